What follows belongs to an exercise in optimizing a design on an open flow for small area and a short achievable clock period; a production flow would make more cautious choices.
Where RTL was checked, it was by simulation tests only, not by an equivalence proof against the original.
Runs are listed by start time; runs that overlapped did not see each other's results, and the first one shown may already differ from the original design.
The series may have gaps, and a smaller design here may also do less where the tests do not look.
Function not checked in runs 10 to 12, 15, 19, 21, 24 to 26, 31 and 38 to 42: the RTL went through the layout flow alone.
Power figures rest on the tool's default switching activity, not on a simulated workload.

==> design/flow/run.sh <==
#!/bin/bash
# synth_recipe.tcl (not shown) runs the flow's synth.tcl, then flattens the netlist and writes it again
# the make line also repeats each setting of config.mk as NAME=value (left out here)
make -C /OpenROAD-flow-scripts/flow DESIGN_CONFIG=/design/flow/config.mk WORK_HOME=/design/flow/orfs CLKGATE_MAP_FILE= SYNTH_SCRIPT=/design/flow/synth_recipe.tcl finish
==> design/flow/config.mk <==
export PLATFORM = sky130hd
export DESIGN_NAME = le_fpu
export DESIGN_NICKNAME = le_fpu
export VERILOG_FILES = /design/flow/design.v
export SDC_FILE = /design/flow/constraint.sdc
export NUM_CORES = 4
export LEC_CHECK = 0
export ABC_CLOCK_PERIOD_IN_PS = 13000
export CAP_MARGIN = 20
export CORE_MARGIN = 2
export CORE_UTILIZATION = 30
export SETUP_SLACK_MARGIN = 0.3
export SLEW_MARGIN = 20
==> design/flow/constraint.sdc <==
create_clock -name core_clock -period 16.0 [get_ports {clk}]
set_input_delay 3.2000 -clock core_clock [delete_from_list [all_inputs] [get_ports {clk}]]
set_output_delay 3.2000 -clock core_clock [all_outputs]
set_load 0.01 [all_outputs]
==> design/flow/design.v <==
module le_fpu_round (
    input  wire        sign,
    input  wire signed [11:0] exp,
    input  wire [26:0] sig,
    output reg  [31:0] y
);
    wire [23:0] keep   = sig[26:3];
    wire        guard  = sig[2];
    wire        sticky = |sig[1:0];
    wire        up     = guard && (sticky || keep[0]);
    wire [24:0] sum    = {1'b0, keep} + {24'd0, up};
    wire [23:0]        m_out = sum[24] ? sum[24:1] : sum[23:0];
    wire signed [11:0] e_out = sum[24] ? exp + 12'sd1 : exp;
    always @(*) begin
        if (e_out >= 12'sd255)
            y = {sign, 8'hFF, 23'd0};
        else if (e_out <= 12'sd0)
            y = {sign, 31'd0};
        else
            y = {sign, e_out[7:0], m_out[22:0]};
    end
endmodule
module le_fpu (
    input  wire        clk,
    input  wire        rst,         
    input  wire        in_valid,
    input  wire [31:0] in_insn,
    input  wire [31:0] in_a,        
    input  wire [31:0] in_b,        
    output reg         out_valid,
    output reg         out_fault,   
    output reg         out_wen,     
    output reg  [4:0]  out_rd,
    output reg  [31:0] out_data
);
    localparam [31:0] QNAN = 32'h7FC0_0000;
    wire [5:0] op   = in_insn[31:26];
    wire [4:0] f_rd = in_insn[25:21];
    wire [4:0] f_rb = in_insn[15:11];
    wire [4:0] f_rc = in_insn[10:6];
    wire [5:0] func = in_insn[5:0];
    reg legal;
    always @(*) begin
        legal = 1'b0;
        if (op == 6'h04) begin
            case (func)
                6'h00, 6'h01, 6'h02, 6'h07, 6'h08:
                    legal = (f_rc == 5'd0);                        
                6'h09, 6'h0A, 6'h0B, 6'h0C, 6'h0D, 6'h0E:
                    legal = (f_rb == 5'd0) && (f_rc == 5'd0);      
                default:
                    legal = 1'b0;
            endcase
        end
    end
    wire       sa = in_a[31];
    wire [7:0] ea = in_a[30:23];
    wire [22:0] fa = in_a[22:0];
    wire       a_zero = (ea == 8'd0);                  
    wire       a_inf  = (ea == 8'hFF) && (fa == 23'd0);
    wire       a_nan  = (ea == 8'hFF) && (fa != 23'd0);
    wire       sb = in_b[31];
    wire [7:0] eb = in_b[30:23];
    wire [22:0] fb = in_b[22:0];
    wire       b_zero = (eb == 8'd0);
    wire       b_inf  = (eb == 8'hFF) && (fb == 23'd0);
    wire       b_nan  = (eb == 8'hFF) && (fb != 23'd0);
    wire        sb_eff = sb ^ (func == 6'h01);        
    wire        a_big  = (in_a[30:0] >= in_b[30:0]);
    wire        s_big  = a_big ? sa : sb_eff;
    wire [7:0]  e_big  = a_big ? ea : eb;
    wire [7:0]  e_sml  = a_big ? eb : ea;
    wire [23:0] m_big  = a_big ? {1'b1, fa} : {1'b1, fb};
    wire [23:0] m_sml  = a_big ? {1'b1, fb} : {1'b1, fa};
    wire        eff_sub = sa ^ sb_eff;
    wire [7:0]   e_diff = e_big - e_sml;
    wire [5:0]   sh_amt = (e_diff > 8'd63) ? 6'd63 : e_diff[5:0];
    wire [101:0] sml_sh = {1'b0, m_sml, 26'd0, 51'd0} >> sh_amt;
    wire [50:0]  add_x  = {1'b0, m_big, 26'd0};
    wire [50:0]  add_y  = {sml_sh[101:52], sml_sh[51] | (|sml_sh[50:0])};
    wire [50:0]  add_z  = eff_sub ? (add_x - add_y) : (add_x + add_y);
    reg [5:0] add_lead;
    integer i;
    always @(*) begin
        add_lead = 6'd0;
        for (i = 0; i < 51; i = i + 1)
            if (add_z[i])
                add_lead = i[5:0];
    end
    wire [50:0]        add_n   = add_z << (6'd50 - add_lead);
    wire [26:0]        add_sig = {add_n[50:25], |add_n[24:0]};
    wire signed [11:0] add_exp = $signed({4'd0, e_big}) + $signed({6'd0, add_lead}) - 12'sd49;
    wire [31:0]        add_rnd;
    le_fpu_round u_round_add (
        .sign(s_big),
        .exp (add_exp),
        .sig (add_sig),
        .y   (add_rnd)
    );
    reg [31:0] add_y_out;
    always @(*) begin
        if (a_nan || b_nan)
            add_y_out = QNAN;
        else if (a_inf && b_inf)
            add_y_out = (sa != sb_eff) ? QNAN : {sa, 8'hFF, 23'd0};
        else if (a_inf)
            add_y_out = {sa, 8'hFF, 23'd0};
        else if (b_inf)
            add_y_out = {sb_eff, 8'hFF, 23'd0};
        else if (a_zero && b_zero)
            add_y_out = {sa & sb_eff, 31'd0};
        else if (a_zero)
            add_y_out = {sb_eff, in_b[30:0]};
        else if (b_zero)
            add_y_out = in_a;
        else if (add_z == 51'd0)
            add_y_out = 32'd0;                         
        else
            add_y_out = add_rnd;
    end
    wire [47:0]        mul_p   = {1'b1, fa} * {1'b1, fb};
    wire [26:0]        mul_sig = mul_p[47] ? {mul_p[47:22], |mul_p[21:0]}
                                           : {mul_p[46:21], |mul_p[20:0]};
    wire signed [11:0] mul_exp = $signed({4'd0, ea}) + $signed({4'd0, eb}) - 12'sd127
                                 + (mul_p[47] ? 12'sd1 : 12'sd0);
    wire               s_mul   = sa ^ sb;
    wire [31:0]        mul_rnd;
    le_fpu_round u_round_mul (
        .sign(s_mul),
        .exp (mul_exp),
        .sig (mul_sig),
        .y   (mul_rnd)
    );
    reg [31:0] mul_y_out;
    always @(*) begin
        if (a_nan || b_nan)
            mul_y_out = QNAN;
        else if ((a_inf && b_zero) || (b_inf && a_zero))
            mul_y_out = QNAN;
        else if (a_inf || b_inf)
            mul_y_out = {s_mul, 8'hFF, 23'd0};
        else if (a_zero || b_zero)
            mul_y_out = {s_mul, 31'd0};
        else
            mul_y_out = mul_rnd;
    end
    wire [30:0] a_mag = a_zero ? 31'd0 : in_a[30:0];
    wire [30:0] b_mag = b_zero ? 31'd0 : in_b[30:0];
    wire signed [31:0] a_key = sa ? ~{1'b0, a_mag} : {1'b0, a_mag};
    wire signed [31:0] b_key = sb ? ~{1'b0, b_mag} : {1'b0, b_mag};
    wire [31:0] a_flush = {sa, a_mag};
    wire [31:0] b_flush = {sb, b_mag};
    reg [31:0] minmax_y;
    always @(*) begin
        if (a_nan && b_nan)
            minmax_y = QNAN;
        else if (a_nan)
            minmax_y = b_flush;
        else if (b_nan)
            minmax_y = a_flush;
        else if (func == 6'h07)
            minmax_y = (a_key <= b_key) ? a_flush : b_flush;
        else
            minmax_y = (a_key >= b_key) ? a_flush : b_flush;
    end
    wire [31:0] abs_y = a_nan ? QNAN : {1'b0, a_mag};
    wire [31:0] neg_y = a_nan ? QNAN : {~sa, a_mag};
    wire [31:0] cvi_mag = sa ? (32'd0 - in_a) : in_a;
    reg [4:0] cvi_lead;
    always @(*) begin
        cvi_lead = 5'd0;
        for (i = 0; i < 32; i = i + 1)
            if (cvi_mag[i])
                cvi_lead = i[4:0];
    end
    wire [31:0]        cvi_n   = cvi_mag << (5'd31 - cvi_lead);
    wire [26:0]        cvi_sig = {cvi_n[31:6], |cvi_n[5:0]};
    wire signed [11:0] cvi_exp = 12'sd127 + $signed({7'd0, cvi_lead})
                                 - ((func == 6'h0D) ? 12'sd31 : 12'sd0);
    wire [31:0]        cvi_rnd;
    le_fpu_round u_round_cvt (
        .sign(sa),
        .exp (cvi_exp),
        .sig (cvi_sig),
        .y   (cvi_rnd)
    );
    wire [31:0] cvi_y = (in_a == 32'd0) ? 32'd0 : cvi_rnd;
    wire signed [11:0] cvf_k  = $signed({4'd0, ea}) - 12'sd127 + ((func == 6'h0E) ? 12'sd31 : 12'sd0);
    wire [4:0]         cvf_sh = 5'd30 - cvf_k[4:0];
    wire [62:0]        cvf_x  = {{1'b1, fa}, 39'd0} >> cvf_sh;    
    wire [30:0]        cvf_i  = cvf_x[62:32];
    wire               cvf_up = cvf_x[31] && ((|cvf_x[30:0]) || cvf_i[0]);
    wire [31:0]        cvf_r  = {1'b0, cvf_i} + {31'd0, cvf_up};
    reg [31:0] cvf_y;
    always @(*) begin
        if (a_nan)
            cvf_y = 32'd0;
        else if (a_inf)
            cvf_y = sa ? 32'h8000_0000 : 32'h7FFF_FFFF;
        else if (a_zero || cvf_k < -12'sd1)
            cvf_y = 32'd0;
        else if (cvf_k >= 12'sd31)
            cvf_y = sa ? 32'h8000_0000 : 32'h7FFF_FFFF;
        else if (cvf_r[31])
            cvf_y = sa ? 32'h8000_0000 : 32'h7FFF_FFFF;    
        else
            cvf_y = sa ? (32'd0 - cvf_r) : cvf_r;
    end
    reg [31:0] result;
    always @(*) begin
        case (func)
            6'h00, 6'h01: result = add_y_out;
            6'h02:        result = mul_y_out;
            6'h07, 6'h08: result = minmax_y;
            6'h09:        result = abs_y;
            6'h0A:        result = neg_y;
            6'h0B, 6'h0D: result = cvi_y;
            default:      result = cvf_y;
        endcase
    end
    always @(posedge clk) begin
        if (rst)
            out_valid <= 1'b0;
        else
            out_valid <= in_valid;
    end
    always @(posedge clk) begin
        if (in_valid && !rst) begin
            out_fault <= !legal;
            out_wen   <= legal;
            out_rd    <= f_rd;
            out_data  <= result;
        end
    end
endmodule
==> impl_metrics.toml, run 1 <==
[sta]
setup_viol = 0
rsz0062_at_grt = "true"
worst_pin_slew_ns = 1.25
maxSlewHeadroom_pct = 15.6
slew_viol_final = 0
timing.fmax_mhz = 64.5
fin_crit_sh_pct = 96.9
hold_slack_ns = 3.45
min_period_ns = 15.50
hold_viol = 0

[synthesis]
yosysUniqueCellTypes = 136
yosysWarningCount = 2
yosys_register_bits = 40
async_reset_ff_share_pct = 0
synthTopCellsByArea = "fa_1 (20%), ha_1 (9.3%), nand2_1 (6.0%), inv_1 (5.5%), mux2i_1 (4.3%)"
syn_area_per_cell_sq_um = 7.43
yosysSeqAreaShare_pct = 2.42
yosysTopAreaCellShare_pct = 19.8
syn_inst = 6627
synth_area_sq_mm = 0.0493
synth_edf_count = 39
ys.flop_type = "edfxtp_1"
yosysTopAreaCell = "fa_1"

[cts]
cts.sinks = 40
cts_tree = "done"
clockBufferDepth = 2
cts_root_buf = "clkbuf_16"
clkTransAtPathRegs_ns = 0.07
hold_buffers = 0
cts_buffers = 5
htreeDepth = 2

[die]
fp.dieArea_sq_mm = 0.167
design.portCount = 139
rows = 148
die_h_microns = 409
start_util_pct = 30.2
die_w_microns = 409
coreArea_sq_mm = 0.163

[global_route]
grt_max_degree = 69
grt_pass1_wl_microns = 347000
grt_antenna_before_repair = 5
grt_usage_pct = 27.0
grt_pass1_vias = 54200
grt_remaining_overflow = 0

[critical_path]
arrival_ns = 15.54
end_kind = "flip-flop"
crit_required_ns = 16.05
critical_path.startpoint = "in_b[4]"
setup.worst_path.class = "input port to flip-flop"
start_kind = "input port"
crit_path_max_fanout = 8
critPathMaxStageDelay_ns = 0.56
critPathMostFrequentCell = "buf_4"
cpMaxStageDelayCell = "mux4_2"

[final_layout]
final_nets = 8496
layout-drive-gt1-share_pct = 22.6
area_delta_synth_final_pct = 26.4

[job]
maxCapViolCount = 0

[min_path]
worstHoldPathType = "input port to flip-flop"
min-delay-start = "in_insn[22]"
whs_path_depth = 1
holdPathEnd = "out_rd[1]"

[routing]
drt.antenna.violating_nets = 0
wl_microns = 234000
drc_errors = 0
wl_per_cell_microns = 24.1
first_iter_violations = 5746
vias_per_cell = 5.69
vias = 55300
dr.pass1.iters = 9

[place]
dp_hpwl_microns = 188000
numPortBuffers = 133
finalWeightedCongestion = 1.04

[status]
status = "complete, no violations"
[stage by stage]
| step | std cells | utilization, % | setup TNS (ns) | setup slack, ns | instance area (sq um) |
|---|---|---|---|---|---|
| finish | 9724 | 38.2 | 0 | 0.504 | 62200 |
| global route | 9721 | 38.2 | 0 | 0.150 | 62200 |
| CTS | 9685 | 37.4 | 0 | 0.306 | 61000 |
| detailed placement | 9651 | 37.0 | -15.80 | -0.748 | 60300 |
| global placement | 9651 | 37.0 | -15.69 | -0.733 | 60300 |
| floorplan | 6627 | - | 0 | 0.309 | 49600 |
[repair_timing]
action	CTS	global route
gates cloned	0	0
setup endpoints to repair	31	31
pin swaps	32	74
resized for setup	77	326
setup buffers	26	35
[cells by family (layout without fill, tap and decap cells)]
logic type	count (synthesis)	in the layout	share of synthesized area [%]
buf+inv	1175	2094	9.86
compound gates	1654	1654	22.9
xor+xnor	350	350	6.31
simple gates	2252	2252	22.2
mux	304	304	7.26
fa+ha+maj	852	852	29.1
flops	40	40	2.42
other cells	0	3	0
[layout make-up]
cell class,count,area [sq um]
antenna,3,7.51
clock buffer,5,125
clock inverter,3,46.3
fill,17100,101000
inverter,738,2810
multi-input combinational,5412,44500
sequential,40,1190
tap,2175,2720
timing repair buffer,1348,10800
[layer usage]
| metal | vias up | global-route usage (%) | share of wire (%) |
|---|---|---|---|
| li1 | 25000 | - | - |
| met1 | 27200 | 36.4 | 42 |
| met2 | 2684 | 41.3 | 43 |
| met3 | 515 | 4.74 | 9.2 |
| met4 | 4 | 13.3 | 6.0 |
| met5 | - | 0 | 0.0090 |
[cells in the mapped netlist (41+ instances only)]
| master | n |
|---|---|
| nor3_1 | 132 |
| nand3_1 | 162 |
| nor2_1 | 477 |
| nand2_1 | 793 |
| nor4_1 | 42 |
| or3_1 | 69 |
| a211oi_1 | 71 |
| buf_1 | 41 |
| and3_1 | 55 |
| a21oi_1 | 399 |
| xnor2_1 | 224 |
| a21o_1 | 76 |
| ha_1 | 365 |
| clkbuf_1 | 292 |
| nand4_1 | 74 |
| and2_1 | 215 |
| o211ai_1 | 69 |
| o31ai_1 | 46 |
| o21ai_0 | 303 |
| fa_1 | 487 |
| mux2i_1 | 212 |
| inv_1 | 728 |
| o21bai_1 | 49 |
| a31oi_1 | 81 |
| mux2_2 | 50 |
| o22ai_1 | 45 |
| xor2_1 | 122 |
[placed cells by master, fill, tap and decap left out, drive strengths merged, types with 56 or more instances in the layout]
cell type and n:
buf 1246, nand2 797, inv 734, fa 487, nor2 480, a21oi 403, ha 365, o21ai 325
xnor2 228, and2 217, mux2i 212, nand3 164, nor3 140, xor2 122, a31oi 82, a211oi 77
a21o 76, nand4 75, o211ai 73, clkdlybuf4s50 70, or3 69, mux2 56
[worst max-delay path: cells and delay by family]
kind / cells / cell delay [ns]
AO/OA/AOI/OAI: 23 / 5.00
AND/OR/NAND/NOR: 12 / 2.67
adder cells (fa/ha/maj): 4 / 1.15
multiplexers: 3 / 0.97
buffers and inverters: 17 / 2.49
[state kept, by name, summed over array words and instances (netlist names)]
register,flops
out_rd,5
out_wen,1
out_data,32
out_fault,1
out_valid,1
[worst max-delay path by stage]
stage / endpoint / slack (ns) / cells past startpoint
after global placement: out_data[10] / -0.73 / 60
final: out_data[15] / 0.50 / 59
after CTS: out_data[2] / 0.31 / 65
after detailed placement: out_data[10] / -0.75 / 60
after global routing: out_data[11] / 0.15 / 67
after floorplan: out_data[10] / 0.31 / 74
Power of run 1 is not shown: the default activity estimate is doubtful for this run.
==> run 2, diff against run 1 <==
==> design/flow/design.v (replaced) <==
module le_fpu_round (
    input  wire        sign,
    input  wire signed [9:0] exp,
    input  wire [23:0] m,
    input  wire        g,
    input  wire        s,
    output wire [31:0] y,
    output wire        ovf,
    output wire        unf
);
    wire        up  = g & (s | m[0]);
    wire [24:0] sum = {1'b0, m} + {24'd0, up};
    wire signed [9:0] e_out = exp + {9'd0, sum[24]};
    assign ovf = (e_out >= 10'sd255);
    assign unf = (e_out <= 10'sd0);
    assign y   = {sign, e_out[7:0], sum[22:0]};
endmodule
module le_fpu (
    input  wire        clk,
    input  wire        rst,         
    input  wire        in_valid,
    input  wire [31:0] in_insn,
    input  wire [31:0] in_a,        
    input  wire [31:0] in_b,        
    output reg         out_valid,
    output reg         out_fault,   
    output reg         out_wen,     
    output reg  [4:0]  out_rd,
    output reg  [31:0] out_data
);
    wire [5:0] op   = in_insn[31:26];
    wire [4:0] f_rb = in_insn[15:11];
    wire [4:0] f_rc = in_insn[10:6];
    wire [5:0] func = in_insn[5:0];
    reg legal;
    always @(*) begin
        legal = 1'b0;
        if (op == 6'h04) begin
            case (func)
                6'h00, 6'h01, 6'h02, 6'h07, 6'h08:
                    legal = (f_rc == 5'd0);
                6'h09, 6'h0A, 6'h0B, 6'h0C, 6'h0D, 6'h0E:
                    legal = (f_rb == 5'd0) && (f_rc == 5'd0);
                default:
                    legal = 1'b0;
            endcase
        end
    end
    wire f_add  = (func[5:1] == 5'b00000);              
    wire f_sub  = func[0];
    wire f_mul  = (func == 6'h02);
    wire f_mm   = (func == 6'h07) || (func == 6'h08);
    wire f_min  = (func == 6'h07);
    wire f_abs  = (func == 6'h09);
    wire f_neg  = (func == 6'h0A);
    wire f_cif  = (func == 6'h0B) || (func == 6'h0D);   
    wire f_qif  = func[2];                               
    wire f_qfi  = func[1];                               
    wire f_cfi  = (func == 6'h0C) || (func == 6'h0E);   
    wire        sa = in_a[31];
    wire [7:0]  ea = in_a[30:23];
    wire [22:0] fa = in_a[22:0];
    wire        a_zero = (ea == 8'd0);
    wire        a_emax = (ea == 8'hFF);
    wire        a_fnz  = (fa != 23'd0);
    wire        a_inf  = a_emax & ~a_fnz;
    wire        a_nan  = a_emax & a_fnz;
    wire        sb = in_b[31];
    wire [7:0]  eb = in_b[30:23];
    wire [22:0] fb = in_b[22:0];
    wire        b_zero = (eb == 8'd0);
    wire        b_emax = (eb == 8'hFF);
    wire        b_fnz  = (fb != 23'd0);
    wire        b_inf  = b_emax & ~b_fnz;
    wire        b_nan  = b_emax & b_fnz;
    wire a_ge = (in_a[30:0] >= in_b[30:0]);
    wire a_eq = (in_a[30:0] == in_b[30:0]);
    wire        sb_eff  = sb ^ f_sub;
    wire        eff_sub = sa ^ sb_eff;
    wire        sel_a   = ~f_add | ~a_ge;
    wire        z_sel   = sel_a ? a_zero : b_zero;
    wire [22:0] f_sel   = sel_a ? fa : fb;
    wire [31:0] s_in    = f_cif ? in_a : {1'b0, ~z_sel, f_sel & {23{~z_sel}}, 7'd0};
    wire [8:0]  d_ab    = {1'b0, ea} - {1'b0, eb};
    wire [8:0]  d_ba    = {1'b0, eb} - {1'b0, ea};
    wire [7:0]  d_add   = a_ge ? d_ab[7:0] : d_ba[7:0];
    wire [8:0]  t_cvt   = (f_qfi ? 9'd126 : 9'd157) - {1'b0, ea};
    wire        cvt_sat = t_cvt[8];                      
    wire [7:0]  sh_full = f_add ? d_add : (f_cif ? 8'd0 : t_cvt[7:0]);
    wire        sh_big  = (sh_full[7:5] != 3'd0);
    wire [4:0]  sh      = sh_full[4:0];
    wire [64:0] sh_x    = {s_in, 33'd0} >> sh;
    wire [32:0] w       = sh_big ? 33'd0 : sh_x[64:32];
    wire        stk     = sh_big ? (s_in != 32'd0) : (sh_x[31:0] != 32'd0);
    wire [31:0] x_add = f_add ? {1'b0, 1'b1, (a_ge ? fa : fb), 7'd0} : 32'd0;
    wire [31:0] y_add = {w[32:2], w[1] | (f_add & (w[0] | stk))};
    wire        cfi_up = w[0] & (stk | w[1]);
    wire        inv    = f_add ? eff_sub : sa;
    wire        cin    = f_add ? eff_sub : (f_cif ? sa : (sa ^ cfi_up));
    wire [32:0] add_t  = {x_add, 1'b1} + {y_add ^ {32{inv}}, cin};
    wire [31:0] sum    = add_t[32:1];
    wire        z4 = (sum[31:16] == 16'd0);
    wire [31:0] n4 = z4 ? {sum[15:0], 16'd0} : sum;
    wire        z3 = (n4[31:24] == 8'd0);
    wire [31:0] n3 = z3 ? {n4[23:0], 8'd0} : n4;
    wire        z2 = (n3[31:28] == 4'd0);
    wire [31:0] n2 = z2 ? {n3[27:0], 4'd0} : n3;
    wire        z1 = (n2[31:30] == 2'd0);
    wire [31:0] n1 = z1 ? {n2[29:0], 2'd0} : n2;
    wire        z0 = ~n1[31];
    wire [31:0] nn = z0 ? {n1[30:0], 1'b0} : n1;
    wire [4:0]  lz = {z4, z3, z2, z1, z0};
    wire        sum_zero = ~nn[31];
    wire [7:0]  e_big  = a_ge ? ea : eb;
    wire [8:0]  base   = f_add ? ({1'b0, e_big} + 9'd1) : (f_qif ? 9'd127 : 9'd158);
    wire signed [9:0] e_n = $signed({1'b0, base}) - $signed({5'd0, lz});
    wire        s_n    = f_add ? (a_ge ? sa : sb_eff) : sa;
    wire [31:0] r_n;
    wire        ovf_n, unf_n;
    le_fpu_round u_round_n (
        .sign(s_n),
        .exp (e_n),
        .m   (nn[31:8]),
        .g   (nn[7]),
        .s   (nn[6:0] != 7'd0),
        .y   (r_n),
        .ovf (ovf_n),
        .unf (unf_n)
    );
    wire [47:0]       mul_p = {1'b1, fa} * {1'b1, fb};
    wire              s_mul = sa ^ sb;
    wire signed [9:0] e_m   = $signed({2'd0, ea}) + $signed({2'd0, eb}) - 10'sd127
                              + $signed({9'd0, mul_p[47]});
    wire [23:0]       m_m   = mul_p[47] ? mul_p[47:24] : mul_p[46:23];
    wire              g_m   = mul_p[47] ? mul_p[23] : mul_p[22];
    wire              s_m   = (mul_p[21:0] != 22'd0) | (mul_p[47] & mul_p[22]);
    wire [31:0] r_m;
    wire        ovf_m, unf_m;
    le_fpu_round u_round_m (
        .sign(s_mul),
        .exp (e_m),
        .m   (m_m),
        .g   (g_m),
        .s   (s_m),
        .y   (r_m),
        .ovf (ovf_m),
        .unf (unf_m)
    );
    wire mag_a_ge = b_zero | (~a_zero & a_ge);
    wire mag_a_le = a_zero | (~b_zero & (~a_ge | a_eq));
    wire a_le_b = (sa & ~sb) | (~sa & ~sb & mag_a_le) | (sa & sb & mag_a_ge);
    wire a_ge_b = (~sa & sb) | (~sa & ~sb & mag_a_ge) | (sa & sb & mag_a_le);
    wire mm_a   = b_nan | (~a_nan & (f_min ? a_le_b : a_ge_b));
    reg [31:0] result;
    always @(*) begin
        result = r_n;
        if (f_add) begin
            if (a_nan | b_nan | (a_inf & b_inf & eff_sub))
                result = 32'h7FC0_0000;
            else if (a_inf | b_inf)
                result = {a_inf ? sa : sb_eff, 8'hFF, 23'd0};
            else if (a_zero & b_zero)
                result = {sa & sb_eff, 31'd0};
            else if (sum_zero)
                result = 32'd0;
            else if (ovf_n)
                result = {s_n, 8'hFF, 23'd0};
            else if (unf_n)
                result = {s_n, 31'd0};
            else
                result = r_n;
        end else if (f_mul) begin
            if (a_nan | b_nan | (a_inf & b_zero) | (b_inf & a_zero))
                result = 32'h7FC0_0000;
            else if (a_inf | b_inf)
                result = {s_mul, 8'hFF, 23'd0};
            else if (a_zero | b_zero)
                result = {s_mul, 31'd0};
            else if (ovf_m)
                result = {s_mul, 8'hFF, 23'd0};
            else if (unf_m)
                result = {s_mul, 31'd0};
            else
                result = r_m;
        end else if (f_mm) begin
            if (a_nan & b_nan)
                result = 32'h7FC0_0000;
            else if (mm_a)
                result = {sa, a_zero ? 31'd0 : in_a[30:0]};
            else
                result = {sb, b_zero ? 31'd0 : in_b[30:0]};
        end else if (f_abs | f_neg) begin
            if (a_nan)
                result = 32'h7FC0_0000;
            else
                result = {f_neg & ~sa, a_zero ? 31'd0 : in_a[30:0]};
        end else if (f_cif) begin
            result = sum_zero ? 32'd0 : r_n;
        end else begin
            if (a_nan)
                result = 32'd0;
            else if (a_inf | cvt_sat | (~sa & sum[31]))
                result = {sa, {31{~sa}}};
            else
                result = sum;
        end
    end
    always @(posedge clk) begin
        if (rst)
            out_valid <= 1'b0;
        else
            out_valid <= in_valid;
    end
    always @(posedge clk) begin
        out_fault <= ~legal;
        out_wen   <= legal;
        out_rd    <= in_insn[25:21];
        out_data  <= result;
    end
endmodule
==> run 2 against run 1 <==
Flip-flop and latch count did not move. First-iteration DRC count fell by 42%. Critical path depth rose by 10. Sequential share of layout area decreased by 0.22 points. Critical endpoint is now out_data[16].
==> impl_metrics.toml, run 2 <==
[status]
status = "complete, no violations"

[final_layout]
diodes = 0
layout-drive-gt1-share_pct = 25.9
final_nets = 6373
area_delta_synth_final_pct = 34.5
fillCellCount = 11900
largest_reg_flops = 32
largest_register = "out_data"
layout_common_cells = "buf_4 (926), inv_1 (629), nand2_1 (564)"
layout_commonest_cell = "buf_4"
reg.largest.list = "out_data x32, out_rd x5"

[synthesis]
synthTopCellsByArea = "fa_1 (28%), ha_1 (11%), inv_1 (7.0%), nand2_1 (6.2%), a21oi_1 (3.8%)"
synth_area_sq_mm = 0.0351
yosysUniqueCellTypes = 125
synth_compound_area_share_pct = 20.1
yosysTopAreaCell = "fa_1"
ys.flop_type = "dfxtp_1"
synth-xor-area-share_pct = 3.92
syn_area_per_cell_sq_um = 7.60
synth_mux_area_share_pct = 3.38
synth_comb_area_leader = "adder cells"
synth-simple-area-share_pct = 21.1
synthTopCellsByCount = "inv_1 (657), nand2_1 (575), fa_1 (488)"
yosysSeqAreaShare_pct = 2.28
yosys_register_bits = 40
yosys.area_share.adder_pct = 38.6
yosysWarningCount = 1
yosysTopAreaCellShare_pct = 27.9
syn_inst = 4614
async_reset_ff_share_pct = 0
yosysMostFrequentCell = "inv_1"
synth_edf_count = 0

[min_path]
min-delay-start = "in_insn[24]"
worstHoldPathType = "input port to flip-flop"

[critical_path]
setup.worst_path.class = "input port to flip-flop"
critPathMostFrequentCell = "buf_4"
crit_end = "out_data[16]"
crit_path_max_fanout = 9
cpMaxStageDelayCell = "or4_4"
crit_required_ns = 16.22
critPathMaxStageDelay_ns = 0.54
end_kind = "flip-flop"
critical_path.top_delay_family = "compound AO/OA/AOI/OAI gates"
start_kind = "input port"
cp.depth = 69
arrival_ns = 15.94
critical_path.startpoint = "in_a[2]"
cp_num_buf_inv = 18

[routing]
vias_per_cell = 5.44
drc_errors = 0
vias = 38100
dr.pass1.iters = 5
wl_per_cell_microns = 22.1
wl_microns = 155000
first_iter_violations = 3341
drt.antenna.violating_nets = 0

[global_route]
grt_max_degree = 43
grt_antenna_before_repair = 7
grt_pass1_wl_microns = 235000
grt_pass1_vias = 38300
grt_remaining_overflow = 0
grt_usage_pct = 25.3

[die]
die_w_microns = 346
die_h_microns = 346
rows = 125
coreArea_sq_mm = 0.116
start_util_pct = 30.2
design.portCount = 139
fp.dieArea_sq_mm = 0.120

[place]
finalWeightedCongestion = 1.01
dp_hpwl_microns = 121000
numPortBuffers = 133

[sta]
worst_pin_slew_ns = 0.831
hold_slack_ns = 3.34
hold_viol = 0
maxSlewHeadroom_pct = 44.2
min_period_ns = 15.72
rsz0062_at_grt = "true"
timing.fmax_mhz = 63.6
slew_viol_final = 0
fin_crit_sh_pct = 98.3
setup_viol = 0

[cts]
clkTransAtPathRegs_ns = 0.07
clockBufferDepth = 2
cts_buffers = 5
hold_buffers = 0
htreeDepth = 2
cts.sinks = 40
cts_tree = "done"
cts_root_buf = "clkbuf_16"

[job]
maxCapViolCount = 0
## run 2: cell count changes in the layout (fill, tap and decap cells not counted), moves of 77 or more
| cell | before | now |
|---|---|---|
| xnor2_1 | 220 | 108 |
| o21ai_0 | 283 | 133 |
| xor2_1 | 119 | 40 |
| a21oi_1 | 372 | 248 |
| buf_4 | 1151 | 926 |
| nand3_1 | 157 | 80 |
| mux2i_1 | 194 | 76 |
| nand2_1 | 789 | 564 |
| nor2_1 | 468 | 271 |
## run 2: how the worst min path moves through the flow
stage	endpoint	slack, ns	cells after the start
detailed placement	out_rd[3]	3.65	1
floorplan	out_rd[0]	3.23	0
CTS	out_rd[3]	3.34	1
global route	out_rd[3]	3.34	1
global placement	out_rd[0]	3.65	1
finish	out_rd[3]	3.34	1
## run 2: area by class of cell
class	count	area, sq um	share of cell area [%]
timing repair buffer	1153	9680	20.5
clock inverter	3	46.3	0.0982
inverter	666	2550	5.41
clock buffer	5	125	0.265
sequential	40	801	1.70
multi-input combinational	3619	32000	68.0
tap	1524	1910	4.04
## run 2: logic make-up after synthesis
group,after synthesis
mux,112
buf+inv,955
compound gates,1024
flops,40
simple gates,1537
xor+xnor,157
fa+ha+maj,789
## run 2: through the flow
| stage | worst slack, ns | setup TNS [ns] | util, % | std cells | area [sq um] |
|---|---|---|---|---|---|
| 3_3_place_gp | -1.06 | -22.94 | 38.5 | 6917 | 44700 |
| 5_1_grt | -0.202 | -1.20 | 40.6 | 7010 | 47200 |
| 4_1_cts | 0.290 | 0 | 40.1 | 6981 | 46500 |
| 6_report | 0.280 | 0 | 40.6 | 7010 | 47200 |
| 2_1_floorplan | 0.300 | 0 | - | 4614 | 35600 |
| 3_5_place_dp | -1.12 | -23.82 | 38.5 | 6917 | 44700 |
## run 2: what timing repair did
action	4_1_cts	5_1_grt
endpoints found under the hold margin	0	0
gates cloned	9	1
gates resized for setup	319	241
setup buffers	47	28
pin swaps	74	88
endpoints found under the setup margin	31	31
## run 2: metal layers
metal  routed length (microns)  vias to the layer above  track usage [%]
met5                        81                        -                0
met4                      6210                       12             8.45
met3                     16100                      322             6.05
met2                     65000                     1783             38.0
met1                     67400                    18700             35.5
li1                          -                    17300                -
Power of run 2 is not shown: default switching activity piles up to over one toggle a cycle in this logic, so the estimate is an artifact.
==> run 3, diff against run 2 <==
==> design/flow/design.v (replaced) <==
module le_fpu_round (
    input  wire        sign,
    input  wire signed [9:0] exp,
    input  wire [23:0] m,
    input  wire        g,
    input  wire        s,
    output wire [31:0] y,
    output wire        ovf,
    output wire        unf
);
    wire        up  = g & (s | m[0]);
    wire [24:0] sum = {1'b0, m} + {24'd0, up};
    wire        cy  = sum[24];                  
    wire signed [9:0] exp1 = exp + 10'sd1;
    assign ovf = cy ? (exp1 >= 10'sd255) : (exp >= 10'sd255);
    assign unf = cy ? (exp1 <= 10'sd0)   : (exp <= 10'sd0);
    assign y   = {sign, cy ? exp1[7:0] : exp[7:0], sum[22:0]};
endmodule
module le_fpu_rshift (
    input  wire [31:0] x,
    input  wire [4:0]  sh,
    input  wire        big,
    output wire [32:0] w,
    output wire        stk
);
    wire [64:0] t = {x, 33'd0} >> sh;
    assign w   = big ? 33'd0 : t[64:32];
    assign stk = big ? (x != 32'd0) : (t[31:0] != 32'd0);
endmodule
module le_fpu_norm (
    input  wire [31:0] x,
    output wire [31:0] n,
    output wire [4:0]  lz
);
    wire        z4 = (x[31:16] == 16'd0);
    wire [31:0] n4 = z4 ? {x[15:0], 16'd0} : x;
    wire        z3 = (n4[31:24] == 8'd0);
    wire [31:0] n3 = z3 ? {n4[23:0], 8'd0} : n4;
    wire        z2 = (n3[31:28] == 4'd0);
    wire [31:0] n2 = z2 ? {n3[27:0], 4'd0} : n3;
    wire        z1 = (n2[31:30] == 2'd0);
    wire [31:0] n1 = z1 ? {n2[29:0], 2'd0} : n2;
    wire        z0 = ~n1[31];
    assign n  = z0 ? {n1[30:0], 1'b0} : n1;
    assign lz = {z4, z3, z2, z1, z0};
endmodule
module le_fpu (
    input  wire        clk,
    input  wire        rst,         
    input  wire        in_valid,
    input  wire [31:0] in_insn,
    input  wire [31:0] in_a,        
    input  wire [31:0] in_b,        
    output reg         out_valid,
    output reg         out_fault,   
    output reg         out_wen,     
    output reg  [4:0]  out_rd,
    output reg  [31:0] out_data
);
    wire [5:0] op   = in_insn[31:26];
    wire [4:0] f_rb = in_insn[15:11];
    wire [4:0] f_rc = in_insn[10:6];
    wire [5:0] func = in_insn[5:0];
    reg legal;
    always @(*) begin
        legal = 1'b0;
        if (op == 6'h04) begin
            case (func)
                6'h00, 6'h01, 6'h02, 6'h07, 6'h08:
                    legal = (f_rc == 5'd0);
                6'h09, 6'h0A, 6'h0B, 6'h0C, 6'h0D, 6'h0E:
                    legal = (f_rb == 5'd0) && (f_rc == 5'd0);
                default:
                    legal = 1'b0;
            endcase
        end
    end
    wire f_add  = (func[5:1] == 5'b00000);              
    wire f_sub  = func[0];
    wire f_mul  = (func == 6'h02);
    wire f_mm   = (func == 6'h07) || (func == 6'h08);
    wire f_min  = (func == 6'h07);
    wire f_abs  = (func == 6'h09);
    wire f_neg  = (func == 6'h0A);
    wire f_cif  = (func == 6'h0B) || (func == 6'h0D);   
    wire f_qif  = func[2];                               
    wire f_cfi  = (func == 6'h0C) || (func == 6'h0E);   
    wire f_qfi  = func[1];                               
    wire f_pass = f_mm | f_abs | f_neg;
    wire        sa = in_a[31];
    wire [7:0]  ea = in_a[30:23];
    wire [22:0] fa = in_a[22:0];
    wire        a_zero = (ea == 8'd0);
    wire        a_emax = (ea == 8'hFF);
    wire        a_fnz  = (fa != 23'd0);
    wire        a_inf  = a_emax & ~a_fnz;
    wire        a_nan  = a_emax & a_fnz;
    wire        sb = in_b[31];
    wire [7:0]  eb = in_b[30:23];
    wire [22:0] fb = in_b[22:0];
    wire        b_zero = (eb == 8'd0);
    wire        b_emax = (eb == 8'hFF);
    wire        b_fnz  = (fb != 23'd0);
    wire        b_inf  = b_emax & ~b_fnz;
    wire        b_nan  = b_emax & b_fnz;
    wire a_ge = (in_a[30:0] >= in_b[30:0]);
    wire a_eq = (in_a[30:0] == in_b[30:0]);
    wire        sb_eff  = sb ^ f_sub;
    wire        eff_sub = sa ^ sb_eff;
    wire        sel_a   = ~f_add | ~a_ge;
    wire        z_sel   = sel_a ? a_zero : b_zero;
    wire [22:0] f_sel   = sel_a ? fa : fb;
    wire [31:0] s_in    = f_cif ? in_a : {1'b0, ~z_sel, f_sel & {23{~z_sel}}, 7'd0};
    wire [7:0]  d_ab    = ea - eb;
    wire [7:0]  d_ba    = eb - ea;
    wire [8:0]  t_cvt   = (f_qfi ? 9'd126 : 9'd157) - {1'b0, ea};
    wire        cvt_sat = t_cvt[8];                      
    wire [7:0]  sh_a    = f_add ? d_ab : (f_cif ? 8'd0 : t_cvt[7:0]);
    wire [7:0]  sh_full = (f_add & ~a_ge) ? d_ba : sh_a;
    wire [32:0] w;
    wire        stk;
    le_fpu_rshift u_rshift (
        .x  (s_in),
        .sh (sh_full[4:0]),
        .big(sh_full[7:5] != 3'd0),
        .w  (w),
        .stk(stk)
    );
    wire [31:0] x_add  = f_add ? {1'b0, 1'b1, (a_ge ? fa : fb), 7'd0} : 32'd0;
    wire [31:0] y_add  = {w[32:2], w[1] | (f_add & (w[0] | stk))};
    wire        cfi_up = w[0] & (stk | w[1]);
    wire        inv    = f_add ? eff_sub : sa;
    wire        cin    = f_add ? eff_sub : (f_cif ? sa : (sa ^ cfi_up));
    wire [32:0] add_t  = {x_add, 1'b1} + {y_add ^ {32{inv}}, cin};
    wire [31:0] sum    = add_t[32:1];
    wire [47:0] mul_p  = {1'b1, fa} * {1'b1, fb};
    wire        mul_st = (mul_p[21:0] != 22'd0);
    wire mag_a_ge = b_zero | (~a_zero & a_ge);
    wire mag_a_le = a_zero | (~b_zero & (~a_ge | a_eq));
    wire a_le_b = (sa & ~sb) | (~sa & ~sb & mag_a_le) | (sa & sb & mag_a_ge);
    wire a_ge_b = (~sa & sb) | (~sa & ~sb & mag_a_ge) | (sa & sb & mag_a_le);
    wire pick_a = ~f_mm | b_nan | (~a_nan & (f_min ? a_le_b : a_ge_b));
    wire        p_sign = pick_a ? (f_abs ? 1'b0 : (sa ^ f_neg)) : sb;
    wire [30:0] p_mag  = pick_a ? (a_zero ? 31'd0 : in_a[30:0])
                                : (b_zero ? 31'd0 : in_b[30:0]);
    reg        c_rnd, c_sign, c_nan, c_inf, c_zero, c_sat, c_cfi;
    reg [9:0]  c_exp;
    reg [31:0] c_val;
    always @(*) begin
        c_rnd  = 1'b0;
        c_nan  = 1'b0;
        c_inf  = 1'b0;
        c_zero = 1'b0;
        c_sat  = 1'b0;
        c_cfi  = 1'b0;
        c_sign = sa;
        c_exp  = 10'd0;
        c_val  = sum;
        if (f_add) begin
            c_sign = a_ge ? sa : sb_eff;
            c_exp  = {2'd0, (a_ge ? ea : eb)} + 10'd1;
            if (a_nan | b_nan | (a_inf & b_inf & eff_sub))
                c_nan = 1'b1;
            else if (a_inf | b_inf) begin
                c_inf  = 1'b1;
                c_sign = a_inf ? sa : sb_eff;
            end else if (a_zero & b_zero) begin
                c_zero = 1'b1;
                c_sign = sa & sb_eff;
            end else
                c_rnd = 1'b1;
        end else if (f_mul) begin
            c_sign = sa ^ sb;
            c_exp  = {2'd0, ea} + {2'd0, eb} - 10'd126;
            c_val  = {mul_p[47:22], mul_st, 5'd0};
            if (a_nan | b_nan | (a_inf & b_zero) | (b_inf & a_zero))
                c_nan = 1'b1;
            else if (a_inf | b_inf)
                c_inf = 1'b1;
            else if (a_zero | b_zero)
                c_zero = 1'b1;
            else
                c_rnd = 1'b1;
        end else if (f_pass) begin
            c_val = {p_sign, p_mag};
            c_nan = f_mm ? (a_nan & b_nan) : a_nan;
        end else if (f_cif) begin
            c_exp = f_qif ? 10'd127 : 10'd158;
            c_rnd = 1'b1;
        end else begin
            c_cfi = 1'b1;
            if (a_nan) begin
                c_zero = 1'b1;
                c_sign = 1'b0;
            end else if (a_inf | cvt_sat)
                c_sat = 1'b1;
        end
    end
    reg        r_rnd, r_sign, r_nan, r_inf, r_zero, r_sat, r_cfi;
    reg [9:0]  r_exp;
    reg [31:0] r_val;
    reg        r_valid, r_fault, r_wen;
    reg [4:0]  r_rd;
    always @(posedge clk) begin
        if (rst)
            r_valid <= 1'b0;
        else
            r_valid <= in_valid;
    end
    always @(posedge clk) begin
        r_fault <= ~legal;
        r_wen   <= legal;
        r_rd    <= in_insn[25:21];
        r_rnd   <= c_rnd;
        r_sign  <= c_sign;
        r_nan   <= c_nan;
        r_inf   <= c_inf;
        r_zero  <= c_zero;
        r_sat   <= c_sat;
        r_cfi   <= c_cfi;
        r_exp   <= c_exp;
        r_val   <= c_val;
    end
    wire [31:0] nn;
    wire [4:0]  lz;
    le_fpu_norm u_norm (
        .x (r_val),
        .n (nn),
        .lz(lz)
    );
    wire [31:0] r_n;
    wire        ovf, unf;
    le_fpu_round u_round (
        .sign(r_sign),
        .exp ($signed(r_exp) - $signed({5'd0, lz})),
        .m   (nn[31:8]),
        .g   (nn[7]),
        .s   (nn[6:0] != 7'd0),
        .y   (r_n),
        .ovf (ovf),
        .unf (unf)
    );
    wire val_zero = ~nn[31];
    always @(*) begin
        out_valid = r_valid;
        out_fault = r_fault;
        out_wen   = r_wen;
        out_rd    = r_rd;
        if (r_nan)
            out_data = 32'h7FC0_0000;
        else if (r_inf | (r_rnd & ~val_zero & ovf))
            out_data = {r_sign, 8'hFF, 23'd0};
        else if (r_rnd & val_zero)
            out_data = 32'd0;
        else if (r_zero | (r_rnd & unf))
            out_data = {r_sign, 31'd0};
        else if (r_sat | (r_cfi & ~r_sign & r_val[31]))
            out_data = {r_sign, {31{~r_sign}}};
        else if (r_rnd)
            out_data = r_n;
        else
            out_data = r_val;
    end
endmodule
==> run 3 against run 2 <==
Routed wire length down 26%. Critical path depth is 39 lower. Synthesized area shrank 7.6%. Flip-flop and latch count increased by 17. First-iteration DRC count shrank 22%. Sequential share of layout area rose by 1.5 points. Design area decreased by 25%. Largest cell class unchanged. Via count decreased by 21%. Synthesized cell count decreased by 10%. Core utilization is 7.6 points lower. Setup slack improved by 2.9 ns. Still clean. Non-clock buffer count shrank 942.
==> impl_metrics.toml, run 3 <==
[status]
status = "complete, no violations"

[place]
dp.cells = 5513
numPortBuffers = 133
dp_hpwl_microns = 87800
finalWeightedCongestion = 0.954

[final_layout]
reg.largest.list = "r_val x32, r_exp x10, r_rd x5"
layout-drive-gt1-share_pct = 4.75
diodes = 0
area_delta_synth_final_pct = 9.19
largest_register = "r_val"
layout_commonest_cell = "inv_1"
multiInputGateArea_sq_mm = 0.0278
layout_common_cells = "inv_1 (634), nand2_1 (549), fa_1 (487)"
largest_reg_flops = 32
final_nets = 5003
final_cells = 5529
seq_area_sq_mm = 0.00114
fillCellCount = 11500

[critical_path]
cpMaxStageDelayCell = "clkdlybuf4s50_1"
setup.worst_path.class = "input port to flip-flop"
crit_required_ns = 16.20
cp_num_buf_inv = 5
end_kind = "flip-flop"
critPathMostFrequentCell = "fa_1"
crit_path_max_fanout = 16
critical_path.top_delay_family = "adder cells"
critPathMaxStageDelay_ns = 1.12
arrival_ns = 13.04
start_kind = "input port"

[global_route]
grt_max_degree = 50
grt_pass1_wl_microns = 180000
grt_antenna_before_repair = 0
grt_remaining_overflow = 0
grt_pass1_vias = 30200
grt_usage_pct = 20.6

[min_path]
min-delay-start = "in_insn[25]"
holdPathEnd = "r_rd[4]"
worstHoldPathType = "input port to flip-flop"
whs_path_depth = 1

[synthesis]
syn_inst = 4146
syn_area_per_cell_sq_um = 7.82
ys.flop_type = "dfxtp_1"
yosysSeqAreaShare_pct = 3.52
synth_area_sq_mm = 0.0324
async_reset_ff_share_pct = 0
synthTopCellsByArea = "fa_1 (30%), ha_1 (11%), inv_1 (7.3%), nand2_1 (6.4%), a21oi_1 (4.0%)"
yosysMostFrequentCell = "inv_1"
yosysTopAreaCellShare_pct = 30.1
synthTopCellsByCount = "inv_1 (634), nand2_1 (549), fa_1 (487)"
yosys_register_bits = 57
yosysUniqueCellTypes = 113
yosysWarningCount = 1
yosysTopAreaCell = "fa_1"
synth_edf_count = 0

[sta]
slew_viol_final = 0
worst_pin_slew_ns = 1.14
fin_tns_setup_ns = 0
hold_slack_ns = 3.31
min_period_ns = 12.84
setup_viol = 0
hold_viol = 0
maxSlewHeadroom_pct = 24.0
fin_crit_sh_pct = 80.3
rsz0062_at_grt = "false"
timing.fmax_mhz = 77.9

[cts]
cts_buffers = 9
cts_tree = "done"
htreeDepth = 3
cts_root_buf = "clkbuf_16"
hold_buffers = 0
clockBufferDepth = 2
cts_setup_buffers = 0
cts.sinks = 57
cts_repair_resize_count = 0
clkTransAtPathRegs_ns = 0.05

[job]
maxCapViolCount = 0

[routing]
drt.antenna.violating_nets = 0
wl_per_cell_microns = 20.8
drc_errors = 0
vias_per_cell = 5.44
first_iter_violations = 2606
dr.pass1.iters = 5
wl_microns = 115000
vias = 30100

[die]
start_util_pct = 30.3
design.portCount = 139
die_h_microns = 333
rows = 120
die_w_microns = 333
coreArea_sq_mm = 0.107
fp.dieArea_sq_mm = 0.111
run 3: changes by cell type in the layout (fill, tap and decap cells not counted), sizes merged, moves of 15 or more:
cell           previous run  this run
o211ai                   52        28
and2                    213       167
dfxtp                    40        57
nor3                    135        79
clkdlybuf4s50            69       132
nand2                   576       550
mux2i                    90       109
clkbuf                   36        11
nor2                    282       267
inv                     665       638
nand3                    82        57
a211oi                   56        40
buf                    1031        79
run 3: metal layers:
metal | vias to the layer above | global-route usage (%) | routed length (microns)
li1 | 13600 | - | -
met1 | 15000 | 29.6 | 51800
met2 | 1305 | 32.5 | 50600
met3 | 191 | 2.94 | 10100
met4 | 0 | 4.82 | 2780
met5 | - | 0 | 0
run 3: per-stage QoR:
stage | cell area [sq um] | util, % | setup WS (ns)
after floorplan | 32400 | - | 5.09
after global routing | 35400 | 33.1 | 2.72
after CTS | 35400 | 33.1 | 3.28
after detailed placement | 35000 | 32.7 | 2.93
after global placement | 35000 | 32.7 | 3.04
final | 35400 | 33.1 | 3.16
run 3: cell type report:
| cell class | count | area share, % |
|---|---|---|
| multi-input combinational | 3202 | 78.6 |
| inverter | 640 | 6.79 |
| timing repair buffer | 211 | 5.40 |
| tap | 1403 | 4.96 |
| sequential | 57 | 3.22 |
| clock buffer | 11 | 0.686 |
| clock inverter | 5 | 0.290 |
run 3: how the worst max path moves through the flow:
| stage | to | from | depth (start not counted) |
|---|---|---|---|
| final | r_val[29] | in_a[13] | 30 |
| after global routing | r_val[31] | in_a[13] | 30 |
| after CTS | r_val[29] | in_a[13] | 30 |
| after detailed placement | r_val[29] | in_a[13] | 30 |
| after global placement | r_val[29] | in_a[13] | 30 |
| after floorplan | r_val[28] | in_a[13] | 32 |
run 3: kinds of logic (layout without fill, tap and decap cells):
family	after synthesis	count (layout)	share of synthesized area, %
fa+ha+maj	783	783	41.5
xor+xnor	145	145	3.92
flops	57	57	3.52
simple gates	1319	1319	19.0
compound gates	833	833	17.3
mux	122	122	3.90
buf+inv	887	867	10.8
Power of run 3 is not shown: the default activity estimate is doubtful for this run.
==> run 4: too many edits to list; what changed since run 3 <==
design/flow/design.v: 264 -> 1510 lines; modules unchanged: 1
  le_fpu_rshift: edited, 11 -> 16 lines
  le_fpu_mul: new, 1231 lines, not shown
  le_fpu_fa: new, 4 lines
  le_fpu_ha: new, 4 lines
  le_fpu_bpp: new, 3 lines
  le_fpu: edited, 218 -> 235 lines, not shown
  removed: le_fpu_round
==> module le_fpu_rshift as of run 4 <==
module le_fpu_rshift (
    input  wire [31:0] x,
    input  wire [4:0]  sh,
    input  wire        big,
    output wire [32:0] w,
    output wire        stk
);
    wire [64:0] t = {x, 33'd0} >> sh;
    reg [31:0] lost;
    integer j;
    always @(*)
        for (j = 0; j < 32; j = j + 1)
            lost[j] = big | ({1'b0, sh} >= j + 2);
    assign w   = big ? 33'd0 : t[64:32];
    assign stk = ((x & lost) != 32'd0);
endmodule
==> module le_fpu_fa as of run 4 <==
module le_fpu_fa (input wire a, input wire b, input wire c, output wire s, output wire co);
    assign s  = a ^ b ^ c;
    assign co = (a & b) | (a & c) | (b & c);
endmodule
==> module le_fpu_ha as of run 4 <==
module le_fpu_ha (input wire a, input wire b, output wire s, output wire co);
    assign s  = a ^ b;
    assign co = a & b;
endmodule
==> module le_fpu_bpp as of run 4 <==
module le_fpu_bpp (input wire one, input wire two, input wire neg, input wire a1, input wire a0, output wire pp);
    assign pp = ((one & a1) | (two & a0)) ^ neg;
endmodule
--- a/design/flow/config.mk
+++ b/design/flow/config.mk
@@ -12,2 +12,4 @@
 export SETUP_SLACK_MARGIN = 0.3
 export SLEW_MARGIN = 20
+export SYNTH_HIERARCHICAL = 1
+export SYNTH_MINIMUM_KEEP_SIZE = 0
==> run 4 against run 3 <==
Routed wire length grew 7.5%. Die area decreased by 4.0%. Core utilization fell by 0.22 points. Synthesized area is 4.0% lower. Sequential share of layout area is 0.21 points higher. Still clean. First-iteration DRC count rose by 28%. Non-clock buffer count grew 24. Cell count decreased by 8.3%.
==> impl_metrics.toml, run 4 <==
[routing]
vias_per_cell = 5.96
wl_microns = 124000
drc_errors = 0
drt.antenna.violating_nets = 0
first_iter_violations = 3323
wl_per_cell_microns = 24.4
dr.pass1.iters = 5
vias = 30200

[job]
maxCapViolCount = 0

[final_layout]
layout_commonest_cell = "xnor2_1"
area_delta_synth_final_pct = 8.95
largest_register = "r_val"
reg.largest.list = "r_val x32, r_exp x10, r_rd x5"
largest_reg_flops = 32
layout_common_cells = "xnor2_1 (397), a22oi_2 (276), fa_1 (270)"
fillCellCount = 10800
layout-drive-gt1-share_pct = 15.8
diodes = 0
final_nets = 4221

[min_path]
holdPathEnd = "r_rd[0]"
min-delay-start = "in_insn[21]"
whs_path_depth = 1
worstHoldPathType = "input port to flip-flop"

[synthesis]
async_reset_ff_share_pct = 0
yosys_register_bits = 58
syn_area_per_cell_sq_um = 8.47
yosysSeqAreaShare_pct = 3.73
ys.flop_type = "dfxtp_1"
synth_edf_count = 0
yosysWarningCount = 8
synthTopCellsByCount = "xnor2_1 (397), a22oi_2 (276), fa_1 (270)"
yosysTopAreaCell = "fa_1"
synth_area_sq_mm = 0.0311
yosysMostFrequentCell = "xnor2_1"
yosysUniqueCellTypes = 112
synthTopCellsByArea = "fa_1 (17%), xnor2_1 (11%), a22oi_2 (11%), ha_1 (6.8%), a21oi_1 (4.2%)"
syn_inst = 3673
yosysTopAreaCellShare_pct = 17.4

[place]
numPortBuffers = 133
dp_hpwl_microns = 89300
finalWeightedCongestion = 0.958

[die]
die_h_microns = 326
start_util_pct = 30.1
die_w_microns = 326
fp.dieArea_sq_mm = 0.106
rows = 118
design.portCount = 139
coreArea_sq_mm = 0.103

[critical_path]
crit_path_max_fanout = 28
crit_required_ns = 16.16
critical_path.startpoint = "in_b[16]"
end_kind = "flip-flop"
critPathMaxStageDelay_ns = 1.05
arrival_ns = 13.31
setup.worst_path.class = "input port to flip-flop"
cpMaxStageDelayCell = "o21ai_0"
start_kind = "input port"

[sta]
setup_viol = 0
maxSlewHeadroom_pct = 27.2
fin_crit_sh_pct = 82.2
hold_slack_ns = 3.32
fin_tns_setup_ns = 0
hold_viol = 0
slew_viol_final = 0
rsz0062_at_grt = "false"
worst_pin_slew_ns = 1.08
min_period_ns = 13.15
timing.fmax_mhz = 76.0

[cts]
cts_setup_buffers = 0
hold_buffers = 0
cts_tree = "done"
cts_root_buf = "clkbuf_16"
cts.sinks = 58
htreeDepth = 3
clkTransAtPathRegs_ns = 0.05
clockBufferDepth = 2
cts_buffers = 9
cts_repair_resize_count = 0

[global_route]
grt_antenna_before_repair = 1
grt_remaining_overflow = 0
grt_usage_pct = 22.4
grt_pass1_vias = 29400
grt_max_degree = 67
grt_pass1_wl_microns = 187000

[status]
status = "complete, no violations"
-- run 4: cell types whose count changed in the layout (fill, tap and decap cells not counted), moves of 47 or more --
| cell | previous run | this run |
|---|---|---|
| and2_1 | 165 | 40 |
| xor2_1 | 38 | 87 |
| o21ai_0 | 153 | 200 |
| xnor2_1 | 107 | 397 |
| ha_1 | 296 | 168 |
| fa_1 | 487 | 270 |
| nand2_1 | 549 | 258 |
| a22oi_2 | 0 | 276 |
| inv_1 | 634 | 118 |
-- run 4: kinds of logic (layout without fill, tap and decap cells) --
logic type	Yosys count	count (layout)	share of synthesized area (%)
xor gates and xnor gates	495	495	14.2
buffers and inverters	403	376	6.71
adders and majority gates	439	439	24.2
other	2	45	0.0241
AOI/OAI and AO/OA	1179	1179	29.9
and+or+nand+nor	915	915	14.5
DFF	58	58	3.73
muxes	182	182	6.83
-- run 4: critical path: cells and delay by family --
family / cells / cell delay (ns)
AO/OA/AOI/OAI: 15 / 4.65
AND/OR/NAND/NOR: 6 / 2.34
buffers and inverters: 3 / 1.50
adder cells (fa/ha/maj): 2 / 0.70
multiplexers: 2 / 0.60
XOR/XNOR: 2 / 0.26
-- run 4: worst max path at each step --
stage | cells after the start | slack [ns] | to
after floorplan | 23 | 4.78 | r_val[30]
after global placement | 32 | 2.65 | r_val[30]
after detailed placement | 31 | 2.67 | r_val[30]
after CTS | 31 | 2.95 | r_val[30]
after global routing | 32 | 2.49 | r_val[30]
final | 30 | 2.85 | r_val[30]
-- run 4: area by class of cell --
class                   instances  area [sq um]  area share, %
repair buffers                235          1940           5.73
clock buffers                  12           267          0.786
multi-input cells            3255         28200           83.3
flip-flops and latches         58          1160           3.43
clock inverters                 4          72.6          0.214
inverters                     125           474           1.40
well taps                    1380          1730           5.09
-- run 4: per-module statistics from Yosys (local to each module, per instance) --
module / cell area, sq um / times used / cells inside / flops+latches
le_fpu_mul: 1910 / 1 / 276 / 0
le_fpu_rshift: 2460 / 1 / 329 / 0
le_fpu_norm: 1820 / 1 / 245 / 0
le_fpu: 13500 / 1 / 1985 / 58
le_fpu_ha: 12.5 / 22 / 1 / 0
le_fpu_bpp: 21.3 / 276 / 2 / 0
le_fpu_fa: 20.0 / 264 / 1 / 0
-- run 4: routing by layer --
| metal | share of wire, % | up-vias | track usage [%] |
|---|---|---|---|
| met5 | 0 | - | 0 |
| met4 | 5.4 | 0 | 10.6 |
| met3 | 9.0 | 306 | 3.29 |
| met2 | 45 | 1688 | 35.8 |
| met1 | 41 | 14900 | 29.7 |
| li1 | - | 13300 | - |
-- run 4: stage by stage --
stage	cell area [sq um]	util (%)	worst slack (ns)	cells
after global placement	33500	32.5	2.65	5052
after floorplan	31300	-	4.78	3716
after global routing	33900	32.8	2.49	5069
after detailed placement	33500	32.5	2.67	5052
final	33900	32.8	2.85	5069
after CTS	33900	32.8	2.95	5068
Power of run 4 is not shown: the default activity estimate is doubtful for this run.
==> run 5, diff against run 4 <==
--- a/design/flow/config.mk
+++ b/design/flow/config.mk
@@ -9,5 +9,5 @@
 export CAP_MARGIN = 20
 export CORE_MARGIN = 2
-export CORE_UTILIZATION = 30
+export CORE_UTILIZATION = 65
 export SETUP_SLACK_MARGIN = 0.3
 export SLEW_MARGIN = 20
==> run 5 against run 4 <==
Synthesized cell count stayed put. Worst hold slack worse by 0.011 ns. Clock-buffer cell count down 1. Critical path type unchanged. Flip-flop and latch count is the same. Critical endpoint unchanged. Synthesized area unchanged. Non-clock buffer count fell by 12. Critical path depth did not move. Routed wire length is 4.1% lower. Via count up 3.8%. Still clean on timing, DRC and antenna. Cell count shrank 15%.
==> impl_metrics.toml, run 5 <==
[status]
status = "complete, no violations"

[routing]
dr_wl_met2_microns = 51000
vias_per_cell = 7.30
met1_length_microns = 44200
first_iter_violations = 4148
wl_per_cell_microns = 27.7
top_layer = "met5"
dr.pass1.iters = 6
wl_met3_microns = 15100
vias = 31400
drt.antenna.violating_nets = 0
wl_microns = 119000
drc_errors = 0

[global_route]
grt_max_degree = 70
grt_remaining_overflow = 0
grt_pass1_wl_microns = 180000
grt_antenna_before_repair = 3
grt_pass1_vias = 31100
grt_usage_pct = 46.6

[job]
maxCapViolCount = 0

[die]
die_w_microns = 223
design.portCount = 139
start_util_pct = 65.6
coreArea_sq_mm = 0.0474
rows = 80
fp.dieArea_sq_mm = 0.0496
die_h_microns = 223

[min_path]
whs_path_depth = 1
worstHoldPathType = "input port to flip-flop"
holdPathEnd = "r_rd[1]"
min-delay-start = "in_insn[22]"

[sta]
slew_viol_final = 0
rsz0062_at_grt = "false"
min_period_ns = 13.32
maxSlewHeadroom_pct = 23.0
fin_crit_sh_pct = 83.2
fin_tns_setup_ns = 0
worst_pin_slew_ns = 1.16
hold_viol = 0
setup_viol = 0
timing.fmax_mhz = 75.1
hold_slack_ns = 3.31

[critical_path]
setup.worst_path.class = "input port to flip-flop"
arrival_ns = 13.49
cpMaxStageDelayCell = "o21ai_0"
start_kind = "input port"
end_kind = "flip-flop"
crit_path_max_fanout = 47
critPathMaxStageDelay_ns = 0.94
crit_required_ns = 16.17

[synthesis]
async_reset_ff_share_pct = 0
syn_inst = 3673
ys.flop_type = "dfxtp_1"
yosysUniqueCellTypes = 112
yosysTopAreaCell = "fa_1"
syn_area_per_cell_sq_um = 8.47
synthTopCellsByArea = "fa_1 (17%), xnor2_1 (11%), a22oi_2 (11%), ha_1 (6.8%), a21oi_1 (4.2%)"
synthTopCellsByCount = "xnor2_1 (397), a22oi_2 (276), fa_1 (270)"
synth_edf_count = 0
yosysMostFrequentCell = "xnor2_1"
synth_area_sq_mm = 0.0311
yosysTopAreaCellShare_pct = 17.4
yosysSeqAreaShare_pct = 3.73
yosys_register_bits = 58
yosysWarningCount = 8

[cts]
clkTransAtPathRegs_ns = 0.05
clockBufferDepth = 2
cts_repair_resize_count = 0
cts_root_buf = "clkbuf_16"
cts_tree = "done"
htreeDepth = 3
cts_buffers = 9
cts_setup_buffers = 0
hold_buffers = 0
cts.sinks = 58

[final_layout]
layout-drive-gt1-share_pct = 15.5
final_nets = 4209
largest_reg_flops = 32
area_delta_synth_final_pct = 5.23
reg.largest.list = "r_val x32, r_exp x10, r_rd x5"
final_cells = 4294
fillCellCount = 3957
stdcell_area_sq_mm = 0.0327
layout_commonest_cell = "xnor2_1"
layout_common_cells = "xnor2_1 (397), a22oi_2 (276), fa_1 (270)"
largest_register = "r_val"

[place]
place_area_sq_mm = 0.0324
numPortBuffers = 133
dp_hpwl_microns = 80000
dp.cells = 4276
finalWeightedCongestion = 1.02
==> run 5: cell counts after synthesis <==
No cell type changed its count.
==> run 5: cell families (layout without fill, tap and decap cells) <==
kind of cell	after synthesis	after routing	share of synthesized area, %
AOI/OAI and AO/OA	1179	1179	29.9
and+or+nand+nor	915	915	14.5
xor gates and xnor gates	495	495	14.2
adders and majority gates	439	439	24.2
buffers and inverters	403	364	6.71
muxes	182	182	6.83
DFF	58	58	3.73
other	2	47	0.0241
==> run 5: worst max path at each step <==
stage	from	endpoint	slack (ns)
after global placement	in_a[23]	r_val[30]	3.03
after CTS	in_a[23]	r_val[30]	3.23
final	in_a[29]	r_val[30]	2.68
after global routing	in_a[29]	r_val[30]	2.57
after detailed placement	in_a[23]	r_val[30]	2.92
after floorplan	in_b[3]	r_val[30]	4.78
==> run 5: per-stage QoR <==
stage / setup WS [ns] / utilization (%)
final: 2.68 / 69.0
after global routing: 2.57 / 69.0
after CTS: 3.23 / 69.0
after detailed placement: 2.92 / 68.3
after global placement: 3.03 / 68.3
after floorplan: 4.78 / -
==> run 5: metal layers <==
metal / vias up / GRT usage [%]
met5: - / 0
met4: 4 / 26.9
met3: 653 / 11.9
met2: 2484 / 70.9
met1: 14900 / 60.0
li1: 13300 / -
==> run 5: modules after synthesis (local to each module, per instance) <==
| module | area, sq um | copies in the design | cells | flip-flops and latches |
|---|---|---|---|---|
| le_fpu_ha | 12.5 | 22 | 1 | 0 |
| le_fpu_bpp | 21.3 | 276 | 2 | 0 |
| le_fpu_norm | 1820 | 1 | 245 | 0 |
| le_fpu_rshift | 2460 | 1 | 329 | 0 |
| le_fpu_mul | 1910 | 1 | 276 | 0 |
| le_fpu_fa | 20.0 | 264 | 1 | 0 |
| le_fpu | 13500 | 1 | 1985 | 58 |
==> run 5: area by class of cell <==
cell class,instances,area (sq um),area share (%)
repair buffers,223,1830,5.60
multi-input cells,3255,28200,86.0
clock inverters,5,77.6,0.237
well taps,615,769,2.35
inverters,125,474,1.45
diodes,2,5.00,0.0153
clock buffers,11,243,0.741
flip-flops and latches,58,1170,3.57
==> run 5: worst max-delay path: cells and delay by family <==
| family | cells | cell delay (ns) |
|---|---|---|
| AOI/OAI and AO/OA | 12 | 3.91 |
| and+or+nand+nor | 8 | 2.99 |
| buffers and inverters | 4 | 1.54 |
| adders and majority gates | 2 | 0.83 |
| muxes | 2 | 0.65 |
| xor gates and xnor gates | 2 | 0.26 |
Power of run 5 is not shown: the default activity estimate is doubtful for this run.
==> run 6, diff against run 5 <==
--- a/design/flow/design.v
+++ b/design/flow/design.v
@@ -1372,6 +1372,9 @@
         .c(mul_c)
     );
-    wire [47:0] mul_p  = mul_s + mul_c;
-    wire        mul_st = (mul_p[21:0] != 22'd0);
+    wire [22:0] mul_lo = {1'b0, mul_s[21:0]} + {1'b0, mul_c[21:0]};
+    wire        mul_cy = mul_lo[22];
+    wire [21:0] mul_t  = mul_s[21:0] ^ mul_c[21:0];
+    wire [21:0] mul_o  = {mul_s[20:0] | mul_c[20:0], 1'b0};
+    wire        mul_st = (mul_t != mul_o);
     wire mag_a_ge = b_zero | (~a_zero & a_ge);
     wire mag_a_le = a_zero | (~b_zero & (~a_ge | a_eq));
@@ -1382,5 +1385,5 @@
     wire [30:0] p_mag  = pick_a ? (a_zero ? 31'd0 : in_a[30:0])
                                 : (b_zero ? 31'd0 : in_b[30:0]);
-    reg        c_rnd, c_sign, c_nan, c_inf, c_zero, c_sat, c_cfi, c_inc;
+    reg        c_rnd, c_sign, c_nan, c_inf, c_zero, c_sat, c_cfi, c_inc, c_mul;
     reg [9:0]  c_exp;
     reg [31:0] c_val;
@@ -1393,4 +1396,5 @@
         c_cfi  = 1'b0;
         c_inc  = cfi_inc;
+        c_mul  = f_mul;
         c_sign = sa;
         c_exp  = 10'd0;
@@ -1412,5 +1416,5 @@
             c_sign = sa ^ sb;
             c_exp  = {2'd0, ea} + {2'd0, eb} - 10'd126;
-            c_val  = {mul_p[47:22], mul_st, 5'd0};
+            c_val  = {mul_s[47:22], mul_cy, mul_st, 4'd0};
             if (a_nan | b_nan | (a_inf & b_zero) | (b_inf & a_zero))
                 c_nan = 1'b1;
@@ -1437,7 +1441,8 @@
         end
     end
-    reg        r_rnd, r_sign, r_nan, r_inf, r_zero, r_sat, r_cfi, r_inc;
+    reg        r_rnd, r_sign, r_nan, r_inf, r_zero, r_sat, r_cfi, r_inc, r_mul;
     reg [9:0]  r_exp;
     reg [31:0] r_val;
+    reg [25:0] r_mc;                     
     reg        r_valid, r_fault, r_wen;
     reg [4:0]  r_rd;
@@ -1460,14 +1465,20 @@
         r_cfi   <= c_cfi;
         r_inc   <= c_inc;
+        r_mul   <= c_mul;
         r_exp   <= c_exp;
         r_val   <= c_val;
+        r_mc    <= mul_c[47:22];
     end
-    wire [31:0] nn;
-    wire [4:0]  lz;
+    wire [31:0] nz;
+    wire [4:0]  lz_n;
     le_fpu_norm u_norm (
         .x (r_val),
-        .n (nn),
-        .lz(lz)
+        .n (nz),
+        .lz(lz_n)
     );
+    wire [25:0] mp   = r_val[31:6] + r_mc + {25'd0, r_val[5]};
+    wire [31:0] nm   = mp[25] ? {mp, r_val[4], 5'd0} : {mp[24:0], r_val[4], 6'd0};
+    wire [31:0] nn   = r_mul ? nm : nz;
+    wire [4:0]  lz   = r_mul ? {4'd0, ~mp[25]} : lz_n;
     wire        g_n  = nn[7];
     wire        s_n  = (nn[6:0] != 7'd0);
@@ -1481,6 +1492,8 @@
     wire        ex_eq254 = (r_exp == 10'd254);
     wire        ex_eq255 = (r_exp == 10'd255);
-    wire        ovf = r_val[31] ? (ex_ge255 | (cy & ex_eq254))
-                    : (r_val[30] & (ex_ge256 | (cy & ex_eq255)));
+    wire        top1 = r_mul ? mp[25] : r_val[31];
+    wire        top2 = r_mul | r_val[30];
+    wire        ovf = top1 ? (ex_ge255 | (cy & ex_eq254))
+                    : (top2 & (ex_ge256 | (cy & ex_eq255)));
     wire        ex_neg = r_exp[9];
     wire        ex_big = ~r_exp[9] & (r_exp[8:5] != 4'd0);
--- a/design/flow/config.mk
+++ b/design/flow/config.mk
@@ -6,9 +6,8 @@
 export NUM_CORES = 4
 export LEC_CHECK = 0
-export ABC_CLOCK_PERIOD_IN_PS = 13000
 export CAP_MARGIN = 20
 export CORE_MARGIN = 2
-export CORE_UTILIZATION = 65
-export SETUP_SLACK_MARGIN = 0.3
+export CORE_UTILIZATION = 45
+export SETUP_SLACK_MARGIN = 5
 export SLEW_MARGIN = 20
 export SYNTH_HIERARCHICAL = 1
==> run 6 against run 5 <==
Synthesized area is 4.5% higher. Critical path type is now flip-flop to output pin. Core utilization is 19 points lower. Cell count is 12% higher. Maximum frequency is 23% higher. Via count is 0.16% lower. First-iteration DRC count is 16% lower. Die area is 50% higher. Sequential share of layout area is 1.2 points higher.
==> impl_metrics.toml, run 6 <==
[global_route]
grt_pass1_vias = 29900
grt_antenna_before_repair = 3
grt_pass1_wl_microns = 191000
grt_max_degree = 53
grt_usage_pct = 33.3
grt_remaining_overflow = 0

[cts]
htreeDepth = 3
clockBufferDepth = 2
cts.sinks = 85
cts_root_buf = "clkbuf_16"
cts_buffers = 9
cts_tree = "done"
hold_buffers = 0
clkTransAtPathRegs_ns = 0.07

[place]
finalWeightedCongestion = 0.937
dp_hpwl_microns = 88200
place_ws_ns = 2.72
numPortBuffers = 133

[critical_path]
critical_path.top_delay_family = "simple AND/OR/NAND/NOR gates"
critical_path.startpoint = "r_val[16]"
end_kind = "output pin"
arrival_ns = 7.65
crit_chain = "or4_4, o41a_1, o31ai_2, buf_4, inv_4, o41ai_4, nand2_4, inv_4, mux2_1, mux2_2, mux2_2, a221oi_1, or4_1, nor2_1, a311o_1, a21oi_4, nand2_2, nor2_1, clkdlybuf4s50_1"
setup.worst_path.class = "flip-flop to output pin"
cp_num_buf_inv = 4
critPathMaxStageDelay_ns = 0.70
start_kind = "flip-flop"
cpMaxStageDelayCell = "or4_4"
cp.depth = 19
crit_end = "out_data[9]"
crit_required_ns = 12.80
crit_path_max_fanout = 28

[synthesis]
yosys_register_bits = 85
synth_area_sq_mm = 0.0325
synthTopCellsByCount = "xnor2_1 (405), a22oi_2 (276), fa_1 (271)"
syn_area_per_cell_sq_um = 8.56
async_reset_ff_share_pct = 0
synth_edf_count = 0
yosysTopAreaCell = "fa_1"
yosysTopAreaCellShare_pct = 16.7
syn_inst = 3798
synthTopCellsByArea = "fa_1 (17%), xnor2_1 (11%), a22oi_2 (11%), ha_1 (7.2%), dfxtp_1 (5.2%)"
yosysMostFrequentCell = "xnor2_1"
yosysWarningCount = 8
yosysUniqueCellTypes = 121
ys.flop_type = "dfxtp_1"
yosysSeqAreaShare_pct = 5.23

[min_path]
worstHoldPathType = "input port to flip-flop"

[sta]
fin_tns_setup_ns = 0
min_period_ns = 10.85
timing.fmax_mhz = 92.1
rsz0062_at_grt = "false"
hold_slack_ns = 3.28
maxSlewHeadroom_pct = 32.2
fin_crit_sh_pct = 67.8
hold_viol = 0
setup_viol = 0
slew_viol_final = 0
timing.final.ws_setup_ns = 5.15
worst_pin_slew_ns = 1.01

[pwr]
p_seq_share_pct = 7.0
power_switching_mw = 2.97
switching_share_pct = 55.5
power.total_mw = 5.35
p_int_mw = 2.38
power_density_mw_per_mm2 = 151
pwr-share-clk_pct = 4.2
ir_worst_vdd_mv = 0.180
power_frac_comb_pct = 88.8
power.leakage_nw = 13.5

[status]
status = "complete, no violations"

[die]
coreArea_sq_mm = 0.0715
die_h_microns = 273
design.portCount = 139
rows = 98
start_util_pct = 45.5
fp.dieArea_sq_mm = 0.0744
die_w_microns = 273

[routing]
drt.antenna.violating_nets = 0
first_iter_violations = 3488
dr.pass1.iters = 8
vias = 31300
wl_per_cell_microns = 26.6
vias_per_cell = 6.54
drc_errors = 0
wl_microns = 127000

[final_layout]
reg.largest.list = "r_val x32, r_mc x26, r_exp x10"
final_nets = 4388
area_delta_synth_final_pct = 9.15
utilization_pct = 49.6
layout_commonest_cell = "xnor2_1"
layout_common_cells = "xnor2_1 (405), a22oi_2 (276), fa_1 (271)"
largest_register = "r_val"
fillCellCount = 6964
layout-drive-gt1-share_pct = 18.0
largest_reg_flops = 32

[job]
maxCapViolCount = 0
-- run 6: final cells by class --
type	count	area (sq um)	share of cell area, %
Clock buffer	9	225	0.635
Inverter	170	648	1.83
Sequential cell	85	1700	4.80
Multi-Input combinational cell	3312	29500	83.0
Antenna cell	3	7.51	0.0212
Clock inverter	7	104	0.293
Tap cell	950	1190	3.35
Timing Repair Buffer	253	2150	6.05
-- run 6: Yosys stat by module (local to each module, per instance) --
| module | times used | flops+latches |
|---|---|---|
| le_fpu | 1 | 85 |
| le_fpu_bpp | 276 | 0 |
| le_fpu_fa | 264 | 0 |
| le_fpu_ha | 22 | 0 |
| le_fpu_mul | 1 | 0 |
| le_fpu_norm | 1 | 0 |
| le_fpu_rshift | 1 | 0 |
-- run 6: worst min path at each step --
stage,from,to,cells after the start
6_report,in_insn[24],r_rd[3],1
5_1_grt,in_insn[23],r_rd[2],1
4_1_cts,in_insn[24],r_rd[3],1
3_5_place_dp,in_insn[24],r_rd[3],1
3_3_place_gp,in_insn[25],r_rd[4],1
2_1_floorplan,in_insn[21],r_rd[0],0
-- run 6: what timing repair did --
item / CTS / global route
setup buffers: 7 / 6
gates cloned: 2 / 3
resized for setup: 108 / 77
pin swaps: 9 / 8
endpoints found under the setup margin: 38 / 42
-- run 6: layer usage --
| metal | GRT usage [%] | wire length, microns | up-vias |
|---|---|---|---|
| li1 | - | - | 13800 |
| met1 | 44.4 | 51700 | 15300 |
| met2 | 52.7 | 57000 | 1793 |
| met5 | 0 | 13 | - |
| met3 | 5.68 | 12200 | 373 |
| met4 | 15.3 | 6640 | 2 |
-- run 6: per-stage QoR --
step,instance area [sq um],instances
6_report,35500,4789
5_1_grt,35500,4786
4_1_cts,35200,4777
3_5_place_dp,34400,4752
3_3_place_gp,34400,4752
2_1_floorplan,32700,3841
-- run 6: kinds of logic (layout without fill, tap and decap cells) --
| group | Yosys count | after routing | share of synthesized area, % |
|---|---|---|---|
| flops | 85 | 85 | 5.23 |
| buf+inv | 444 | 439 | 6.97 |
| fa+ha+maj | 458 | 458 | 23.9 |
| simple gates | 953 | 953 | 14.7 |
| mux | 199 | 199 | 7.07 |
| xor+xnor | 480 | 480 | 13.2 |
| compound gates | 1177 | 1177 | 29.0 |
| other cells | 2 | 48 | 0.0231 |
-- run 6: power groups by stage --
stage / sequential (mW) / clock (mW) / combinational (mW)
after global placement: 0.371 / 0 / 4.60
after CTS: 0.366 / 0.231 / 4.66
after detailed placement: 0.371 / 0 / 4.62
after floorplan: 0.338 / 0 / 3.70
final: 0.372 / 0.227 / 4.75
after global routing: 0.373 / 0.240 / 5.13
==> run 7, diff against run 6 <==
--- a/design/flow/config.mk
+++ b/design/flow/config.mk
@@ -9,5 +9,5 @@
 export CORE_MARGIN = 2
 export CORE_UTILIZATION = 45
-export SETUP_SLACK_MARGIN = 5
+export SETUP_SLACK_MARGIN = 0.3
 export SLEW_MARGIN = 20
 export SYNTH_HIERARCHICAL = 1
==> run 7 against run 6 <==
Still clean on timing, DRC and antenna. Routed wire length decreased by 0.83%. First-iteration DRC count is 2.5% lower. Clock-buffer cell count did not move. Synthesized cell count did not move. Design area decreased by 2.1%. Worst hold slack hardly changed. Clock power hardly changed. Total power is 0.60% lower. Setup slack worse by 2.2 ns. Core utilization decreased by 1.0 points. Global-route usage down 0.19 points. Via count decreased by 0.45%. Largest cell class unchanged. Largest power group unchanged. Highest routed layer unchanged.
==> impl_metrics.toml, run 7 <==
[sta]
hold_viol = 0
setup_viol = 0
timing.final.ws_setup_ns = 2.93
fin_crit_sh_pct = 81.7
timing.fmax_mhz = 76.5
worst_pin_slew_ns = 1.05
min_period_ns = 13.07
maxSlewHeadroom_pct = 29.5
slew_viol_final = 0
rsz0062_at_grt = "false"
fin_tns_setup_ns = 0

[synthesis]
yosysMostFrequentCell = "xnor2_1"
syn_inst = 3798
synth_comb_area_leader = "compound AO/OA/AOI/OAI gates"
yosys_register_bits = 85
synth_compound_area_share_pct = 29.0
synth-xor-area-share_pct = 13.2
synth_edf_count = 0
yosysTopAreaCellShare_pct = 16.7
yosysTopAreaCell = "fa_1"
synth_area_sq_mm = 0.0325
synth_mux_area_share_pct = 7.07
ys.flop_type = "dfxtp_1"
yosysUniqueCellTypes = 121
synth-simple-area-share_pct = 14.7
synthTopCellsByArea = "fa_1 (17%), xnor2_1 (11%), a22oi_2 (11%), ha_1 (7.2%), dfxtp_1 (5.2%)"
synthTopCellsByCount = "xnor2_1 (405), a22oi_2 (276), fa_1 (271)"
async_reset_ff_share_pct = 0
yosys.area_share.adder_pct = 23.9
yosysWarningCount = 8
yosysSeqAreaShare_pct = 5.23
syn_area_per_cell_sq_um = 8.56

[routing]
wl_microns = 126000
vias = 31200
wl_per_cell_microns = 26.5
vias_per_cell = 6.54
drc_errors = 0
first_iter_violations = 3402
dr.pass1.iters = 7
drt.antenna.violating_nets = 0

[pwr]
power.total_mw = 5.32
power_density_mw_per_mm2 = 153
ir_worst_vdd_mv = 0.178
power.leakage_nw = 13.1

[final_layout]
largest_register = "r_val"
fillCellCount = 7003
layout-drive-gt1-share_pct = 15.5
reg.largest.list = "r_val x32, r_mc x26, r_exp x10"
utilization_pct = 48.6
area_delta_synth_final_pct = 6.90
final_cells = 4769
layout_commonest_cell = "xnor2_1"
layout_common_cells = "xnor2_1 (405), a22oi_2 (276), fa_1 (271)"
final_nets = 4370
largest_reg_flops = 32

[place]
place_ws_ns = 2.72
dp_hpwl_microns = 88200
numPortBuffers = 133
finalWeightedCongestion = 0.937
dp.cells = 4752

[min_path]
whs_path_depth = 1
worstHoldPathType = "input port to flip-flop"

[global_route]
grt_pass1_wl_microns = 190000
grt_pass1_vias = 29800
grt_antenna_before_repair = 3
grt_remaining_overflow = 0
grt_usage_pct = 33.1
grt_max_degree = 53

[critical_path]
end_kind = "flip-flop"
cpMaxStageDelayCell = "clkdlybuf4s50_1"
critPathMaxStageDelay_ns = 0.79
crit_required_ns = 16.27
setup.worst_path.class = "input port to flip-flop"
arrival_ns = 13.34
crit_path_max_fanout = 47
start_kind = "input port"

[cts]
cts_repair_resize_count = 0
cts_tree = "done"
cts.sinks = 85
cts_setup_buffers = 0
hold_buffers = 0
clockBufferDepth = 2
htreeDepth = 3
cts_root_buf = "clkbuf_16"
clkTransAtPathRegs_ns = 0.07
cts_buffers = 9

[die]
rows = 98
design.portCount = 139
die_w_microns = 273
fp.dieArea_sq_mm = 0.0744
start_util_pct = 45.5
die_h_microns = 273
coreArea_sq_mm = 0.0715

[job]
maxCapViolCount = 0

[status]
status = "complete, no violations"
## run 7: worst paths after layout
path,from,endpoint,slack (ns)
min,in_insn[24],r_rd[3],3.28
max,in_a[27],r_val[31],2.93
## run 7: critical path: cells and delay by family
kind	cells	cell delay, ns
buffers and inverters	6	1.96
AOI/OAI and AO/OA	13	4.49
and+or+nand+nor	10	2.58
xor gates and xnor gates	1	0.13
adders and majority gates	1	0.37
muxes	2	0.59
## run 7: routing by layer
metal | GRT usage, % | up-vias | routed length [microns]
met4 | 15.7 | 2 | 6600
met2 | 52.0 | 1814 | 56300
met3 | 5.85 | 373 | 11900
met5 | 0 | - | 13
li1 | - | 13800 | -
met1 | 44.1 | 15200 | 51500
## run 7: modules after synthesis, one instance, submodules excluded
| module | flip-flops and latches | cells | times used |
|---|---|---|---|
| le_fpu | 85 | 2110 | 1 |
| le_fpu_bpp | 0 | 2 | 276 |
| le_fpu_fa | 0 | 1 | 264 |
| le_fpu_ha | 0 | 1 | 22 |
| le_fpu_mul | 0 | 276 | 1 |
| le_fpu_norm | 0 | 245 | 1 |
| le_fpu_rshift | 0 | 329 | 1 |
## run 7: report_power, final
group	internal, mW	total (mW)	switching (mW)
clock network	0.139	0.227	0.0883
registers	0.291	0.371	0.0797
logic	1.94	4.72	2.78
total	2.37	5.32	2.95
## run 7: cell families after synthesis
| logic type | count (synthesis) |
|---|---|
| compound gates | 1177 |
| fa+ha+maj | 458 |
| xor+xnor | 480 |
| mux | 199 |
| buf+inv | 444 |
| simple gates | 953 |
| other cells | 2 |
| flops | 85 |
## run 7: cell type report
| class | count | area (sq um) | share of cell area [%] |
|---|---|---|---|
| Antenna cell | 1 | 2.50 | 0.00720 |
| Clock buffer | 9 | 225 | 0.648 |
| Clock inverter | 7 | 104 | 0.299 |
| Inverter | 170 | 643 | 1.85 |
| Multi-Input combinational cell | 3312 | 29000 | 83.3 |
| Sequential cell | 85 | 1700 | 4.90 |
| Tap cell | 950 | 1190 | 3.42 |
| Timing Repair Buffer | 235 | 1920 | 5.53 |
## run 7: stage by stage
step / hold slack [ns] / instance area, sq um
CTS: 3.27 / 34700
global placement: 3.65 / 34400
detailed placement: 3.65 / 34400
global route: 3.27 / 34800
floorplan: 3.23 / 32700
finish: 3.28 / 34800
==> run 8, diff against run 7 <==
==> design/flow/flow/run.sh (new file) <==
#!/bin/bash
set -euo pipefail
export SETUP_SLACK_MARGIN=${SETUP_SLACK_MARGIN:-8}
export BUFFER_PORTS_ARGS="-buffer_cell sky130_fd_sc_hd__buf_2"
bash standard.sh > run.log 2>&1
==> design/flow/standard.sh (new file) <==
#!/bin/bash
# synth_recipe.tcl (not shown) runs the flow's synth.tcl, then flattens the netlist and writes it again
# the make line also repeats each setting of config.mk as NAME=value (left out here)
make -C /OpenROAD-flow-scripts/flow DESIGN_CONFIG=/design/flow/config.mk WORK_HOME=/design/flow/orfs CLKGATE_MAP_FILE= SYNTH_SCRIPT=/design/flow/synth_recipe.tcl "${@:-finish}"
--- a/design/flow/config.mk
+++ b/design/flow/config.mk
@@ -9,5 +9,4 @@
 export CORE_MARGIN = 2
 export CORE_UTILIZATION = 45
-export SETUP_SLACK_MARGIN = 0.3
 export SLEW_MARGIN = 20
 export SYNTH_HIERARCHICAL = 1
removed: design/flow/run.sh
==> run 8 against run 7 <==
Maximum frequency grew 31%. Combinational power rose by 6.8%. Critical path depth rose by 4. Synthesized cell count stayed put. Clock power down 7%. Via count up 6.1%. Setup slack improved by 3.1 ns. Die area did not move. First-iteration DRC count is 20% higher. Still clean on timing, DRC and antenna.
==> impl_metrics.toml, run 8 <==
[status]
status = "complete, no violations"

[global_route]
grt_pass1_vias = 31700
grt_pass1_wl_microns = 198000
grt_remaining_overflow = 0
grt_antenna_before_repair = 7
grt_usage_pct = 34.5
grt_max_degree = 70

[synthesis]
synth_comb_area_leader = "compound AO/OA/AOI/OAI gates"
yosysUniqueCellTypes = 121
yosysTopAreaCell = "fa_1"
yosysWarningCount = 8
yosysSeqAreaShare_pct = 5.23
yosys_register_bits = 85
ys.flop_type = "dfxtp_1"
yosys.area_share.adder_pct = 23.9
synth_mux_area_share_pct = 7.07
synth-simple-area-share_pct = 14.7
synthTopCellsByCount = "xnor2_1 (405), a22oi_2 (276), fa_1 (271)"
syn_area_per_cell_sq_um = 8.56
yosysTopAreaCellShare_pct = 16.7
async_reset_ff_share_pct = 0
synth_compound_area_share_pct = 29.0
synth-xor-area-share_pct = 13.2
syn_inst = 3798
synth_edf_count = 0
synth_area_sq_mm = 0.0325
synthTopCellsByArea = "fa_1 (17%), xnor2_1 (11%), a22oi_2 (11%), ha_1 (7.2%), dfxtp_1 (5.2%)"
yosysMostFrequentCell = "xnor2_1"

[min_path]
worstHoldPathType = "input port to flip-flop"
holdPathEnd = "r_rd[3]"
min-delay-start = "in_insn[24]"
whs_path_depth = 1

[sta]
rsz0062_at_grt = "true"
worst_pin_slew_ns = 1.01
timing.final.ws_setup_ns = 6.05
timing.fmax_mhz = 101
hold_viol = 0
fin_tns_setup_ns = 0
fin_crit_sh_pct = 62.2
hold_slack_ns = 2.93
slew_viol_final = 0
min_period_ns = 9.95
maxSlewHeadroom_pct = 32.3
setup_viol = 0

[critical_path]
crit_path_max_fanout = 7
cpMaxStageDelayCell = "mux4_2"
end_kind = "flip-flop"
critical_path.startpoint = "in_a[27]"
critPathMaxStageDelay_ns = 0.48
start_kind = "input port"
crit_required_ns = 16.24
arrival_ns = 10.19
setup.worst_path.class = "input port to flip-flop"

[pwr]
power_frac_comb_pct = 89.6
power_switching_mw = 3.10
switching_share_pct = 55.2
power.leakage_nw = 15.2
p_seq_share_pct = 6.6
power_density_mw_per_mm2 = 143
pwr-share-clk_pct = 3.8
p_int_mw = 2.52
power.total_mw = 5.63
ir_worst_vdd_mv = 0.155

[final_layout]
reg.largest.list = "r_val x32, r_mc x26, r_exp x10"
utilization_pct = 55.0
largest_reg_flops = 32
layout_common_cells = "xnor2_1 (396), a22oi_2 (276), fa_1 (270)"
final_nets = 4626
layout-drive-gt1-share_pct = 29.9
area_delta_synth_final_pct = 20.9
largest_register = "r_val"
layout_commonest_cell = "xnor2_1"

[cts]
clkTransAtPathRegs_ns = 0.07
clockBufferDepth = 2
cts_root_buf = "clkbuf_16"
cts_tree = "done"
cts.sinks = 85
cts_buffers = 9
hold_buffers = 0
htreeDepth = 3

[place]
finalWeightedCongestion = 0.950
dp_hpwl_microns = 87000
place_ws_ns = 3.68
numPortBuffers = 133

[routing]
wl_per_cell_microns = 27.0
wl_microns = 136000
dr.pass1.iters = 9
first_iter_violations = 4077
vias = 33100
vias_per_cell = 6.58
drt.antenna.violating_nets = 0
drc_errors = 0

[die]
die_h_microns = 273
fp.dieArea_sq_mm = 0.0744
start_util_pct = 45.5
die_w_microns = 273
coreArea_sq_mm = 0.0715
design.portCount = 139
rows = 98

[job]
maxCapViolCount = 0
[run 8: cell counts after synthesis]
Identical to the previous run, type by type.
[run 8: critical path: cells and delay by family]
kind / cells / cell delay (ns)
AO/OA/AOI/OAI: 14 / 2.54
adder cells (fa/ha/maj): 2 / 0.53
XOR/XNOR: 1 / 0.11
buffers and inverters: 8 / 0.97
multiplexers: 2 / 0.79
AND/OR/NAND/NOR: 10 / 2.04
[run 8: power by group through the flow]
| stage | clock, mW | combinational [mW] | sequential (mW) |
|---|---|---|---|
| floorplan | 0 | 3.72 | 0.338 |
| global placement | 0 | 4.60 | 0.375 |
| detailed placement | 0 | 4.62 | 0.375 |
| CTS | 0.213 | 4.83 | 0.367 |
| global route | 0.221 | 5.44 | 0.372 |
| finish | 0.212 | 5.04 | 0.372 |
[run 8: worst max-delay path by stage]
stage / end / slack [ns] / depth (start not counted)
after floorplan: r_val[30] / 6.58 / 33
after global placement: r_val[30] / 3.71 / 36
after detailed placement: r_val[30] / 3.68 / 36
after CTS: r_val[31] / 6.18 / 32
after global routing: r_val[20] / 5.81 / 39
final: r_val[20] / 6.05 / 37
[run 8: cell type report]
class | count | area [sq um]
antenna | 3 | 7.51
clock buffer | 10 | 229
clock inverter | 6 | 72.6
fill | 6472 | 32200
inverter | 170 | 709
multi-input combinational | 3316 | 30900
sequential | 85 | 1750
tap | 950 | 1190
timing repair buffer | 485 | 4390
timing repair inverter | 2 | 17.5
[run 8: modules after synthesis (local to each module, per instance)]
module / area [sq um] / flip-flops and latches
le_fpu: 14900 / 85
le_fpu_bpp: 21.3 / 0
le_fpu_fa: 20.0 / 0
le_fpu_ha: 12.5 / 0
le_fpu_mul: 1910 / 0
le_fpu_norm: 1820 / 0
le_fpu_rshift: 2460 / 0
[run 8: logic make-up (layout without fill, tap and decap cells)]
group	Yosys count	after routing
buf+inv	444	673
xor+xnor	480	480
other cells	2	48
flops	85	85
simple gates	953	957
compound gates	1177	1177
fa+ha+maj	458	458
mux	199	199
[run 8: stage by stage]
stage	std cells	cell area [sq um]
after CTS	4886	37200
after global routing	5025	39300
after floorplan	3841	33300
after global placement	4744	34300
after detailed placement	4744	34300
final	5027	39300
[run 8: layer usage]
layer	GRT usage, %	wire length [microns]
met5	0.257	126
met4	17.9	8790
met3	6.50	13800
met2	54.4	59600
met1	44.8	53300
[run 8: what timing repair did]
item,4_1_cts,5_1_grt
resized for setup,343,205
pin swaps,96,114
setup buffers,112,129
setup endpoints to repair,65,64
gates cloned,14,9
==> run 9, diff against run 8 <==
==> design/flow/flow/run.sh (replaced) <==
#!/bin/bash
set -euo pipefail
export SETUP_SLACK_MARGIN=${SETUP_SLACK_MARGIN:-5}
export BUFFER_PORTS_ARGS="-buffer_cell sky130_fd_sc_hd__buf_2"
bash standard.sh > run.log 2>&1
==> run 9 against run 8 <==
Highest routed layer is now met4. Cell count shrank 5.0%. Still clean. Setup slack lost 0.84 ns. Clock-buffer cell count is the same. Worst hold slack gained 0.013 ns. Critical path type unchanged. Routed wire length shrank 8.1%. Total power shrank 6.7%. Design area shrank 12%. Synthesized cell count is the same. Non-clock buffer count shrank 242.
==> impl_metrics.toml, run 9 <==
[die]
start_util_pct = 45.5
fp.dieArea_sq_mm = 0.0744
design.portCount = 139
coreArea_sq_mm = 0.0715
rows = 98
die_h_microns = 273
die_w_microns = 273

[routing]
first_iter_violations = 3366
drc_errors = 0
wl_microns = 125000
vias_per_cell = 6.51
drt.antenna.violating_nets = 0
dr.pass1.iters = 7
vias = 31100
wl_per_cell_microns = 26.1

[synthesis]
async_reset_ff_share_pct = 0
ys.flop_type = "dfxtp_1"
synthTopCellsByArea = "fa_1 (17%), xnor2_1 (11%), a22oi_2 (11%), ha_1 (7.2%), dfxtp_1 (5.2%)"
synth_edf_count = 0
yosysTopAreaCell = "fa_1"
synth_area_sq_mm = 0.0325
yosysUniqueCellTypes = 121
yosysMostFrequentCell = "xnor2_1"
synthTopCellsByCount = "xnor2_1 (405), a22oi_2 (276), fa_1 (271)"
yosysSeqAreaShare_pct = 5.23
yosys_register_bits = 85
yosysWarningCount = 8
syn_inst = 3798
syn_area_per_cell_sq_um = 8.56
yosysTopAreaCellShare_pct = 16.7

[critical_path]
crit_path_max_fanout = 26
critPathMaxStageDelay_ns = 0.53
setup.worst_path.class = "input port to flip-flop"
crit_end = "r_val[30]"
critical_path.startpoint = "in_a[27]"
arrival_ns = 11.01
end_kind = "flip-flop"
start_kind = "input port"
crit_required_ns = 16.22
cpMaxStageDelayCell = "mux4_2"

[cts]
cts.sinks = 85
cts_tree = "done"
clkTransAtPathRegs_ns = 0.07
clockBufferDepth = 2
cts_root_buf = "clkbuf_16"
htreeDepth = 3
hold_buffers = 0
cts_buffers = 9

[status]
status = "complete, no violations"

[global_route]
globalRouteMet2Util_pct = 51.3
grt_usage_pct = 32.6
grt_use_met1_pct = 42.7
grt_pass1_vias = 30000
grt_max_degree = 70
met3_usage_pct = 5.48
grt.busiest_layer = "met2"
grt_antenna_before_repair = 4
grt_remaining_overflow = 0
grt_pass1_wl_microns = 188000

[sta]
maxSlewHeadroom_pct = 30.8
min_period_ns = 10.79
fin_crit_sh_pct = 67.4
slew_viol_final = 0
rsz0062_at_grt = "false"
timing.fmax_mhz = 92.7
hold_viol = 0
worst_pin_slew_ns = 1.03
setup_viol = 0
fin_tns_setup_ns = 0
timing.final.ws_setup_ns = 5.21

[place]
place_ws_ns = 3.31
finalWeightedCongestion = 0.954
numPortBuffers = 133
place_area_sq_mm = 0.0339
dp_hpwl_microns = 87100

[final_layout]
reg.largest.list = "r_val x32, r_mc x26, r_exp x10"
layout-drive-gt1-share_pct = 19.4
layout_commonest_cell = "xnor2_1"
largest_reg_flops = 32
final_nets = 4378
area_delta_synth_final_pct = 6.43
stdcell_area_sq_mm = 0.0346
largest_register = "r_val"
layout_common_cells = "xnor2_1 (405), a22oi_2 (276), fa_1 (271)"

[pwr]
power_density_mw_per_mm2 = 152
ir_worst_vdd_mv = 0.226
power.total_mw = 5.25
power.leakage_nw = 13.2

[min_path]
worstHoldPathType = "input port to flip-flop"

[job]
maxCapViolCount = 0
-- run 9: cell counts after synthesis --
Identical to the previous run, type by type.
-- run 9: report_power, final --
group	switching (mW)	internal [mW]
Clock	0.0872	0.112
Sequential	0.0765	0.291
Combinational	2.78	1.91
Total	2.94	2.31
-- run 9: worst max-delay path: cells and delay by family --
family | cells | cell delay [ns]
compound gates | 15 | 3.32
xor+xnor | 1 | 0.19
fa+ha+maj | 2 | 0.56
buf+inv | 5 | 0.87
mux | 2 | 0.92
simple gates | 9 | 1.88
-- run 9: timing repair --
item	in CTS	in global routing
resized for setup	34	53
setup buffers	0	10
endpoints found under the setup margin	20	39
pin swaps	3	8
gates cloned	0	1
-- run 9: layout make-up --
type | instances | area, sq um
Antenna cell | 2 | 5.00
Tap cell | 950 | 1190
Clock buffer | 10 | 239
Clock inverter | 6 | 53.8
Multi-Input combinational cell | 3312 | 29300
Timing Repair Buffer | 243 | 1510
Inverter | 170 | 646
Sequential cell | 85 | 1700
Fill cell | 7062 | 36900
-- run 9: routing by layer --
metal	vias up	part of all wire, %
li1	13800	-
met1	15200	40
met2	1788	45
met3	349	9.4
met4	0	5.9
met5	-	0
-- run 9: worst min path at each step --
stage                start       to  slack [ns]  depth (start not counted)
6_report       in_insn[23]  r_rd[2]        2.95                          1
2_1_floorplan  in_insn[21]  r_rd[0]        3.23                          0
3_3_place_gp   in_insn[23]  r_rd[2]        3.30                          1
3_5_place_dp   in_insn[23]  r_rd[2]        3.30                          1
4_1_cts        in_insn[22]  r_rd[1]        2.93                          1
5_1_grt        in_insn[23]  r_rd[2]        2.93                          1
-- run 9: logic make-up after synthesis --
group,synth area share (%)
other,0.0231
and+or+nand+nor,14.7
muxes,7.07
xor gates and xnor gates,13.2
AOI/OAI and AO/OA,29.0
DFF,5.23
buffers and inverters,6.97
adders and majority gates,23.9
-- run 9: modules after synthesis (local to each module, per instance) --
module	cell area [sq um]	times used	cells	flip-flops and latches
le_fpu	14900	1	2110	85
le_fpu_mul	1910	1	276	0
le_fpu_bpp	21.3	276	2	0
le_fpu_ha	12.5	22	1	0
le_fpu_norm	1820	1	245	0
le_fpu_rshift	2460	1	329	0
le_fpu_fa	20.0	264	1	0
-- run 9: through the flow --
stage	cells	util [%]	hold slack (ns)
final	4778	48.4	2.95
after global routing	4777	48.4	2.93
after CTS	4765	48.0	2.93
after detailed placement	4749	47.4	3.30
after global placement	4748	47.4	3.30
after floorplan	3841	-	3.23
==> run 10, diff against run 9 <==
--- a/design/flow/design.v
+++ b/design/flow/design.v
@@ -1337,23 +1337,30 @@
     wire        sb_eff  = sb ^ f_sub;
     wire        eff_sub = sa ^ sb_eff;
-    wire        sel_a   = ~f_add | ~a_ge;
-    wire        z_sel   = sel_a ? a_zero : b_zero;
-    wire [22:0] f_sel   = sel_a ? fa : fb;
-    wire [31:0] s_in    = f_cif ? in_a : {1'b0, ~z_sel, f_sel & {23{~z_sel}}, 7'd0};
     wire [8:0]  d_ab    = {1'b0, ea} - {1'b0, eb};
-    wire [7:0]  d_ba    = eb - ea;
-    wire [7:0]  d_exp   = d_ab[8] ? d_ba : d_ab[7:0];
+    wire [8:0]  d_ba    = {1'b0, eb} - {1'b0, ea};
     wire [8:0]  t_cvt   = (f_qfi ? 9'd126 : 9'd157) - {1'b0, ea};
     wire        cvt_sat = t_cvt[8];                      
-    wire [7:0]  sh_full = f_add ? d_exp : (f_cif ? 8'd0 : t_cvt[7:0]);
-    wire [32:0] w;
-    wire        stk;
-    le_fpu_rshift u_rshift (
-        .x  (s_in),
-        .sh (sh_full[4:0]),
-        .big(sh_full[7:5] != 3'd0),
-        .w  (w),
-        .stk(stk)
+    wire [7:0]  sh_a    = f_add ? d_ba[7:0] : (f_cif ? 8'd0 : t_cvt[7:0]);
+    wire [31:0] xa_in   = f_cif ? in_a : {1'b0, ~a_zero, fa & {23{~a_zero}}, 7'd0};
+    wire [31:0] xb_in   = {1'b0, ~b_zero, fb & {23{~b_zero}}, 7'd0};
+    wire [32:0] wa, wb;
+    wire        stka, stkb;
+    le_fpu_rshift u_rshift_a (
+        .x  (xa_in),
+        .sh (sh_a[4:0]),
+        .big(sh_a[7:5] != 3'd0),
+        .w  (wa),
+        .stk(stka)
     );
+    le_fpu_rshift u_rshift_b (
+        .x  (xb_in),
+        .sh (d_ab[4:0]),
+        .big(d_ab[7:5] != 3'd0),
+        .w  (wb),
+        .stk(stkb)
+    );
+    wire        sel_a = ~f_add | ~a_ge;
+    wire [32:0] w     = sel_a ? wa : wb;
+    wire        stk   = sel_a ? stka : stkb;
     wire [31:0] x_add  = f_add ? {1'b0, 1'b1, (a_ge ? fa : fb), 7'd0} : 32'd0;
     wire [31:0] y_add  = {w[32:2], w[1] | (f_add & (w[0] | stk))};
==> design/flow/run.sh (new file) <==
#!/bin/bash
# synth_recipe.tcl (not shown) runs the flow's synth.tcl, then flattens the netlist and writes it again
# the make line also repeats each setting of config.mk as NAME=value (left out here)
make -C /OpenROAD-flow-scripts/flow DESIGN_CONFIG=/design/flow/config.mk WORK_HOME=/design/flow/orfs CLKGATE_MAP_FILE= SYNTH_SCRIPT=/design/flow/synth_recipe.tcl finish
--- a/design/flow/config.mk
+++ b/design/flow/config.mk
@@ -9,4 +9,5 @@
 export CORE_MARGIN = 2
 export CORE_UTILIZATION = 45
+export SETUP_SLACK_MARGIN = 5
 export SLEW_MARGIN = 20
 export SYNTH_HIERARCHICAL = 1
removed: design/flow/flow/run.sh
removed: design/flow/standard.sh
==> run 10 against run 9 <==
Still clean on timing, DRC and antenna. Combinational power increased by 4%. Total power rose by 4.0%. Sequential power up 2%. Critical path depth down 13. Core utilization is 0.47 points higher. Sequential share of layout area down 0.34 points. Via count rose by 8.9%. Clock power rose by about 10%.
==> impl_metrics.toml, run 10 <==
[final_layout]
layout_commonest_cell = "xnor2_1"
reg.largest.list = "r_val x32, r_mc x26, r_exp x10"
final_nets = 4741
layout-drive-gt1-share_pct = 15.3
diodes = 0
layout_common_cells = "xnor2_1 (443), nand2_1 (360), a22oi_2 (276)"
utilization_pct = 48.9
largest_reg_flops = 32
area_delta_synth_final_pct = 7.19
largest_register = "r_val"

[synthesis]
yosysSeqAreaShare_pct = 4.91
ys.flop_type = "dfxtp_1"
yosysMostFrequentCell = "xnor2_1"
yosysTopAreaCellShare_pct = 15.6
yosysWarningCount = 8
yosys_register_bits = 85
synth_edf_count = 0
syn_area_per_cell_sq_um = 8.38
yosysUniqueCellTypes = 115
synthTopCellsByCount = "xnor2_1 (446), nand2_1 (363), a22oi_2 (276)"
synth_area_sq_mm = 0.0347
syn_inst = 4138
yosysTopAreaCell = "fa_1"
synthTopCellsByArea = "fa_1 (16%), xnor2_1 (11%), a22oi_2 (10%), ha_1 (6.8%), dfxtp_1 (4.9%)"
async_reset_ff_share_pct = 0

[cts]
cts_root_buf = "clkbuf_16"
cts.sinks = 85
clkTransAtPathRegs_ns = 0.08
cts_buffers = 9
htreeDepth = 3
clockBufferDepth = 2
cts_tree = "done"
hold_buffers = 0

[pwr]
power.total_mw = 5.46
p_int_mw = 2.43
ir_worst_vdd_mv = 0.159
p_seq_share_pct = 6.8
power_density_mw_per_mm2 = 147
power_switching_mw = 3.03
power.leakage_nw = 14.1
pwr-share-clk_pct = 4.0
power_frac_comb_pct = 89.1
switching_share_pct = 55.4

[min_path]
min-delay-start = "in_insn[24]"
holdPathEnd = "r_rd[3]"
whs_path_depth = 1
worstHoldPathType = "input port to flip-flop"

[critical_path]
arrival_ns = 7.43
start_kind = "flip-flop"
critPathMostFrequentCell = "a21oi_1"
crit_chain = "or4_4, a211oi_2, nand2b_2, inv_2, a221o_1, a21oi_1, a21o_1, inv_6, o41ai_1, a21oi_1, nand3_1, nand2_1, ha_1, o2111ai_1, nor4_1, and4b_2, a21o_1, a211oi_4, nand2_4, a21oi_1, clkdlybuf4s50_1"
crit_required_ns = 12.80
cpMaxStageDelayCell = "or4_4"
critPathMaxStageDelay_ns = 0.69
cp_num_buf_inv = 3
crit_path_max_fanout = 35
setup.worst_path.class = "flip-flop to output pin"
end_kind = "output pin"
critical_path.top_delay_family = "compound AO/OA/AOI/OAI gates"
cp.depth = 21

[routing]
drc_errors = 0
wl_met3_microns = 13200
first_iter_violations = 3855
vias_per_cell = 6.50
dr.pass1.iters = 6
met1_length_microns = 54600
wl_microns = 136000
dr_wl_met2_microns = 60600
top_layer = "met5"
drt.antenna.violating_nets = 0
vias = 33900
wl_per_cell_microns = 26.1

[die]
rows = 101
fp.dieArea_sq_mm = 0.0793
design.portCount = 139
coreArea_sq_mm = 0.0761
die_h_microns = 282
die_w_microns = 282
start_util_pct = 45.6

[sta]
maxSlewHeadroom_pct = 24.2
fin_tns_setup_ns = 0
worst_pin_slew_ns = 1.14
timing.fmax_mhz = 94.0
setup_viol = 0
hold_viol = 0
fin_crit_sh_pct = 66.5
min_period_ns = 10.63
slew_viol_final = 0
rsz0062_at_grt = "false"

[status]
status = "complete, no violations"

[place]
numPortBuffers = 133
finalWeightedCongestion = 0.997
dp_hpwl_microns = 96400

[global_route]
grt_pass1_vias = 32700
grt_antenna_before_repair = 2
grt_pass1_wl_microns = 205000
grt_remaining_overflow = 0
grt_max_degree = 58
grt_usage_pct = 33.8

[job]
maxCapViolCount = 0
[run 10: worst max-delay path by stage]
stage              endpoint       from  slack (ns)
2_1_floorplan      r_val[5]    in_b[3]        6.23
3_3_place_gp   out_data[16]  r_val[31]        4.94
3_5_place_dp   out_data[16]  r_val[31]        4.97
4_1_cts        out_data[16]  r_val[31]        5.04
5_1_grt        out_data[20]  r_val[20]        5.01
6_report       out_data[20]  r_val[20]        5.37
[run 10: per-layer routing]
| metal | vias to the layer above | GRT usage (%) |
|---|---|---|
| met5 | - | 0 |
| met3 | 434 | 6.82 |
| met2 | 1965 | 52.8 |
| met1 | 16400 | 44.1 |
| met4 | 4 | 17.5 |
| li1 | 15100 | - |
[run 10: cell type report]
type / count / area (sq um)
clock buffers: 9 / 225
clock inverters: 7 / 80.1
fillers: 7579 / 38900
inverters: 175 / 667
multi-input cells: 3654 / 31100
flip-flops and latches: 85 / 1700
well taps: 1030 / 1290
repair buffers: 258 / 2090
[run 10: through the flow]
step / instance area, sq um / hold WS (ns) / setup slack (ns) / std cells
final: 37200 / 3.27 / 5.37 / 5218
after global routing: 37200 / 3.26 / 5.01 / 5218
after CTS: 37100 / 3.25 / 5.04 / 5213
after detailed placement: 36800 / 3.65 / 4.97 / 5197
after global placement: 36800 / 3.65 / 4.94 / 5197
after floorplan: 35000 / 3.23 / 6.23 / 4225
[run 10: cells by family after synthesis]
logic type	after synthesis	synth area share, %
AO/OA/AOI/OAI	1293	28.9
AND/OR/NAND/NOR	1089	15.1
XOR/XNOR	497	12.8
buffers and inverters	486	7.23
adder cells (fa/ha/maj)	460	22.5
multiplexers	225	8.58
flip-flops	85	4.91
other	3	0.0325
[run 10: power groups by stage]
stage               Sequential (mW)  Combinational, mW  Clock [mW]
global placement              0.373               4.72           0
global route                  0.375               5.29       0.231
detailed placement            0.373               4.73           0
CTS                           0.368               4.78       0.223
finish                        0.374               4.87       0.219
floorplan                     0.338               3.86           0
[run 10: timing repair]
action                                  4_1_cts  5_1_grt
gates resized for setup                       2        9
setup buffers                                 0        5
pin swaps                                     0        1
endpoints found under the hold margin         0        0
endpoints found under the setup margin       22       32
[run 10: per-module statistics from Yosys, one instance, submodules excluded]
module         cell area [sq um]  copies in the design  cells  flip-flops and latches
le_fpu_fa                   20.0                   264      1                       0
le_fpu_norm                 1820                     1    245                       0
le_fpu                     15100                     1   2185                      85
le_fpu_rshift               2220                     2    297                       0
le_fpu_bpp                  21.3                   276      2                       0
le_fpu_ha                   12.5                    22      1                       0
le_fpu_mul                  1910                     1    276                       0
==> run 11, diff against run 10 <==
--- a/design/flow/design.v
+++ b/design/flow/design.v
@@ -15,20 +15,34 @@
     assign stk = ((x & lost) != 32'd0);
 endmodule
-module le_fpu_norm (
+module le_fpu_lzc (
     input  wire [31:0] x,
-    output wire [31:0] n,
     output wire [4:0]  lz
 );
-    wire        z4 = (x[31:16] == 16'd0);
-    wire [31:0] n4 = z4 ? {x[15:0], 16'd0} : x;
-    wire        z3 = (n4[31:24] == 8'd0);
-    wire [31:0] n3 = z3 ? {n4[23:0], 8'd0} : n4;
-    wire        z2 = (n3[31:28] == 4'd0);
-    wire [31:0] n2 = z2 ? {n3[27:0], 4'd0} : n3;
-    wire        z1 = (n2[31:30] == 2'd0);
-    wire [31:0] n1 = z1 ? {n2[29:0], 2'd0} : n2;
-    wire        z0 = ~n1[31];
-    assign n  = z0 ? {n1[30:0], 1'b0} : n1;
-    assign lz = {z4, z3, z2, z1, z0};
+    reg [15:0] v1;  reg [15:0] c1;
+    reg [7:0]  v2;  reg [15:0] c2;
+    reg [3:0]  v3;  reg [11:0] c3;
+    reg [1:0]  v4;  reg [7:0]  c4;
+    reg [4:0]  c5;
+    integer i;
+    always @(*) begin
+        for (i = 0; i < 16; i = i + 1) begin
+            v1[i] = x[2*i+1] | x[2*i];
+            c1[i] = ~x[2*i+1];
+        end
+        for (i = 0; i < 8; i = i + 1) begin
+            v2[i] = v1[2*i+1] | v1[2*i];
+            c2[2*i +: 2] = v1[2*i+1] ? {1'b0, c1[2*i+1]} : {1'b1, c1[2*i]};
+        end
+        for (i = 0; i < 4; i = i + 1) begin
+            v3[i] = v2[2*i+1] | v2[2*i];
+            c3[3*i +: 3] = v2[2*i+1] ? {1'b0, c2[4*i+2 +: 2]} : {1'b1, c2[4*i +: 2]};
+        end
+        for (i = 0; i < 2; i = i + 1) begin
+            v4[i] = v3[2*i+1] | v3[2*i];
+            c4[4*i +: 4] = v3[2*i+1] ? {1'b0, c3[6*i+3 +: 3]} : {1'b1, c3[6*i +: 3]};
+        end
+        c5 = v4[1] ? {1'b0, c4[7:4]} : {1'b1, c4[3:0]};
+    end
+    assign lz = c5;
 endmodule
 module le_fpu_mul (
@@ -1372,4 +1386,9 @@
     wire [32:0] add_t  = {x_add, 1'b1} + {y_add ^ {32{inv}}, cin};
     wire [31:0] sum    = add_t[32:1];
+    wire [4:0]  sum_lz;
+    le_fpu_lzc u_lzc (
+        .x (sum),
+        .lz(sum_lz)
+    );
     wire [47:0] mul_s, mul_c;
     le_fpu_mul u_mul (
@@ -1452,4 +1471,5 @@
     reg [31:0] r_val;
     reg [25:0] r_mc;                     
+    reg [4:0]  r_lz;
     reg        r_valid, r_fault, r_wen;
     reg [4:0]  r_rd;
@@ -1476,16 +1496,11 @@
         r_val   <= c_val;
         r_mc    <= mul_c[47:22];
+        r_lz    <= sum_lz;
     end
-    wire [31:0] nz;
-    wire [4:0]  lz_n;
-    le_fpu_norm u_norm (
-        .x (r_val),
-        .n (nz),
-        .lz(lz_n)
-    );
+    wire [31:0] nz   = r_val << r_lz;
+    wire [4:0]  lz_n = r_lz;
     wire [25:0] mp   = r_val[31:6] + r_mc + {25'd0, r_val[5]};
     wire [31:0] nm   = mp[25] ? {mp, r_val[4], 5'd0} : {mp[24:0], r_val[4], 6'd0};
     wire [31:0] nn   = r_mul ? nm : nz;
-    wire [4:0]  lz   = r_mul ? {4'd0, ~mp[25]} : lz_n;
     wire        g_n  = nn[7];
     wire        s_n  = (nn[6:0] != 7'd0);
@@ -1493,6 +1508,11 @@
     wire [24:0] m_r  = {1'b0, nn[31:8]} + {24'd0, up};
     wire        cy   = m_r[24];                  
-    wire signed [9:0] e0 = $signed(r_exp) - $signed({5'd0, lz});
-    wire [7:0]  e_out = cy ? (e0[7:0] + 8'd1) : e0[7:0];
+    wire [7:0]  ef0 = r_exp[7:0] - {3'd0, lz_n};
+    wire [7:0]  ef1 = r_exp[7:0] - {3'd0, lz_n} + 8'd1;
+    wire [7:0]  em0 = r_exp[7:0] - 8'd1;
+    wire [7:0]  em1 = r_exp[7:0];
+    wire [7:0]  em2 = r_exp[7:0] + 8'd1;
+    wire [7:0]  e_out = r_mul ? (mp[25] ? (cy ? em2 : em1) : (cy ? em1 : em0))
+                              : (cy ? ef1 : ef0);
     wire        ex_ge255 = ($signed(r_exp) >= 10'sd255);
     wire        ex_ge256 = ($signed(r_exp) >= 10'sd256);
@@ -1505,5 +1525,9 @@
     wire        ex_neg = r_exp[9];
     wire        ex_big = ~r_exp[9] & (r_exp[8:5] != 4'd0);
-    wire        unf = ex_neg | (~ex_big & (cy ? (r_exp[4:0] < lz) : (r_exp[4:0] <= lz)));
+    wire        ex_le0 = ex_neg | (r_exp == 10'd0);
+    wire        ex_le1 = ex_le0 | (r_exp == 10'd1);
+    wire        unf_f  = ex_neg | (~ex_big & (cy ? (r_exp[4:0] < lz_n) : (r_exp[4:0] <= lz_n)));
+    wire        unf_m  = mp[25] ? (cy ? ex_neg : ex_le0) : (cy ? ex_le0 : ex_le1);
+    wire        unf    = r_mul ? unf_m : unf_f;
     wire        val_zero = (r_val == 32'd0);
     wire [31:0] cfi_r = r_val + {31'd0, r_inc};
==> design/flow/flow/run.sh (new file) <==
#!/bin/bash
set -euo pipefail
export SETUP_SLACK_MARGIN=${SETUP_SLACK_MARGIN:-5}
export BUFFER_PORTS_ARGS="-buffer_cell sky130_fd_sc_hd__buf_2"
bash standard.sh > run.log 2>&1
==> design/flow/standard.sh (new file) <==
#!/bin/bash
# synth_recipe.tcl (not shown) runs the flow's synth.tcl, then flattens the netlist and writes it again
# the make line also repeats each setting of config.mk as NAME=value (left out here)
make -C /OpenROAD-flow-scripts/flow DESIGN_CONFIG=/design/flow/config.mk WORK_HOME=/design/flow/orfs CLKGATE_MAP_FILE= SYNTH_SCRIPT=/design/flow/synth_recipe.tcl "${@:-finish}"
--- a/design/flow/config.mk
+++ b/design/flow/config.mk
@@ -9,5 +9,4 @@
 export CORE_MARGIN = 2
 export CORE_UTILIZATION = 45
-export SETUP_SLACK_MARGIN = 5
 export SLEW_MARGIN = 20
 export SYNTH_HIERARCHICAL = 1
removed: design/flow/run.sh
==> run 11 against run 10 <==
Core utilization down 0.74 points. Clock-buffer cell count up 2. Via count up 3.7%. Flip-flop and latch count up 5. Cell count up 3.2%. Worst hold slack worse by 0.36 ns. First-iteration DRC count up 1.9%. Clock power up 6%. Synthesized cell count up 4.2%. Design area up 2.6%.
==> impl_metrics.toml, run 11 <==
[routing]
first_iter_violations = 3929
wl_microns = 145000
dr.pass1.iters = 6
vias_per_cell = 6.53
drc_errors = 0
drt.antenna.violating_nets = 0
wl_per_cell_microns = 26.9
vias = 35200

[synthesis]
yosys_register_bits = 90
yosysSeqAreaShare_pct = 4.99
synthTopCellsByArea = "fa_1 (15%), xnor2_1 (11%), a22oi_2 (9.6%), ha_1 (6.6%), dfxtp_1 (5.0%)"
yosysMostFrequentCell = "xnor2_1"
synthTopCellsByCount = "xnor2_1 (449), nand2_1 (335), nor2_1 (305)"
yosysWarningCount = 9
synth_area_sq_mm = 0.0361
yosysTopAreaCell = "fa_1"
yosysTopAreaCellShare_pct = 15.0
yosysUniqueCellTypes = 109
synth_edf_count = 0
async_reset_ff_share_pct = 0
ys.flop_type = "dfxtp_1"
syn_inst = 4311
syn_area_per_cell_sq_um = 8.38

[pwr]
power.leakage_nw = 14.8
power_density_mw_per_mm2 = 142
p_int_mw = 2.42
p_seq_share_pct = 7.2
pwr-share-clk_pct = 4.3
power_switching_mw = 3.01
switching_share_pct = 55.4
ir_worst_vdd_mv = 0.437
power_frac_comb_pct = 88.5

[sta]
min_period_ns = 10.62
timing.final.ws_setup_ns = 5.38
fin_crit_sh_pct = 66.4
setup_viol = 0
hold_viol = 0
slew_viol_final = 0
maxSlewHeadroom_pct = 16.0
fin_tns_setup_ns = 0
rsz0062_at_grt = "true"
worst_pin_slew_ns = 1.25
timing.fmax_mhz = 94.2

[critical_path]
cpMaxStageDelayCell = "dfxtp_1"
crit_chain = "ha_1, a21oi_2, o211ai_1, a21o_1, or3_1, o211a_4, xnor2_4, buf_4, nand2_1, o21ai_0, a21o_1, ha_1, o31ai_1, nand4bb_1, nor3_2, nand3_2, a22o_1, nor2_2, nand2_1, a2111oi_0, buf_2"
critPathMaxStageDelay_ns = 0.79
arrival_ns = 7.42
crit_path_max_fanout = 32
crit_required_ns = 12.80
setup.worst_path.class = "flip-flop to output pin"
end_kind = "output pin"
start_kind = "flip-flop"

[die]
coreArea_sq_mm = 0.0793
start_util_pct = 45.6
design.portCount = 139
die_h_microns = 287
die_w_microns = 287
fp.dieArea_sq_mm = 0.0826
rows = 103

[global_route]
grt_pass1_vias = 33500
grt_pass1_wl_microns = 216000
grt_antenna_before_repair = 6
grt_usage_pct = 34.2
grt_max_degree = 70
grt_remaining_overflow = 0

[final_layout]
stdcell_area_sq_mm = 0.0381
layout_commonest_cell = "xnor2_1"
layout_common_cells = "xnor2_1 (445), nand2_1 (334), nor2_1 (302)"
largest_register = "r_val"
utilization_pct = 48.1
reg.largest.list = "r_val x32, r_mc x26, r_exp x10"
largest_reg_flops = 32
final_nets = 4888
area_delta_synth_final_pct = 5.59
layout-drive-gt1-share_pct = 17.1
fillCellCount = 7821

[cts]
clockBufferDepth = 2
cts_root_buf = "clkbuf_16"
cts_tree = "done"
clkTransAtPathRegs_ns = 0.08
htreeDepth = 3
cts.sinks = 90
hold_buffers = 0
cts_buffers = 9

[status]
status = "complete, no violations"

[job]
maxCapViolCount = 0

[place]
numPortBuffers = 133
place_ws_ns = 4.10
dp_hpwl_microns = 107000
finalWeightedCongestion = 0.981
place_area_sq_mm = 0.0377

[min_path]
worstHoldPathType = "input port to flip-flop"
-- run 11: cell count changes in the layout (fill, tap and decap cells not counted), sizes merged, moves of 17 or more --
cell / before / now
nand2b: 44 / 64
clkdlybuf4s50: 98 / 0
mux4: 52 / 69
nor2: 268 / 307
mux2: 30 / 48
o31ai: 17 / 38
buf: 160 / 256
o22ai: 65 / 41
nor3: 39 / 60
nand2: 365 / 336
a21oi: 276 / 255
-- run 11: worst paths after layout --
path | start | endpoint | slack (ns) | cells past startpoint
setup / recovery | r_val[20] | out_data[9] | 5.38 | 21
hold / removal | in_insn[25] | r_rd[4] | 2.91 | 1
-- run 11: cells by family (layout without fill, tap and decap cells) --
kind of cell	count (synthesis)	in the layout	share of synthesized area, %
compound gates	1298	1299	27.8
simple gates	1144	1144	15.3
buf+inv	528	456	7.22
xor+xnor	517	517	12.8
fa+ha+maj	463	463	21.7
mux	268	268	10.2
flops	90	90	4.99
other cells	3	96	0.0312
-- run 11: metal layers --
layer / track usage, % / wire length, microns
met1: 45.8 / 59300
met3: 6.37 / 13900
met4: 17.5 / 8310
met2: 52.4 / 63000
met5: 0 / 46
-- run 11: final cells by class --
class                           instances  area (sq um)  area share, %
Antenna cell                            2          5.00         0.0131
Clock buffer                           11           243          0.636
Clock inverter                          5          67.6          0.177
Inverter                              183           698           1.83
Multi-Input combinational cell       3785         32400           84.9
Sequential cell                        90          1800           4.73
Tap cell                             1050          1310           3.44
Timing Repair Buffer                  257          1630           4.26
-- run 11: metrics by stage --
stage / instances / hold WS, ns / total power [mW]
4_1_cts: 5378 / 2.90 / 5.33
6_report: 5383 / 2.91 / 5.43
2_1_floorplan: 4402 / 3.23 / 4.24
3_5_place_dp: 5358 / 3.30 / 5.07
5_1_grt: 5381 / 2.90 / 5.84
3_3_place_gp: 5358 / 3.30 / 5.06
-- run 11: critical path: cells and delay by family (launching register included) --
kind / cells / cell delay (ns)
AOI/OAI and AO/OA: 9 / 2.26
xor gates and xnor gates: 1 / 0.21
adders and majority gates: 2 / 0.64
buffers and inverters: 2 / 0.63
DFF: 1 / 0.79
and+or+nand+nor: 7 / 2.47
-- run 11: repair_timing --
item / CTS / global route
hold endpoints to repair: 0 / 0
gates resized for setup: 7 / 19
endpoints found under the setup margin: 5 / 13
setup buffers: 3 / 3
gates cloned: 1 / 0
pin swaps: 2 / 3
-- run 11: power by group through the flow --
stage          sequential, mW  combinational [mW]  clock [mW]
2_1_floorplan           0.331                3.91           0
3_3_place_gp            0.389                4.67           0
3_5_place_dp            0.392                4.68           0
4_1_cts                 0.386                4.71       0.235
5_1_grt                 0.392                5.20       0.244
6_report                0.392                4.81       0.232
-- run 11: modules after synthesis (local to each module, per instance) --
module,cells,flops+latches,copies in the design
le_fpu,2512,90,1
le_fpu_bpp,2,0,276
le_fpu_fa,1,0,264
le_fpu_ha,1,0,22
le_fpu_lzc,55,0,1
le_fpu_mul,276,0,1
le_fpu_rshift,315,0,2
## Run 12: large edit since run 11, in outline
design/flow/design.v: 1554 -> 1998 lines; modules unchanged: 6
  le_fpu_add32: new, 173 lines, shown in part
  le_fpu_add26: new, 127 lines, not shown
  le_fpu_add22: new, 103 lines, not shown
  le_fpu_pc: new, 11 lines
  le_fpu_gc: new, 8 lines
  le_fpu: edited, 265 -> 287 lines, not shown
==> module le_fpu_add32 as of run 12, first 37 of 173 lines <==
module le_fpu_add32 (
    input  wire [31:0] x,
    input  wire [31:0] y,
    input  wire        cin,
    output wire [31:0] s,
    output wire        cout
);
    wire [31:0] p0 = x ^ y;
    wire [31:0] g0 = x & y;
    wire gc0 = g0[0] | (p0[0] & cin);
    wire g1_1;
    le_fpu_gc u_g1_1 (.gh(g0[1]), .ph(p0[1]), .gl(gc0), .g(g1_1));
    wire g1_3, p1_3;
    le_fpu_pc u_g1_3 (.gh(g0[3]), .ph(p0[3]), .gl(g0[2]), .pl(p0[2]), .g(g1_3), .p(p1_3));
    wire g1_5, p1_5;
    le_fpu_pc u_g1_5 (.gh(g0[5]), .ph(p0[5]), .gl(g0[4]), .pl(p0[4]), .g(g1_5), .p(p1_5));
    wire g1_7, p1_7;
    le_fpu_pc u_g1_7 (.gh(g0[7]), .ph(p0[7]), .gl(g0[6]), .pl(p0[6]), .g(g1_7), .p(p1_7));
    wire g1_9, p1_9;
    le_fpu_pc u_g1_9 (.gh(g0[9]), .ph(p0[9]), .gl(g0[8]), .pl(p0[8]), .g(g1_9), .p(p1_9));
    wire g1_11, p1_11;
    le_fpu_pc u_g1_11 (.gh(g0[11]), .ph(p0[11]), .gl(g0[10]), .pl(p0[10]), .g(g1_11), .p(p1_11));
    wire g1_13, p1_13;
    le_fpu_pc u_g1_13 (.gh(g0[13]), .ph(p0[13]), .gl(g0[12]), .pl(p0[12]), .g(g1_13), .p(p1_13));
    wire g1_15, p1_15;
    le_fpu_pc u_g1_15 (.gh(g0[15]), .ph(p0[15]), .gl(g0[14]), .pl(p0[14]), .g(g1_15), .p(p1_15));
    wire g1_17, p1_17;
    le_fpu_pc u_g1_17 (.gh(g0[17]), .ph(p0[17]), .gl(g0[16]), .pl(p0[16]), .g(g1_17), .p(p1_17));
    wire g1_19, p1_19;
    le_fpu_pc u_g1_19 (.gh(g0[19]), .ph(p0[19]), .gl(g0[18]), .pl(p0[18]), .g(g1_19), .p(p1_19));
    wire g1_21, p1_21;
    le_fpu_pc u_g1_21 (.gh(g0[21]), .ph(p0[21]), .gl(g0[20]), .pl(p0[20]), .g(g1_21), .p(p1_21));
    wire g1_23, p1_23;
    le_fpu_pc u_g1_23 (.gh(g0[23]), .ph(p0[23]), .gl(g0[22]), .pl(p0[22]), .g(g1_23), .p(p1_23));
    wire g1_25, p1_25;
    le_fpu_pc u_g1_25 (.gh(g0[25]), .ph(p0[25]), .gl(g0[24]), .pl(p0[24]), .g(g1_25), .p(p1_25));
    wire g1_27, p1_27;
==> module le_fpu_pc as of run 12 <==
module le_fpu_pc (
    input  wire gh,
    input  wire ph,
    input  wire gl,
    input  wire pl,
    output wire g,
    output wire p
);
    assign g = gh | (ph & gl);
    assign p = ph & pl;
endmodule
==> module le_fpu_gc as of run 12 <==
module le_fpu_gc (
    input  wire gh,
    input  wire ph,
    input  wire gl,
    output wire g
);
    assign g = gh | (ph & gl);
endmodule
==> run 12 against run 11 <==
Synthesized cell count is 2.4% lower. Die area is 0.73% higher. Critical endpoint is now r_lz[0]. Routed wire length is 3.7% lower. Flip-flop and latch count stayed put. Global-route usage shrank 1.2 points. Setup slack better by 0.037 ns.
==> impl_metrics.toml, run 12 <==
[status]
status = "complete, no violations"

[routing]
dr.pass1.iters = 6
drt.antenna.violating_nets = 0
first_iter_violations = 3580
vias_per_cell = 6.45
drc_errors = 0
vias = 34100
wl_microns = 139000
wl_per_cell_microns = 26.3

[sta]
slew_viol_final = 0
setup_viol = 0
hold_viol = 0
fin_tns_setup_ns = 0
fin_crit_sh_pct = 66.1
min_period_ns = 10.58
rsz0062_at_grt = "false"
timing.fmax_mhz = 94.5
worst_pin_slew_ns = 1.17
maxSlewHeadroom_pct = 21.0

[pwr]
power_density_mw_per_mm2 = 146
ir_worst_vdd_mv = 0.201
power.leakage_nw = 15.5

[synthesis]
yosysWarningCount = 9
syn_area_per_cell_sq_um = 8.65
syn_inst = 4207
synth_area_sq_mm = 0.0364

[global_route]
grt_pass1_wl_microns = 210000
grt_remaining_overflow = 0
grt_usage_pct = 33.0
grt_pass1_vias = 33100
grt_max_degree = 93
grt_antenna_before_repair = 4

[cts]
cts.sinks = 90
clockBufferDepth = 2
clkTransAtPathRegs_ns = 0.07
cts_buffers = 9
cts_tree = "done"
cts_root_buf = "clkbuf_16"
htreeDepth = 3

[die]
die_h_microns = 288
design.portCount = 139
coreArea_sq_mm = 0.0803
rows = 104
fp.dieArea_sq_mm = 0.0832
start_util_pct = 45.3
die_w_microns = 288

[critical_path]
crit_required_ns = 16.24
critPathMaxStageDelay_ns = 0.53
crit_path_max_fanout = 27
arrival_ns = 10.82
cp_num_buf_inv = 3
end_kind = "flip-flop"
cpMaxStageDelayCell = "or4_1"
start_kind = "input port"
setup.worst_path.class = "input port to flip-flop"
critical_path.top_delay_family = "compound AO/OA/AOI/OAI gates"

[place]
finalWeightedCongestion = 0.998
numPortBuffers = 133
dp_hpwl_microns = 99600
dp.cells = 5262

[final_layout]
largest_register = "r_val"
reg.largest.list = "r_val x32, r_mc x26, r_exp x10"
layout_common_cells = "xnor2_1 (411), nand2_1 (290), a22oi_2 (276)"
final_cells = 5285
layout-drive-gt1-share_pct = 19.7
largest_reg_flops = 32
final_nets = 4786
layout_commonest_cell = "xnor2_1"
area_delta_synth_final_pct = 5.29

[min_path]
worstHoldPathType = "input port to flip-flop"

[job]
maxCapViolCount = 0
==> run 12: final timing paths <==
check / start / cells after the start / to
worst max-delay path: in_b[23] / 33 / r_lz[0]
worst min-delay path: in_insn[25] / 1 / r_rd[4]
==> run 12: report_power, final <==
group	internal, mW	switching [mW]	leakage (nW)
Clock	0.113	0.0986	0.144
Sequential	0.305	0.0955	0.752
Combinational	2.15	2.82	14.6
Total	2.56	3.01	15.5
==> run 12: layout make-up <==
cell class,count,area [sq um]
antenna,3,7.51
clock buffer,10,239
clock inverter,6,56.3
fill,7890,42000
inverter,181,686
multi-input combinational,3697,32700
sequential,90,1810
tap,1060,1330
timing repair buffer,238,1470
==> run 12: metal layers <==
layer,global-route usage [%],up-vias,wire (microns)
met3,5.49,439,12300
li1,-,15100,-
met5,0,-,57
met1,43.7,16700,56700
met2,51.8,1833,62200
met4,17.2,4,8050
==> run 12: stage by stage <==
stage | area (sq um) | hold slack (ns) | setup WS, ns | utilization [%] | total power [mW]
4_1_cts | 38200 | 2.93 | 5.02 | 47.6 | 5.55
3_3_place_gp | 37900 | 3.30 | 3.96 | 47.2 | 5.24
5_1_grt | 38300 | 2.93 | 5.02 | 47.7 | 6.05
2_1_floorplan | 36800 | 3.23 | 6.14 | - | 4.40
6_report | 38300 | 2.94 | 5.42 | 47.7 | 5.58
3_5_place_dp | 37900 | 3.30 | 3.83 | 47.2 | 5.30
==> run 12: timing repair <==
item,4_1_cts,5_1_grt
resized for setup,10,20
endpoints found under the setup margin,19,16
setup buffers,1,3
hold endpoints to repair,0,0
hold buffers,0,0
pin swaps,2,3
==> run 13, diff against run 12 <==
==> design/flow/design.v: back to that of run 6 <==
--- a/design/flow/config.mk
+++ b/design/flow/config.mk
@@ -8,5 +8,5 @@
 export CAP_MARGIN = 20
 export CORE_MARGIN = 2
-export CORE_UTILIZATION = 45
+export CORE_UTILIZATION = 60
 export SLEW_MARGIN = 20
 export SYNTH_HIERARCHICAL = 1
==> run 13 against run 12 <==
Still clean on timing, DRC and antenna. Clock-buffer cell count is the same. Routed wire length shrank 6.2%. Via count shrank 3.7%. Clock power grew 3%. Worst hold slack lost 0.013 ns. Flip-flop and latch count shrank 5. Critical path type unchanged. Largest cell class unchanged.
==> impl_metrics.toml, run 13 <==
[synthesis]
synthTopCellsByArea = "fa_1 (17%), xnor2_1 (11%), a22oi_2 (11%), ha_1 (7.2%), dfxtp_1 (5.2%)"
synth_edf_count = 0
yosysUniqueCellTypes = 121
syn_area_per_cell_sq_um = 8.56
async_reset_ff_share_pct = 0
yosysWarningCount = 8
yosysMostFrequentCell = "xnor2_1"
yosysSeqAreaShare_pct = 5.23
yosysTopAreaCellShare_pct = 16.7
yosysTopAreaCell = "fa_1"
yosys_register_bits = 85
synth_area_sq_mm = 0.0325
synthTopCellsByCount = "xnor2_1 (405), a22oi_2 (276), fa_1 (271)"
syn_inst = 3798
ys.flop_type = "dfxtp_1"

[die]
die_w_microns = 237
die_h_microns = 237
fp.dieArea_sq_mm = 0.0561
design.portCount = 139
start_util_pct = 60.5
coreArea_sq_mm = 0.0537
rows = 85

[cts]
cts_buffers = 9
cts_root_buf = "clkbuf_16"
clkTransAtPathRegs_ns = 0.07
cts_tree = "done"
clockBufferDepth = 2
cts.sinks = 85
htreeDepth = 3
hold_buffers = 0

[routing]
wl_per_cell_microns = 28.7
drc_errors = 0
dr.pass1.iters = 6
wl_microns = 131000
first_iter_violations = 4231
drt.antenna.violating_nets = 0
vias_per_cell = 7.22
vias = 32800

[final_layout]
fillCellCount = 4618
utilization_pct = 64.6
final_cells = 4547
reg.largest.list = "r_val x32, r_mc x26, r_exp x10"
largest_reg_flops = 32
layout-drive-gt1-share_pct = 20.2
largest_register = "r_val"
stdcell_area_sq_mm = 0.0347
area_delta_synth_final_pct = 6.66
layout_commonest_cell = "xnor2_1"
layout_common_cells = "xnor2_1 (405), a22oi_2 (276), fa_1 (271)"
final_nets = 4401

[pwr]
power.leakage_nw = 13.4
power_density_mw_per_mm2 = 153
power.total_mw = 5.29
ir_worst_vdd_mv = 0.221

[sta]
timing.fmax_mhz = 92.1
hold_viol = 0
rsz0062_at_grt = "false"
setup_viol = 0
fin_crit_sh_pct = 67.9
hold_slack_ns = 2.93
timing.final.ws_setup_ns = 5.14
min_period_ns = 10.86
fin_tns_setup_ns = 0
maxSlewHeadroom_pct = 34.3
slew_viol_final = 0
worst_pin_slew_ns = 0.979

[critical_path]
critical_path.top_delay_family = "compound AO/OA/AOI/OAI gates"
cp_num_buf_inv = 7
arrival_ns = 11.08
critPathMostFrequentCell = "buf_4"
crit_path_max_fanout = 47
cpMaxStageDelayCell = "mux4_2"
crit_required_ns = 16.21
setup.worst_path.class = "input port to flip-flop"
critPathMaxStageDelay_ns = 0.50
end_kind = "flip-flop"
start_kind = "input port"

[global_route]
grt_pass1_wl_microns = 193000
grt_usage_pct = 44.7
grt_antenna_before_repair = 3
grt_max_degree = 70
grt_pass1_vias = 32200
grt_remaining_overflow = 0

[status]
status = "complete, no violations"

[job]
maxCapViolCount = 0

[place]
finalWeightedCongestion = 0.989
place_area_sq_mm = 0.0335
dp.cells = 4493
place_ws_ns = 3.15
dp_hpwl_microns = 88200
numPortBuffers = 133

[min_path]
worstHoldPathType = "input port to flip-flop"
[run 13: repair_timing]
action / 4_1_cts / 5_1_grt
endpoints found under the hold margin: 0 / 0
gates resized for setup: 72 / 75
gates cloned: 2 / 5
endpoints found under the setup margin: 20 / 18
pin swaps: 4 / 14
setup buffers: 4 / 25
[run 13: worst paths after layout]
kind | startpoint | slack [ns] | to | depth (start not counted)
worst max-delay path | in_a[30] | 5.14 | r_val[28] | 35
worst min-delay path | in_insn[24] | 2.93 | r_rd[3] | 1
[run 13: cell families after synthesis]
group           after synthesis  share of synthesized area, %
fa+ha+maj                   458                          23.9
mux                         199                          7.07
buf+inv                     444                          6.97
simple gates                953                          14.7
other cells                   2                        0.0231
xor+xnor                    480                          13.2
flops                        85                          5.23
compound gates             1177                          29.0
[run 13: power by group]
group	leakage [nW]	switching (mW)	total (mW)	internal (mW)
Combinational	12.6	2.78	4.69	1.91
Sequential	0.712	0.0901	0.381	0.291
Clock	0.143	0.0953	0.218	0.122
[run 13: layer usage]
metal	GRT usage (%)	wire (microns)	vias to the layer above
met1	57.0	49300	15800
li1	-	-	13800
met3	12.6	16600	616
met2	68.4	56300	2521
met5	0	0	-
met4	24.2	8370	0
[run 13: area by class of cell]
| type | instances | area, sq um | area share, % |
|---|---|---|---|
| Multi-Input combinational cell | 3312 | 29200 | 84.4 |
| Clock inverter | 6 | 72.6 | 0.209 |
| Inverter | 170 | 653 | 1.88 |
| Timing Repair Buffer | 266 | 1890 | 5.46 |
| Sequential cell | 85 | 1700 | 4.91 |
| Antenna cell | 2 | 5.00 | 0.0144 |
| Clock buffer | 10 | 229 | 0.660 |
| Tap cell | 696 | 871 | 2.51 |
[run 13: Yosys stat by module (local to each module, per instance)]
module         times used  area, sq um  flip-flops and latches
le_fpu_norm             1         1820                       0
le_fpu                  1        14900                      85
le_fpu_bpp            276         21.3                       0
le_fpu_ha              22         12.5                       0
le_fpu_mul              1         1910                       0
le_fpu_rshift           1         2460                       0
le_fpu_fa             264         20.0                       0
==> run 14, diff against run 13 <==
==> design/flow/flow/run.sh (replaced) <==
#!/bin/bash
set -euo pipefail
export SETUP_SLACK_MARGIN=${SETUP_SLACK_MARGIN:-7}
export BUFFER_PORTS_ARGS="-buffer_cell sky130_fd_sc_hd__buf_2"
bash standard.sh > run.log 2>&1
--- a/design/flow/config.mk
+++ b/design/flow/config.mk
@@ -8,5 +8,5 @@
 export CAP_MARGIN = 20
 export CORE_MARGIN = 2
-export CORE_UTILIZATION = 60
+export CORE_UTILIZATION = 45
 export SLEW_MARGIN = 20
 export SYNTH_HIERARCHICAL = 1
==> run 14 against run 13 <==
Still clean on timing, DRC and antenna. Sequential power hardly changed. Core utilization decreased by 12 points. Worst hold slack improved by 0.0094 ns. Clock power increased by 15%. Critical path depth shrank 1. Clock-buffer cell count decreased by 1. Synthesized cell count did not move. Combinational power is 5.1% higher. Design area rose by 9.2%. First-iteration DRC count is 14% lower. Setup slack better by 0.91 ns. Non-clock buffer count up 140. Largest cell class unchanged. Highest routed layer is now met5.
==> impl_metrics.toml, run 14 <==
[routing]
first_iter_violations = 3633
vias = 32600
drc_errors = 0
drt.antenna.violating_nets = 0
wl_microns = 133000
dr.pass1.iters = 6
vias_per_cell = 6.58
wl_per_cell_microns = 26.9

[critical_path]
end_kind = "flip-flop"
critPathMaxStageDelay_ns = 0.47
crit_path_max_fanout = 6
crit_required_ns = 16.22
start_kind = "input port"
cpMaxStageDelayCell = "mux4_2"
setup.worst_path.class = "input port to flip-flop"
arrival_ns = 10.18
critPathMostFrequentCell = "buf_12"

[sta]
fin_crit_sh_pct = 62.2
maxSlewHeadroom_pct = 29.0
fin_tns_setup_ns = 0
rsz0062_at_grt = "true"
timing.fmax_mhz = 100
min_period_ns = 9.96
slew_viol_final = 0
setup_viol = 0
hold_viol = 0
timing.final.ws_setup_ns = 6.04
worst_pin_slew_ns = 1.06

[pwr]
power.total_mw = 5.55
power.leakage_nw = 14.6
ir_worst_vdd_mv = 0.185
power_density_mw_per_mm2 = 147

[cts]
cts_buffers = 9
cts.sinks = 85
hold_buffers = 0
clockBufferDepth = 2
cts_tree = "done"
cts_root_buf = "clkbuf_16"
clkTransAtPathRegs_ns = 0.07
htreeDepth = 3

[final_layout]
layout_commonest_cell = "xnor2_1"
largest_reg_flops = 32
layout-drive-gt1-share_pct = 26.8
stdcell_area_sq_mm = 0.0379
area_delta_synth_final_pct = 16.5
reg.largest.list = "r_val x32, r_mc x26, r_exp x10"
final_nets = 4550
largest_register = "r_val"
layout_common_cells = "xnor2_1 (401), a22oi_2 (277), fa_1 (270)"

[synthesis]
synth_area_sq_mm = 0.0325
yosysTopAreaCell = "fa_1"
yosysUniqueCellTypes = 121
yosysMostFrequentCell = "xnor2_1"
syn_inst = 3798
async_reset_ff_share_pct = 0
synth_edf_count = 0
yosysWarningCount = 8
yosysSeqAreaShare_pct = 5.23
synthTopCellsByArea = "fa_1 (17%), xnor2_1 (11%), a22oi_2 (11%), ha_1 (7.2%), dfxtp_1 (5.2%)"
syn_area_per_cell_sq_um = 8.56
yosys_register_bits = 85
ys.flop_type = "dfxtp_1"
yosysTopAreaCellShare_pct = 16.7
synthTopCellsByCount = "xnor2_1 (405), a22oi_2 (276), fa_1 (271)"

[job]
maxCapViolCount = 0

[status]
status = "complete, no violations"

[place]
dp_hpwl_microns = 88100
finalWeightedCongestion = 0.986
numPortBuffers = 133
place_area_sq_mm = 0.0342
place_ws_ns = 3.86

[global_route]
grt_antenna_before_repair = 4
grt_usage_pct = 34.4
grt_pass1_vias = 31300
grt_max_degree = 70
grt_remaining_overflow = 0
grt_pass1_wl_microns = 197000

[die]
rows = 98
die_w_microns = 273
fp.dieArea_sq_mm = 0.0744
design.portCount = 139
die_h_microns = 273
coreArea_sq_mm = 0.0715
start_util_pct = 45.5

[min_path]
whs_path_depth = 1
worstHoldPathType = "input port to flip-flop"
-- run 14: metrics by stage --
stage | utilization, % | cells | hold WS [ns]
finish | 53.0 | 4950 | 2.94
global placement | 47.9 | 4745 | 3.30
CTS | 51.0 | 4866 | 2.93
detailed placement | 47.9 | 4745 | 3.30
global route | 53.0 | 4948 | 2.93
floorplan | - | 3841 | 3.23
-- run 14: cells by family (layout without fill, tap and decap cells) --
group                      after synthesis  in the layout  synth area share, %
adders and majority gates              458            458                 23.9
buffers and inverters                  444            594                 6.97
and+or+nand+nor                        953            959                 14.7
muxes                                  199            199                 7.07
DFF                                     85             85                 5.23
AOI/OAI and AO/OA                     1177           1177                 29.0
other                                    2             47               0.0231
xor gates and xnor gates               480            481                 13.2
-- run 14: critical path, delay by kind of cell --
family          cells  cell delay (ns)
fa+ha+maj           1             0.29
xor+xnor            1             0.15
compound gates     14             2.84
mux                 2             0.77
buf+inv             7             0.93
simple gates        9             2.00
-- run 14: worst paths after layout --
check | from | endpoint | slack (ns)
max | in_a[28] | r_val[31] | 6.04
min | in_insn[21] | r_rd[0] | 2.94
-- run 14: repair_timing --
action                                  4_1_cts  5_1_grt
pin swaps                                    63       87
cloned                                       11        6
endpoints found under the setup margin       65       60
setup buffers                                94       76
gates resized for setup                     238      154
-- run 14: Yosys stat by module (local to each module, per instance) --
module         cells inside  flip-flops and latches  times used  cell area [sq um]
le_fpu                 2110                      85           1              14900
le_fpu_bpp                2                       0         276               21.3
le_fpu_fa                 1                       0         264               20.0
le_fpu_ha                 1                       0          22               12.5
le_fpu_mul              276                       0           1               1910
le_fpu_norm             245                       0           1               1820
le_fpu_rshift           329                       0           1               2460
-- run 14: layout make-up --
cell class | count | area [sq um]
timing repair inverter | 2 | 17.5
fill | 6634 | 33600
clock buffer | 9 | 225
inverter | 170 | 698
multi-input combinational | 3319 | 30500
clock inverter | 7 | 125
tap | 950 | 1190
sequential | 85 | 1750
timing repair buffer | 406 | 3370
antenna | 2 | 5.00
-- run 14: routing by layer --
metal	up-vias	track usage, %	wire (microns)
li1	14200	-	-
met1	16000	44.0	52100
met2	1963	55.5	59900
met3	473	6.18	13100
met4	4	17.5	7970
met5	-	0	25
-- run 14: power breakdown --
group	switching, mW	internal, mW	total, mW
Combinational	2.88	2.05	4.93
Clock	0.0947	0.155	0.250
Sequential	0.0833	0.294	0.378
## Run 15: large edit since run 14, in outline
design/flow/design.v: 1523 -> 2049 lines; modules unchanged: 5
  le_fpu_lzc: new, 31 lines, not shown
  le_fpu_add8: new, 37 lines, not shown
  le_fpu_add32: new, 173 lines, shown in part
  le_fpu_add26: new, 127 lines, not shown
  le_fpu_add22: new, 103 lines, not shown
  le_fpu_pc: new, 11 lines
  le_fpu_gc: new, 8 lines
  le_fpu: edited, 248 -> 301 lines, not shown
  removed: le_fpu_norm
==> module le_fpu_add32 as of run 15, first 37 of 173 lines <==
module le_fpu_add32 (
    input  wire [31:0] x,
    input  wire [31:0] y,
    input  wire        cin,
    output wire [31:0] s,
    output wire        cout
);
    wire [31:0] p0 = x ^ y;
    wire [31:0] g0 = x & y;
    wire gc0 = g0[0] | (p0[0] & cin);
    wire g1_1;
    le_fpu_gc u_g1_1 (.gh(g0[1]), .ph(p0[1]), .gl(gc0), .g(g1_1));
    wire g1_3, p1_3;
    le_fpu_pc u_g1_3 (.gh(g0[3]), .ph(p0[3]), .gl(g0[2]), .pl(p0[2]), .g(g1_3), .p(p1_3));
    wire g1_5, p1_5;
    le_fpu_pc u_g1_5 (.gh(g0[5]), .ph(p0[5]), .gl(g0[4]), .pl(p0[4]), .g(g1_5), .p(p1_5));
    wire g1_7, p1_7;
    le_fpu_pc u_g1_7 (.gh(g0[7]), .ph(p0[7]), .gl(g0[6]), .pl(p0[6]), .g(g1_7), .p(p1_7));
    wire g1_9, p1_9;
    le_fpu_pc u_g1_9 (.gh(g0[9]), .ph(p0[9]), .gl(g0[8]), .pl(p0[8]), .g(g1_9), .p(p1_9));
    wire g1_11, p1_11;
    le_fpu_pc u_g1_11 (.gh(g0[11]), .ph(p0[11]), .gl(g0[10]), .pl(p0[10]), .g(g1_11), .p(p1_11));
    wire g1_13, p1_13;
    le_fpu_pc u_g1_13 (.gh(g0[13]), .ph(p0[13]), .gl(g0[12]), .pl(p0[12]), .g(g1_13), .p(p1_13));
    wire g1_15, p1_15;
    le_fpu_pc u_g1_15 (.gh(g0[15]), .ph(p0[15]), .gl(g0[14]), .pl(p0[14]), .g(g1_15), .p(p1_15));
    wire g1_17, p1_17;
    le_fpu_pc u_g1_17 (.gh(g0[17]), .ph(p0[17]), .gl(g0[16]), .pl(p0[16]), .g(g1_17), .p(p1_17));
    wire g1_19, p1_19;
    le_fpu_pc u_g1_19 (.gh(g0[19]), .ph(p0[19]), .gl(g0[18]), .pl(p0[18]), .g(g1_19), .p(p1_19));
    wire g1_21, p1_21;
    le_fpu_pc u_g1_21 (.gh(g0[21]), .ph(p0[21]), .gl(g0[20]), .pl(p0[20]), .g(g1_21), .p(p1_21));
    wire g1_23, p1_23;
    le_fpu_pc u_g1_23 (.gh(g0[23]), .ph(p0[23]), .gl(g0[22]), .pl(p0[22]), .g(g1_23), .p(p1_23));
    wire g1_25, p1_25;
    le_fpu_pc u_g1_25 (.gh(g0[25]), .ph(p0[25]), .gl(g0[24]), .pl(p0[24]), .g(g1_25), .p(p1_25));
    wire g1_27, p1_27;
==> module le_fpu_pc as of run 15 <==
module le_fpu_pc (
    input  wire gh,
    input  wire ph,
    input  wire gl,
    input  wire pl,
    output wire g,
    output wire p
);
    assign g = gh | (ph & gl);
    assign p = ph & pl;
endmodule
==> module le_fpu_gc as of run 15 <==
module le_fpu_gc (
    input  wire gh,
    input  wire ph,
    input  wire gl,
    output wire g
);
    assign g = gh | (ph & gl);
endmodule
==> design/flow/flow/run.sh (replaced) <==
#!/bin/bash
set -euo pipefail
export SETUP_SLACK_MARGIN=${SETUP_SLACK_MARGIN:-6}
export BUFFER_PORTS_ARGS="-buffer_cell sky130_fd_sc_hd__buf_2"
bash standard.sh > run.log 2>&1
==> run 15 against run 14 <==
Core utilization decreased by 4.6 points. Die area rose by 12%. Maximum frequency down 0.60%. Setup slack worse by 0.060 ns. Flip-flop and latch count is 5 higher. Combinational power rose by 5.1%. Global-route usage down 1.1 points. Synthesized area increased by 13%. Sequential power grew 5.3%. Total power rose by 4.6%. Synthesized cell count up 9.8%.
==> impl_metrics.toml, run 15 <==
[routing]
vias_per_cell = 6.56
dr.pass1.iters = 9
drc_errors = 0
wl_microns = 143000
vias = 34700
drt.antenna.violating_nets = 0
first_iter_violations = 3624
wl_per_cell_microns = 27.0

[cts]
clockBufferDepth = 2
clkTransAtPathRegs_ns = 0.07
hold_buffers = 0
htreeDepth = 3
cts_tree = "done"
cts.sinks = 90
cts_buffers = 9
cts_root_buf = "clkbuf_16"

[global_route]
grt_max_degree = 65
grt_remaining_overflow = 0
grt_usage_pct = 33.3
grt_pass1_wl_microns = 213000
grt_antenna_before_repair = 5
globalRouteMet2Util_pct = 53.0
grt_pass1_vias = 33400
met3_usage_pct = 5.50
grt.busiest_layer = "met2"
grt_use_met1_pct = 44.0

[die]
fp.dieArea_sq_mm = 0.0837
start_util_pct = 45.5
coreArea_sq_mm = 0.0805
rows = 104
design.portCount = 139
die_h_microns = 289
die_w_microns = 289

[sta]
fin_crit_sh_pct = 62.6
worst_pin_slew_ns = 1.09
rsz0062_at_grt = "true"
hold_viol = 0
fin_tns_setup_ns = 0
maxSlewHeadroom_pct = 27.4
setup_viol = 0
timing.final.ws_setup_ns = 5.98
min_period_ns = 10.02
timing.fmax_mhz = 99.8
slew_viol_final = 0

[critical_path]
critPathMaxStageDelay_ns = 0.54
crit_path_max_fanout = 26
setup.worst_path.class = "input port to flip-flop"
critPathMostFrequentCell = "a21o_1"
end_kind = "flip-flop"
cpMaxStageDelayCell = "or4_4"
start_kind = "input port"
crit_required_ns = 16.25
arrival_ns = 10.27

[min_path]
worstHoldPathType = "input port to flip-flop"

[synthesis]
syn_inst = 4172
syn_area_per_cell_sq_um = 8.78
synth_area_sq_mm = 0.0366
yosysWarningCount = 9

[final_layout]
seq_area_sq_mm = 0.00181
final_nets = 4790
multiInputGateArea_sq_mm = 0.0331
layout_commonest_cell = "xnor2_1"
utilization_pct = 48.3
largest_reg_flops = 32
largest_register = "r_val"
layout_common_cells = "xnor2_1 (416), a22oi_2 (276), fa_1 (268)"
fillCellCount = 7982
layout-drive-gt1-share_pct = 19.7
area_delta_synth_final_pct = 6.32
reg.largest.list = "r_val x32, r_mc x26, r_exp x10"

[pwr]
ir_worst_vdd_mv = 0.262
power_density_mw_per_mm2 = 149
power.total_mw = 5.81
power.leakage_nw = 15.5

[place]
finalWeightedCongestion = 0.983
dp_hpwl_microns = 102000
place_ws_ns = 4.73
numPortBuffers = 133

[job]
maxCapViolCount = 0

[status]
status = "complete, no violations"
==> run 15: worst max-delay path: cells and delay by family <==
kind            cells  cell delay (ns)
compound gates     13             2.52
xor+xnor            3             0.52
simple gates        9             2.66
fa+ha+maj           2             0.76
buf+inv             3             0.59
==> run 15: timing repair <==
action / in CTS / in global routing
cloned: 0 / 1
setup buffers: 2 / 10
pin swaps: 3 / 15
setup endpoints to repair: 55 / 58
resized for setup: 27 / 46
==> run 15: area by class of cell <==
cell class                      count  share of cell area [%]
Sequential cell                    90                    4.65
Multi-Input combinational cell   3683                    85.1
Inverter                          169                    1.66
Tap cell                         1060                    3.41
Antenna cell                        1                 0.00643
Clock inverter                      7                   0.244
Clock buffer                        9                   0.579
Timing Repair Buffer              262                    4.39
==> run 15: metal layers <==
metal / wire length [microns] / vias to the layer above / share of wire [%]
met1: 57700 / 17100 / 40
li1: - / 15200 / -
met3: 13000 / 404 / 9.1
met4: 7520 / 0 / 5.3
met2: 64500 / 2002 / 45
met5: 0 / - / 0
==> run 15: stage by stage <==
| stage | hold slack [ns] | instance area [sq um] | cells |
|---|---|---|---|
| 3_3_place_gp | 3.30 | 38200 | 5251 |
| 3_5_place_dp | 3.30 | 38200 | 5251 |
| 6_report | 2.93 | 38900 | 5281 |
| 4_1_cts | 2.91 | 38600 | 5269 |
| 2_1_floorplan | 3.23 | 37000 | 4274 |
| 5_1_grt | 2.92 | 38900 | 5280 |
==> run 15: power breakdown <==
part / total [mW] / internal [mW] / switching, mW
clock network: 0.230 / 0.126 / 0.104
logic: 5.18 / 2.25 / 2.94
registers: 0.398 / 0.306 / 0.0929
total: 5.81 / 2.68 / 3.13
==> run 15: worst paths after layout <==
check,to,depth (start not counted),slack (ns),start
worst max-delay path,r_lz[0],30,5.98,in_a[25]
worst min-delay path,r_rd[4],1,2.93,in_insn[25]
==> run 16, diff against run 15 <==
==> design/flow/design.v: back to that of run 6 <==
==> run 16 against run 15 <==
Synthesized cell count decreased by 9.0%. Cell count decreased by 7.7%. Still clean. Combinational power decreased by 7.7%. Worst hold slack improved by 0.013 ns. Clock-buffer cell count increased by 1. Flip-flop and latch count decreased by 5. First-iteration DRC count decreased by 3.4%. Critical path type unchanged. Sequential power decreased by 4%. Sequential share of layout area about the same. Synthesized area decreased by 11%. Global-route usage increased by 0.18 points.
==> impl_metrics.toml, run 16 <==
[routing]
wl_microns = 130000
first_iter_violations = 3501
drt.antenna.violating_nets = 0
dr.pass1.iters = 9
vias = 32100
drc_errors = 0
vias_per_cell = 6.59
wl_per_cell_microns = 26.7

[sta]
fin_crit_sh_pct = 62.7
slew_viol_final = 0
setup_viol = 0
hold_viol = 0
timing.final.ws_setup_ns = 5.97
fin_tns_setup_ns = 0
maxSlewHeadroom_pct = 33.3
min_period_ns = 10.03
timing.fmax_mhz = 99.7
rsz0062_at_grt = "true"
worst_pin_slew_ns = 0.995

[cts]
htreeDepth = 3
clockBufferDepth = 2
cts_buffers = 9
cts_tree = "done"
cts.sinks = 85
clkTransAtPathRegs_ns = 0.07
cts_root_buf = "clkbuf_16"

[min_path]
holdPathEnd = "r_rd[3]"
whs_path_depth = 1
min-delay-start = "in_insn[24]"
worstHoldPathType = "input port to flip-flop"

[synthesis]
synth_edf_count = 0
ys.flop_type = "dfxtp_1"
synthTopCellsByCount = "xnor2_1 (405), a22oi_2 (276), fa_1 (271)"
synth_area_sq_mm = 0.0325
synthTopCellsByArea = "fa_1 (17%), xnor2_1 (11%), a22oi_2 (11%), ha_1 (7.2%), dfxtp_1 (5.2%)"
yosysWarningCount = 8
yosysTopAreaCell = "fa_1"
async_reset_ff_share_pct = 0
yosys_register_bits = 85
yosysSeqAreaShare_pct = 5.23
yosysUniqueCellTypes = 121
syn_area_per_cell_sq_um = 8.56
syn_inst = 3798
yosysMostFrequentCell = "xnor2_1"
yosysTopAreaCellShare_pct = 16.7

[pwr]
power.leakage_nw = 14.0
ir_worst_vdd_mv = 0.193
power.total_mw = 5.37
power_density_mw_per_mm2 = 147

[final_layout]
largest_register = "r_val"
layout_commonest_cell = "xnor2_1"
layout_common_cells = "xnor2_1 (404), a22oi_2 (276), fa_1 (270)"
layout-drive-gt1-share_pct = 23.4
largest_reg_flops = 32
reg.largest.list = "r_val x32, r_mc x26, r_exp x10"
final_nets = 4478
final_cells = 4877
utilization_pct = 51.1
fillCellCount = 6815
area_delta_synth_final_pct = 12.4

[die]
coreArea_sq_mm = 0.0715
die_w_microns = 273
design.portCount = 139
start_util_pct = 45.5
fp.dieArea_sq_mm = 0.0744
rows = 98
die_h_microns = 273

[place]
numPortBuffers = 133
dp_hpwl_microns = 87600
finalWeightedCongestion = 0.977
place_ws_ns = 3.60
dp.cells = 4745

[global_route]
grt_usage_pct = 33.5
grt_remaining_overflow = 0
grt_max_degree = 70
grt_antenna_before_repair = 3
grt_pass1_wl_microns = 192000
grt_pass1_vias = 30600

[critical_path]
crit_required_ns = 16.21
cpMaxStageDelayCell = "mux4_2"
start_kind = "input port"
cp_num_buf_inv = 7
critPathMostFrequentCell = "buf_4"
critPathMaxStageDelay_ns = 0.49
arrival_ns = 10.24
critical_path.top_delay_family = "compound AO/OA/AOI/OAI gates"
setup.worst_path.class = "input port to flip-flop"
crit_path_max_fanout = 6
end_kind = "flip-flop"

[status]
status = "complete, no violations"

[job]
maxCapViolCount = 0
-- run 16: cell count changes in the layout (fill, tap and decap cells not counted), moves of 25 or more --
cell      change
a21o_1      -126
and2_1       -98
conb_1       -60
buf_4        +53
mux4_2       -36
mux2_2       -32
mux4_1       -27
ha_1         -26
o311ai_0     -25
xor2_1       -25
-- run 16: how the worst max path moves through the flow --
stage / slack, ns / end / cells past startpoint / from
2_1_floorplan: 6.01 / r_val[31] / 31 / in_a[27]
3_3_place_gp: 3.65 / r_val[31] / 32 / in_a[29]
3_5_place_dp: 3.60 / r_val[30] / 37 / in_a[29]
4_1_cts: 6.01 / r_val[30] / 36 / in_a[27]
5_1_grt: 5.61 / r_val[24] / 38 / in_a[26]
6_report: 5.97 / r_val[24] / 35 / in_a[30]
-- run 16: what timing repair did --
action,in CTS,in global routing
pin swaps,26,68
gates resized for setup,163,165
setup endpoints to repair,59,49
hold endpoints to repair,0,0
setup buffers,27,76
hold buffers,0,0
cloned,4,7
-- run 16: cell families (layout without fill, tap and decap cells) --
logic type,Yosys count,after routing,synth area share [%]
muxes,199,199,7.07
and+or+nand+nor,953,953,14.7
xor gates and xnor gates,480,480,13.2
AOI/OAI and AO/OA,1177,1177,29.0
other,2,47,0.0231
adders and majority gates,458,458,23.9
buffers and inverters,444,528,6.97
DFF,85,85,5.23
-- run 16: layout make-up --
type / instances / area, sq um / share of cell area, %
Antenna cell: 2 / 5.00 / 0.0137
Clock buffer: 10 / 239 / 0.654
Clock inverter: 5 / 60.1 / 0.164
Inverter: 170 / 688 / 1.88
Multi-Input combinational cell: 3312 / 29800 / 81.6
Sequential cell: 85 / 1710 / 4.67
Tap cell: 950 / 1190 / 3.25
Timing Repair Buffer: 343 / 2850 / 7.81
-- run 16: layer usage --
metal | track usage [%] | share of wire, % | up-vias
li1 | - | - | 14000
met3 | 5.55 | 9.3 | 422
met2 | 52.6 | 44 | 1919
met4 | 17.0 | 5.7 | 2
met5 | 0 | 0.064 | -
met1 | 44.4 | 40 | 15800
-- run 16: modules after synthesis (local to each module, per instance) --
module / cell area, sq um / cells / times used / flip-flops and latches
le_fpu: 14900 / 2110 / 1 / 85
le_fpu_rshift: 2460 / 329 / 1 / 0
le_fpu_mul: 1910 / 276 / 1 / 0
le_fpu_norm: 1820 / 245 / 1 / 0
le_fpu_bpp: 21.3 / 2 / 276 / 0
le_fpu_fa: 20.0 / 1 / 264 / 0
le_fpu_ha: 12.5 / 1 / 22 / 0
-- run 16: where the power goes --
part           internal, mW  leakage, nW  switching [mW]
clock network         0.125        0.145          0.0860
registers             0.292        0.712          0.0899
logic                  1.97         13.2            2.81
-- run 16: stage by stage --
step,hold slack (ns),area (sq um)
floorplan,3.23,32700
global route,2.94,36500
finish,2.94,36500
detailed placement,3.30,33900
global placement,3.30,33900
CTS,2.93,35100
==> run 17: too many edits to list; what changed since run 16 <==
design/flow/design.v: 1523 -> 2018 lines; modules unchanged: 6
  le_fpu_add8: new, 37 lines, not shown
  le_fpu_add32: new, 173 lines, shown in part
  le_fpu_add26: new, 127 lines, not shown
  le_fpu_add22: new, 103 lines, not shown
  le_fpu_pc: new, 11 lines
  le_fpu_gc: new, 8 lines
  le_fpu: edited, 248 -> 284 lines, not shown
==> module le_fpu_add32 as of run 17, first 37 of 173 lines <==
module le_fpu_add32 (
    input  wire [31:0] x,
    input  wire [31:0] y,
    input  wire        cin,
    output wire [31:0] s,
    output wire        cout
);
    wire [31:0] p0 = x ^ y;
    wire [31:0] g0 = x & y;
    wire gc0 = g0[0] | (p0[0] & cin);
    wire g1_1;
    le_fpu_gc u_g1_1 (.gh(g0[1]), .ph(p0[1]), .gl(gc0), .g(g1_1));
    wire g1_3, p1_3;
    le_fpu_pc u_g1_3 (.gh(g0[3]), .ph(p0[3]), .gl(g0[2]), .pl(p0[2]), .g(g1_3), .p(p1_3));
    wire g1_5, p1_5;
    le_fpu_pc u_g1_5 (.gh(g0[5]), .ph(p0[5]), .gl(g0[4]), .pl(p0[4]), .g(g1_5), .p(p1_5));
    wire g1_7, p1_7;
    le_fpu_pc u_g1_7 (.gh(g0[7]), .ph(p0[7]), .gl(g0[6]), .pl(p0[6]), .g(g1_7), .p(p1_7));
    wire g1_9, p1_9;
    le_fpu_pc u_g1_9 (.gh(g0[9]), .ph(p0[9]), .gl(g0[8]), .pl(p0[8]), .g(g1_9), .p(p1_9));
    wire g1_11, p1_11;
    le_fpu_pc u_g1_11 (.gh(g0[11]), .ph(p0[11]), .gl(g0[10]), .pl(p0[10]), .g(g1_11), .p(p1_11));
    wire g1_13, p1_13;
    le_fpu_pc u_g1_13 (.gh(g0[13]), .ph(p0[13]), .gl(g0[12]), .pl(p0[12]), .g(g1_13), .p(p1_13));
    wire g1_15, p1_15;
    le_fpu_pc u_g1_15 (.gh(g0[15]), .ph(p0[15]), .gl(g0[14]), .pl(p0[14]), .g(g1_15), .p(p1_15));
    wire g1_17, p1_17;
    le_fpu_pc u_g1_17 (.gh(g0[17]), .ph(p0[17]), .gl(g0[16]), .pl(p0[16]), .g(g1_17), .p(p1_17));
    wire g1_19, p1_19;
    le_fpu_pc u_g1_19 (.gh(g0[19]), .ph(p0[19]), .gl(g0[18]), .pl(p0[18]), .g(g1_19), .p(p1_19));
    wire g1_21, p1_21;
    le_fpu_pc u_g1_21 (.gh(g0[21]), .ph(p0[21]), .gl(g0[20]), .pl(p0[20]), .g(g1_21), .p(p1_21));
    wire g1_23, p1_23;
    le_fpu_pc u_g1_23 (.gh(g0[23]), .ph(p0[23]), .gl(g0[22]), .pl(p0[22]), .g(g1_23), .p(p1_23));
    wire g1_25, p1_25;
    le_fpu_pc u_g1_25 (.gh(g0[25]), .ph(p0[25]), .gl(g0[24]), .pl(p0[24]), .g(g1_25), .p(p1_25));
    wire g1_27, p1_27;
==> module le_fpu_pc as of run 17 <==
module le_fpu_pc (
    input  wire gh,
    input  wire ph,
    input  wire gl,
    input  wire pl,
    output wire g,
    output wire p
);
    assign g = gh | (ph & gl);
    assign p = ph & pl;
endmodule
==> module le_fpu_gc as of run 17 <==
module le_fpu_gc (
    input  wire gh,
    input  wire ph,
    input  wire gl,
    output wire g
);
    assign g = gh | (ph & gl);
endmodule
==> design/flow/flow/run.sh (replaced) <==
#!/bin/bash
set -euo pipefail
export SETUP_SLACK_MARGIN=${SETUP_SLACK_MARGIN:-6.5}
export BUFFER_PORTS_ARGS="-buffer_cell sky130_fd_sc_hd__buf_2"
bash standard.sh > run.log 2>&1
==> run 17 against run 16 <==
First-iteration DRC count decreased by 1.1%. Via count decreased by 3.1%. Combinational power increased by 4%. Clock-buffer cell count decreased by 1. Core utilization increased by 1.1 points. Critical path type unchanged.
==> impl_metrics.toml, run 17 <==
[cts]
clockBufferDepth = 2
cts.sinks = 85
htreeDepth = 3
clkTransAtPathRegs_ns = 0.07
cts_root_buf = "clkbuf_16"
cts_tree = "done"
cts_buffers = 9

[synthesis]
syn_inst = 3720
yosysWarningCount = 8
synth_area_sq_mm = 0.0326
syn_area_per_cell_sq_um = 8.78

[final_layout]
final_nets = 4469
area_delta_synth_final_pct = 14.5
largest_register = "r_val"
utilization_pct = 52.2
layout_commonest_cell = "xnor2_1"
seq_area_sq_mm = 0.00172
layout-drive-gt1-share_pct = 25.4
layout_common_cells = "xnor2_1 (411), a22oi_2 (276), fa_1 (271)"
multiInputGateArea_sq_mm = 0.0302
largest_reg_flops = 32
fillCellCount = 6747
reg.largest.list = "r_val x32, r_mc x26, r_exp x10"

[die]
rows = 98
coreArea_sq_mm = 0.0716
die_h_microns = 273
fp.dieArea_sq_mm = 0.0747
die_w_microns = 273
design.portCount = 139
start_util_pct = 45.6

[routing]
drc_errors = 0
vias = 31100
dr.pass1.iters = 6
drt.antenna.violating_nets = 0
vias_per_cell = 6.42
wl_per_cell_microns = 26.6
first_iter_violations = 3462
wl_microns = 129000

[sta]
hold_viol = 0
timing.fmax_mhz = 105
min_period_ns = 9.50
slew_viol_final = 0
maxSlewHeadroom_pct = 25.2
setup_viol = 0
fin_crit_sh_pct = 59.4
hold_slack_ns = 2.94
worst_pin_slew_ns = 1.11
fin_tns_setup_ns = 0
rsz0062_at_grt = "true"

[global_route]
grt_usage_pct = 32.8
grt_max_degree = 77
grt_pass1_vias = 29400
grt_pass1_wl_microns = 188000
grt_remaining_overflow = 0
grt_antenna_before_repair = 4

[pwr]
power_density_mw_per_mm2 = 148
ir_worst_vdd_mv = 0.261
power.leakage_nw = 15.4

[min_path]
worstHoldPathType = "input port to flip-flop"

[place]
numPortBuffers = 133
finalWeightedCongestion = 0.955
dp_hpwl_microns = 83500

[critical_path]
crit_path_max_fanout = 12
start_kind = "input port"
cpMaxStageDelayCell = "or4_1"
end_kind = "flip-flop"
setup.worst_path.class = "input port to flip-flop"
critPathMostFrequentCell = "buf_4"
arrival_ns = 9.70
crit_required_ns = 16.20
critPathMaxStageDelay_ns = 0.56

[job]
maxCapViolCount = 0

[status]
status = "complete, no violations"
==> run 17: routing by layer <==
layer | up-vias | wire length (microns) | global-route usage [%]
met5 | - | 0 | 0
met4 | 0 | 8060 | 17.0
met3 | 431 | 14000 | 5.97
met2 | 1831 | 56400 | 51.7
met1 | 15200 | 50500 | 42.7
li1 | 13700 | - | -
==> run 17: area by class of cell <==
type,instances,share of cell area (%)
diodes,2,0.0134
clock buffers,9,0.602
clock inverters,7,0.154
inverters,143,1.57
multi-input cells,3279,80.8
flip-flops and latches,85,4.60
well taps,950,3.18
repair buffers,380,9.09
==> run 17: per-stage QoR <==
stage	setup WS (ns)	instance area, sq um	total power [mW]	cells
floorplan	6.50	32900	4.17	3773
global placement	3.72	34000	4.96	4672
detailed placement	3.67	34000	4.99	4672
CTS	6.46	35600	5.33	4741
global route	6.37	37400	5.92	4854
finish	6.50	37400	5.54	4855
==> run 17: what timing repair did <==
action	CTS	global route
pin swaps	24	61
setup buffers	39	105
cloned	14	7
hold endpoints to repair	0	0
resized for setup	187	203
setup endpoints to repair	65	60
hold buffers	0	0
==> run 17: final timing paths <==
check	cells past startpoint	startpoint	to	slack (ns)
min	1	in_insn[21]	r_rd[0]	2.94
max	32	in_b[22]	r_val[25]	6.50
==> run 17: critical path: cells and delay by family <==
kind            cells  cell delay [ns]
mux                 1             0.24
fa+ha+maj           2             0.67
buf+inv             7             1.25
compound gates     13             2.35
xor+xnor            2             0.32
simple gates        7             1.64
==> run 17: power by group <==
group          leakage, nW  switching, mW  internal [mW]
sequential           0.712         0.0981          0.292
combinational         14.5           2.77           2.18
clock                0.134         0.0907          0.107
total                 15.4           2.96           2.58
==> run 18, diff against run 17 <==
==> design/flow/flow/run.sh (replaced) <==
#!/bin/bash
set -euo pipefail
export SETUP_SLACK_MARGIN=${SETUP_SLACK_MARGIN:-7}
export BUFFER_PORTS_ARGS="-buffer_cell sky130_fd_sc_hd__buf_2"
bash standard.sh > run.log 2>&1
==> run 18 against run 17 <==
Flip-flop and latch count is the same. Sequential power down 2%. Design area rose by 2.9%. Via count is 2.6% higher. Core utilization increased by 1.5 points. Still clean on timing, DRC and antenna. Combinational power up 2%. Worst hold slack better by 0.0064 ns. Maximum frequency down 2.4%. Synthesized area stayed put. Cell count up 0.78%. Largest power group unchanged.
==> impl_metrics.toml, run 18 <==
[status]
status = "complete, no violations"

[routing]
drt.antenna.violating_nets = 0
first_iter_violations = 3791
vias_per_cell = 6.53
drc_errors = 0
wl_microns = 134000
wl_per_cell_microns = 27.4
dr.pass1.iters = 7
vias = 32000

[cts]
hold_buffers = 0
htreeDepth = 3
cts.sinks = 85
cts_buffers = 9
cts_root_buf = "clkbuf_16"
cts_tree = "done"
clkTransAtPathRegs_ns = 0.07
clockBufferDepth = 2

[critical_path]
critPathMaxStageDelay_ns = 0.50
critPathMostFrequentCell = "buf_12"
start_kind = "input port"
crit_required_ns = 16.22
cpMaxStageDelayCell = "mux4_2"
crit_path_max_fanout = 8
arrival_ns = 9.95
setup.worst_path.class = "input port to flip-flop"
end_kind = "flip-flop"

[final_layout]
layout_common_cells = "xnor2_1 (410), a22oi_2 (276), fa_1 (271)"
fillCellCount = 6598
reg.largest.list = "r_val x32, r_mc x26, r_exp x10"
multiInputGateArea_sq_mm = 0.0305
seq_area_sq_mm = 0.00175
layout-drive-gt1-share_pct = 27.3
final_nets = 4502
largest_register = "r_val"
stdcell_area_sq_mm = 0.0385
area_delta_synth_final_pct = 17.9
layout_commonest_cell = "xnor2_1"
largest_reg_flops = 32

[sta]
worst_pin_slew_ns = 1.15
hold_viol = 0
rsz0062_at_grt = "true"
fin_tns_setup_ns = 0
fin_crit_sh_pct = 60.8
maxSlewHeadroom_pct = 23.1
min_period_ns = 9.73
setup_viol = 0
slew_viol_final = 0
timing.fmax_mhz = 103

[synthesis]
synth_area_sq_mm = 0.0326
syn_area_per_cell_sq_um = 8.78
syn_inst = 3720
yosysWarningCount = 8

[pwr]
power_density_mw_per_mm2 = 147
power.leakage_nw = 15.9
ir_worst_vdd_mv = 0.283

[die]
rows = 98
die_h_microns = 273
start_util_pct = 45.6
design.portCount = 139
die_w_microns = 273
coreArea_sq_mm = 0.0716
fp.dieArea_sq_mm = 0.0747

[place]
dp_hpwl_microns = 83600
finalWeightedCongestion = 0.954
place_area_sq_mm = 0.0341
numPortBuffers = 133

[global_route]
grt_pass1_vias = 31000
grt_antenna_before_repair = 8
grt_usage_pct = 34.6
grt_max_degree = 70
grt_remaining_overflow = 0
grt_pass1_wl_microns = 198000

[min_path]
worstHoldPathType = "input port to flip-flop"

[job]
maxCapViolCount = 0
==> run 18: cell types whose count changed in the layout (fill, tap and decap cells not counted), sizes merged, moves of 2 or more <==
cell and change:
buf +39, bufbuf +9, clkbuf -13, clkinvlp -2, diode +5, nand2b -3
==> run 18: routing by layer <==
metal | vias up | share of wire, % | track usage [%] | routed length [microns]
li1 | 13800 | - | - | -
met1 | 15400 | 37 | 43.3 | 50200
met2 | 2170 | 43 | 53.2 | 58200
met3 | 540 | 12 | 9.01 | 15700
met4 | 6 | 7.3 | 21.4 | 9780
met5 | - | 0.034 | 0 | 46
==> run 18: area by class of cell <==
cell class,instances,share of cell area [%]
Clock inverter,6,0.179
Timing Repair Buffer,414,10.6
Antenna cell,7,0.0455
Inverter,143,1.56
Tap cell,950,3.09
Multi-Input combinational cell,3277,79.4
Clock buffer,10,0.621
Sequential cell,85,4.54
Timing Repair inverter,1,0.0228
==> run 18: critical path, delay by kind of cell <==
kind / cells / cell delay, ns
AO/OA/AOI/OAI: 18 / 3.33
multiplexers: 2 / 0.78
XOR/XNOR: 2 / 0.37
AND/OR/NAND/NOR: 3 / 0.63
adder cells (fa/ha/maj): 2 / 0.64
buffers and inverters: 6 / 0.95
==> run 18: repair_timing <==
action,4_1_cts,5_1_grt
endpoints found under the setup margin,64,64
setup buffers,120,49
pin swaps,72,66
resized for setup,347,143
gates cloned,23,5
==> run 18: metrics by stage <==
step                      std cells  hold WS [ns]  util, %  power, mW  setup slack, ns
final                          4893          2.95     53.7       5.67             6.27
after global routing           4888          2.93     53.7       6.03             6.14
after CTS                      4832          2.94     52.2       5.36             6.62
after detailed placement       4673          3.30     47.6       4.96             4.57
after global placement         4673          3.30     47.6       4.97             4.57
after floorplan                3773          3.23        -       4.18             6.99
==> run 18: path summary, 6_finish.rpt <==
| check | end | slack, ns | cells after the start | start |
|---|---|---|---|---|
| worst max-delay path | r_val[18] | 6.27 | 33 | in_a[14] |
| worst min-delay path | r_rd[1] | 2.95 | 1 | in_insn[22] |
==> run 18: power by group <==
group,switching [mW],leakage (nW),internal [mW],total (mW)
logic,2.85,15.0,2.22,5.07
registers,0.0908,0.714,0.295,0.385
clock network,0.0839,0.150,0.126,0.210
==> run 19: too many edits to list; what changed since run 18 <==
design/flow/design.v: 2018 -> 2514 lines; modules unchanged: 12
  le_fpu_add31: new, 163 lines, shown in part
  le_fpu_inc24: new, 114 lines, not shown
  le_fpu_inc32: new, 170 lines, not shown
  le_fpu_ac: new, 7 lines
  le_fpu: edited, 284 -> 326 lines, not shown
==> module le_fpu_add31 as of run 19, first 37 of 163 lines <==
module le_fpu_add31 (
    input  wire [30:0] x,
    input  wire [30:0] y,
    input  wire        cin,
    output wire [30:0] s,
    output wire        cout
);
    wire [30:0] p0 = x ^ y;
    wire [30:0] g0 = x & y;
    wire gc0 = g0[0] | (p0[0] & cin);
    wire g1_1;
    le_fpu_gc u_g1_1 (.gh(g0[1]), .ph(p0[1]), .gl(gc0), .g(g1_1));
    wire g1_3, p1_3;
    le_fpu_pc u_g1_3 (.gh(g0[3]), .ph(p0[3]), .gl(g0[2]), .pl(p0[2]), .g(g1_3), .p(p1_3));
    wire g1_5, p1_5;
    le_fpu_pc u_g1_5 (.gh(g0[5]), .ph(p0[5]), .gl(g0[4]), .pl(p0[4]), .g(g1_5), .p(p1_5));
    wire g1_7, p1_7;
    le_fpu_pc u_g1_7 (.gh(g0[7]), .ph(p0[7]), .gl(g0[6]), .pl(p0[6]), .g(g1_7), .p(p1_7));
    wire g1_9, p1_9;
    le_fpu_pc u_g1_9 (.gh(g0[9]), .ph(p0[9]), .gl(g0[8]), .pl(p0[8]), .g(g1_9), .p(p1_9));
    wire g1_11, p1_11;
    le_fpu_pc u_g1_11 (.gh(g0[11]), .ph(p0[11]), .gl(g0[10]), .pl(p0[10]), .g(g1_11), .p(p1_11));
    wire g1_13, p1_13;
    le_fpu_pc u_g1_13 (.gh(g0[13]), .ph(p0[13]), .gl(g0[12]), .pl(p0[12]), .g(g1_13), .p(p1_13));
    wire g1_15, p1_15;
    le_fpu_pc u_g1_15 (.gh(g0[15]), .ph(p0[15]), .gl(g0[14]), .pl(p0[14]), .g(g1_15), .p(p1_15));
    wire g1_17, p1_17;
    le_fpu_pc u_g1_17 (.gh(g0[17]), .ph(p0[17]), .gl(g0[16]), .pl(p0[16]), .g(g1_17), .p(p1_17));
    wire g1_19, p1_19;
    le_fpu_pc u_g1_19 (.gh(g0[19]), .ph(p0[19]), .gl(g0[18]), .pl(p0[18]), .g(g1_19), .p(p1_19));
    wire g1_21, p1_21;
    le_fpu_pc u_g1_21 (.gh(g0[21]), .ph(p0[21]), .gl(g0[20]), .pl(p0[20]), .g(g1_21), .p(p1_21));
    wire g1_23, p1_23;
    le_fpu_pc u_g1_23 (.gh(g0[23]), .ph(p0[23]), .gl(g0[22]), .pl(p0[22]), .g(g1_23), .p(p1_23));
    wire g1_25, p1_25;
    le_fpu_pc u_g1_25 (.gh(g0[25]), .ph(p0[25]), .gl(g0[24]), .pl(p0[24]), .g(g1_25), .p(p1_25));
    wire g1_27, p1_27;
==> module le_fpu_ac as of run 19 <==
module le_fpu_ac (
    input  wire a,
    input  wire b,
    output wire y
);
    assign y = a & b;
endmodule
==> design/flow/flow/run.sh (replaced) <==
#!/bin/bash
set -euo pipefail
export SETUP_SLACK_MARGIN=${SETUP_SLACK_MARGIN:-6}
export BUFFER_PORTS_ARGS="-buffer_cell sky130_fd_sc_hd__buf_2"
bash standard.sh > run.log 2>&1
==> run 19 against run 18 <==
Sequential share of layout area is 0.11 points higher. Global-route usage is 4.2 points lower. Setup slack worse by 0.15 ns. Non-clock buffer count is 139 lower. Synthesized area is 4.6% higher. Clock-buffer cell count stayed put. Worst hold slack better by 0.0069 ns. Design area is 3.3% lower. Clock power is 2% lower. Total power is 6.7% lower. Maximum frequency is 1.5% lower. Largest cell class unchanged. Largest power group unchanged.
==> impl_metrics.toml, run 19 <==
[routing]
wl_per_cell_microns = 24.8
first_iter_violations = 3026
vias_per_cell = 6.26
drc_errors = 0
dr.pass1.iters = 8
vias = 30800
wl_microns = 122000
drt.antenna.violating_nets = 0

[min_path]
holdPathEnd = "r_rd[0]"
whs_path_depth = 1
worstHoldPathType = "input port to flip-flop"
min-delay-start = "in_insn[21]"

[die]
die_h_microns = 279
design.portCount = 139
rows = 101
start_util_pct = 45.2
die_w_microns = 279
coreArea_sq_mm = 0.0756
fp.dieArea_sq_mm = 0.0781

[final_layout]
layout_commonest_cell = "xnor2_1"
final_nets = 4529
largest_register = "r_val"
largest_reg_flops = 32
layout_common_cells = "xnor2_1 (458), and2_1 (292), a22oi_2 (276)"
utilization_pct = 49.2
reg.largest.list = "r_val x32, r_mc x26, r_exp x10"
area_delta_synth_final_pct = 8.99
layout-drive-gt1-share_pct = 20.3

[global_route]
grt_pass1_vias = 29400
grt_pass1_wl_microns = 184000
grt_max_degree = 78
grt_antenna_before_repair = 3
grt_usage_pct = 30.4
grt_remaining_overflow = 0

[cts]
clockBufferDepth = 2
hold_buffers = 0
clkTransAtPathRegs_ns = 0.06
cts_tree = "done"
cts.sinks = 85
cts_root_buf = "clkbuf_16"
htreeDepth = 3
cts_buffers = 9

[critical_path]
critical_path.startpoint = "in_a[8]"
setup.worst_path.class = "input port to flip-flop"
start_kind = "input port"
critPathMaxStageDelay_ns = 0.42
cpMaxStageDelayCell = "fa_2"
crit_path_max_fanout = 32
arrival_ns = 10.05
end_kind = "flip-flop"
crit_required_ns = 16.17

[pwr]
pwr-share-clk_pct = 3.9
power_switching_mw = 2.80
switching_share_pct = 52.9
power_density_mw_per_mm2 = 142
power.total_mw = 5.29
p_seq_share_pct = 7.3
ir_worst_vdd_mv = 0.172
power.leakage_nw = 15.7
p_int_mw = 2.49
power_frac_comb_pct = 88.8

[sta]
timing.final.ws_setup_ns = 6.12
worst_pin_slew_ns = 1.13
hold_viol = 0
fin_tns_setup_ns = 0
fin_crit_sh_pct = 61.8
rsz0062_at_grt = "false"
setup_viol = 0
hold_slack_ns = 2.96
min_period_ns = 9.88
timing.fmax_mhz = 101
slew_viol_final = 0
maxSlewHeadroom_pct = 24.4

[synthesis]
synth_area_sq_mm = 0.0341
yosysWarningCount = 8
syn_area_per_cell_sq_um = 8.85
syn_inst = 3857

[status]
status = "complete, no violations"

[job]
maxCapViolCount = 0

[place]
numPortBuffers = 133
finalWeightedCongestion = 0.965
place_ws_ns = 4.05
dp_hpwl_microns = 82000
## run 19: worst max-delay path by stage
stage	to	slack, ns	cells past startpoint
floorplan	r_val[20]	6.17	31
global placement	r_val[25]	4.13	31
detailed placement	r_val[25]	4.05	31
CTS	r_val[25]	6.00	32
global route	r_val[17]	5.93	32
finish	r_val[21]	6.12	32
## run 19: through the flow
step,cells,instance area [sq um]
after floorplan,3919,34400
after global placement,4855,35600
after detailed placement,4855,35600
after CTS,4891,36500
after global routing,4925,37200
final,4925,37200
## run 19: routing by layer
metal / vias up / part of all wire [%] / GRT usage [%]
li1: 13900 / - / -
met1: 15100 / 42 / 40.8
met2: 1577 / 45 / 48.6
met3: 291 / 8.4 / 4.60
met4: 2 / 4.6 / 12.8
met5: - / 0.011 / 0
## run 19: final cells by class
cell class / count / area [sq um]
antenna: 1 / 2.50
tap: 978 / 1220
inverter: 137 / 564
fill: 7268 / 38400
multi-input combinational: 3432 / 31300
clock buffer: 10 / 229
sequential: 85 / 1730
clock inverter: 6 / 71.3
timing repair buffer: 275 / 2100
timing repair inverter: 1 / 8.76
## run 19: power groups by stage
stage               Clock, mW  Combinational (mW)  Sequential (mW)
floorplan                   0                3.84            0.338
global placement            0                4.50            0.383
detailed placement          0                4.55            0.383
CTS                     0.212                4.61            0.381
global route            0.219                5.14            0.389
finish                  0.206                4.70            0.385
## run 19: critical path, delay by kind of cell
kind	cells	cell delay, ns
AO/OA/AOI/OAI	17	4.04
XOR/XNOR	2	0.34
adder cells (fa/ha/maj)	2	0.75
buffers and inverters	4	0.82
multiplexers	1	0.25
AND/OR/NAND/NOR	6	0.58
## run 19: timing repair
| item | 4_1_cts | 5_1_grt |
|---|---|---|
| gates resized for setup | 139 | 91 |
| pin swaps | 7 | 13 |
| setup endpoints to repair | 61 | 56 |
| cloned | 5 | 4 |
| hold endpoints to repair | 0 | 0 |
| setup buffers | 15 | 29 |
==> run 20, diff against run 19 <==
==> design/flow/design.v: back to that of run 17 <==
==> run 20 against run 19 <==
Largest power group unchanged. Core utilization grew 1.2 points. Critical path type unchanged. Sequential power is essentially flat. Clock-buffer cell count grew 1. Synthesized cell count shrank 3.6%. Synthesized area shrank 4.4%. Flip-flop and latch count is the same. Non-clock buffer count grew 22.
==> impl_metrics.toml, run 20 <==
[status]
status = "complete, no violations"

[min_path]
holdPathEnd = "r_rd[3]"
worstHoldPathType = "input port to flip-flop"
min-delay-start = "in_insn[24]"
whs_path_depth = 1

[final_layout]
layout_common_cells = "xnor2_1 (411), a22oi_2 (276), fa_1 (271)"
largest_register = "r_val"
final_nets = 4386
multiInputGateArea_sq_mm = 0.0298
seq_area_sq_mm = 0.00171
reg.largest.list = "r_val x32, r_mc x26, r_exp x10"
layout_commonest_cell = "xnor2_1"
largest_reg_flops = 32
area_delta_synth_final_pct = 10.5
layout-drive-gt1-share_pct = 21.7
utilization_pct = 50.4
fillCellCount = 6850
final_cells = 4775

[cts]
cts.sinks = 85
cts_root_buf = "clkbuf_16"
htreeDepth = 3
cts_tree = "done"
clkTransAtPathRegs_ns = 0.06
clockBufferDepth = 2
cts_buffers = 9

[critical_path]
crit_required_ns = 16.18
critPathMaxStageDelay_ns = 0.61
start_kind = "input port"
end_kind = "flip-flop"
arrival_ns = 10.00
cpMaxStageDelayCell = "a221oi_1"
crit_path_max_fanout = 6
setup.worst_path.class = "input port to flip-flop"

[routing]
vias_per_cell = 6.44
first_iter_violations = 3265
drt.antenna.violating_nets = 0
vias = 30700
wl_microns = 126000
wl_per_cell_microns = 26.3
drc_errors = 0
dr.pass1.iters = 6

[pwr]
power.total_mw = 5.44
p_int_mw = 2.53
power_density_mw_per_mm2 = 151
p_seq_share_pct = 7.1
pwr-share-clk_pct = 3.8
power_switching_mw = 2.91
power_frac_comb_pct = 89.1
ir_worst_vdd_mv = 0.232
power.leakage_nw = 14.9
switching_share_pct = 53.5

[die]
coreArea_sq_mm = 0.0716
start_util_pct = 45.6
rows = 98
die_h_microns = 273
design.portCount = 139
fp.dieArea_sq_mm = 0.0747
die_w_microns = 273

[synthesis]
syn_inst = 3720
syn_area_per_cell_sq_um = 8.78
yosysWarningCount = 8
synth_area_sq_mm = 0.0326

[sta]
worst_pin_slew_ns = 1.04
timing.final.ws_setup_ns = 6.18
rsz0062_at_grt = "true"
fin_tns_setup_ns = 0
hold_viol = 0
maxSlewHeadroom_pct = 30.9
setup_viol = 0
fin_crit_sh_pct = 61.4
timing.fmax_mhz = 102
slew_viol_final = 0
min_period_ns = 9.82

[place]
dp_hpwl_microns = 82500
dp.cells = 4671
numPortBuffers = 133
finalWeightedCongestion = 0.964
place_ws_ns = 3.11

[job]
maxCapViolCount = 0

[global_route]
grt_usage_pct = 32.2
grt_max_degree = 77
grt_remaining_overflow = 0
grt_pass1_vias = 29700
grt_antenna_before_repair = 5
grt_pass1_wl_microns = 186000
[run 20: timing repair]
item	CTS	global route
hold buffers	0	0
gates resized for setup	123	125
gates cloned	9	11
pin swaps	4	27
setup endpoints to repair	59	55
setup buffers	15	48
[run 20: power by group through the flow]
stage	Combinational [mW]	Clock, mW	Sequential, mW
floorplan	3.84	0	0.338
global placement	4.60	0	0.382
detailed placement	4.61	0	0.383
CTS	4.69	0.215	0.379
global route	5.22	0.224	0.388
finish	4.85	0.209	0.384
[run 20: area by class of cell]
type / instances / area share (%)
tap: 950 / 3.29
clock inverter: 5 / 0.163
antenna: 5 / 0.0347
inverter: 143 / 1.55
timing repair buffer: 297 / 7.10
clock buffer: 11 / 0.673
multi-input combinational: 3279 / 82.4
sequential: 85 / 4.74
[run 20: per-layer routing]
| metal | vias to the layer above | part of all wire (%) | routed length, microns | track usage [%] |
|---|---|---|---|---|
| met3 | 420 | 10 | 12700 | 5.67 |
| met2 | 1795 | 45 | 56100 | 52.2 |
| li1 | 13600 | - | - | - |
| met1 | 14900 | 40 | 50100 | 42.2 |
| met5 | - | 0.045 | 57 | 0 |
| met4 | 4 | 5.3 | 6690 | 13.1 |
[run 20: worst max-delay path by stage]
| stage | start | end | slack, ns |
|---|---|---|---|
| floorplan | in_b[28] | r_val[22] | 6.06 |
| global placement | in_b[7] | r_val[23] | 3.18 |
| detailed placement | in_b[7] | r_val[26] | 3.11 |
| CTS | in_b[23] | r_val[27] | 6.01 |
| global route | in_b[22] | r_val[27] | 5.93 |
| finish | in_a[14] | r_val[13] | 6.18 |
[run 20: critical path, delay by kind of cell]
kind                     cells  cell delay, ns
AO/OA/AOI/OAI               13            2.85
adder cells (fa/ha/maj)      2            0.68
XOR/XNOR                     2            0.37
buffers and inverters        6            1.08
AND/OR/NAND/NOR              6            1.16
multiplexers                 3            0.62
[run 20: through the flow]
step | hold slack, ns | cell area, sq um
2_1_floorplan | 3.23 | 32800
3_3_place_gp | 3.30 | 34000
3_5_place_dp | 3.30 | 34000
4_1_cts | 2.94 | 35000
5_1_grt | 2.94 | 36100
6_report | 2.96 | 36100
==> run 21, diff against run 20 <==
--- a/design/flow/design.v
+++ b/design/flow/design.v
@@ -242,5 +242,5 @@
     assign cout = g5_31;
 endmodule
-module le_fpu_add26 (
+module le_fpu_add26l (
     input  wire [25:0] x,
     input  wire [25:0] y,
@@ -251,7 +251,6 @@
     wire [25:0] p0 = x ^ y;
     wire [25:0] g0 = x & y;
-    wire gc0 = g0[0] | (p0[0] & cin);
-    wire g1_1;
-    le_fpu_gc u_g1_1 (.gh(g0[1]), .ph(p0[1]), .gl(gc0), .g(g1_1));
+    wire g1_1, p1_1;
+    le_fpu_pc u_g1_1 (.gh(g0[1]), .ph(p0[1]), .gl(g0[0]), .pl(p0[0]), .g(g1_1), .p(p1_1));
     wire g1_3, p1_3;
     le_fpu_pc u_g1_3 (.gh(g0[3]), .ph(p0[3]), .gl(g0[2]), .pl(p0[2]), .g(g1_3), .p(p1_3));
@@ -278,8 +277,8 @@
     wire g1_25, p1_25;
     le_fpu_pc u_g1_25 (.gh(g0[25]), .ph(p0[25]), .gl(g0[24]), .pl(p0[24]), .g(g1_25), .p(p1_25));
-    wire g2_2;
-    le_fpu_gc u_g2_2 (.gh(g0[2]), .ph(p0[2]), .gl(g1_1), .g(g2_2));
-    wire g2_3;
-    le_fpu_gc u_g2_3 (.gh(g1_3), .ph(p1_3), .gl(g1_1), .g(g2_3));
+    wire g2_2, p2_2;
+    le_fpu_pc u_g2_2 (.gh(g0[2]), .ph(p0[2]), .gl(g1_1), .pl(p1_1), .g(g2_2), .p(p2_2));
+    wire g2_3, p2_3;
+    le_fpu_pc u_g2_3 (.gh(g1_3), .ph(p1_3), .gl(g1_1), .pl(p1_1), .g(g2_3), .p(p2_3));
     wire g2_6, p2_6;
     le_fpu_pc u_g2_6 (.gh(g0[6]), .ph(p0[6]), .gl(g1_5), .pl(p1_5), .g(g2_6), .p(p2_6));
@@ -302,12 +301,12 @@
     wire g2_23, p2_23;
     le_fpu_pc u_g2_23 (.gh(g1_23), .ph(p1_23), .gl(g1_21), .pl(p1_21), .g(g2_23), .p(p2_23));
-    wire g3_4;
-    le_fpu_gc u_g3_4 (.gh(g0[4]), .ph(p0[4]), .gl(g2_3), .g(g3_4));
-    wire g3_5;
-    le_fpu_gc u_g3_5 (.gh(g1_5), .ph(p1_5), .gl(g2_3), .g(g3_5));
-    wire g3_6;
-    le_fpu_gc u_g3_6 (.gh(g2_6), .ph(p2_6), .gl(g2_3), .g(g3_6));
-    wire g3_7;
-    le_fpu_gc u_g3_7 (.gh(g2_7), .ph(p2_7), .gl(g2_3), .g(g3_7));
+    wire g3_4, p3_4;
+    le_fpu_pc u_g3_4 (.gh(g0[4]), .ph(p0[4]), .gl(g2_3), .pl(p2_3), .g(g3_4), .p(p3_4));
+    wire g3_5, p3_5;
+    le_fpu_pc u_g3_5 (.gh(g1_5), .ph(p1_5), .gl(g2_3), .pl(p2_3), .g(g3_5), .p(p3_5));
+    wire g3_6, p3_6;
+    le_fpu_pc u_g3_6 (.gh(g2_6), .ph(p2_6), .gl(g2_3), .pl(p2_3), .g(g3_6), .p(p3_6));
+    wire g3_7, p3_7;
+    le_fpu_pc u_g3_7 (.gh(g2_7), .ph(p2_7), .gl(g2_3), .pl(p2_3), .g(g3_7), .p(p3_7));
     wire g3_12, p3_12;
     le_fpu_pc u_g3_12 (.gh(g0[12]), .ph(p0[12]), .gl(g2_11), .pl(p2_11), .g(g3_12), .p(p3_12));
@@ -326,46 +325,98 @@
     wire g3_23, p3_23;
     le_fpu_pc u_g3_23 (.gh(g2_23), .ph(p2_23), .gl(g2_19), .pl(p2_19), .g(g3_23), .p(p3_23));
-    wire g4_8;
-    le_fpu_gc u_g4_8 (.gh(g0[8]), .ph(p0[8]), .gl(g3_7), .g(g4_8));
-    wire g4_9;
-    le_fpu_gc u_g4_9 (.gh(g1_9), .ph(p1_9), .gl(g3_7), .g(g4_9));
-    wire g4_10;
-    le_fpu_gc u_g4_10 (.gh(g2_10), .ph(p2_10), .gl(g3_7), .g(g4_10));
-    wire g4_11;
-    le_fpu_gc u_g4_11 (.gh(g2_11), .ph(p2_11), .gl(g3_7), .g(g4_11));
-    wire g4_12;
-    le_fpu_gc u_g4_12 (.gh(g3_12), .ph(p3_12), .gl(g3_7), .g(g4_12));
-    wire g4_13;
-    le_fpu_gc u_g4_13 (.gh(g3_13), .ph(p3_13), .gl(g3_7), .g(g4_13));
-    wire g4_14;
-    le_fpu_gc u_g4_14 (.gh(g3_14), .ph(p3_14), .gl(g3_7), .g(g4_14));
-    wire g4_15;
-    le_fpu_gc u_g4_15 (.gh(g3_15), .ph(p3_15), .gl(g3_7), .g(g4_15));
+    wire g4_8, p4_8;
+    le_fpu_pc u_g4_8 (.gh(g0[8]), .ph(p0[8]), .gl(g3_7), .pl(p3_7), .g(g4_8), .p(p4_8));
+    wire g4_9, p4_9;
+    le_fpu_pc u_g4_9 (.gh(g1_9), .ph(p1_9), .gl(g3_7), .pl(p3_7), .g(g4_9), .p(p4_9));
+    wire g4_10, p4_10;
+    le_fpu_pc u_g4_10 (.gh(g2_10), .ph(p2_10), .gl(g3_7), .pl(p3_7), .g(g4_10), .p(p4_10));
+    wire g4_11, p4_11;
+    le_fpu_pc u_g4_11 (.gh(g2_11), .ph(p2_11), .gl(g3_7), .pl(p3_7), .g(g4_11), .p(p4_11));
+    wire g4_12, p4_12;
+    le_fpu_pc u_g4_12 (.gh(g3_12), .ph(p3_12), .gl(g3_7), .pl(p3_7), .g(g4_12), .p(p4_12));
+    wire g4_13, p4_13;
+    le_fpu_pc u_g4_13 (.gh(g3_13), .ph(p3_13), .gl(g3_7), .pl(p3_7), .g(g4_13), .p(p4_13));
+    wire g4_14, p4_14;
+    le_fpu_pc u_g4_14 (.gh(g3_14), .ph(p3_14), .gl(g3_7), .pl(p3_7), .g(g4_14), .p(p4_14));
+    wire g4_15, p4_15;
+    le_fpu_pc u_g4_15 (.gh(g3_15), .ph(p3_15), .gl(g3_7), .pl(p3_7), .g(g4_15), .p(p4_15));
     wire g4_24, p4_24;
     le_fpu_pc u_g4_24 (.gh(g0[24]), .ph(p0[24]), .gl(g3_23), .pl(p3_23), .g(g4_24), .p(p4_24));
     wire g4_25, p4_25;
     le_fpu_pc u_g4_25 (.gh(g1_25), .ph(p1_25), .gl(g3_23), .pl(p3_23), .g(g4_25), .p(p4_25));
-    wire g5_16;
-    le_fpu_gc u_g5_16 (.gh(g0[16]), .ph(p0[16]), .gl(g4_15), .g(g5_16));
-    wire g5_17;
-    le_fpu_gc u_g5_17 (.gh(g1_17), .ph(p1_17), .gl(g4_15), .g(g5_17));
-    wire g5_18;
-    le_fpu_gc u_g5_18 (.gh(g2_18), .ph(p2_18), .gl(g4_15), .g(g5_18));
-    wire g5_19;
-    le_fpu_gc u_g5_19 (.gh(g2_19), .ph(p2_19), .gl(g4_15), .g(g5_19));
-    wire g5_20;
-    le_fpu_gc u_g5_20 (.gh(g3_20), .ph(p3_20), .gl(g4_15), .g(g5_20));
-    wire g5_21;
-    le_fpu_gc u_g5_21 (.gh(g3_21), .ph(p3_21), .gl(g4_15), .g(g5_21));
-    wire g5_22;
-    le_fpu_gc u_g5_22 (.gh(g3_22), .ph(p3_22), .gl(g4_15), .g(g5_22));
-    wire g5_23;
-    le_fpu_gc u_g5_23 (.gh(g3_23), .ph(p3_23), .gl(g4_15), .g(g5_23));
-    wire g5_24;
-    le_fpu_gc u_g5_24 (.gh(g4_24), .ph(p4_24), .gl(g4_15), .g(g5_24));
-    wire g5_25;
-    le_fpu_gc u_g5_25 (.gh(g4_25), .ph(p4_25), .gl(g4_15), .g(g5_25));
-    assign s = p0 ^ {g5_24, g5_23, g5_22, g5_21, g5_20, g5_19, g5_18, g5_17, g5_16, g4_15, g4_14, g4_13, g4_12, g4_11, g4_10, g4_9, g4_8, g3_7, g3_6, g3_5, g3_4, g2_3, g2_2, g1_1, gc0, cin};
-    assign cout = g5_25;
+    wire g5_16, p5_16;
+    le_fpu_pc u_g5_16 (.gh(g0[16]), .ph(p0[16]), .gl(g4_15), .pl(p4_15), .g(g5_16), .p(p5_16));
+    wire g5_17, p5_17;
+    le_fpu_pc u_g5_17 (.gh(g1_17), .ph(p1_17), .gl(g4_15), .pl(p4_15), .g(g5_17), .p(p5_17));
+    wire g5_18, p5_18;
+    le_fpu_pc u_g5_18 (.gh(g2_18), .ph(p2_18), .gl(g4_15), .pl(p4_15), .g(g5_18), .p(p5_18));
+    wire g5_19, p5_19;
+    le_fpu_pc u_g5_19 (.gh(g2_19), .ph(p2_19), .gl(g4_15), .pl(p4_15), .g(g5_19), .p(p5_19));
+    wire g5_20, p5_20;
+    le_fpu_pc u_g5_20 (.gh(g3_20), .ph(p3_20), .gl(g4_15), .pl(p4_15), .g(g5_20), .p(p5_20));
+    wire g5_21, p5_21;
+    le_fpu_pc u_g5_21 (.gh(g3_21), .ph(p3_21), .gl(g4_15), .pl(p4_15), .g(g5_21), .p(p5_21));
+    wire g5_22, p5_22;
+    le_fpu_pc u_g5_22 (.gh(g3_22), .ph(p3_22), .gl(g4_15), .pl(p4_15), .g(g5_22), .p(p5_22));
+    wire g5_23, p5_23;
+    le_fpu_pc u_g5_23 (.gh(g3_23), .ph(p3_23), .gl(g4_15), .pl(p4_15), .g(g5_23), .p(p5_23));
+    wire g5_24, p5_24;
+    le_fpu_pc u_g5_24 (.gh(g4_24), .ph(p4_24), .gl(g4_15), .pl(p4_15), .g(g5_24), .p(p5_24));
+    wire g5_25, p5_25;
+    le_fpu_pc u_g5_25 (.gh(g4_25), .ph(p4_25), .gl(g4_15), .pl(p4_15), .g(g5_25), .p(p5_25));
+    wire c1;
+    le_fpu_gc u_c1 (.gh(g0[0]), .ph(p0[0]), .gl(cin), .g(c1));
+    wire c2;
+    le_fpu_gc u_c2 (.gh(g1_1), .ph(p1_1), .gl(cin), .g(c2));
+    wire c3;
+    le_fpu_gc u_c3 (.gh(g2_2), .ph(p2_2), .gl(cin), .g(c3));
+    wire c4;
+    le_fpu_gc u_c4 (.gh(g2_3), .ph(p2_3), .gl(cin), .g(c4));
+    wire c5;
+    le_fpu_gc u_c5 (.gh(g3_4), .ph(p3_4), .gl(cin), .g(c5));
+    wire c6;
+    le_fpu_gc u_c6 (.gh(g3_5), .ph(p3_5), .gl(cin), .g(c6));
+    wire c7;
+    le_fpu_gc u_c7 (.gh(g3_6), .ph(p3_6), .gl(cin), .g(c7));
+    wire c8;
+    le_fpu_gc u_c8 (.gh(g3_7), .ph(p3_7), .gl(cin), .g(c8));
+    wire c9;
+    le_fpu_gc u_c9 (.gh(g4_8), .ph(p4_8), .gl(cin), .g(c9));
+    wire c10;
+    le_fpu_gc u_c10 (.gh(g4_9), .ph(p4_9), .gl(cin), .g(c10));
+    wire c11;
+    le_fpu_gc u_c11 (.gh(g4_10), .ph(p4_10), .gl(cin), .g(c11));
+    wire c12;
+    le_fpu_gc u_c12 (.gh(g4_11), .ph(p4_11), .gl(cin), .g(c12));
+    wire c13;
+    le_fpu_gc u_c13 (.gh(g4_12), .ph(p4_12), .gl(cin), .g(c13));
+    wire c14;
+    le_fpu_gc u_c14 (.gh(g4_13), .ph(p4_13), .gl(cin), .g(c14));
+    wire c15;
+    le_fpu_gc u_c15 (.gh(g4_14), .ph(p4_14), .gl(cin), .g(c15));
+    wire c16;
+    le_fpu_gc u_c16 (.gh(g4_15), .ph(p4_15), .gl(cin), .g(c16));
+    wire c17;
+    le_fpu_gc u_c17 (.gh(g5_16), .ph(p5_16), .gl(cin), .g(c17));
+    wire c18;
+    le_fpu_gc u_c18 (.gh(g5_17), .ph(p5_17), .gl(cin), .g(c18));
+    wire c19;
+    le_fpu_gc u_c19 (.gh(g5_18), .ph(p5_18), .gl(cin), .g(c19));
+    wire c20;
+    le_fpu_gc u_c20 (.gh(g5_19), .ph(p5_19), .gl(cin), .g(c20));
+    wire c21;
+    le_fpu_gc u_c21 (.gh(g5_20), .ph(p5_20), .gl(cin), .g(c21));
+    wire c22;
+    le_fpu_gc u_c22 (.gh(g5_21), .ph(p5_21), .gl(cin), .g(c22));
+    wire c23;
+    le_fpu_gc u_c23 (.gh(g5_22), .ph(p5_22), .gl(cin), .g(c23));
+    wire c24;
+    le_fpu_gc u_c24 (.gh(g5_23), .ph(p5_23), .gl(cin), .g(c24));
+    wire c25;
+    le_fpu_gc u_c25 (.gh(g5_24), .ph(p5_24), .gl(cin), .g(c25));
+    wire c26;
+    le_fpu_gc u_c26 (.gh(g5_25), .ph(p5_25), .gl(cin), .g(c26));
+    assign s = p0 ^ {c25, c24, c23, c22, c21, c20, c19, c18, c17, c16, c15, c14, c13, c12, c11, c10, c9, c8, c7, c6, c5, c4, c3, c2, c1, cin};
+    assign cout = c26;
 endmodule
 module le_fpu_add22 (
@@ -1861,4 +1912,13 @@
         .cout(mul_cy)
     );
+    wire [25:0] mul_hi;
+    wire        mul_hi_co;
+    le_fpu_add26l u_mul_hi (
+        .x   (mul_s[47:22]),
+        .y   (mul_c[47:22]),
+        .cin (mul_cy),
+        .s   (mul_hi),
+        .cout(mul_hi_co)
+    );
     wire [21:0] mul_t  = mul_s[21:0] ^ mul_c[21:0];
     wire [21:0] mul_o  = {mul_s[20:0] | mul_c[20:0], 1'b0};
@@ -1903,5 +1963,5 @@
             c_sign = sa ^ sb;
             c_exp  = {2'd0, ea} + {2'd0, eb} - 10'd126;
-            c_val  = {mul_s[47:22], mul_cy, mul_st, 4'd0};
+            c_val  = {mul_hi, 1'b0, mul_st, 4'd0};
             if (a_nan | b_nan | (a_inf & b_zero) | (b_inf & a_zero))
                 c_nan = 1'b1;
@@ -1931,5 +1991,4 @@
     reg [9:0]  r_exp;
     reg [31:0] r_val;
-    reg [25:0] r_mc;                     
     reg        r_valid, r_fault, r_wen;
     reg [4:0]  r_rd;
@@ -1955,5 +2014,4 @@
         r_exp   <= c_exp;
         r_val   <= c_val;
-        r_mc    <= mul_c[47:22];
     end
     wire [31:0] nz;
@@ -1964,13 +2022,5 @@
         .lz(lz_n)
     );
-    wire [25:0] mp;
-    wire        mp_co;
-    le_fpu_add26 u_mul_hi (
-        .x   (r_val[31:6]),
-        .y   (r_mc),
-        .cin (r_val[5]),
-        .s   (mp),
-        .cout(mp_co)
-    );
+    wire [25:0] mp   = r_val[31:6];
     wire [31:0] nm   = mp[25] ? {mp, r_val[4], 5'd0} : {mp[24:0], r_val[4], 6'd0};
     wire [31:0] nn   = r_mul ? nm : nz;
==> run 21 against run 20 <==
Still clean on timing, DRC and antenna. Maximum frequency down 3.1%. Routed wire length up 2.0%. Synthesized cell count is 0.35% higher. Synthesized area fell by 0.71%.
==> impl_metrics.toml, run 21 <==
[status]
status = "complete, no violations"

[die]
coreArea_sq_mm = 0.0714
fp.dieArea_sq_mm = 0.0742
design.portCount = 139
die_w_microns = 272
rows = 98
die_h_microns = 272
start_util_pct = 45.4

[cts]
cts.sinks = 59
cts_tree = "done"
cts_buffers = 9
cts_root_buf = "clkbuf_16"
clkTransAtPathRegs_ns = 0.06
htreeDepth = 3
hold_buffers = 0
clockBufferDepth = 2

[critical_path]
critPathMaxStageDelay_ns = 0.56
arrival_ns = 10.27
crit_required_ns = 16.13
setup.worst_path.class = "input port to flip-flop"
cpMaxStageDelayCell = "or4b_4"
end_kind = "flip-flop"
crit_path_max_fanout = 9
cp_num_buf_inv = 6
start_kind = "input port"
critical_path.top_delay_family = "compound AO/OA/AOI/OAI gates"

[routing]
dr.pass1.iters = 10
vias_per_cell = 6.50
vias = 31300
drt.antenna.violating_nets = 0
first_iter_violations = 3614
drc_errors = 0
wl_per_cell_microns = 26.6
wl_microns = 128000

[synthesis]
yosysWarningCount = 8
synth_area_sq_mm = 0.0324
syn_inst = 3733
syn_area_per_cell_sq_um = 8.68

[global_route]
met3_usage_pct = 7.77
globalRouteMet2Util_pct = 52.2
grt_remaining_overflow = 0
grt_antenna_before_repair = 7
grt_max_degree = 70
grt_pass1_vias = 30600
grt.busiest_layer = "met2"
grt_pass1_wl_microns = 191000
grt_usage_pct = 33.3
grt_use_met1_pct = 43.5

[job]
maxCapViolCount = 0

[final_layout]
layout-drive-gt1-share_pct = 23.7
final_nets = 4428
largest_reg_flops = 32
layout_commonest_cell = "xnor2_1"
layout_common_cells = "xnor2_1 (388), a22oi_2 (276), fa_1 (270)"
fillCellCount = 6721
area_delta_synth_final_pct = 14.5
reg.largest.list = "r_val x32, r_exp x10, r_rd x5"
largest_register = "r_val"

[sta]
min_period_ns = 10.14
worst_pin_slew_ns = 1.18
setup_viol = 0
maxSlewHeadroom_pct = 21.3
fin_crit_sh_pct = 63.4
timing.fmax_mhz = 98.6
slew_viol_final = 0
fin_tns_setup_ns = 0
rsz0062_at_grt = "true"
hold_viol = 0

[place]
numPortBuffers = 133
finalWeightedCongestion = 0.976
dp_hpwl_microns = 82800

[min_path]
worstHoldPathType = "input port to flip-flop"
==> run 21: repair_timing <==
action                                  CTS  global route
pin swaps                                33            70
setup buffers                            45            44
endpoints found under the setup margin   55            48
cloned                                   19             4
resized for setup                       266           190
==> run 21: through the flow <==
stage / hold slack (ns) / util, % / cell area [sq um] / instances / worst slack, ns
2_1_floorplan: 3.23 / - / 32600 / 3786 / 6.15
3_3_place_gp: 3.30 / 47.2 / 33700 / 4684 / 4.01
3_5_place_dp: 3.30 / 47.2 / 33700 / 4684 / 3.99
4_1_cts: 2.97 / 50.3 / 35900 / 4764 / 6.00
5_1_grt: 2.97 / 52.0 / 37100 / 4812 / 5.72
6_report: 2.97 / 52.0 / 37100 / 4813 / 5.86
==> run 21: path summary, 6_finish.rpt <==
kind,cells after the start,from,end
worst max-delay path,33,in_b[8],r_val[23]
worst min-delay path,1,in_insn[24],r_rd[3]
==> run 21: layout make-up <==
cell class / count / area, sq um / area share, %
sequential: 59 / 1190 / 3.20
tap: 950 / 1190 / 3.20
inverter: 142 / 596 / 1.60
clock buffer: 12 / 256 / 0.691
antenna: 1 / 2.50 / 0.00674
multi-input combinational: 3313 / 30500 / 82.2
timing repair buffer: 332 / 3370 / 9.07
clock inverter: 4 / 25.0 / 0.0674
==> run 21: metal layers <==
layer,vias to the layer above,part of all wire (%),routed length (microns)
met5,-,0.093,119
met4,12,4.9,6300
met3,399,11,14100
met2,1857,44,56900
met1,15300,40,50700
li1,13700,-,-
Power of run 21 is not shown: the default activity estimate is doubtful for this run.
==> run 22, diff against run 21 <==
==> design/flow/design.v: back to that of run 17 <==
==> design/flow/flow/run.sh (replaced) <==
#!/bin/bash
set -euo pipefail
export SETUP_SLACK_MARGIN=${SETUP_SLACK_MARGIN:-6.5}
export BUFFER_PORTS_ARGS="-buffer_cell sky130_fd_sc_hd__buf_2"
bash standard.sh > run.log 2>&1
--- a/design/flow/config.mk
+++ b/design/flow/config.mk
@@ -12,2 +12,3 @@
 export SYNTH_HIERARCHICAL = 1
 export SYNTH_MINIMUM_KEEP_SIZE = 0
+export TNS_END_PERCENT = 5
==> run 22 against run 21 <==
Still clean on timing, DRC and antenna. Critical path depth increased by 4. Synthesized area rose by 0.72%. Setup slack improved by 0.36 ns. Global-route usage increased by 0.44 points. Non-clock buffer count up 49. Routed wire length up 3.4%. Design area rose by 1.4%. Cell count grew 0.98%. Maximum frequency increased by 3.7%. Sequential share of layout area is 1.4 points higher. Core utilization increased by 0.57 points. Flip-flop and latch count grew 26.
==> impl_metrics.toml, run 22 <==
[status]
status = "complete, no violations"

[pwr]
p_int_mw = 2.62
power.leakage_nw = 15.6
power_frac_comb_pct = 89.3
pwr-share-clk_pct = 3.9
power.total_mw = 5.71
power_switching_mw = 3.09
ir_worst_vdd_mv = 0.177
p_seq_share_pct = 6.8
switching_share_pct = 54.1
power_density_mw_per_mm2 = 152

[final_layout]
largest_reg_flops = 32
layout-drive-gt1-share_pct = 25.0
area_delta_synth_final_pct = 15.3
largest_register = "r_val"
reg.largest.list = "r_val x32, r_mc x26, r_exp x10"
utilization_pct = 52.6
final_nets = 4470
layout_commonest_cell = "xnor2_1"
layout_common_cells = "xnor2_1 (411), a22oi_2 (276), fa_1 (271)"
final_cells = 4860

[sta]
slew_viol_final = 0
timing.fmax_mhz = 102
min_period_ns = 9.77
setup_viol = 0
hold_viol = 0
fin_tns_setup_ns = 0
worst_pin_slew_ns = 1.05
fin_crit_sh_pct = 61.1
maxSlewHeadroom_pct = 30.1
timing.final.ws_setup_ns = 6.23
rsz0062_at_grt = "true"

[die]
rows = 98
fp.dieArea_sq_mm = 0.0747
coreArea_sq_mm = 0.0716
start_util_pct = 45.6
design.portCount = 139
die_h_microns = 273
die_w_microns = 273

[place]
numPortBuffers = 133
finalWeightedCongestion = 0.954
dp.cells = 4671
place_ws_ns = 3.22
dp_hpwl_microns = 82800

[critical_path]
crit_required_ns = 16.19
cpMaxStageDelayCell = "nor4_2"
crit_path_max_fanout = 50
critPathMaxStageDelay_ns = 0.63
end_kind = "flip-flop"
start_kind = "input port"
critPathMostFrequentCell = "buf_4"
setup.worst_path.class = "input port to flip-flop"
arrival_ns = 9.96

[routing]
met1_length_microns = 50700
first_iter_violations = 3536
wl_microns = 133000
vias = 31600
top_layer = "met5"
wl_per_cell_microns = 27.3
wl_met3_microns = 14800
drt.antenna.violating_nets = 0
drc_errors = 0
dr.pass1.iters = 8
vias_per_cell = 6.51
dr_wl_met2_microns = 58200

[cts]
clockBufferDepth = 2
clkTransAtPathRegs_ns = 0.07
hold_buffers = 0
cts_tree = "done"
cts_buffers = 9
cts.sinks = 85
htreeDepth = 3
cts_root_buf = "clkbuf_16"

[global_route]
grt_antenna_before_repair = 10
grt_max_degree = 77
grt_usage_pct = 33.7
grt_pass1_vias = 30200
grt_remaining_overflow = 0
grt_pass1_wl_microns = 193000

[synthesis]
synth_area_sq_mm = 0.0326
yosysWarningCount = 8
syn_area_per_cell_sq_um = 8.78
syn_inst = 3720

[min_path]
worstHoldPathType = "input port to flip-flop"

[job]
maxCapViolCount = 0
[run 22: through the flow]
step                      cell area [sq um]  hold slack [ns]
after floorplan                       32900             3.23
after global placement                34000             3.30
after detailed placement              34000             3.30
after CTS                             36100             2.94
after global routing                  37600             2.94
final                                 37700             2.95
[run 22: power groups by stage]
| stage | Sequential, mW | Combinational, mW | Clock (mW) |
|---|---|---|---|
| CTS | 0.381 | 4.77 | 0.224 |
| detailed placement | 0.384 | 4.64 | 0 |
| finish | 0.388 | 5.10 | 0.221 |
| floorplan | 0.338 | 3.84 | 0 |
| global route | 0.390 | 5.44 | 0.231 |
| global placement | 0.384 | 4.62 | 0 |
[run 22: path summary, 6_finish.rpt]
check | startpoint | to | cells past startpoint | slack, ns
max | in_a[7] | r_val[8] | 37 | 6.23
min | in_insn[24] | r_rd[3] | 1 | 2.95
[run 22: routing by layer]
layer  track usage, %  vias up
met5                0        -
met4             18.8       10
met3             8.33      520
met2             52.7     1979
met1             42.5    15400
li1                 -    13800
[run 22: area by class of cell]
cell class | count | area (sq um)
diodes | 6 | 15.0
clock buffers | 10 | 239
clock inverters | 6 | 78.8
flip-flops and latches | 85 | 1710
inverters | 143 | 577
fillers | 6633 | 34000
well taps | 950 | 1190
repair buffers | 381 | 3680
multi-input cells | 3279 | 30200
[run 22: repair_timing]
action,CTS,global route
endpoints found under the setup margin,65,64
gates resized for setup,206,171
setup buffers,72,68
gates cloned,19,8
pin swaps,27,43
[run 22: worst max-delay path, delay by kind of cell]
| kind | cells | cell delay, ns |
|---|---|---|
| buffers and inverters | 28 | 3.89 |
| AOI/OAI and AO/OA | 5 | 1.47 |
| and+or+nand+nor | 3 | 1.05 |
| adders and majority gates | 1 | 0.30 |
==> run 23, diff against run 22 <==
==> design/flow/flow/run.sh (replaced) <==
#!/bin/bash
set -euo pipefail
export SETUP_SLACK_MARGIN=${SETUP_SLACK_MARGIN:-6}
export BUFFER_PORTS_ARGS="-buffer_cell sky130_fd_sc_hd__buf_2"
bash standard.sh > run.log 2>&1
--- a/design/flow/config.mk
+++ b/design/flow/config.mk
@@ -8,7 +8,6 @@
 export CAP_MARGIN = 20
 export CORE_MARGIN = 2
-export CORE_UTILIZATION = 45
+export CORE_UTILIZATION = 50
 export SLEW_MARGIN = 20
 export SYNTH_HIERARCHICAL = 1
 export SYNTH_MINIMUM_KEEP_SIZE = 0
-export TNS_END_PERCENT = 5
==> run 23 against run 22 <==
Via count shrank 1.2%. Core utilization grew 3.4 points. Cell count shrank 3.9%. Critical path depth shrank 6. Still clean. Synthesized area is the same. Largest power group unchanged. Sequential power is essentially flat. Synthesized cell count is the same. Design area shrank 4.2%.
==> impl_metrics.toml, run 23 <==
[final_layout]
layout_commonest_cell = "xnor2_1"
fillCellCount = 6102
largest_reg_flops = 32
layout-drive-gt1-share_pct = 21.1
seq_area_sq_mm = 0.00171
reg.largest.list = "r_val x32, r_mc x26, r_exp x10"
area_delta_synth_final_pct = 10.5
final_nets = 4376
stdcell_area_sq_mm = 0.0361
multiInputGateArea_sq_mm = 0.0297
layout_common_cells = "xnor2_1 (410), a22oi_2 (276), fa_1 (271)"
largest_register = "r_val"

[cts]
htreeDepth = 3
cts_tree = "done"
cts_root_buf = "clkbuf_16"
clkTransAtPathRegs_ns = 0.07
cts_buffers = 9
cts.sinks = 85
clockBufferDepth = 2

[synthesis]
syn_area_per_cell_sq_um = 8.78
syn_inst = 3720
yosysWarningCount = 8
synth_area_sq_mm = 0.0326

[sta]
min_period_ns = 9.90
timing.fmax_mhz = 101
setup_viol = 0
slew_viol_final = 0
maxSlewHeadroom_pct = 28.7
worst_pin_slew_ns = 1.06
fin_tns_setup_ns = 0
rsz0062_at_grt = "true"
hold_viol = 0
fin_crit_sh_pct = 61.9

[critical_path]
end_kind = "flip-flop"
cpMaxStageDelayCell = "mux4_2"
critPathMostFrequentCell = "a21oi_1"
setup.worst_path.class = "input port to flip-flop"
crit_required_ns = 16.23
arrival_ns = 10.13
start_kind = "input port"
crit_path_max_fanout = 31
critPathMaxStageDelay_ns = 0.49

[die]
start_util_pct = 50.6
rows = 93
coreArea_sq_mm = 0.0645
die_w_microns = 260
die_h_microns = 260
fp.dieArea_sq_mm = 0.0674
design.portCount = 139

[routing]
met1_length_microns = 51500
top_layer = "met5"
drt.antenna.violating_nets = 0
dr_wl_met2_microns = 55800
wl_per_cell_microns = 27.8
dr.pass1.iters = 6
vias = 31300
wl_met3_microns = 14900
drc_errors = 0
first_iter_violations = 3885
vias_per_cell = 6.69
wl_microns = 130000

[place]
numPortBuffers = 133
finalWeightedCongestion = 0.960
place_area_sq_mm = 0.0339
dp_hpwl_microns = 82800

[job]
maxCapViolCount = 0

[global_route]
grt_remaining_overflow = 0
grt_antenna_before_repair = 9
grt_usage_pct = 37.6
grt_max_degree = 77
grt_pass1_vias = 29700
grt_pass1_wl_microns = 192000

[pwr]
power_switching_mw = 2.94
ir_worst_vdd_mv = 0.232
p_int_mw = 2.53
power_density_mw_per_mm2 = 152
p_seq_share_pct = 7.2
power_frac_comb_pct = 88.6
pwr-share-clk_pct = 4.3
power.leakage_nw = 15.0
switching_share_pct = 53.8

[min_path]
min-delay-start = "in_insn[21]"
holdPathEnd = "r_rd[0]"
worstHoldPathType = "input port to flip-flop"
whs_path_depth = 1

[status]
status = "complete, no violations"
run 23: worst max-delay path, delay by kind of cell:
| family | cells | cell delay (ns) |
|---|---|---|
| fa+ha+maj | 2 | 0.77 |
| xor+xnor | 2 | 0.35 |
| buf+inv | 5 | 0.97 |
| mux | 2 | 0.79 |
| simple gates | 3 | 0.71 |
| compound gates | 17 | 3.29 |
run 23: how the worst max path moves through the flow:
stage | cells past startpoint | start | end | slack (ns)
after detailed placement | 32 | in_b[21] | r_val[24] | 3.58
after global placement | 34 | in_b[21] | r_val[24] | 3.48
after global routing | 34 | in_a[0] | r_val[24] | 5.93
after floorplan | 30 | in_b[28] | r_val[22] | 6.06
after CTS | 34 | in_a[10] | r_val[22] | 6.02
final | 31 | in_a[7] | r_val[15] | 6.10
run 23: cell type report:
cell class | instances | area share (%)
Antenna cell | 6 | 0.0416
Clock buffer | 9 | 0.624
Clock inverter | 7 | 0.291
Inverter | 143 | 1.56
Multi-Input combinational cell | 3276 | 82.3
Sequential cell | 85 | 4.75
Tap cell | 855 | 2.97
Timing Repair Buffer | 290 | 7.45
run 23: metrics by stage:
step | hold WS [ns] | instances | total power [mW] | util, % | setup WS (ns)
6_report | 2.94 | 4671 | 5.47 | 56.0 | 6.10
5_1_grt | 2.92 | 4669 | 5.84 | 55.9 | 5.93
3_5_place_dp | 3.30 | 4577 | 4.98 | 52.6 | 3.58
3_3_place_gp | 3.30 | 4577 | 4.96 | 52.6 | 3.48
2_1_floorplan | 3.23 | 3773 | 4.17 | - | 6.06
4_1_cts | 2.92 | 4638 | 5.30 | 55.0 | 6.02
run 23: power groups by stage:
stage               Clock [mW]  Combinational, mW  Sequential (mW)
detailed placement           0               4.59            0.388
floorplan                    0               3.84            0.338
CTS                      0.238               4.68            0.384
global placement             0               4.57            0.388
finish                   0.234               4.84            0.391
global route             0.248               5.20            0.393
run 23: timing repair:
item / CTS / global route
endpoints found under the setup margin: 58 / 59
resized for setup: 143 / 86
pin swaps: 10 / 8
cloned: 19 / 4
hold buffers: 0 / 0
setup buffers: 26 / 23
run 23: routing by layer:
metal	GRT usage (%)	vias to the layer above
met4	18.4	10
li1	-	13600
met1	49.9	15300
met2	57.0	1958
met5	0	-
met3	9.37	462
==> run 24, diff against run 23 <==
--- a/design/flow/design.v
+++ b/design/flow/design.v
@@ -1829,11 +1829,10 @@
         .stk(stk)
     );
-    wire [31:0] x_add  = f_add ? {1'b0, 1'b1, (a_ge ? fa : fb), 7'd0} : 32'd0;
+    wire        cfi_up = w[0] & (stk | w[1]);
+    wire [31:0] x_add  = f_add ? {1'b0, 1'b1, (a_ge ? fa : fb), 7'd0}
+                               : {31'd0, f_cfi & (sa ^ cfi_up)};
     wire [31:0] y_add  = {w[32:2], w[1] | (f_add & (w[0] | stk))};
     wire        inv    = f_add ? eff_sub : sa;
-    wire        cin    = inv;
-    wire        cfi_up  = w[0] & (stk | w[1]);
-    wire [31:0] cfi_val = w[32:1] ^ {32{sa}};
-    wire        cfi_inc = sa ^ cfi_up;
+    wire        cin    = f_add ? eff_sub : (f_cif & sa);
     wire [31:0] sum;
     wire        add_co;
@@ -1872,5 +1871,5 @@
     wire [30:0] p_mag  = pick_a ? (a_zero ? 31'd0 : in_a[30:0])
                                 : (b_zero ? 31'd0 : in_b[30:0]);
-    reg        c_rnd, c_sign, c_nan, c_inf, c_zero, c_sat, c_cfi, c_inc, c_mul;
+    reg        c_rnd, c_sign, c_nan, c_inf, c_zero, c_sat, c_cfi, c_mul;
     reg [9:0]  c_exp;
     reg [31:0] c_val;
@@ -1882,5 +1881,4 @@
         c_sat  = 1'b0;
         c_cfi  = 1'b0;
-        c_inc  = cfi_inc;
         c_mul  = f_mul;
         c_sign = sa;
@@ -1920,5 +1918,4 @@
         end else begin
             c_cfi = 1'b1;
-            c_val = cfi_val;
             if (a_nan) begin
                 c_zero = 1'b1;
@@ -1928,5 +1925,5 @@
         end
     end
-    reg        r_rnd, r_sign, r_nan, r_inf, r_zero, r_sat, r_cfi, r_inc, r_mul;
+    reg        r_rnd, r_sign, r_nan, r_inf, r_zero, r_sat, r_cfi, r_mul;
     reg [9:0]  r_exp;
     reg [31:0] r_val;
@@ -1951,5 +1948,4 @@
         r_sat   <= c_sat;
         r_cfi   <= c_cfi;
-        r_inc   <= c_inc;
         r_mul   <= c_mul;
         r_exp   <= c_exp;
@@ -1995,5 +1991,4 @@
     wire        unf = ex_neg | (~ex_big & (cy ? (r_exp[4:0] < lz) : (r_exp[4:0] <= lz)));
     wire        val_zero = (r_val == 32'd0);
-    wire [31:0] cfi_r = r_val + {31'd0, r_inc};
     always @(*) begin
         out_valid = r_valid;
@@ -2010,5 +2005,5 @@
             out_data = {r_sign, 31'd0};
         else if (r_cfi)
-            out_data = (r_sat | (~r_sign & cfi_r[31])) ? {r_sign, {31{~r_sign}}} : cfi_r;
+            out_data = (r_sat | (~r_sign & r_val[31])) ? {r_sign, {31{~r_sign}}} : r_val;
         else if (r_rnd)
             out_data = {r_sign, e_out, m_r[22:0]};
==> design/flow/flow/run.sh (replaced) <==
#!/bin/bash
set -euo pipefail
export SETUP_SLACK_MARGIN=${SETUP_SLACK_MARGIN:-6.5}
export BUFFER_PORTS_ARGS="-buffer_cell sky130_fd_sc_hd__buf_2"
bash standard.sh > run.log 2>&1
--- a/design/flow/config.mk
+++ b/design/flow/config.mk
@@ -8,5 +8,5 @@
 export CAP_MARGIN = 20
 export CORE_MARGIN = 2
-export CORE_UTILIZATION = 50
+export CORE_UTILIZATION = 45
 export SLEW_MARGIN = 20
 export SYNTH_HIERARCHICAL = 1
==> run 24 against run 23 <==
Flip-flop and latch count down 1. Critical path depth down 1. Sequential share of layout area about the same. Setup slack better by 0.22 ns. Worst hold slack better by 0.0030 ns. Still clean. First-iteration DRC count down 12%. Clock power down 8%. Sequential power up 4%. Cell count down 3.4%. Largest power group unchanged.
==> impl_metrics.toml, run 24 <==
[status]
status = "complete, no violations"

[sta]
rsz0062_at_grt = "true"
min_period_ns = 9.69
setup_viol = 0
timing.fmax_mhz = 103
fin_crit_sh_pct = 60.5
maxSlewHeadroom_pct = 24.5
fin_tns_setup_ns = 0
hold_viol = 0
worst_pin_slew_ns = 1.13
slew_viol_final = 0

[cts]
htreeDepth = 3
cts_tree = "done"
cts_buffers = 9
cts_root_buf = "clkbuf_16"
clockBufferDepth = 2
cts.sinks = 84
hold_buffers = 0
clkTransAtPathRegs_ns = 0.07

[pwr]
power_density_mw_per_mm2 = 152
power.total_mw = 5.48
power.leakage_nw = 15.0
ir_worst_vdd_mv = 0.148

[routing]
vias_per_cell = 6.48
dr.pass1.iters = 6
drc_errors = 0
wl_microns = 123000
drt.antenna.violating_nets = 0
first_iter_violations = 3418
vias = 29200
wl_per_cell_microns = 27.2

[final_layout]
layout_commonest_cell = "xnor2_1"
final_cells = 4513
layout-drive-gt1-share_pct = 26.0
reg.largest.list = "r_val x32, r_mc x26, r_exp x10"
layout_common_cells = "xnor2_1 (367), a22oi_2 (276), fa_1 (271)"
final_nets = 4146
area_delta_synth_final_pct = 14.4
largest_reg_flops = 32
largest_register = "r_val"
diodes = 0

[global_route]
grt_max_degree = 62
grt_pass1_wl_microns = 184000
grt_antenna_before_repair = 2
grt_usage_pct = 33.7
grt_remaining_overflow = 0
grt_pass1_vias = 28800

[place]
numPortBuffers = 133
finalWeightedCongestion = 0.945
dp.cells = 4392
dp_hpwl_microns = 81800

[critical_path]
arrival_ns = 9.92
start_kind = "input port"
end_kind = "flip-flop"
crit_required_ns = 16.23
critPathMaxStageDelay_ns = 0.51
crit_path_max_fanout = 11
cpMaxStageDelayCell = "or4_4"
setup.worst_path.class = "input port to flip-flop"

[die]
coreArea_sq_mm = 0.0688
design.portCount = 139
die_w_microns = 268
rows = 96
start_util_pct = 45.7
fp.dieArea_sq_mm = 0.0720
die_h_microns = 268

[job]
maxCapViolCount = 0

[synthesis]
synth_area_sq_mm = 0.0314
yosysWarningCount = 8
syn_inst = 3423
syn_area_per_cell_sq_um = 9.18

[min_path]
worstHoldPathType = "input port to flip-flop"
[run 24: timing repair]
action                                  in CTS  in global routing
gates resized for setup                    258                107
endpoints found under the setup margin      64                 60
setup buffers                               52                 37
cloned                                      15                  1
pin swaps                                   43                 47
[run 24: worst max-delay path, delay by kind of cell]
family / cells / cell delay (ns)
compound gates: 11 / 2.29
simple gates: 7 / 1.82
buf+inv: 6 / 0.79
fa+ha+maj: 2 / 0.66
xor+xnor: 2 / 0.58
mux: 2 / 0.55
[run 24: area by class of cell]
| cell class | count | area [sq um] |
|---|---|---|
| clock buffer | 10 | 239 |
| clock inverter | 6 | 70.1 |
| fill | 6440 | 32900 |
| inverter | 146 | 609 |
| multi-input combinational | 3004 | 29200 |
| sequential | 84 | 1690 |
| tap | 931 | 1160 |
| timing repair buffer | 331 | 2960 |
| timing repair inverter | 1 | 8.76 |
[run 24: through the flow]
stage	instance area (sq um)	utilization (%)	setup slack (ns)	hold WS, ns
after floorplan	31600	-	6.50	3.23
after global placement	32900	47.8	3.79	3.30
after detailed placement	32900	47.8	3.77	3.30
after CTS	35100	51.0	6.50	2.93
after global routing	36000	52.3	6.22	2.93
final	36000	52.3	6.31	2.94
[run 24: power by group]
| part | internal, mW | leakage [nW] | switching [mW] |
|---|---|---|---|
| clock network | 0.127 | 0.153 | 0.0882 |
| registers | 0.297 | 0.703 | 0.109 |
| logic | 2.18 | 14.1 | 2.68 |
[run 24: path summary, 6_finish.rpt]
| check | from | slack, ns | cells past startpoint | to |
|---|---|---|---|---|
| setup / recovery | in_a[30] | 6.31 | 30 | r_val[14] |
| hold / removal | in_insn[21] | 2.94 | 1 | r_rd[0] |
[run 24: metal layers]
metal  share of wire (%)  up-vias  global-route usage, %
li1                    -    12600                      -
met1                  40    14400                   44.3
met2                  44     1810                   51.6
met3                  11      375                   8.52
met4                 5.2        4                   16.2
met5               0.050        -                      0
==> run 25, diff against run 24 <==
==> design/flow/flow/run.sh (replaced) <==
#!/bin/bash
set -euo pipefail
export SETUP_SLACK_MARGIN=${SETUP_SLACK_MARGIN:-6}
export BUFFER_PORTS_ARGS="-buffer_cell sky130_fd_sc_hd__buf_2"
bash standard.sh > run.log 2>&1
==> run 25 against run 24 <==
Via count is 2.5% lower. Cell count shrank 1.0%. Total power fell by 4.4%. Global-route usage decreased by 1.2 points. Synthesized area did not move. Highest routed layer unchanged.
==> impl_metrics.toml, run 25 <==
[status]
status = "complete, no violations"

[cts]
hold_buffers = 0
htreeDepth = 3
cts_root_buf = "clkbuf_16"
cts.sinks = 84
cts_buffers = 9
clkTransAtPathRegs_ns = 0.08
cts_tree = "done"
clockBufferDepth = 2

[die]
die_w_microns = 268
design.portCount = 139
coreArea_sq_mm = 0.0688
rows = 96
fp.dieArea_sq_mm = 0.0720
start_util_pct = 45.7
die_h_microns = 268

[critical_path]
crit_path_max_fanout = 30
critPathMaxStageDelay_ns = 0.50
cpMaxStageDelayCell = "or4_4"
cp_num_buf_inv = 8
critical_path.top_delay_family = "compound AO/OA/AOI/OAI gates"
setup.worst_path.class = "input port to flip-flop"
start_kind = "input port"
critPathMostFrequentCell = "buf_4"
arrival_ns = 10.24
crit_required_ns = 16.22
end_kind = "flip-flop"

[routing]
first_iter_violations = 3131
vias = 28500
drt.antenna.violating_nets = 0
vias_per_cell = 6.38
dr.pass1.iters = 6
wl_per_cell_microns = 26.6
wl_microns = 119000
drc_errors = 0

[global_route]
grt_usage_pct = 32.4
grt_max_degree = 62
grt_antenna_before_repair = 5
grt_pass1_vias = 28300
grt_remaining_overflow = 0
grt_pass1_wl_microns = 178000

[sta]
worst_pin_slew_ns = 1.21
rsz0062_at_grt = "false"
maxSlewHeadroom_pct = 19.0
fin_tns_setup_ns = 0
timing.fmax_mhz = 99.8
setup_viol = 0
hold_viol = 0
min_period_ns = 10.02
slew_viol_final = 0
fin_crit_sh_pct = 62.6

[final_layout]
layout_commonest_cell = "xnor2_1"
largest_register = "r_val"
final_nets = 4098
layout-drive-gt1-share_pct = 22.8
reg.largest.list = "r_val x32, r_mc x26, r_exp x10"
utilization_pct = 50.1
largest_reg_flops = 32
layout_common_cells = "xnor2_1 (367), a22oi_2 (276), fa_1 (271)"
fillCellCount = 6626
area_delta_synth_final_pct = 9.70

[pwr]
power_density_mw_per_mm2 = 152
power.leakage_nw = 14.5
ir_worst_vdd_mv = 0.196

[synthesis]
syn_area_per_cell_sq_um = 9.18
syn_inst = 3423
yosysWarningCount = 8
synth_area_sq_mm = 0.0314

[min_path]
worstHoldPathType = "input port to flip-flop"

[place]
numPortBuffers = 133
dp_hpwl_microns = 82300
finalWeightedCongestion = 0.944

[job]
maxCapViolCount = 0
## run 25: path summary, 6_finish.rpt
kind               startpoint         to  slack (ns)  cells after the start
setup / recovery      in_a[0]  r_val[15]        5.98                     33
hold / removal    in_insn[24]    r_rd[3]        2.94                      1
## run 25: area by class of cell
cell class	instances	area, sq um	area share, %
clock buffer	9	225	0.653
timing repair buffer	284	2150	6.23
sequential	84	1680	4.88
clock inverter	7	83.8	0.243
tap	931	1160	3.38
antenna	1	2.50	0.00726
multi-input combinational	3004	28600	82.9
inverter	146	594	1.72
## run 25: what timing repair did
action / in CTS / in global routing
setup buffers: 21 / 25
endpoints found under the hold margin: 0 / 0
setup endpoints to repair: 64 / 60
gates cloned: 4 / 3
gates resized for setup: 72 / 124
pin swaps: 13 / 29
## run 25: per-layer routing
| metal | vias up | wire [microns] | global-route usage, % | share of wire (%) |
|---|---|---|---|---|
| li1 | 12600 | - | - | - |
| met1 | 14000 | 49200 | 43.9 | 41 |
| met2 | 1608 | 52400 | 50.3 | 44 |
| met3 | 338 | 12000 | 6.65 | 10 |
| met4 | 2 | 5220 | 13.3 | 4.4 |
| met5 | - | 13 | 0 | 0.011 |
## run 25: power breakdown
| part | internal (mW) | switching (mW) | total, mW |
|---|---|---|---|
| Sequential | 0.295 | 0.114 | 0.409 |
| Combinational | 2.09 | 2.53 | 4.61 |
| Clock | 0.124 | 0.0943 | 0.218 |
## run 25: per-stage QoR
stage | hold slack [ns] | area (sq um) | power [mW] | cells | setup WS (ns)
6_report | 2.94 | 34500 | 5.24 | 4466 | 5.98
5_1_grt | 2.94 | 34500 | 5.70 | 4465 | 5.99
4_1_cts | 2.94 | 33700 | 5.18 | 4437 | 6.00
3_5_place_dp | 3.30 | 32900 | 4.91 | 4396 | 3.98
3_3_place_gp | 3.30 | 32900 | 4.87 | 4396 | 3.72
2_1_floorplan | 3.23 | 31600 | 4.28 | 3475 | 6.31
==> run 26, diff against run 25 <==
--- a/design/flow/design.v
+++ b/design/flow/design.v
@@ -20,15 +20,33 @@
     output wire [4:0]  lz
 );
-    wire        z4 = (x[31:16] == 16'd0);
-    wire [31:0] n4 = z4 ? {x[15:0], 16'd0} : x;
-    wire        z3 = (n4[31:24] == 8'd0);
-    wire [31:0] n3 = z3 ? {n4[23:0], 8'd0} : n4;
-    wire        z2 = (n3[31:28] == 4'd0);
-    wire [31:0] n2 = z2 ? {n3[27:0], 4'd0} : n3;
-    wire        z1 = (n2[31:30] == 2'd0);
-    wire [31:0] n1 = z1 ? {n2[29:0], 2'd0} : n2;
-    wire        z0 = ~n1[31];
-    assign n  = z0 ? {n1[30:0], 1'b0} : n1;
-    assign lz = {z4, z3, z2, z1, z0};
+    reg [15:0] v1;  reg [15:0] c1;
+    reg [7:0]  v2;  reg [15:0] c2;
+    reg [3:0]  v3;  reg [11:0] c3;
+    reg [1:0]  v4;  reg [7:0]  c4;
+    integer i;
+    always @(*) begin
+        for (i = 0; i < 16; i = i + 1) begin
+            v1[i] = x[2*i+1] | x[2*i];
+            c1[i] = ~x[2*i+1];
+        end
+        for (i = 0; i < 8; i = i + 1) begin
+            v2[i] = v1[2*i+1] | v1[2*i];
+            c2[2*i +: 2] = v1[2*i+1] ? {1'b0, c1[2*i+1]} : {1'b1, c1[2*i]};
+        end
+        for (i = 0; i < 4; i = i + 1) begin
+            v3[i] = v2[2*i+1] | v2[2*i];
+            c3[3*i +: 3] = v2[2*i+1] ? {1'b0, c2[4*i+2 +: 2]} : {1'b1, c2[4*i +: 2]};
+        end
+        for (i = 0; i < 2; i = i + 1) begin
+            v4[i] = v3[2*i+1] | v3[2*i];
+            c4[4*i +: 4] = v3[2*i+1] ? {1'b0, c3[6*i+3 +: 3]} : {1'b1, c3[6*i +: 3]};
+        end
+    end
+    assign lz = v4[1] ? {1'b0, c4[7:4]} : {1'b1, c4[3:0]};
+    wire [31:0] n4 = lz[4] ? {x[15:0], 16'd0} : x;
+    wire [31:0] n3 = lz[3] ? {n4[23:0], 8'd0} : n4;
+    wire [31:0] n2 = lz[2] ? {n3[27:0], 4'd0} : n3;
+    wire [31:0] n1 = lz[1] ? {n2[29:0], 2'd0} : n2;
+    assign n = lz[0] ? {n1[30:0], 1'b0} : n1;
 endmodule
 module le_fpu_add8 (
==> run 26 against run 25 <==
Still clean. First-iteration DRC count decreased by 10%. Maximum frequency increased by 0.77%. Cell count increased by 1.2%. Setup slack improved by 0.076 ns. Total power increased by 0.80%. Critical path depth decreased by 2. Sequential share of layout area about the same. Design area increased by 0.54%. Die area about the same.
==> impl_metrics.toml, run 26 <==
[sta]
fin_tns_setup_ns = 0
slew_viol_final = 0
fin_crit_sh_pct = 62.1
min_period_ns = 9.94
maxSlewHeadroom_pct = 21.2
timing.final.ws_setup_ns = 6.06
worst_pin_slew_ns = 1.18
hold_viol = 0
setup_viol = 0
rsz0062_at_grt = "false"
timing.fmax_mhz = 101

[critical_path]
cp.depth = 31
cp_num_buf_inv = 5
critical_path.top_delay_family = "compound AO/OA/AOI/OAI gates"
cpMaxStageDelayCell = "mux4_2"
arrival_ns = 10.15
critPathMaxStageDelay_ns = 0.49
end_kind = "flip-flop"
crit_required_ns = 16.21
critical_path.startpoint = "in_a[20]"
crit_path_max_fanout = 16
setup.worst_path.class = "input port to flip-flop"
start_kind = "input port"

[final_layout]
layout_common_cells = "xnor2_1 (367), a22oi_2 (276), fa_1 (271)"
largest_reg_flops = 32
final_nets = 4150
reg.largest.list = "r_val x32, r_mc x26, r_exp x10"
layout_commonest_cell = "xnor2_1"
layout-drive-gt1-share_pct = 23.2
largest_register = "r_val"
area_delta_synth_final_pct = 10.3

[place]
dp_hpwl_microns = 78900
numPortBuffers = 133
place_ws_ns = 3.88
finalWeightedCongestion = 0.935

[global_route]
grt_pass1_wl_microns = 174000
grt_usage_pct = 31.7
grt_pass1_vias = 28100
grt_antenna_before_repair = 3
grt_max_degree = 70
grt_remaining_overflow = 0

[die]
coreArea_sq_mm = 0.0688
rows = 96
start_util_pct = 45.7
fp.dieArea_sq_mm = 0.0720
die_w_microns = 268
design.portCount = 139
die_h_microns = 268

[pwr]
power.leakage_nw = 14.7
power_density_mw_per_mm2 = 152
ir_worst_vdd_mv = 0.190
power.total_mw = 5.28

[routing]
vias_per_cell = 6.33
wl_microns = 118000
first_iter_violations = 2811
drt.antenna.violating_nets = 0
dr.pass1.iters = 6
vias = 28600
wl_per_cell_microns = 26.1
drc_errors = 0

[min_path]
min-delay-start = "in_insn[24]"
holdPathEnd = "r_rd[3]"
worstHoldPathType = "input port to flip-flop"
whs_path_depth = 1

[cts]
cts.sinks = 84
htreeDepth = 3
cts_buffers = 9
clockBufferDepth = 2
cts_tree = "done"
cts_root_buf = "clkbuf_16"
hold_buffers = 0
clkTransAtPathRegs_ns = 0.06

[synthesis]
syn_area_per_cell_sq_um = 9.07
yosysWarningCount = 9
syn_inst = 3463
synth_area_sq_mm = 0.0314

[status]
status = "complete, no violations"

[job]
maxCapViolCount = 0
run 26: cell type report:
| cell class | instances | area [sq um] |
|---|---|---|
| clock buffers | 10 | 229 |
| repair buffers | 301 | 2460 |
| diodes | 2 | 5.00 |
| clock inverters | 6 | 48.8 |
| inverters | 156 | 604 |
| fillers | 6567 | 34200 |
| flip-flops and latches | 84 | 1690 |
| well taps | 931 | 1160 |
| multi-input cells | 3029 | 28500 |
run 26: repair_timing:
action,CTS,global route
resized for setup,100,101
cloned,6,6
setup buffers,11,61
pin swaps,7,26
setup endpoints to repair,55,48
run 26: per-stage QoR:
stage | utilization, % | cell area [sq um] | hold slack [ns] | std cells
detailed placement | 47.7 | 32800 | 3.30 | 4417
floorplan | - | 31600 | 3.23 | 3515
finish | 50.4 | 34700 | 2.96 | 4519
global placement | 47.7 | 32800 | 3.30 | 4417
CTS | 48.8 | 33600 | 2.94 | 4450
global route | 50.4 | 34700 | 2.94 | 4518
run 26: worst max-delay path by stage:
stage / slack, ns / end
2_1_floorplan: 6.19 / r_val[22]
3_3_place_gp: 3.97 / r_val[18]
3_5_place_dp: 3.88 / r_val[18]
4_1_cts: 6.00 / r_val[22]
5_1_grt: 5.95 / r_val[17]
6_report: 6.06 / r_val[18]
run 26: power breakdown:
group	switching, mW	total (mW)	internal [mW]
registers	0.125	0.422	0.297
logic	2.56	4.67	2.11
clock network	0.0887	0.195	0.106
total	2.77	5.28	2.51
run 26: per-layer routing:
| layer | global-route usage, % | wire (microns) | vias to the layer above |
|---|---|---|---|
| met1 | 41.2 | 47300 | 14000 |
| met4 | 14.6 | 6470 | 2 |
| met2 | 51.2 | 52900 | 1574 |
| met3 | 5.56 | 11400 | 364 |
| met5 | 0.203 | 13 | - |
| li1 | - | - | 12700 |
==> run 27, diff against run 26 <==
--- a/design/flow/design.v
+++ b/design/flow/design.v
@@ -50,4 +50,118 @@
     assign n = lz[0] ? {n1[30:0], 1'b0} : n1;
 endmodule
+module le_fpu_inc24 (
+    input  wire [23:0] x,
+    input  wire        cin,
+    output wire [23:0] s,
+    output wire        cout
+);
+    wire p1_1;
+    le_fpu_ac u_p1_1 (.a(x[1]), .b(x[0]), .y(p1_1));
+    wire p1_3;
+    le_fpu_ac u_p1_3 (.a(x[3]), .b(x[2]), .y(p1_3));
+    wire p1_5;
+    le_fpu_ac u_p1_5 (.a(x[5]), .b(x[4]), .y(p1_5));
+    wire p1_7;
+    le_fpu_ac u_p1_7 (.a(x[7]), .b(x[6]), .y(p1_7));
+    wire p1_9;
+    le_fpu_ac u_p1_9 (.a(x[9]), .b(x[8]), .y(p1_9));
+    wire p1_11;
+    le_fpu_ac u_p1_11 (.a(x[11]), .b(x[10]), .y(p1_11));
+    wire p1_13;
+    le_fpu_ac u_p1_13 (.a(x[13]), .b(x[12]), .y(p1_13));
+    wire p1_15;
+    le_fpu_ac u_p1_15 (.a(x[15]), .b(x[14]), .y(p1_15));
+    wire p1_17;
+    le_fpu_ac u_p1_17 (.a(x[17]), .b(x[16]), .y(p1_17));
+    wire p1_19;
+    le_fpu_ac u_p1_19 (.a(x[19]), .b(x[18]), .y(p1_19));
+    wire p1_21;
+    le_fpu_ac u_p1_21 (.a(x[21]), .b(x[20]), .y(p1_21));
+    wire p1_23;
+    le_fpu_ac u_p1_23 (.a(x[23]), .b(x[22]), .y(p1_23));
+    wire p2_2;
+    le_fpu_ac u_p2_2 (.a(x[2]), .b(p1_1), .y(p2_2));
+    wire p2_3;
+    le_fpu_ac u_p2_3 (.a(p1_3), .b(p1_1), .y(p2_3));
+    wire p2_6;
+    le_fpu_ac u_p2_6 (.a(x[6]), .b(p1_5), .y(p2_6));
+    wire p2_7;
+    le_fpu_ac u_p2_7 (.a(p1_7), .b(p1_5), .y(p2_7));
+    wire p2_10;
+    le_fpu_ac u_p2_10 (.a(x[10]), .b(p1_9), .y(p2_10));
+    wire p2_11;
+    le_fpu_ac u_p2_11 (.a(p1_11), .b(p1_9), .y(p2_11));
+    wire p2_14;
+    le_fpu_ac u_p2_14 (.a(x[14]), .b(p1_13), .y(p2_14));
+    wire p2_15;
+    le_fpu_ac u_p2_15 (.a(p1_15), .b(p1_13), .y(p2_15));
+    wire p2_18;
+    le_fpu_ac u_p2_18 (.a(x[18]), .b(p1_17), .y(p2_18));
+    wire p2_19;
+    le_fpu_ac u_p2_19 (.a(p1_19), .b(p1_17), .y(p2_19));
+    wire p2_22;
+    le_fpu_ac u_p2_22 (.a(x[22]), .b(p1_21), .y(p2_22));
+    wire p2_23;
+    le_fpu_ac u_p2_23 (.a(p1_23), .b(p1_21), .y(p2_23));
+    wire p3_4;
+    le_fpu_ac u_p3_4 (.a(x[4]), .b(p2_3), .y(p3_4));
+    wire p3_5;
+    le_fpu_ac u_p3_5 (.a(p1_5), .b(p2_3), .y(p3_5));
+    wire p3_6;
+    le_fpu_ac u_p3_6 (.a(p2_6), .b(p2_3), .y(p3_6));
+    wire p3_7;
+    le_fpu_ac u_p3_7 (.a(p2_7), .b(p2_3), .y(p3_7));
+    wire p3_12;
+    le_fpu_ac u_p3_12 (.a(x[12]), .b(p2_11), .y(p3_12));
+    wire p3_13;
+    le_fpu_ac u_p3_13 (.a(p1_13), .b(p2_11), .y(p3_13));
+    wire p3_14;
+    le_fpu_ac u_p3_14 (.a(p2_14), .b(p2_11), .y(p3_14));
+    wire p3_15;
+    le_fpu_ac u_p3_15 (.a(p2_15), .b(p2_11), .y(p3_15));
+    wire p3_20;
+    le_fpu_ac u_p3_20 (.a(x[20]), .b(p2_19), .y(p3_20));
+    wire p3_21;
+    le_fpu_ac u_p3_21 (.a(p1_21), .b(p2_19), .y(p3_21));
+    wire p3_22;
+    le_fpu_ac u_p3_22 (.a(p2_22), .b(p2_19), .y(p3_22));
+    wire p3_23;
+    le_fpu_ac u_p3_23 (.a(p2_23), .b(p2_19), .y(p3_23));
+    wire p4_8;
+    le_fpu_ac u_p4_8 (.a(x[8]), .b(p3_7), .y(p4_8));
+    wire p4_9;
+    le_fpu_ac u_p4_9 (.a(p1_9), .b(p3_7), .y(p4_9));
+    wire p4_10;
+    le_fpu_ac u_p4_10 (.a(p2_10), .b(p3_7), .y(p4_10));
+    wire p4_11;
+    le_fpu_ac u_p4_11 (.a(p2_11), .b(p3_7), .y(p4_11));
+    wire p4_12;
+    le_fpu_ac u_p4_12 (.a(p3_12), .b(p3_7), .y(p4_12));
+    wire p4_13;
+    le_fpu_ac u_p4_13 (.a(p3_13), .b(p3_7), .y(p4_13));
+    wire p4_14;
+    le_fpu_ac u_p4_14 (.a(p3_14), .b(p3_7), .y(p4_14));
+    wire p4_15;
+    le_fpu_ac u_p4_15 (.a(p3_15), .b(p3_7), .y(p4_15));
+    wire p5_16;
+    le_fpu_ac u_p5_16 (.a(x[16]), .b(p4_15), .y(p5_16));
+    wire p5_17;
+    le_fpu_ac u_p5_17 (.a(p1_17), .b(p4_15), .y(p5_17));
+    wire p5_18;
+    le_fpu_ac u_p5_18 (.a(p2_18), .b(p4_15), .y(p5_18));
+    wire p5_19;
+    le_fpu_ac u_p5_19 (.a(p2_19), .b(p4_15), .y(p5_19));
+    wire p5_20;
+    le_fpu_ac u_p5_20 (.a(p3_20), .b(p4_15), .y(p5_20));
+    wire p5_21;
+    le_fpu_ac u_p5_21 (.a(p3_21), .b(p4_15), .y(p5_21));
+    wire p5_22;
+    le_fpu_ac u_p5_22 (.a(p3_22), .b(p4_15), .y(p5_22));
+    wire p5_23;
+    le_fpu_ac u_p5_23 (.a(p3_23), .b(p4_15), .y(p5_23));
+    wire [23:0] c = {p5_22, p5_21, p5_20, p5_19, p5_18, p5_17, p5_16, p4_15, p4_14, p4_13, p4_12, p4_11, p4_10, p4_9, p4_8, p3_7, p3_6, p3_5, p3_4, p2_3, p2_2, p1_1, x[0], 1'b1} & {24{cin}};
+    assign s = x ^ c;
+    assign cout = cin & p5_23;
+endmodule
 module le_fpu_add8 (
     input  wire [7:0] x,
@@ -509,4 +623,11 @@
     assign g = gh | (ph & gl);
 endmodule
+module le_fpu_ac (
+    input  wire a,
+    input  wire b,
+    output wire y
+);
+    assign y = a & b;
+endmodule
 module le_fpu_mul (
     input  wire [23:0] a,
@@ -1993,6 +2114,12 @@
     wire        s_n  = (nn[6:0] != 7'd0);
     wire        up   = g_n & (s_n | nn[8]);
-    wire [24:0] m_r  = {1'b0, nn[31:8]} + {24'd0, up};
-    wire        cy   = m_r[24];                  
+    wire [23:0] m_r;
+    wire        cy;                          
+    le_fpu_inc24 u_round (
+        .x   (nn[31:8]),
+        .cin (up),
+        .s   (m_r),
+        .cout(cy)
+    );
     wire signed [9:0] e0 = $signed(r_exp) - $signed({5'd0, lz});
     wire [7:0]  e_out = cy ? (e0[7:0] + 8'd1) : e0[7:0];
==> run 27 against run 26 <==
Total power increased by 0.23%. Synthesized area fell by 0.37%. Worst hold slack got worse by 0.0048 ns. Global-route usage decreased by 0.86 points. Clock-buffer cell count stayed put. Flip-flop and latch count stayed put. Maximum frequency grew 1.3%. Combinational power barely moved. Critical path type unchanged. Critical endpoint is now r_val[27].
==> impl_metrics.toml, run 27 <==
[sta]
slew_viol_final = 0
timing.final.ws_setup_ns = 6.18
setup_viol = 0
fin_tns_setup_ns = 0
min_period_ns = 9.82
maxSlewHeadroom_pct = 33.8
fin_crit_sh_pct = 61.3
worst_pin_slew_ns = 0.992
rsz0062_at_grt = "false"
timing.fmax_mhz = 102
hold_viol = 0

[min_path]
holdPathEnd = "r_rd[4]"
whs_path_depth = 1
worstHoldPathType = "input port to flip-flop"
min-delay-start = "in_insn[25]"

[critical_path]
crit_path_max_fanout = 12
setup.worst_path.class = "input port to flip-flop"
cpMaxStageDelayCell = "or4_4"
end_kind = "flip-flop"
crit_required_ns = 16.20
critical_path.top_delay_family = "compound AO/OA/AOI/OAI gates"
arrival_ns = 10.02
cp.depth = 31
start_kind = "input port"
cp_num_buf_inv = 6
critPathMaxStageDelay_ns = 0.56

[synthesis]
synth_area_sq_mm = 0.0313
syn_area_per_cell_sq_um = 8.83
syn_inst = 3544
yosysWarningCount = 9

[cts]
cts_buffers = 9
clockBufferDepth = 2
htreeDepth = 3
cts_root_buf = "clkbuf_16"
cts_tree = "done"
clkTransAtPathRegs_ns = 0.07
hold_buffers = 0
cts.sinks = 84

[routing]
drt.antenna.violating_nets = 0
wl_microns = 112000
first_iter_violations = 2429
wl_per_cell_microns = 24.7
vias_per_cell = 6.21
drc_errors = 0
dr.pass1.iters = 6
vias = 28300

[place]
place_ws_ns = 3.81
finalWeightedCongestion = 0.932
dp_hpwl_microns = 77200
numPortBuffers = 133

[die]
coreArea_sq_mm = 0.0687
fp.dieArea_sq_mm = 0.0717
die_w_microns = 268
die_h_microns = 268
start_util_pct = 45.6
design.portCount = 139
rows = 96

[final_layout]
seq_area_sq_mm = 0.00170
area_delta_synth_final_pct = 8.15
layout_commonest_cell = "xnor2_1"
layout-drive-gt1-share_pct = 20.4
largest_register = "r_val"
fillCellCount = 6742
largest_reg_flops = 32
multiInputGateArea_sq_mm = 0.0283
layout_common_cells = "xnor2_1 (379), a22oi_2 (276), fa_1 (271)"
diodes = 0
reg.largest.list = "r_val x32, r_mc x26, r_exp x10"
final_nets = 4179

[global_route]
grt_usage_pct = 30.8
grt_pass1_vias = 28000
grt_max_degree = 70
grt_pass1_wl_microns = 171000
grt_antenna_before_repair = 5
grt_remaining_overflow = 0

[pwr]
ir_worst_vdd_mv = 0.204
power_density_mw_per_mm2 = 156
power.leakage_nw = 14.1

[job]
maxCapViolCount = 0

[status]
status = "complete, no violations"
run 27: worst max path at each step:
stage          startpoint        end  slack (ns)
3_3_place_gp     in_a[10]  r_val[23]        3.86
5_1_grt          in_a[24]  r_val[19]        5.99
6_report         in_a[30]  r_val[27]        6.18
4_1_cts          in_a[30]  r_val[28]        6.03
2_1_floorplan     in_b[3]   r_val[5]        6.39
3_5_place_dp     in_a[10]  r_val[23]        3.81
run 27: layer usage:
layer	up-vias	track usage, %	share of wire, %
met2	1433	50.3	46
met3	309	5.19	8.8
li1	12800	-	-
met4	4	12.7	4.5
met1	13700	40.5	41
met5	-	0	0.020
run 27: metrics by stage:
step           util (%)  instances  cell area (sq um)  power, mW  hold WS [ns]
2_1_floorplan         -       3596              31500       4.22          3.23
3_3_place_gp       47.6       4493              32700       4.95          3.30
3_5_place_dp       47.6       4493              32700       4.98          3.30
4_1_cts            48.6       4530              33400       5.24          2.94
5_1_grt            49.3       4546              33900       5.80          2.94
6_report           49.3       4546              33900       5.30          2.95
run 27: timing repair:
item,4_1_cts,5_1_grt
endpoints found under the setup margin,58,58
setup buffers,19,12
pin swaps,9,6
gates cloned,2,4
gates resized for setup,84,68
run 27: cell type report:
type | count | area share (%)
sequential | 84 | 5.01
clock inverter | 6 | 0.211
clock buffer | 10 | 0.676
inverter | 152 | 1.76
tap | 931 | 3.44
multi-input combinational | 3109 | 83.5
timing repair buffer | 254 | 5.37
run 27: power breakdown:
group	leakage [nW]	total [mW]	switching, mW	internal, mW
logic	13.3	4.67	2.60	2.07
clock network	0.140	0.209	0.0869	0.122
registers	0.703	0.416	0.119	0.297
==> run 28, diff against run 27 <==
==> design/flow/flow/run.sh (replaced) <==
#!/bin/bash
set -euo pipefail
export SETUP_SLACK_MARGIN=${SETUP_SLACK_MARGIN:-6.5}
export BUFFER_PORTS_ARGS="-buffer_cell sky130_fd_sc_hd__buf_2"
bash standard.sh > run.log 2>&1
==> run 28 against run 27 <==
Setup slack gained 0.33 ns. Global-route usage up 0.55 points. First-iteration DRC count increased by 21%. Highest routed layer unchanged. Still clean. Sequential share of layout area fell by 0.21 points.
==> impl_metrics.toml, run 28 <==
[cts]
htreeDepth = 3
cts_tree = "done"
cts_root_buf = "clkbuf_16"
cts_buffers = 9
clkTransAtPathRegs_ns = 0.07
hold_buffers = 0
cts.sinks = 84
clockBufferDepth = 2

[critical_path]
start_kind = "input port"
cpMaxStageDelayCell = "or4_1"
setup.worst_path.class = "input port to flip-flop"
critical_path.startpoint = "in_a[8]"
crit_path_max_fanout = 7
arrival_ns = 9.71
crit_required_ns = 16.23
critPathMaxStageDelay_ns = 0.49
crit_end = "r_val[21]"
end_kind = "flip-flop"

[die]
die_h_microns = 268
coreArea_sq_mm = 0.0687
die_w_microns = 268
start_util_pct = 45.6
fp.dieArea_sq_mm = 0.0717
rows = 96
design.portCount = 139

[pwr]
power_density_mw_per_mm2 = 153
power.total_mw = 5.40
power.leakage_nw = 14.8
ir_worst_vdd_mv = 0.183

[final_layout]
final_nets = 4265
layout_commonest_cell = "xnor2_1"
final_cells = 4634
area_delta_synth_final_pct = 13.1
layout-drive-gt1-share_pct = 23.8
largest_reg_flops = 32
reg.largest.list = "r_val x32, r_mc x26, r_exp x10"
layout_common_cells = "xnor2_1 (379), a22oi_2 (279), fa_1 (271)"
largest_register = "r_val"

[sta]
hold_slack_ns = 2.95
fin_crit_sh_pct = 59.3
maxSlewHeadroom_pct = 36.5
worst_pin_slew_ns = 0.953
setup_viol = 0
timing.fmax_mhz = 105
rsz0062_at_grt = "true"
fin_tns_setup_ns = 0
slew_viol_final = 0
min_period_ns = 9.49
hold_viol = 0

[place]
finalWeightedCongestion = 0.957
dp.cells = 4491
dp_hpwl_microns = 77200
numPortBuffers = 133

[routing]
vias_per_cell = 6.24
wl_microns = 116000
drc_errors = 0
vias = 28900
wl_per_cell_microns = 25.1
first_iter_violations = 2930
drt.antenna.violating_nets = 0
dr.pass1.iters = 5

[synthesis]
synth_area_sq_mm = 0.0313
syn_area_per_cell_sq_um = 8.83
yosysWarningCount = 9
syn_inst = 3544

[global_route]
grt_pass1_vias = 28000
grt_usage_pct = 31.4
grt_remaining_overflow = 0
grt_pass1_wl_microns = 174000
grt_max_degree = 70
grt_antenna_before_repair = 5

[min_path]
whs_path_depth = 1
worstHoldPathType = "input port to flip-flop"

[status]
status = "complete, no violations"

[job]
maxCapViolCount = 0
==> run 28: critical path, delay by kind of cell <==
kind / cells / cell delay, ns
AND/OR/NAND/NOR: 9 / 1.63
AO/OA/AOI/OAI: 13 / 2.52
XOR/XNOR: 2 / 0.33
buffers and inverters: 8 / 1.34
adder cells (fa/ha/maj): 2 / 0.66
==> run 28: repair_timing <==
action,in CTS,in global routing
endpoints found under the setup margin,64,60
pin swaps,25,34
endpoints found under the hold margin,0,0
cloned,7,8
setup buffers,24,86
gates resized for setup,195,117
==> run 28: power by group <==
group	leakage (nW)	switching (mW)	internal [mW]
Combinational	13.9	2.63	2.13
Sequential	0.703	0.119	0.297
Clock	0.158	0.0869	0.138
Total	14.8	2.83	2.57
==> run 28: metal layers <==
metal / global-route usage [%] / wire length [microns]
met5: 0 / 120
met4: 14.6 / 5700
met3: 5.53 / 10900
met2: 50.7 / 53100
met1: 40.8 / 46500
==> run 28: final cells by class <==
class	count	area, sq um
multi-input cells	3109	28700
repair buffers	340	2890
clock inverters	7	97.6
diodes	2	5.00
well taps	931	1160
clock buffers	9	225
fillers	6520	33300
inverters	152	608
flip-flops and latches	84	1700
==> run 28: worst min-delay path by stage <==
stage	from	to	slack [ns]
floorplan	in_insn[21]	r_rd[0]	3.23
global route	in_insn[25]	r_rd[4]	2.94
CTS	in_insn[23]	r_rd[2]	2.94
detailed placement	in_insn[23]	r_rd[2]	3.30
global placement	in_insn[21]	r_rd[0]	3.30
finish	in_insn[23]	r_rd[2]	2.95
==> run 28: stage by stage <==
step	worst slack [ns]	cell area, sq um	utilization, %
floorplan	6.53	31500	-
global placement	3.79	32700	47.6
detailed placement	3.68	32700	47.6
CTS	6.50	34100	49.6
global route	6.35	35400	51.5
finish	6.51	35400	51.5
==> run 29, diff against run 28 <==
--- a/design/flow/design.v
+++ b/design/flow/design.v
@@ -164,4 +164,167 @@
     assign cout = cin & p5_23;
 endmodule
+module le_fpu_add31 (
+    input  wire [30:0] x,
+    input  wire [30:0] y,
+    input  wire        cin,
+    output wire [30:0] s,
+    output wire        cout
+);
+    wire [30:0] p0 = x ^ y;
+    wire [30:0] g0 = x & y;
+    wire gc0 = g0[0] | (p0[0] & cin);
+    wire g1_1;
+    le_fpu_gc u_g1_1 (.gh(g0[1]), .ph(p0[1]), .gl(gc0), .g(g1_1));
+    wire g1_3, p1_3;
+    le_fpu_pc u_g1_3 (.gh(g0[3]), .ph(p0[3]), .gl(g0[2]), .pl(p0[2]), .g(g1_3), .p(p1_3));
+    wire g1_5, p1_5;
+    le_fpu_pc u_g1_5 (.gh(g0[5]), .ph(p0[5]), .gl(g0[4]), .pl(p0[4]), .g(g1_5), .p(p1_5));
+    wire g1_7, p1_7;
+    le_fpu_pc u_g1_7 (.gh(g0[7]), .ph(p0[7]), .gl(g0[6]), .pl(p0[6]), .g(g1_7), .p(p1_7));
+    wire g1_9, p1_9;
+    le_fpu_pc u_g1_9 (.gh(g0[9]), .ph(p0[9]), .gl(g0[8]), .pl(p0[8]), .g(g1_9), .p(p1_9));
+    wire g1_11, p1_11;
+    le_fpu_pc u_g1_11 (.gh(g0[11]), .ph(p0[11]), .gl(g0[10]), .pl(p0[10]), .g(g1_11), .p(p1_11));
+    wire g1_13, p1_13;
+    le_fpu_pc u_g1_13 (.gh(g0[13]), .ph(p0[13]), .gl(g0[12]), .pl(p0[12]), .g(g1_13), .p(p1_13));
+    wire g1_15, p1_15;
+    le_fpu_pc u_g1_15 (.gh(g0[15]), .ph(p0[15]), .gl(g0[14]), .pl(p0[14]), .g(g1_15), .p(p1_15));
+    wire g1_17, p1_17;
+    le_fpu_pc u_g1_17 (.gh(g0[17]), .ph(p0[17]), .gl(g0[16]), .pl(p0[16]), .g(g1_17), .p(p1_17));
+    wire g1_19, p1_19;
+    le_fpu_pc u_g1_19 (.gh(g0[19]), .ph(p0[19]), .gl(g0[18]), .pl(p0[18]), .g(g1_19), .p(p1_19));
+    wire g1_21, p1_21;
+    le_fpu_pc u_g1_21 (.gh(g0[21]), .ph(p0[21]), .gl(g0[20]), .pl(p0[20]), .g(g1_21), .p(p1_21));
+    wire g1_23, p1_23;
+    le_fpu_pc u_g1_23 (.gh(g0[23]), .ph(p0[23]), .gl(g0[22]), .pl(p0[22]), .g(g1_23), .p(p1_23));
+    wire g1_25, p1_25;
+    le_fpu_pc u_g1_25 (.gh(g0[25]), .ph(p0[25]), .gl(g0[24]), .pl(p0[24]), .g(g1_25), .p(p1_25));
+    wire g1_27, p1_27;
+    le_fpu_pc u_g1_27 (.gh(g0[27]), .ph(p0[27]), .gl(g0[26]), .pl(p0[26]), .g(g1_27), .p(p1_27));
+    wire g1_29, p1_29;
+    le_fpu_pc u_g1_29 (.gh(g0[29]), .ph(p0[29]), .gl(g0[28]), .pl(p0[28]), .g(g1_29), .p(p1_29));
+    wire g2_2;
+    le_fpu_gc u_g2_2 (.gh(g0[2]), .ph(p0[2]), .gl(g1_1), .g(g2_2));
+    wire g2_3;
+    le_fpu_gc u_g2_3 (.gh(g1_3), .ph(p1_3), .gl(g1_1), .g(g2_3));
+    wire g2_6, p2_6;
+    le_fpu_pc u_g2_6 (.gh(g0[6]), .ph(p0[6]), .gl(g1_5), .pl(p1_5), .g(g2_6), .p(p2_6));
+    wire g2_7, p2_7;
+    le_fpu_pc u_g2_7 (.gh(g1_7), .ph(p1_7), .gl(g1_5), .pl(p1_5), .g(g2_7), .p(p2_7));
+    wire g2_10, p2_10;
+    le_fpu_pc u_g2_10 (.gh(g0[10]), .ph(p0[10]), .gl(g1_9), .pl(p1_9), .g(g2_10), .p(p2_10));
+    wire g2_11, p2_11;
+    le_fpu_pc u_g2_11 (.gh(g1_11), .ph(p1_11), .gl(g1_9), .pl(p1_9), .g(g2_11), .p(p2_11));
+    wire g2_14, p2_14;
+    le_fpu_pc u_g2_14 (.gh(g0[14]), .ph(p0[14]), .gl(g1_13), .pl(p1_13), .g(g2_14), .p(p2_14));
+    wire g2_15, p2_15;
+    le_fpu_pc u_g2_15 (.gh(g1_15), .ph(p1_15), .gl(g1_13), .pl(p1_13), .g(g2_15), .p(p2_15));
+    wire g2_18, p2_18;
+    le_fpu_pc u_g2_18 (.gh(g0[18]), .ph(p0[18]), .gl(g1_17), .pl(p1_17), .g(g2_18), .p(p2_18));
+    wire g2_19, p2_19;
+    le_fpu_pc u_g2_19 (.gh(g1_19), .ph(p1_19), .gl(g1_17), .pl(p1_17), .g(g2_19), .p(p2_19));
+    wire g2_22, p2_22;
+    le_fpu_pc u_g2_22 (.gh(g0[22]), .ph(p0[22]), .gl(g1_21), .pl(p1_21), .g(g2_22), .p(p2_22));
+    wire g2_23, p2_23;
+    le_fpu_pc u_g2_23 (.gh(g1_23), .ph(p1_23), .gl(g1_21), .pl(p1_21), .g(g2_23), .p(p2_23));
+    wire g2_26, p2_26;
+    le_fpu_pc u_g2_26 (.gh(g0[26]), .ph(p0[26]), .gl(g1_25), .pl(p1_25), .g(g2_26), .p(p2_26));
+    wire g2_27, p2_27;
+    le_fpu_pc u_g2_27 (.gh(g1_27), .ph(p1_27), .gl(g1_25), .pl(p1_25), .g(g2_27), .p(p2_27));
+    wire g2_30, p2_30;
+    le_fpu_pc u_g2_30 (.gh(g0[30]), .ph(p0[30]), .gl(g1_29), .pl(p1_29), .g(g2_30), .p(p2_30));
+    wire g3_4;
+    le_fpu_gc u_g3_4 (.gh(g0[4]), .ph(p0[4]), .gl(g2_3), .g(g3_4));
+    wire g3_5;
+    le_fpu_gc u_g3_5 (.gh(g1_5), .ph(p1_5), .gl(g2_3), .g(g3_5));
+    wire g3_6;
+    le_fpu_gc u_g3_6 (.gh(g2_6), .ph(p2_6), .gl(g2_3), .g(g3_6));
+    wire g3_7;
+    le_fpu_gc u_g3_7 (.gh(g2_7), .ph(p2_7), .gl(g2_3), .g(g3_7));
+    wire g3_12, p3_12;
+    le_fpu_pc u_g3_12 (.gh(g0[12]), .ph(p0[12]), .gl(g2_11), .pl(p2_11), .g(g3_12), .p(p3_12));
+    wire g3_13, p3_13;
+    le_fpu_pc u_g3_13 (.gh(g1_13), .ph(p1_13), .gl(g2_11), .pl(p2_11), .g(g3_13), .p(p3_13));
+    wire g3_14, p3_14;
+    le_fpu_pc u_g3_14 (.gh(g2_14), .ph(p2_14), .gl(g2_11), .pl(p2_11), .g(g3_14), .p(p3_14));
+    wire g3_15, p3_15;
+    le_fpu_pc u_g3_15 (.gh(g2_15), .ph(p2_15), .gl(g2_11), .pl(p2_11), .g(g3_15), .p(p3_15));
+    wire g3_20, p3_20;
+    le_fpu_pc u_g3_20 (.gh(g0[20]), .ph(p0[20]), .gl(g2_19), .pl(p2_19), .g(g3_20), .p(p3_20));
+    wire g3_21, p3_21;
+    le_fpu_pc u_g3_21 (.gh(g1_21), .ph(p1_21), .gl(g2_19), .pl(p2_19), .g(g3_21), .p(p3_21));
+    wire g3_22, p3_22;
+    le_fpu_pc u_g3_22 (.gh(g2_22), .ph(p2_22), .gl(g2_19), .pl(p2_19), .g(g3_22), .p(p3_22));
+    wire g3_23, p3_23;
+    le_fpu_pc u_g3_23 (.gh(g2_23), .ph(p2_23), .gl(g2_19), .pl(p2_19), .g(g3_23), .p(p3_23));
+    wire g3_28, p3_28;
+    le_fpu_pc u_g3_28 (.gh(g0[28]), .ph(p0[28]), .gl(g2_27), .pl(p2_27), .g(g3_28), .p(p3_28));
+    wire g3_29, p3_29;
+    le_fpu_pc u_g3_29 (.gh(g1_29), .ph(p1_29), .gl(g2_27), .pl(p2_27), .g(g3_29), .p(p3_29));
+    wire g3_30, p3_30;
+    le_fpu_pc u_g3_30 (.gh(g2_30), .ph(p2_30), .gl(g2_27), .pl(p2_27), .g(g3_30), .p(p3_30));
+    wire g4_8;
+    le_fpu_gc u_g4_8 (.gh(g0[8]), .ph(p0[8]), .gl(g3_7), .g(g4_8));
+    wire g4_9;
+    le_fpu_gc u_g4_9 (.gh(g1_9), .ph(p1_9), .gl(g3_7), .g(g4_9));
+    wire g4_10;
+    le_fpu_gc u_g4_10 (.gh(g2_10), .ph(p2_10), .gl(g3_7), .g(g4_10));
+    wire g4_11;
+    le_fpu_gc u_g4_11 (.gh(g2_11), .ph(p2_11), .gl(g3_7), .g(g4_11));
+    wire g4_12;
+    le_fpu_gc u_g4_12 (.gh(g3_12), .ph(p3_12), .gl(g3_7), .g(g4_12));
+    wire g4_13;
+    le_fpu_gc u_g4_13 (.gh(g3_13), .ph(p3_13), .gl(g3_7), .g(g4_13));
+    wire g4_14;
+    le_fpu_gc u_g4_14 (.gh(g3_14), .ph(p3_14), .gl(g3_7), .g(g4_14));
+    wire g4_15;
+    le_fpu_gc u_g4_15 (.gh(g3_15), .ph(p3_15), .gl(g3_7), .g(g4_15));
+    wire g4_24, p4_24;
+    le_fpu_pc u_g4_24 (.gh(g0[24]), .ph(p0[24]), .gl(g3_23), .pl(p3_23), .g(g4_24), .p(p4_24));
+    wire g4_25, p4_25;
+    le_fpu_pc u_g4_25 (.gh(g1_25), .ph(p1_25), .gl(g3_23), .pl(p3_23), .g(g4_25), .p(p4_25));
+    wire g4_26, p4_26;
+    le_fpu_pc u_g4_26 (.gh(g2_26), .ph(p2_26), .gl(g3_23), .pl(p3_23), .g(g4_26), .p(p4_26));
+    wire g4_27, p4_27;
+    le_fpu_pc u_g4_27 (.gh(g2_27), .ph(p2_27), .gl(g3_23), .pl(p3_23), .g(g4_27), .p(p4_27));
+    wire g4_28, p4_28;
+    le_fpu_pc u_g4_28 (.gh(g3_28), .ph(p3_28), .gl(g3_23), .pl(p3_23), .g(g4_28), .p(p4_28));
+    wire g4_29, p4_29;
+    le_fpu_pc u_g4_29 (.gh(g3_29), .ph(p3_29), .gl(g3_23), .pl(p3_23), .g(g4_29), .p(p4_29));
+    wire g4_30, p4_30;
+    le_fpu_pc u_g4_30 (.gh(g3_30), .ph(p3_30), .gl(g3_23), .pl(p3_23), .g(g4_30), .p(p4_30));
+    wire g5_16;
+    le_fpu_gc u_g5_16 (.gh(g0[16]), .ph(p0[16]), .gl(g4_15), .g(g5_16));
+    wire g5_17;
+    le_fpu_gc u_g5_17 (.gh(g1_17), .ph(p1_17), .gl(g4_15), .g(g5_17));
+    wire g5_18;
+    le_fpu_gc u_g5_18 (.gh(g2_18), .ph(p2_18), .gl(g4_15), .g(g5_18));
+    wire g5_19;
+    le_fpu_gc u_g5_19 (.gh(g2_19), .ph(p2_19), .gl(g4_15), .g(g5_19));
+    wire g5_20;
+    le_fpu_gc u_g5_20 (.gh(g3_20), .ph(p3_20), .gl(g4_15), .g(g5_20));
+    wire g5_21;
+    le_fpu_gc u_g5_21 (.gh(g3_21), .ph(p3_21), .gl(g4_15), .g(g5_21));
+    wire g5_22;
+    le_fpu_gc u_g5_22 (.gh(g3_22), .ph(p3_22), .gl(g4_15), .g(g5_22));
+    wire g5_23;
+    le_fpu_gc u_g5_23 (.gh(g3_23), .ph(p3_23), .gl(g4_15), .g(g5_23));
+    wire g5_24;
+    le_fpu_gc u_g5_24 (.gh(g4_24), .ph(p4_24), .gl(g4_15), .g(g5_24));
+    wire g5_25;
+    le_fpu_gc u_g5_25 (.gh(g4_25), .ph(p4_25), .gl(g4_15), .g(g5_25));
+    wire g5_26;
+    le_fpu_gc u_g5_26 (.gh(g4_26), .ph(p4_26), .gl(g4_15), .g(g5_26));
+    wire g5_27;
+    le_fpu_gc u_g5_27 (.gh(g4_27), .ph(p4_27), .gl(g4_15), .g(g5_27));
+    wire g5_28;
+    le_fpu_gc u_g5_28 (.gh(g4_28), .ph(p4_28), .gl(g4_15), .g(g5_28));
+    wire g5_29;
+    le_fpu_gc u_g5_29 (.gh(g4_29), .ph(p4_29), .gl(g4_15), .g(g5_29));
+    wire g5_30;
+    le_fpu_gc u_g5_30 (.gh(g4_30), .ph(p4_30), .gl(g4_15), .g(g5_30));
+    assign s = p0 ^ {g5_29, g5_28, g5_27, g5_26, g5_25, g5_24, g5_23, g5_22, g5_21, g5_20, g5_19, g5_18, g5_17, g5_16, g4_15, g4_14, g4_13, g4_12, g4_11, g4_10, g4_9, g4_8, g3_7, g3_6, g3_5, g3_4, g2_3, g2_2, g1_1, gc0, cin};
+    assign cout = g5_30;
+endmodule
 module le_fpu_add8 (
     input  wire [7:0] x,
@@ -1931,5 +2094,13 @@
     wire        b_inf  = b_emax & ~b_fnz;
     wire        b_nan  = b_emax & b_fnz;
-    wire a_ge = (in_a[30:0] >= in_b[30:0]);
+    wire [30:0] cmp_d;
+    wire        a_ge;
+    le_fpu_add31 u_cmp (
+        .x   (in_a[30:0]),
+        .y   (~in_b[30:0]),
+        .cin (1'b1),
+        .s   (cmp_d),
+        .cout(a_ge)
+    );
     wire a_eq = (in_a[30:0] == in_b[30:0]);
     wire        sb_eff  = sb ^ f_sub;
==> design/flow/flow/run.sh (replaced) <==
#!/bin/bash
set -euo pipefail
export SETUP_SLACK_MARGIN=${SETUP_SLACK_MARGIN:-6}
export BUFFER_PORTS_ARGS="-buffer_cell sky130_fd_sc_hd__buf_2"
bash standard.sh > run.log 2>&1
==> run 29 against run 28 <==
Still clean on timing, DRC and antenna. Setup slack worse by 0.34 ns. Worst hold slack worse by 0.0048 ns. Cell count is 3.0% lower. Maximum frequency is 3.5% lower. Total power is 2.2% lower. Combinational power is 2% lower. Core utilization is 2.0 points lower. Largest cell class unchanged.
==> impl_metrics.toml, run 29 <==
[die]
fp.dieArea_sq_mm = 0.0721
start_util_pct = 45.7
die_h_microns = 268
rows = 96
die_w_microns = 268
design.portCount = 139
coreArea_sq_mm = 0.0689

[sta]
hold_viol = 0
fin_crit_sh_pct = 61.4
maxSlewHeadroom_pct = 30.9
slew_viol_final = 0
setup_viol = 0
fin_tns_setup_ns = 0
worst_pin_slew_ns = 1.03
rsz0062_at_grt = "false"
timing.final.ws_setup_ns = 6.17
min_period_ns = 9.83
timing.fmax_mhz = 102

[critical_path]
setup.worst_path.class = "input port to flip-flop"
critPathMostFrequentCell = "a21o_1"
crit_required_ns = 16.23
arrival_ns = 10.05
end_kind = "flip-flop"
crit_path_max_fanout = 21
start_kind = "input port"
cpMaxStageDelayCell = "mux4_2"
critPathMaxStageDelay_ns = 0.51

[cts]
cts_root_buf = "clkbuf_16"
clockBufferDepth = 2
cts.sinks = 84
cts_buffers = 9
htreeDepth = 3
clkTransAtPathRegs_ns = 0.07
hold_buffers = 0
cts_tree = "done"

[global_route]
grt_remaining_overflow = 0
grt_pass1_wl_microns = 170000
grt_max_degree = 70
grt_usage_pct = 31.1
grt_pass1_vias = 27200
grt_antenna_before_repair = 7

[final_layout]
layout_commonest_cell = "xnor2_1"
final_nets = 4124
largest_register = "r_val"
layout_common_cells = "xnor2_1 (379), a22oi_2 (276), fa_1 (272)"
reg.largest.list = "r_val x32, r_mc x26, r_exp x10"
area_delta_synth_final_pct = 8.56
utilization_pct = 49.6
layout-drive-gt1-share_pct = 20.8
fillCellCount = 6693
largest_reg_flops = 32

[routing]
dr.pass1.iters = 8
drc_errors = 0
vias_per_cell = 6.35
vias = 28500
wl_met3_microns = 10500
first_iter_violations = 2806
wl_per_cell_microns = 25.8
drt.antenna.violating_nets = 0
met1_length_microns = 47000
top_layer = "met5"
dr_wl_met2_microns = 53000
wl_microns = 116000

[pwr]
pwr-share-clk_pct = 4.0
p_int_mw = 2.50
p_seq_share_pct = 7.9
power_switching_mw = 2.78
power_frac_comb_pct = 88.0
switching_share_pct = 52.7
power.leakage_nw = 14.6
power_density_mw_per_mm2 = 155
ir_worst_vdd_mv = 0.166

[min_path]
holdPathEnd = "r_rd[4]"
whs_path_depth = 1
min-delay-start = "in_insn[25]"
worstHoldPathType = "input port to flip-flop"

[synthesis]
syn_inst = 3474
yosysWarningCount = 9
syn_area_per_cell_sq_um = 9.06
synth_area_sq_mm = 0.0315

[job]
maxCapViolCount = 0

[status]
status = "complete, no violations"

[place]
place_ws_ns = 4.39
numPortBuffers = 133
dp_hpwl_microns = 80000
finalWeightedCongestion = 0.941
run 29: worst max-delay path by stage:
stage,start,end,cells after the start
after CTS,in_b[3],r_val[20],34
final,in_b[3],r_val[18],34
after global routing,in_b[3],r_val[18],33
after detailed placement,in_b[3],r_val[20],33
after global placement,in_b[1],r_val[17],31
after floorplan,in_b[1],r_val[5],17
run 29: cell type report:
type | instances | area, sq um | share of cell area, %
diodes | 5 | 12.5 | 0.0366
clock buffers | 9 | 225 | 0.659
clock inverters | 7 | 81.3 | 0.238
inverters | 144 | 548 | 1.60
multi-input cells | 3052 | 28500 | 83.4
flip-flops and latches | 84 | 1700 | 4.97
well taps | 931 | 1160 | 3.41
repair buffers | 263 | 1940 | 5.67
run 29: metrics by stage:
| step | instance area, sq um | hold slack, ns | total power [mW] | instances |
|---|---|---|---|---|
| 4_1_cts | 33500 | 2.93 | 5.19 | 4460 |
| 2_1_floorplan | 31700 | 3.23 | 4.25 | 3527 |
| 6_report | 34200 | 2.94 | 5.28 | 4495 |
| 3_3_place_gp | 32900 | 3.30 | 4.91 | 4437 |
| 3_5_place_dp | 32900 | 3.30 | 4.93 | 4437 |
| 5_1_grt | 34200 | 2.93 | 5.71 | 4492 |
run 29: timing repair:
item / 4_1_cts / 5_1_grt
endpoints found under the setup margin: 59 / 55
resized for setup: 76 / 74
pin swaps: 1 / 17
setup buffers: 5 / 23
cloned: 2 / 6
endpoints found under the hold margin: 0 / 0
run 29: power groups by stage:
stage | logic (mW) | clock network [mW] | registers (mW)
finish | 4.65 | 0.213 | 0.418
global route | 5.06 | 0.228 | 0.421
CTS | 4.55 | 0.218 | 0.415
detailed placement | 4.51 | 0 | 0.417
global placement | 4.50 | 0 | 0.417
floorplan | 3.90 | 0 | 0.346
run 29: critical path: cells and delay by family:
kind | cells | cell delay, ns
AOI/OAI and AO/OA | 17 | 3.55
adders and majority gates | 2 | 0.68
buffers and inverters | 7 | 1.05
muxes | 2 | 0.82
and+or+nand+nor | 4 | 0.43
xor gates and xnor gates | 2 | 0.33
run 29: metal layers:
metal  up-vias  GRT usage, %
li1      12600             -
met2      1510          50.4
met5         -             0
met4         4          12.7
met1     14100          40.8
met3       303          5.59
==> run 30, diff against run 29 <==
==> design/flow/flow/run.sh (replaced) <==
#!/bin/bash
set -euo pipefail
export SETUP_SLACK_MARGIN=${SETUP_SLACK_MARGIN:-6.5}
export BUFFER_PORTS_ARGS="-buffer_cell sky130_fd_sc_hd__buf_2"
bash standard.sh > run.log 2>&1
==> run 30 against run 29 <==
Highest routed layer is now met4. Clock power is essentially flat. Critical path depth decreased by 11. Global-route usage is 0.053 points higher. Critical endpoint is now out_data[13]. Flip-flop and latch count unchanged. Clock-buffer cell count stayed put. Core utilization increased by 0.97 points. Routed wire length fell by 0.77%. Total power rose by 1.5%. Cell count rose by 0.67%. Sequential share of layout area is essentially flat.
==> impl_metrics.toml, run 30 <==
[sta]
hold_slack_ns = 2.94
maxSlewHeadroom_pct = 34.5
hold_viol = 0
timing.fmax_mhz = 106
rsz0062_at_grt = "true"
slew_viol_final = 0
fin_tns_setup_ns = 0
setup_viol = 0
min_period_ns = 9.46
worst_pin_slew_ns = 0.979
fin_crit_sh_pct = 59.1

[final_layout]
seq_area_sq_mm = 0.00172
layout_commonest_cell = "xnor2_1"
largest_register = "r_val"
fillCellCount = 6599
largest_reg_flops = 32
layout_common_cells = "xnor2_1 (378), a22oi_2 (276), fa_1 (271)"
area_delta_synth_final_pct = 10.7
layout-drive-gt1-share_pct = 22.3
reg.largest.list = "r_val x32, r_mc x26, r_exp x10"
multiInputGateArea_sq_mm = 0.0286
final_nets = 4157

[min_path]
worstHoldPathType = "input port to flip-flop"
whs_path_depth = 1

[routing]
first_iter_violations = 2704
vias = 28300
dr.pass1.iters = 6
vias_per_cell = 6.26
drc_errors = 0
wl_microns = 115000
drt.antenna.violating_nets = 0
wl_per_cell_microns = 25.4

[place]
dp_hpwl_microns = 78900
numPortBuffers = 133
finalWeightedCongestion = 0.960

[cts]
htreeDepth = 3
cts_root_buf = "clkbuf_16"
clockBufferDepth = 2
cts.sinks = 84
clkTransAtPathRegs_ns = 0.07
cts_tree = "done"
cts_buffers = 9

[critical_path]
end_kind = "output pin"
crit_chain = "ha_1, and2_1, and2_1, and2_1, a21o_4, a21o_1, xor2_4, buf_12, mux2i_2, a21oi_1, and2_1, and2_1, and2_2, and2_2, and2_1, and2_1, maj3_1, a21oi_1, o211ai_1, or2_0, buf_4, a211oi_4, buf_2"
start_kind = "flip-flop"
setup.worst_path.class = "flip-flop to output pin"
crit_required_ns = 12.80
critPathMaxStageDelay_ns = 0.65
crit_path_max_fanout = 22
cpMaxStageDelayCell = "dfxtp_1"
critPathMostFrequentCell = "and2_1"
arrival_ns = 6.26

[synthesis]
yosysWarningCount = 9
synth_area_sq_mm = 0.0315
syn_area_per_cell_sq_um = 9.06
syn_inst = 3474

[die]
die_h_microns = 268
design.portCount = 139
start_util_pct = 45.7
rows = 96
coreArea_sq_mm = 0.0689
die_w_microns = 268
fp.dieArea_sq_mm = 0.0721

[pwr]
ir_worst_vdd_mv = 0.200
power.total_mw = 5.36
power.leakage_nw = 15.0
power_density_mw_per_mm2 = 154

[global_route]
grt_pass1_wl_microns = 172000
grt_remaining_overflow = 0
grt_max_degree = 70
grt_usage_pct = 31.1
grt_antenna_before_repair = 2
grt_pass1_vias = 27300

[job]
maxCapViolCount = 0

[status]
status = "complete, no violations"
[run 30: what timing repair did]
action | 4_1_cts | 5_1_grt
cloned | 11 | 3
hold endpoints to repair | 0 | 0
setup buffers | 20 | 32
setup endpoints to repair | 64 | 57
pin swaps | 16 | 26
hold buffers | 0 | 0
gates resized for setup | 154 | 75
[run 30: worst max-delay path, delay by kind of cell, from the launching register on]
kind / cells / cell delay, ns
mux: 1 / 0.27
simple gates: 10 / 2.05
fa+ha+maj: 2 / 0.76
buf+inv: 3 / 0.62
xor+xnor: 1 / 0.22
flops: 1 / 0.65
compound gates: 6 / 1.29
[run 30: through the flow]
step	util, %	setup WS (ns)	cell area, sq um	cells
after CTS	49.7	6.49	34200	4487
after global routing	50.5	6.31	34800	4524
final	50.5	6.54	34800	4525
after floorplan	-	6.51	31700	3527
after global placement	47.8	4.52	33000	4440
after detailed placement	47.8	4.41	33000	4440
[run 30: worst paths after layout]
kind	start	endpoint	slack, ns
worst min-delay path	in_insn[21]	r_rd[0]	2.94
worst max-delay path	r_val[18]	out_data[13]	6.54
[run 30: report_power, final]
part	internal, mW	leakage (nW)	switching [mW]
registers	0.302	0.705	0.122
logic	2.13	14.1	2.59
clock network	0.123	0.152	0.0903
[run 30: final cells by class]
class	instances	share of cell area (%)
Multi-Input combinational cell	3052	82.1
Inverter	144	1.59
Timing Repair Buffer	296	7.10
Clock inverter	7	0.233
Clock buffer	9	0.646
Tap cell	931	3.34
Sequential cell	84	4.94
Antenna cell	2	0.0144
[run 30: metal layers]
layer  up-vias  wire length (microns)  track usage, %
met5         -                      0               0
li1      12700                      -               -
met3       304                   9870            5.07
met4         0                   5510            13.4
met1     13900                  47300            41.4
met2      1439                  52200            49.9
==> run 31, diff against run 30 <==
--- a/design/flow/design.v
+++ b/design/flow/design.v
@@ -2106,8 +2106,4 @@
     wire        sb_eff  = sb ^ f_sub;
     wire        eff_sub = sa ^ sb_eff;
-    wire        sel_a   = ~f_add | ~a_ge;
-    wire        z_sel   = sel_a ? a_zero : b_zero;
-    wire [22:0] f_sel   = sel_a ? fa : fb;
-    wire [31:0] s_in    = f_cif ? in_a : {1'b0, ~z_sel, f_sel & {23{~z_sel}}, 7'd0};
     wire [7:0]  d_ab, d_ba;
     wire        e_ge, e_le;                          
@@ -2126,17 +2122,28 @@
         .cout(e_le)
     );
-    wire [7:0]  d_exp   = e_ge ? d_ab : d_ba;
     wire [8:0]  t_cvt   = (f_qfi ? 9'd126 : 9'd157) - {1'b0, ea};
     wire        cvt_sat = t_cvt[8];                      
-    wire [7:0]  sh_full = f_add ? d_exp : (f_cif ? 8'd0 : t_cvt[7:0]);
-    wire [32:0] w;
-    wire        stk;
-    le_fpu_rshift u_rshift (
-        .x  (s_in),
-        .sh (sh_full[4:0]),
-        .big(sh_full[7:5] != 3'd0),
-        .w  (w),
-        .stk(stk)
-    );
+    wire [7:0]  sh_a    = f_add ? d_ba : (f_cif ? 8'd0 : t_cvt[7:0]);
+    wire [31:0] xa_in   = f_cif ? in_a : {1'b0, ~a_zero, fa & {23{~a_zero}}, 7'd0};
+    wire [31:0] xb_in   = {1'b0, ~b_zero, fb & {23{~b_zero}}, 7'd0};
+    wire [32:0] wa, wb;
+    wire        stka, stkb;
+    le_fpu_rshift u_rshift_a (
+        .x  (xa_in),
+        .sh (sh_a[4:0]),
+        .big(sh_a[7:5] != 3'd0),
+        .w  (wa),
+        .stk(stka)
+    );
+    le_fpu_rshift u_rshift_b (
+        .x  (xb_in),
+        .sh (d_ab[4:0]),
+        .big(d_ab[7:5] != 3'd0),
+        .w  (wb),
+        .stk(stkb)
+    );
+    wire        sel_a = ~f_add | ~a_ge;
+    wire [32:0] w     = sel_a ? wa : wb;
+    wire        stk   = sel_a ? stka : stkb;
     wire        cfi_up = w[0] & (stk | w[1]);
     wire [31:0] x_add  = f_add ? {1'b0, 1'b1, (a_ge ? fa : fb), 7'd0}
@@ -2293,6 +2300,6 @@
         .cout(cy)
     );
-    wire signed [9:0] e0 = $signed(r_exp) - $signed({5'd0, lz});
-    wire [7:0]  e_out = cy ? (e0[7:0] + 8'd1) : e0[7:0];
+    wire [7:0]  e0 = r_exp[7:0] - {3'd0, lz};
+    wire [7:0]  e1 = e0 + 8'd1;
     wire        ex_ge255 = ($signed(r_exp) >= 10'sd255);
     wire        ex_ge256 = ($signed(r_exp) >= 10'sd256);
@@ -2301,10 +2308,19 @@
     wire        top1 = r_mul ? mp[25] : r_val[31];
     wire        top2 = r_mul | r_val[30];
-    wire        ovf = top1 ? (ex_ge255 | (cy & ex_eq254))
-                    : (top2 & (ex_ge256 | (cy & ex_eq255)));
+    wire        ovf0 = top1 ? ex_ge255 : (top2 & ex_ge256);
+    wire        ovf1 = top1 ? (ex_ge255 | ex_eq254) : (top2 & (ex_ge256 | ex_eq255));
     wire        ex_neg = r_exp[9];
     wire        ex_big = ~r_exp[9] & (r_exp[8:5] != 4'd0);
-    wire        unf = ex_neg | (~ex_big & (cy ? (r_exp[4:0] < lz) : (r_exp[4:0] <= lz)));
+    wire        unf0 = ex_neg | (~ex_big & (r_exp[4:0] <= lz));
+    wire        unf1 = ex_neg | (~ex_big & (r_exp[4:0] < lz));
+    wire [7:0]  ef0  = ovf0 ? 8'hFF : (unf0 ? 8'h00 : e0);
+    wire [7:0]  ef1  = ovf1 ? 8'hFF : (unf1 ? 8'h00 : e1);
     wire        val_zero = (r_val == 32'd0);
+    wire        k_rnd  = r_rnd & ~val_zero;              
+    wire        k_cfi  = r_cfi & ~r_zero & ~r_sat;        
+    wire        k_pass = ~(r_rnd | r_cfi | r_nan | r_inf | r_zero | r_sat);
+    wire        k_one  = r_nan | r_inf;                   
+    wire        k_sat  = r_sat | (k_cfi & ~r_sign & r_val[31]);
+    wire        k_val  = (k_cfi & ~(~r_sign & r_val[31])) | k_pass;
     always @(*) begin
         out_valid = r_valid;
@@ -2312,18 +2328,14 @@
         out_wen   = r_wen;
         out_rd    = r_rd;
-        if (r_nan)
-            out_data = 32'h7FC0_0000;
-        else if (r_inf | (r_rnd & ovf))
-            out_data = {r_sign, 8'hFF, 23'd0};
-        else if (r_rnd & val_zero)
-            out_data = 32'd0;
-        else if (r_zero | (r_rnd & unf))
-            out_data = {r_sign, 31'd0};
-        else if (r_cfi)
-            out_data = (r_sat | (~r_sign & r_val[31])) ? {r_sign, {31{~r_sign}}} : r_val;
-        else if (r_rnd)
-            out_data = {r_sign, e_out, m_r[22:0]};
-        else
-            out_data = r_val;
+        out_data[31]    = (~r_nan & ~(r_rnd & val_zero) & ~k_val & r_sign)
+                        | (k_val & r_val[31]);
+        out_data[30:23] = ({8{k_one}})
+                        | ({8{k_rnd}} & (cy ? ef1 : ef0))
+                        | ({8{k_sat & ~r_sign}})
+                        | ({8{k_val}} & r_val[30:23]);
+        out_data[22:0]  = ({r_nan, 22'd0})
+                        | ({23{k_rnd & ~(ovf0 | unf0)}} & m_r[22:0])
+                        | ({23{k_sat & ~r_sign}})
+                        | ({23{k_val}} & r_val[22:0]);
     end
 endmodule
==> design/flow/flow/run.sh (replaced) <==
#!/bin/bash
set -euo pipefail
export SETUP_SLACK_MARGIN=${SETUP_SLACK_MARGIN:-7}
export BUFFER_PORTS_ARGS="-buffer_cell sky130_fd_sc_hd__buf_2"
bash standard.sh > run.log 2>&1
==> run 31 against run 30 <==
Combinational power up 7.8%. Flip-flop and latch count unchanged. Routed wire length up 12%. Synthesized cell count up 9.8%. Synthesized area up 7.6%. Worst hold slack better by 0.0093 ns. Clock-buffer cell count up 1. Maximum frequency up 4.9%. Cell count up 8.8%. Global-route usage up 1.3 points. Critical path type is now input port to flip-flop. Critical endpoint is now r_val[11].
==> impl_metrics.toml, run 31 <==
[place]
numPortBuffers = 133
dp_hpwl_microns = 89200
finalWeightedCongestion = 0.968

[die]
coreArea_sq_mm = 0.0744
design.portCount = 139
fp.dieArea_sq_mm = 0.0775
die_h_microns = 278
die_w_microns = 278
start_util_pct = 45.5
rows = 100

[synthesis]
synth_area_sq_mm = 0.0339
yosysWarningCount = 9
syn_inst = 3815
syn_area_per_cell_sq_um = 8.88

[sta]
worst_pin_slew_ns = 1.10
min_period_ns = 9.02
fin_crit_sh_pct = 56.4
timing.fmax_mhz = 111
rsz0062_at_grt = "true"
slew_viol_final = 0
fin_tns_setup_ns = 0
setup_viol = 0
hold_viol = 0
maxSlewHeadroom_pct = 26.7

[final_layout]
utilization_pct = 50.0
area_delta_synth_final_pct = 9.95
final_nets = 4519
layout_common_cells = "xnor2_1 (348), a22oi_2 (278), fa_1 (269)"
reg.largest.list = "r_val x32, r_mc x26, r_exp x10"
layout_commonest_cell = "xnor2_1"
diodes = 0
largest_register = "r_val"
layout-drive-gt1-share_pct = 21.9
largest_reg_flops = 32

[critical_path]
crit_required_ns = 16.15
setup.worst_path.class = "input port to flip-flop"
end_kind = "flip-flop"
arrival_ns = 9.17
crit_path_max_fanout = 35
start_kind = "input port"

[status]
status = "complete, no violations"

[global_route]
grt_antenna_before_repair = 7
grt_pass1_wl_microns = 194000
grt_usage_pct = 32.4
grt_remaining_overflow = 0
grt_pass1_vias = 31000
grt_max_degree = 59

[routing]
first_iter_violations = 3552
drt.antenna.violating_nets = 0
vias = 31800
drc_errors = 0
wl_per_cell_microns = 26.2
dr.pass1.iters = 5
wl_microns = 129000
vias_per_cell = 6.46

[job]
maxCapViolCount = 0

[pwr]
power_density_mw_per_mm2 = 154
ir_worst_vdd_mv = 0.197
power.leakage_nw = 16.0

[cts]
cts_root_buf = "clkbuf_16"
clkTransAtPathRegs_ns = 0.06
cts_tree = "done"
htreeDepth = 3
hold_buffers = 0
cts.sinks = 84
cts_buffers = 9
clockBufferDepth = 2

[min_path]
worstHoldPathType = "input port to flip-flop"
## run 31: changes by cell type in the layout (fill, tap and decap cells not counted), moves of 24 or more
cell      previous run  this run
nand2_1            166       231
xnor2_1            378       348
nor2_1             148       194
a211oi_1            52        25
mux2i_1            151       178
o22ai_1             14        45
conb_1              56       101
a21oi_1            108       132
## run 31: final timing paths
path                        start        end  slack (ns)  cells after the start
worst max-delay path     in_b[23]  r_val[11]        6.98                     22
worst min-delay path  in_insn[21]    r_rd[0]        2.95                      1
## run 31: power by group
part | internal, mW | switching (mW) | total [mW]
registers | 0.297 | 0.112 | 0.409
clock network | 0.137 | 0.0837 | 0.220
logic | 2.23 | 2.86 | 5.09
total | 2.66 | 3.06 | 5.72
## run 31: per-stage QoR
stage | hold slack [ns] | instances | instance area (sq um) | setup slack [ns] | power, mW
global placement | 3.30 | 4832 | 35400 | 4.81 | 5.22
detailed placement | 3.30 | 4833 | 35400 | 4.70 | 5.28
finish | 2.95 | 4924 | 37200 | 6.98 | 5.72
floorplan | 3.23 | 3913 | 34200 | 7.01 | 4.41
CTS | 2.93 | 4883 | 36400 | 7.01 | 5.58
global route | 2.94 | 4924 | 37200 | 6.85 | 6.17
## run 31: what timing repair did
item	CTS	global route
cloned	7	5
setup buffers	27	35
endpoints found under the setup margin	63	59
gates resized for setup	89	90
pin swaps	24	49
## run 31: critical path, stage by stage
cell      delay, ns
buf_6          0.11
inv_2          0.07
fa_2           0.42
a21o_4         0.23
a21o_4         0.22
xor2_2         0.22
buf_4          0.41
inv_1          0.40
or4_1          0.71
a21oi_1        0.18
o21ba_1        0.30
o31a_1         0.20
o22ai_2        0.09
xor2_2         0.16
fa_2           0.41
a21o_1         0.20
a21o_4         0.24
a21o_4         0.24
a21o_1         0.17
xor2_1         0.13
o22ai_1        0.11
a221oi_1       0.71
## run 31: layer usage
| layer | part of all wire [%] | global-route usage [%] | up-vias | wire length (microns) |
|---|---|---|---|---|
| met5 | 0.047 | 0 | - | 61 |
| met4 | 5.6 | 16.8 | 10 | 7250 |
| met3 | 10 | 6.53 | 423 | 12800 |
| met2 | 45 | 51.7 | 1877 | 58100 |
| met1 | 39 | 41.5 | 15500 | 50800 |
| li1 | - | - | 14000 | - |
## run 31: area by class of cell
type / count / area [sq um]
Multi-Input combinational cell: 3385 / 31100
Sequential cell: 84 / 1690
Timing Repair inverter: 1 / 5.00
Inverter: 167 / 662
Fill cell: 7069 / 37200
Timing Repair Buffer: 302 / 2280
Clock buffer: 10 / 229
Tap cell: 969 / 1210
Clock inverter: 6 / 86.3
==> run 32, diff against run 31 <==
--- a/design/flow/design.v
+++ b/design/flow/design.v
@@ -2106,4 +2106,8 @@
     wire        sb_eff  = sb ^ f_sub;
     wire        eff_sub = sa ^ sb_eff;
+    wire        sel_a   = ~f_add | ~a_ge;
+    wire        z_sel   = sel_a ? a_zero : b_zero;
+    wire [22:0] f_sel   = sel_a ? fa : fb;
+    wire [31:0] s_in    = f_cif ? in_a : {1'b0, ~z_sel, f_sel & {23{~z_sel}}, 7'd0};
     wire [7:0]  d_ab, d_ba;
     wire        e_ge, e_le;                          
@@ -2122,28 +2126,17 @@
         .cout(e_le)
     );
+    wire [7:0]  d_exp   = e_ge ? d_ab : d_ba;
     wire [8:0]  t_cvt   = (f_qfi ? 9'd126 : 9'd157) - {1'b0, ea};
     wire        cvt_sat = t_cvt[8];                      
-    wire [7:0]  sh_a    = f_add ? d_ba : (f_cif ? 8'd0 : t_cvt[7:0]);
-    wire [31:0] xa_in   = f_cif ? in_a : {1'b0, ~a_zero, fa & {23{~a_zero}}, 7'd0};
-    wire [31:0] xb_in   = {1'b0, ~b_zero, fb & {23{~b_zero}}, 7'd0};
-    wire [32:0] wa, wb;
-    wire        stka, stkb;
-    le_fpu_rshift u_rshift_a (
-        .x  (xa_in),
-        .sh (sh_a[4:0]),
-        .big(sh_a[7:5] != 3'd0),
-        .w  (wa),
-        .stk(stka)
+    wire [7:0]  sh_full = f_add ? d_exp : (f_cif ? 8'd0 : t_cvt[7:0]);
+    wire [32:0] w;
+    wire        stk;
+    le_fpu_rshift u_rshift (
+        .x  (s_in),
+        .sh (sh_full[4:0]),
+        .big(sh_full[7:5] != 3'd0),
+        .w  (w),
+        .stk(stk)
     );
-    le_fpu_rshift u_rshift_b (
-        .x  (xb_in),
-        .sh (d_ab[4:0]),
-        .big(d_ab[7:5] != 3'd0),
-        .w  (wb),
-        .stk(stkb)
-    );
-    wire        sel_a = ~f_add | ~a_ge;
-    wire [32:0] w     = sel_a ? wa : wb;
-    wire        stk   = sel_a ? stka : stkb;
     wire        cfi_up = w[0] & (stk | w[1]);
     wire [31:0] x_add  = f_add ? {1'b0, 1'b1, (a_ge ? fa : fb), 7'd0}
==> run 32 against run 31 <==
Via count down 9.3%. Non-clock buffer count up 45. Combinational power down 7.1%. Maximum frequency down 2.0%. Flip-flop and latch count unchanged. Design area down 4.1%. Core utilization up 2.1 points. Sequential share of layout area up 0.20 points. Setup slack worse by 0.18 ns.
==> impl_metrics.toml, run 32 <==
[min_path]
worstHoldPathType = "input port to flip-flop"
holdPathEnd = "r_rd[3]"
min-delay-start = "in_insn[24]"
whs_path_depth = 1

[die]
die_w_microns = 267
rows = 96
design.portCount = 139
die_h_microns = 267
coreArea_sq_mm = 0.0686
start_util_pct = 45.4
fp.dieArea_sq_mm = 0.0714

[final_layout]
largest_register = "r_val"
final_nets = 4147
layout-drive-gt1-share_pct = 24.4
area_delta_synth_final_pct = 14.6
reg.largest.list = "r_val x32, r_mc x26, r_exp x10"
diodes = 0
largest_reg_flops = 32
layout_common_cells = "xnor2_1 (383), a22oi_2 (278), fa_1 (271)"
layout_commonest_cell = "xnor2_1"

[cts]
clockBufferDepth = 2
cts_tree = "done"
cts_buffers = 9
clkTransAtPathRegs_ns = 0.07
cts_root_buf = "clkbuf_16"
cts.sinks = 84
htreeDepth = 3

[global_route]
grt_remaining_overflow = 0
grt_antenna_before_repair = 3
grt_usage_pct = 32.8
grt_max_degree = 62
grt_pass1_vias = 27700
grt_pass1_wl_microns = 178000

[sta]
maxSlewHeadroom_pct = 27.1
min_period_ns = 9.20
setup_viol = 0
hold_slack_ns = 2.94
rsz0062_at_grt = "true"
timing.fmax_mhz = 109
hold_viol = 0
worst_pin_slew_ns = 1.08
slew_viol_final = 0
fin_tns_setup_ns = 0
fin_crit_sh_pct = 57.5

[routing]
vias = 28800
first_iter_violations = 3380
wl_per_cell_microns = 27.0
vias_per_cell = 6.39
dr.pass1.iters = 5
drt.antenna.violating_nets = 0
wl_microns = 122000
drc_errors = 0

[place]
dp_hpwl_microns = 77700
finalWeightedCongestion = 0.917
numPortBuffers = 133

[critical_path]
setup.worst_path.class = "input port to flip-flop"
crit_required_ns = 16.22
start_kind = "input port"
critPathMostFrequentCell = "a21o_1"
cpMaxStageDelayCell = "fa_2"
critPathMaxStageDelay_ns = 0.41
crit_path_max_fanout = 8
critical_path.startpoint = "in_a[15]"
end_kind = "flip-flop"
arrival_ns = 9.42

[pwr]
power_density_mw_per_mm2 = 151
power.leakage_nw = 15.2
ir_worst_vdd_mv = 0.226
power.total_mw = 5.38

[synthesis]
syn_inst = 3400
syn_area_per_cell_sq_um = 9.17
synth_area_sq_mm = 0.0312
yosysWarningCount = 9

[job]
maxCapViolCount = 0

[status]
status = "complete, no violations"
run 32: timing repair:
item                                    in CTS  in global routing
pin swaps                                   59                 59
gates resized for setup                    225                108
hold buffers                                 0                  0
cloned                                      13                  9
setup buffers                               34                 77
endpoints found under the setup margin      63                 40
run 32: how the worst max path moves through the flow:
stage	endpoint	slack (ns)	depth (start not counted)
2_1_floorplan	r_val[5]	7.00	18
3_3_place_gp	r_val[19]	4.01	31
3_5_place_dp	r_val[20]	4.02	31
4_1_cts	r_val[17]	6.69	30
5_1_grt	r_val[18]	6.61	29
6_report	r_val[19]	6.80	33
run 32: critical path, delay by kind of cell:
family | cells | cell delay [ns]
AO/OA/AOI/OAI | 14 | 3.01
XOR/XNOR | 2 | 0.31
adder cells (fa/ha/maj) | 2 | 0.70
buffers and inverters | 4 | 0.69
multiplexers | 1 | 0.32
AND/OR/NAND/NOR | 10 | 1.17
run 32: layout make-up:
class / count / area (sq um)
tap: 931 / 1160
timing repair buffer: 347 / 3220
sequential: 84 / 1690
fill: 6370 / 32900
multi-input combinational: 2996 / 28800
clock inverter: 7 / 104
clock buffer: 9 / 225
inverter: 140 / 556
run 32: through the flow:
step	setup slack [ns]	instance area (sq um)	std cells	util [%]
floorplan	7.00	31400	3453	-
global placement	4.01	32600	4365	47.5
detailed placement	4.02	32600	4365	47.5
CTS	6.69	34400	4428	50.2
global route	6.61	35700	4514	52.1
finish	6.80	35700	4514	52.1
run 32: per-layer routing:
metal | GRT usage [%] | routed length [microns] | vias to the layer above
li1 | - | - | 12600
met3 | 7.27 | 13200 | 358
met2 | 50.8 | 53200 | 1703
met1 | 44.1 | 49300 | 14200
met5 | 0 | 40 | -
met4 | 13.2 | 6030 | 6
run 32: where the power goes:
group	switching (mW)	leakage, nW	internal, mW
sequential	0.120	0.703	0.297
clock	0.0887	0.155	0.139
combinational	2.60	14.3	2.13
total	2.81	15.2	2.57
==> run 33, diff against run 32 <==
==> design/flow/flow/run.sh (replaced) <==
#!/bin/bash
set -euo pipefail
export SETUP_SLACK_MARGIN=${SETUP_SLACK_MARGIN:-6.5}
export BUFFER_PORTS_ARGS="-buffer_cell sky130_fd_sc_hd__buf_2"
bash standard.sh > run.log 2>&1
==> run 33 against run 32 <==
Sequential power is 3% lower. Global-route usage decreased by 0.42 points. Sequential share of layout area grew 0.090 points. First-iteration DRC count down 5.2%. Synthesized area unchanged. Total power down 1.6%. Design area shrank 2.4%. Largest power group unchanged. Non-clock buffer count decreased by 38. Core utilization shrank 1.2 points.
==> impl_metrics.toml, run 33 <==
[final_layout]
final_nets = 4107
layout_commonest_cell = "xnor2_1"
final_cells = 4475
largest_register = "r_val"
largest_reg_flops = 32
layout-drive-gt1-share_pct = 22.3
area_delta_synth_final_pct = 11.9
layout_common_cells = "xnor2_1 (383), a22oi_2 (276), fa_1 (271)"
reg.largest.list = "r_val x32, r_mc x26, r_exp x10"

[job]
maxCapViolCount = 0

[pwr]
pwr-share-clk_pct = 3.9
power_frac_comb_pct = 88.5
power_switching_mw = 2.82
p_seq_share_pct = 7.6
power_density_mw_per_mm2 = 152
power.total_mw = 5.29
ir_worst_vdd_mv = 0.189
p_int_mw = 2.48
switching_share_pct = 53.2
power.leakage_nw = 14.9

[synthesis]
synth_area_sq_mm = 0.0312
yosysWarningCount = 9
syn_area_per_cell_sq_um = 9.17
syn_inst = 3400

[sta]
setup_viol = 0
rsz0062_at_grt = "true"
fin_tns_setup_ns = 0
maxSlewHeadroom_pct = 29.0
worst_pin_slew_ns = 1.07
fin_crit_sh_pct = 58.7
min_period_ns = 9.40
timing.fmax_mhz = 106
hold_viol = 0
slew_viol_final = 0

[routing]
dr.pass1.iters = 6
drt.antenna.violating_nets = 0
first_iter_violations = 3204
drc_errors = 0
vias = 28300
wl_microns = 119000
vias_per_cell = 6.33
wl_per_cell_microns = 26.6

[critical_path]
cp_num_buf_inv = 6
critPathMaxStageDelay_ns = 0.51
critical_path.top_delay_family = "compound AO/OA/AOI/OAI gates"
start_kind = "input port"
crit_required_ns = 16.20
arrival_ns = 9.60
end_kind = "flip-flop"
setup.worst_path.class = "input port to flip-flop"
crit_path_max_fanout = 32
cpMaxStageDelayCell = "mux4_2"

[global_route]
grt_remaining_overflow = 0
grt_pass1_wl_microns = 175000
grt_pass1_vias = 27600
grt_antenna_before_repair = 7
grt_usage_pct = 32.3
grt_max_degree = 62

[min_path]
worstHoldPathType = "input port to flip-flop"

[cts]
cts_buffers = 9
htreeDepth = 3
cts_tree = "done"
cts_root_buf = "clkbuf_16"
hold_buffers = 0
cts.sinks = 84
clkTransAtPathRegs_ns = 0.07
clockBufferDepth = 2

[place]
numPortBuffers = 133
dp.cells = 4364
dp_hpwl_microns = 77500
finalWeightedCongestion = 0.915

[die]
fp.dieArea_sq_mm = 0.0714
die_w_microns = 267
die_h_microns = 267
design.portCount = 139
coreArea_sq_mm = 0.0686
start_util_pct = 45.4
rows = 96

[status]
status = "complete, no violations"
[run 33: metal layers]
layer  global-route usage (%)  wire length, microns  vias to the layer above
met2                     50.2                 52200                     1581
met4                     12.5                  4690                        8
met1                     43.1                 49300                    13900
met3                     8.11                 12700                      297
met5                        0                    51                        -
li1                         -                     -                    12500
[run 33: worst paths after layout]
kind,startpoint,endpoint,slack (ns),cells past startpoint
max,in_a[20],r_val[18],6.60,32
min,in_insn[25],r_rd[4],2.95,1
[run 33: what timing repair did]
action,4_1_cts,5_1_grt
setup endpoints to repair,57,58
pin swaps,28,25
gates cloned,12,3
gates resized for setup,131,83
setup buffers,30,48
[run 33: area by class of cell]
class / count / area [sq um]
multi-input cells: 2994 / 28500
diodes: 1 / 2.50
well taps: 931 / 1160
clock inverters: 7 / 78.8
clock buffers: 9 / 225
inverters: 140 / 534
repair buffers: 309 / 2650
flip-flops and latches: 84 / 1680
fillers: 6449 / 33700
[run 33: power by group through the flow]
| stage | registers (mW) | logic [mW] | clock network, mW |
|---|---|---|---|
| after floorplan | 0.343 | 3.85 | 0 |
| after global placement | 0.400 | 4.39 | 0 |
| after detailed placement | 0.401 | 4.43 | 0 |
| after CTS | 0.396 | 4.51 | 0.209 |
| after global routing | 0.406 | 5.09 | 0.218 |
| final | 0.403 | 4.68 | 0.204 |
[run 33: through the flow]
step | area (sq um) | utilization, % | hold WS (ns) | setup WS (ns)
CTS | 34000 | 49.6 | 2.93 | 6.50
global placement | 32600 | 47.5 | 3.30 | 3.61
global route | 34900 | 50.8 | 2.94 | 6.45
floorplan | 31400 | - | 3.23 | 6.57
finish | 34900 | 50.8 | 2.95 | 6.60
detailed placement | 32600 | 47.5 | 3.30 | 3.45
==> run 34, diff against run 33 <==
--- a/design/flow/config.mk
+++ b/design/flow/config.mk
@@ -8,5 +8,5 @@
 export CAP_MARGIN = 20
 export CORE_MARGIN = 2
-export CORE_UTILIZATION = 45
+export CORE_UTILIZATION = 40
 export SLEW_MARGIN = 20
 export SYNTH_HIERARCHICAL = 1
==> run 34 against run 33 <==
Design area shrank 0.10%. Maximum frequency is 0.73% lower. Highest routed layer unchanged. Critical path depth grew 1. Non-clock buffer count down 12. Total power is 1.4% lower.
==> impl_metrics.toml, run 34 <==
[sta]
timing.fmax_mhz = 106
hold_viol = 0
fin_crit_sh_pct = 59.2
rsz0062_at_grt = "true"
setup_viol = 0
maxSlewHeadroom_pct = 30.0
fin_tns_setup_ns = 0
timing.final.ws_setup_ns = 6.53
worst_pin_slew_ns = 1.05
slew_viol_final = 0
min_period_ns = 9.47

[die]
die_h_microns = 283
start_util_pct = 40.3
coreArea_sq_mm = 0.0773
fp.dieArea_sq_mm = 0.0802
die_w_microns = 283
rows = 102
design.portCount = 139

[min_path]
holdPathEnd = "r_rd[4]"
min-delay-start = "in_insn[25]"
whs_path_depth = 1
worstHoldPathType = "input port to flip-flop"

[critical_path]
cp_num_buf_inv = 6
end_kind = "flip-flop"
critical_path.top_delay_family = "compound AO/OA/AOI/OAI gates"
start_kind = "input port"
critPathMostFrequentCell = "a21o_1"
cpMaxStageDelayCell = "mux4_2"
crit_required_ns = 16.23
arrival_ns = 9.70
critPathMaxStageDelay_ns = 0.50
setup.worst_path.class = "input port to flip-flop"
crit_path_max_fanout = 10

[job]
maxCapViolCount = 0

[cts]
htreeDepth = 3
clockBufferDepth = 2
cts.sinks = 84
cts_root_buf = "clkbuf_16"
clkTransAtPathRegs_ns = 0.08
hold_buffers = 0
cts_tree = "done"
cts_buffers = 9

[routing]
vias_per_cell = 6.26
wl_per_cell_microns = 26.9
dr.pass1.iters = 6
drt.antenna.violating_nets = 0
wl_microns = 123000
drc_errors = 0
first_iter_violations = 3170
vias = 28600

[final_layout]
utilization_pct = 45.0
final_nets = 4095
layout_commonest_cell = "xnor2_1"
layout-drive-gt1-share_pct = 21.9
fillCellCount = 7566
final_cells = 4572
largest_register = "r_val"
reg.largest.list = "r_val x32, r_mc x26, r_exp x10"
area_delta_synth_final_pct = 11.8
layout_common_cells = "xnor2_1 (384), a22oi_2 (284), fa_1 (272)"
largest_reg_flops = 32

[place]
numPortBuffers = 133
place_ws_ns = 4.46
dp_hpwl_microns = 82200
dp.cells = 4481
finalWeightedCongestion = 0.968

[global_route]
grt_max_degree = 62
grt_antenna_before_repair = 5
grt_pass1_vias = 27600
grt_usage_pct = 29.0
grt_remaining_overflow = 0
grt_pass1_wl_microns = 178000

[pwr]
power_switching_mw = 2.78
p_seq_share_pct = 8.0
power.leakage_nw = 14.9
power.total_mw = 5.22
switching_share_pct = 53.2
pwr-share-clk_pct = 4.5
power_frac_comb_pct = 87.6
p_int_mw = 2.44
ir_worst_vdd_mv = 0.159
power_density_mw_per_mm2 = 150

[status]
status = "complete, no violations"

[synthesis]
synth_area_sq_mm = 0.0312
yosysWarningCount = 9
syn_area_per_cell_sq_um = 9.17
syn_inst = 3400
run 34: final cells by class:
type	count	area (sq um)	area share (%)
Clock inverter	6	77.6	0.223
Antenna cell	1	2.50	0.00718
Sequential cell	84	1690	4.85
Tap cell	1040	1300	3.74
Clock buffer	10	239	0.686
Timing Repair Buffer	297	2650	7.60
Multi-Input combinational cell	2994	28300	81.4
Inverter	140	532	1.53
run 34: layer usage:
metal  vias to the layer above  part of all wire [%]  track usage (%)
met5                         -                 0.024                0
met4                         4                   6.2             15.7
met3                       386                    10             6.09
met2                      1701                    43             44.7
met1                     14100                    40             37.7
li1                      12500                     -                -
run 34: metrics by stage:
stage / hold slack [ns] / instance area [sq um]
finish: 2.91 / 34800
floorplan: 3.23 / 31400
global placement: 3.30 / 32700
detailed placement: 3.30 / 32700
global route: 2.90 / 34800
CTS: 2.90 / 33900
run 34: what timing repair did:
item                                    4_1_cts  5_1_grt
gates cloned                                  8       14
pin swaps                                     7       25
endpoints found under the setup margin       32       55
setup buffers                                12       40
resized for setup                           124       92
run 34: worst max-delay path by stage:
| stage | startpoint | endpoint | slack, ns | depth (start not counted) |
|---|---|---|---|---|
| 6_report | in_b[1] | r_val[20] | 6.53 | 33 |
| 5_1_grt | in_a[23] | r_val[20] | 6.43 | 28 |
| 4_1_cts | in_a[23] | r_val[22] | 6.51 | 28 |
| 3_5_place_dp | in_b[11] | r_val[25] | 4.46 | 31 |
| 3_3_place_gp | in_a[17] | r_val[23] | 4.54 | 31 |
| 2_1_floorplan | in_b[13] | r_val[5] | 6.57 | 17 |
run 34: power by group through the flow:
stage / sequential (mW) / combinational [mW] / clock (mW)
floorplan: 0.343 / 3.85 / 0
global placement: 0.411 / 4.36 / 0
detailed placement: 0.411 / 4.39 / 0
CTS: 0.407 / 4.45 / 0.235
global route: 0.418 / 5.01 / 0.242
finish: 0.417 / 4.57 / 0.233
--- run 35: outline of the changes from run 34 ---
design/flow/design.v: 2334 -> 2657 lines; modules unchanged: 9
  le_fpu_add31: edited, 163 -> 245 lines, not shown
  le_fpu_add8: edited, 37 -> 52 lines, not shown
  le_fpu_add32: edited, 173 -> 256 lines, not shown
  le_fpu_add26: edited, 127 -> 192 lines, not shown
  le_fpu_add22: edited, 103 -> 156 lines, not shown
  le_fpu_pci: new, 11 lines
  le_fpu_pcn: new, 11 lines
  le_fpu_gci: new, 8 lines
  le_fpu_gcn: new, 8 lines
  le_fpu_inv: new, 6 lines
  removed: le_fpu_pc, le_fpu_gc
==> module le_fpu_pci as of run 35 <==
module le_fpu_pci (
    input  wire gh,
    input  wire ph,
    input  wire gl,
    input  wire pl,
    output wire g,
    output wire p
);
    assign g = ~(gh | (ph & gl));
    assign p = ~(ph & pl);
endmodule
==> module le_fpu_pcn as of run 35 <==
module le_fpu_pcn (
    input  wire gh,
    input  wire ph,
    input  wire gl,
    input  wire pl,
    output wire g,
    output wire p
);
    assign g = ~(gh & (ph | gl));
    assign p = ~(ph | pl);
endmodule
==> module le_fpu_gci as of run 35 <==
module le_fpu_gci (
    input  wire gh,
    input  wire ph,
    input  wire gl,
    output wire g
);
    assign g = ~(gh | (ph & gl));
endmodule
==> module le_fpu_gcn as of run 35 <==
module le_fpu_gcn (
    input  wire gh,
    input  wire ph,
    input  wire gl,
    output wire g
);
    assign g = ~(gh & (ph | gl));
endmodule
==> module le_fpu_inv as of run 35 <==
module le_fpu_inv (
    input  wire a,
    output wire y
);
    assign y = ~a;
endmodule
--- a/design/flow/config.mk
+++ b/design/flow/config.mk
@@ -8,5 +8,5 @@
 export CAP_MARGIN = 20
 export CORE_MARGIN = 2
-export CORE_UTILIZATION = 40
+export CORE_UTILIZATION = 45
 export SLEW_MARGIN = 20
 export SYNTH_HIERARCHICAL = 1
==> run 35 against run 34 <==
Global-route usage up 1.7 points. Core utilization up 5.0 points. Combinational power up 2%. Clock power down 7%. Design area down 1.3%. Non-clock buffer count down 7. Die area down 11%. Synthesized cell count up 1.9%. First-iteration DRC count down 0.91%. Critical endpoint is now r_val[4].
==> impl_metrics.toml, run 35 <==
[sta]
hold_slack_ns = 2.94
setup_viol = 0
fin_tns_setup_ns = 0
rsz0062_at_grt = "true"
maxSlewHeadroom_pct = 26.5
timing.fmax_mhz = 107
slew_viol_final = 0
min_period_ns = 9.37
hold_viol = 0
fin_crit_sh_pct = 58.6
worst_pin_slew_ns = 1.10

[die]
design.portCount = 139
die_w_microns = 267
die_h_microns = 267
fp.dieArea_sq_mm = 0.0715
coreArea_sq_mm = 0.0687
start_util_pct = 45.5
rows = 96

[cts]
clkTransAtPathRegs_ns = 0.07
cts_tree = "done"
clockBufferDepth = 2
cts.sinks = 84
cts_buffers = 9
htreeDepth = 3
hold_buffers = 0
cts_root_buf = "clkbuf_16"

[synthesis]
syn_inst = 3465
synth_area_sq_mm = 0.0312
yosysWarningCount = 9
syn_area_per_cell_sq_um = 9.01

[place]
dp_hpwl_microns = 78200
numPortBuffers = 133
finalWeightedCongestion = 0.925

[final_layout]
largest_reg_flops = 32
layout-drive-gt1-share_pct = 25.9
layout_common_cells = "xnor2_1 (417), a22oi_2 (276), fa_1 (271)"
largest_register = "r_val"
area_delta_synth_final_pct = 10.0
fillCellCount = 6609
utilization_pct = 50.0
final_nets = 4152
layout_commonest_cell = "xnor2_1"
reg.largest.list = "r_val x32, r_mc x26, r_exp x10"

[min_path]
worstHoldPathType = "input port to flip-flop"

[global_route]
grt_remaining_overflow = 0
grt_pass1_vias = 27200
grt_antenna_before_repair = 6
grt_pass1_wl_microns = 168000
grt_usage_pct = 30.6
grt_max_degree = 62

[routing]
dr.pass1.iters = 5
first_iter_violations = 3141
drc_errors = 0
drt.antenna.violating_nets = 0
vias_per_cell = 6.21
wl_microns = 112000
vias = 28100
wl_per_cell_microns = 24.8

[critical_path]
start_kind = "input port"
arrival_ns = 9.57
crit_path_max_fanout = 39
setup.worst_path.class = "input port to flip-flop"
crit_required_ns = 16.20
end_kind = "flip-flop"

[status]
status = "complete, no violations"

[job]
maxCapViolCount = 0

[pwr]
power.leakage_nw = 13.4
ir_worst_vdd_mv = 0.207
power_density_mw_per_mm2 = 154
==> run 35: timing repair <==
item / 4_1_cts / 5_1_grt
resized for setup: 83 / 102
hold endpoints to repair: 0 / 0
setup endpoints to repair: 63 / 59
pin swaps: 9 / 13
setup buffers: 5 / 62
gates cloned: 4 / 2
==> run 35: layout make-up <==
type,instances,area [sq um],share of cell area [%]
sequential,84,1690,4.92
inverter,205,781,2.27
timing repair buffer,290,2200,6.40
tap,931,1160,3.39
multi-input combinational,2993,28200,82.1
antenna,4,10.0,0.0291
clock buffer,9,225,0.655
clock inverter,7,87.6,0.255
==> run 35: worst paths after layout <==
check	slack, ns	cells after the start	to	startpoint
worst min-delay path	2.94	1	r_rd[2]	in_insn[23]
worst max-delay path	6.63	18	r_val[4]	in_b[7]
==> run 35: routing by layer <==
| metal | share of wire, % | GRT usage [%] | wire [microns] |
|---|---|---|---|
| met5 | 0.053 | 0 | 59 |
| met4 | 4.2 | 13.0 | 4730 |
| met3 | 9.1 | 5.76 | 10200 |
| met2 | 46 | 48.9 | 51200 |
| met1 | 41 | 40.5 | 45900 |
==> run 35: power by group <==
part	internal (mW)	switching [mW]
sequential	0.296	0.114
clock	0.125	0.0906
combinational	2.02	2.66
total	2.44	2.87
==> run 35: per-stage QoR <==
step                      setup slack, ns  cells  total power, mW  instance area, sq um
final                                6.63   4523             5.30                 34400
after global routing                 6.45   4520             5.77                 34400
after CTS                            6.53   4455             5.24                 33400
after detailed placement             3.38   4430             4.96                 32600
after global placement               3.53   4430             4.91                 32600
after floorplan                      6.68   3518             4.34                 31400
==> run 35: worst max-delay path: stages <==
cell	delay, ns
buf_2	0.11
buf_4	0.64
nand2b_1	0.14
o21ai_2	0.79
buf_4	0.41
a22oi_2	0.09
xnor2_1	0.18
fa_1	0.55
fa_1	0.47
fa_1	0.47
fa_1	0.56
inv_1	0.05
ha_1	0.30
xnor2_1	0.15
nor4_1	0.44
nand4_1	0.33
a22o_1	0.31
a221o_1	0.34
==> run 36, diff against run 35 <==
==> design/flow/flow/run.sh (replaced) <==
#!/bin/bash
set -euo pipefail
export SETUP_SLACK_MARGIN=${SETUP_SLACK_MARGIN:-7}
export BUFFER_PORTS_ARGS="-buffer_cell sky130_fd_sc_hd__buf_2"
bash standard.sh > run.log 2>&1
==> run 36 against run 35 <==
Non-clock buffer count rose by 15. Design area up 3.2%. Still clean on timing, DRC and antenna. Critical path type unchanged. Die area unchanged. Largest power group unchanged. Routed wire length rose by 3.6%.
==> impl_metrics.toml, run 36 <==
[pwr]
p_seq_share_pct = 7.7
p_int_mw = 2.47
switching_share_pct = 53.9
power_frac_comb_pct = 88.3
power.leakage_nw = 13.8
power_density_mw_per_mm2 = 151
power_switching_mw = 2.89
pwr-share-clk_pct = 4.1
ir_worst_vdd_mv = 0.193

[sta]
fin_crit_sh_pct = 56.1
worst_pin_slew_ns = 1.09
timing.fmax_mhz = 111
hold_viol = 0
maxSlewHeadroom_pct = 27.2
slew_viol_final = 0
fin_tns_setup_ns = 0
setup_viol = 0
min_period_ns = 8.97
rsz0062_at_grt = "true"

[die]
rows = 96
start_util_pct = 45.5
fp.dieArea_sq_mm = 0.0715
die_h_microns = 267
die_w_microns = 267
design.portCount = 139
coreArea_sq_mm = 0.0687

[global_route]
grt_max_degree = 62
grt_usage_pct = 31.8
grt_remaining_overflow = 0
grt_pass1_vias = 27600
grt_pass1_wl_microns = 173000
grt_antenna_before_repair = 4

[final_layout]
fillCellCount = 6493
final_nets = 4167
seq_area_sq_mm = 0.00170
diodes = 0
largest_register = "r_val"
largest_reg_flops = 32
stdcell_area_sq_mm = 0.0355
layout_common_cells = "xnor2_1 (410), a22oi_2 (279), fa_1 (269)"
layout_commonest_cell = "xnor2_1"
reg.largest.list = "r_val x32, r_mc x26, r_exp x10"
layout-drive-gt1-share_pct = 28.2
area_delta_synth_final_pct = 13.5
multiInputGateArea_sq_mm = 0.0287

[routing]
wl_microns = 116000
wl_per_cell_microns = 25.6
drc_errors = 0
vias_per_cell = 6.28
first_iter_violations = 2803
dr.pass1.iters = 6
vias = 28500
drt.antenna.violating_nets = 0

[cts]
htreeDepth = 3
cts_buffers = 9
cts_tree = "done"
clkTransAtPathRegs_ns = 0.07
clockBufferDepth = 2
cts_root_buf = "clkbuf_16"
hold_buffers = 0
cts.sinks = 84

[critical_path]
crit_path_max_fanout = 8
start_kind = "input port"
arrival_ns = 9.20
crit_required_ns = 16.24
setup.worst_path.class = "input port to flip-flop"
critPathMaxStageDelay_ns = 0.44
critPathMostFrequentCell = "o21ai_4"
cpMaxStageDelayCell = "or4_4"
end_kind = "flip-flop"

[min_path]
worstHoldPathType = "input port to flip-flop"

[status]
status = "complete, no violations"

[job]
maxCapViolCount = 0

[synthesis]
synth_area_sq_mm = 0.0312
syn_inst = 3465
syn_area_per_cell_sq_um = 9.01
yosysWarningCount = 9

[place]
dp_hpwl_microns = 78100
numPortBuffers = 133
finalWeightedCongestion = 0.935
place_area_sq_mm = 0.0326
run 36: final cells by class:
class | count | area share [%]
Inverter | 205 | 2.22
Multi-Input combinational cell | 2993 | 80.9
Clock inverter | 7 | 0.247
Tap cell | 931 | 3.29
Sequential cell | 84 | 4.80
Clock buffer | 9 | 0.635
Timing Repair Buffer | 305 | 7.89
run 36: power by group through the flow:
| stage | clock network [mW] | registers [mW] | logic, mW |
|---|---|---|---|
| floorplan | 0 | 0.343 | 3.99 |
| global placement | 0 | 0.408 | 4.49 |
| detailed placement | 0 | 0.407 | 4.52 |
| CTS | 0.223 | 0.404 | 4.60 |
| global route | 0.231 | 0.416 | 5.17 |
| finish | 0.218 | 0.411 | 4.73 |
run 36: worst paths after layout:
path                         to   startpoint  cells after the start
worst max-delay path  r_val[17]     in_b[15]                     39
worst min-delay path    r_rd[1]  in_insn[22]                      1
run 36: layer usage:
metal,vias to the layer above,wire length [microns],track usage [%]
met2,1533,52200,49.7
met1,13900,45800,41.1
met5,-,56,0
met4,8,5930,15.4
li1,12600,-,-
met3,350,12100,7.66
run 36: critical path: cells and delay by family:
kind / cells / cell delay (ns)
AOI/OAI and AO/OA: 13 / 2.16
xor gates and xnor gates: 2 / 0.18
adders and majority gates: 2 / 0.70
buffers and inverters: 10 / 1.28
and+or+nand+nor: 12 / 1.67
run 36: per-stage QoR:
step / power, mW / hold WS, ns / worst slack, ns / cells / util (%)
after floorplan: 4.34 / 3.23 / 7.00 / 3518 / -
after global placement: 4.90 / 3.30 / 3.92 / 4432 / 47.5
after detailed placement: 4.93 / 3.30 / 3.88 / 4432 / 47.5
after CTS: 5.23 / 2.91 / 7.00 / 4490 / 49.8
after global routing: 5.82 / 2.92 / 6.81 / 4534 / 51.6
final: 5.36 / 2.93 / 7.03 / 4534 / 51.6
run 36: repair_timing:
item | 4_1_cts | 5_1_grt
resized for setup | 176 | 182
gates cloned | 13 | 1
setup buffers | 29 | 43
pin swaps | 23 | 49
setup endpoints to repair | 63 | 60
==> run 37, diff against run 36 <==
==> design/flow/flow/run.sh (replaced) <==
#!/bin/bash
set -euo pipefail
export SETUP_SLACK_MARGIN=${SETUP_SLACK_MARGIN:-7.5}
export BUFFER_PORTS_ARGS="-buffer_cell sky130_fd_sc_hd__buf_2"
bash standard.sh > run.log 2>&1
==> run 37 against run 36 <==
Die area is the same. Design area grew 5.0%. Critical path depth shrank 5. Flip-flop and latch count is the same. Via count grew 2.4%. Routed wire length grew 4.9%. Largest cell class unchanged. Highest routed layer unchanged.
==> impl_metrics.toml, run 37 <==
[critical_path]
crit_path_max_fanout = 8
crit_required_ns = 16.24
end_kind = "flip-flop"
start_kind = "input port"
critPathMaxStageDelay_ns = 0.56
cpMaxStageDelayCell = "or4_4"
setup.worst_path.class = "input port to flip-flop"
arrival_ns = 9.02
critPathMostFrequentCell = "o21ai_4"

[synthesis]
syn_area_per_cell_sq_um = 9.01
yosysWarningCount = 9
syn_inst = 3465
synth_area_sq_mm = 0.0312

[cts]
clkTransAtPathRegs_ns = 0.07
cts_root_buf = "clkbuf_16"
clockBufferDepth = 2
cts_buffers = 9
cts.sinks = 84
hold_buffers = 0
htreeDepth = 3
cts_tree = "done"

[routing]
wl_per_cell_microns = 26.5
dr.pass1.iters = 7
vias_per_cell = 6.35
vias = 29200
first_iter_violations = 3056
wl_microns = 122000
drt.antenna.violating_nets = 0
drc_errors = 0

[die]
fp.dieArea_sq_mm = 0.0715
die_w_microns = 267
die_h_microns = 267
design.portCount = 139
start_util_pct = 45.5
rows = 96
coreArea_sq_mm = 0.0687

[final_layout]
layout-drive-gt1-share_pct = 32.1
largest_reg_flops = 32
final_nets = 4226
largest_register = "r_val"
multiInputGateArea_sq_mm = 0.0296
fillCellCount = 6241
layout_common_cells = "xnor2_1 (405), a22oi_2 (278), fa_1 (267)"
utilization_pct = 54.2
area_delta_synth_final_pct = 19.1
seq_area_sq_mm = 0.00176
reg.largest.list = "r_val x32, r_mc x26, r_exp x10"
layout_commonest_cell = "xnor2_1"

[sta]
worst_pin_slew_ns = 1.11
timing.fmax_mhz = 114
rsz0062_at_grt = "true"
fin_crit_sh_pct = 54.9
fin_tns_setup_ns = 0
hold_viol = 0
setup_viol = 0
min_period_ns = 8.78
maxSlewHeadroom_pct = 25.2
slew_viol_final = 0

[pwr]
ir_worst_vdd_mv = 0.236
power.leakage_nw = 14.2
power_density_mw_per_mm2 = 151

[status]
status = "complete, no violations"

[place]
dp_hpwl_microns = 79800
finalWeightedCongestion = 0.982
numPortBuffers = 133

[min_path]
holdPathEnd = "r_rd[4]"
min-delay-start = "in_insn[25]"
worstHoldPathType = "input port to flip-flop"
whs_path_depth = 1

[global_route]
grt_max_degree = 62
grt_pass1_vias = 28100
grt_remaining_overflow = 0
grt_pass1_wl_microns = 178000
grt_usage_pct = 32.7
grt_antenna_before_repair = 4

[job]
maxCapViolCount = 0
-- run 37: metrics by stage --
stage               total power, mW  instances  instance area, sq um  hold WS, ns  worst slack, ns
floorplan                      4.34       3518                 31500         3.23             7.51
global placement               4.89       4430                 32700         3.30             3.81
detailed placement             4.90       4430                 32700         3.30             3.80
CTS                            5.29       4511                 35000         2.93             7.19
global route                   6.04       4593                 37200         2.93             7.14
finish                         5.64       4594                 37200         2.94             7.22
-- run 37: routing by layer --
metal	track usage, %	share of wire [%]
met2	51.3	44
met1	42.0	39
met5	0	0.034
met4	16.6	5.6
met3	7.66	11
-- run 37: how the worst max path moves through the flow --
stage | startpoint | to | slack [ns] | cells after the start
5_1_grt | in_a[0] | r_val[9] | 7.14 | 36
4_1_cts | in_a[0] | r_val[22] | 7.19 | 31
3_5_place_dp | in_b[1] | r_val[18] | 3.80 | 33
3_3_place_gp | in_b[1] | r_val[19] | 3.81 | 32
2_1_floorplan | in_b[13] | r_val[5] | 7.51 | 18
6_report | in_a[5] | r_val[9] | 7.22 | 34
-- run 37: power breakdown --
part / switching (mW) / internal, mW
Combinational: 2.80 / 2.21
Clock: 0.0925 / 0.108
Sequential: 0.131 / 0.303
Total: 3.02 / 2.62
-- run 37: final cells by class --
| cell class | instances | area share [%] |
|---|---|---|
| Inverter | 205 | 2.24 |
| Clock inverter | 7 | 0.155 |
| Tap cell | 931 | 3.13 |
| Antenna cell | 1 | 0.00672 |
| Clock buffer | 9 | 0.605 |
| Multi-Input combinational cell | 2996 | 79.6 |
| Timing Repair Buffer | 361 | 9.57 |
| Sequential cell | 84 | 4.72 |
-- run 37: repair_timing --
action,4_1_cts,5_1_grt
endpoints found under the setup margin,63,60
setup buffers,55,73
hold endpoints to repair,0,0
cloned,10,9
pin swaps,80,89
resized for setup,305,308
-- run 37: critical path, delay by kind of cell --
kind	cells	cell delay, ns
AOI/OAI and AO/OA	14	2.23
and+or+nand+nor	9	1.65
buffers and inverters	7	0.90
adders and majority gates	2	0.69
xor gates and xnor gates	2	0.32
==> run 38, diff against run 37 <==
--- a/design/flow/design.v
+++ b/design/flow/design.v
@@ -56,111 +56,156 @@
     output wire        cout
 );
-    wire p1_1;
-    le_fpu_ac u_p1_1 (.a(x[1]), .b(x[0]), .y(p1_1));
-    wire p1_3;
-    le_fpu_ac u_p1_3 (.a(x[3]), .b(x[2]), .y(p1_3));
-    wire p1_5;
-    le_fpu_ac u_p1_5 (.a(x[5]), .b(x[4]), .y(p1_5));
-    wire p1_7;
-    le_fpu_ac u_p1_7 (.a(x[7]), .b(x[6]), .y(p1_7));
-    wire p1_9;
-    le_fpu_ac u_p1_9 (.a(x[9]), .b(x[8]), .y(p1_9));
-    wire p1_11;
-    le_fpu_ac u_p1_11 (.a(x[11]), .b(x[10]), .y(p1_11));
-    wire p1_13;
-    le_fpu_ac u_p1_13 (.a(x[13]), .b(x[12]), .y(p1_13));
-    wire p1_15;
-    le_fpu_ac u_p1_15 (.a(x[15]), .b(x[14]), .y(p1_15));
-    wire p1_17;
-    le_fpu_ac u_p1_17 (.a(x[17]), .b(x[16]), .y(p1_17));
-    wire p1_19;
-    le_fpu_ac u_p1_19 (.a(x[19]), .b(x[18]), .y(p1_19));
-    wire p1_21;
-    le_fpu_ac u_p1_21 (.a(x[21]), .b(x[20]), .y(p1_21));
-    wire p1_23;
-    le_fpu_ac u_p1_23 (.a(x[23]), .b(x[22]), .y(p1_23));
-    wire p2_2;
-    le_fpu_ac u_p2_2 (.a(x[2]), .b(p1_1), .y(p2_2));
-    wire p2_3;
-    le_fpu_ac u_p2_3 (.a(p1_3), .b(p1_1), .y(p2_3));
-    wire p2_6;
-    le_fpu_ac u_p2_6 (.a(x[6]), .b(p1_5), .y(p2_6));
-    wire p2_7;
-    le_fpu_ac u_p2_7 (.a(p1_7), .b(p1_5), .y(p2_7));
-    wire p2_10;
-    le_fpu_ac u_p2_10 (.a(x[10]), .b(p1_9), .y(p2_10));
-    wire p2_11;
-    le_fpu_ac u_p2_11 (.a(p1_11), .b(p1_9), .y(p2_11));
-    wire p2_14;
-    le_fpu_ac u_p2_14 (.a(x[14]), .b(p1_13), .y(p2_14));
-    wire p2_15;
-    le_fpu_ac u_p2_15 (.a(p1_15), .b(p1_13), .y(p2_15));
-    wire p2_18;
-    le_fpu_ac u_p2_18 (.a(x[18]), .b(p1_17), .y(p2_18));
-    wire p2_19;
-    le_fpu_ac u_p2_19 (.a(p1_19), .b(p1_17), .y(p2_19));
-    wire p2_22;
-    le_fpu_ac u_p2_22 (.a(x[22]), .b(p1_21), .y(p2_22));
-    wire p2_23;
-    le_fpu_ac u_p2_23 (.a(p1_23), .b(p1_21), .y(p2_23));
-    wire p3_4;
-    le_fpu_ac u_p3_4 (.a(x[4]), .b(p2_3), .y(p3_4));
-    wire p3_5;
-    le_fpu_ac u_p3_5 (.a(p1_5), .b(p2_3), .y(p3_5));
-    wire p3_6;
-    le_fpu_ac u_p3_6 (.a(p2_6), .b(p2_3), .y(p3_6));
-    wire p3_7;
-    le_fpu_ac u_p3_7 (.a(p2_7), .b(p2_3), .y(p3_7));
-    wire p3_12;
-    le_fpu_ac u_p3_12 (.a(x[12]), .b(p2_11), .y(p3_12));
-    wire p3_13;
-    le_fpu_ac u_p3_13 (.a(p1_13), .b(p2_11), .y(p3_13));
-    wire p3_14;
-    le_fpu_ac u_p3_14 (.a(p2_14), .b(p2_11), .y(p3_14));
-    wire p3_15;
-    le_fpu_ac u_p3_15 (.a(p2_15), .b(p2_11), .y(p3_15));
-    wire p3_20;
-    le_fpu_ac u_p3_20 (.a(x[20]), .b(p2_19), .y(p3_20));
-    wire p3_21;
-    le_fpu_ac u_p3_21 (.a(p1_21), .b(p2_19), .y(p3_21));
-    wire p3_22;
-    le_fpu_ac u_p3_22 (.a(p2_22), .b(p2_19), .y(p3_22));
-    wire p3_23;
-    le_fpu_ac u_p3_23 (.a(p2_23), .b(p2_19), .y(p3_23));
-    wire p4_8;
-    le_fpu_ac u_p4_8 (.a(x[8]), .b(p3_7), .y(p4_8));
-    wire p4_9;
-    le_fpu_ac u_p4_9 (.a(p1_9), .b(p3_7), .y(p4_9));
-    wire p4_10;
-    le_fpu_ac u_p4_10 (.a(p2_10), .b(p3_7), .y(p4_10));
-    wire p4_11;
-    le_fpu_ac u_p4_11 (.a(p2_11), .b(p3_7), .y(p4_11));
-    wire p4_12;
-    le_fpu_ac u_p4_12 (.a(p3_12), .b(p3_7), .y(p4_12));
-    wire p4_13;
-    le_fpu_ac u_p4_13 (.a(p3_13), .b(p3_7), .y(p4_13));
-    wire p4_14;
-    le_fpu_ac u_p4_14 (.a(p3_14), .b(p3_7), .y(p4_14));
-    wire p4_15;
-    le_fpu_ac u_p4_15 (.a(p3_15), .b(p3_7), .y(p4_15));
-    wire p5_16;
-    le_fpu_ac u_p5_16 (.a(x[16]), .b(p4_15), .y(p5_16));
-    wire p5_17;
-    le_fpu_ac u_p5_17 (.a(p1_17), .b(p4_15), .y(p5_17));
-    wire p5_18;
-    le_fpu_ac u_p5_18 (.a(p2_18), .b(p4_15), .y(p5_18));
-    wire p5_19;
-    le_fpu_ac u_p5_19 (.a(p2_19), .b(p4_15), .y(p5_19));
-    wire p5_20;
-    le_fpu_ac u_p5_20 (.a(p3_20), .b(p4_15), .y(p5_20));
-    wire p5_21;
-    le_fpu_ac u_p5_21 (.a(p3_21), .b(p4_15), .y(p5_21));
-    wire p5_22;
-    le_fpu_ac u_p5_22 (.a(p3_22), .b(p4_15), .y(p5_22));
-    wire p5_23;
-    le_fpu_ac u_p5_23 (.a(p3_23), .b(p4_15), .y(p5_23));
-    wire [23:0] c = {p5_22, p5_21, p5_20, p5_19, p5_18, p5_17, p5_16, p4_15, p4_14, p4_13, p4_12, p4_11, p4_10, p4_9, p4_8, p3_7, p3_6, p3_5, p3_4, p2_3, p2_2, p1_1, x[0], 1'b1} & {24{cin}};
-    assign s = x ^ c;
-    assign cout = cin & p5_23;
+    wire q1_1;
+    le_fpu_nd u_q1_1 (.a(x[1]), .b(x[0]), .y(q1_1));
+    wire q1_3;
+    le_fpu_nd u_q1_3 (.a(x[3]), .b(x[2]), .y(q1_3));
+    wire q1_5;
+    le_fpu_nd u_q1_5 (.a(x[5]), .b(x[4]), .y(q1_5));
+    wire q1_7;
+    le_fpu_nd u_q1_7 (.a(x[7]), .b(x[6]), .y(q1_7));
+    wire q1_9;
+    le_fpu_nd u_q1_9 (.a(x[9]), .b(x[8]), .y(q1_9));
+    wire q1_11;
+    le_fpu_nd u_q1_11 (.a(x[11]), .b(x[10]), .y(q1_11));
+    wire q1_13;
+    le_fpu_nd u_q1_13 (.a(x[13]), .b(x[12]), .y(q1_13));
+    wire q1_15;
+    le_fpu_nd u_q1_15 (.a(x[15]), .b(x[14]), .y(q1_15));
+    wire q1_17;
+    le_fpu_nd u_q1_17 (.a(x[17]), .b(x[16]), .y(q1_17));
+    wire q1_19;
+    le_fpu_nd u_q1_19 (.a(x[19]), .b(x[18]), .y(q1_19));
+    wire q1_21;
+    le_fpu_nd u_q1_21 (.a(x[21]), .b(x[20]), .y(q1_21));
+    wire q1_23;
+    le_fpu_nd u_q1_23 (.a(x[23]), .b(x[22]), .y(q1_23));
+    wire v1;
+    le_fpu_inv u_v1 (.a(q1_1), .y(v1));
+    wire q2_2;
+    le_fpu_nd u_q2_2 (.a(x[2]), .b(v1), .y(q2_2));
+    wire q2_3;
+    le_fpu_nr u_q2_3 (.a(q1_3), .b(q1_1), .y(q2_3));
+    wire v2;
+    le_fpu_inv u_v2 (.a(q1_5), .y(v2));
+    wire q2_6;
+    le_fpu_nd u_q2_6 (.a(x[6]), .b(v2), .y(q2_6));
+    wire q2_7;
+    le_fpu_nr u_q2_7 (.a(q1_7), .b(q1_5), .y(q2_7));
+    wire v3;
+    le_fpu_inv u_v3 (.a(q1_9), .y(v3));
+    wire q2_10;
+    le_fpu_nd u_q2_10 (.a(x[10]), .b(v3), .y(q2_10));
+    wire q2_11;
+    le_fpu_nr u_q2_11 (.a(q1_11), .b(q1_9), .y(q2_11));
+    wire v4;
+    le_fpu_inv u_v4 (.a(q1_13), .y(v4));
+    wire q2_14;
+    le_fpu_nd u_q2_14 (.a(x[14]), .b(v4), .y(q2_14));
+    wire q2_15;
+    le_fpu_nr u_q2_15 (.a(q1_15), .b(q1_13), .y(q2_15));
+    wire v5;
+    le_fpu_inv u_v5 (.a(q1_17), .y(v5));
+    wire q2_18;
+    le_fpu_nd u_q2_18 (.a(x[18]), .b(v5), .y(q2_18));
+    wire q2_19;
+    le_fpu_nr u_q2_19 (.a(q1_19), .b(q1_17), .y(q2_19));
+    wire v6;
+    le_fpu_inv u_v6 (.a(q1_21), .y(v6));
+    wire q2_22;
+    le_fpu_nd u_q2_22 (.a(x[22]), .b(v6), .y(q2_22));
+    wire q2_23;
+    le_fpu_nr u_q2_23 (.a(q1_23), .b(q1_21), .y(q2_23));
+    wire q3_4;
+    le_fpu_nd u_q3_4 (.a(x[4]), .b(q2_3), .y(q3_4));
+    wire v7;
+    le_fpu_inv u_v7 (.a(q2_3), .y(v7));
+    wire q3_5;
+    le_fpu_nr u_q3_5 (.a(q1_5), .b(v7), .y(q3_5));
+    wire q3_6;
+    le_fpu_nr u_q3_6 (.a(q2_6), .b(v7), .y(q3_6));
+    wire q3_7;
+    le_fpu_nd u_q3_7 (.a(q2_7), .b(q2_3), .y(q3_7));
+    wire q3_12;
+    le_fpu_nd u_q3_12 (.a(x[12]), .b(q2_11), .y(q3_12));
+    wire v8;
+    le_fpu_inv u_v8 (.a(q2_11), .y(v8));
+    wire q3_13;
+    le_fpu_nr u_q3_13 (.a(q1_13), .b(v8), .y(q3_13));
+    wire q3_14;
+    le_fpu_nr u_q3_14 (.a(q2_14), .b(v8), .y(q3_14));
+    wire q3_15;
+    le_fpu_nd u_q3_15 (.a(q2_15), .b(q2_11), .y(q3_15));
+    wire q3_20;
+    le_fpu_nd u_q3_20 (.a(x[20]), .b(q2_19), .y(q3_20));
+    wire v9;
+    le_fpu_inv u_v9 (.a(q2_19), .y(v9));
+    wire q3_21;
+    le_fpu_nr u_q3_21 (.a(q1_21), .b(v9), .y(q3_21));
+    wire q3_22;
+    le_fpu_nr u_q3_22 (.a(q2_22), .b(v9), .y(q3_22));
+    wire q3_23;
+    le_fpu_nd u_q3_23 (.a(q2_23), .b(q2_19), .y(q3_23));
+    wire v10;
+    le_fpu_inv u_v10 (.a(q3_7), .y(v10));
+    wire q4_8;
+    le_fpu_nd u_q4_8 (.a(x[8]), .b(v10), .y(q4_8));
+    wire q4_9;
+    le_fpu_nr u_q4_9 (.a(q1_9), .b(q3_7), .y(q4_9));
+    wire q4_10;
+    le_fpu_nr u_q4_10 (.a(q2_10), .b(q3_7), .y(q4_10));
+    wire q4_11;
+    le_fpu_nd u_q4_11 (.a(q2_11), .b(v10), .y(q4_11));
+    wire q4_12;
+    le_fpu_nr u_q4_12 (.a(q3_12), .b(q3_7), .y(q4_12));
+    wire q4_13;
+    le_fpu_nd u_q4_13 (.a(q3_13), .b(v10), .y(q4_13));
+    wire q4_14;
+    le_fpu_nd u_q4_14 (.a(q3_14), .b(v10), .y(q4_14));
+    wire q4_15;
+    le_fpu_nr u_q4_15 (.a(q3_15), .b(q3_7), .y(q4_15));
+    wire q5_16;
+    le_fpu_nd u_q5_16 (.a(x[16]), .b(q4_15), .y(q5_16));
+    wire v11;
+    le_fpu_inv u_v11 (.a(q4_15), .y(v11));
+    wire q5_17;
+    le_fpu_nr u_q5_17 (.a(q1_17), .b(v11), .y(q5_17));
+    wire q5_18;
+    le_fpu_nr u_q5_18 (.a(q2_18), .b(v11), .y(q5_18));
+    wire q5_19;
+    le_fpu_nd u_q5_19 (.a(q2_19), .b(q4_15), .y(q5_19));
+    wire q5_20;
+    le_fpu_nr u_q5_20 (.a(q3_20), .b(v11), .y(q5_20));
+    wire q5_21;
+    le_fpu_nd u_q5_21 (.a(q3_21), .b(q4_15), .y(q5_21));
+    wire q5_22;
+    le_fpu_nd u_q5_22 (.a(q3_22), .b(q4_15), .y(q5_22));
+    wire q5_23;
+    le_fpu_nr u_q5_23 (.a(q3_23), .b(v11), .y(q5_23));
+    wire cin_n = ~cin;
+    assign s[0] = x[0] ^ cin;
+    assign s[1] = x[1] ^ (cin & x[0]);
+    assign s[2] = x[2] ^ ~(cin_n | q1_1);
+    assign s[3] = x[3] ^ ~(cin_n | q2_2);
+    assign s[4] = x[4] ^ (cin & q2_3);
+    assign s[5] = x[5] ^ ~(cin_n | q3_4);
+    assign s[6] = x[6] ^ (cin & q3_5);
+    assign s[7] = x[7] ^ (cin & q3_6);
+    assign s[8] = x[8] ^ ~(cin_n | q3_7);
+    assign s[9] = x[9] ^ ~(cin_n | q4_8);
+    assign s[10] = x[10] ^ (cin & q4_9);
+    assign s[11] = x[11] ^ (cin & q4_10);
+    assign s[12] = x[12] ^ ~(cin_n | q4_11);
+    assign s[13] = x[13] ^ (cin & q4_12);
+    assign s[14] = x[14] ^ ~(cin_n | q4_13);
+    assign s[15] = x[15] ^ ~(cin_n | q4_14);
+    assign s[16] = x[16] ^ (cin & q4_15);
+    assign s[17] = x[17] ^ ~(cin_n | q5_16);
+    assign s[18] = x[18] ^ (cin & q5_17);
+    assign s[19] = x[19] ^ (cin & q5_18);
+    assign s[20] = x[20] ^ ~(cin_n | q5_19);
+    assign s[21] = x[21] ^ (cin & q5_20);
+    assign s[22] = x[22] ^ ~(cin_n | q5_21);
+    assign s[23] = x[23] ^ ~(cin_n | q5_22);
+    assign cout = (cin & q5_23);
 endmodule
 module le_fpu_add31 (
@@ -1065,11 +1110,4 @@
     assign cout = ~g5_21;
 endmodule
-module le_fpu_ac (
-    input  wire a,
-    input  wire b,
-    output wire y
-);
-    assign y = a & b;
-endmodule
 module le_fpu_pci (
     input  wire gh,
@@ -1116,4 +1154,18 @@
     assign y = ~a;
 endmodule
+module le_fpu_nd (
+    input  wire a,
+    input  wire b,
+    output wire y
+);
+    assign y = ~(a & b);
+endmodule
+module le_fpu_nr (
+    input  wire a,
+    input  wire b,
+    output wire y
+);
+    assign y = ~(a | b);
+endmodule
 module le_fpu_mul (
     input  wire [23:0] a,
==> design/flow/flow/run.sh (replaced) <==
#!/bin/bash
set -euo pipefail
export SETUP_SLACK_MARGIN=${SETUP_SLACK_MARGIN:-7}
export BUFFER_PORTS_ARGS="-buffer_cell sky130_fd_sc_hd__buf_2"
bash standard.sh > run.log 2>&1
==> run 38 against run 37 <==
Still clean on timing, DRC and antenna. Critical path depth is 13 lower. Design area is 5.1% lower. Flip-flop and latch count is the same. Non-clock buffer count fell by 67. Synthesized cell count rose by 0.29%. Largest power group unchanged. Highest routed layer unchanged.
==> impl_metrics.toml, run 38 <==
[sta]
maxSlewHeadroom_pct = 23.7
setup_viol = 0
min_period_ns = 9.08
rsz0062_at_grt = "true"
hold_viol = 0
fin_tns_setup_ns = 0
timing.fmax_mhz = 110
slew_viol_final = 0
worst_pin_slew_ns = 1.14
fin_crit_sh_pct = 56.7

[final_layout]
area_delta_synth_final_pct = 13.3
layout_common_cells = "xnor2_1 (409), a22oi_2 (277), nand2_1 (269), fa_1 (269), nor2_1 (197)"
largest_reg_flops = 32
layout_commonest_cell = "xnor2_1"
reg.largest.list = "r_val x32, r_mc x26, r_exp x10"
stdcell_area_sq_mm = 0.0353
largest_register = "r_val"
diodes = 0
final_nets = 4164
layout-drive-gt1-share_pct = 27.8

[pwr]
p_int_mw = 2.49
power_switching_mw = 2.99
switching_share_pct = 54.6
ir_worst_vdd_mv = 0.223
power.leakage_nw = 13.8
power_density_mw_per_mm2 = 155
power_frac_comb_pct = 88.5
pwr-share-clk_pct = 4.0
p_seq_share_pct = 7.5

[routing]
vias = 28600
first_iter_violations = 3065
wl_per_cell_microns = 25.9
drc_errors = 0
vias_per_cell = 6.32
dr.pass1.iters = 6
drt.antenna.violating_nets = 0
wl_microns = 117000

[critical_path]
crit_path_max_fanout = 38
end_kind = "flip-flop"
start_kind = "input port"
arrival_ns = 9.30
setup.worst_path.class = "input port to flip-flop"
crit_required_ns = 16.22

[min_path]
worstHoldPathType = "input port to flip-flop"

[synthesis]
synth_area_sq_mm = 0.0312
yosysWarningCount = 9
syn_area_per_cell_sq_um = 8.97
syn_inst = 3475

[cts]
clkTransAtPathRegs_ns = 0.07
clockBufferDepth = 2
cts.sinks = 84
cts_buffers = 9
htreeDepth = 3
cts_root_buf = "clkbuf_16"
cts_tree = "done"

[die]
start_util_pct = 45.5
rows = 96
die_h_microns = 267
fp.dieArea_sq_mm = 0.0714
coreArea_sq_mm = 0.0686
die_w_microns = 267
design.portCount = 139

[place]
dp_hpwl_microns = 77600
numPortBuffers = 133
finalWeightedCongestion = 0.946
place_area_sq_mm = 0.0326

[global_route]
grt_usage_pct = 32.1
grt_pass1_wl_microns = 175000
grt_pass1_vias = 27700
grt_max_degree = 62
grt_remaining_overflow = 0
grt_antenna_before_repair = 5

[status]
status = "complete, no violations"

[job]
maxCapViolCount = 0
==> run 38: metal layers <==
| layer | GRT usage (%) | part of all wire (%) | vias to the layer above |
|---|---|---|---|
| met2 | 50.9 | 45 | 1640 |
| met5 | 0 | 0.055 | - |
| met4 | 15.8 | 5.5 | 10 |
| met3 | 6.75 | 10 | 381 |
| li1 | - | - | 12600 |
| met1 | 41.4 | 39 | 14000 |
==> run 38: area by class of cell <==
cell class                      count  area, sq um
Multi-Input combinational cell   2991        28500
Clock buffer                        9          225
Fill cell                        6353        33300
Inverter                          215          831
Tap cell                          931         1160
Clock inverter                      7         87.6
Timing Repair Buffer              294         2840
Sequential cell                    84         1700
==> run 38: critical path, stage by stage <==
cell     delay [ns]
buf_2          0.18
buf_4          0.66
inv_1          0.22
nand3_1        0.16
o21ai_2        0.06
buf_4          0.30
a22oi_2        0.22
xnor2_1        0.14
ha_1           0.26
fa_1           0.47
fa_1           0.41
fa_1           0.54
fa_1           0.56
inv_1          0.06
ha_1           0.28
xor2_1         0.26
nand4_1        0.13
nor3_1         0.15
nand4_1        0.31
a22o_1         0.31
a221o_1        0.34
==> run 38: final timing paths <==
kind                    start  endpoint  slack [ns]  depth (start not counted)
setup / recovery      in_b[9]  r_val[4]        6.92                         21
hold / removal    in_insn[21]   r_rd[0]        2.94                          1
==> run 38: timing repair <==
action / 4_1_cts / 5_1_grt
gates cloned: 17 / 0
setup buffers: 28 / 31
endpoints found under the hold margin: 0 / 0
hold buffers: 0 / 0
resized for setup: 203 / 143
pin swaps: 27 / 66
endpoints found under the setup margin: 63 / 59
==> run 38: power by group through the flow <==
stage / logic [mW] / clock network (mW) / registers [mW]
after global routing: 5.22 / 0.230 / 0.414
after floorplan: 4.00 / 0 / 0.343
after global placement: 4.54 / 0 / 0.406
final: 4.85 / 0.217 / 0.411
after CTS: 4.68 / 0.223 / 0.404
after detailed placement: 4.58 / 0 / 0.407
==> run 38: through the flow <==
stage	hold WS [ns]	power [mW]	util (%)	setup slack, ns	cells
6_report	2.94	5.48	51.5	6.92	4531
5_1_grt	2.92	5.87	51.5	6.75	4531
4_1_cts	2.92	5.31	50.2	7.00	4500
3_5_place_dp	3.30	4.99	47.5	3.85	4439
3_3_place_gp	3.30	4.95	47.5	3.94	4439
2_1_floorplan	3.23	4.34	-	7.00	3528
==> run 39, diff against run 38 <==
==> design/flow/flow/run.sh (replaced) <==
#!/bin/bash
set -euo pipefail
export SETUP_SLACK_MARGIN=${SETUP_SLACK_MARGIN:-7.25}
export BUFFER_PORTS_ARGS="-buffer_cell sky130_fd_sc_hd__buf_2"
bash standard.sh > run.log 2>&1
==> run 39 against run 38 <==
Design area is 2.3% higher. Sequential power hardly changed. Still clean. Setup slack gained 0.23 ns. First-iteration DRC count up 0.91%.
==> impl_metrics.toml, run 39 <==
[status]
status = "complete, no violations"

[synthesis]
syn_area_per_cell_sq_um = 8.97
yosysWarningCount = 9
syn_inst = 3475
synth_area_sq_mm = 0.0312

[job]
maxCapViolCount = 0

[die]
rows = 96
design.portCount = 139
coreArea_sq_mm = 0.0686
fp.dieArea_sq_mm = 0.0714
start_util_pct = 45.5
die_w_microns = 267
die_h_microns = 267

[routing]
drt.antenna.violating_nets = 0
wl_per_cell_microns = 25.8
wl_microns = 118000
vias = 28900
vias_per_cell = 6.31
first_iter_violations = 3093
drc_errors = 0
dr.pass1.iters = 6

[global_route]
grt_pass1_vias = 28000
grt_antenna_before_repair = 7
grt_usage_pct = 32.3
grt_remaining_overflow = 0
grt_pass1_wl_microns = 176000
grt_max_degree = 62

[critical_path]
crit_path_max_fanout = 7
critical_path.top_delay_family = "compound AO/OA/AOI/OAI gates"
critPathMaxStageDelay_ns = 0.44
cp_num_buf_inv = 8
crit_required_ns = 16.24
start_kind = "input port"
cpMaxStageDelayCell = "o21ai_2"
setup.worst_path.class = "input port to flip-flop"
end_kind = "flip-flop"
arrival_ns = 9.08

[final_layout]
largest_register = "r_val"
fillCellCount = 6280
layout_commonest_cell = "xnor2_1"
final_nets = 4207
area_delta_synth_final_pct = 15.9
layout_common_cells = "xnor2_1 (412), a22oi_2 (276), nand2_1 (269)"
layout-drive-gt1-share_pct = 29.4
largest_reg_flops = 32
utilization_pct = 52.7
reg.largest.list = "r_val x32, r_mc x26, r_exp x10"
seq_area_sq_mm = 0.00170
stdcell_area_sq_mm = 0.0361
multiInputGateArea_sq_mm = 0.0288

[place]
place_area_sq_mm = 0.0326
dp_hpwl_microns = 77500
finalWeightedCongestion = 0.926
numPortBuffers = 133

[pwr]
ir_worst_vdd_mv = 0.222
p_seq_share_pct = 7.5
switching_share_pct = 54.4
power_frac_comb_pct = 88.9
power.leakage_nw = 14.0
pwr-share-clk_pct = 3.6
power_density_mw_per_mm2 = 152
p_int_mw = 2.50
power_switching_mw = 2.98

[cts]
cts_buffers = 9
htreeDepth = 3
clockBufferDepth = 2
cts_root_buf = "clkbuf_16"
clkTransAtPathRegs_ns = 0.06
cts.sinks = 84
hold_buffers = 0
cts_tree = "done"

[sta]
setup_viol = 0
maxSlewHeadroom_pct = 27.1
worst_pin_slew_ns = 1.09
slew_viol_final = 0
fin_tns_setup_ns = 0
timing.fmax_mhz = 113
hold_slack_ns = 2.94
hold_viol = 0
rsz0062_at_grt = "true"
min_period_ns = 8.84
fin_crit_sh_pct = 55.3

[min_path]
worstHoldPathType = "input port to flip-flop"
run 39: worst paths after layout:
kind / slack, ns / endpoint / cells after the start / from
worst max-delay path: 7.16 / r_val[9] / 36 / in_a[0]
worst min-delay path: 2.94 / r_rd[1] / 1 / in_insn[22]
run 39: stage by stage:
step	total power [mW]	worst slack, ns	instances
2_1_floorplan	4.34	7.24	3528
3_3_place_gp	4.97	3.53	4442
3_5_place_dp	4.99	3.51	4442
4_1_cts	5.33	7.22	4523
5_1_grt	5.91	7.04	4574
6_report	5.49	7.16	4576
run 39: layout make-up:
type / instances / area share (%)
clock buffer: 9 / 0.623
antenna: 2 / 0.0138
clock inverter: 7 / 0.159
timing repair buffer: 334 / 9.26
sequential: 84 / 4.71
inverter: 215 / 2.33
tap: 931 / 3.22
multi-input combinational: 2994 / 79.7
run 39: power groups by stage:
stage / logic (mW) / clock network (mW) / registers, mW
after global placement: 4.56 / 0 / 0.407
after detailed placement: 4.59 / 0 / 0.407
after floorplan: 4.00 / 0 / 0.343
after global routing: 5.28 / 0.211 / 0.416
final: 4.88 / 0.197 / 0.414
after CTS: 4.72 / 0.201 / 0.405
run 39: layer usage:
| layer | vias to the layer above | part of all wire (%) | track usage [%] | wire (microns) |
|---|---|---|---|---|
| li1 | 12700 | - | - | - |
| met1 | 14100 | 40 | 42.3 | 46900 |
| met2 | 1696 | 45 | 50.8 | 52700 |
| met3 | 360 | 10 | 7.45 | 12400 |
| met4 | 14 | 5.0 | 13.9 | 5900 |
| met5 | - | 0.19 | 0 | 221 |
run 39: timing repair:
item,4_1_cts,5_1_grt
pin swaps,53,81
gates cloned,19,2
gates resized for setup,294,133
setup endpoints to repair,63,59
setup buffers,46,49
--- run 40: outline of the changes from run 39 ---
design/flow/design.v: 2709 -> 2720 lines; modules unchanged: 15
  le_fpu_inc24: edited, 159 -> 114 lines, not shown
  le_fpu_add31l: new, 315 lines, not shown
  le_fpu_ac: new, 7 lines
  le_fpu: edited, 298 -> 302 lines
  removed: le_fpu_add32, le_fpu_nd, le_fpu_nr
==> module le_fpu_ac as of run 40 <==
module le_fpu_ac (
    input  wire a,
    input  wire b,
    output wire y
);
    assign y = a & b;
endmodule
==> module le_fpu, changes in run 40 <==
@@ -109,13 +109,17 @@
     wire        inv    = f_add ? eff_sub : sa;
     wire        cin    = f_add ? eff_sub : (f_cif & sa);
-    wire [31:0] sum;
+    wire [31:0] y_inv = y_add ^ {32{inv}};
+    wire        a0_p  = x_add[0] ^ y_inv[0];
+    wire        a0_c  = (x_add[0] & y_inv[0]) | (a0_p & cin);
+    wire [30:0] sum_hi;
     wire        add_co;
-    le_fpu_add32 u_add (
-        .x   (x_add),
-        .y   (y_add ^ {32{inv}}),
-        .cin (cin),
-        .s   (sum),
+    le_fpu_add31l u_add (
+        .x   (x_add[31:1]),
+        .y   (y_inv[31:1]),
+        .cin (a0_c),
+        .s   (sum_hi),
         .cout(add_co)
     );
+    wire [31:0] sum = {sum_hi, a0_p ^ cin};
     wire [47:0] mul_s, mul_c;
     le_fpu_mul u_mul (
==> design/flow/flow/run.sh (replaced) <==
#!/bin/bash
set -euo pipefail
export SETUP_SLACK_MARGIN=${SETUP_SLACK_MARGIN:-7}
export BUFFER_PORTS_ARGS="-buffer_cell sky130_fd_sc_hd__buf_2"
bash standard.sh > run.log 2>&1
==> run 40 against run 39 <==
Still clean. Core utilization shrank 0.059 points. Combinational power shrank 2%. Setup slack lost 0.21 ns. Routed wire length grew 1.5%. Worst hold slack is essentially flat. Clock-buffer cell count is the same. Synthesized cell count grew 0.98%. Maximum frequency shrank 2.4%.
==> impl_metrics.toml, run 40 <==
[routing]
vias = 29400
dr.pass1.iters = 6
first_iter_violations = 3218
drt.antenna.violating_nets = 0
wl_microns = 120000
vias_per_cell = 6.34
drc_errors = 0
wl_per_cell_microns = 25.9

[final_layout]
final_nets = 4264
largest_register = "r_val"
layout_commonest_cell = "xnor2_1"
largest_reg_flops = 32
final_cells = 4632
layout_common_cells = "xnor2_1 (411), a22oi_2 (277), fa_1 (268)"
area_delta_synth_final_pct = 15.2
stdcell_area_sq_mm = 0.0362
layout-drive-gt1-share_pct = 30.3
reg.largest.list = "r_val x32, r_mc x26, r_exp x10"

[cts]
clockBufferDepth = 2
cts.sinks = 84
clkTransAtPathRegs_ns = 0.07
cts_root_buf = "clkbuf_16"
cts_buffers = 9
htreeDepth = 3
cts_tree = "done"

[global_route]
grt_pass1_wl_microns = 176000
grt_usage_pct = 32.1
grt_remaining_overflow = 0
grt_antenna_before_repair = 5
grt_max_degree = 62
grt_pass1_vias = 27800

[synthesis]
syn_inst = 3509
syn_area_per_cell_sq_um = 8.96
yosysWarningCount = 9
synth_area_sq_mm = 0.0314

[sta]
slew_viol_final = 0
maxSlewHeadroom_pct = 18.1
worst_pin_slew_ns = 1.23
hold_slack_ns = 2.94
fin_crit_sh_pct = 56.6
setup_viol = 0
rsz0062_at_grt = "true"
hold_viol = 0
min_period_ns = 9.06
fin_tns_setup_ns = 0
timing.fmax_mhz = 110

[pwr]
p_seq_share_pct = 7.6
pwr-share-clk_pct = 3.8
ir_worst_vdd_mv = 0.234
p_int_mw = 2.48
power.total_mw = 5.39
power.leakage_nw = 14.0
power_switching_mw = 2.91
power_density_mw_per_mm2 = 149
power_frac_comb_pct = 88.5
switching_share_pct = 54.0

[status]
status = "complete, no violations"

[die]
die_w_microns = 268
fp.dieArea_sq_mm = 0.0720
die_h_microns = 268
start_util_pct = 45.7
design.portCount = 139
coreArea_sq_mm = 0.0688
rows = 96

[critical_path]
critPathMaxStageDelay_ns = 0.50
crit_required_ns = 16.24
start_kind = "input port"
crit_path_max_fanout = 18
end_kind = "flip-flop"
cpMaxStageDelayCell = "or4_4"
setup.worst_path.class = "input port to flip-flop"
arrival_ns = 9.29

[place]
place_area_sq_mm = 0.0329
dp_hpwl_microns = 80200
dp.cells = 4484
finalWeightedCongestion = 0.929
numPortBuffers = 133

[min_path]
worstHoldPathType = "input port to flip-flop"

[job]
maxCapViolCount = 0
run 40: critical path: cells and delay by family:
kind | cells | cell delay (ns)
muxes | 1 | 0.22
xor gates and xnor gates | 2 | 0.25
buffers and inverters | 10 | 1.49
adders and majority gates | 2 | 0.67
AOI/OAI and AO/OA | 10 | 1.82
and+or+nand+nor | 7 | 1.58
run 40: timing repair:
item | 4_1_cts | 5_1_grt
hold buffers | 0 | 0
setup endpoints to repair | 63 | 62
cloned | 8 | 8
resized for setup | 162 | 233
setup buffers | 29 | 86
hold endpoints to repair | 0 | 0
pin swaps | 16 | 74
run 40: cell type report:
class	instances	area [sq um]
repair buffers	353	3090
inverters	214	837
clock inverters	7	75.1
clock buffers	9	225
fillers	6328	32600
multi-input cells	3033	29100
well taps	931	1160
flip-flops and latches	84	1710
diodes	1	2.50
run 40: power groups by stage:
stage          registers [mW]  clock network [mW]  logic (mW)
2_1_floorplan           0.342                   0        4.00
3_3_place_gp            0.408                   0        4.50
3_5_place_dp            0.407                   0        4.52
4_1_cts                 0.405               0.212        4.61
5_1_grt                 0.415               0.222        5.19
6_report                0.411               0.207        4.78
run 40: final timing paths:
| check | start | end | slack, ns | cells after the start |
|---|---|---|---|---|
| worst min-delay path | in_insn[24] | r_rd[3] | 2.94 | 1 |
| worst max-delay path | in_a[7] | r_val[10] | 6.94 | 32 |
run 40: layer usage:
layer	GRT usage, %	vias to the layer above	wire [microns]
met3	8.13	341	12700
met2	50.4	1738	53700
met5	0	-	199
li1	-	12900	-
met4	12.7	10	5440
met1	42.1	14400	47700
run 40: stage by stage:
stage / setup WS [ns] / utilization, %
2_1_floorplan: 7.06 / -
3_3_place_gp: 3.85 / 47.8
3_5_place_dp: 3.82 / 47.8
4_1_cts: 6.99 / 49.9
5_1_grt: 6.84 / 52.6
6_report: 6.94 / 52.6
==> run 41, diff against run 40 <==
==> design/flow/flow/run.sh (replaced) <==
#!/bin/bash
set -euo pipefail
export SETUP_SLACK_MARGIN=${SETUP_SLACK_MARGIN:-7.5}
export BUFFER_PORTS_ARGS="-buffer_cell sky130_fd_sc_hd__buf_2"
bash standard.sh > run.log 2>&1
==> run 41 against run 40 <==
Sequential share of layout area is essentially flat. Cell count down 0.30%. Combinational power increased by 4.8%. Non-clock buffer count shrank 13. Critical endpoint is now r_val[6]. Largest cell class unchanged. Largest power group unchanged.
==> impl_metrics.toml, run 41 <==
[cts]
hold_buffers = 0
htreeDepth = 3
cts_tree = "done"
cts.sinks = 84
cts_buffers = 9
clkTransAtPathRegs_ns = 0.07
clockBufferDepth = 2
cts_root_buf = "clkbuf_16"

[global_route]
grt_max_degree = 62
grt_pass1_vias = 28600
grt_pass1_wl_microns = 180000
grt_remaining_overflow = 0
grt_usage_pct = 32.8
grt_antenna_before_repair = 4

[sta]
timing.fmax_mhz = 114
worst_pin_slew_ns = 1.08
slew_viol_final = 0
hold_viol = 0
fin_crit_sh_pct = 54.9
setup_viol = 0
maxSlewHeadroom_pct = 28.0
min_period_ns = 8.79
fin_tns_setup_ns = 0
rsz0062_at_grt = "true"

[synthesis]
syn_inst = 3509
syn_area_per_cell_sq_um = 8.96
yosysWarningCount = 9
synth_area_sq_mm = 0.0314

[critical_path]
arrival_ns = 8.99
end_kind = "flip-flop"
crit_required_ns = 16.20
start_kind = "input port"
crit_path_max_fanout = 15
critPathMaxStageDelay_ns = 0.57
cpMaxStageDelayCell = "or4_4"
setup.worst_path.class = "input port to flip-flop"
critPathMostFrequentCell = "o21ai_4"

[routing]
vias = 29500
drc_errors = 0
wl_per_cell_microns = 26.2
dr.pass1.iters = 6
vias_per_cell = 6.39
wl_microns = 121000
first_iter_violations = 3207
drt.antenna.violating_nets = 0

[final_layout]
reg.largest.list = "r_val x32, r_mc x26, r_exp x10"
area_delta_synth_final_pct = 17.5
largest_register = "r_val"
layout-drive-gt1-share_pct = 32.0
largest_reg_flops = 32
layout_common_cells = "xnor2_1 (405), a22oi_2 (278), fa_1 (267)"
final_nets = 4250
layout_commonest_cell = "xnor2_1"

[place]
finalWeightedCongestion = 0.908
numPortBuffers = 133
dp_hpwl_microns = 79800

[die]
die_w_microns = 268
coreArea_sq_mm = 0.0688
die_h_microns = 268
design.portCount = 139
fp.dieArea_sq_mm = 0.0720
start_util_pct = 45.7
rows = 96

[job]
maxCapViolCount = 0

[min_path]
whs_path_depth = 1
min-delay-start = "in_insn[23]"
holdPathEnd = "r_rd[2]"
worstHoldPathType = "input port to flip-flop"

[pwr]
power_density_mw_per_mm2 = 153
power.leakage_nw = 14.0
ir_worst_vdd_mv = 0.216
power.total_mw = 5.65

[status]
status = "complete, no violations"
## run 41: critical path: cells and delay by family
kind / cells / cell delay (ns)
simple gates: 10 / 2.09
xor+xnor: 2 / 0.18
buf+inv: 8 / 1.05
compound gates: 10 / 1.80
fa+ha+maj: 2 / 0.64
## run 41: worst max path at each step
stage                   from        end  slack (ns)  cells after the start
CTS                 in_a[11]   r_val[6]        7.28                     32
finish              in_b[10]   r_val[6]        7.21                     32
floorplan            in_b[0]  r_val[13]        7.47                     29
global route        in_a[12]   r_val[4]        7.05                     32
detailed placement  in_b[15]   r_val[4]        4.15                     31
global placement    in_b[15]  r_val[27]        4.28                     30
## run 41: power breakdown
group / internal, mW / switching (mW) / leakage [nW] / total, mW
Clock: 0.124 / 0.0892 / 0.154 / 0.213
Combinational: 2.21 / 2.80 / 13.2 / 5.01
Sequential: 0.302 / 0.121 / 0.707 / 0.423
## run 41: what timing repair did
action	in CTS	in global routing
setup endpoints to repair	63	62
resized for setup	376	149
gates cloned	9	2
pin swaps	77	50
setup buffers	71	41
## run 41: metrics by stage
step | area, sq um | std cells | hold slack [ns] | utilization, % | setup slack [ns]
after floorplan | 31800 | 3562 | 3.23 | - | 7.47
after global placement | 32900 | 4478 | 3.30 | 47.9 | 4.28
after detailed placement | 32900 | 4478 | 3.30 | 47.9 | 4.15
after CTS | 35800 | 4574 | 2.94 | 52.0 | 7.28
after global routing | 36900 | 4617 | 2.95 | 53.6 | 7.05
final | 36900 | 4618 | 2.95 | 53.7 | 7.21
## run 41: area by class of cell
| cell class | count | area, sq um |
|---|---|---|
| Inverter | 214 | 846 |
| Antenna cell | 1 | 2.50 |
| Clock inverter | 7 | 83.8 |
| Timing Repair Buffer | 340 | 3250 |
| Tap cell | 931 | 1160 |
| Clock buffer | 9 | 225 |
| Fill cell | 6262 | 31900 |
| Multi-Input combinational cell | 3032 | 29600 |
| Sequential cell | 84 | 1740 |
## run 41: metal layers
| metal | vias up | routed length (microns) | global-route usage (%) |
|---|---|---|---|
| li1 | 12800 | - | - |
| met3 | 352 | 12600 | 6.80 |
| met2 | 1733 | 53700 | 51.7 |
| met4 | 6 | 6220 | 14.3 |
| met1 | 14600 | 48500 | 43.5 |
| met5 | - | 36 | 0 |
--- run 42: outline of the changes from run 41 ---
design/flow/design.v: 2720 -> 2678 lines; modules unchanged: 16
  le_fpu_rshift: edited, 16 -> 9 lines
  le_fpu_sticky: new, 13 lines
  le_fpu_add32: new, 256 lines, shown in part
  le_fpu: edited, 302 -> 313 lines, not shown
  removed: le_fpu_add31l
==> module le_fpu_rshift as of run 42 <==
module le_fpu_rshift (
    input  wire [31:0] x,
    input  wire [4:0]  sh,
    input  wire        big,
    output wire [32:0] w
);
    wire [64:0] t = {x, 33'd0} >> sh;
    assign w = big ? 33'd0 : t[64:32];
endmodule
==> module le_fpu_sticky as of run 42 <==
module le_fpu_sticky (
    input  wire [31:0] x,
    input  wire [4:0]  sh,
    input  wire        big,
    output wire        stk
);
    reg [31:0] lost;
    integer j;
    always @(*)
        for (j = 0; j < 32; j = j + 1)
            lost[j] = big | ({1'b0, sh} >= j + 2);
    assign stk = ((x & lost) != 32'd0);
endmodule
==> module le_fpu_add32 as of run 42, first 37 of 256 lines <==
module le_fpu_add32 (
    input  wire [31:0] x,
    input  wire [31:0] y,
    input  wire        cin,
    output wire [31:0] s,
    output wire        cout
);
    wire [31:0] p0 = x ^ y;
    wire [31:0] g0 = x & y;
    wire gc0 = g0[0] | (p0[0] & cin);
    wire g1_1;
    le_fpu_gci u_g1_1 (.gh(g0[1]), .ph(p0[1]), .gl(gc0), .g(g1_1));
    wire g1_3, p1_3;
    le_fpu_pci u_g1_3 (.gh(g0[3]), .ph(p0[3]), .gl(g0[2]), .pl(p0[2]), .g(g1_3), .p(p1_3));
    wire g1_5, p1_5;
    le_fpu_pci u_g1_5 (.gh(g0[5]), .ph(p0[5]), .gl(g0[4]), .pl(p0[4]), .g(g1_5), .p(p1_5));
    wire g1_7, p1_7;
    le_fpu_pci u_g1_7 (.gh(g0[7]), .ph(p0[7]), .gl(g0[6]), .pl(p0[6]), .g(g1_7), .p(p1_7));
    wire g1_9, p1_9;
    le_fpu_pci u_g1_9 (.gh(g0[9]), .ph(p0[9]), .gl(g0[8]), .pl(p0[8]), .g(g1_9), .p(p1_9));
    wire g1_11, p1_11;
    le_fpu_pci u_g1_11 (.gh(g0[11]), .ph(p0[11]), .gl(g0[10]), .pl(p0[10]), .g(g1_11), .p(p1_11));
    wire g1_13, p1_13;
    le_fpu_pci u_g1_13 (.gh(g0[13]), .ph(p0[13]), .gl(g0[12]), .pl(p0[12]), .g(g1_13), .p(p1_13));
    wire g1_15, p1_15;
    le_fpu_pci u_g1_15 (.gh(g0[15]), .ph(p0[15]), .gl(g0[14]), .pl(p0[14]), .g(g1_15), .p(p1_15));
    wire g1_17, p1_17;
    le_fpu_pci u_g1_17 (.gh(g0[17]), .ph(p0[17]), .gl(g0[16]), .pl(p0[16]), .g(g1_17), .p(p1_17));
    wire g1_19, p1_19;
    le_fpu_pci u_g1_19 (.gh(g0[19]), .ph(p0[19]), .gl(g0[18]), .pl(p0[18]), .g(g1_19), .p(p1_19));
    wire g1_21, p1_21;
    le_fpu_pci u_g1_21 (.gh(g0[21]), .ph(p0[21]), .gl(g0[20]), .pl(p0[20]), .g(g1_21), .p(p1_21));
    wire g1_23, p1_23;
    le_fpu_pci u_g1_23 (.gh(g0[23]), .ph(p0[23]), .gl(g0[22]), .pl(p0[22]), .g(g1_23), .p(p1_23));
    wire g1_25, p1_25;
    le_fpu_pci u_g1_25 (.gh(g0[25]), .ph(p0[25]), .gl(g0[24]), .pl(p0[24]), .g(g1_25), .p(p1_25));
    wire g1_27, p1_27;
==> design/flow/flow/run.sh (replaced) <==
#!/bin/bash
set -euo pipefail
export SETUP_SLACK_MARGIN=${SETUP_SLACK_MARGIN:-7}
export BUFFER_PORTS_ARGS="-buffer_cell sky130_fd_sc_hd__buf_2"
bash standard.sh > run.log 2>&1
==> run 42 against run 41 <==
Cell count increased by 5.5%. Core utilization decreased by 0.98 points. Largest power group unchanged. Sequential power decreased by 3%. Critical path type unchanged. Clock power about the same. Critical path depth decreased by 10. First-iteration DRC count increased by 2.7%. Setup slack got worse by 0.17 ns. Synthesized cell count increased by 5.2%. Total power increased by 2.4%. Combinational power increased by 3%. Worst hold slack got worse by 0.00058 ns. Still clean.
==> impl_metrics.toml, run 42 <==
[pwr]
ir_worst_vdd_mv = 0.195
power.leakage_nw = 14.8
p_int_mw = 2.61
p_seq_share_pct = 7.1
power_frac_comb_pct = 89.2
power_switching_mw = 3.17
power.total_mw = 5.78
switching_share_pct = 54.8
power_density_mw_per_mm2 = 154
pwr-share-clk_pct = 3.7

[min_path]
worstHoldPathType = "input port to flip-flop"

[sta]
fin_tns_setup_ns = 0
min_period_ns = 8.96
fin_crit_sh_pct = 56.0
setup_viol = 0
timing.final.ws_setup_ns = 7.04
timing.fmax_mhz = 112
worst_pin_slew_ns = 1.00
maxSlewHeadroom_pct = 32.6
slew_viol_final = 0
rsz0062_at_grt = "true"
hold_viol = 0
hold_slack_ns = 2.95

[final_layout]
final_cells = 4871
layout_commonest_cell = "xnor2_1"
reg.largest.list = "r_val x32, r_mc x26, r_exp x10"
stdcell_area_sq_mm = 0.0377
area_delta_synth_final_pct = 15.9
layout_common_cells = "xnor2_1 (426), nand2_1 (351), a22oi_2 (277)"
layout-drive-gt1-share_pct = 28.5
final_nets = 4485
largest_reg_flops = 32
largest_register = "r_val"
diodes = 0
utilization_pct = 52.7

[job]
maxCapViolCount = 0

[routing]
vias_per_cell = 6.35
wl_per_cell_microns = 26.5
dr_wl_met2_microns = 57200
wl_microns = 129000
top_layer = "met5"
drc_errors = 0
vias = 31000
first_iter_violations = 3294
met1_length_microns = 50300
drt.antenna.violating_nets = 0
wl_met3_microns = 13800
dr.pass1.iters = 6

[critical_path]
arrival_ns = 9.15
setup.worst_path.class = "input port to flip-flop"
crit_path_max_fanout = 23
crit_required_ns = 16.19
end_kind = "flip-flop"
start_kind = "input port"

[place]
place_area_sq_mm = 0.0339
dp.cells = 4682
place_ws_ns = 4.41
dp_hpwl_microns = 83000
numPortBuffers = 133
finalWeightedCongestion = 0.974

[status]
status = "complete, no violations"

[global_route]
grt_pass1_vias = 29200
grt_pass1_wl_microns = 187000
grt_remaining_overflow = 0
grt_antenna_before_repair = 2
grt_usage_pct = 32.7
grt_max_degree = 58

[cts]
cts_root_buf = "clkbuf_16"
cts_tree = "done"
htreeDepth = 3
hold_buffers = 0
clkTransAtPathRegs_ns = 0.07
cts_buffers = 9
cts.sinks = 84
clockBufferDepth = 2

[die]
die_w_microns = 273
fp.dieArea_sq_mm = 0.0744
design.portCount = 139
coreArea_sq_mm = 0.0715
start_util_pct = 45.5
die_h_microns = 273
rows = 98

[synthesis]
synth_area_sq_mm = 0.0325
syn_area_per_cell_sq_um = 8.81
syn_inst = 3691
yosysWarningCount = 9
## run 42: worst paths after layout
path / startpoint / to / slack (ns) / cells past startpoint
max: in_b[13] / r_val[4] / 7.04 / 22
min: in_insn[21] / r_rd[0] / 2.95 / 1
## run 42: power by group through the flow
stage               Combinational [mW]  Sequential, mW  Clock [mW]
detailed placement                4.80           0.408           0
CTS                               4.93           0.406       0.219
global route                      5.54           0.414       0.227
global placement                  4.77           0.408           0
floorplan                         4.09           0.345           0
finish                            5.16           0.410       0.214
## run 42: repair_timing
| action | 4_1_cts | 5_1_grt |
|---|---|---|
| setup buffers | 29 | 112 |
| cloned | 16 | 16 |
| setup endpoints to repair | 63 | 59 |
| resized for setup | 202 | 219 |
| pin swaps | 16 | 50 |
## run 42: final cells by class
type	count	area, sq um
multi-input cells	3213	29600
repair inverters	1	5.00
clock inverters	7	82.6
repair buffers	404	4100
inverters	203	796
flip-flops and latches	84	1700
well taps	950	1190
clock buffers	9	225
fillers	6566	33800
## run 42: layer usage
metal / track usage [%] / vias up
li1: - / 13600
met2: 51.8 / 1879
met3: 6.95 / 409
met4: 15.1 / 2
met5: 0 / -
met1: 42.7 / 15100
## run 42: worst max-delay path, stage by stage
cell and delay [ns]:
buf_6 0.11, buf_12 0.11, buf_4 0.31, buf_4 0.41, inv_1 0.17, nand3_1 0.13
o21ai_2 0.06, buf_4 0.29, a22oi_2 0.22, xnor2_1 0.17, fa_1 0.48, fa_1 0.46
fa_1 0.51, fa_1 0.58, inv_1 0.07, ha_1 0.29, xnor2_1 0.16, nor4_1 0.27
nand3_1 0.19, nor3_4 0.38, o22ai_1 0.15, a311o_1 0.37

[afterwards: timing with drivers on the ports]
How much do the figures lean on ideal ports? The routed layouts below were timed once more, with nothing changed but the port constraints. Step 1 sets driving cells, clkbuf_16 on the clock port and buf_2 on the other inputs (assumed; they add their load-dependent delay and slew). Step 2 times the ports against the registers' clock, not the clock port: input delays grow and output delays shrink by t, the midpoint of the rising clock arrivals with the driver on. Three values: ideal ports, drivers, drivers and shift; two values: the first two.
| run | t (ns) | setup WS [ns] | hold WS [ns] | clock arrival spread, ns |
|---|---|---|---|---|
| run 1 | 0.363 | 0.504 / 0.462 / 0.099 | 3.449 / 3.428 / 3.791 | 0.024 / 0.024 |
| run 2 | 0.335 | 0.280 / 0.243 / -0.092 | 3.335 / 3.324 / 3.659 | 0.014 / 0.014 |
| run 3 | 0.371 | 3.160 / 3.174 / 2.803 | 3.310 / 3.290 / 3.661 | 0.007 / 0.007 |
| run 4 | 0.355 | 2.851 / 2.859 / 2.503 | 3.324 / 3.304 / 3.660 | 0.005 / 0.005 |
| run 5 | 0.366 | 2.682 / 2.700 / 2.333 | 3.313 / 3.300 / 3.666 | 0.007 / 0.007 |
| run 6 | 0.402 | 5.146 / 5.093 / 4.806 | 3.280 / 3.251 / 3.653 | 0.013 / 0.012 |
| run 7 | 0.401 | 2.925 / 2.948 / 2.547 | 3.280 / 3.251 / 3.653 | 0.012 / 0.013 |
| run 8 | 0.401 | 6.051 / 6.011 / 5.610 | 2.933 / 2.906 / 3.307 | 0.017 / 0.016 |
| run 9 | 0.396 | 5.212 / 5.242 / 4.847 | 2.946 / 2.913 / 3.309 | 0.013 / 0.013 |
| run 10 | 0.405 | 5.367 / 5.320 / 5.195 | 3.269 / 3.247 / 3.652 | 0.020 / 0.019 |
| run 11 | 0.422 | 5.381 / 5.333 / 5.074 | 2.911 / 2.885 / 3.307 | 0.018 / 0.017 |
| run 12 | 0.400 | 5.418 / 5.444 / 5.044 | 2.940 / 2.913 / 3.313 | 0.013 / 0.013 |
| run 13 | 0.409 | 5.138 / 5.161 / 4.751 | 2.927 / 2.896 / 3.306 | 0.016 / 0.017 |
| run 14 | 0.404 | 6.044 / 6.032 / 5.628 | 2.937 / 2.905 / 3.309 | 0.012 / 0.012 |
| run 15 | 0.421 | 5.983 / 6.008 / 5.587 | 2.930 / 2.898 / 3.320 | 0.013 / 0.013 |
| run 16 | 0.397 | 5.972 / 5.962 / 5.565 | 2.943 / 2.914 / 3.311 | 0.011 / 0.010 |
| run 17 | 0.397 | 6.499 / 6.457 / 6.061 | 2.944 / 2.920 / 3.316 | 0.009 / 0.009 |
| run 18 | 0.389 | 6.266 / 6.175 / 5.787 | 2.950 / 2.925 / 3.313 | 0.008 / 0.009 |
| run 19 | 0.389 | 6.120 / 6.152 / 5.763 | 2.957 / 2.928 / 3.317 | 0.008 / 0.008 |
| run 20 | 0.387 | 6.175 / 6.140 / 5.753 | 2.956 / 2.928 / 3.315 | 0.011 / 0.012 |
| run 21 | 0.366 | 5.861 / 5.845 / 5.478 | 2.969 / 2.954 / 3.320 | 0.009 / 0.009 |
| run 22 | 0.399 | 6.226 / 6.211 / 5.813 | 2.951 / 2.923 / 3.321 | 0.011 / 0.011 |
| run 23 | 0.400 | 6.097 / 6.118 / 5.718 | 2.937 / 2.913 / 3.313 | 0.009 / 0.008 |
| run 24 | 0.390 | 6.312 / 6.290 / 5.901 | 2.940 / 2.917 / 3.307 | 0.018 / 0.017 |
| run 25 | 0.390 | 5.982 / 5.987 / 5.597 | 2.942 / 2.917 / 3.307 | 0.016 / 0.016 |
| run 26 | 0.386 | 6.058 / 6.080 / 5.694 | 2.957 / 2.935 / 3.320 | 0.016 / 0.015 |
| run 27 | 0.387 | 6.184 / 6.207 / 5.821 | 2.953 / 2.924 / 3.311 | 0.012 / 0.013 |
| run 28 | 0.390 | 6.514 / 6.495 / 6.106 | 2.948 / 2.921 / 3.310 | 0.012 / 0.011 |
| run 29 | 0.388 | 6.173 / 6.177 / 5.790 | 2.943 / 2.921 / 3.309 | 0.012 / 0.013 |
| run 30 | 0.390 | 6.542 / 6.500 / 6.172 | 2.938 / 2.917 / 3.306 | 0.015 / 0.015 |
| run 31 | 0.389 | 6.984 / 6.853 / 6.464 | 2.947 / 2.925 / 3.313 | 0.007 / 0.007 |
| run 32 | 0.403 | 6.801 / 6.787 / 6.384 | 2.937 / 2.909 / 3.313 | 0.010 / 0.011 |
| run 33 | 0.379 | 6.603 / 6.606 / 6.228 | 2.950 / 2.932 / 3.311 | 0.011 / 0.011 |
| run 34 | 0.430 | 6.534 / 6.564 / 6.134 | 2.909 / 2.873 / 3.304 | 0.020 / 0.021 |
| run 35 | 0.388 | 6.631 / 6.596 / 6.208 | 2.943 / 2.922 / 3.310 | 0.012 / 0.012 |
| run 36 | 0.395 | 7.031 / 7.012 / 6.617 | 2.933 / 2.915 / 3.310 | 0.015 / 0.014 |
| run 37 | 0.386 | 7.216 / 7.200 / 6.814 | 2.942 / 2.925 / 3.311 | 0.008 / 0.008 |
| run 38 | 0.394 | 6.924 / 6.943 / 6.549 | 2.939 / 2.919 / 3.312 | 0.011 / 0.011 |
| run 39 | 0.397 | 7.158 / 7.148 / 6.752 | 2.940 / 2.922 / 3.318 | 0.007 / 0.007 |
| run 40 | 0.395 | 6.944 / 6.912 / 6.517 | 2.940 / 2.917 / 3.312 | 0.008 / 0.008 |
| run 41 | 0.379 | 7.210 / 7.169 / 6.790 | 2.952 / 2.936 / 3.314 | 0.009 / 0.009 |
| run 42 | 0.387 | 7.045 / 6.945 / 6.558 | 2.951 / 2.923 / 3.309 | 0.010 / 0.011 |
Met with ideal ports but missed after step 2: setup timing in run 2. The setup slack of run 31, which loses most, moves by -0.131 ns with the drivers and by -0.520 ns with both steps.
